From an optimization exercise on the open Yosys and OpenROAD flow, aimed at small area, a short achievable clock period and few clock cycles per item; shortcuts taken in it are not production practice. RTL that was checked went through simulation tests only; none was proved equivalent to the original. Runs are listed by start time; runs that overlapped did not see each other's results, and the first one shown may already differ from the original design. The series may have gaps, and a smaller design here may also do less where the tests do not look. The RTL of runs 2, 6, 7, 10, 11, 18 and 22 was laid out without a check of its function. Power figures rest on the tool's default switching activity, not on a simulated workload.

===== flow/design.v =====
module fpu32 (
    input  wire        clk,
    input  wire        rst,
    input  wire        in_valid,
    input  wire [3:0]  in_op,
    input  wire [1:0]  in_rm,
    input  wire        in_cnan,
    input  wire [31:0] in_a,
    input  wire [31:0] in_b,
    input  wire [31:0] in_c,
    output reg         out_valid,
    output reg  [31:0] out_result,
    output reg  [4:0]  out_flags
);
    localparam [3:0] OP_FADD = 4'h0, OP_FSUB = 4'h1, OP_FMUL = 4'h2,
                     OP_FMA  = 4'h5, OP_FMS  = 4'h6, OP_FMIN = 4'h7,
                     OP_FMAX = 4'h8, OP_FNEG = 4'h9, OP_FABS = 4'hA;
    localparam [1:0] RNE = 2'd0, RTZ = 2'd1, RDN = 2'd2, RUP = 2'd3;
    localparam [31:0] DEFAULT_NAN = 32'h7FC0_0000;
    localparam [31:0] ONE         = 32'h3F80_0000;
    reg        s0_valid;
    reg [3:0]  s0_op;
    reg [1:0]  s0_rm;
    reg        s0_cnan;
    reg [31:0] s0_a, s0_b, s0_c;
    always @(posedge clk) begin
        if (rst) s0_valid <= 1'b0;
        else     s0_valid <= in_valid;
        s0_op   <= in_op;
        s0_rm   <= in_rm;
        s0_cnan <= in_cnan;
        s0_a    <= in_a;
        s0_b    <= in_b;
        s0_c    <= in_c;
    end
    reg [31:0] x, y, z;
    reg        z_real;     
    reg        z_neg;      
    reg        is_arith;
    always @(*) begin
        x = s0_a;
        y = ONE;
        z = s0_b;
        z_real = 1'b1;
        z_neg = 1'b0;
        is_arith = 1'b1;
        case (s0_op)
            OP_FADD: begin y = ONE;  z = s0_b; end
            OP_FSUB: begin y = ONE;  z = s0_b; z_neg = 1'b1; end
            OP_FMUL: begin y = s0_b; z = {s0_a[31] ^ s0_b[31], 31'b0}; z_real = 1'b0; end
            OP_FMA:  begin y = s0_b; z = s0_c; end
            OP_FMS:  begin y = s0_b; z = s0_c; z_neg = 1'b1; end
            default: is_arith = 1'b0;
        endcase
    end
    wire x_expmax = (x[30:23] == 8'hFF);
    wire y_expmax = (y[30:23] == 8'hFF);
    wire z_expmax = (z[30:23] == 8'hFF);
    wire x_zero = (x[30:0] == 31'b0);
    wire y_zero = (y[30:0] == 31'b0);
    wire z_zero = (z[30:0] == 31'b0);
    wire x_inf  = x_expmax && (x[22:0] == 23'b0);
    wire y_inf  = y_expmax && (y[22:0] == 23'b0);
    wire z_inf  = z_expmax && (z[22:0] == 23'b0);
    wire x_nan  = x_expmax && (x[22:0] != 23'b0);
    wire y_nan  = y_expmax && (y[22:0] != 23'b0);
    wire z_nan  = z_expmax && (z[22:0] != 23'b0) && z_real;
    wire x_snan = x_nan && !x[22];
    wire y_snan = y_nan && !y[22];
    wire z_snan = z_nan && !z[22];
    wire sp = x[31] ^ y[31];              
    wire sz = z[31] ^ z_neg;              
    reg        sp_take;       
    reg [31:0] sp_res;
    reg [4:0]  sp_flags;
    reg        prod_0inf;
    always @(*) begin
        sp_take  = 1'b0;
        sp_res   = 32'b0;
        sp_flags = 5'b0;
        prod_0inf = (x_zero && y_inf) || (x_inf && y_zero);
        if (x_nan || y_nan || z_nan) begin
            sp_take = 1'b1;
            if (s0_cnan)     sp_res = DEFAULT_NAN;
            else if (x_nan)  sp_res = x | 32'h0040_0000;
            else if (y_nan)  sp_res = y | 32'h0040_0000;
            else             sp_res = z | 32'h0040_0000;
            sp_flags[0] = x_snan || y_snan || z_snan || prod_0inf;
        end else if (prod_0inf) begin
            sp_take = 1'b1;
            sp_res = DEFAULT_NAN;
            sp_flags[0] = 1'b1;
        end else if (x_inf || y_inf) begin
            sp_take = 1'b1;
            if (z_inf && (sz != sp)) begin
                sp_res = DEFAULT_NAN;
                sp_flags[0] = 1'b1;
            end else begin
                sp_res = {sp, 31'h7F80_0000};
            end
        end else if (z_inf) begin
            sp_take = 1'b1;
            sp_res = {sz, 31'h7F80_0000};
        end else if (x_zero || y_zero) begin
            sp_take = 1'b1;
            if (z_zero)
                sp_res = {(sp == sz) ? sp : (s0_rm == RDN), 31'b0};
            else
                sp_res = {sz, z[30:0]};
        end
    end
    wire a_nan  = (s0_a[30:23] == 8'hFF) && (s0_a[22:0] != 23'b0);
    wire b_nan  = (s0_b[30:23] == 8'hFF) && (s0_b[22:0] != 23'b0);
    wire a_snan = a_nan && !s0_a[22];
    wire b_snan = b_nan && !s0_b[22];
    reg a_less_b;
    always @(*) begin
        if (s0_a[31] != s0_b[31])
            a_less_b = s0_a[31];
        else if (s0_a[31])
            a_less_b = (s0_a[30:0] > s0_b[30:0]);
        else
            a_less_b = (s0_a[30:0] < s0_b[30:0]);
    end
    reg [31:0] misc_res;
    reg [4:0]  misc_flags;
    always @(*) begin
        misc_res = 32'b0;
        misc_flags = 5'b0;
        case (s0_op)
            OP_FNEG: misc_res = {~s0_a[31], s0_a[30:0]};
            OP_FABS: misc_res = {1'b0, s0_a[30:0]};
            default: begin   
                if (a_snan || b_snan || (a_nan && b_nan)) begin
                    misc_flags[0] = a_snan || b_snan;
                    if (s0_cnan)    misc_res = DEFAULT_NAN;
                    else if (a_nan) misc_res = s0_a | 32'h0040_0000;
                    else            misc_res = s0_b | 32'h0040_0000;
                end else if (a_nan) begin
                    misc_res = s0_b;
                end else if (b_nan) begin
                    misc_res = s0_a;
                end else if (s0_op == OP_FMAX) begin
                    misc_res = a_less_b ? s0_b : s0_a;
                end else begin
                    misc_res = (a_less_b || s0_a == s0_b) ? s0_a : s0_b;
                end
            end
        endcase
    end
    reg [23:0]        mx, my;
    reg signed [11:0] ex, ey;
    reg [4:0]         lzx, lzy;
    integer i;
    always @(*) begin
        lzx = 5'd0;
        for (i = 0; i < 23; i = i + 1)
            if (x[i]) lzx = 5'd23 - i[4:0];
        lzy = 5'd0;
        for (i = 0; i < 23; i = i + 1)
            if (y[i]) lzy = 5'd23 - i[4:0];
        if (x[30:23] != 8'd0) begin
            mx = {1'b1, x[22:0]};
            ex = $signed({4'b0, x[30:23]}) - 12'sd150;
        end else begin
            mx = {1'b0, x[22:0]} << lzx;
            ex = -12'sd149 - $signed({7'b0, lzx});
        end
        if (y[30:23] != 8'd0) begin
            my = {1'b1, y[22:0]};
            ey = $signed({4'b0, y[30:23]}) - 12'sd150;
        end else begin
            my = {1'b0, y[22:0]} << lzy;
            ey = -12'sd149 - $signed({7'b0, lzy});
        end
    end
    wire [23:0]        mz = (z[30:23] != 8'd0) ? {1'b1, z[22:0]} : {1'b0, z[22:0]};
    wire signed [11:0] ez = (z[30:23] != 8'd0) ? ($signed({4'b0, z[30:23]}) - 12'sd150)
                                               : -12'sd149;
    wire [47:0]        prod = mx * my;
    wire signed [11:0] ep   = ex + ey;
    wire signed [11:0] dz   = ez - ep;
    reg [74:0]        aw;
    reg               a_sticky;
    reg signed [11:0] ew;           
    reg [122:0]       abig;
    reg [11:0]        ash;
    always @(*) begin
        if (z_zero) begin
            ash = 12'd99;    
            ew  = ep;
        end else if (dz >= 12'sd51) begin
            ash = 12'd0;
            ew  = ez - 12'sd51;
        end else begin
            ash = 12'd51 - dz;
            ew  = ep;
            if (ash > 12'd99) ash = 12'd99;
        end
        abig = {mz, 99'b0} >> ash;
        aw = abig[122:48];
        a_sticky = (abig[47:0] != 48'b0);
    end
    reg        s1_valid;
    reg [1:0]  s1_rm;
    reg        s1_arith;
    reg        s1_sptake;
    reg [31:0] s1_spres;
    reg [4:0]  s1_spflags;
    reg [47:0] s1_prod;
    reg [74:0] s1_aw;
    reg        s1_asticky;
    reg        s1_sp, s1_sz;
    reg signed [11:0] s1_ew;
    always @(posedge clk) begin
        if (rst) s1_valid <= 1'b0;
        else     s1_valid <= s0_valid;
        s1_rm      <= s0_rm;
        s1_arith   <= is_arith;
        s1_sptake  <= is_arith ? sp_take : 1'b1;
        s1_spres   <= is_arith ? sp_res : misc_res;
        s1_spflags <= is_arith ? sp_flags : misc_flags;
        s1_prod    <= prod;
        s1_aw      <= aw;
        s1_asticky <= a_sticky;
        s1_sp      <= sp;
        s1_sz      <= sz;
        s1_ew      <= ew;
    end
    wire        eff_sub = s1_sp ^ s1_sz;
    wire [75:0] pw = {28'b0, s1_prod};
    wire [75:0] awx = {1'b0, s1_aw};
    reg  [75:0] sum;
    reg  [75:0] mag;
    reg         rsign;
    reg         exact_zero;
    always @(*) begin
        if (eff_sub) begin
            sum = pw - awx - {75'b0, s1_asticky};
            if (sum[75]) begin
                mag = -sum;
                rsign = s1_sz;
            end else begin
                mag = sum;
                rsign = s1_sp;
            end
        end else begin
            sum = pw + awx;
            mag = sum;
            rsign = s1_sp;
        end
        exact_zero = (mag == 76'b0) && !s1_asticky;
    end
    reg [6:0] lz;
    integer j;
    always @(*) begin
        lz = 7'd76;
        for (j = 0; j < 76; j = j + 1)
            if (mag[j]) lz = 7'd75 - j[6:0];
    end
    wire [75:0]        norm = mag << lz;
    wire signed [11:0] bexp = s1_ew + 12'sd202 - $signed({5'b0, lz});
    reg        s2_valid;
    reg [1:0]  s2_rm;
    reg        s2_sptake;
    reg [31:0] s2_spres;
    reg [4:0]  s2_spflags;
    reg [75:0] s2_norm;
    reg        s2_sticky;
    reg        s2_sign;
    reg        s2_zero;
    reg signed [11:0] s2_bexp;
    always @(posedge clk) begin
        if (rst) s2_valid <= 1'b0;
        else     s2_valid <= s1_valid;
        s2_rm      <= s1_rm;
        s2_sptake  <= s1_sptake;
        s2_spres   <= s1_spres;
        s2_spflags <= s1_spflags;
        s2_norm    <= norm;
        s2_sticky  <= s1_asticky;
        s2_sign    <= rsign;
        s2_zero    <= exact_zero;
        s2_bexp    <= bexp;
    end
    wire        tiny = (s2_bexp < 12'sd1);
    reg  [11:0] rsh;
    reg  [75:0] dn;
    reg         dn_sticky;
    reg  [75:0] lost;
    always @(*) begin
        if (tiny) begin
            rsh = 12'sd1 - s2_bexp;
            if (rsh > 12'd76) rsh = 12'd76;
        end else begin
            rsh = 12'd0;
        end
        dn   = s2_norm >> rsh;
        lost = s2_norm & ~({76{1'b1}} << rsh);
        dn_sticky = (lost != 76'b0);
    end
    wire [22:0] frac   = dn[74:52];
    wire        guard  = dn[51];
    wire        sticky = (dn[50:0] != 51'b0) || dn_sticky || s2_sticky;
    wire        inexact = guard || sticky;
    wire [7:0]  efield = tiny ? 8'd0 : s2_bexp[7:0];
    reg round_up;
    always @(*) begin
        case (s2_rm)
            RNE: round_up = guard && (sticky || frac[0]);
            RTZ: round_up = 1'b0;
            RDN: round_up = inexact && s2_sign;
            default: round_up = inexact && !s2_sign;
        endcase
    end
    wire [30:0] rounded = {efield, frac} + {30'b0, round_up};
    wire        ovf = (s2_bexp >= 12'sd255) || (rounded[30:23] == 8'hFF);
    reg [31:0] res;
    reg [4:0]  flg;
    always @(*) begin
        flg = 5'b0;
        if (s2_sptake) begin
            res = s2_spres;
            flg = s2_spflags;
        end else if (s2_zero) begin
            res = {s2_rm == RDN, 31'b0};
        end else if (ovf) begin
            flg[2] = 1'b1;
            flg[4] = 1'b1;
            if (s2_rm == RNE || (s2_rm == RDN && s2_sign) || (s2_rm == RUP && !s2_sign))
                res = {s2_sign, 31'h7F80_0000};
            else
                res = {s2_sign, 31'h7F7F_FFFF};
        end else begin
            res = {s2_sign, rounded};
            flg[4] = inexact;
            flg[3] = inexact && tiny;
        end
    end
    always @(posedge clk) begin
        if (rst) out_valid <= 1'b0;
        else     out_valid <= s2_valid;
        out_result <= res;
        out_flags  <= flg;
    end
endmodule

===== flow/run.sh =====
#!/bin/bash
# synth_recipe.tcl (not shown) runs the flow's synth.tcl, then flattens the netlist and writes it again
# the make line also repeats each setting of config.mk as NAME=value (left out here)
make -C /OpenROAD-flow-scripts/flow DESIGN_CONFIG=/design/flow/config.mk WORK_HOME=/design/flow/orfs CLKGATE_MAP_FILE= SYNTH_SCRIPT=/design/flow/synth_recipe.tcl finish

===== flow/config.mk =====
export PLATFORM = sky130hd
export DESIGN_NAME = fpu32
export DESIGN_NICKNAME = fpu32
export VERILOG_FILES = /design/flow/design.v
export SDC_FILE = /design/flow/constraint.sdc
export NUM_CORES = 4
export LEC_CHECK = 0
export CAP_MARGIN = 20
export CORE_MARGIN = 2
export CORE_UTILIZATION = 40
export SLEW_MARGIN = 20

===== flow/constraint.sdc =====
create_clock -name core_clock -period 11.5 [get_ports {clk}]
set_input_delay 2.3000 -clock core_clock [delete_from_list [all_inputs] [get_ports {clk}]]
set_output_delay 2.3000 -clock core_clock [all_outputs]
set_load 0.01 [all_outputs]

==> results.txt, run 1 <==
outcome=no timing/DRC/antenna violations; final weighted congestion of routability-driven global placement=1.02; peak-usage layer in the global routing report=met2; detail-routed via count per cell=5.96; yosys synthesis warning count=1; total placed cells including tap cells=10300; number of nets produced by synthesis=9223; GR met3 Demand/Resource=4.01%; share of the core filled with cells=45.3%; clk root buf=clkbuf_16; dominant cells by area after synthesis=fa_1 (16%), dfxtp_1 (14%), ha_1 (9.2%), nand2_1 (6.3%), mux2i_1 (5.6%); non-filler instance count after layout=10400; total global routing track utilization=30.8%; IO Port Bufs=142; number of enable-type register cells in the synthesized netlist=0; average detailed-routed wire length per instance=24.4 um; max capacitance violation total=0; standard cell core area=0.154 sq mm; Die Outline Area=0.159 sq mm; Tightest Pin Transition=1220 ps; predominant post-synthesis flop cell=dfxtp_1; fraction of final layout cells sized beyond drive strength 1=8.79%; Min-Delay Path Class=register to register; DP HPWL=208000 um; share of the synthesized area in the top cell type=15.7%; class of the most critical setup path=register to register; maximum fanout along the worst path=20; endpoints failing setup=0; Final Skew=63.3 ps; Final Routed Wirelength=253000 um; Global Route met1 Usage=41.4%; die boundary height=398 um; type of element capturing the critical path=register; required time of the critical path=12060 ps; final-stage net count=9353; DRC Markers=0; clock tree from TritonCTS=done; Arrival @ worst endpoint=11600 ps; hold-fix buffers at CTS=0; final worst path period share=96.0%; critical path launch point type=register; final count of pins violating max slew=0; async set or reset register ratio after synthesis=0%; clock period minus final worst setup slack=11050 ps; initial antenna violation count=3; clock net sink count=444; CTS H-tree lvls=2; Filler Cells Inserted=15800; library cells used by synthesis=122; die width=398 um; longest individual stage delay on the worst path=560 ps; cell area after technology mapping=0.0622 sq mm; first-pass GRT wire length=375000 um; routed via count=61900; mean instance size in the synthesized netlist=7.61 sq um; clock transition at the registers of the reported paths=70 ps; final hold violation count=0; first-pass detailed-route iteration total=8; crit-path leading delay family=compound AO/OA/AOI/OAI gates; total CTS buffers=46; sequential cell area fraction in the yosys report=14.3%; routing usage on met2=50.7%; Area Overhead vs Synth=12.2%; number of placement rows=144; clock tree buffer depth=3; number of nets with antenna violations after detailed routing=0; Crit path buffers/inverters=6; initial core utilization=40.3%; residual overflow from global routing=0; peak clock frequency supported by timing=0.0905 GHz; Yosys top cell by area=fa_1; number of global-route vias before repair=59300; worst skew pair latency=680 ps; largest net degree at the start of global routing=77; Starting DRT DRC Count=6560; I/O pin count=144; number of register bits inferred by synthesis=444; worst-path cell with the longest stage delay=fa_1; post-synthesis instance total=8173; Max-Slew Margin vs Limit=17.8%; cell repeated most along the worst path=fa_1
cells in the mapped netlist (all sizes together) (74+ instances only):
library cell	n
nand2	1039
inv	830
nor2	744
o21ai	520
fa	488
a21oi	469
ha	456
dfxtp	444
clkbuf	370
mux2i	345
xnor2	213
nor3	197
nand3	186
and2	135
a22oi	98
nand4	93
mux2	89
nor4	85
a21o	84
o22ai	80
nor2b	79
buf	74
logic make-up (layout without fill, tap and decap cells):
logic type	after synthesis	after routing	share of synthesized area, %
AND/OR/NAND/NOR	2852	2852	21.2
multiplexers	453	453	7.85
flip-flops	444	444	14.3
other	1	2	0.00603
XOR/XNOR	280	280	3.94
adder cells (fa/ha/maj)	944	944	24.9
buffers and inverters	1281	1447	7.89
AO/OA/AOI/OAI	1918	1918	19.9
worst paths after layout:
path	startpoint	endpoint	slack, ps	depth (start not counted)
max	s0_op[0]$_DFF_P_	s1_prod[45]$_DFF_P_	450	42
min	s1_spres[6]$_DFF_P_	s2_spres[6]$_DFF_P_	320	0
max reg2reg	s0_op[0]$_DFF_P_	s1_prod[45]$_DFF_P_	450	42
min reg2reg	s1_spres[6]$_DFF_P_	s2_spres[6]$_DFF_P_	320	0
through the flow:
stage	hold slack, ps	worst slack (ps)	area [sq um]	TNS, ps
detailed placement	312	152	67600	0
floorplan	310	282	62200	0
finish	323	455	69800	0
global route	331	-47.3	69800	-58.6
CTS	325	140	69400	0
global placement	313	162	67600	0
routing by layer:
layer,up-vias,share of wire [%]
li1,28500,-
met1,30200,42
met2,2674,46
met3,500,7.5
met4,0,4.1
met5,-,0
cell type report:
cell class / instances / area [sq um] / area share, %
Antenna cell: 1 / 2.50 / 0.00358
Clock buffer: 59 / 1270 / 1.82
Clock inverter: 25 / 468 / 0.670
Inverter: 837 / 3140 / 4.50
Multi-Input combinational cell: 6448 / 48900 / 70.1
Sequential cell: 444 / 8890 / 12.7
Tap cell: 2044 / 2560 / 3.66
Timing Repair Buffer: 526 / 4540 / 6.50
what timing repair did:
action	in CTS	in global routing
endpoints found under the setup margin	0	10
setup buffers	0	18
gates resized for setup	0	63
endpoints found under the hold margin	0	0
worst register-to-register path: cells and delay by family (launching register included):
family	cells	cell delay, ps
AOI/OAI and AO/OA	18	4330
and+or+nand+nor	8	980
adders and majority gates	8	3700
DFF	1	510
buffers and inverters	6	1040
muxes	1	310
xor gates and xnor gates	1	120
cells in the final DEF (no fill, tap or decap), drive strengths merged, types with 69 or more instances in the layout:
cell type / count
nand2: 1039
inv: 837
nor2: 744
o21ai: 520
fa: 488
a21oi: 469
ha: 456
dfxtp: 444
buf: 382
mux2i: 345
xnor2: 213
nor3: 197
nand3: 186
clkdlybuf4s50: 142
and2: 135
a22oi: 98
nand4: 93
mux2: 89
nor4: 85
a21o: 84
o22ai: 80
nor2b: 79
and3: 69
state kept, by name, summed over array words and instances (netlist names), 12 cells and up:
signal and cells:
s1_spres 32, s0_a 32, s0_c 32, s2_bexp 12
s0_b 32, s1_ew 12, out_result 32, s1_prod 48
s1_aw 75, s2_norm 76, s2_spres 32
Testbench counts, summed over its fixed seeds: cycles 16,032, items 16,000.
Power of run 1 is left out: the tool's default activity adds up to more than one toggle a clock period on the data nets, which glitch-free logic cannot reach.
==> run 2: too many edits to list; what changed since run 1 <==
flow/design.v: 346 -> 2469 lines; modules unchanged: 0
  fpu32: edited, 346 -> 364 lines
  fpu32_mul: new, 2105 lines, shown in part
==> module fpu32 as of run 2 <==
module fpu32 (
    input  wire        clk,
    input  wire        rst,
    input  wire        in_valid,
    input  wire [3:0]  in_op,
    input  wire [1:0]  in_rm,
    input  wire        in_cnan,
    input  wire [31:0] in_a,
    input  wire [31:0] in_b,
    input  wire [31:0] in_c,
    output wire        out_valid,
    output wire [31:0] out_result,
    output wire [4:0]  out_flags
);
    localparam C0 = 1;   
    localparam C1 = 1;   
    localparam C2 = 1;   
    localparam C3 = 1;   
    localparam C4 = 1;   
    localparam C5 = 1;   
    localparam C6 = 1;   
    localparam [3:0] OP_FADD = 4'h0, OP_FSUB = 4'h1, OP_FMUL = 4'h2,
                     OP_FMA  = 4'h5, OP_FMS  = 4'h6, OP_FMAX = 4'h8,
                     OP_FNEG = 4'h9, OP_FABS = 4'hA;
    localparam [1:0] RNE = 2'd0, RTZ = 2'd1, RDN = 2'd2, RUP = 2'd3;
    localparam [31:0] DEFAULT_NAN = 32'h7FC0_0000;
    localparam [31:0] ONE         = 32'h3F80_0000;
    localparam NST = C0 + C1 + C2 + C3 + C4 + C5 + C6;
    reg [NST-1:0] vpipe;
    always @(posedge clk) begin
        if (rst) vpipe <= {NST{1'b0}};
        else     vpipe <= {vpipe[NST-2:0], in_valid};
    end
    assign out_valid = vpipe[NST-1];
    wire [3:0]  op;
    wire [1:0]  rm0;
    wire        cnan;
    wire [31:0] a, b, c;
    generate if (C0) begin : g_c0
        reg [3:0]  q_op;
        reg [1:0]  q_rm;
        reg        q_cnan;
        reg [31:0] q_a, q_b, q_c;
        always @(posedge clk) begin
            q_op <= in_op; q_rm <= in_rm; q_cnan <= in_cnan;
            q_a <= in_a; q_b <= in_b; q_c <= in_c;
        end
        assign op = q_op; assign rm0 = q_rm; assign cnan = q_cnan;
        assign a = q_a; assign b = q_b; assign c = q_c;
    end else begin : g_c0n
        assign op = in_op; assign rm0 = in_rm; assign cnan = in_cnan;
        assign a = in_a; assign b = in_b; assign c = in_c;
    end endgenerate
    wire op_addsub = (op == OP_FADD) || (op == OP_FSUB);
    wire op_mul    = (op == OP_FMUL);
    wire op_fmas   = (op == OP_FMA) || (op == OP_FMS);
    wire is_arith  = op_addsub || op_mul || op_fmas;
    wire z_neg     = (op == OP_FSUB) || (op == OP_FMS);
    wire [31:0] x = a;
    wire [31:0] y = op_addsub ? ONE : b;
    wire [31:0] z = op_mul ? {a[31] ^ b[31], 31'b0} : (op_fmas ? c : b);
    wire        z_real = !op_mul;
    wire x_expmax = (x[30:23] == 8'hFF);
    wire y_expmax = (y[30:23] == 8'hFF);
    wire z_expmax = (z[30:23] == 8'hFF);
    wire x_zero = (x[30:0] == 31'b0);
    wire y_zero = (y[30:0] == 31'b0);
    wire z_zero = (z[30:0] == 31'b0);
    wire x_inf  = x_expmax && (x[22:0] == 23'b0);
    wire y_inf  = y_expmax && (y[22:0] == 23'b0);
    wire z_inf  = z_expmax && (z[22:0] == 23'b0);
    wire x_nan  = x_expmax && (x[22:0] != 23'b0);
    wire y_nan  = y_expmax && (y[22:0] != 23'b0);
    wire z_nan  = z_expmax && (z[22:0] != 23'b0) && z_real;
    wire x_snan = x_nan && !x[22];
    wire y_snan = y_nan && !y[22];
    wire z_snan = z_nan && !z[22];
    wire sp = x[31] ^ y[31];
    wire sz = z[31] ^ z_neg;
    reg        sp_take;
    reg [31:0] sp_res;
    reg        sp_inv;
    wire prod_0inf = (x_zero && y_inf) || (x_inf && y_zero);
    always @(*) begin
        sp_take = 1'b0;
        sp_res  = 32'b0;
        sp_inv  = 1'b0;
        if (x_nan || y_nan || z_nan) begin
            sp_take = 1'b1;
            if (cnan)        sp_res = DEFAULT_NAN;
            else if (x_nan)  sp_res = x | 32'h0040_0000;
            else if (y_nan)  sp_res = y | 32'h0040_0000;
            else             sp_res = z | 32'h0040_0000;
            sp_inv = x_snan || y_snan || z_snan || prod_0inf;
        end else if (prod_0inf) begin
            sp_take = 1'b1;
            sp_res = DEFAULT_NAN;
            sp_inv = 1'b1;
        end else if (x_inf || y_inf) begin
            sp_take = 1'b1;
            if (z_inf && (sz != sp)) begin
                sp_res = DEFAULT_NAN;
                sp_inv = 1'b1;
            end else begin
                sp_res = {sp, 31'h7F80_0000};
            end
        end else if (z_inf) begin
            sp_take = 1'b1;
            sp_res = {sz, 31'h7F80_0000};
        end else if (x_zero || y_zero) begin
            sp_take = 1'b1;
            if (z_zero)
                sp_res = {(sp == sz) ? sp : (rm0 == RDN), 31'b0};
            else
                sp_res = {sz, z[30:0]};
        end
    end
    wire a_nan  = (a[30:23] == 8'hFF) && (a[22:0] != 23'b0);
    wire b_nan  = (b[30:23] == 8'hFF) && (b[22:0] != 23'b0);
    wire a_snan = a_nan && !a[22];
    wire b_snan = b_nan && !b[22];
    reg a_less_b;
    always @(*) begin
        if (a[31] != b[31])
            a_less_b = a[31];
        else if (a[31])
            a_less_b = (a[30:0] > b[30:0]);
        else
            a_less_b = (a[30:0] < b[30:0]);
    end
    reg [31:0] misc_res;
    reg        misc_inv;
    always @(*) begin
        misc_res = 32'b0;
        misc_inv = 1'b0;
        case (op)
            OP_FNEG: misc_res = {~a[31], a[30:0]};
            OP_FABS: misc_res = {1'b0, a[30:0]};
            default: begin
                if (a_snan || b_snan || (a_nan && b_nan)) begin
                    misc_inv = a_snan || b_snan;
                    if (cnan)       misc_res = DEFAULT_NAN;
                    else if (a_nan) misc_res = a | 32'h0040_0000;
                    else            misc_res = b | 32'h0040_0000;
                end else if (a_nan) begin
                    misc_res = b;
                end else if (b_nan) begin
                    misc_res = a;
                end else if (op == OP_FMAX) begin
                    misc_res = a_less_b ? b : a;
                end else begin
                    misc_res = (a_less_b || a == b) ? a : b;
                end
            end
        endcase
    end
    wire        take  = !is_arith || sp_take;
    wire [31:0] v     = is_arith ? sp_res : misc_res;
    wire        inv0  = is_arith ? sp_inv : misc_inv;
    wire        expff = take && (v[30:23] == 8'hFF);
    wire [31:0] X  = take ? v : x;
    wire [31:0] Y  = take ? ONE : y;
    wire [31:0] Z  = take ? {v[31], 31'b0} : z;
    wire        Zn = take ? 1'b0 : z_neg;
    wire [7:0]  ea = {a[30:24], a[23] | (a[30:23] == 8'd0)};
    wire [7:0]  ebx = {b[30:24], b[23] | (b[30:23] == 8'd0)};
    wire [7:0]  ec = {c[30:24], c[23] | (c[30:23] == 8'd0)};
    wire [7:0]  eyv = op_addsub ? 8'd127 : ebx;
    wire [7:0]  ezv = op_mul ? 8'd1 : (op_fmas ? ec : ebx);
    wire signed [10:0] sh = $signed({3'b0, ea}) + $signed({3'b0, eyv}) - $signed({3'b0, ezv}) - 11'sd100;
    wire        clamp0 = sh[10] && !take;
    wire [6:0]  shc0 = sh[10] ? 7'd0 : ((sh[9:7] != 3'b0) ? 7'd127 : sh[6:0]);
    localparam W1 = 2 + 1 + 1 + 1 + 32 * 3 + 1 + 7;
    wire [W1-1:0] c1_d = {rm0, expff, inv0, Zn, X, Y, Z, clamp0, shc0};
    wire [W1-1:0] c1_q;
    generate if (C1) begin : g_c1
        reg [W1-1:0] q; always @(posedge clk) q <= c1_d; assign c1_q = q;
    end else begin : g_c1n
        assign c1_q = c1_d;
    end endgenerate
    wire [1:0]  rm1; wire expff1, inv1, zn1; wire [31:0] x1, y1, z1; wire clamp1; wire [6:0] shc;
    assign {rm1, expff1, inv1, zn1, x1, y1, z1, clamp1, shc} = c1_q;
    wire        xn = (x1[30:23] != 8'd0);
    wire        yn = (y1[30:23] != 8'd0);
    wire        zn = (z1[30:23] != 8'd0);
    wire [23:0] mx = {xn, x1[22:0]};
    wire [23:0] my = {yn, y1[22:0]};
    wire [23:0] mz = {zn, z1[22:0]};
    wire        sp1 = x1[31] ^ y1[31];
    wire        sz1 = z1[31] ^ zn1;
    wire        esub1 = sp1 ^ sz1;
    wire [74:0] ps_w, pc_w;
    fpu32_mul u_mul (.mx(mx), .my(my), .ps(ps_w), .pc(pc_w));
    wire [8:0]  epbm = {1'b0, x1[30:24], x1[23] | !xn} + {1'b0, y1[30:24], y1[23] | !yn} - 9'd100;
    wire [8:0]  eb = clamp1 ? {1'b0, z1[30:24], z1[23] | !zn} : epbm;
    wire [75:0] aw = {mz, 52'b0} >> shc;
    wire [75:0] zi = aw ^ {76{esub1}};
    reg         ast;
    integer i;
    always @(*) begin
        ast = 1'b0;
        for (i = 0; i < 24; i = i + 1)
            if (mz[i] && (shc > 7'd52 + i[6:0])) ast = 1'b1;
    end
    localparam W2 = 2 + 1 + 1 + 50 + 50 + 76 + 1 + 3 + 9;
    wire [W2-1:0] c2_d = {rm1, expff1, inv1, ps_w[49:0], pc_w[49:0], zi, ast, sp1, sz1, esub1, eb};
    wire [W2-1:0] c2_q;
    generate if (C2) begin : g_c2
        reg [W2-1:0] q; always @(posedge clk) q <= c2_d; assign c2_q = q;
    end else begin : g_c2n
        assign c2_q = c2_d;
    end endgenerate
    wire [1:0]  rm2; wire expff2, inv2;
    wire [49:0] ps2, pc2; wire [75:0] zi2; wire ast2, sp2, sz2, esub2; wire [8:0] eb2;
    assign {rm2, expff2, inv2, ps2, pc2, zi2, ast2, sp2, sz2, esub2, eb2} = c2_q;
    wire [76:0] oa = {25'h1FF_FFFF, ps2, 2'b0};    
    wire [76:0] ob = {27'b0, pc2, 2'b0};
    wire [76:0] oc = {1'b0, zi2};
    wire [76:0] s3 = oa ^ ob ^ oc;
    wire [76:0] c3 = {(oa[75:0] & ob[75:0]) | (oa[75:0] & oc[75:0]) | (ob[75:0] & oc[75:0]), 1'b0};
    wire [76:0] t0 = s3 + c3;
    wire        cout = t0[76];
    wire [75:0] pv = s3[75:0] ^ c3[75:0];
    wire [75:0] pall;
    genvar gi;
    generate
        wire [9:0] blk;
        wire [9:0] bpre;
        for (gi = 0; gi < 10; gi = gi + 1) begin : g_blk
            if (gi < 9) assign blk[gi] = &pv[8*gi+7:8*gi];
            else        assign blk[gi] = &pv[75:72];
            if (gi == 0) assign bpre[gi] = 1'b1;
            else         assign bpre[gi] = &blk[gi-1:0];
        end
        for (gi = 0; gi < 76; gi = gi + 1) begin : g_pall
            if (gi % 8 == 0) assign pall[gi] = bpre[gi/8];
            else             assign pall[gi] = bpre[gi/8] & (&pv[gi-1:(gi/8)*8]);
        end
    endgenerate
    wire        incr = esub2 & !ast2;
    wire        neg  = esub2 & !cout;
    wire [75:0] mag  = t0[75:0] ^ (cout ? (pall & {76{incr}}) : {76{esub2}});
    wire        rsign = neg ? sz2 : sp2;
    localparam W3 = 2 + 1 + 1 + 76 + 1 + 1 + 1 + 9;
    wire [W3-1:0] c3_d = {rm2, expff2, inv2, mag, ast2, rsign, esub2, eb2};
    wire [W3-1:0] c3_q;
    generate if (C3) begin : g_c3
        reg [W3-1:0] q; always @(posedge clk) q <= c3_d; assign c3_q = q;
    end else begin : g_c3n
        assign c3_q = c3_d;
    end endgenerate
    wire [1:0]  rm3; wire expff3, inv3;
    wire [75:0] mag3; wire ast3, rsign3, esub3; wire [8:0] eb3;
    assign {rm3, expff3, inv3, mag3, ast3, rsign3, esub3, eb3} = c3_q;
    wire ezero3 = (mag3 == 76'b0) && !ast3;
    reg [75:0] mk;
    integer k;
    always @(*) begin
        for (k = 0; k < 76; k = k + 1)
            mk[k] = (eb3 == 9'd76 - k[8:0]);
    end
    wire [127:0] lzin = {mag3 | mk, 52'b0};
    reg [127:0]  zl [0:7];
    reg [6:0]    cl [0:7][0:127];
    reg [6:0]    lzc;
    integer lv, g;
    always @(*) begin
        for (g = 0; g < 128; g = g + 1) begin
            zl[0][g] = !lzin[g];
            cl[0][g] = 7'd0;
        end
        for (lv = 1; lv < 8; lv = lv + 1) begin
            zl[lv] = 128'b0;
            for (g = 0; g < (128 >> lv); g = g + 1) begin
                zl[lv][g] = zl[lv-1][2*g+1] & zl[lv-1][2*g];
                if (zl[lv-1][2*g+1])
                    cl[lv][g] = cl[lv-1][2*g] | (7'd1 << (lv-1));
                else
                    cl[lv][g] = cl[lv-1][2*g+1];
            end
            for (g = (128 >> lv); g < 128; g = g + 1)
                cl[lv][g] = 7'd0;
        end
        lzc = cl[7][0];
    end
    localparam W4 = 2 + 1 + 1 + 76 + 7 + 1 + 1 + 1 + 1 + 9;
    wire [W4-1:0] c4_d = {rm3, expff3, inv3, mag3, lzc, ast3, rsign3, esub3, ezero3, eb3};
    wire [W4-1:0] c4_q;
    generate if (C4) begin : g_c4
        reg [W4-1:0] q; always @(posedge clk) q <= c4_d; assign c4_q = q;
    end else begin : g_c4n
        assign c4_q = c4_d;
    end endgenerate
    wire [1:0]  rm4; wire expff4, inv4;
    wire [75:0] mag4; wire [6:0] lz4; wire ast4, rsign4, esub4, ezero4; wire [8:0] eb4;
    assign {rm4, expff4, inv4, mag4, lz4, ast4, rsign4, esub4, ezero4, eb4} = c4_q;
    wire [75:0] nrm    = mag4 << lz4;
    wire        hidden = nrm[75];
    wire [22:0] frac   = nrm[74:52];
    wire        guard  = nrm[51];
    reg  [50:0] smask;
    integer q;
    always @(*) begin
        for (q = 0; q < 51; q = q + 1)
            smask[q] = ({1'b0, lz4} < 8'd51 - q[7:0]);
    end
    wire        stk    = ((mag4[50:0] & smask) != 51'b0) || ast4;
    wire [9:0]  efld   = hidden ? ({1'b0, eb4} - {3'b0, lz4}) : 10'd0;
    wire        zsign  = esub4 ? (rm4 == RDN) : rsign4;
    localparam W5 = 2 + 1 + 1 + 1 + 23 + 1 + 1 + 1 + 1 + 1 + 10;
    wire [W5-1:0] c5_d = {rm4, expff4, inv4, hidden, frac, guard, stk, rsign4, ezero4, zsign, efld};
    wire [W5-1:0] c5_q;
    generate if (C5) begin : g_c5
        reg [W5-1:0] q; always @(posedge clk) q <= c5_d; assign c5_q = q;
    end else begin : g_c5n
        assign c5_q = c5_d;
    end endgenerate
    wire [1:0]  rm5; wire expff5, inv5;
    wire hid5; wire [22:0] frac5; wire guard5, stk5, rsign5, ezero5, zsign5; wire [9:0] efld5;
    assign {rm5, expff5, inv5, hid5, frac5, guard5, stk5, rsign5, ezero5, zsign5, efld5} = c5_q;
    wire inexact = guard5 | stk5;
    reg  round_up;
    always @(*) begin
        case (rm5)
            RNE: round_up = guard5 && (stk5 || frac5[0]);
            RTZ: round_up = 1'b0;
            RDN: round_up = inexact && rsign5;
            default: round_up = inexact && !rsign5;
        endcase
    end
    wire [23:0] finc = {1'b0, frac5} + 24'd1;
    wire        fcar = round_up && finc[23];
    wire [22:0] rfrac = round_up ? finc[22:0] : frac5;
    wire [9:0]  efp1 = efld5 + 10'd1;
    wire [9:0]  rexp = fcar ? efp1 : efld5;
    wire        ovf = ((efld5 >= 10'd255) || (fcar && efld5 == 10'd254)) && !expff5;
    wire [32:0] rnd = {rexp, rfrac};
    reg [31:0] res;
    reg [4:0]  flg;
    always @(*) begin
        flg = {4'b0, inv5};
        if (ezero5) begin
            res = {zsign5, 31'b0};
        end else if (ovf) begin
            flg[2] = 1'b1;
            flg[4] = 1'b1;
            if (rm5 == RNE || (rm5 == RDN && rsign5) || (rm5 == RUP && !rsign5))
                res = {rsign5, 31'h7F80_0000};
            else
                res = {rsign5, 31'h7F7F_FFFF};
        end else begin
            res = {rsign5, rnd[30:0]};
            flg[4] = inexact;
            flg[3] = inexact && !hid5;
        end
    end
    generate if (C6) begin : g_c6
        reg [31:0] q_res; reg [4:0] q_flg;
        always @(posedge clk) begin q_res <= res; q_flg <= flg; end
        assign out_result = q_res; assign out_flags = q_flg;
    end else begin : g_c6n
        assign out_result = res; assign out_flags = flg;
    end endgenerate
endmodule
==> module fpu32_mul as of run 2, first 109 of 2105 lines <==
module fpu32_mul (
    input  wire [23:0] mx,
    input  wire [23:0] my,
    output wire [74:0] ps,
    output wire [74:0] pc
);
    wire bo0;
    wire bt0;
    wire bn0;
    wire pp0_0;
    wire pp0_1;
    wire pp0_2;
    wire pp0_3;
    wire pp0_4;
    wire pp0_5;
    wire pp0_6;
    wire pp0_7;
    wire pp0_8;
    wire pp0_9;
    wire pp0_10;
    wire pp0_11;
    wire pp0_12;
    wire pp0_13;
    wire pp0_14;
    wire pp0_15;
    wire pp0_16;
    wire pp0_17;
    wire pp0_18;
    wire pp0_19;
    wire pp0_20;
    wire pp0_21;
    wire pp0_22;
    wire pp0_23;
    wire pp0_24;
    wire pn0;
    wire bo1;
    wire bt1;
    wire bn1;
    wire pp1_0;
    wire pp1_1;
    wire pp1_2;
    wire pp1_3;
    wire pp1_4;
    wire pp1_5;
    wire pp1_6;
    wire pp1_7;
    wire pp1_8;
    wire pp1_9;
    wire pp1_10;
    wire pp1_11;
    wire pp1_12;
    wire pp1_13;
    wire pp1_14;
    wire pp1_15;
    wire pp1_16;
    wire pp1_17;
    wire pp1_18;
    wire pp1_19;
    wire pp1_20;
    wire pp1_21;
    wire pp1_22;
    wire pp1_23;
    wire pp1_24;
    wire pn1;
    wire bo2;
    wire bt2;
    wire bn2;
    wire pp2_0;
    wire pp2_1;
    wire pp2_2;
    wire pp2_3;
    wire pp2_4;
    wire pp2_5;
    wire pp2_6;
    wire pp2_7;
    wire pp2_8;
    wire pp2_9;
    wire pp2_10;
    wire pp2_11;
    wire pp2_12;
    wire pp2_13;
    wire pp2_14;
    wire pp2_15;
    wire pp2_16;
    wire pp2_17;
    wire pp2_18;
    wire pp2_19;
    wire pp2_20;
    wire pp2_21;
    wire pp2_22;
    wire pp2_23;
    wire pp2_24;
    wire pn2;
    wire bo3;
    wire bt3;
    wire bn3;
    wire pp3_0;
    wire pp3_1;
    wire pp3_2;
    wire pp3_3;
    wire pp3_4;
    wire pp3_5;
    wire pp3_6;
    wire pp3_7;
    wire pp3_8;
    wire pp3_9;
    wire pp3_10;
    wire pp3_11;
    wire pp3_12;
==> results.txt, run 2 <==
outcome=no timing/DRC/antenna violations; library cells used by synthesis=99; I/O pin count=144; Max-Slew Margin vs Limit=19.5%; DP HPWL=137000 um; unrepaired setup endpoints after global routing=false; top register by number of flip-flops=g_c2.q; dominant cells by area after synthesis=dfxtp_1 (27%), fa_1 (12%), xnor2_1 (7.4%), ha_1 (4.9%), a22oi_1 (4.3%); standard cell core area=0.124 sq mm; hold-fix buffers at CTS=0; peak clock frequency supported by timing=0.188 GHz; first-pass GRT wire length=270000 um; max capacitance violation total=0; post-synthesis instance total=5812; postcts setup bufs=0; final count of pins violating max slew=0; Area Overhead vs Synth=11.3%; largest net degree at the start of global routing=68; number of placement rows=129; average detailed-routed wire length per instance=24.2 um; max FFs per register=189; routed via count=43700; Final Skew=43.2 ps; residual overflow from global routing=0; DRC Markers=0; final hold violation count=0; die width=358 um; endpoints failing setup=0; clock net sink count=679; Die Outline Area=0.128 sq mm; Min-Delay Path Class=register to register; fraction of final layout cells sized beyond drive strength 1=7.11%; async set or reset register ratio after synthesis=0%; leading cell type in the layout, fill and taps excluded=dfxtp_1; detail-routed via count per cell=5.87; initial antenna violation count=4; Starting DRT DRC Count=4439; number of global-route vias before repair=42600; maximum fanout along the worst path=34; type of element capturing the critical path=register; number of nets produced by synthesis=6414; required time of the critical path=12060 ps; Regs by FF count=g_c2.q: 189 flops, g_c1.q: 109 flops, g_c4.q: 100 flops; most numerous cell in the Yosys netlist=dfxtp_1; first-pass detailed-route iteration total=10; initial core utilization=40.5%; class of the most critical setup path=register to register; Arrival @ worst endpoint=5860 ps; clock transition at the registers of the reported paths=60 ps; IO Port Bufs=142; number of nets with antenna violations after detailed routing=0; Final Routed Wirelength=180000 um; CTS H-tree lvls=3; top cell types by occurrence after synthesis=dfxtp_1 (679), nand2_1 (493), inv_1 (452); worst skew pair latency=720 ps; clock tree from TritonCTS=done; final worst path period share=46.1%; die boundary height=358 um; share of the synthesized area in the top cell type=27.1%; predominant post-synthesis flop cell=dfxtp_1; Tightest Pin Transition=1210 ps; clock tree buffer depth=3; final-stage net count=6347; Yosys top cell by area=dfxtp_1; total global routing track utilization=27.6%; post-cts repair resize count=0; final weighted congestion of routability-driven global placement=0.975; clock period minus final worst setup slack=5310 ps; cell area after technology mapping=0.0502 sq mm; total CTS buffers=78; highest-count cells in the layout ignoring fill and taps=dfxtp_1 (673), nand2_1 (492), inv_1 (452), nor2_1 (437), xnor2_1 (423); clk root buf=clkbuf_16; number of enable-type register cells in the synthesized netlist=0; TNS Setup=0 ps; number of register bits inferred by synthesis=679; critical path launch point type=register; sequential cell area fraction in the yosys report=27.1%; yosys synthesis warning count=3; mean instance size in the synthesized netlist=8.64 sq um
[run 2: cell count changes in the layout (fill, tap and decap cells not counted), sizes merged, moves of 87 or more]
| cell | previous run | this run |
|---|---|---|
| nor3 | 197 | 110 |
| dfxtp | 444 | 679 |
| nor2 | 744 | 437 |
| mux2i | 345 | 123 |
| buf | 382 | 112 |
| inv | 837 | 462 |
| and2 | 135 | 42 |
| a22oi | 98 | 289 |
| fa | 488 | 300 |
| nand3 | 186 | 80 |
| nand2 | 1039 | 493 |
| o21ai | 520 | 261 |
| xnor2 | 213 | 424 |
| ha | 456 | 196 |
[run 2: cell families after synthesis]
| kind of cell | synth area share, % |
|---|---|
| compound gates | 19.8 |
| xor+xnor | 9.82 |
| fa+ha+maj | 16.9 |
| buf+inv | 6.70 |
| flops | 27.1 |
| mux | 5.79 |
| other cells | 0.00747 |
| simple gates | 13.9 |
[run 2: path summary, 6_finish.rpt]
kind / start / end / slack (ps) / depth (start not counted)
max: g_c1.q[41]$_SDFF_PN0_ / g_c2.q[115]$_DFF_P_ / 6190 / 14
min: g_c3.q[91]$_DFF_P_ / g_c4.q[99]$_DFF_P_ / 310 / 0
max reg2reg: g_c1.q[41]$_SDFF_PN0_ / g_c2.q[115]$_DFF_P_ / 6190 / 14
min reg2reg: g_c3.q[91]$_DFF_P_ / g_c4.q[99]$_DFF_P_ / 310 / 0
[run 2: cell type report]
| class | instances | area, sq um |
|---|---|---|
| diodes | 1 | 2.50 |
| clock buffers | 99 | 2120 |
| clock inverters | 44 | 694 |
| fillers | 12100 | 68300 |
| inverters | 463 | 1740 |
| multi-input cells | 4269 | 33400 |
| flip-flops and latches | 679 | 13600 |
| well taps | 1637 | 2050 |
| repair buffers | 254 | 2260 |
[run 2: per-stage QoR]
stage / hold WS, ps / util (%) / instance area, sq um / cells / setup WS [ps]
after global routing: 311 / 45.0 / 55900 / 7445 / 5810
after global placement: 312 / 42.7 / 53100 / 7302 / 6270
final: 310 / 45.0 / 55900 / 7446 / 6190
after floorplan: 310 / - / 50200 / 5812 / 6810
after detailed placement: 312 / 42.7 / 53100 / 7302 / 6230
after CTS: 307 / 45.0 / 55900 / 7445 / 6220
[run 2: routing by layer]
metal	global-route usage, %	up-vias	routed length, um
met5	0	-	13
met4	15.7	2	11800
met1	34.7	21000	72600
met2	45.4	2029	83800
met3	3.98	537	12100
li1	-	20100	-
[run 2: critical path, cell delays in order, from the launching register on]
cell	delay [ps]
dfxtp_2	890
nand2_1	140
o21ai_2	840
a22oi_1	190
xnor2_1	190
ha_1	310
inv_1	60
fa_1	550
inv_1	60
fa_1	410
fa_1	520
inv_1	50
fa_1	480
inv_1	50
fa_1	440
Power of run 2 is not shown: the default activity estimate is doubtful for this run.
==> run 3, diff against run 2 <==
--- a/flow/design.v
+++ b/flow/design.v
@@ -170,19 +170,19 @@
     wire signed [10:0] sh = $signed({3'b0, ea}) + $signed({3'b0, eyv}) - $signed({3'b0, ezv}) - 11'sd100;
     wire        clamp0 = sh[10] && !take;
     wire [6:0]  shc0 = sh[10] ? 7'd0 : ((sh[9:7] != 3'b0) ? 7'd127 : sh[6:0]);
-    localparam W1 = 2 + 1 + 1 + 1 + 32 * 3 + 1 + 7;
-    wire [W1-1:0] c1_d = {rm0, expff, inv0, Zn, X, Y, Z, clamp0, shc0};
+    wire        Xn = (X[30:23] != 8'd0);
+    wire        Yn = (Y[30:23] != 8'd0);
+    wire        Zh = (Z[30:23] != 8'd0);
+    localparam W1 = 2 + 1 + 1 + 1 + 32 * 3 + 3 + 1 + 7;
+    wire [W1-1:0] c1_d = {rm0, expff, inv0, Zn, X, Y, Z, Xn, Yn, Zh, clamp0, shc0};
     wire [W1-1:0] c1_q;
     generate if (C1) begin : g_c1
         reg [W1-1:0] q; always @(posedge clk) q <= c1_d; assign c1_q = q;
     end else begin : g_c1n
         assign c1_q = c1_d;
     end endgenerate
-    wire [1:0]  rm1; wire expff1, inv1, zn1; wire [31:0] x1, y1, z1; wire clamp1; wire [6:0] shc;
-    assign {rm1, expff1, inv1, zn1, x1, y1, z1, clamp1, shc} = c1_q;
-    wire        xn = (x1[30:23] != 8'd0);
-    wire        yn = (y1[30:23] != 8'd0);
-    wire        zn = (z1[30:23] != 8'd0);
+    wire [1:0]  rm1; wire expff1, inv1, zn1; wire [31:0] x1, y1, z1; wire xn, yn, zn, clamp1; wire [6:0] shc;
+    assign {rm1, expff1, inv1, zn1, x1, y1, z1, xn, yn, zn, clamp1, shc} = c1_q;
     wire [23:0] mx = {xn, x1[22:0]};
     wire [23:0] my = {yn, y1[22:0]};
     wire [23:0] mz = {zn, z1[22:0]};
@@ -218,25 +218,11 @@
     wire [76:0] oc = {1'b0, zi2};
     wire [76:0] s3 = oa ^ ob ^ oc;
     wire [76:0] c3 = {(oa[75:0] & ob[75:0]) | (oa[75:0] & oc[75:0]) | (ob[75:0] & oc[75:0]), 1'b0};
-    wire [76:0] t0 = s3 + c3;
+    wire [76:0] t0, pall77;
+    wire        co_unused;
+    fpu32_add u_add (.a(s3), .b(c3), .s(t0), .pall(pall77), .co(co_unused));
     wire        cout = t0[76];
-    wire [75:0] pv = s3[75:0] ^ c3[75:0];
-    wire [75:0] pall;
-    genvar gi;
-    generate
-        wire [9:0] blk;
-        wire [9:0] bpre;
-        for (gi = 0; gi < 10; gi = gi + 1) begin : g_blk
-            if (gi < 9) assign blk[gi] = &pv[8*gi+7:8*gi];
-            else        assign blk[gi] = &pv[75:72];
-            if (gi == 0) assign bpre[gi] = 1'b1;
-            else         assign bpre[gi] = &blk[gi-1:0];
-        end
-        for (gi = 0; gi < 76; gi = gi + 1) begin : g_pall
-            if (gi % 8 == 0) assign pall[gi] = bpre[gi/8];
-            else             assign pall[gi] = bpre[gi/8] & (&pv[gi-1:(gi/8)*8]);
-        end
-    endgenerate
+    wire [75:0] pall = pall77[75:0];
     wire        incr = esub2 & !ast2;
     wire        neg  = esub2 & !cout;
     wire [75:0] mag  = t0[75:0] ^ (cout ? (pall & {76{incr}}) : {76{esub2}});
@@ -294,7 +280,13 @@
     wire [1:0]  rm4; wire expff4, inv4;
     wire [75:0] mag4; wire [6:0] lz4; wire ast4, rsign4, esub4, ezero4; wire [8:0] eb4;
     assign {rm4, expff4, inv4, mag4, lz4, ast4, rsign4, esub4, ezero4, eb4} = c4_q;
-    wire [75:0] nrm    = mag4 << lz4;
+    wire [75:0] n6 = lz4[6] ? {mag4[11:0], 64'b0} : mag4;
+    wire [75:0] n5 = lz4[5] ? {n6[43:0], 32'b0} : n6;
+    wire [75:0] n4 = lz4[4] ? {n5[59:0], 16'b0} : n5;
+    wire [75:0] n3 = lz4[3] ? {n4[67:0], 8'b0} : n4;
+    wire [75:0] n2 = lz4[2] ? {n3[71:0], 4'b0} : n3;
+    wire [75:0] n1 = lz4[1] ? {n2[73:0], 2'b0} : n2;
+    wire [75:0] nrm = lz4[0] ? {n1[74:0], 1'b0} : n1;
     wire        hidden = nrm[75];
     wire [22:0] frac   = nrm[74:52];
     wire        guard  = nrm[51];
@@ -2467,3 +2459,597 @@
     assign ps[74] = 1'b1;
     assign pc[74] = 1'b0;
 endmodule
+module fpu32_add (
+    input  wire [76:0] a,
+    input  wire [76:0] b,
+    output wire [76:0] s,
+    output wire [76:0] pall,
+    output wire co
+);
+    wire [76:0] g = a & b;
+    wire [76:0] p = a ^ b;
+    wire G1, P1;
+    wire G2, P2;
+    wire G3, P3;
+    wire G4, P4;
+    wire G5, P5;
+    wire G6, P6;
+    wire G7, P7;
+    wire G8, P8;
+    wire G9, P9;
+    wire G10, P10;
+    wire G11, P11;
+    wire G12, P12;
+    wire G13, P13;
+    wire G14, P14;
+    wire G15, P15;
+    wire G16, P16;
+    wire G17, P17;
+    wire G18, P18;
+    wire G19, P19;
+    wire G20, P20;
+    wire G21, P21;
+    wire G22, P22;
+    wire G23, P23;
+    wire G24, P24;
+    wire G25, P25;
+    wire G26, P26;
+    wire G27, P27;
+    wire G28, P28;
+    wire G29, P29;
+    wire G30, P30;
+    wire G31, P31;
+    wire G32, P32;
+    wire G33, P33;
+    wire G34, P34;
+    wire G35, P35;
+    wire G36, P36;
+    wire G37, P37;
+    wire G38, P38;
+    wire G39, P39;
+    wire G40, P40;
+    wire G41, P41;
+    wire G42, P42;
+    wire G43, P43;
+    wire G44, P44;
+    wire G45, P45;
+    wire G46, P46;
+    wire G47, P47;
+    wire G48, P48;
+    wire G49, P49;
+    wire G50, P50;
+    wire G51, P51;
+    wire G52, P52;
+    wire G53, P53;
+    wire G54, P54;
+    wire G55, P55;
+    wire G56, P56;
+    wire G57, P57;
+    wire G58, P58;
+    wire G59, P59;
+    wire G60, P60;
+    wire G61, P61;
+    wire G62, P62;
+    wire G63, P63;
+    wire G64, P64;
+    wire G65, P65;
+    wire G66, P66;
+    wire G67, P67;
+    wire G68, P68;
+    wire G69, P69;
+    wire G70, P70;
+    wire G71, P71;
+    wire G72, P72;
+    wire G73, P73;
+    wire G74, P74;
+    wire G75, P75;
+    wire G76, P76;
+    wire G77, P77;
+    wire G78, P78;
+    wire G79, P79;
+    wire G80, P80;
+    wire G81, P81;
+    wire G82, P82;
+    wire G83, P83;
+    wire G84, P84;
+    wire G85, P85;
+    wire G86, P86;
+    wire G87, P87;
+    wire G88, P88;
+    wire G89, P89;
+    wire G90, P90;
+    wire G91, P91;
+    wire G92, P92;
+    wire G93, P93;
+    wire G94, P94;
+    wire G95, P95;
+    wire G96, P96;
+    wire G97, P97;
+    wire G98, P98;
+    wire G99, P99;
+    wire G100, P100;
+    wire G101, P101;
+    wire G102, P102;
+    wire G103, P103;
+    wire G104, P104;
+    wire G105, P105;
+    wire G106, P106;
+    wire G107, P107;
+    wire G108, P108;
+    wire G109, P109;
+    wire G110, P110;
+    wire G111, P111;
+    wire G112, P112;
+    wire G113, P113;
+    wire G114, P114;
+    wire G115, P115;
+    wire G116, P116;
+    wire G117, P117;
+    wire G118, P118;
+    wire G119, P119;
+    wire G120, P120;
+    wire G121, P121;
+    wire G122, P122;
+    wire G123, P123;
+    wire G124, P124;
+    wire G125, P125;
+    wire G126, P126;
+    wire G127, P127;
+    wire G128, P128;
+    wire G129, P129;
+    wire G130, P130;
+    wire G131, P131;
+    wire G132, P132;
+    wire G133, P133;
+    wire G134, P134;
+    wire G135, P135;
+    wire G136, P136;
+    wire G137, P137;
+    wire G138, P138;
+    wire G139, P139;
+    wire G140, P140;
+    wire G141, P141;
+    wire G142, P142;
+    wire G143, P143;
+    assign G1 = g[1] | (p[1] & g[0]);
+    assign P1 = p[1] & p[0];
+    assign G2 = g[3] | (p[3] & g[2]);
+    assign P2 = p[3] & p[2];
+    assign G3 = g[5] | (p[5] & g[4]);
+    assign P3 = p[5] & p[4];
+    assign G4 = g[7] | (p[7] & g[6]);
+    assign P4 = p[7] & p[6];
+    assign G5 = g[9] | (p[9] & g[8]);
+    assign P5 = p[9] & p[8];
+    assign G6 = g[11] | (p[11] & g[10]);
+    assign P6 = p[11] & p[10];
+    assign G7 = g[13] | (p[13] & g[12]);
+    assign P7 = p[13] & p[12];
+    assign G8 = g[15] | (p[15] & g[14]);
+    assign P8 = p[15] & p[14];
+    assign G9 = g[17] | (p[17] & g[16]);
+    assign P9 = p[17] & p[16];
+    assign G10 = g[19] | (p[19] & g[18]);
+    assign P10 = p[19] & p[18];
+    assign G11 = g[21] | (p[21] & g[20]);
+    assign P11 = p[21] & p[20];
+    assign G12 = g[23] | (p[23] & g[22]);
+    assign P12 = p[23] & p[22];
+    assign G13 = g[25] | (p[25] & g[24]);
+    assign P13 = p[25] & p[24];
+    assign G14 = g[27] | (p[27] & g[26]);
+    assign P14 = p[27] & p[26];
+    assign G15 = g[29] | (p[29] & g[28]);
+    assign P15 = p[29] & p[28];
+    assign G16 = g[31] | (p[31] & g[30]);
+    assign P16 = p[31] & p[30];
+    assign G17 = g[33] | (p[33] & g[32]);
+    assign P17 = p[33] & p[32];
+    assign G18 = g[35] | (p[35] & g[34]);
+    assign P18 = p[35] & p[34];
+    assign G19 = g[37] | (p[37] & g[36]);
+    assign P19 = p[37] & p[36];
+    assign G20 = g[39] | (p[39] & g[38]);
+    assign P20 = p[39] & p[38];
+    assign G21 = g[41] | (p[41] & g[40]);
+    assign P21 = p[41] & p[40];
+    assign G22 = g[43] | (p[43] & g[42]);
+    assign P22 = p[43] & p[42];
+    assign G23 = g[45] | (p[45] & g[44]);
+    assign P23 = p[45] & p[44];
+    assign G24 = g[47] | (p[47] & g[46]);
+    assign P24 = p[47] & p[46];
+    assign G25 = g[49] | (p[49] & g[48]);
+    assign P25 = p[49] & p[48];
+    assign G26 = g[51] | (p[51] & g[50]);
+    assign P26 = p[51] & p[50];
+    assign G27 = g[53] | (p[53] & g[52]);
+    assign P27 = p[53] & p[52];
+    assign G28 = g[55] | (p[55] & g[54]);
+    assign P28 = p[55] & p[54];
+    assign G29 = g[57] | (p[57] & g[56]);
+    assign P29 = p[57] & p[56];
+    assign G30 = g[59] | (p[59] & g[58]);
+    assign P30 = p[59] & p[58];
+    assign G31 = g[61] | (p[61] & g[60]);
+    assign P31 = p[61] & p[60];
+    assign G32 = g[63] | (p[63] & g[62]);
+    assign P32 = p[63] & p[62];
+    assign G33 = g[65] | (p[65] & g[64]);
+    assign P33 = p[65] & p[64];
+    assign G34 = g[67] | (p[67] & g[66]);
+    assign P34 = p[67] & p[66];
+    assign G35 = g[69] | (p[69] & g[68]);
+    assign P35 = p[69] & p[68];
+    assign G36 = g[71] | (p[71] & g[70]);
+    assign P36 = p[71] & p[70];
+    assign G37 = g[73] | (p[73] & g[72]);
+    assign P37 = p[73] & p[72];
+    assign G38 = g[75] | (p[75] & g[74]);
+    assign P38 = p[75] & p[74];
+    assign G39 = G2 | (P2 & G1);
+    assign P39 = P2 & P1;
+    assign G40 = G4 | (P4 & G3);
+    assign P40 = P4 & P3;
+    assign G41 = G6 | (P6 & G5);
+    assign P41 = P6 & P5;
+    assign G42 = G8 | (P8 & G7);
+    assign P42 = P8 & P7;
+    assign G43 = G10 | (P10 & G9);
+    assign P43 = P10 & P9;
+    assign G44 = G12 | (P12 & G11);
+    assign P44 = P12 & P11;
+    assign G45 = G14 | (P14 & G13);
+    assign P45 = P14 & P13;
+    assign G46 = G16 | (P16 & G15);
+    assign P46 = P16 & P15;
+    assign G47 = G18 | (P18 & G17);
+    assign P47 = P18 & P17;
+    assign G48 = G20 | (P20 & G19);
+    assign P48 = P20 & P19;
+    assign G49 = G22 | (P22 & G21);
+    assign P49 = P22 & P21;
+    assign G50 = G24 | (P24 & G23);
+    assign P50 = P24 & P23;
+    assign G51 = G26 | (P26 & G25);
+    assign P51 = P26 & P25;
+    assign G52 = G28 | (P28 & G27);
+    assign P52 = P28 & P27;
+    assign G53 = G30 | (P30 & G29);
+    assign P53 = P30 & P29;
+    assign G54 = G32 | (P32 & G31);
+    assign P54 = P32 & P31;
+    assign G55 = G34 | (P34 & G33);
+    assign P55 = P34 & P33;
+    assign G56 = G36 | (P36 & G35);
+    assign P56 = P36 & P35;
+    assign G57 = G38 | (P38 & G37);
+    assign P57 = P38 & P37;
+    assign G58 = G40 | (P40 & G39);
+    assign P58 = P40 & P39;
+    assign G59 = G42 | (P42 & G41);
+    assign P59 = P42 & P41;
+    assign G60 = G44 | (P44 & G43);
+    assign P60 = P44 & P43;
+    assign G61 = G46 | (P46 & G45);
+    assign P61 = P46 & P45;
+    assign G62 = G48 | (P48 & G47);
+    assign P62 = P48 & P47;
+    assign G63 = G50 | (P50 & G49);
+    assign P63 = P50 & P49;
+    assign G64 = G52 | (P52 & G51);
+    assign P64 = P52 & P51;
+    assign G65 = G54 | (P54 & G53);
+    assign P65 = P54 & P53;
+    assign G66 = G56 | (P56 & G55);
+    assign P66 = P56 & P55;
+    assign G67 = G59 | (P59 & G58);
+    assign P67 = P59 & P58;
+    assign G68 = G61 | (P61 & G60);
+    assign P68 = P61 & P60;
+    assign G69 = G63 | (P63 & G62);
+    assign P69 = P63 & P62;
+    assign G70 = G65 | (P65 & G64);
+    assign P70 = P65 & P64;
+    assign G71 = G68 | (P68 & G67);
+    assign P71 = P68 & P67;
+    assign G72 = G70 | (P70 & G69);
+    assign P72 = P70 & P69;
+    assign G73 = G72 | (P72 & G71);
+    assign P73 = P72 & P71;
+    assign G74 = G69 | (P69 & G71);
+    assign P74 = P69 & P71;
+    assign G75 = G60 | (P60 & G67);
+    assign P75 = P60 & P67;
+    assign G76 = G62 | (P62 & G71);
+    assign P76 = P62 & P71;
+    assign G77 = G64 | (P64 & G74);
+    assign P77 = P64 & P74;
+    assign G78 = G66 | (P66 & G73);
+    assign P78 = P66 & P73;
+    assign G79 = G41 | (P41 & G58);
+    assign P79 = P41 & P58;
+    assign G80 = G43 | (P43 & G67);
+    assign P80 = P43 & P67;
+    assign G81 = G45 | (P45 & G75);
+    assign P81 = P45 & P75;
+    assign G82 = G47 | (P47 & G71);
+    assign P82 = P47 & P71;
+    assign G83 = G49 | (P49 & G76);
+    assign P83 = P49 & P76;
+    assign G84 = G51 | (P51 & G74);
+    assign P84 = P51 & P74;
+    assign G85 = G53 | (P53 & G77);
+    assign P85 = P53 & P77;
+    assign G86 = G55 | (P55 & G73);
+    assign P86 = P55 & P73;
+    assign G87 = G57 | (P57 & G78);
+    assign P87 = P57 & P78;
+    assign G88 = G3 | (P3 & G39);
+    assign P88 = P3 & P39;
+    assign G89 = G5 | (P5 & G58);
+    assign P89 = P5 & P58;
+    assign G90 = G7 | (P7 & G79);
+    assign P90 = P7 & P79;
+    assign G91 = G9 | (P9 & G67);
+    assign P91 = P9 & P67;
+    assign G92 = G11 | (P11 & G80);
+    assign P92 = P11 & P80;
+    assign G93 = G13 | (P13 & G75);
+    assign P93 = P13 & P75;
+    assign G94 = G15 | (P15 & G81);
+    assign P94 = P15 & P81;
+    assign G95 = G17 | (P17 & G71);
+    assign P95 = P17 & P71;
+    assign G96 = G19 | (P19 & G82);
+    assign P96 = P19 & P82;
+    assign G97 = G21 | (P21 & G76);
+    assign P97 = P21 & P76;
+    assign G98 = G23 | (P23 & G83);
+    assign P98 = P23 & P83;
+    assign G99 = G25 | (P25 & G74);
+    assign P99 = P25 & P74;
+    assign G100 = G27 | (P27 & G84);
+    assign P100 = P27 & P84;
+    assign G101 = G29 | (P29 & G77);
+    assign P101 = P29 & P77;
+    assign G102 = G31 | (P31 & G85);
+    assign P102 = P31 & P85;
+    assign G103 = G33 | (P33 & G73);
+    assign P103 = P33 & P73;
+    assign G104 = G35 | (P35 & G86);
+    assign P104 = P35 & P86;
+    assign G105 = G37 | (P37 & G78);
+    assign P105 = P37 & P78;
+    assign G106 = g[2] | (p[2] & G1);
+    assign P106 = p[2] & P1;
+    assign G107 = g[4] | (p[4] & G39);
+    assign P107 = p[4] & P39;
+    assign G108 = g[6] | (p[6] & G88);
+    assign P108 = p[6] & P88;
+    assign G109 = g[8] | (p[8] & G58);
+    assign P109 = p[8] & P58;
+    assign G110 = g[10] | (p[10] & G89);
+    assign P110 = p[10] & P89;
+    assign G111 = g[12] | (p[12] & G79);
+    assign P111 = p[12] & P79;
+    assign G112 = g[14] | (p[14] & G90);
+    assign P112 = p[14] & P90;
+    assign G113 = g[16] | (p[16] & G67);
+    assign P113 = p[16] & P67;
+    assign G114 = g[18] | (p[18] & G91);
+    assign P114 = p[18] & P91;
+    assign G115 = g[20] | (p[20] & G80);
+    assign P115 = p[20] & P80;
+    assign G116 = g[22] | (p[22] & G92);
+    assign P116 = p[22] & P92;
+    assign G117 = g[24] | (p[24] & G75);
+    assign P117 = p[24] & P75;
+    assign G118 = g[26] | (p[26] & G93);
+    assign P118 = p[26] & P93;
+    assign G119 = g[28] | (p[28] & G81);
+    assign P119 = p[28] & P81;
+    assign G120 = g[30] | (p[30] & G94);
+    assign P120 = p[30] & P94;
+    assign G121 = g[32] | (p[32] & G71);
+    assign P121 = p[32] & P71;
+    assign G122 = g[34] | (p[34] & G95);
+    assign P122 = p[34] & P95;
+    assign G123 = g[36] | (p[36] & G82);
+    assign P123 = p[36] & P82;
+    assign G124 = g[38] | (p[38] & G96);
+    assign P124 = p[38] & P96;
+    assign G125 = g[40] | (p[40] & G76);
+    assign P125 = p[40] & P76;
+    assign G126 = g[42] | (p[42] & G97);
+    assign P126 = p[42] & P97;
+    assign G127 = g[44] | (p[44] & G83);
+    assign P127 = p[44] & P83;
+    assign G128 = g[46] | (p[46] & G98);
+    assign P128 = p[46] & P98;
+    assign G129 = g[48] | (p[48] & G74);
+    assign P129 = p[48] & P74;
+    assign G130 = g[50] | (p[50] & G99);
+    assign P130 = p[50] & P99;
+    assign G131 = g[52] | (p[52] & G84);
+    assign P131 = p[52] & P84;
+    assign G132 = g[54] | (p[54] & G100);
+    assign P132 = p[54] & P100;
+    assign G133 = g[56] | (p[56] & G77);
+    assign P133 = p[56] & P77;
+    assign G134 = g[58] | (p[58] & G101);
+    assign P134 = p[58] & P101;
+    assign G135 = g[60] | (p[60] & G85);
+    assign P135 = p[60] & P85;
+    assign G136 = g[62] | (p[62] & G102);
+    assign P136 = p[62] & P102;
+    assign G137 = g[64] | (p[64] & G73);
+    assign P137 = p[64] & P73;
+    assign G138 = g[66] | (p[66] & G103);
+    assign P138 = p[66] & P103;
+    assign G139 = g[68] | (p[68] & G86);
+    assign P139 = p[68] & P86;
+    assign G140 = g[70] | (p[70] & G104);
+    assign P140 = p[70] & P104;
+    assign G141 = g[72] | (p[72] & G78);
+    assign P141 = p[72] & P78;
+    assign G142 = g[74] | (p[74] & G105);
+    assign P142 = p[74] & P105;
+    assign G143 = g[76] | (p[76] & G87);
+    assign P143 = p[76] & P87;
+    assign s[0] = p[0];
+    assign pall[0] = 1'b1;
+    assign s[1] = p[1] ^ g[0];
+    assign pall[1] = p[0];
+    assign s[2] = p[2] ^ G1;
+    assign pall[2] = P1;
+    assign s[3] = p[3] ^ G106;
+    assign pall[3] = P106;
+    assign s[4] = p[4] ^ G39;
+    assign pall[4] = P39;
+    assign s[5] = p[5] ^ G107;
+    assign pall[5] = P107;
+    assign s[6] = p[6] ^ G88;
+    assign pall[6] = P88;
+    assign s[7] = p[7] ^ G108;
+    assign pall[7] = P108;
+    assign s[8] = p[8] ^ G58;
+    assign pall[8] = P58;
+    assign s[9] = p[9] ^ G109;
+    assign pall[9] = P109;
+    assign s[10] = p[10] ^ G89;
+    assign pall[10] = P89;
+    assign s[11] = p[11] ^ G110;
+    assign pall[11] = P110;
+    assign s[12] = p[12] ^ G79;
+    assign pall[12] = P79;
+    assign s[13] = p[13] ^ G111;
+    assign pall[13] = P111;
+    assign s[14] = p[14] ^ G90;
+    assign pall[14] = P90;
+    assign s[15] = p[15] ^ G112;
+    assign pall[15] = P112;
+    assign s[16] = p[16] ^ G67;
+    assign pall[16] = P67;
+    assign s[17] = p[17] ^ G113;
+    assign pall[17] = P113;
+    assign s[18] = p[18] ^ G91;
+    assign pall[18] = P91;
+    assign s[19] = p[19] ^ G114;
+    assign pall[19] = P114;
+    assign s[20] = p[20] ^ G80;
+    assign pall[20] = P80;
+    assign s[21] = p[21] ^ G115;
+    assign pall[21] = P115;
+    assign s[22] = p[22] ^ G92;
+    assign pall[22] = P92;
+    assign s[23] = p[23] ^ G116;
+    assign pall[23] = P116;
+    assign s[24] = p[24] ^ G75;
+    assign pall[24] = P75;
+    assign s[25] = p[25] ^ G117;
+    assign pall[25] = P117;
+    assign s[26] = p[26] ^ G93;
+    assign pall[26] = P93;
+    assign s[27] = p[27] ^ G118;
+    assign pall[27] = P118;
+    assign s[28] = p[28] ^ G81;
+    assign pall[28] = P81;
+    assign s[29] = p[29] ^ G119;
+    assign pall[29] = P119;
+    assign s[30] = p[30] ^ G94;
+    assign pall[30] = P94;
+    assign s[31] = p[31] ^ G120;
+    assign pall[31] = P120;
+    assign s[32] = p[32] ^ G71;
+    assign pall[32] = P71;
+    assign s[33] = p[33] ^ G121;
+    assign pall[33] = P121;
+    assign s[34] = p[34] ^ G95;
+    assign pall[34] = P95;
+    assign s[35] = p[35] ^ G122;
+    assign pall[35] = P122;
+    assign s[36] = p[36] ^ G82;
+    assign pall[36] = P82;
+    assign s[37] = p[37] ^ G123;
+    assign pall[37] = P123;
+    assign s[38] = p[38] ^ G96;
+    assign pall[38] = P96;
+    assign s[39] = p[39] ^ G124;
+    assign pall[39] = P124;
+    assign s[40] = p[40] ^ G76;
+    assign pall[40] = P76;
+    assign s[41] = p[41] ^ G125;
+    assign pall[41] = P125;
+    assign s[42] = p[42] ^ G97;
+    assign pall[42] = P97;
+    assign s[43] = p[43] ^ G126;
+    assign pall[43] = P126;
+    assign s[44] = p[44] ^ G83;
+    assign pall[44] = P83;
+    assign s[45] = p[45] ^ G127;
+    assign pall[45] = P127;
+    assign s[46] = p[46] ^ G98;
+    assign pall[46] = P98;
+    assign s[47] = p[47] ^ G128;
+    assign pall[47] = P128;
+    assign s[48] = p[48] ^ G74;
+    assign pall[48] = P74;
+    assign s[49] = p[49] ^ G129;
+    assign pall[49] = P129;
+    assign s[50] = p[50] ^ G99;
+    assign pall[50] = P99;
+    assign s[51] = p[51] ^ G130;
+    assign pall[51] = P130;
+    assign s[52] = p[52] ^ G84;
+    assign pall[52] = P84;
+    assign s[53] = p[53] ^ G131;
+    assign pall[53] = P131;
+    assign s[54] = p[54] ^ G100;
+    assign pall[54] = P100;
+    assign s[55] = p[55] ^ G132;
+    assign pall[55] = P132;
+    assign s[56] = p[56] ^ G77;
+    assign pall[56] = P77;
+    assign s[57] = p[57] ^ G133;
+    assign pall[57] = P133;
+    assign s[58] = p[58] ^ G101;
+    assign pall[58] = P101;
+    assign s[59] = p[59] ^ G134;
+    assign pall[59] = P134;
+    assign s[60] = p[60] ^ G85;
+    assign pall[60] = P85;
+    assign s[61] = p[61] ^ G135;
+    assign pall[61] = P135;
+    assign s[62] = p[62] ^ G102;
+    assign pall[62] = P102;
+    assign s[63] = p[63] ^ G136;
+    assign pall[63] = P136;
+    assign s[64] = p[64] ^ G73;
+    assign pall[64] = P73;
+    assign s[65] = p[65] ^ G137;
+    assign pall[65] = P137;
+    assign s[66] = p[66] ^ G103;
+    assign pall[66] = P103;
+    assign s[67] = p[67] ^ G138;
+    assign pall[67] = P138;
+    assign s[68] = p[68] ^ G86;
+    assign pall[68] = P86;
+    assign s[69] = p[69] ^ G139;
+    assign pall[69] = P139;
+    assign s[70] = p[70] ^ G104;
+    assign pall[70] = P104;
+    assign s[71] = p[71] ^ G140;
+    assign pall[71] = P140;
+    assign s[72] = p[72] ^ G78;
+    assign pall[72] = P78;
+    assign s[73] = p[73] ^ G141;
+    assign pall[73] = P141;
+    assign s[74] = p[74] ^ G105;
+    assign pall[74] = P105;
+    assign s[75] = p[75] ^ G142;
+    assign pall[75] = P142;
+    assign s[76] = p[76] ^ G87;
+    assign pall[76] = P87;
+    assign co = G143;
+endmodule
==> flow/flow/run.sh (new file) <==
#!/bin/bash
# Layout flow: the standard synthesis unchanged, then the standard ORFS
# layout steps with a larger setup margin for the resizer's timing repair,
# so that it keeps improving paths well below the 11.5 ns clock.
set -euo pipefail
MARGIN=$(cat flow/margin.txt)
bash standard.sh synth > synth.log 2>&1
bash standard.sh SETUP_SLACK_MARGIN=$MARGIN finish > layout.log 2>&1
==> flow/flow/margin.txt (new file) <==
7.0
==> flow/standard.sh (new file) <==
#!/bin/bash
# synth_recipe.tcl (not shown) runs the flow's synth.tcl, then flattens the netlist and writes it again
# the make line also repeats each setting of config.mk as NAME=value (left out here)
make -C /OpenROAD-flow-scripts/flow DESIGN_CONFIG=/design/flow/config.mk WORK_HOME=/design/flow/orfs CLKGATE_MAP_FILE= SYNTH_SCRIPT=/design/flow/synth_recipe.tcl "${@:-finish}"
removed: flow/run.sh
==> results.txt, run 3 <==
final worst path period share=38.3%; detail-routed via count per cell=5.74; class of the most critical setup path=register to register; initial core utilization=40.1%; standard cell core area=0.118 sq mm; DP HPWL=122000 um; CTS H-tree lvls=3; worst skew pair latency=660 ps; Die Outline Area=0.121 sq mm; highest-count cells in the layout ignoring fill and taps=dfxtp_1 (670), inv_1 (500), xnor2_1 (400), nor2_1 (353), nand2_1 (338); fraction of final layout cells sized beyond drive strength 1=8.42%; type of element capturing the critical path=register; async set or reset register ratio after synthesis=0%; unrepaired setup endpoints after global routing=false; predominant post-synthesis flop cell=dfxtp_1; top register by number of flip-flops=g_c2.q; required time of the critical path=11980 ps; worst flop-to-flop path endpoint=g_c1.q[109]$_DFF_P_; total global routing track utilization=26.8%; final count of pins violating max slew=0; max FFs per register=189; R2R Path Start=g_c0.q_b[16]$_DFF_P_; most numerous cell in the Yosys netlist=dfxtp_1; total CTS buffers=77; Arrival @ worst endpoint=4880 ps; number of enable-type register cells in the synthesized netlist=0; endpoints failing setup=0; Global Route met1 Usage=34.6%; depth of the worst register-to-register path=12; mean instance size in the synthesized netlist=8.92 sq um; Starting DRT DRC Count=4427; die width=348 um; dominant cells by area after synthesis=dfxtp_1 (29%), fa_1 (14%), xnor2_1 (7.4%), ha_1 (5.2%), a22oi_1 (4.8%); first-pass GRT wire length=248000 um; max capacitance violation total=0; number of nets produced by synthesis=5927; number of global-route vias before repair=38900; largest net degree at the start of global routing=56; post-synthesis instance total=5290; GR met3 Demand/Resource=4.44%; peak clock frequency supported by timing=0.227 GHz; maximum fanout along the worst path=7; clock tree from TritonCTS=done; initial antenna violation count=3; Min-Delay Path Class=register to register; die boundary height=348 um; outcome=no timing/DRC/antenna violations; final weighted congestion of routability-driven global placement=0.942; routing usage on met2=43.2%; number of register bits inferred by synthesis=682; clock period minus final worst setup slack=4400 ps; clk root buf=clkbuf_16; routed via count=39500; Final Routed Wirelength=165000 um; top cell types by occurrence after synthesis=dfxtp_1 (682), inv_1 (500), xnor2_1 (400); number of placement rows=126; worst hold slack across all endpoints=324 ps; I/O pin count=144; total placed cells including tap cells=6721; Storage cell area=0.0137 sq mm; clock transition at the registers of the reported paths=60 ps; residual overflow from global routing=0; Max-Slew Margin vs Limit=31.2%; area of the multi-input gates=0.0305 sq mm; Area Overhead vs Synth=13.0%; clock tree buffer depth=3; non-filler instance count after layout=6883; leading cell type in the layout, fill and taps excluded=dfxtp_1; sequential cell area fraction in the yosys report=28.9%; capture point of the critical path=g_c1.q[109]$_DFF_P_; critical path launch point type=register; Regs by FF count=g_c2.q: 189 flops, g_c1.q: 112 flops, g_c4.q: 100 flops; post-route design area=0.0533 sq mm; final hold violation count=0; Yosys top cell by area=dfxtp_1; peak-usage layer in the global routing report=met2; library cells used by synthesis=99; Final Skew=33.4 ps; Filler Cells Inserted=11200; cell area after technology mapping=0.0472 sq mm; final-stage net count=5924; launch point of the critical path=g_c0.q_b[16]$_DFF_P_; DRC Markers=0; average detailed-routed wire length per instance=24.0 um; TNS Setup=0 ps; Placed Instance Area=0.0501 sq mm; first-pass detailed-route iteration total=7; number of nets with antenna violations after detailed routing=0; share of the synthesized area in the top cell type=28.9%; Tightest Pin Transition=1030 ps; clock net sink count=682; yosys synthesis warning count=3; IO Port Bufs=142; hold-fix buffers at CTS=0; worst reg-to-reg setup slack=7100 ps
==> run 3: changes by cell type after synthesis, moves of 26 or more <==
cell,before,now
inv_1,452,500
nand2_1,493,338
mux4_2,58,8
nor2_1,437,355
o21ai_1,44,18
a211oi_1,57,31
fa_1,300,335
a21oi_1,391,312
==> run 3: how the worst min path moves through the flow <==
stage	startpoint	to	slack [ps]	cells after the start
4_1_cts	g_c2.q[2]$_DFF_P_	g_c3.q[2]$_DFF_P_	320	0
6_report	g_c1.q[109]$_DFF_P_	g_c2.q[190]$_DFF_P_	320	0
2_1_floorplan	g_c1.q[108]$_DFF_P_	g_c2.q[189]$_DFF_P_	310	0
3_5_place_dp	g_c1.q[109]$_DFF_P_	g_c2.q[190]$_DFF_P_	310	0
5_1_grt	g_c2.q[2]$_DFF_P_	g_c3.q[2]$_DFF_P_	330	0
3_3_place_gp	g_c3.q[89]$_DFF_P_	g_c4.q[97]$_DFF_P_	310	0
==> run 3: through the flow <==
stage / util, % / setup slack [ps]
after floorplan: - / 7110
after global placement: 42.6 / 6290
after detailed placement: 42.6 / 6290
after CTS: 45.1 / 7000
after global routing: 45.4 / 6990
final: 45.4 / 7100
==> run 3: area by class of cell <==
type	count	share of cell area, %
clock buffers	89	3.79
flip-flops and latches	682	25.6
diodes	2	0.00938
inverters	511	3.64
repair buffers	277	4.71
multi-input cells	3738	57.2
well taps	1536	3.60
clock inverters	48	1.42
==> run 3: what timing repair did <==
item | CTS | global route
pin swaps | 2 | 8
cloned | 2 | 1
setup endpoints to repair | 125 | 138
setup buffers | 4 | 16
resized for setup | 27 | 38
==> run 3: kinds of logic after synthesis <==
logic type      count (synthesis)  synth area share, %
flops                         682                 28.9
xor+xnor                      553                 10.3
mux                           181                 4.14
buf+inv                       873                 7.09
simple gates                 1167                 11.8
fa+ha+maj                     536                 19.5
compound gates               1297                 18.2
other cells                     1              0.00795
==> run 3: critical path, cell delays in order (launching register included) <==
cell      delay [ps]
dfxtp_1          570
inv_1            130
ha_1             310
and4_1           280
and4_1           320
o311ai_1         170
o211ai_2         300
nor4b_4          600
or2_2            260
o22ai_1           80
a31oi_1          450
a21oi_1           90
nor4bb_1         650
==> run 3: layer usage <==
layer  up-vias  routed length, um
met5         -                 11
met4         2               9280
met3       476              13400
met2      2084              75200
met1     18800              67300
li1      18200                  -
Testbench counts for the RTL of run 3, summed over its fixed seeds: cycles 16,056, items 16,000.
Power of run 3 is not shown: the default activity estimate is doubtful for this run.
==> run 4, diff against run 3 <==
==> flow/flow/margin.txt (replaced) <==
7.5
==> results.txt, run 4 <==
outcome=no timing/DRC/antenna violations; clock period minus final worst setup slack=4020 ps; final weighted congestion of routability-driven global placement=0.965; unrepaired setup endpoints after global routing=true; critical path launch point type=register; I/O pin count=144; number of placement rows=126; simple-gate share of the synthesized area=11.8%; dominant cells by area after synthesis=dfxtp_1 (29%), fa_1 (14%), xnor2_1 (7.4%), ha_1 (5.2%), a22oi_1 (4.8%); cell area after technology mapping=0.0472 sq mm; Regs by FF count=g_c2.q: 189 flops, g_c1.q: 112 flops, g_c4.q: 100 flops; maximum fanout along the worst path=6; final count of pins violating max slew=0; required time of the critical path=12050 ps; final worst path period share=34.9%; Tightest Pin Transition=1070 ps; detail-routed via count per cell=5.79; worst reg-to-reg setup slack=7480 ps; DP HPWL=121000 um; top register by number of flip-flops=g_c2.q; clk root buf=clkbuf_16; Min-Delay Path Class=register to register; cell repeated most along the worst path=buf_6; share of the synthesized area in the top cell type=28.9%; clock transition at the registers of the reported paths=60 ps; longest individual stage delay on the worst path=520 ps; die width=348 um; share of synthesized area spent on multiplexers=4.14%; first-pass detailed-route iteration total=7; synthesized-area fraction occupied by ao, oa, aoi and oai cells=18.2%; Die Outline Area=0.121 sq mm; Final Skew=45.2 ps; library cells used by synthesis=99; largest net degree at the start of global routing=56; cells along the critical path=fa_1 > ha_4 > nand4_1 > or3_1 > o221a_4 > a21oi_4 > o31ai_4 > a311oi_2 > buf_4 > o21a_4 > buf_6 > buf_6 > mux2i_4 > buf_12 > a41oi_2 > xor2_1; total CTS buffers=77; DRC Markers=0; clock net sink count=682; type of element capturing the critical path=register; standard cell core area=0.118 sq mm; initial core utilization=40.1%; leading cell type in the layout, fill and taps excluded=dfxtp_1; residual overflow from global routing=0; sequential cell area fraction in the yosys report=28.9%; main combinational cell family by area after synthesis=adder cells; final-stage net count=6048; worst skew pair latency=680 ps; Crit path buffers/inverters=4; routed via count=40600; Max-Slew Margin vs Limit=28.3%; fraction of synthesized cell area in xor and xnor cells=10.3%; average detailed-routed wire length per instance=24.3 um; endpoints failing setup=0; worst hold slack across all endpoints=318 ps; Yosys top cell by area=dfxtp_1; number of nets with antenna violations after detailed routing=0; clock tree from TritonCTS=done; async set or reset register ratio after synthesis=0%; number of enable-type register cells in the synthesized netlist=0; Arrival @ worst endpoint=4570 ps; predominant post-synthesis flop cell=dfxtp_1; Starting DRT DRC Count=4342; worst-path cell with the longest stage delay=fa_1; die boundary height=348 um; first-pass GRT wire length=249000 um; max FFs per register=189; peak clock frequency supported by timing=0.249 GHz; initial antenna violation count=3; mean instance size in the synthesized netlist=8.92 sq um; crit-path leading delay family=compound AO/OA/AOI/OAI gates; adder-cell area share of the yosys netlist=19.5%; class of the most critical setup path=register to register; number of nets produced by synthesis=5927; most numerous cell in the Yosys netlist=dfxtp_1; final hold violation count=0; total global routing track utilization=27.0%; IO Port Bufs=142; highest-count cells in the layout ignoring fill and taps=dfxtp_1 (608), inv_1 (481), xnor2_1 (377), nor2_1 (348), nand2_1 (331); number of global-route vias before repair=39600; number of register bits inferred by synthesis=682; clock tree buffer depth=3; Final Routed Wirelength=170000 um; Area Overhead vs Synth=19.9%; top cell types by occurrence after synthesis=dfxtp_1 (682), inv_1 (500), xnor2_1 (400); post-synthesis instance total=5290; yosys synthesis warning count=3; max capacitance violation total=0; TNS Setup=0 ps; fraction of final layout cells sized beyond drive strength 1=16.1%; CTS H-tree lvls=3
==> run 4: cell counts after synthesis <==
No cell type changed its count.
==> run 4: final cells by class <==
type / count / area (sq um)
timing repair inverter: 1 / 8.76
timing repair buffer: 395 / 3960
multi-input combinational: 3743 / 32100
sequential: 682 / 13800
clock inverter: 41 / 617
inverter: 511 / 1990
antenna: 1 / 2.50
fill: 11000 / 61000
clock buffer: 101 / 2180
tap: 1536 / 1920
==> run 4: path summary, 6_finish.rpt <==
path / from / end / cells after the start
min reg2reg: g_c4.q[9]$_DFF_P_ / g_c5.q[11]$_DFF_P_ / 0
max: g_c2.q[128]$_DFF_P_ / g_c3.q[66]$_DFF_P_ / 16
max reg2reg: g_c2.q[128]$_DFF_P_ / g_c3.q[66]$_DFF_P_ / 16
min: g_c4.q[9]$_DFF_P_ / g_c5.q[11]$_DFF_P_ / 0
==> run 4: per-stage QoR <==
step | utilization, % | setup slack (ps) | area [sq um] | cells
6_report | 48.1 | 7480 | 56600 | 7011
5_1_grt | 48.1 | 7400 | 56600 | 7011
4_1_cts | 46.4 | 7460 | 54600 | 6928
3_5_place_dp | 42.6 | 6550 | 50100 | 6715
3_3_place_gp | 42.6 | 6600 | 50100 | 6715
2_1_floorplan | - | 7480 | 47300 | 5290
==> run 4: kinds of logic (layout without fill, tap and decap cells) <==
group / after synthesis / count (layout)
AO/OA/AOI/OAI: 1297 / 1299
XOR/XNOR: 553 / 553
adder cells (fa/ha/maj): 536 / 536
buffers and inverters: 873 / 1049
flip-flops: 682 / 682
multiplexers: 181 / 185
other: 1 / 2
AND/OR/NAND/NOR: 1167 / 1169
==> run 4: routing by layer <==
layer  wire length [um]  up-vias  GRT usage, %  part of all wire, %
met3              13800      560          4.49                  8.1
met1              67800    19500          34.4                   40
met2              76300     2175          42.8                   45
li1                   -    18400             -                    -
met4              12300        2          16.4                  7.2
met5                 15        -             0               0.0088
==> run 4: repair_timing <==
item / in CTS / in global routing
endpoints found under the setup margin: 213 / 167
setup buffers: 59 / 71
gates cloned: 12 / 11
pin swaps: 51 / 103
resized for setup: 243 / 287
hold buffers: 0 / 0
Power of run 4 is not shown: the default activity estimate is doubtful for this run.
==> run 5, diff against run 4 <==
==> flow/flow/margin.txt (replaced) <==
8.0
==> results.txt, run 5 <==
IO Port Bufs=142; worst reg-to-reg setup slack=7440 ps; first-pass GRT wire length=267000 um; die width=348 um; cells along the critical path=fa_1 > ha_4 > nand3_4 > o211ai_1 > a32oi_2 > a21oi_2 > o21ai_2 > a311oi_2 > buf_4 > o21a_4 > buf_6 > buf_6 > buf_6 > mux2i_4 > buf_6 > buf_12 > buf_12 > o21ai_4 > xnor2_1; maximum fanout along the worst path=5; average detailed-routed wire length per instance=25.3 um; first-pass detailed-route iteration total=7; detail-routed via count per cell=5.85; clock net sink count=682; type of element capturing the critical path=register; clock transition at the registers of the reported paths=70 ps; clock tree from TritonCTS=done; total global routing track utilization=29.1%; max capacitance violation total=0; post-route design area=0.0612 sq mm; initial antenna violation count=6; share of synthesized area spent on multiplexers=4.14%; Min-Delay Path Class=register to register; simple-gate share of the synthesized area=11.8%; class of the most critical setup path=register to register; share of the synthesized area in the top cell type=28.9%; fraction of final layout cells sized beyond drive strength 1=27.1%; Starting DRT DRC Count=4777; worst skew pair latency=680 ps; final weighted congestion of routability-driven global placement=0.945; Filler Cells Inserted=10400; final count of pins violating max slew=0; predominant post-synthesis flop cell=dfxtp_1; die boundary height=348 um; cell area after technology mapping=0.0472 sq mm; sequential cell area fraction in the yosys report=28.9%; clock period minus final worst setup slack=4060 ps; largest net degree at the start of global routing=68; number of global-route vias before repair=41800; DP HPWL=121000 um; Yosys top cell by area=dfxtp_1; library cells used by synthesis=99; longest individual stage delay on the worst path=520 ps; number of nets produced by synthesis=5927; async set or reset register ratio after synthesis=0%; outcome=no timing/DRC/antenna violations; CTS H-tree lvls=3; Die Outline Area=0.121 sq mm; Placed Instance Area=0.0510 sq mm; final worst path period share=35.3%; fraction of synthesized cell area in xor and xnor cells=10.3%; clk root buf=clkbuf_16; most numerous cell in the Yosys netlist=dfxtp_1; routed via count=42400; critical path launch point type=register; main combinational cell family by area after synthesis=adder cells; total CTS buffers=76; max FFs per register=189; initial core utilization=40.1%; top cell types by occurrence after synthesis=dfxtp_1 (682), inv_1 (500), xnor2_1 (400); Final Routed Wirelength=183000 um; final-stage net count=6272; standard cell core area=0.118 sq mm; Max-Slew Margin vs Limit=34.9%; Regs by FF count=g_c2.q: 189 flops, g_c1.q: 112 flops, g_c4.q: 100 flops; Final Skew=62.9 ps; number of nets with antenna violations after detailed routing=0; worst-path cell with the longest stage delay=fa_1; peak clock frequency supported by timing=0.246 GHz; dominant cells by area after synthesis=dfxtp_1 (29%), fa_1 (14%), xnor2_1 (7.4%), ha_1 (5.2%), a22oi_1 (4.8%); DRC Markers=0; TNS Setup=0 ps; top register by number of flip-flops=g_c2.q; adder-cell area share of the yosys netlist=19.5%; leading cell type in the layout, fill and taps excluded=dfxtp_1; Arrival @ worst endpoint=4620 ps; synthesized-area fraction occupied by ao, oa, aoi and oai cells=18.2%; unrepaired setup endpoints after global routing=true; I/O pin count=144; clock tree buffer depth=3; cell repeated most along the worst path=buf_6; mean instance size in the synthesized netlist=8.92 sq um; number of register bits inferred by synthesis=682; Area Overhead vs Synth=29.7%; required time of the critical path=12050 ps; number of enable-type register cells in the synthesized netlist=0; highest-count cells in the layout ignoring fill and taps=dfxtp_1 (595), inv_1 (417), xnor2_1 (353), nor2_1 (334), nand2_1 (321); final hold violation count=0; residual overflow from global routing=0; post-synthesis instance total=5290; Tightest Pin Transition=968 ps; number of placement rows=126; endpoints failing setup=0; yosys synthesis warning count=3
==> run 5: logic make-up after synthesis <==
group | Yosys count
other | 1
AND/OR/NAND/NOR | 1167
multiplexers | 181
flip-flops | 682
adder cells (fa/ha/maj) | 536
buffers and inverters | 873
XOR/XNOR | 553
AO/OA/AOI/OAI | 1297
==> run 5: worst paths after layout <==
kind | to | cells past startpoint | startpoint
worst max-delay path | g_c3.q[41]$_DFF_P_ | 19 | g_c2.q[142]$_DFF_P_
worst min-delay path | g_c3.q[89]$_DFF_P_ | 0 | g_c2.q[190]$_DFF_P_
worst max register to register | g_c3.q[41]$_DFF_P_ | 19 | g_c2.q[142]$_DFF_P_
worst min register to register | g_c3.q[89]$_DFF_P_ | 0 | g_c2.q[190]$_DFF_P_
==> run 5: layer usage <==
metal  part of all wire, %  wire (um)  up-vias  global-route usage, %
li1                      -          -    18900                      -
met1                    38      69700    20400                   35.5
met2                    46      83500     2359                   47.3
met3                   9.1      16700      737                   6.58
met4                   7.3      13300        6                   16.9
met5                 0.032         58        -                      0
==> run 5: area by class of cell <==
| cell class | instances | area, sq um | area share [%] |
|---|---|---|---|
| multi-input combinational | 3744 | 34400 | 56.2 |
| sequential | 682 | 13900 | 22.7 |
| timing repair buffer | 619 | 6450 | 10.5 |
| clock buffer | 103 | 2110 | 3.45 |
| inverter | 511 | 2020 | 3.30 |
| tap | 1536 | 1920 | 3.14 |
| clock inverter | 37 | 424 | 0.693 |
| timing repair inverter | 1 | 8.76 | 0.0143 |
| antenna | 2 | 5.00 | 0.00818 |
==> run 5: timing repair <==
item / CTS / global route
resized for setup: 795 / 347
hold buffers: 0 / 0
setup buffers: 254 / 94
pin swaps: 304 / 180
gates cloned: 32 / 6
endpoints found under the setup margin: 299 / 229
==> run 5: stage by stage <==
step	utilization, %	instances	hold WS, ps	setup slack [ps]
after floorplan	-	5290	310	7620
after global placement	43.3	6706	311	6460
after detailed placement	43.4	6707	312	6400
after CTS	50.0	7133	326	7590
after global routing	52.0	7234	327	7360
final	52.0	7235	325	7440
==> run 5: worst max-delay path, delay by kind of cell (launching register included) <==
family | cells | cell delay (ps)
AOI/OAI and AO/OA | 7 | 1410
xor gates and xnor gates | 1 | 140
adders and majority gates | 2 | 830
buffers and inverters | 7 | 850
DFF | 1 | 320
muxes | 1 | 280
and+or+nand+nor | 1 | 70
Power of run 5 is not shown: the default activity estimate is doubtful for this run.
==> run 6, diff against run 5 <==
--- a/flow/design.v
+++ b/flow/design.v
@@ -12,54 +12,47 @@
     output wire [31:0] out_result,
     output wire [4:0]  out_flags
 );
-    localparam C0 = 1;   
-    localparam C1 = 1;   
-    localparam C2 = 1;   
-    localparam C3 = 1;   
-    localparam C4 = 1;   
-    localparam C5 = 1;   
-    localparam C6 = 1;   
     localparam [3:0] OP_FADD = 4'h0, OP_FSUB = 4'h1, OP_FMUL = 4'h2,
                      OP_FMA  = 4'h5, OP_FMS  = 4'h6, OP_FMAX = 4'h8,
                      OP_FNEG = 4'h9, OP_FABS = 4'hA;
     localparam [1:0] RNE = 2'd0, RTZ = 2'd1, RDN = 2'd2, RUP = 2'd3;
     localparam [31:0] DEFAULT_NAN = 32'h7FC0_0000;
     localparam [31:0] ONE         = 32'h3F80_0000;
-    localparam NST = C0 + C1 + C2 + C3 + C4 + C5 + C6;
+    localparam C2 = 1, C3 = 1, C4 = 1, C5 = 1, C6 = 1;
+    localparam NST = 1 + C2 + C3 + C4 + C5 + C6;
     reg [NST-1:0] vpipe;
     always @(posedge clk) begin
         if (rst) vpipe <= {NST{1'b0}};
         else     vpipe <= {vpipe[NST-2:0], in_valid};
     end
     assign out_valid = vpipe[NST-1];
-    wire [3:0]  op;
-    wire [1:0]  rm0;
-    wire        cnan;
-    wire [31:0] a, b, c;
-    generate if (C0) begin : g_c0
-        reg [3:0]  q_op;
-        reg [1:0]  q_rm;
-        reg        q_cnan;
-        reg [31:0] q_a, q_b, q_c;
-        always @(posedge clk) begin
-            q_op <= in_op; q_rm <= in_rm; q_cnan <= in_cnan;
-            q_a <= in_a; q_b <= in_b; q_c <= in_c;
-        end
-        assign op = q_op; assign rm0 = q_rm; assign cnan = q_cnan;
-        assign a = q_a; assign b = q_b; assign c = q_c;
-    end else begin : g_c0n
-        assign op = in_op; assign rm0 = in_rm; assign cnan = in_cnan;
-        assign a = in_a; assign b = in_b; assign c = in_c;
-    end endgenerate
-    wire op_addsub = (op == OP_FADD) || (op == OP_FSUB);
-    wire op_mul    = (op == OP_FMUL);
-    wire op_fmas   = (op == OP_FMA) || (op == OP_FMS);
+    wire op_addsub = (in_op == OP_FADD) || (in_op == OP_FSUB);
+    wire op_mul    = (in_op == OP_FMUL);
+    wire op_fmas   = (in_op == OP_FMA) || (in_op == OP_FMS);
     wire is_arith  = op_addsub || op_mul || op_fmas;
-    wire z_neg     = (op == OP_FSUB) || (op == OP_FMS);
-    wire [31:0] x = a;
-    wire [31:0] y = op_addsub ? ONE : b;
-    wire [31:0] z = op_mul ? {a[31] ^ b[31], 31'b0} : (op_fmas ? c : b);
-    wire        z_real = !op_mul;
+    wire z_neg     = (in_op == OP_FSUB) || (in_op == OP_FMS);
+    wire ha = (in_a[30:23] != 8'd0);
+    wire hb = (in_b[30:23] != 8'd0);
+    wire hc = (in_c[30:23] != 8'd0);
+    wire [31:0] x0 = in_a;
+    wire [31:0] y0 = op_addsub ? ONE : in_b;
+    wire [31:0] z0 = op_mul ? {in_a[31] ^ in_b[31], 31'b0} : (op_fmas ? in_c : in_b);
+    wire        hx0 = ha;
+    wire        hy0 = op_addsub | hb;
+    wire        hz0 = op_mul ? 1'b0 : (op_fmas ? hc : hb);
+    reg  [1:0]  rm1;
+    reg         cnan1, arith1, mul1, zneg1, max1, neg1, abs1;
+    reg  [31:0] x1, y1, z1;
+    reg         xn, yn, zn;
+    always @(posedge clk) begin
+        rm1 <= in_rm; cnan1 <= in_cnan;
+        arith1 <= is_arith; mul1 <= op_mul; zneg1 <= z_neg;
+        max1 <= (in_op == OP_FMAX); neg1 <= (in_op == OP_FNEG); abs1 <= (in_op == OP_FABS);
+        x1 <= x0; y1 <= y0; z1 <= z0;
+        xn <= hx0; yn <= hy0; zn <= hz0;
+    end
+    wire [31:0] x = x1, y = y1, z = z1;
+    wire        z_real = !mul1;
     wire x_expmax = (x[30:23] == 8'hFF);
     wire y_expmax = (y[30:23] == 8'hFF);
     wire z_expmax = (z[30:23] == 8'hFF);
@@ -75,8 +68,9 @@
     wire x_snan = x_nan && !x[22];
     wire y_snan = y_nan && !y[22];
     wire z_snan = z_nan && !z[22];
-    wire sp = x[31] ^ y[31];
-    wire sz = z[31] ^ z_neg;
+    wire sp1 = x[31] ^ y[31];
+    wire sz1 = z[31] ^ zneg1;
+    wire esub1 = sp1 ^ sz1;
     reg        sp_take;
     reg [31:0] sp_res;
     reg        sp_inv;
@@ -87,7 +81,7 @@
         sp_inv  = 1'b0;
         if (x_nan || y_nan || z_nan) begin
             sp_take = 1'b1;
-            if (cnan)        sp_res = DEFAULT_NAN;
+            if (cnan1)       sp_res = DEFAULT_NAN;
             else if (x_nan)  sp_res = x | 32'h0040_0000;
             else if (y_nan)  sp_res = y | 32'h0040_0000;
             else             sp_res = z | 32'h0040_0000;
@@ -98,112 +92,92 @@
             sp_inv = 1'b1;
         end else if (x_inf || y_inf) begin
             sp_take = 1'b1;
-            if (z_inf && (sz != sp)) begin
+            if (z_inf && (sz1 != sp1)) begin
                 sp_res = DEFAULT_NAN;
                 sp_inv = 1'b1;
             end else begin
-                sp_res = {sp, 31'h7F80_0000};
+                sp_res = {sp1, 31'h7F80_0000};
             end
         end else if (z_inf) begin
             sp_take = 1'b1;
-            sp_res = {sz, 31'h7F80_0000};
+            sp_res = {sz1, 31'h7F80_0000};
         end else if (x_zero || y_zero) begin
             sp_take = 1'b1;
             if (z_zero)
-                sp_res = {(sp == sz) ? sp : (rm0 == RDN), 31'b0};
+                sp_res = {(sp1 == sz1) ? sp1 : (rm1 == RDN), 31'b0};
             else
-                sp_res = {sz, z[30:0]};
+                sp_res = {sz1, z[30:0]};
         end
     end
-    wire a_nan  = (a[30:23] == 8'hFF) && (a[22:0] != 23'b0);
-    wire b_nan  = (b[30:23] == 8'hFF) && (b[22:0] != 23'b0);
-    wire a_snan = a_nan && !a[22];
-    wire b_snan = b_nan && !b[22];
+    wire a_snan = x_nan && !x[22];
+    wire b_snan = y_nan && !y[22];
     reg a_less_b;
     always @(*) begin
-        if (a[31] != b[31])
-            a_less_b = a[31];
-        else if (a[31])
-            a_less_b = (a[30:0] > b[30:0]);
+        if (x[31] != y[31])
+            a_less_b = x[31];
+        else if (x[31])
+            a_less_b = (x[30:0] > y[30:0]);
         else
-            a_less_b = (a[30:0] < b[30:0]);
+            a_less_b = (x[30:0] < y[30:0]);
     end
     reg [31:0] misc_res;
     reg        misc_inv;
     always @(*) begin
         misc_res = 32'b0;
         misc_inv = 1'b0;
-        case (op)
-            OP_FNEG: misc_res = {~a[31], a[30:0]};
-            OP_FABS: misc_res = {1'b0, a[30:0]};
-            default: begin
-                if (a_snan || b_snan || (a_nan && b_nan)) begin
-                    misc_inv = a_snan || b_snan;
-                    if (cnan)       misc_res = DEFAULT_NAN;
-                    else if (a_nan) misc_res = a | 32'h0040_0000;
-                    else            misc_res = b | 32'h0040_0000;
-                end else if (a_nan) begin
-                    misc_res = b;
-                end else if (b_nan) begin
-                    misc_res = a;
-                end else if (op == OP_FMAX) begin
-                    misc_res = a_less_b ? b : a;
-                end else begin
-                    misc_res = (a_less_b || a == b) ? a : b;
-                end
-            end
-        endcase
+        if (neg1)
+            misc_res = {~x[31], x[30:0]};
+        else if (abs1)
+            misc_res = {1'b0, x[30:0]};
+        else if (a_snan || b_snan || (x_nan && y_nan)) begin
+            misc_inv = a_snan || b_snan;
+            if (cnan1)      misc_res = DEFAULT_NAN;
+            else if (x_nan) misc_res = x | 32'h0040_0000;
+            else            misc_res = y | 32'h0040_0000;
+        end else if (x_nan) begin
+            misc_res = y;
+        end else if (y_nan) begin
+            misc_res = x;
+        end else if (max1) begin
+            misc_res = a_less_b ? y : x;
+        end else begin
+            misc_res = (a_less_b || x == y) ? x : y;
+        end
     end
-    wire        take  = !is_arith || sp_take;
-    wire [31:0] v     = is_arith ? sp_res : misc_res;
-    wire        inv0  = is_arith ? sp_inv : misc_inv;
-    wire        expff = take && (v[30:23] == 8'hFF);
-    wire [31:0] X  = take ? v : x;
-    wire [31:0] Y  = take ? ONE : y;
-    wire [31:0] Z  = take ? {v[31], 31'b0} : z;
-    wire        Zn = take ? 1'b0 : z_neg;
-    wire [7:0]  ea = {a[30:24], a[23] | (a[30:23] == 8'd0)};
-    wire [7:0]  ebx = {b[30:24], b[23] | (b[30:23] == 8'd0)};
-    wire [7:0]  ec = {c[30:24], c[23] | (c[30:23] == 8'd0)};
-    wire [7:0]  eyv = op_addsub ? 8'd127 : ebx;
-    wire [7:0]  ezv = op_mul ? 8'd1 : (op_fmas ? ec : ebx);
-    wire signed [10:0] sh = $signed({3'b0, ea}) + $signed({3'b0, eyv}) - $signed({3'b0, ezv}) - 11'sd100;
-    wire        clamp0 = sh[10] && !take;
-    wire [6:0]  shc0 = sh[10] ? 7'd0 : ((sh[9:7] != 3'b0) ? 7'd127 : sh[6:0]);
-    wire        Xn = (X[30:23] != 8'd0);
-    wire        Yn = (Y[30:23] != 8'd0);
-    wire        Zh = (Z[30:23] != 8'd0);
-    localparam W1 = 2 + 1 + 1 + 1 + 32 * 3 + 3 + 1 + 7;
-    wire [W1-1:0] c1_d = {rm0, expff, inv0, Zn, X, Y, Z, Xn, Yn, Zh, clamp0, shc0};
-    wire [W1-1:0] c1_q;
-    generate if (C1) begin : g_c1
-        reg [W1-1:0] q; always @(posedge clk) q <= c1_d; assign c1_q = q;
-    end else begin : g_c1n
-        assign c1_q = c1_d;
-    end endgenerate
-    wire [1:0]  rm1; wire expff1, inv1, zn1; wire [31:0] x1, y1, z1; wire xn, yn, zn, clamp1; wire [6:0] shc;
-    assign {rm1, expff1, inv1, zn1, x1, y1, z1, xn, yn, zn, clamp1, shc} = c1_q;
+    wire        take1  = !arith1 || sp_take;
+    wire [31:0] v      = arith1 ? sp_res : misc_res;
+    wire        inv1   = arith1 ? sp_inv : misc_inv;
+    wire        vnorm  = (v[30:23] != 8'd0);
+    wire        expff1 = take1 && (v[30:23] == 8'hFF);
+    wire [8:0]  evb    = {1'b0, v[30:24], v[23] | !vnorm};
     wire [23:0] mx = {xn, x1[22:0]};
     wire [23:0] my = {yn, y1[22:0]};
     wire [23:0] mz = {zn, z1[22:0]};
-    wire        sp1 = x1[31] ^ y1[31];
-    wire        sz1 = z1[31] ^ zn1;
-    wire        esub1 = sp1 ^ sz1;
     wire [74:0] ps_w, pc_w;
     fpu32_mul u_mul (.mx(mx), .my(my), .ps(ps_w), .pc(pc_w));
-    wire [8:0]  epbm = {1'b0, x1[30:24], x1[23] | !xn} + {1'b0, y1[30:24], y1[23] | !yn} - 9'd100;
-    wire [8:0]  eb = clamp1 ? {1'b0, z1[30:24], z1[23] | !zn} : epbm;
-    wire [75:0] aw = {mz, 52'b0} >> shc;
-    wire [75:0] zi = aw ^ {76{esub1}};
-    reg         ast;
+    wire [7:0]  exb = {x1[30:24], x1[23] | !xn};
+    wire [7:0]  eyb = {y1[30:24], y1[23] | !yn};
+    wire [7:0]  ezb = {z1[30:24], z1[23] | !zn};
+    wire signed [10:0] sh = $signed({3'b0, exb}) + $signed({3'b0, eyb}) - $signed({3'b0, ezb}) - 11'sd100;
+    wire        clamp1 = sh[10];
+    wire [8:0]  epbm = {1'b0, exb} + {1'b0, eyb} - 9'd100;
+    wire [8:0]  eb = clamp1 ? {1'b0, ezb} : epbm;
+    wire [75:0] awr = {mz, 52'b0} >> sh[6:0];
+    wire [75:0] aw  = sh[10] ? {mz, 52'b0} : ((sh[9:7] != 3'b0) ? 76'b0 : awr);
+    wire [75:0] zi  = aw ^ {76{esub1}};
+    reg  [4:0]  tz;
     integer i;
     always @(*) begin
-        ast = 1'b0;
-        for (i = 0; i < 24; i = i + 1)
-            if (mz[i] && (shc > 7'd52 + i[6:0])) ast = 1'b1;
+        tz = 5'd0;
+        for (i = 23; i >= 0; i = i - 1)
+            if (mz[i]) tz = i[4:0];
     end
-    localparam W2 = 2 + 1 + 1 + 50 + 50 + 76 + 1 + 3 + 9;
-    wire [W2-1:0] c2_d = {rm1, expff1, inv1, ps_w[49:0], pc_w[49:0], zi, ast, sp1, sz1, esub1, eb};
+    wire signed [10:0] shl = $signed({3'b0, exb}) + $signed({3'b0, eyb}) - $signed({3'b0, ezb})
+                             - $signed({6'b0, tz}) - 11'sd153;
+    wire        ast = (mz != 24'b0) && !shl[10];
+    localparam W2 = 2 + 1 + 1 + 50 + 50 + 76 + 1 + 3 + 9 + 1 + 1 + 24 + 9;
+    wire [W2-1:0] c2_d = {rm1, expff1, inv1, ps_w[49:0], pc_w[49:0], zi, ast, sp1, sz1, esub1, eb,
+                          take1, v[31], vnorm, v[22:0], evb};
     wire [W2-1:0] c2_q;
     generate if (C2) begin : g_c2
         reg [W2-1:0] q; always @(posedge clk) q <= c2_d; assign c2_q = q;
@@ -212,23 +186,23 @@
     end endgenerate
     wire [1:0]  rm2; wire expff2, inv2;
     wire [49:0] ps2, pc2; wire [75:0] zi2; wire ast2, sp2, sz2, esub2; wire [8:0] eb2;
-    assign {rm2, expff2, inv2, ps2, pc2, zi2, ast2, sp2, sz2, esub2, eb2} = c2_q;
+    wire        take2, vs2, vh2; wire [22:0] vf2; wire [8:0] ev2;
+    assign {rm2, expff2, inv2, ps2, pc2, zi2, ast2, sp2, sz2, esub2, eb2, take2, vs2, vh2, vf2, ev2} = c2_q;
     wire [76:0] oa = {25'h1FF_FFFF, ps2, 2'b0};    
     wire [76:0] ob = {27'b0, pc2, 2'b0};
     wire [76:0] oc = {1'b0, zi2};
     wire [76:0] s3 = oa ^ ob ^ oc;
     wire [76:0] c3 = {(oa[75:0] & ob[75:0]) | (oa[75:0] & oc[75:0]) | (ob[75:0] & oc[75:0]), 1'b0};
-    wire [76:0] t0, pall77;
+    wire [76:0] t0, pall_unused;
     wire        co_unused;
-    fpu32_add u_add (.a(s3), .b(c3), .s(t0), .pall(pall77), .co(co_unused));
+    fpu32_add u_add (.a(s3), .b(c3), .s(t0), .pall(pall_unused), .co(co_unused));
     wire        cout = t0[76];
-    wire [75:0] pall = pall77[75:0];
-    wire        incr = esub2 & !ast2;
+    wire        incr = esub2 & !ast2 & cout;
     wire        neg  = esub2 & !cout;
-    wire [75:0] mag  = t0[75:0] ^ (cout ? (pall & {76{incr}}) : {76{esub2}});
     wire        rsign = neg ? sz2 : sp2;
-    localparam W3 = 2 + 1 + 1 + 76 + 1 + 1 + 1 + 9;
-    wire [W3-1:0] c3_d = {rm2, expff2, inv2, mag, ast2, rsign, esub2, eb2};
+    localparam W3 = 2 + 1 + 1 + 76 + 1 + 1 + 1 + 1 + 1 + 9;
+    wire [W3-1:0] c3_d = take2 ? {rm2, expff2, inv2, vh2, vf2, 52'b0, 1'b0, 1'b0, 1'b0, vs2, 1'b0, ev2}
+                               : {rm2, expff2, inv2, t0[75:0], incr, neg, ast2, rsign, esub2, eb2};
     wire [W3-1:0] c3_q;
     generate if (C3) begin : g_c3
         reg [W3-1:0] q; always @(posedge clk) q <= c3_d; assign c3_q = q;
@@ -236,8 +210,25 @@
         assign c3_q = c3_d;
     end endgenerate
     wire [1:0]  rm3; wire expff3, inv3;
-    wire [75:0] mag3; wire ast3, rsign3, esub3; wire [8:0] eb3;
-    assign {rm3, expff3, inv3, mag3, ast3, rsign3, esub3, eb3} = c3_q;
+    wire [75:0] t3; wire incr3, neg3, ast3, rsign3, esub3; wire [8:0] eb3;
+    assign {rm3, expff3, inv3, t3, incr3, neg3, ast3, rsign3, esub3, eb3} = c3_q;
+    wire [75:0] tall;      
+    genvar gi;
+    generate
+        wire [9:0] blk;
+        wire [9:0] bpre;
+        for (gi = 0; gi < 10; gi = gi + 1) begin : g_blk
+            if (gi < 9) assign blk[gi] = &t3[8*gi+7:8*gi];
+            else        assign blk[gi] = &t3[75:72];
+            if (gi == 0) assign bpre[gi] = 1'b1;
+            else         assign bpre[gi] = &blk[gi-1:0];
+        end
+        for (gi = 0; gi < 76; gi = gi + 1) begin : g_tall
+            if (gi % 8 == 0) assign tall[gi] = bpre[gi/8];
+            else             assign tall[gi] = bpre[gi/8] & (&t3[gi-1:(gi/8)*8]);
+        end
+    endgenerate
+    wire [75:0] mag3 = t3 ^ ((tall & {76{incr3}}) | {76{neg3}});
     wire ezero3 = (mag3 == 76'b0) && !ast3;
     reg [75:0] mk;
     integer k;
==> flow/flow/margin.txt (replaced) <==
7.5
==> results.txt, run 6 <==
predominant post-synthesis flop cell=dfxtp_1; total CTS buffers=73; clock period minus final worst setup slack=4110 ps; average detailed-routed wire length per instance=24.7 um; library cells used by synthesis=92; critical path launch point type=register; CTS H-tree lvls=3; clk root buf=clkbuf_16; instance count on the critical path=18; final count of pins violating max slew=0; detail-routed via count per cell=5.84; number of global-route vias before repair=40500; worst-path cell with the longest stage delay=fa_1; Arrival @ worst endpoint=4620 ps; initial antenna violation count=2; TNS Setup=0 ps; number of placement rows=125; post-synthesis instance total=5472; routed via count=41800; worst skew pair latency=640 ps; die width=346 um; unrepaired setup endpoints after global routing=true; outcome=no timing/DRC/antenna violations; clock tree buffer depth=3; type of element capturing the critical path=register; cells along the critical path=fa_1 > ha_1 > a21oi_2 > nand4b_1 > a2111oi_4 > o21a_2 > o31ai_4 > buf_6 > buf_4 > buf_6 > nor2_4 > nand4_1 > and2_4 > o21ai_4 > a21o_1 > a21o_1 > fa_2 > nor2b_4; clock transition at the registers of the reported paths=60 ps; largest net degree at the start of global routing=74; final weighted congestion of routability-driven global placement=0.983; WHS Path Cells=0; number of nets produced by synthesis=6121; worst reg-to-reg setup slack=7390 ps; leading cell type in the layout, fill and taps excluded=dfxtp_1; clock net sink count=610; number of enable-type register cells in the synthesized netlist=0; Regs by FF count=g_c2.q: 223 flops, g_c4.q: 100 flops, g_c3.q: 94 flops; top cell types by occurrence after synthesis=dfxtp_1 (610), nand2_1 (505), inv_1 (484); clock tree from TritonCTS=done; crit-path leading delay family=adder cells; dominant cells by area after synthesis=dfxtp_1 (26%), fa_1 (14%), xnor2_1 (7.7%), ha_1 (5.6%), a22oi_1 (4.6%); sequential cell area fraction in the yosys report=26.1%; yosys synthesis warning count=3; Yosys top cell by area=dfxtp_1; hold-fix buffers at CTS=0; Die Outline Area=0.120 sq mm; first-pass GRT wire length=258000 um; residual overflow from global routing=0; endpoints failing setup=0; standard cell core area=0.116 sq mm; DP HPWL=125000 um; Storage cell area=0.0124 sq mm; area of the multi-input gates=0.0336 sq mm; highest-count cells in the layout ignoring fill and taps=dfxtp_1 (541), nand2_1 (482), inv_1 (439), xnor2_1 (384), nor2_1 (330); required time of the critical path=12010 ps; die boundary height=346 um; diodes inserted=0; share of the synthesized area in the top cell type=26.1%; Starting DRT DRC Count=4797; top register by number of flip-flops=g_c2.q; first-pass detailed-route iteration total=9; Tightest Pin Transition=1120 ps; number of register bits inferred by synthesis=610; mean instance size in the synthesized netlist=8.55 sq um; Area Overhead vs Synth=21.6%; initial core utilization=40.3%; number of nets with antenna violations after detailed routing=0; fraction of final layout cells sized beyond drive strength 1=16.4%; Crit path buffers/inverters=3; Final Skew=25.8 ps; final worst path period share=35.7%; total global routing track utilization=28.2%; class of the most critical setup path=register to register; max capacitance violation total=0; Max-Slew Margin vs Limit=23.2%; async set or reset register ratio after synthesis=0%; IO Port Bufs=142; max FFs per register=223; peak clock frequency supported by timing=0.243 GHz; maximum fanout along the worst path=4; final hold violation count=0; DRC Markers=0; Final Routed Wirelength=177000 um; Filler Cells Inserted=10900; longest individual stage delay on the worst path=510 ps; Min-Delay Path Class=register to register; most numerous cell in the Yosys netlist=dfxtp_1; I/O pin count=144; final-stage net count=6236; depth of the worst register-to-register path=18; cell area after technology mapping=0.0468 sq mm
-- run 6: cell types whose count changed after synthesis, sizes merged, moves of 21 or more --
cell	before	now
nand3	73	125
nand2	338	505
a21oi	334	300
xor2	152	117
o31ai	41	13
a21o	40	63
nor2b	34	82
dfxtp	682	610
o21a	18	39
mux2i	138	174
a221oi	11	35
-- run 6: area by class of cell --
class / instances / share of cell area [%]
Timing Repair Buffer: 408 / 7.85
Timing Repair inverter: 3 / 0.0374
Inverter: 493 / 3.36
Clock buffer: 90 / 3.50
Tap cell: 1524 / 3.35
Clock inverter: 41 / 1.05
Multi-Input combinational cell: 3998 / 59.1
Sequential cell: 610 / 21.8
-- run 6: kinds of logic after synthesis --
logic type | share of synthesized area [%]
AO/OA/AOI/OAI | 17.6
XOR/XNOR | 9.88
adder cells (fa/ha/maj) | 20.0
buffers and inverters | 7.04
flip-flops | 26.1
multiplexers | 4.54
other | 0.00802
AND/OR/NAND/NOR | 14.8
-- run 6: per-stage QoR --
step / area [sq um] / util (%) / cells / hold slack [ps] / setup slack, ps
floorplan: 47000 / - / 5472 / 310 / 7470
detailed placement: 49700 / 42.8 / 6859 / 312 / 5890
global placement: 49700 / 42.8 / 6859 / 311 / 6020
CTS: 54500 / 47.0 / 7084 / 316 / 7400
finish: 56900 / 49.0 / 7167 / 318 / 7390
global route: 56900 / 49.0 / 7167 / 327 / 7250
-- run 6: worst paths after layout --
| check | startpoint | end |
|---|---|---|
| max | g_c2.q[126]$_DFF_P_ | g_c3.q[60]$_SDFF_PP0_ |
| max reg2reg | g_c2.q[126]$_DFF_P_ | g_c3.q[60]$_SDFF_PP0_ |
| min | g_c2.q[226]$_DFF_P_ | g_c3.q[92]$_DFF_P_ |
| min reg2reg | g_c2.q[226]$_DFF_P_ | g_c3.q[92]$_DFF_P_ |
-- run 6: repair_timing --
item,4_1_cts,5_1_grt
gates resized for setup,322,364
setup buffers,77,70
pin swaps,75,169
cloned,17,13
setup endpoints to repair,249,205
-- run 6: per-layer routing --
metal / GRT usage [%] / wire (um)
met1: 36.6 / 71000
met2: 44.7 / 79900
met3: 5.72 / 15500
met4: 13.8 / 10700
met5: 0 / 13
Power of run 6 is not shown: the default activity estimate is doubtful for this run.
==> run 7, diff against run 6 <==
--- a/flow/config.mk
+++ b/flow/config.mk
@@ -7,5 +7,5 @@
 export LEC_CHECK = 0
 export CAP_MARGIN = 20
 export CORE_MARGIN = 2
-export CORE_UTILIZATION = 40
+export CORE_UTILIZATION = 60
 export SLEW_MARGIN = 20
==> results.txt, run 7 <==
DRC Markers=0; cell area after technology mapping=0.0468 sq mm; Lkg Pwr=23.1 nW; DP Worst Slack=6000 ps; clock net sink count=610; leading cell type in the layout, fill and taps excluded=dfxtp_1; top register by number of flip-flops=g_c2.q; endpoints failing setup=0; longest individual stage delay on the worst path=590 ps; yosys synthesis warning count=3; Crit path buffers/inverters=5; sequential cell area fraction in the yosys report=26.1%; predominant post-synthesis flop cell=dfxtp_1; async set or reset register ratio after synthesis=0%; initial antenna violation count=6; Regs by FF count=g_c2.q: 223 flops, g_c4.q: 100 flops, g_c3.q: 94 flops; setup slack of the critical path after layout=7320 ps; worst-path cell with the longest stage delay=fa_1; share of the synthesized area in the top cell type=26.1%; final hold violation count=0; Arrival @ worst endpoint=4710 ps; CTS H-tree lvls=3; outcome=no timing/DRC/antenna violations; required time of the critical path=12020 ps; max capacitance violation total=0; worst-case vdd ir drop=0.289 mV; number of register bits inferred by synthesis=610; Final Skew=22.2 ps; unrepaired setup endpoints after global routing=true; total CTS buffers=68; routed via count=44300; clock tree from TritonCTS=done; fraction of final layout cells sized beyond drive strength 1=16.8%; Area Overhead vs Synth=19.9%; number of enable-type register cells in the synthesized netlist=0; post-synthesis instance total=5472; total placed cells including tap cells=6378; clk root buf=clkbuf_16; critical path launch point type=register; final weighted congestion of routability-driven global placement=1.03; non-filler instance count after layout=6695; number of nets produced by synthesis=6121; maximum fanout along the worst path=14; standard cell core area=0.0773 sq mm; DP HPWL=123000 um; I/O pin count=144; average detailed-routed wire length per instance=27.6 um; number of placement rows=102; crit-path leading delay family=adder cells; first-pass detailed-route iteration total=16; number of nets with antenna violations after detailed routing=0; Tightest Pin Transition=1210 ps; IO Port Bufs=142; clock tree buffer depth=3; largest net degree at the start of global routing=93; library cells used by synthesis=92; dominant cells by area after synthesis=dfxtp_1 (26%), fa_1 (14%), xnor2_1 (7.7%), ha_1 (5.6%), a22oi_1 (4.6%); max FFs per register=223; highest-count cells in the layout ignoring fill and taps=dfxtp_1 (550), nand2_1 (483), inv_1 (439), xnor2_1 (386), nor2_1 (328); detail-routed via count per cell=6.61; clock period minus final worst setup slack=4180 ps; total power consumption of the routed design=18.4 mW; initial core utilization=60.5%; final-stage net count=6249; Final Routed Wirelength=184000 um; Max-Slew Margin vs Limit=19.2%; class of the most critical setup path=register to register; PD cells=328 mW/mm^2; peak clock frequency supported by timing=0.239 GHz; final count of pins violating max slew=0; clock transition at the registers of the reported paths=70 ps; final worst path period share=36.4%; die boundary height=283 um; total global routing track utilization=42.3%; type of element capturing the critical path=register; Starting DRT DRC Count=6893; worst skew pair latency=650 ps; most numerous cell in the Yosys netlist=dfxtp_1; Die Outline Area=0.0802 sq mm; Min-Delay Path Class=register to register; number of global-route vias before repair=42100; top cell types by occurrence after synthesis=dfxtp_1 (610), nand2_1 (505), inv_1 (484); cells along the critical path=buf_4 > ha_4 > nor2_4 > inv_8 > xnor2_1 > fa_1 > inv_1 > fa_2 > inv_1 > fa_2 > fa_1 > inv_1 > fa_1; die width=283 um; Yosys top cell by area=dfxtp_1; residual overflow from global routing=0; first-pass GRT wire length=259000 um; TNS Setup=0 ps; mean instance size in the synthesized netlist=8.55 sq um
==> run 7: cell types whose count changed in the layout (fill, tap and decap cells not counted), moves of 9 or more <==
| cell | before | now |
|---|---|---|
| buf_4 | 167 | 193 |
| buf_6 | 30 | 20 |
| a22oi_1 | 256 | 239 |
| dfxtp_1 | 541 | 550 |
| a22oi_2 | 31 | 48 |
| dfxtp_2 | 35 | 24 |
==> run 7: routing by layer <==
metal  GRT usage [%]  up-vias  part of all wire [%]
li1                -    18900                     -
met1            51.4    20800                    35
met2            65.9     3322                    43
met3            11.6     1152                    13
met4            28.1        4                   9.5
met5               0        -                 0.029
==> run 7: what timing repair did <==
action | 4_1_cts | 5_1_grt
endpoints found under the setup margin | 249 | 197
pin swaps | 51 | 188
resized for setup | 283 | 387
hold buffers | 0 | 0
setup buffers | 80 | 79
cloned | 16 | 17
==> run 7: power breakdown <==
group | internal, mW | switching, mW
sequential | 2.98 | 0.827
clock | 1.32 | 0.993
combinational | 5.19 | 7.07
==> run 7: cell type report <==
| class | count | area [sq um] |
|---|---|---|
| flip-flops and latches | 610 | 12400 |
| clock inverters | 38 | 507 |
| well taps | 1040 | 1300 |
| repair buffers | 426 | 4570 |
| multi-input cells | 3998 | 33500 |
| fillers | 5654 | 21200 |
| clock buffers | 85 | 1870 |
| inverters | 493 | 1910 |
| diodes | 2 | 5.00 |
| repair inverters | 3 | 16.3 |
==> run 7: path summary, 6_finish.rpt <==
| kind | from | end | slack [ps] | depth (start not counted) |
|---|---|---|---|---|
| worst max register to register | y1[5]$_SDFF_PP0_ | g_c2.q[148]$_DFF_P_ | 7320 | 13 |
| worst min-delay path | g_c2.q[225]$_DFF_P_ | g_c3.q[91]$_DFF_P_ | 320 | 0 |
| worst max-delay path | y1[5]$_SDFF_PP0_ | g_c2.q[148]$_DFF_P_ | 7320 | 13 |
| worst min register to register | g_c2.q[225]$_DFF_P_ | g_c3.q[91]$_DFF_P_ | 320 | 0 |
==> run 7: metrics by stage <==
| step | cell area, sq um | hold slack [ps] | utilization, % |
|---|---|---|---|
| after global routing | 56100 | 334 | 72.5 |
| after detailed placement | 49100 | 312 | 63.5 |
| after global placement | 49100 | 310 | 63.5 |
| after floorplan | 47000 | 310 | - |
| final | 56100 | 324 | 72.5 |
| after CTS | 53600 | 326 | 69.2 |
==> run 7: logic make-up after synthesis <==
group / after synthesis / share of synthesized area (%)
simple gates: 1458 / 14.8
buf+inv: 870 / 7.04
fa+ha+maj: 549 / 20.0
other cells: 1 / 0.00802
xor+xnor: 528 / 9.88
compound gates: 1249 / 17.6
flops: 610 / 26.1
mux: 207 / 4.54
==> run 8, diff against run 7 <==
==> flow/design.v: back to that of run 3 <==
--- a/flow/config.mk
+++ b/flow/config.mk
@@ -7,5 +7,7 @@
 export LEC_CHECK = 0
 export CAP_MARGIN = 20
 export CORE_MARGIN = 2
-export CORE_UTILIZATION = 60
+export CORE_UTILIZATION = 40
+export CTS_BUF_LIST = sky130_fd_sc_hd__clkbuf_8
+export CTS_CLUSTER_SIZE = 20
 export SLEW_MARGIN = 20
==> results.txt, run 8 <==
initial antenna violation count=3; TNS Setup=0 ps; top register by number of flip-flops=g_c2.q; first-pass GRT wire length=250000 um; average detailed-routed wire length per instance=24.0 um; library cells used by synthesis=99; total CTS buffers=115; Starting DRT DRC Count=4348; IO Port Bufs=142; unrepaired setup endpoints after global routing=true; I/O pin count=144; cell area after technology mapping=0.0472 sq mm; capture point of the critical path=g_c1.q[10]$_DFF_P_; leading cell type in the layout, fill and taps excluded=dfxtp_1; clock tree buffer depth=3; share of the synthesized area in the top cell type=28.9%; top cell types by occurrence after synthesis=dfxtp_1 (682), inv_1 (500), xnor2_1 (400); routed via count=40700; number of nets with antenna violations after detailed routing=0; worst skew pair latency=820 ps; Die Outline Area=0.121 sq mm; worst flop-to-flop path endpoint=g_c1.q[10]$_DFF_P_; number of placement rows=126; WHS Path Cells=0; Final Skew=66.7 ps; dominant cells by area after synthesis=dfxtp_1 (29%), fa_1 (14%), xnor2_1 (7.4%), ha_1 (5.2%), a22oi_1 (4.8%); total global routing track utilization=27.0%; class of the most critical setup path=register to register; largest net degree at the start of global routing=56; DP Worst Slack=6550 ps; critical path launch point type=register; final-stage net count=6079; max FFs per register=189; DP HPWL=121000 um; async set or reset register ratio after synthesis=0%; Filler Cells Inserted=11200; worst reg-to-reg setup slack=7460 ps; yosys synthesis warning count=3; hold-fix buffers at CTS=0; number of register bits inferred by synthesis=682; initial core utilization=40.1%; most numerous cell in the Yosys netlist=dfxtp_1; residual overflow from global routing=0; peak clock frequency supported by timing=0.247 GHz; fraction of final layout cells sized beyond drive strength 1=16.8%; post-synthesis instance total=5290; final worst path period share=35.2%; Area Overhead vs Synth=19.4%; standard cell core area=0.118 sq mm; Tightest Pin Transition=1030 ps; die boundary height=348 um; Min-Delay Path Class=register to register; CTS H-tree lvls=3; area of the multi-input gates=0.0321 sq mm; Max-Slew Margin vs Limit=30.9%; clk root buf=clkbuf_8; mean instance size in the synthesized netlist=8.92 sq um; number of nets produced by synthesis=5927; first-pass detailed-route iteration total=6; sequential cell area fraction in the yosys report=28.9%; endpoints failing setup=0; max capacitance violation total=0; clock tree from TritonCTS=done; depth of the worst register-to-register path=13; die width=348 um; detail-routed via count per cell=5.75; Storage cell area=0.0138 sq mm; Regs by FF count=g_c2.q: 189 flops, g_c1.q: 112 flops, g_c4.q: 100 flops; maximum fanout along the worst path=7; type of element capturing the critical path=register; clock transition at the registers of the reported paths=60 ps; Yosys top cell by area=dfxtp_1; R2R Path Start=g_c0.q_b[16]$_DFF_P_; clock net sink count=682; clock period minus final worst setup slack=4040 ps; setup slack of the critical path after layout=7460 ps; DRC Markers=0; launch point of the critical path=g_c0.q_b[16]$_DFF_P_; predominant post-synthesis flop cell=dfxtp_1; final count of pins violating max slew=0; Final Routed Wirelength=170000 um; highest-count cells in the layout ignoring fill and taps=dfxtp_1 (623), inv_1 (499), xnor2_1 (379), nor2_1 (349), nand2_1 (330); final weighted congestion of routability-driven global placement=0.965; outcome=no timing/DRC/antenna violations; number of global-route vias before repair=40300; required time of the critical path=12160 ps; number of enable-type register cells in the synthesized netlist=0; final hold violation count=0; Arrival @ worst endpoint=4700 ps
-- run 8: cell types whose count changed after synthesis, moves of 16 or more --
cell	change
nand2_1	-167
dfxtp_1	+72
nand3_1	-51
nor2b_1	-48
mux2i_1	-36
xor2_1	+35
o31ai_1	+29
a221oi_1	-24
a21o_1	-23
a21oi_2	+22
o21a_1	-21
inv_1	+16
-- run 8: worst min path at each step --
stage                              from             endpoint  slack, ps
finish               g_c4.q[97]$_DFF_P_   g_c5.q[40]$_DFF_P_        320
global route        g_c2.q[191]$_DFF_P_   g_c3.q[90]$_DFF_P_        330
CTS                 g_c2.q[192]$_DFF_P_   g_c3.q[91]$_DFF_P_        320
detailed placement  g_c1.q[111]$_DFF_P_  g_c2.q[192]$_DFF_P_        310
global placement     g_c4.q[96]$_DFF_P_   g_c5.q[39]$_DFF_P_        310
floorplan           g_c1.q[108]$_DFF_P_  g_c2.q[189]$_DFF_P_        310
-- run 8: kinds of logic after synthesis --
| logic type | Yosys count | synth area share (%) |
|---|---|---|
| other cells | 1 | 0.00795 |
| buf+inv | 873 | 7.09 |
| flops | 682 | 28.9 |
| mux | 181 | 4.14 |
| simple gates | 1167 | 11.8 |
| compound gates | 1297 | 18.2 |
| fa+ha+maj | 536 | 19.5 |
| xor+xnor | 553 | 10.3 |
-- run 8: per-stage QoR --
step	hold WS, ps	area, sq um	utilization (%)	cells
final	321	56300	47.9	7077
after global routing	331	56300	47.9	7076
after CTS	324	54600	46.4	7014
after detailed placement	312	50100	42.6	6715
after global placement	312	50100	42.6	6715
after floorplan	310	47300	-	5290
-- run 8: timing repair --
item	CTS	global route
setup buffers	75	52
endpoints found under the setup margin	248	174
gates resized for setup	277	281
cloned	10	9
pin swaps	59	116
-- run 8: worst max-delay path: stages, from the launching register on --
cell,delay [ps]
dfxtp_2,470
inv_1,130
ha_1,310
a21oi_1,70
o21ai_0,580
a311oi_4,240
buf_4,200
and2_4,160
o221ai_1,190
nor3_1,80
o41a_1,510
o22a_1,250
a21o_1,200
or4_1,530
-- run 8: layer usage --
layer | vias to the layer above | track usage, % | share of wire, %
li1 | 18500 | - | -
met1 | 19500 | 34.3 | 40
met2 | 2139 | 42.9 | 45
met3 | 558 | 4.61 | 7.8
met4 | 4 | 16.8 | 7.1
met5 | - | 0 | 0.019
-- run 8: area by class of cell --
cell class	count	area share [%]
clock inverter	70	1.21
clock buffer	144	3.52
sequential	682	24.5
timing repair inverter	1	0.0155
inverter	511	3.52
timing repair buffer	387	6.80
tap	1536	3.41
multi-input combinational	3744	57.1
antenna	2	0.00888
Testbench counts for the RTL of run 8, summed over its fixed seeds: cycles 16,056, items 16,000.
Power of run 8 is not shown: the default activity estimate is doubtful for this run.
==> run 9, diff against run 8 <==
==> flow/flow/margin.txt (replaced) <==
7.7
--- a/flow/config.mk
+++ b/flow/config.mk
@@ -8,6 +8,4 @@
 export CAP_MARGIN = 20
 export CORE_MARGIN = 2
 export CORE_UTILIZATION = 40
-export CTS_BUF_LIST = sky130_fd_sc_hd__clkbuf_8
-export CTS_CLUSTER_SIZE = 20
 export SLEW_MARGIN = 20
==> results.txt, run 9 <==
Final Routed Wirelength=177000 um; cell area after technology mapping=0.0472 sq mm; first-pass GRT wire length=256000 um; residual overflow from global routing=0; most numerous cell in the Yosys netlist=dfxtp_1; number of global-route vias before repair=40200; first-pass detailed-route iteration total=7; Filler Cells Inserted=10700; type of element capturing the critical path=register; async set or reset register ratio after synthesis=0%; unrepaired setup endpoints after global routing=true; dominant cells by area after synthesis=dfxtp_1 (29%), fa_1 (14%), xnor2_1 (7.4%), ha_1 (5.2%), a22oi_1 (4.8%); max capacitance violation total=0; die boundary height=348 um; Max-Slew Margin vs Limit=27.5%; Yosys top cell by area=dfxtp_1; Die Outline Area=0.121 sq mm; die width=348 um; number of register bits inferred by synthesis=682; worst flop-to-flop path endpoint=g_c3.q[74]$_DFF_P_; worst hold slack across all endpoints=324 ps; detail-routed via count per cell=5.85; clock tree from TritonCTS=done; adder-cell area share of the yosys netlist=19.5%; R2R Path Start=g_c2.q[127]$_DFF_P_; class of the most critical setup path=register to register; final hold violation count=0; sink of the worst hold path=g_c3.q[4]$_DFF_P_; peak clock frequency supported by timing=0.251 GHz; initial core utilization=40.1%; WHS Path Cells=0; DRC Markers=0; Min-Delay Path Class=register to register; simple-gate share of the synthesized area=11.8%; yosys synthesis warning count=3; I/O pin count=144; post-route design area=0.0587 sq mm; top register by number of flip-flops=g_c2.q; total CTS buffers=77; final worst path period share=34.7%; max FFs per register=189; number of placement rows=126; number of nets with antenna violations after detailed routing=0; hold-fix buffers at CTS=0; highest-count cells in the layout ignoring fill and taps=dfxtp_1 (617), inv_1 (447), xnor2_1 (370), nor2_1 (344), nand2_1 (323); library cells used by synthesis=99; clock period minus final worst setup slack=3990 ps; largest net degree at the start of global routing=57; depth of the worst register-to-register path=14; average detailed-routed wire length per instance=24.9 um; mean instance size in the synthesized netlist=8.92 sq um; final-stage net count=6149; main combinational cell family by area after synthesis=adder cells; share of the synthesized area in the top cell type=28.9%; Tightest Pin Transition=1090 ps; Final Skew=65.9 ps; share of synthesized area spent on multiplexers=4.14%; clock net sink count=682; synthesized-area fraction occupied by ao, oa, aoi and oai cells=18.2%; clock tree buffer depth=3; critical path launch point type=register; Area Overhead vs Synth=24.4%; diodes inserted=0; number of enable-type register cells in the synthesized netlist=0; final weighted congestion of routability-driven global placement=0.982; predominant post-synthesis flop cell=dfxtp_1; fraction of final layout cells sized beyond drive strength 1=20.8%; required time of the critical path=12060 ps; clock transition at the registers of the reported paths=60 ps; Regs by FF count=g_c2.q: 189 flops, g_c1.q: 112 flops, g_c4.q: 100 flops; final count of pins violating max slew=0; Arrival @ worst endpoint=4550 ps; sequential cell area fraction in the yosys report=28.9%; maximum fanout along the worst path=6; standard cell core area=0.118 sq mm; Starting DRT DRC Count=4054; clk root buf=clkbuf_16; leading cell type in the layout, fill and taps excluded=dfxtp_1; routed via count=41600; CTS H-tree lvls=3; top cell types by occurrence after synthesis=dfxtp_1 (682), inv_1 (500), xnor2_1 (400); endpoints failing setup=0; Placed Instance Area=0.0502 sq mm; outcome=no timing/DRC/antenna violations; total global routing track utilization=27.8%; TNS Setup=0 ps; fraction of synthesized cell area in xor and xnor cells=10.3%; worst skew pair latency=690 ps; number of nets produced by synthesis=5927; post-synthesis instance total=5290; initial antenna violation count=1; hold path startpoint=g_c2.q[4]$_DFF_P_; IO Port Bufs=142; worst reg-to-reg setup slack=7510 ps; DP HPWL=119000 um
[run 9: changes by cell type in the layout (fill, tap and decap cells not counted), sizes merged, moves of 2 or more]
cell	previous run	this run
buf	235	330
dlymetal6s2s	5	0
dlygate4sd2	32	37
bufbuf	4	7
bufinv	9	7
inv	530	514
diode	2	0
clkbuf	150	113
clkinv	33	18
clkinvlp	10	8
[run 9: cell families after synthesis]
group                    Yosys count
buffers and inverters            873
multiplexers                     181
adder cells (fa/ha/maj)          536
AND/OR/NAND/NOR                 1167
flip-flops                       682
AO/OA/AOI/OAI                   1297
XOR/XNOR                         553
other                              1
[run 9: stage by stage]
step	util, %	setup WS, ps	std cells
final	49.9	7510	7107
after global routing	49.9	7420	7107
after CTS	47.8	7590	7016
after detailed placement	42.7	6250	6711
after global placement	42.7	6260	6711
after floorplan	-	7550	5290
[run 9: worst max path at each step]
stage	from	end	slack (ps)
5_1_grt	g_c2.q[110]$_DFF_P_	g_c3.q[74]$_DFF_P_	7420
6_report	g_c2.q[127]$_DFF_P_	g_c3.q[74]$_DFF_P_	7510
3_5_place_dp	g_c1.q[44]$_SDFF_PN0_	g_c2.q[108]$_DFF_P_	6250
3_3_place_gp	g_c1.q[44]$_SDFF_PN0_	g_c2.q[108]$_DFF_P_	6260
2_1_floorplan	g_c1.q[44]$_SDFF_PN0_	g_c2.q[115]$_DFF_P_	7550
4_1_cts	g_c1.q[51]$_SDFF_PN0_	g_c2.q[112]$_DFF_P_	7590
[run 9: critical path, cell delays in order (launching register included)]
cell and delay [ps]:
dfxtp_2 320, fa_1 540, ha_4 320, nand4_1 120
or3_1 380, o221a_4 280, a21oi_4 150, o31ai_4 80
a311oi_2 310, o21a_2 330, clkbuf_16 190, mux2i_4 340
clkbuf_16 240, o21ai_1 120, xnor2_2 170
[run 9: cell type report]
class | instances | area [sq um] | area share [%]
clock buffers | 103 | 2120 | 3.62
clock inverters | 35 | 529 | 0.901
inverters | 511 | 2000 | 3.40
multi-input cells | 3750 | 33200 | 56.6
flip-flops and latches | 682 | 13800 | 23.5
well taps | 1536 | 1920 | 3.27
repair buffers | 489 | 5130 | 8.73
repair inverters | 1 | 8.76 | 0.0149
[run 9: layer usage]
layer	share of wire, %	GRT usage [%]
met1	38	34.0
met4	7.3	16.2
met5	0.0074	0.120
met3	8.8	5.56
met2	46	45.4
[run 9: what timing repair did]
action / in CTS / in global routing
setup buffers: 143 / 78
pin swaps: 104 / 210
gates cloned: 24 / 13
endpoints found under the setup margin: 256 / 196
gates resized for setup: 399 / 422
Power of run 9 is not shown: the default activity estimate is doubtful for this run.
==> run 10, diff against run 9 <==
--- a/flow/design.v
+++ b/flow/design.v
@@ -165,9 +165,10 @@
     wire [7:0]  ea = {a[30:24], a[23] | (a[30:23] == 8'd0)};
     wire [7:0]  ebx = {b[30:24], b[23] | (b[30:23] == 8'd0)};
     wire [7:0]  ec = {c[30:24], c[23] | (c[30:23] == 8'd0)};
-    wire [7:0]  eyv = op_addsub ? 8'd127 : ebx;
-    wire [7:0]  ezv = op_mul ? 8'd1 : (op_fmas ? ec : ebx);
-    wire signed [10:0] sh = $signed({3'b0, ea}) + $signed({3'b0, eyv}) - $signed({3'b0, ezv}) - 11'sd100;
+    wire signed [10:0] sh_fma = $signed({3'b0, ea}) + $signed({3'b0, ebx}) - $signed({3'b0, ec}) - 11'sd100;
+    wire signed [10:0] sh_add = $signed({3'b0, ea}) - $signed({3'b0, ebx}) + 11'sd27;
+    wire signed [10:0] sh_mul = $signed({3'b0, ea}) + $signed({3'b0, ebx}) - 11'sd101;
+    wire signed [10:0] sh = op_addsub ? sh_add : (op_mul ? sh_mul : sh_fma);
     wire        clamp0 = sh[10] && !take;
     wire [6:0]  shc0 = sh[10] ? 7'd0 : ((sh[9:7] != 3'b0) ? 7'd127 : sh[6:0]);
     wire        Xn = (X[30:23] != 8'd0);
@@ -218,17 +219,15 @@
     wire [76:0] oc = {1'b0, zi2};
     wire [76:0] s3 = oa ^ ob ^ oc;
     wire [76:0] c3 = {(oa[75:0] & ob[75:0]) | (oa[75:0] & oc[75:0]) | (ob[75:0] & oc[75:0]), 1'b0};
-    wire [76:0] t0, pall77;
+    wire [76:0] t0, pall_unused;
     wire        co_unused;
-    fpu32_add u_add (.a(s3), .b(c3), .s(t0), .pall(pall77), .co(co_unused));
+    fpu32_add u_add (.a(s3), .b(c3), .s(t0), .pall(pall_unused), .co(co_unused));
     wire        cout = t0[76];
-    wire [75:0] pall = pall77[75:0];
-    wire        incr = esub2 & !ast2;
+    wire        incr = esub2 & !ast2 & cout;
     wire        neg  = esub2 & !cout;
-    wire [75:0] mag  = t0[75:0] ^ (cout ? (pall & {76{incr}}) : {76{esub2}});
     wire        rsign = neg ? sz2 : sp2;
-    localparam W3 = 2 + 1 + 1 + 76 + 1 + 1 + 1 + 9;
-    wire [W3-1:0] c3_d = {rm2, expff2, inv2, mag, ast2, rsign, esub2, eb2};
+    localparam W3 = 2 + 1 + 1 + 76 + 1 + 1 + 1 + 1 + 1 + 9;
+    wire [W3-1:0] c3_d = {rm2, expff2, inv2, t0[75:0], incr, neg, ast2, rsign, esub2, eb2};
     wire [W3-1:0] c3_q;
     generate if (C3) begin : g_c3
         reg [W3-1:0] q; always @(posedge clk) q <= c3_d; assign c3_q = q;
@@ -236,8 +235,25 @@
         assign c3_q = c3_d;
     end endgenerate
     wire [1:0]  rm3; wire expff3, inv3;
-    wire [75:0] mag3; wire ast3, rsign3, esub3; wire [8:0] eb3;
-    assign {rm3, expff3, inv3, mag3, ast3, rsign3, esub3, eb3} = c3_q;
+    wire [75:0] t3; wire incr3, neg3, ast3, rsign3, esub3; wire [8:0] eb3;
+    assign {rm3, expff3, inv3, t3, incr3, neg3, ast3, rsign3, esub3, eb3} = c3_q;
+    wire [75:0] tall;      
+    genvar gi;
+    generate
+        wire [9:0] blk;
+        wire [9:0] bpre;
+        for (gi = 0; gi < 10; gi = gi + 1) begin : g_blk
+            if (gi < 9) assign blk[gi] = &t3[8*gi+7:8*gi];
+            else        assign blk[gi] = &t3[75:72];
+            if (gi == 0) assign bpre[gi] = 1'b1;
+            else         assign bpre[gi] = &blk[gi-1:0];
+        end
+        for (gi = 0; gi < 76; gi = gi + 1) begin : g_tall
+            if (gi % 8 == 0) assign tall[gi] = bpre[gi/8];
+            else             assign tall[gi] = bpre[gi/8] & (&t3[gi-1:(gi/8)*8]);
+        end
+    endgenerate
+    wire [75:0] mag3 = t3 ^ ((tall & {76{incr3}}) | {76{neg3}});
     wire ezero3 = (mag3 == 76'b0) && !ast3;
     reg [75:0] mk;
     integer k;
==> flow/flow/margin.txt (replaced) <==
7.5
==> results.txt, run 10 <==
number of placement rows=130; final hold violation count=0; dominant cells by area after synthesis=dfxtp_1 (27%), fa_1 (13%), xnor2_1 (7.3%), ha_1 (5.3%), a22oi_1 (4.0%); die width=358 um; DP HPWL=132000 um; largest net degree at the start of global routing=64; unrepaired setup endpoints after global routing=true; worst-case vdd ir drop=0.168 mV; final count of pins violating max slew=0; hold-fix buffers at CTS=0; most numerous cell in the Yosys netlist=dfxtp_1; TNS Setup=0 ps; CTS H-tree lvls=3; Final Skew=29.1 ps; clock period minus final worst setup slack=4580 ps; Yosys top cell by area=dfxtp_1; share of the synthesized area in the top cell type=27.2%; total CTS buffers=80; I/O pin count=144; Max-Slew Margin vs Limit=29.1%; top register by number of flip-flops=g_c2.q; number of enable-type register cells in the synthesized netlist=0; post-synthesis instance total=5742; Final Routed Wirelength=183000 um; number of register bits inferred by synthesis=684; Area Overhead vs Synth=18.2%; detail-routed via count per cell=5.82; Die Outline Area=0.129 sq mm; Min-Delay Path Class=register to register; critical path launch point type=register; IO Port Bufs=142; total global routing track utilization=27.6%; average detailed-routed wire length per instance=24.3 um; predominant post-synthesis flop cell=dfxtp_1; leading cell type in the layout, fill and taps excluded=dfxtp_1; final worst path period share=39.8%; async set or reset register ratio after synthesis=0%; yosys synthesis warning count=3; worst skew pair latency=690 ps; final-stage net count=6468; clock tree buffer depth=3; Tightest Pin Transition=1060 ps; Filler Cells Inserted=11800; first-pass detailed-route iteration total=6; mean instance size in the synthesized netlist=8.75 sq um; max capacitance violation total=0; Arrival @ worst endpoint=5120 ps; type of element capturing the critical path=register; area of the multi-input gates=0.0346 sq mm; routed via count=43900; maximum fanout along the worst path=7; number of global-route vias before repair=42900; highest-count cells in the layout ignoring fill and taps=dfxtp_1 (641), inv_1 (500), xnor2_1 (408), nor2_1 (378), nand2_1 (372); clock transition at the registers of the reported paths=60 ps; class of the most critical setup path=register to register; initial core utilization=40.2%; DRC Markers=0; peak clock frequency supported by timing=0.218 GHz; cell area after technology mapping=0.0503 sq mm; required time of the critical path=12040 ps; non-filler instance count after layout=7537; library cells used by synthesis=103; Storage cell area=0.0138 sq mm; outcome=no timing/DRC/antenna violations; Regs by FF count=g_c2.q: 189 flops, g_c1.q: 112 flops, g_c4.q: 100 flops; standard cell core area=0.125 sq mm; PD cells=306 mW/mm^2; total placed cells including tap cells=7261; final weighted congestion of routability-driven global placement=1.02; number of nets produced by synthesis=6391; number of nets with antenna violations after detailed routing=0; clk root buf=clkbuf_16; clock net sink count=684; endpoints failing setup=0; clock tree from TritonCTS=done; residual overflow from global routing=0; die boundary height=358 um; top cell types by occurrence after synthesis=dfxtp_1 (684), inv_1 (525), xnor2_1 (419); fraction of final layout cells sized beyond drive strength 1=14.7%; initial antenna violation count=5; first-pass GRT wire length=270000 um; Lkg Pwr=24.2 nW; sequential cell area fraction in the yosys report=27.2%; max FFs per register=189; Starting DRT DRC Count=4126
## run 10: cell count changes after synthesis, sizes merged, moves of 18 or more
| cell | delta |
|---|---|
| a21oi | +24 |
| clkbuf | +19 |
| nor3 | +23 |
| nand2 | +43 |
| a221oi | +53 |
| a22oi | -34 |
| xnor2 | +18 |
| buf | +26 |
| nand2b | +18 |
| inv | +26 |
| a2bb2oi | +20 |
| nor2 | +31 |
| a211oi | +23 |
## run 10: cells by family (layout without fill, tap and decap cells)
family | Yosys count | after routing | synth area share (%)
adder cells (fa/ha/maj) | 548 | 548 | 18.5
XOR/XNOR | 559 | 559 | 9.74
AND/OR/NAND/NOR | 1399 | 1401 | 13.8
multiplexers | 208 | 208 | 4.57
AO/OA/AOI/OAI | 1398 | 1400 | 18.8
flip-flops | 684 | 684 | 27.2
buffers and inverters | 945 | 1084 | 7.20
other | 1 | 3 | 0.00746
## run 10: power breakdown
group | switching, mW | internal, mW | total [mW]
registers | 0.950 | 3.45 | 4.40
logic | 6.42 | 4.62 | 11.0
clock network | 1.11 | 1.62 | 2.73
## run 10: cell type report
cell class	count	share of cell area, %
Clock buffer	103	3.70
Clock inverter	45	1.05
Inverter	538	3.49
Timing Repair inverter	2	0.0274
Tap cell	1650	3.48
Multi-Input combinational cell	4117	58.3
Timing Repair Buffer	396	6.77
Antenna cell	2	0.00843
Sequential cell	684	23.2
## run 10: timing repair
item	in CTS	in global routing
pin swaps	46	116
setup endpoints to repair	186	137
setup buffers	49	60
gates cloned	8	9
gates resized for setup	183	291
## run 10: critical path, cell delays in order (launching register included)
cell      delay (ps)
dfxtp_4          340
or4_4            510
or4_4            510
nand2b_4         100
ha_4             130
nor2b_1          130
o21a_1           190
o21bai_1         100
a21oi_2          180
o21bai_1         110
a21oi_2          200
o21ai_2           90
and2_4           160
ha_1             280
inv_2             50
ha_4             240
or4_4            540
a31oi_4          180
o21ai_2           80
o22ai_2          100
buf_6            150
a21oi_1           60
## run 10: worst paths after layout
kind	from	to	slack (ps)	depth (start not counted)
hold / removal	g_c2.q[5]$_DFF_P_	g_c3.q[5]$_DFF_P_	320	0
setup reg to reg	g_c0.q_a[27]$_DFF_P_	g_c1.q[3]$_SDFF_PP0_	6920	21
hold reg to reg	g_c2.q[5]$_DFF_P_	g_c3.q[5]$_DFF_P_	320	0
setup / recovery	g_c0.q_a[27]$_DFF_P_	g_c1.q[3]$_SDFF_PP0_	6920	21
## run 10: metal layers
layer / track usage, % / routed length, um / up-vias
met1: 35.2 / 74800 / 21300
met2: 44.9 / 84100 / 2023
met5: 0 / 13 / -
met3: 4.26 / 12900 / 505
li1: - / - / 20100
met4: 14.9 / 11100 / 2
## run 10: per-stage QoR
stage	setup WS [ps]	util [%]	instance area [sq um]	power (mW)	hold WS (ps)
2_1_floorplan	7100	-	50400	11.3	310
3_5_place_dp	6410	42.7	53400	14.7	312
6_report	6920	47.5	59400	18.2	324
3_3_place_gp	6540	42.7	53400	14.5	310
5_1_grt	6790	47.5	59400	19.7	329
4_1_cts	6820	45.9	57400	17.7	323
==> run 11, diff against run 10 <==
--- a/flow/design.v
+++ b/flow/design.v
@@ -174,24 +174,40 @@
     wire        Xn = (X[30:23] != 8'd0);
     wire        Yn = (Y[30:23] != 8'd0);
     wire        Zh = (Z[30:23] != 8'd0);
-    localparam W1 = 2 + 1 + 1 + 1 + 32 * 3 + 3 + 1 + 7;
-    wire [W1-1:0] c1_d = {rm0, expff, inv0, Zn, X, Y, Z, Xn, Yn, Zh, clamp0, shc0};
+    wire [25:0] mye = {2'b0, Yn, Y[22:0]};
+    wire [12:0] bo0;
+    wire [11:0] bt0, bn0;
+    genvar gj;
+    generate
+        for (gj = 0; gj < 13; gj = gj + 1) begin : g_enc
+            wire b2 = mye[2*gj+1];
+            wire b1 = mye[2*gj];
+            wire b0 = (gj == 0) ? 1'b0 : mye[2*gj-1];
+            assign bo0[gj] = b1 ^ b0;
+            if (gj < 12) begin : g_tn
+                assign bt0[gj] = (b2 & ~b1 & ~b0) | (~b2 & b1 & b0);
+                assign bn0[gj] = b2 & ~(b1 & b0);
+            end
+        end
+    endgenerate
+    localparam W1 = 2 + 1 + 1 + 1 + 32 + 9 + 37 + 32 + 3 + 1 + 7;
+    wire [W1-1:0] c1_d = {rm0, expff, inv0, Zn, X, Y[31:23], bo0, bt0, bn0, Z, Xn, Yn, Zh, clamp0, shc0};
     wire [W1-1:0] c1_q;
     generate if (C1) begin : g_c1
         reg [W1-1:0] q; always @(posedge clk) q <= c1_d; assign c1_q = q;
     end else begin : g_c1n
         assign c1_q = c1_d;
     end endgenerate
-    wire [1:0]  rm1; wire expff1, inv1, zn1; wire [31:0] x1, y1, z1; wire xn, yn, zn, clamp1; wire [6:0] shc;
-    assign {rm1, expff1, inv1, zn1, x1, y1, z1, xn, yn, zn, clamp1, shc} = c1_q;
+    wire [1:0]  rm1; wire expff1, inv1, zn1; wire [31:0] x1, z1; wire [31:23] y1;
+    wire [12:0] bo1; wire [11:0] bt1, bn1; wire xn, yn, zn, clamp1; wire [6:0] shc;
+    assign {rm1, expff1, inv1, zn1, x1, y1, bo1, bt1, bn1, z1, xn, yn, zn, clamp1, shc} = c1_q;
     wire [23:0] mx = {xn, x1[22:0]};
-    wire [23:0] my = {yn, y1[22:0]};
     wire [23:0] mz = {zn, z1[22:0]};
     wire        sp1 = x1[31] ^ y1[31];
     wire        sz1 = z1[31] ^ zn1;
     wire        esub1 = sp1 ^ sz1;
     wire [74:0] ps_w, pc_w;
-    fpu32_mul u_mul (.mx(mx), .my(my), .ps(ps_w), .pc(pc_w));
+    fpu32_mul u_mul (.mx(mx), .bo(bo1), .bt(bt1), .bn(bn1), .ps(ps_w), .pc(pc_w));
     wire [8:0]  epbm = {1'b0, x1[30:24], x1[23] | !xn} + {1'b0, y1[30:24], y1[23] | !yn} - 9'd100;
     wire [8:0]  eb = clamp1 ? {1'b0, z1[30:24], z1[23] | !zn} : epbm;
     wire [75:0] aw = {mz, 52'b0} >> shc;
@@ -372,13 +388,12 @@
 endmodule
 module fpu32_mul (
     input  wire [23:0] mx,
-    input  wire [23:0] my,
+    input  wire [12:0] bo,
+    input  wire [11:0] bt,
+    input  wire [11:0] bn,
     output wire [74:0] ps,
     output wire [74:0] pc
 );
-    wire bo0;
-    wire bt0;
-    wire bn0;
     wire pp0_0;
     wire pp0_1;
     wire pp0_2;
@@ -405,9 +420,6 @@
     wire pp0_23;
     wire pp0_24;
     wire pn0;
-    wire bo1;
-    wire bt1;
-    wire bn1;
     wire pp1_0;
     wire pp1_1;
     wire pp1_2;
@@ -434,9 +446,6 @@
     wire pp1_23;
     wire pp1_24;
     wire pn1;
-    wire bo2;
-    wire bt2;
-    wire bn2;
     wire pp2_0;
     wire pp2_1;
     wire pp2_2;
@@ -463,9 +472,6 @@
     wire pp2_23;
     wire pp2_24;
     wire pn2;
-    wire bo3;
-    wire bt3;
-    wire bn3;
     wire pp3_0;
     wire pp3_1;
     wire pp3_2;
@@ -492,9 +498,6 @@
     wire pp3_23;
     wire pp3_24;
     wire pn3;
-    wire bo4;
-    wire bt4;
-    wire bn4;
     wire pp4_0;
     wire pp4_1;
     wire pp4_2;
@@ -521,9 +524,6 @@
     wire pp4_23;
     wire pp4_24;
     wire pn4;
-    wire bo5;
-    wire bt5;
-    wire bn5;
     wire pp5_0;
     wire pp5_1;
     wire pp5_2;
@@ -550,9 +550,6 @@
     wire pp5_23;
     wire pp5_24;
     wire pn5;
-    wire bo6;
-    wire bt6;
-    wire bn6;
     wire pp6_0;
     wire pp6_1;
     wire pp6_2;
@@ -579,9 +576,6 @@
     wire pp6_23;
     wire pp6_24;
     wire pn6;
-    wire bo7;
-    wire bt7;
-    wire bn7;
     wire pp7_0;
     wire pp7_1;
     wire pp7_2;
@@ -608,9 +602,6 @@
     wire pp7_23;
     wire pp7_24;
     wire pn7;
-    wire bo8;
-    wire bt8;
-    wire bn8;
     wire pp8_0;
     wire pp8_1;
     wire pp8_2;
@@ -637,9 +628,6 @@
     wire pp8_23;
     wire pp8_24;
     wire pn8;
-    wire bo9;
-    wire bt9;
-    wire bn9;
     wire pp9_0;
     wire pp9_1;
     wire pp9_2;
@@ -666,9 +654,6 @@
     wire pp9_23;
     wire pp9_24;
     wire pn9;
-    wire bo10;
-    wire bt10;
-    wire bn10;
     wire pp10_0;
     wire pp10_1;
     wire pp10_2;
@@ -695,9 +680,6 @@
     wire pp10_23;
     wire pp10_24;
     wire pn10;
-    wire bo11;
-    wire bt11;
-    wire bn11;
     wire pp11_0;
     wire pp11_1;
     wire pp11_2;
@@ -724,9 +706,6 @@
     wire pp11_23;
     wire pp11_24;
     wire pn11;
-    wire bo12;
-    wire bt12;
-    wire bn12;
     wire pp12_0;
     wire pp12_1;
     wire pp12_2;
@@ -1350,382 +1329,343 @@
     wire fc596;
     wire hs597;
     wire hc598;
-    assign bo0 = my[0] ^ 1'b0;
-    assign bt0 = (my[1] & ~my[0] & ~1'b0) | (~my[1] & my[0] & 1'b0);
-    assign bn0 = my[1] & ~(my[0] & 1'b0);
-    assign pp0_0 = ((bo0 & mx[0]) | (bt0 & 1'b0)) ^ bn0;
-    assign pp0_1 = ((bo0 & mx[1]) | (bt0 & mx[0])) ^ bn0;
-    assign pp0_2 = ((bo0 & mx[2]) | (bt0 & mx[1])) ^ bn0;
-    assign pp0_3 = ((bo0 & mx[3]) | (bt0 & mx[2])) ^ bn0;
-    assign pp0_4 = ((bo0 & mx[4]) | (bt0 & mx[3])) ^ bn0;
-    assign pp0_5 = ((bo0 & mx[5]) | (bt0 & mx[4])) ^ bn0;
-    assign pp0_6 = ((bo0 & mx[6]) | (bt0 & mx[5])) ^ bn0;
-    assign pp0_7 = ((bo0 & mx[7]) | (bt0 & mx[6])) ^ bn0;
-    assign pp0_8 = ((bo0 & mx[8]) | (bt0 & mx[7])) ^ bn0;
-    assign pp0_9 = ((bo0 & mx[9]) | (bt0 & mx[8])) ^ bn0;
-    assign pp0_10 = ((bo0 & mx[10]) | (bt0 & mx[9])) ^ bn0;
-    assign pp0_11 = ((bo0 & mx[11]) | (bt0 & mx[10])) ^ bn0;
-    assign pp0_12 = ((bo0 & mx[12]) | (bt0 & mx[11])) ^ bn0;
-    assign pp0_13 = ((bo0 & mx[13]) | (bt0 & mx[12])) ^ bn0;
-    assign pp0_14 = ((bo0 & mx[14]) | (bt0 & mx[13])) ^ bn0;
-    assign pp0_15 = ((bo0 & mx[15]) | (bt0 & mx[14])) ^ bn0;
-    assign pp0_16 = ((bo0 & mx[16]) | (bt0 & mx[15])) ^ bn0;
-    assign pp0_17 = ((bo0 & mx[17]) | (bt0 & mx[16])) ^ bn0;
-    assign pp0_18 = ((bo0 & mx[18]) | (bt0 & mx[17])) ^ bn0;
-    assign pp0_19 = ((bo0 & mx[19]) | (bt0 & mx[18])) ^ bn0;
-    assign pp0_20 = ((bo0 & mx[20]) | (bt0 & mx[19])) ^ bn0;
-    assign pp0_21 = ((bo0 & mx[21]) | (bt0 & mx[20])) ^ bn0;
-    assign pp0_22 = ((bo0 & mx[22]) | (bt0 & mx[21])) ^ bn0;
-    assign pp0_23 = ((bo0 & mx[23]) | (bt0 & mx[22])) ^ bn0;
-    assign pp0_24 = ((bo0 & 1'b0) | (bt0 & mx[23])) ^ bn0;
-    assign pn0 = ~bn0;
-    assign bo1 = my[2] ^ my[1];
-    assign bt1 = (my[3] & ~my[2] & ~my[1]) | (~my[3] & my[2] & my[1]);
-    assign bn1 = my[3] & ~(my[2] & my[1]);
-    assign pp1_0 = ((bo1 & mx[0]) | (bt1 & 1'b0)) ^ bn1;
-    assign pp1_1 = ((bo1 & mx[1]) | (bt1 & mx[0])) ^ bn1;
-    assign pp1_2 = ((bo1 & mx[2]) | (bt1 & mx[1])) ^ bn1;
-    assign pp1_3 = ((bo1 & mx[3]) | (bt1 & mx[2])) ^ bn1;
-    assign pp1_4 = ((bo1 & mx[4]) | (bt1 & mx[3])) ^ bn1;
-    assign pp1_5 = ((bo1 & mx[5]) | (bt1 & mx[4])) ^ bn1;
-    assign pp1_6 = ((bo1 & mx[6]) | (bt1 & mx[5])) ^ bn1;
-    assign pp1_7 = ((bo1 & mx[7]) | (bt1 & mx[6])) ^ bn1;
-    assign pp1_8 = ((bo1 & mx[8]) | (bt1 & mx[7])) ^ bn1;
-    assign pp1_9 = ((bo1 & mx[9]) | (bt1 & mx[8])) ^ bn1;
-    assign pp1_10 = ((bo1 & mx[10]) | (bt1 & mx[9])) ^ bn1;
-    assign pp1_11 = ((bo1 & mx[11]) | (bt1 & mx[10])) ^ bn1;
-    assign pp1_12 = ((bo1 & mx[12]) | (bt1 & mx[11])) ^ bn1;
-    assign pp1_13 = ((bo1 & mx[13]) | (bt1 & mx[12])) ^ bn1;
-    assign pp1_14 = ((bo1 & mx[14]) | (bt1 & mx[13])) ^ bn1;
-    assign pp1_15 = ((bo1 & mx[15]) | (bt1 & mx[14])) ^ bn1;
-    assign pp1_16 = ((bo1 & mx[16]) | (bt1 & mx[15])) ^ bn1;
-    assign pp1_17 = ((bo1 & mx[17]) | (bt1 & mx[16])) ^ bn1;
-    assign pp1_18 = ((bo1 & mx[18]) | (bt1 & mx[17])) ^ bn1;
-    assign pp1_19 = ((bo1 & mx[19]) | (bt1 & mx[18])) ^ bn1;
-    assign pp1_20 = ((bo1 & mx[20]) | (bt1 & mx[19])) ^ bn1;
-    assign pp1_21 = ((bo1 & mx[21]) | (bt1 & mx[20])) ^ bn1;
-    assign pp1_22 = ((bo1 & mx[22]) | (bt1 & mx[21])) ^ bn1;
-    assign pp1_23 = ((bo1 & mx[23]) | (bt1 & mx[22])) ^ bn1;
-    assign pp1_24 = ((bo1 & 1'b0) | (bt1 & mx[23])) ^ bn1;
-    assign pn1 = ~bn1;
-    assign bo2 = my[4] ^ my[3];
-    assign bt2 = (my[5] & ~my[4] & ~my[3]) | (~my[5] & my[4] & my[3]);
-    assign bn2 = my[5] & ~(my[4] & my[3]);
-    assign pp2_0 = ((bo2 & mx[0]) | (bt2 & 1'b0)) ^ bn2;
-    assign pp2_1 = ((bo2 & mx[1]) | (bt2 & mx[0])) ^ bn2;
-    assign pp2_2 = ((bo2 & mx[2]) | (bt2 & mx[1])) ^ bn2;
-    assign pp2_3 = ((bo2 & mx[3]) | (bt2 & mx[2])) ^ bn2;
-    assign pp2_4 = ((bo2 & mx[4]) | (bt2 & mx[3])) ^ bn2;
-    assign pp2_5 = ((bo2 & mx[5]) | (bt2 & mx[4])) ^ bn2;
-    assign pp2_6 = ((bo2 & mx[6]) | (bt2 & mx[5])) ^ bn2;
-    assign pp2_7 = ((bo2 & mx[7]) | (bt2 & mx[6])) ^ bn2;
-    assign pp2_8 = ((bo2 & mx[8]) | (bt2 & mx[7])) ^ bn2;
-    assign pp2_9 = ((bo2 & mx[9]) | (bt2 & mx[8])) ^ bn2;
-    assign pp2_10 = ((bo2 & mx[10]) | (bt2 & mx[9])) ^ bn2;
-    assign pp2_11 = ((bo2 & mx[11]) | (bt2 & mx[10])) ^ bn2;
-    assign pp2_12 = ((bo2 & mx[12]) | (bt2 & mx[11])) ^ bn2;
-    assign pp2_13 = ((bo2 & mx[13]) | (bt2 & mx[12])) ^ bn2;
-    assign pp2_14 = ((bo2 & mx[14]) | (bt2 & mx[13])) ^ bn2;
-    assign pp2_15 = ((bo2 & mx[15]) | (bt2 & mx[14])) ^ bn2;
-    assign pp2_16 = ((bo2 & mx[16]) | (bt2 & mx[15])) ^ bn2;
-    assign pp2_17 = ((bo2 & mx[17]) | (bt2 & mx[16])) ^ bn2;
-    assign pp2_18 = ((bo2 & mx[18]) | (bt2 & mx[17])) ^ bn2;
-    assign pp2_19 = ((bo2 & mx[19]) | (bt2 & mx[18])) ^ bn2;
-    assign pp2_20 = ((bo2 & mx[20]) | (bt2 & mx[19])) ^ bn2;
-    assign pp2_21 = ((bo2 & mx[21]) | (bt2 & mx[20])) ^ bn2;
-    assign pp2_22 = ((bo2 & mx[22]) | (bt2 & mx[21])) ^ bn2;
-    assign pp2_23 = ((bo2 & mx[23]) | (bt2 & mx[22])) ^ bn2;
-    assign pp2_24 = ((bo2 & 1'b0) | (bt2 & mx[23])) ^ bn2;
-    assign pn2 = ~bn2;
-    assign bo3 = my[6] ^ my[5];
-    assign bt3 = (my[7] & ~my[6] & ~my[5]) | (~my[7] & my[6] & my[5]);
-    assign bn3 = my[7] & ~(my[6] & my[5]);
-    assign pp3_0 = ((bo3 & mx[0]) | (bt3 & 1'b0)) ^ bn3;
-    assign pp3_1 = ((bo3 & mx[1]) | (bt3 & mx[0])) ^ bn3;
-    assign pp3_2 = ((bo3 & mx[2]) | (bt3 & mx[1])) ^ bn3;
-    assign pp3_3 = ((bo3 & mx[3]) | (bt3 & mx[2])) ^ bn3;
-    assign pp3_4 = ((bo3 & mx[4]) | (bt3 & mx[3])) ^ bn3;
-    assign pp3_5 = ((bo3 & mx[5]) | (bt3 & mx[4])) ^ bn3;
-    assign pp3_6 = ((bo3 & mx[6]) | (bt3 & mx[5])) ^ bn3;
-    assign pp3_7 = ((bo3 & mx[7]) | (bt3 & mx[6])) ^ bn3;
-    assign pp3_8 = ((bo3 & mx[8]) | (bt3 & mx[7])) ^ bn3;
-    assign pp3_9 = ((bo3 & mx[9]) | (bt3 & mx[8])) ^ bn3;
-    assign pp3_10 = ((bo3 & mx[10]) | (bt3 & mx[9])) ^ bn3;
-    assign pp3_11 = ((bo3 & mx[11]) | (bt3 & mx[10])) ^ bn3;
-    assign pp3_12 = ((bo3 & mx[12]) | (bt3 & mx[11])) ^ bn3;
-    assign pp3_13 = ((bo3 & mx[13]) | (bt3 & mx[12])) ^ bn3;
-    assign pp3_14 = ((bo3 & mx[14]) | (bt3 & mx[13])) ^ bn3;
-    assign pp3_15 = ((bo3 & mx[15]) | (bt3 & mx[14])) ^ bn3;
-    assign pp3_16 = ((bo3 & mx[16]) | (bt3 & mx[15])) ^ bn3;
-    assign pp3_17 = ((bo3 & mx[17]) | (bt3 & mx[16])) ^ bn3;
-    assign pp3_18 = ((bo3 & mx[18]) | (bt3 & mx[17])) ^ bn3;
-    assign pp3_19 = ((bo3 & mx[19]) | (bt3 & mx[18])) ^ bn3;
-    assign pp3_20 = ((bo3 & mx[20]) | (bt3 & mx[19])) ^ bn3;
-    assign pp3_21 = ((bo3 & mx[21]) | (bt3 & mx[20])) ^ bn3;
-    assign pp3_22 = ((bo3 & mx[22]) | (bt3 & mx[21])) ^ bn3;
-    assign pp3_23 = ((bo3 & mx[23]) | (bt3 & mx[22])) ^ bn3;
-    assign pp3_24 = ((bo3 & 1'b0) | (bt3 & mx[23])) ^ bn3;
-    assign pn3 = ~bn3;
-    assign bo4 = my[8] ^ my[7];
-    assign bt4 = (my[9] & ~my[8] & ~my[7]) | (~my[9] & my[8] & my[7]);
-    assign bn4 = my[9] & ~(my[8] & my[7]);
-    assign pp4_0 = ((bo4 & mx[0]) | (bt4 & 1'b0)) ^ bn4;
-    assign pp4_1 = ((bo4 & mx[1]) | (bt4 & mx[0])) ^ bn4;
-    assign pp4_2 = ((bo4 & mx[2]) | (bt4 & mx[1])) ^ bn4;
-    assign pp4_3 = ((bo4 & mx[3]) | (bt4 & mx[2])) ^ bn4;
-    assign pp4_4 = ((bo4 & mx[4]) | (bt4 & mx[3])) ^ bn4;
-    assign pp4_5 = ((bo4 & mx[5]) | (bt4 & mx[4])) ^ bn4;
-    assign pp4_6 = ((bo4 & mx[6]) | (bt4 & mx[5])) ^ bn4;
-    assign pp4_7 = ((bo4 & mx[7]) | (bt4 & mx[6])) ^ bn4;
-    assign pp4_8 = ((bo4 & mx[8]) | (bt4 & mx[7])) ^ bn4;
-    assign pp4_9 = ((bo4 & mx[9]) | (bt4 & mx[8])) ^ bn4;
-    assign pp4_10 = ((bo4 & mx[10]) | (bt4 & mx[9])) ^ bn4;
-    assign pp4_11 = ((bo4 & mx[11]) | (bt4 & mx[10])) ^ bn4;
-    assign pp4_12 = ((bo4 & mx[12]) | (bt4 & mx[11])) ^ bn4;
-    assign pp4_13 = ((bo4 & mx[13]) | (bt4 & mx[12])) ^ bn4;
-    assign pp4_14 = ((bo4 & mx[14]) | (bt4 & mx[13])) ^ bn4;
-    assign pp4_15 = ((bo4 & mx[15]) | (bt4 & mx[14])) ^ bn4;
-    assign pp4_16 = ((bo4 & mx[16]) | (bt4 & mx[15])) ^ bn4;
-    assign pp4_17 = ((bo4 & mx[17]) | (bt4 & mx[16])) ^ bn4;
-    assign pp4_18 = ((bo4 & mx[18]) | (bt4 & mx[17])) ^ bn4;
-    assign pp4_19 = ((bo4 & mx[19]) | (bt4 & mx[18])) ^ bn4;
-    assign pp4_20 = ((bo4 & mx[20]) | (bt4 & mx[19])) ^ bn4;
-    assign pp4_21 = ((bo4 & mx[21]) | (bt4 & mx[20])) ^ bn4;
-    assign pp4_22 = ((bo4 & mx[22]) | (bt4 & mx[21])) ^ bn4;
-    assign pp4_23 = ((bo4 & mx[23]) | (bt4 & mx[22])) ^ bn4;
-    assign pp4_24 = ((bo4 & 1'b0) | (bt4 & mx[23])) ^ bn4;
-    assign pn4 = ~bn4;
-    assign bo5 = my[10] ^ my[9];
-    assign bt5 = (my[11] & ~my[10] & ~my[9]) | (~my[11] & my[10] & my[9]);
-    assign bn5 = my[11] & ~(my[10] & my[9]);
-    assign pp5_0 = ((bo5 & mx[0]) | (bt5 & 1'b0)) ^ bn5;
-    assign pp5_1 = ((bo5 & mx[1]) | (bt5 & mx[0])) ^ bn5;
-    assign pp5_2 = ((bo5 & mx[2]) | (bt5 & mx[1])) ^ bn5;
-    assign pp5_3 = ((bo5 & mx[3]) | (bt5 & mx[2])) ^ bn5;
-    assign pp5_4 = ((bo5 & mx[4]) | (bt5 & mx[3])) ^ bn5;
-    assign pp5_5 = ((bo5 & mx[5]) | (bt5 & mx[4])) ^ bn5;
-    assign pp5_6 = ((bo5 & mx[6]) | (bt5 & mx[5])) ^ bn5;
-    assign pp5_7 = ((bo5 & mx[7]) | (bt5 & mx[6])) ^ bn5;
-    assign pp5_8 = ((bo5 & mx[8]) | (bt5 & mx[7])) ^ bn5;
-    assign pp5_9 = ((bo5 & mx[9]) | (bt5 & mx[8])) ^ bn5;
-    assign pp5_10 = ((bo5 & mx[10]) | (bt5 & mx[9])) ^ bn5;
-    assign pp5_11 = ((bo5 & mx[11]) | (bt5 & mx[10])) ^ bn5;
-    assign pp5_12 = ((bo5 & mx[12]) | (bt5 & mx[11])) ^ bn5;
-    assign pp5_13 = ((bo5 & mx[13]) | (bt5 & mx[12])) ^ bn5;
-    assign pp5_14 = ((bo5 & mx[14]) | (bt5 & mx[13])) ^ bn5;
-    assign pp5_15 = ((bo5 & mx[15]) | (bt5 & mx[14])) ^ bn5;
-    assign pp5_16 = ((bo5 & mx[16]) | (bt5 & mx[15])) ^ bn5;
-    assign pp5_17 = ((bo5 & mx[17]) | (bt5 & mx[16])) ^ bn5;
-    assign pp5_18 = ((bo5 & mx[18]) | (bt5 & mx[17])) ^ bn5;
-    assign pp5_19 = ((bo5 & mx[19]) | (bt5 & mx[18])) ^ bn5;
-    assign pp5_20 = ((bo5 & mx[20]) | (bt5 & mx[19])) ^ bn5;
-    assign pp5_21 = ((bo5 & mx[21]) | (bt5 & mx[20])) ^ bn5;
-    assign pp5_22 = ((bo5 & mx[22]) | (bt5 & mx[21])) ^ bn5;
-    assign pp5_23 = ((bo5 & mx[23]) | (bt5 & mx[22])) ^ bn5;
-    assign pp5_24 = ((bo5 & 1'b0) | (bt5 & mx[23])) ^ bn5;
-    assign pn5 = ~bn5;
-    assign bo6 = my[12] ^ my[11];
-    assign bt6 = (my[13] & ~my[12] & ~my[11]) | (~my[13] & my[12] & my[11]);
-    assign bn6 = my[13] & ~(my[12] & my[11]);
-    assign pp6_0 = ((bo6 & mx[0]) | (bt6 & 1'b0)) ^ bn6;
-    assign pp6_1 = ((bo6 & mx[1]) | (bt6 & mx[0])) ^ bn6;
-    assign pp6_2 = ((bo6 & mx[2]) | (bt6 & mx[1])) ^ bn6;
-    assign pp6_3 = ((bo6 & mx[3]) | (bt6 & mx[2])) ^ bn6;
-    assign pp6_4 = ((bo6 & mx[4]) | (bt6 & mx[3])) ^ bn6;
-    assign pp6_5 = ((bo6 & mx[5]) | (bt6 & mx[4])) ^ bn6;
-    assign pp6_6 = ((bo6 & mx[6]) | (bt6 & mx[5])) ^ bn6;
-    assign pp6_7 = ((bo6 & mx[7]) | (bt6 & mx[6])) ^ bn6;
-    assign pp6_8 = ((bo6 & mx[8]) | (bt6 & mx[7])) ^ bn6;
-    assign pp6_9 = ((bo6 & mx[9]) | (bt6 & mx[8])) ^ bn6;
-    assign pp6_10 = ((bo6 & mx[10]) | (bt6 & mx[9])) ^ bn6;
-    assign pp6_11 = ((bo6 & mx[11]) | (bt6 & mx[10])) ^ bn6;
-    assign pp6_12 = ((bo6 & mx[12]) | (bt6 & mx[11])) ^ bn6;
-    assign pp6_13 = ((bo6 & mx[13]) | (bt6 & mx[12])) ^ bn6;
-    assign pp6_14 = ((bo6 & mx[14]) | (bt6 & mx[13])) ^ bn6;
-    assign pp6_15 = ((bo6 & mx[15]) | (bt6 & mx[14])) ^ bn6;
-    assign pp6_16 = ((bo6 & mx[16]) | (bt6 & mx[15])) ^ bn6;
-    assign pp6_17 = ((bo6 & mx[17]) | (bt6 & mx[16])) ^ bn6;
-    assign pp6_18 = ((bo6 & mx[18]) | (bt6 & mx[17])) ^ bn6;
-    assign pp6_19 = ((bo6 & mx[19]) | (bt6 & mx[18])) ^ bn6;
-    assign pp6_20 = ((bo6 & mx[20]) | (bt6 & mx[19])) ^ bn6;
-    assign pp6_21 = ((bo6 & mx[21]) | (bt6 & mx[20])) ^ bn6;
-    assign pp6_22 = ((bo6 & mx[22]) | (bt6 & mx[21])) ^ bn6;
-    assign pp6_23 = ((bo6 & mx[23]) | (bt6 & mx[22])) ^ bn6;
-    assign pp6_24 = ((bo6 & 1'b0) | (bt6 & mx[23])) ^ bn6;
-    assign pn6 = ~bn6;
-    assign bo7 = my[14] ^ my[13];
-    assign bt7 = (my[15] & ~my[14] & ~my[13]) | (~my[15] & my[14] & my[13]);
-    assign bn7 = my[15] & ~(my[14] & my[13]);
-    assign pp7_0 = ((bo7 & mx[0]) | (bt7 & 1'b0)) ^ bn7;
-    assign pp7_1 = ((bo7 & mx[1]) | (bt7 & mx[0])) ^ bn7;
-    assign pp7_2 = ((bo7 & mx[2]) | (bt7 & mx[1])) ^ bn7;
-    assign pp7_3 = ((bo7 & mx[3]) | (bt7 & mx[2])) ^ bn7;
-    assign pp7_4 = ((bo7 & mx[4]) | (bt7 & mx[3])) ^ bn7;
-    assign pp7_5 = ((bo7 & mx[5]) | (bt7 & mx[4])) ^ bn7;
-    assign pp7_6 = ((bo7 & mx[6]) | (bt7 & mx[5])) ^ bn7;
-    assign pp7_7 = ((bo7 & mx[7]) | (bt7 & mx[6])) ^ bn7;
-    assign pp7_8 = ((bo7 & mx[8]) | (bt7 & mx[7])) ^ bn7;
-    assign pp7_9 = ((bo7 & mx[9]) | (bt7 & mx[8])) ^ bn7;
-    assign pp7_10 = ((bo7 & mx[10]) | (bt7 & mx[9])) ^ bn7;
-    assign pp7_11 = ((bo7 & mx[11]) | (bt7 & mx[10])) ^ bn7;
-    assign pp7_12 = ((bo7 & mx[12]) | (bt7 & mx[11])) ^ bn7;
-    assign pp7_13 = ((bo7 & mx[13]) | (bt7 & mx[12])) ^ bn7;
-    assign pp7_14 = ((bo7 & mx[14]) | (bt7 & mx[13])) ^ bn7;
-    assign pp7_15 = ((bo7 & mx[15]) | (bt7 & mx[14])) ^ bn7;
-    assign pp7_16 = ((bo7 & mx[16]) | (bt7 & mx[15])) ^ bn7;
-    assign pp7_17 = ((bo7 & mx[17]) | (bt7 & mx[16])) ^ bn7;
-    assign pp7_18 = ((bo7 & mx[18]) | (bt7 & mx[17])) ^ bn7;
-    assign pp7_19 = ((bo7 & mx[19]) | (bt7 & mx[18])) ^ bn7;
-    assign pp7_20 = ((bo7 & mx[20]) | (bt7 & mx[19])) ^ bn7;
-    assign pp7_21 = ((bo7 & mx[21]) | (bt7 & mx[20])) ^ bn7;
-    assign pp7_22 = ((bo7 & mx[22]) | (bt7 & mx[21])) ^ bn7;
-    assign pp7_23 = ((bo7 & mx[23]) | (bt7 & mx[22])) ^ bn7;
-    assign pp7_24 = ((bo7 & 1'b0) | (bt7 & mx[23])) ^ bn7;
-    assign pn7 = ~bn7;
-    assign bo8 = my[16] ^ my[15];
-    assign bt8 = (my[17] & ~my[16] & ~my[15]) | (~my[17] & my[16] & my[15]);
-    assign bn8 = my[17] & ~(my[16] & my[15]);
-    assign pp8_0 = ((bo8 & mx[0]) | (bt8 & 1'b0)) ^ bn8;
-    assign pp8_1 = ((bo8 & mx[1]) | (bt8 & mx[0])) ^ bn8;
-    assign pp8_2 = ((bo8 & mx[2]) | (bt8 & mx[1])) ^ bn8;
-    assign pp8_3 = ((bo8 & mx[3]) | (bt8 & mx[2])) ^ bn8;
-    assign pp8_4 = ((bo8 & mx[4]) | (bt8 & mx[3])) ^ bn8;
-    assign pp8_5 = ((bo8 & mx[5]) | (bt8 & mx[4])) ^ bn8;
-    assign pp8_6 = ((bo8 & mx[6]) | (bt8 & mx[5])) ^ bn8;
-    assign pp8_7 = ((bo8 & mx[7]) | (bt8 & mx[6])) ^ bn8;
-    assign pp8_8 = ((bo8 & mx[8]) | (bt8 & mx[7])) ^ bn8;
-    assign pp8_9 = ((bo8 & mx[9]) | (bt8 & mx[8])) ^ bn8;
-    assign pp8_10 = ((bo8 & mx[10]) | (bt8 & mx[9])) ^ bn8;
-    assign pp8_11 = ((bo8 & mx[11]) | (bt8 & mx[10])) ^ bn8;
-    assign pp8_12 = ((bo8 & mx[12]) | (bt8 & mx[11])) ^ bn8;
-    assign pp8_13 = ((bo8 & mx[13]) | (bt8 & mx[12])) ^ bn8;
-    assign pp8_14 = ((bo8 & mx[14]) | (bt8 & mx[13])) ^ bn8;
-    assign pp8_15 = ((bo8 & mx[15]) | (bt8 & mx[14])) ^ bn8;
-    assign pp8_16 = ((bo8 & mx[16]) | (bt8 & mx[15])) ^ bn8;
-    assign pp8_17 = ((bo8 & mx[17]) | (bt8 & mx[16])) ^ bn8;
-    assign pp8_18 = ((bo8 & mx[18]) | (bt8 & mx[17])) ^ bn8;
-    assign pp8_19 = ((bo8 & mx[19]) | (bt8 & mx[18])) ^ bn8;
-    assign pp8_20 = ((bo8 & mx[20]) | (bt8 & mx[19])) ^ bn8;
-    assign pp8_21 = ((bo8 & mx[21]) | (bt8 & mx[20])) ^ bn8;
-    assign pp8_22 = ((bo8 & mx[22]) | (bt8 & mx[21])) ^ bn8;
-    assign pp8_23 = ((bo8 & mx[23]) | (bt8 & mx[22])) ^ bn8;
-    assign pp8_24 = ((bo8 & 1'b0) | (bt8 & mx[23])) ^ bn8;
-    assign pn8 = ~bn8;
-    assign bo9 = my[18] ^ my[17];
-    assign bt9 = (my[19] & ~my[18] & ~my[17]) | (~my[19] & my[18] & my[17]);
-    assign bn9 = my[19] & ~(my[18] & my[17]);
-    assign pp9_0 = ((bo9 & mx[0]) | (bt9 & 1'b0)) ^ bn9;
-    assign pp9_1 = ((bo9 & mx[1]) | (bt9 & mx[0])) ^ bn9;
-    assign pp9_2 = ((bo9 & mx[2]) | (bt9 & mx[1])) ^ bn9;
-    assign pp9_3 = ((bo9 & mx[3]) | (bt9 & mx[2])) ^ bn9;
-    assign pp9_4 = ((bo9 & mx[4]) | (bt9 & mx[3])) ^ bn9;
-    assign pp9_5 = ((bo9 & mx[5]) | (bt9 & mx[4])) ^ bn9;
-    assign pp9_6 = ((bo9 & mx[6]) | (bt9 & mx[5])) ^ bn9;
-    assign pp9_7 = ((bo9 & mx[7]) | (bt9 & mx[6])) ^ bn9;
-    assign pp9_8 = ((bo9 & mx[8]) | (bt9 & mx[7])) ^ bn9;
-    assign pp9_9 = ((bo9 & mx[9]) | (bt9 & mx[8])) ^ bn9;
-    assign pp9_10 = ((bo9 & mx[10]) | (bt9 & mx[9])) ^ bn9;
-    assign pp9_11 = ((bo9 & mx[11]) | (bt9 & mx[10])) ^ bn9;
-    assign pp9_12 = ((bo9 & mx[12]) | (bt9 & mx[11])) ^ bn9;
-    assign pp9_13 = ((bo9 & mx[13]) | (bt9 & mx[12])) ^ bn9;
-    assign pp9_14 = ((bo9 & mx[14]) | (bt9 & mx[13])) ^ bn9;
-    assign pp9_15 = ((bo9 & mx[15]) | (bt9 & mx[14])) ^ bn9;
-    assign pp9_16 = ((bo9 & mx[16]) | (bt9 & mx[15])) ^ bn9;
-    assign pp9_17 = ((bo9 & mx[17]) | (bt9 & mx[16])) ^ bn9;
-    assign pp9_18 = ((bo9 & mx[18]) | (bt9 & mx[17])) ^ bn9;
-    assign pp9_19 = ((bo9 & mx[19]) | (bt9 & mx[18])) ^ bn9;
-    assign pp9_20 = ((bo9 & mx[20]) | (bt9 & mx[19])) ^ bn9;
-    assign pp9_21 = ((bo9 & mx[21]) | (bt9 & mx[20])) ^ bn9;
-    assign pp9_22 = ((bo9 & mx[22]) | (bt9 & mx[21])) ^ bn9;
-    assign pp9_23 = ((bo9 & mx[23]) | (bt9 & mx[22])) ^ bn9;
-    assign pp9_24 = ((bo9 & 1'b0) | (bt9 & mx[23])) ^ bn9;
-    assign pn9 = ~bn9;
-    assign bo10 = my[20] ^ my[19];
-    assign bt10 = (my[21] & ~my[20] & ~my[19]) | (~my[21] & my[20] & my[19]);
-    assign bn10 = my[21] & ~(my[20] & my[19]);
-    assign pp10_0 = ((bo10 & mx[0]) | (bt10 & 1'b0)) ^ bn10;
-    assign pp10_1 = ((bo10 & mx[1]) | (bt10 & mx[0])) ^ bn10;
-    assign pp10_2 = ((bo10 & mx[2]) | (bt10 & mx[1])) ^ bn10;
-    assign pp10_3 = ((bo10 & mx[3]) | (bt10 & mx[2])) ^ bn10;
-    assign pp10_4 = ((bo10 & mx[4]) | (bt10 & mx[3])) ^ bn10;
-    assign pp10_5 = ((bo10 & mx[5]) | (bt10 & mx[4])) ^ bn10;
-    assign pp10_6 = ((bo10 & mx[6]) | (bt10 & mx[5])) ^ bn10;
-    assign pp10_7 = ((bo10 & mx[7]) | (bt10 & mx[6])) ^ bn10;
-    assign pp10_8 = ((bo10 & mx[8]) | (bt10 & mx[7])) ^ bn10;
-    assign pp10_9 = ((bo10 & mx[9]) | (bt10 & mx[8])) ^ bn10;
-    assign pp10_10 = ((bo10 & mx[10]) | (bt10 & mx[9])) ^ bn10;
-    assign pp10_11 = ((bo10 & mx[11]) | (bt10 & mx[10])) ^ bn10;
-    assign pp10_12 = ((bo10 & mx[12]) | (bt10 & mx[11])) ^ bn10;
-    assign pp10_13 = ((bo10 & mx[13]) | (bt10 & mx[12])) ^ bn10;
-    assign pp10_14 = ((bo10 & mx[14]) | (bt10 & mx[13])) ^ bn10;
-    assign pp10_15 = ((bo10 & mx[15]) | (bt10 & mx[14])) ^ bn10;
-    assign pp10_16 = ((bo10 & mx[16]) | (bt10 & mx[15])) ^ bn10;
-    assign pp10_17 = ((bo10 & mx[17]) | (bt10 & mx[16])) ^ bn10;
-    assign pp10_18 = ((bo10 & mx[18]) | (bt10 & mx[17])) ^ bn10;
-    assign pp10_19 = ((bo10 & mx[19]) | (bt10 & mx[18])) ^ bn10;
-    assign pp10_20 = ((bo10 & mx[20]) | (bt10 & mx[19])) ^ bn10;
-    assign pp10_21 = ((bo10 & mx[21]) | (bt10 & mx[20])) ^ bn10;
-    assign pp10_22 = ((bo10 & mx[22]) | (bt10 & mx[21])) ^ bn10;
-    assign pp10_23 = ((bo10 & mx[23]) | (bt10 & mx[22])) ^ bn10;
-    assign pp10_24 = ((bo10 & 1'b0) | (bt10 & mx[23])) ^ bn10;
-    assign pn10 = ~bn10;
-    assign bo11 = my[22] ^ my[21];
-    assign bt11 = (my[23] & ~my[22] & ~my[21]) | (~my[23] & my[22] & my[21]);
-    assign bn11 = my[23] & ~(my[22] & my[21]);
-    assign pp11_0 = ((bo11 & mx[0]) | (bt11 & 1'b0)) ^ bn11;
-    assign pp11_1 = ((bo11 & mx[1]) | (bt11 & mx[0])) ^ bn11;
-    assign pp11_2 = ((bo11 & mx[2]) | (bt11 & mx[1])) ^ bn11;
-    assign pp11_3 = ((bo11 & mx[3]) | (bt11 & mx[2])) ^ bn11;
-    assign pp11_4 = ((bo11 & mx[4]) | (bt11 & mx[3])) ^ bn11;
-    assign pp11_5 = ((bo11 & mx[5]) | (bt11 & mx[4])) ^ bn11;
-    assign pp11_6 = ((bo11 & mx[6]) | (bt11 & mx[5])) ^ bn11;
-    assign pp11_7 = ((bo11 & mx[7]) | (bt11 & mx[6])) ^ bn11;
-    assign pp11_8 = ((bo11 & mx[8]) | (bt11 & mx[7])) ^ bn11;
-    assign pp11_9 = ((bo11 & mx[9]) | (bt11 & mx[8])) ^ bn11;
-    assign pp11_10 = ((bo11 & mx[10]) | (bt11 & mx[9])) ^ bn11;
-    assign pp11_11 = ((bo11 & mx[11]) | (bt11 & mx[10])) ^ bn11;
-    assign pp11_12 = ((bo11 & mx[12]) | (bt11 & mx[11])) ^ bn11;
-    assign pp11_13 = ((bo11 & mx[13]) | (bt11 & mx[12])) ^ bn11;
-    assign pp11_14 = ((bo11 & mx[14]) | (bt11 & mx[13])) ^ bn11;
-    assign pp11_15 = ((bo11 & mx[15]) | (bt11 & mx[14])) ^ bn11;
-    assign pp11_16 = ((bo11 & mx[16]) | (bt11 & mx[15])) ^ bn11;
-    assign pp11_17 = ((bo11 & mx[17]) | (bt11 & mx[16])) ^ bn11;
-    assign pp11_18 = ((bo11 & mx[18]) | (bt11 & mx[17])) ^ bn11;
-    assign pp11_19 = ((bo11 & mx[19]) | (bt11 & mx[18])) ^ bn11;
-    assign pp11_20 = ((bo11 & mx[20]) | (bt11 & mx[19])) ^ bn11;
-    assign pp11_21 = ((bo11 & mx[21]) | (bt11 & mx[20])) ^ bn11;
-    assign pp11_22 = ((bo11 & mx[22]) | (bt11 & mx[21])) ^ bn11;
-    assign pp11_23 = ((bo11 & mx[23]) | (bt11 & mx[22])) ^ bn11;
-    assign pp11_24 = ((bo11 & 1'b0) | (bt11 & mx[23])) ^ bn11;
-    assign pn11 = ~bn11;
-    assign bo12 = 1'b0 ^ my[23];
-    assign bt12 = (1'b0 & ~1'b0 & ~my[23]) | (~1'b0 & 1'b0 & my[23]);
-    assign bn12 = 1'b0 & ~(1'b0 & my[23]);
-    assign pp12_0 = (bo12 & mx[0]) | (bt12 & 1'b0);
-    assign pp12_1 = (bo12 & mx[1]) | (bt12 & mx[0]);
-    assign pp12_2 = (bo12 & mx[2]) | (bt12 & mx[1]);
-    assign pp12_3 = (bo12 & mx[3]) | (bt12 & mx[2]);
-    assign pp12_4 = (bo12 & mx[4]) | (bt12 & mx[3]);
-    assign pp12_5 = (bo12 & mx[5]) | (bt12 & mx[4]);
-    assign pp12_6 = (bo12 & mx[6]) | (bt12 & mx[5]);
-    assign pp12_7 = (bo12 & mx[7]) | (bt12 & mx[6]);
-    assign pp12_8 = (bo12 & mx[8]) | (bt12 & mx[7]);
-    assign pp12_9 = (bo12 & mx[9]) | (bt12 & mx[8]);
-    assign pp12_10 = (bo12 & mx[10]) | (bt12 & mx[9]);
-    assign pp12_11 = (bo12 & mx[11]) | (bt12 & mx[10]);
-    assign pp12_12 = (bo12 & mx[12]) | (bt12 & mx[11]);
-    assign pp12_13 = (bo12 & mx[13]) | (bt12 & mx[12]);
-    assign pp12_14 = (bo12 & mx[14]) | (bt12 & mx[13]);
-    assign pp12_15 = (bo12 & mx[15]) | (bt12 & mx[14]);
-    assign pp12_16 = (bo12 & mx[16]) | (bt12 & mx[15]);
-    assign pp12_17 = (bo12 & mx[17]) | (bt12 & mx[16]);
-    assign pp12_18 = (bo12 & mx[18]) | (bt12 & mx[17]);
-    assign pp12_19 = (bo12 & mx[19]) | (bt12 & mx[18]);
-    assign pp12_20 = (bo12 & mx[20]) | (bt12 & mx[19]);
-    assign pp12_21 = (bo12 & mx[21]) | (bt12 & mx[20]);
-    assign pp12_22 = (bo12 & mx[22]) | (bt12 & mx[21]);
-    assign pp12_23 = (bo12 & mx[23]) | (bt12 & mx[22]);
-    assign pp12_24 = (bo12 & 1'b0) | (bt12 & mx[23]);
+    assign pp0_0 = ((bo[0] & mx[0]) | (bt[0] & 1'b0)) ^ bn[0];
+    assign pp0_1 = ((bo[0] & mx[1]) | (bt[0] & mx[0])) ^ bn[0];
+    assign pp0_2 = ((bo[0] & mx[2]) | (bt[0] & mx[1])) ^ bn[0];
+    assign pp0_3 = ((bo[0] & mx[3]) | (bt[0] & mx[2])) ^ bn[0];
+    assign pp0_4 = ((bo[0] & mx[4]) | (bt[0] & mx[3])) ^ bn[0];
+    assign pp0_5 = ((bo[0] & mx[5]) | (bt[0] & mx[4])) ^ bn[0];
+    assign pp0_6 = ((bo[0] & mx[6]) | (bt[0] & mx[5])) ^ bn[0];
+    assign pp0_7 = ((bo[0] & mx[7]) | (bt[0] & mx[6])) ^ bn[0];
+    assign pp0_8 = ((bo[0] & mx[8]) | (bt[0] & mx[7])) ^ bn[0];
+    assign pp0_9 = ((bo[0] & mx[9]) | (bt[0] & mx[8])) ^ bn[0];
+    assign pp0_10 = ((bo[0] & mx[10]) | (bt[0] & mx[9])) ^ bn[0];
+    assign pp0_11 = ((bo[0] & mx[11]) | (bt[0] & mx[10])) ^ bn[0];
+    assign pp0_12 = ((bo[0] & mx[12]) | (bt[0] & mx[11])) ^ bn[0];
+    assign pp0_13 = ((bo[0] & mx[13]) | (bt[0] & mx[12])) ^ bn[0];
+    assign pp0_14 = ((bo[0] & mx[14]) | (bt[0] & mx[13])) ^ bn[0];
+    assign pp0_15 = ((bo[0] & mx[15]) | (bt[0] & mx[14])) ^ bn[0];
+    assign pp0_16 = ((bo[0] & mx[16]) | (bt[0] & mx[15])) ^ bn[0];
+    assign pp0_17 = ((bo[0] & mx[17]) | (bt[0] & mx[16])) ^ bn[0];
+    assign pp0_18 = ((bo[0] & mx[18]) | (bt[0] & mx[17])) ^ bn[0];
+    assign pp0_19 = ((bo[0] & mx[19]) | (bt[0] & mx[18])) ^ bn[0];
+    assign pp0_20 = ((bo[0] & mx[20]) | (bt[0] & mx[19])) ^ bn[0];
+    assign pp0_21 = ((bo[0] & mx[21]) | (bt[0] & mx[20])) ^ bn[0];
+    assign pp0_22 = ((bo[0] & mx[22]) | (bt[0] & mx[21])) ^ bn[0];
+    assign pp0_23 = ((bo[0] & mx[23]) | (bt[0] & mx[22])) ^ bn[0];
+    assign pp0_24 = ((bo[0] & 1'b0) | (bt[0] & mx[23])) ^ bn[0];
+    assign pn0 = ~bn[0];
+    assign pp1_0 = ((bo[1] & mx[0]) | (bt[1] & 1'b0)) ^ bn[1];
+    assign pp1_1 = ((bo[1] & mx[1]) | (bt[1] & mx[0])) ^ bn[1];
+    assign pp1_2 = ((bo[1] & mx[2]) | (bt[1] & mx[1])) ^ bn[1];
+    assign pp1_3 = ((bo[1] & mx[3]) | (bt[1] & mx[2])) ^ bn[1];
+    assign pp1_4 = ((bo[1] & mx[4]) | (bt[1] & mx[3])) ^ bn[1];
+    assign pp1_5 = ((bo[1] & mx[5]) | (bt[1] & mx[4])) ^ bn[1];
+    assign pp1_6 = ((bo[1] & mx[6]) | (bt[1] & mx[5])) ^ bn[1];
+    assign pp1_7 = ((bo[1] & mx[7]) | (bt[1] & mx[6])) ^ bn[1];
+    assign pp1_8 = ((bo[1] & mx[8]) | (bt[1] & mx[7])) ^ bn[1];
+    assign pp1_9 = ((bo[1] & mx[9]) | (bt[1] & mx[8])) ^ bn[1];
+    assign pp1_10 = ((bo[1] & mx[10]) | (bt[1] & mx[9])) ^ bn[1];
+    assign pp1_11 = ((bo[1] & mx[11]) | (bt[1] & mx[10])) ^ bn[1];
+    assign pp1_12 = ((bo[1] & mx[12]) | (bt[1] & mx[11])) ^ bn[1];
+    assign pp1_13 = ((bo[1] & mx[13]) | (bt[1] & mx[12])) ^ bn[1];
+    assign pp1_14 = ((bo[1] & mx[14]) | (bt[1] & mx[13])) ^ bn[1];
+    assign pp1_15 = ((bo[1] & mx[15]) | (bt[1] & mx[14])) ^ bn[1];
+    assign pp1_16 = ((bo[1] & mx[16]) | (bt[1] & mx[15])) ^ bn[1];
+    assign pp1_17 = ((bo[1] & mx[17]) | (bt[1] & mx[16])) ^ bn[1];
+    assign pp1_18 = ((bo[1] & mx[18]) | (bt[1] & mx[17])) ^ bn[1];
+    assign pp1_19 = ((bo[1] & mx[19]) | (bt[1] & mx[18])) ^ bn[1];
+    assign pp1_20 = ((bo[1] & mx[20]) | (bt[1] & mx[19])) ^ bn[1];
+    assign pp1_21 = ((bo[1] & mx[21]) | (bt[1] & mx[20])) ^ bn[1];
+    assign pp1_22 = ((bo[1] & mx[22]) | (bt[1] & mx[21])) ^ bn[1];
+    assign pp1_23 = ((bo[1] & mx[23]) | (bt[1] & mx[22])) ^ bn[1];
+    assign pp1_24 = ((bo[1] & 1'b0) | (bt[1] & mx[23])) ^ bn[1];
+    assign pn1 = ~bn[1];
+    assign pp2_0 = ((bo[2] & mx[0]) | (bt[2] & 1'b0)) ^ bn[2];
+    assign pp2_1 = ((bo[2] & mx[1]) | (bt[2] & mx[0])) ^ bn[2];
+    assign pp2_2 = ((bo[2] & mx[2]) | (bt[2] & mx[1])) ^ bn[2];
+    assign pp2_3 = ((bo[2] & mx[3]) | (bt[2] & mx[2])) ^ bn[2];
+    assign pp2_4 = ((bo[2] & mx[4]) | (bt[2] & mx[3])) ^ bn[2];
+    assign pp2_5 = ((bo[2] & mx[5]) | (bt[2] & mx[4])) ^ bn[2];
+    assign pp2_6 = ((bo[2] & mx[6]) | (bt[2] & mx[5])) ^ bn[2];
+    assign pp2_7 = ((bo[2] & mx[7]) | (bt[2] & mx[6])) ^ bn[2];
+    assign pp2_8 = ((bo[2] & mx[8]) | (bt[2] & mx[7])) ^ bn[2];
+    assign pp2_9 = ((bo[2] & mx[9]) | (bt[2] & mx[8])) ^ bn[2];
+    assign pp2_10 = ((bo[2] & mx[10]) | (bt[2] & mx[9])) ^ bn[2];
+    assign pp2_11 = ((bo[2] & mx[11]) | (bt[2] & mx[10])) ^ bn[2];
+    assign pp2_12 = ((bo[2] & mx[12]) | (bt[2] & mx[11])) ^ bn[2];
+    assign pp2_13 = ((bo[2] & mx[13]) | (bt[2] & mx[12])) ^ bn[2];
+    assign pp2_14 = ((bo[2] & mx[14]) | (bt[2] & mx[13])) ^ bn[2];
+    assign pp2_15 = ((bo[2] & mx[15]) | (bt[2] & mx[14])) ^ bn[2];
+    assign pp2_16 = ((bo[2] & mx[16]) | (bt[2] & mx[15])) ^ bn[2];
+    assign pp2_17 = ((bo[2] & mx[17]) | (bt[2] & mx[16])) ^ bn[2];
+    assign pp2_18 = ((bo[2] & mx[18]) | (bt[2] & mx[17])) ^ bn[2];
+    assign pp2_19 = ((bo[2] & mx[19]) | (bt[2] & mx[18])) ^ bn[2];
+    assign pp2_20 = ((bo[2] & mx[20]) | (bt[2] & mx[19])) ^ bn[2];
+    assign pp2_21 = ((bo[2] & mx[21]) | (bt[2] & mx[20])) ^ bn[2];
+    assign pp2_22 = ((bo[2] & mx[22]) | (bt[2] & mx[21])) ^ bn[2];
+    assign pp2_23 = ((bo[2] & mx[23]) | (bt[2] & mx[22])) ^ bn[2];
+    assign pp2_24 = ((bo[2] & 1'b0) | (bt[2] & mx[23])) ^ bn[2];
+    assign pn2 = ~bn[2];
+    assign pp3_0 = ((bo[3] & mx[0]) | (bt[3] & 1'b0)) ^ bn[3];
+    assign pp3_1 = ((bo[3] & mx[1]) | (bt[3] & mx[0])) ^ bn[3];
+    assign pp3_2 = ((bo[3] & mx[2]) | (bt[3] & mx[1])) ^ bn[3];
+    assign pp3_3 = ((bo[3] & mx[3]) | (bt[3] & mx[2])) ^ bn[3];
+    assign pp3_4 = ((bo[3] & mx[4]) | (bt[3] & mx[3])) ^ bn[3];
+    assign pp3_5 = ((bo[3] & mx[5]) | (bt[3] & mx[4])) ^ bn[3];
+    assign pp3_6 = ((bo[3] & mx[6]) | (bt[3] & mx[5])) ^ bn[3];
+    assign pp3_7 = ((bo[3] & mx[7]) | (bt[3] & mx[6])) ^ bn[3];
+    assign pp3_8 = ((bo[3] & mx[8]) | (bt[3] & mx[7])) ^ bn[3];
+    assign pp3_9 = ((bo[3] & mx[9]) | (bt[3] & mx[8])) ^ bn[3];
+    assign pp3_10 = ((bo[3] & mx[10]) | (bt[3] & mx[9])) ^ bn[3];
+    assign pp3_11 = ((bo[3] & mx[11]) | (bt[3] & mx[10])) ^ bn[3];
+    assign pp3_12 = ((bo[3] & mx[12]) | (bt[3] & mx[11])) ^ bn[3];
+    assign pp3_13 = ((bo[3] & mx[13]) | (bt[3] & mx[12])) ^ bn[3];
+    assign pp3_14 = ((bo[3] & mx[14]) | (bt[3] & mx[13])) ^ bn[3];
+    assign pp3_15 = ((bo[3] & mx[15]) | (bt[3] & mx[14])) ^ bn[3];
+    assign pp3_16 = ((bo[3] & mx[16]) | (bt[3] & mx[15])) ^ bn[3];
+    assign pp3_17 = ((bo[3] & mx[17]) | (bt[3] & mx[16])) ^ bn[3];
+    assign pp3_18 = ((bo[3] & mx[18]) | (bt[3] & mx[17])) ^ bn[3];
+    assign pp3_19 = ((bo[3] & mx[19]) | (bt[3] & mx[18])) ^ bn[3];
+    assign pp3_20 = ((bo[3] & mx[20]) | (bt[3] & mx[19])) ^ bn[3];
+    assign pp3_21 = ((bo[3] & mx[21]) | (bt[3] & mx[20])) ^ bn[3];
+    assign pp3_22 = ((bo[3] & mx[22]) | (bt[3] & mx[21])) ^ bn[3];
+    assign pp3_23 = ((bo[3] & mx[23]) | (bt[3] & mx[22])) ^ bn[3];
+    assign pp3_24 = ((bo[3] & 1'b0) | (bt[3] & mx[23])) ^ bn[3];
+    assign pn3 = ~bn[3];
+    assign pp4_0 = ((bo[4] & mx[0]) | (bt[4] & 1'b0)) ^ bn[4];
+    assign pp4_1 = ((bo[4] & mx[1]) | (bt[4] & mx[0])) ^ bn[4];
+    assign pp4_2 = ((bo[4] & mx[2]) | (bt[4] & mx[1])) ^ bn[4];
+    assign pp4_3 = ((bo[4] & mx[3]) | (bt[4] & mx[2])) ^ bn[4];
+    assign pp4_4 = ((bo[4] & mx[4]) | (bt[4] & mx[3])) ^ bn[4];
+    assign pp4_5 = ((bo[4] & mx[5]) | (bt[4] & mx[4])) ^ bn[4];
+    assign pp4_6 = ((bo[4] & mx[6]) | (bt[4] & mx[5])) ^ bn[4];
+    assign pp4_7 = ((bo[4] & mx[7]) | (bt[4] & mx[6])) ^ bn[4];
+    assign pp4_8 = ((bo[4] & mx[8]) | (bt[4] & mx[7])) ^ bn[4];
+    assign pp4_9 = ((bo[4] & mx[9]) | (bt[4] & mx[8])) ^ bn[4];
+    assign pp4_10 = ((bo[4] & mx[10]) | (bt[4] & mx[9])) ^ bn[4];
+    assign pp4_11 = ((bo[4] & mx[11]) | (bt[4] & mx[10])) ^ bn[4];
+    assign pp4_12 = ((bo[4] & mx[12]) | (bt[4] & mx[11])) ^ bn[4];
+    assign pp4_13 = ((bo[4] & mx[13]) | (bt[4] & mx[12])) ^ bn[4];
+    assign pp4_14 = ((bo[4] & mx[14]) | (bt[4] & mx[13])) ^ bn[4];
+    assign pp4_15 = ((bo[4] & mx[15]) | (bt[4] & mx[14])) ^ bn[4];
+    assign pp4_16 = ((bo[4] & mx[16]) | (bt[4] & mx[15])) ^ bn[4];
+    assign pp4_17 = ((bo[4] & mx[17]) | (bt[4] & mx[16])) ^ bn[4];
+    assign pp4_18 = ((bo[4] & mx[18]) | (bt[4] & mx[17])) ^ bn[4];
+    assign pp4_19 = ((bo[4] & mx[19]) | (bt[4] & mx[18])) ^ bn[4];
+    assign pp4_20 = ((bo[4] & mx[20]) | (bt[4] & mx[19])) ^ bn[4];
+    assign pp4_21 = ((bo[4] & mx[21]) | (bt[4] & mx[20])) ^ bn[4];
+    assign pp4_22 = ((bo[4] & mx[22]) | (bt[4] & mx[21])) ^ bn[4];
+    assign pp4_23 = ((bo[4] & mx[23]) | (bt[4] & mx[22])) ^ bn[4];
+    assign pp4_24 = ((bo[4] & 1'b0) | (bt[4] & mx[23])) ^ bn[4];
+    assign pn4 = ~bn[4];
+    assign pp5_0 = ((bo[5] & mx[0]) | (bt[5] & 1'b0)) ^ bn[5];
+    assign pp5_1 = ((bo[5] & mx[1]) | (bt[5] & mx[0])) ^ bn[5];
+    assign pp5_2 = ((bo[5] & mx[2]) | (bt[5] & mx[1])) ^ bn[5];
+    assign pp5_3 = ((bo[5] & mx[3]) | (bt[5] & mx[2])) ^ bn[5];
+    assign pp5_4 = ((bo[5] & mx[4]) | (bt[5] & mx[3])) ^ bn[5];
+    assign pp5_5 = ((bo[5] & mx[5]) | (bt[5] & mx[4])) ^ bn[5];
+    assign pp5_6 = ((bo[5] & mx[6]) | (bt[5] & mx[5])) ^ bn[5];
+    assign pp5_7 = ((bo[5] & mx[7]) | (bt[5] & mx[6])) ^ bn[5];
+    assign pp5_8 = ((bo[5] & mx[8]) | (bt[5] & mx[7])) ^ bn[5];
+    assign pp5_9 = ((bo[5] & mx[9]) | (bt[5] & mx[8])) ^ bn[5];
+    assign pp5_10 = ((bo[5] & mx[10]) | (bt[5] & mx[9])) ^ bn[5];
+    assign pp5_11 = ((bo[5] & mx[11]) | (bt[5] & mx[10])) ^ bn[5];
+    assign pp5_12 = ((bo[5] & mx[12]) | (bt[5] & mx[11])) ^ bn[5];
+    assign pp5_13 = ((bo[5] & mx[13]) | (bt[5] & mx[12])) ^ bn[5];
+    assign pp5_14 = ((bo[5] & mx[14]) | (bt[5] & mx[13])) ^ bn[5];
+    assign pp5_15 = ((bo[5] & mx[15]) | (bt[5] & mx[14])) ^ bn[5];
+    assign pp5_16 = ((bo[5] & mx[16]) | (bt[5] & mx[15])) ^ bn[5];
+    assign pp5_17 = ((bo[5] & mx[17]) | (bt[5] & mx[16])) ^ bn[5];
+    assign pp5_18 = ((bo[5] & mx[18]) | (bt[5] & mx[17])) ^ bn[5];
+    assign pp5_19 = ((bo[5] & mx[19]) | (bt[5] & mx[18])) ^ bn[5];
+    assign pp5_20 = ((bo[5] & mx[20]) | (bt[5] & mx[19])) ^ bn[5];
+    assign pp5_21 = ((bo[5] & mx[21]) | (bt[5] & mx[20])) ^ bn[5];
+    assign pp5_22 = ((bo[5] & mx[22]) | (bt[5] & mx[21])) ^ bn[5];
+    assign pp5_23 = ((bo[5] & mx[23]) | (bt[5] & mx[22])) ^ bn[5];
+    assign pp5_24 = ((bo[5] & 1'b0) | (bt[5] & mx[23])) ^ bn[5];
+    assign pn5 = ~bn[5];
+    assign pp6_0 = ((bo[6] & mx[0]) | (bt[6] & 1'b0)) ^ bn[6];
+    assign pp6_1 = ((bo[6] & mx[1]) | (bt[6] & mx[0])) ^ bn[6];
+    assign pp6_2 = ((bo[6] & mx[2]) | (bt[6] & mx[1])) ^ bn[6];
+    assign pp6_3 = ((bo[6] & mx[3]) | (bt[6] & mx[2])) ^ bn[6];
+    assign pp6_4 = ((bo[6] & mx[4]) | (bt[6] & mx[3])) ^ bn[6];
+    assign pp6_5 = ((bo[6] & mx[5]) | (bt[6] & mx[4])) ^ bn[6];
+    assign pp6_6 = ((bo[6] & mx[6]) | (bt[6] & mx[5])) ^ bn[6];
+    assign pp6_7 = ((bo[6] & mx[7]) | (bt[6] & mx[6])) ^ bn[6];
+    assign pp6_8 = ((bo[6] & mx[8]) | (bt[6] & mx[7])) ^ bn[6];
+    assign pp6_9 = ((bo[6] & mx[9]) | (bt[6] & mx[8])) ^ bn[6];
+    assign pp6_10 = ((bo[6] & mx[10]) | (bt[6] & mx[9])) ^ bn[6];
+    assign pp6_11 = ((bo[6] & mx[11]) | (bt[6] & mx[10])) ^ bn[6];
+    assign pp6_12 = ((bo[6] & mx[12]) | (bt[6] & mx[11])) ^ bn[6];
+    assign pp6_13 = ((bo[6] & mx[13]) | (bt[6] & mx[12])) ^ bn[6];
+    assign pp6_14 = ((bo[6] & mx[14]) | (bt[6] & mx[13])) ^ bn[6];
+    assign pp6_15 = ((bo[6] & mx[15]) | (bt[6] & mx[14])) ^ bn[6];
+    assign pp6_16 = ((bo[6] & mx[16]) | (bt[6] & mx[15])) ^ bn[6];
+    assign pp6_17 = ((bo[6] & mx[17]) | (bt[6] & mx[16])) ^ bn[6];
+    assign pp6_18 = ((bo[6] & mx[18]) | (bt[6] & mx[17])) ^ bn[6];
+    assign pp6_19 = ((bo[6] & mx[19]) | (bt[6] & mx[18])) ^ bn[6];
+    assign pp6_20 = ((bo[6] & mx[20]) | (bt[6] & mx[19])) ^ bn[6];
+    assign pp6_21 = ((bo[6] & mx[21]) | (bt[6] & mx[20])) ^ bn[6];
+    assign pp6_22 = ((bo[6] & mx[22]) | (bt[6] & mx[21])) ^ bn[6];
+    assign pp6_23 = ((bo[6] & mx[23]) | (bt[6] & mx[22])) ^ bn[6];
+    assign pp6_24 = ((bo[6] & 1'b0) | (bt[6] & mx[23])) ^ bn[6];
+    assign pn6 = ~bn[6];
+    assign pp7_0 = ((bo[7] & mx[0]) | (bt[7] & 1'b0)) ^ bn[7];
+    assign pp7_1 = ((bo[7] & mx[1]) | (bt[7] & mx[0])) ^ bn[7];
+    assign pp7_2 = ((bo[7] & mx[2]) | (bt[7] & mx[1])) ^ bn[7];
+    assign pp7_3 = ((bo[7] & mx[3]) | (bt[7] & mx[2])) ^ bn[7];
+    assign pp7_4 = ((bo[7] & mx[4]) | (bt[7] & mx[3])) ^ bn[7];
+    assign pp7_5 = ((bo[7] & mx[5]) | (bt[7] & mx[4])) ^ bn[7];
+    assign pp7_6 = ((bo[7] & mx[6]) | (bt[7] & mx[5])) ^ bn[7];
+    assign pp7_7 = ((bo[7] & mx[7]) | (bt[7] & mx[6])) ^ bn[7];
+    assign pp7_8 = ((bo[7] & mx[8]) | (bt[7] & mx[7])) ^ bn[7];
+    assign pp7_9 = ((bo[7] & mx[9]) | (bt[7] & mx[8])) ^ bn[7];
+    assign pp7_10 = ((bo[7] & mx[10]) | (bt[7] & mx[9])) ^ bn[7];
+    assign pp7_11 = ((bo[7] & mx[11]) | (bt[7] & mx[10])) ^ bn[7];
+    assign pp7_12 = ((bo[7] & mx[12]) | (bt[7] & mx[11])) ^ bn[7];
+    assign pp7_13 = ((bo[7] & mx[13]) | (bt[7] & mx[12])) ^ bn[7];
+    assign pp7_14 = ((bo[7] & mx[14]) | (bt[7] & mx[13])) ^ bn[7];
+    assign pp7_15 = ((bo[7] & mx[15]) | (bt[7] & mx[14])) ^ bn[7];
+    assign pp7_16 = ((bo[7] & mx[16]) | (bt[7] & mx[15])) ^ bn[7];
+    assign pp7_17 = ((bo[7] & mx[17]) | (bt[7] & mx[16])) ^ bn[7];
+    assign pp7_18 = ((bo[7] & mx[18]) | (bt[7] & mx[17])) ^ bn[7];
+    assign pp7_19 = ((bo[7] & mx[19]) | (bt[7] & mx[18])) ^ bn[7];
+    assign pp7_20 = ((bo[7] & mx[20]) | (bt[7] & mx[19])) ^ bn[7];
+    assign pp7_21 = ((bo[7] & mx[21]) | (bt[7] & mx[20])) ^ bn[7];
+    assign pp7_22 = ((bo[7] & mx[22]) | (bt[7] & mx[21])) ^ bn[7];
+    assign pp7_23 = ((bo[7] & mx[23]) | (bt[7] & mx[22])) ^ bn[7];
+    assign pp7_24 = ((bo[7] & 1'b0) | (bt[7] & mx[23])) ^ bn[7];
+    assign pn7 = ~bn[7];
+    assign pp8_0 = ((bo[8] & mx[0]) | (bt[8] & 1'b0)) ^ bn[8];
+    assign pp8_1 = ((bo[8] & mx[1]) | (bt[8] & mx[0])) ^ bn[8];
+    assign pp8_2 = ((bo[8] & mx[2]) | (bt[8] & mx[1])) ^ bn[8];
+    assign pp8_3 = ((bo[8] & mx[3]) | (bt[8] & mx[2])) ^ bn[8];
+    assign pp8_4 = ((bo[8] & mx[4]) | (bt[8] & mx[3])) ^ bn[8];
+    assign pp8_5 = ((bo[8] & mx[5]) | (bt[8] & mx[4])) ^ bn[8];
+    assign pp8_6 = ((bo[8] & mx[6]) | (bt[8] & mx[5])) ^ bn[8];
+    assign pp8_7 = ((bo[8] & mx[7]) | (bt[8] & mx[6])) ^ bn[8];
+    assign pp8_8 = ((bo[8] & mx[8]) | (bt[8] & mx[7])) ^ bn[8];
+    assign pp8_9 = ((bo[8] & mx[9]) | (bt[8] & mx[8])) ^ bn[8];
+    assign pp8_10 = ((bo[8] & mx[10]) | (bt[8] & mx[9])) ^ bn[8];
+    assign pp8_11 = ((bo[8] & mx[11]) | (bt[8] & mx[10])) ^ bn[8];
+    assign pp8_12 = ((bo[8] & mx[12]) | (bt[8] & mx[11])) ^ bn[8];
+    assign pp8_13 = ((bo[8] & mx[13]) | (bt[8] & mx[12])) ^ bn[8];
+    assign pp8_14 = ((bo[8] & mx[14]) | (bt[8] & mx[13])) ^ bn[8];
+    assign pp8_15 = ((bo[8] & mx[15]) | (bt[8] & mx[14])) ^ bn[8];
+    assign pp8_16 = ((bo[8] & mx[16]) | (bt[8] & mx[15])) ^ bn[8];
+    assign pp8_17 = ((bo[8] & mx[17]) | (bt[8] & mx[16])) ^ bn[8];
+    assign pp8_18 = ((bo[8] & mx[18]) | (bt[8] & mx[17])) ^ bn[8];
+    assign pp8_19 = ((bo[8] & mx[19]) | (bt[8] & mx[18])) ^ bn[8];
+    assign pp8_20 = ((bo[8] & mx[20]) | (bt[8] & mx[19])) ^ bn[8];
+    assign pp8_21 = ((bo[8] & mx[21]) | (bt[8] & mx[20])) ^ bn[8];
+    assign pp8_22 = ((bo[8] & mx[22]) | (bt[8] & mx[21])) ^ bn[8];
+    assign pp8_23 = ((bo[8] & mx[23]) | (bt[8] & mx[22])) ^ bn[8];
+    assign pp8_24 = ((bo[8] & 1'b0) | (bt[8] & mx[23])) ^ bn[8];
+    assign pn8 = ~bn[8];
+    assign pp9_0 = ((bo[9] & mx[0]) | (bt[9] & 1'b0)) ^ bn[9];
+    assign pp9_1 = ((bo[9] & mx[1]) | (bt[9] & mx[0])) ^ bn[9];
+    assign pp9_2 = ((bo[9] & mx[2]) | (bt[9] & mx[1])) ^ bn[9];
+    assign pp9_3 = ((bo[9] & mx[3]) | (bt[9] & mx[2])) ^ bn[9];
+    assign pp9_4 = ((bo[9] & mx[4]) | (bt[9] & mx[3])) ^ bn[9];
+    assign pp9_5 = ((bo[9] & mx[5]) | (bt[9] & mx[4])) ^ bn[9];
+    assign pp9_6 = ((bo[9] & mx[6]) | (bt[9] & mx[5])) ^ bn[9];
+    assign pp9_7 = ((bo[9] & mx[7]) | (bt[9] & mx[6])) ^ bn[9];
+    assign pp9_8 = ((bo[9] & mx[8]) | (bt[9] & mx[7])) ^ bn[9];
+    assign pp9_9 = ((bo[9] & mx[9]) | (bt[9] & mx[8])) ^ bn[9];
+    assign pp9_10 = ((bo[9] & mx[10]) | (bt[9] & mx[9])) ^ bn[9];
+    assign pp9_11 = ((bo[9] & mx[11]) | (bt[9] & mx[10])) ^ bn[9];
+    assign pp9_12 = ((bo[9] & mx[12]) | (bt[9] & mx[11])) ^ bn[9];
+    assign pp9_13 = ((bo[9] & mx[13]) | (bt[9] & mx[12])) ^ bn[9];
+    assign pp9_14 = ((bo[9] & mx[14]) | (bt[9] & mx[13])) ^ bn[9];
+    assign pp9_15 = ((bo[9] & mx[15]) | (bt[9] & mx[14])) ^ bn[9];
+    assign pp9_16 = ((bo[9] & mx[16]) | (bt[9] & mx[15])) ^ bn[9];
+    assign pp9_17 = ((bo[9] & mx[17]) | (bt[9] & mx[16])) ^ bn[9];
+    assign pp9_18 = ((bo[9] & mx[18]) | (bt[9] & mx[17])) ^ bn[9];
+    assign pp9_19 = ((bo[9] & mx[19]) | (bt[9] & mx[18])) ^ bn[9];
+    assign pp9_20 = ((bo[9] & mx[20]) | (bt[9] & mx[19])) ^ bn[9];
+    assign pp9_21 = ((bo[9] & mx[21]) | (bt[9] & mx[20])) ^ bn[9];
+    assign pp9_22 = ((bo[9] & mx[22]) | (bt[9] & mx[21])) ^ bn[9];
+    assign pp9_23 = ((bo[9] & mx[23]) | (bt[9] & mx[22])) ^ bn[9];
+    assign pp9_24 = ((bo[9] & 1'b0) | (bt[9] & mx[23])) ^ bn[9];
+    assign pn9 = ~bn[9];
+    assign pp10_0 = ((bo[10] & mx[0]) | (bt[10] & 1'b0)) ^ bn[10];
+    assign pp10_1 = ((bo[10] & mx[1]) | (bt[10] & mx[0])) ^ bn[10];
+    assign pp10_2 = ((bo[10] & mx[2]) | (bt[10] & mx[1])) ^ bn[10];
+    assign pp10_3 = ((bo[10] & mx[3]) | (bt[10] & mx[2])) ^ bn[10];
+    assign pp10_4 = ((bo[10] & mx[4]) | (bt[10] & mx[3])) ^ bn[10];
+    assign pp10_5 = ((bo[10] & mx[5]) | (bt[10] & mx[4])) ^ bn[10];
+    assign pp10_6 = ((bo[10] & mx[6]) | (bt[10] & mx[5])) ^ bn[10];
+    assign pp10_7 = ((bo[10] & mx[7]) | (bt[10] & mx[6])) ^ bn[10];
+    assign pp10_8 = ((bo[10] & mx[8]) | (bt[10] & mx[7])) ^ bn[10];
+    assign pp10_9 = ((bo[10] & mx[9]) | (bt[10] & mx[8])) ^ bn[10];
+    assign pp10_10 = ((bo[10] & mx[10]) | (bt[10] & mx[9])) ^ bn[10];
+    assign pp10_11 = ((bo[10] & mx[11]) | (bt[10] & mx[10])) ^ bn[10];
+    assign pp10_12 = ((bo[10] & mx[12]) | (bt[10] & mx[11])) ^ bn[10];
+    assign pp10_13 = ((bo[10] & mx[13]) | (bt[10] & mx[12])) ^ bn[10];
+    assign pp10_14 = ((bo[10] & mx[14]) | (bt[10] & mx[13])) ^ bn[10];
+    assign pp10_15 = ((bo[10] & mx[15]) | (bt[10] & mx[14])) ^ bn[10];
+    assign pp10_16 = ((bo[10] & mx[16]) | (bt[10] & mx[15])) ^ bn[10];
+    assign pp10_17 = ((bo[10] & mx[17]) | (bt[10] & mx[16])) ^ bn[10];
+    assign pp10_18 = ((bo[10] & mx[18]) | (bt[10] & mx[17])) ^ bn[10];
+    assign pp10_19 = ((bo[10] & mx[19]) | (bt[10] & mx[18])) ^ bn[10];
+    assign pp10_20 = ((bo[10] & mx[20]) | (bt[10] & mx[19])) ^ bn[10];
+    assign pp10_21 = ((bo[10] & mx[21]) | (bt[10] & mx[20])) ^ bn[10];
+    assign pp10_22 = ((bo[10] & mx[22]) | (bt[10] & mx[21])) ^ bn[10];
+    assign pp10_23 = ((bo[10] & mx[23]) | (bt[10] & mx[22])) ^ bn[10];
+    assign pp10_24 = ((bo[10] & 1'b0) | (bt[10] & mx[23])) ^ bn[10];
+    assign pn10 = ~bn[10];
+    assign pp11_0 = ((bo[11] & mx[0]) | (bt[11] & 1'b0)) ^ bn[11];
+    assign pp11_1 = ((bo[11] & mx[1]) | (bt[11] & mx[0])) ^ bn[11];
+    assign pp11_2 = ((bo[11] & mx[2]) | (bt[11] & mx[1])) ^ bn[11];
+    assign pp11_3 = ((bo[11] & mx[3]) | (bt[11] & mx[2])) ^ bn[11];
+    assign pp11_4 = ((bo[11] & mx[4]) | (bt[11] & mx[3])) ^ bn[11];
+    assign pp11_5 = ((bo[11] & mx[5]) | (bt[11] & mx[4])) ^ bn[11];
+    assign pp11_6 = ((bo[11] & mx[6]) | (bt[11] & mx[5])) ^ bn[11];
+    assign pp11_7 = ((bo[11] & mx[7]) | (bt[11] & mx[6])) ^ bn[11];
+    assign pp11_8 = ((bo[11] & mx[8]) | (bt[11] & mx[7])) ^ bn[11];
+    assign pp11_9 = ((bo[11] & mx[9]) | (bt[11] & mx[8])) ^ bn[11];
+    assign pp11_10 = ((bo[11] & mx[10]) | (bt[11] & mx[9])) ^ bn[11];
+    assign pp11_11 = ((bo[11] & mx[11]) | (bt[11] & mx[10])) ^ bn[11];
+    assign pp11_12 = ((bo[11] & mx[12]) | (bt[11] & mx[11])) ^ bn[11];
+    assign pp11_13 = ((bo[11] & mx[13]) | (bt[11] & mx[12])) ^ bn[11];
+    assign pp11_14 = ((bo[11] & mx[14]) | (bt[11] & mx[13])) ^ bn[11];
+    assign pp11_15 = ((bo[11] & mx[15]) | (bt[11] & mx[14])) ^ bn[11];
+    assign pp11_16 = ((bo[11] & mx[16]) | (bt[11] & mx[15])) ^ bn[11];
+    assign pp11_17 = ((bo[11] & mx[17]) | (bt[11] & mx[16])) ^ bn[11];
+    assign pp11_18 = ((bo[11] & mx[18]) | (bt[11] & mx[17])) ^ bn[11];
+    assign pp11_19 = ((bo[11] & mx[19]) | (bt[11] & mx[18])) ^ bn[11];
+    assign pp11_20 = ((bo[11] & mx[20]) | (bt[11] & mx[19])) ^ bn[11];
+    assign pp11_21 = ((bo[11] & mx[21]) | (bt[11] & mx[20])) ^ bn[11];
+    assign pp11_22 = ((bo[11] & mx[22]) | (bt[11] & mx[21])) ^ bn[11];
+    assign pp11_23 = ((bo[11] & mx[23]) | (bt[11] & mx[22])) ^ bn[11];
+    assign pp11_24 = ((bo[11] & 1'b0) | (bt[11] & mx[23])) ^ bn[11];
+    assign pn11 = ~bn[11];
+    assign pp12_0 = (bo[12] & mx[0]) | (1'b0 & 1'b0);
+    assign pp12_1 = (bo[12] & mx[1]) | (1'b0 & mx[0]);
+    assign pp12_2 = (bo[12] & mx[2]) | (1'b0 & mx[1]);
+    assign pp12_3 = (bo[12] & mx[3]) | (1'b0 & mx[2]);
+    assign pp12_4 = (bo[12] & mx[4]) | (1'b0 & mx[3]);
+    assign pp12_5 = (bo[12] & mx[5]) | (1'b0 & mx[4]);
+    assign pp12_6 = (bo[12] & mx[6]) | (1'b0 & mx[5]);
+    assign pp12_7 = (bo[12] & mx[7]) | (1'b0 & mx[6]);
+    assign pp12_8 = (bo[12] & mx[8]) | (1'b0 & mx[7]);
+    assign pp12_9 = (bo[12] & mx[9]) | (1'b0 & mx[8]);
+    assign pp12_10 = (bo[12] & mx[10]) | (1'b0 & mx[9]);
+    assign pp12_11 = (bo[12] & mx[11]) | (1'b0 & mx[10]);
+    assign pp12_12 = (bo[12] & mx[12]) | (1'b0 & mx[11]);
+    assign pp12_13 = (bo[12] & mx[13]) | (1'b0 & mx[12]);
+    assign pp12_14 = (bo[12] & mx[14]) | (1'b0 & mx[13]);
+    assign pp12_15 = (bo[12] & mx[15]) | (1'b0 & mx[14]);
+    assign pp12_16 = (bo[12] & mx[16]) | (1'b0 & mx[15]);
+    assign pp12_17 = (bo[12] & mx[17]) | (1'b0 & mx[16]);
+    assign pp12_18 = (bo[12] & mx[18]) | (1'b0 & mx[17]);
+    assign pp12_19 = (bo[12] & mx[19]) | (1'b0 & mx[18]);
+    assign pp12_20 = (bo[12] & mx[20]) | (1'b0 & mx[19]);
+    assign pp12_21 = (bo[12] & mx[21]) | (1'b0 & mx[20]);
+    assign pp12_22 = (bo[12] & mx[22]) | (1'b0 & mx[21]);
+    assign pp12_23 = (bo[12] & mx[23]) | (1'b0 & mx[22]);
+    assign pp12_24 = (bo[12] & 1'b0) | (1'b0 & mx[23]);
     assign hs1 = pn0 ^ pp1_23;
     assign hc2 = pn0 & pp1_23;
     assign hs3 = pp1_24 ^ pp2_22;
@@ -1862,8 +1802,8 @@
     assign fc134 = (hs5 & pp2_12) | (hs5 & pp3_10) | (pp2_12 & pp3_10);
     assign fs135 = pp4_8 ^ pp5_6 ^ pp6_4;
     assign fc136 = (pp4_8 & pp5_6) | (pp4_8 & pp6_4) | (pp5_6 & pp6_4);
-    assign fs137 = pp7_2 ^ pp8_0 ^ bn8;
-    assign fc138 = (pp7_2 & pp8_0) | (pp7_2 & bn8) | (pp8_0 & bn8);
+    assign fs137 = pp7_2 ^ pp8_0 ^ bn[8];
+    assign fc138 = (pp7_2 & pp8_0) | (pp7_2 & bn[8]) | (pp8_0 & bn[8]);
     assign fs139 = hc6 ^ hs7 ^ pp2_13;
     assign fc140 = (hc6 & hs7) | (hc6 & pp2_13) | (hs7 & pp2_13);
     assign fs141 = pp3_11 ^ pp4_9 ^ pp5_7;
@@ -1874,8 +1814,8 @@
     assign fc146 = (hc8 & fs9) | (hc8 & hs11) | (fs9 & hs11);
     assign fs147 = pp5_8 ^ pp6_6 ^ pp7_4;
     assign fc148 = (pp5_8 & pp6_6) | (pp5_8 & pp7_4) | (pp6_6 & pp7_4);
-    assign fs149 = pp8_2 ^ pp9_0 ^ bn9;
-    assign fc150 = (pp8_2 & pp9_0) | (pp8_2 & bn9) | (pp9_0 & bn9);
+    assign fs149 = pp8_2 ^ pp9_0 ^ bn[9];
+    assign fc150 = (pp8_2 & pp9_0) | (pp8_2 & bn[9]) | (pp9_0 & bn[9]);
     assign fs151 = fc10 ^ hc12 ^ fs13;
     assign fc152 = (fc10 & hc12) | (fc10 & fs13) | (hc12 & fs13);
     assign fs153 = hs15 ^ pp5_9 ^ pp6_7;
@@ -1886,8 +1826,8 @@
     assign fc158 = (fc14 & hc16) | (fc14 & fs17) | (hc16 & fs17);
     assign fs159 = fs19 ^ hs21 ^ pp8_4;
     assign fc160 = (fs19 & hs21) | (fs19 & pp8_4) | (hs21 & pp8_4);
-    assign fs161 = pp9_2 ^ pp10_0 ^ bn10;
-    assign fc162 = (pp9_2 & pp10_0) | (pp9_2 & bn10) | (pp10_0 & bn10);
+    assign fs161 = pp9_2 ^ pp10_0 ^ bn[10];
+    assign fc162 = (pp9_2 & pp10_0) | (pp9_2 & bn[10]) | (pp10_0 & bn[10]);
     assign fs163 = fc18 ^ fc20 ^ hc22;
     assign fc164 = (fc18 & fc20) | (fc18 & hc22) | (fc20 & hc22);
     assign fs165 = fs23 ^ fs25 ^ hs27;
@@ -1898,8 +1838,8 @@
     assign fc170 = (fc24 & fc26) | (fc24 & hc28) | (fc26 & hc28);
     assign fs171 = fs29 ^ fs31 ^ fs33;
     assign fc172 = (fs29 & fs31) | (fs29 & fs33) | (fs31 & fs33);
-    assign fs173 = hs35 ^ pp11_0 ^ bn11;
-    assign fc174 = (hs35 & pp11_0) | (hs35 & bn11) | (pp11_0 & bn11);
+    assign fs173 = hs35 ^ pp11_0 ^ bn[11];
+    assign fc174 = (hs35 & pp11_0) | (hs35 & bn[11]) | (pp11_0 & bn[11]);
     assign fs175 = fc30 ^ fc32 ^ fc34;
     assign fc176 = (fc30 & fc32) | (fc30 & fc34) | (fc32 & fc34);
     assign fs177 = hc36 ^ fs37 ^ fs39;
@@ -2010,24 +1950,24 @@
     assign hc282 = pp3_3 & pp4_1;
     assign fs283 = hs109 ^ pp2_6 ^ pp3_4;
     assign fc284 = (hs109 & pp2_6) | (hs109 & pp3_4) | (pp2_6 & pp3_4);
-    assign fs285 = pp4_2 ^ pp5_0 ^ bn5;
-    assign fc286 = (pp4_2 & pp5_0) | (pp4_2 & bn5) | (pp5_0 & bn5);
+    assign fs285 = pp4_2 ^ pp5_0 ^ bn[5];
+    assign fc286 = (pp4_2 & pp5_0) | (pp4_2 & bn[5]) | (pp5_0 & bn[5]);
     assign fs287 = hc110 ^ hs111 ^ pp2_7;
     assign fc288 = (hc110 & hs111) | (hc110 & pp2_7) | (hs111 & pp2_7);
     assign fs289 = pp3_5 ^ pp4_3 ^ pp5_1;
     assign fc290 = (pp3_5 & pp4_3) | (pp3_5 & pp5_1) | (pp4_3 & pp5_1);
     assign fs291 = hc112 ^ fs113 ^ hs115;
     assign fc292 = (hc112 & fs113) | (hc112 & hs115) | (fs113 & hs115);
-    assign fs293 = pp5_2 ^ pp6_0 ^ bn6;
-    assign fc294 = (pp5_2 & pp6_0) | (pp5_2 & bn6) | (pp6_0 & bn6);
+    assign fs293 = pp5_2 ^ pp6_0 ^ bn[6];
+    assign fc294 = (pp5_2 & pp6_0) | (pp5_2 & bn[6]) | (pp6_0 & bn[6]);
     assign fs295 = fc114 ^ hc116 ^ fs117;
     assign fc296 = (fc114 & hc116) | (fc114 & fs117) | (hc116 & fs117);
     assign fs297 = hs119 ^ pp5_3 ^ pp6_1;
     assign fc298 = (hs119 & pp5_3) | (hs119 & pp6_1) | (pp5_3 & pp6_1);
     assign fs299 = fc118 ^ hc120 ^ fs121;
     assign fc300 = (fc118 & hc120) | (fc118 & fs121) | (hc120 & fs121);
-    assign fs301 = fs123 ^ hs125 ^ bn7;
-    assign fc302 = (fs123 & hs125) | (fs123 & bn7) | (hs125 & bn7);
+    assign fs301 = fs123 ^ hs125 ^ bn[7];
+    assign fc302 = (fs123 & hs125) | (fs123 & bn[7]) | (hs125 & bn[7]);
     assign fs303 = fc122 ^ fc124 ^ hc126;
     assign fc304 = (fc122 & fc124) | (fc122 & hc126) | (fc124 & hc126);
     assign fs305 = fs127 ^ fs129 ^ hs131;
@@ -2234,16 +2174,16 @@
     assign hc506 = pp0_2 & pp1_0;
     assign hs507 = pp0_3 ^ pp1_1;
     assign hc508 = pp0_3 & pp1_1;
-    assign fs509 = hs419 ^ pp2_0 ^ bn2;
-    assign fc510 = (hs419 & pp2_0) | (hs419 & bn2) | (pp2_0 & bn2);
+    assign fs509 = hs419 ^ pp2_0 ^ bn[2];
+    assign fc510 = (hs419 & pp2_0) | (hs419 & bn[2]) | (pp2_0 & bn[2]);
     assign fs511 = hc420 ^ hs421 ^ pp2_1;
     assign fc512 = (hc420 & hs421) | (hc420 & pp2_1) | (hs421 & pp2_1);
-    assign fs513 = hc422 ^ fs423 ^ bn3;
-    assign fc514 = (hc422 & fs423) | (hc422 & bn3) | (fs423 & bn3);
+    assign fs513 = hc422 ^ fs423 ^ bn[3];
+    assign fc514 = (hc422 & fs423) | (hc422 & bn[3]) | (fs423 & bn[3]);
     assign fs515 = fc424 ^ fs425 ^ pp3_1;
     assign fc516 = (fc424 & fs425) | (fc424 & pp3_1) | (fs425 & pp3_1);
-    assign fs517 = fc426 ^ fs427 ^ bn4;
-    assign fc518 = (fc426 & fs427) | (fc426 & bn4) | (fs427 & bn4);
+    assign fs517 = fc426 ^ fs427 ^ bn[4];
+    assign fc518 = (fc426 & fs427) | (fc426 & bn[4]) | (fs427 & bn[4]);
     assign fs519 = fc428 ^ fs429 ^ hs281;
     assign fc520 = (fc428 & fs429) | (fc428 & hs281) | (fs429 & hs281);
     assign fs521 = fc430 ^ fs431 ^ fs285;
@@ -2325,11 +2265,11 @@
     assign hs597 = pp12_24 ^ 1'b1;
     assign hc598 = pp12_24 & 1'b1;
     assign ps[0] = pp0_0;
-    assign pc[0] = bn0;
+    assign pc[0] = bn[0];
     assign ps[1] = pp0_1;
     assign pc[1] = 1'b0;
     assign ps[2] = hs505;
-    assign pc[2] = bn1;
+    assign pc[2] = bn[1];
     assign ps[3] = hc506;
     assign pc[3] = hs507;
     assign ps[4] = hc508;
==> results.txt, run 11 <==
outcome=no timing/DRC/antenna violations; initial core utilization=40.3%; clock net sink count=697; max FFs per register=189; Final Skew=39.7 ps; Tightest Pin Transition=1040 ps; CTS H-tree lvls=3; critical path launch point type=register; total CTS buffers=81; WHS Path Cells=0; predominant post-synthesis flop cell=dfxtp_1; worst flop-to-flop path endpoint=g_c1.q[89]$_DFF_P_; number of nets produced by synthesis=6357; Arrival @ worst endpoint=4530 ps; PD cells=308 mW/mm^2; sequential cell area fraction in the yosys report=28.0%; final worst path period share=34.7%; longest individual stage delay on the worst path=450 ps; die boundary height=357 um; post-route design area=0.0570 sq mm; cell area after technology mapping=0.0499 sq mm; Lkg Pwr=23.1 nW; total power consumption of the routed design=17.5 mW; async set or reset register ratio after synthesis=0%; final weighted congestion of routability-driven global placement=0.979; number of placement rows=129; number of nets with antenna violations after detailed routing=0; Die Outline Area=0.128 sq mm; mean instance size in the synthesized netlist=8.74 sq um; worst-case vdd ir drop=0.149 mV; depth of the worst register-to-register path=12; Regs by FF count=g_c2.q: 189 flops, g_c1.q: 125 flops, g_c4.q: 100 flops; R2R Path Start=g_c0.q_op[3]$_DFF_P_; class of the most critical setup path=register to register; total global routing track utilization=27.4%; non-filler instance count after layout=7403; sink of the worst hold path=g_c4.q[99]$_DFF_P_; clock tree from TritonCTS=done; number of global-route vias before repair=42000; worst-path cell with the longest stage delay=nor4_4; final-stage net count=6348; standard cell core area=0.124 sq mm; total placed cells including tap cells=7196; type of element capturing the critical path=register; IO Port Bufs=142; top cell types by occurrence after synthesis=dfxtp_1 (697), inv_1 (542), xnor2_1 (478); fraction of final layout cells sized beyond drive strength 1=10.5%; Max-Slew Margin vs Limit=30.7%; number of register bits inferred by synthesis=697; final count of pins violating max slew=0; worst skew pair latency=680 ps; initial antenna violation count=1; cells along the critical path=buf_8 > and3b_1 > a221oi_1 > a2bb2oi_1 > nand4_1 > nor4_4 > nand2_1 > a211o_1 > nand2b_4 > a311oi_1 > a311oi_1 > a221oi_1; worst reg-to-reg setup slack=7510 ps; leading cell type in the layout, fill and taps excluded=dfxtp_1; share of the synthesized area in the top cell type=28.0%; required time of the critical path=12040 ps; clock period minus final worst setup slack=3990 ps; Crit path buffers/inverters=1; endpoints failing setup=0; unrepaired setup endpoints after global routing=true; first-pass detailed-route iteration total=27; first-pass GRT wire length=266000 um; dominant cells by area after synthesis=dfxtp_1 (28%), fa_1 (13%), xnor2_1 (8.4%), ha_1 (5.3%), a22oi_1 (4.4%); TNS Setup=0 ps; die width=357 um; Yosys top cell by area=dfxtp_1; detail-routed via count per cell=5.81; highest-count cells in the layout ignoring fill and taps=dfxtp_1 (641), inv_1 (532), xnor2_1 (473), nor2_1 (454), nand2_1 (334); Min-Delay Path Class=register to register; largest net degree at the start of global routing=68; Starting DRT DRC Count=4424; final hold violation count=0; top register by number of flip-flops=g_c2.q; average detailed-routed wire length per instance=24.2 um; residual overflow from global routing=0; hold path startpoint=g_c3.q[93]$_DFF_P_; Placed Instance Area=0.0527 sq mm; clock tree buffer depth=3; Area Overhead vs Synth=14.2%; max capacitance violation total=0; yosys synthesis warning count=3; worst hold slack across all endpoints=323 ps; DRC Markers=0; routed via count=43000; DP HPWL=132000 um; Final Routed Wirelength=179000 um; I/O pin count=144; clk root buf=clkbuf_16; library cells used by synthesis=102; number of enable-type register cells in the synthesized netlist=0; crit-path leading delay family=compound AO/OA/AOI/OAI gates; maximum fanout along the worst path=51; clock transition at the registers of the reported paths=70 ps; most numerous cell in the Yosys netlist=dfxtp_1; peak clock frequency supported by timing=0.251 GHz; post-synthesis instance total=5708
run 11: cell count changes in the layout (fill, tap and decap cells not counted), moves of 24 or more:
cell / delta
a22oi_2: -27
fa_2: -35
a211oi_1: -24
nor2_1: +76
xnor2_1: +65
buf_12: -24
nand2_1: -38
buf_4: -35
a22oi_1: +53
xor2_1: -53
inv_1: +32
fa_1: +35
nand3_1: +32
run 11: repair_timing:
action,4_1_cts,5_1_grt
setup endpoints to repair,169,105
cloned,2,4
pin swaps,14,30
gates resized for setup,105,151
hold buffers,0,0
setup buffers,26,25
run 11: metrics by stage:
step,setup WS (ps),utilization [%]
3_3_place_gp,6640,42.6
3_5_place_dp,6570,42.6
6_report,7510,46.0
5_1_grt,7430,46.0
2_1_floorplan,7510,-
4_1_cts,7470,45.3
run 11: worst max path at each step:
stage                               startpoint                    to  depth (start not counted)
after floorplan             g_c1.q[48]$_DFF_P_   g_c2.q[110]$_DFF_P_                         11
after CTS                  g_c2.q[118]$_DFF_P_    g_c3.q[77]$_DFF_P_                         14
after detailed placement    g_c1.q[46]$_DFF_P_   g_c2.q[110]$_DFF_P_                          8
final                     g_c0.q_op[3]$_DFF_P_    g_c1.q[89]$_DFF_P_                         12
after global placement    g_c0.q_op[3]$_DFF_P_    g_c1.q[89]$_DFF_P_                         12
after global routing      g_c0.q_b[26]$_DFF_P_  g_c1.q[2]$_SDFF_PP0_                         17
run 11: cell families after synthesis:
group | synth area share (%)
flip-flops | 28.0
AO/OA/AOI/OAI | 18.2
multiplexers | 4.27
other | 0.00752
XOR/XNOR | 9.83
adder cells (fa/ha/maj) | 18.7
AND/OR/NAND/NOR | 13.7
buffers and inverters | 7.37
run 11: cell type report:
class / count / area (sq um)
diodes: 1 / 2.50
clock buffers: 117 / 2340
clock inverters: 32 / 464
fillers: 11900 / 66800
inverters: 551 / 2110
multi-input cells: 4057 / 33000
flip-flops and latches: 697 / 14100
well taps: 1637 / 2050
repair buffers: 311 / 2890
run 11: layer usage:
metal  track usage, %  vias to the layer above  wire [um]
li1                 -                    19700          -
met1             35.3                    20700      73900
met2             44.0                     2121      81100
met3             4.62                      550      13400
met4             14.4                        0      10500
met5                0                        -          0
run 11: power by group:
group	internal, mW	total [mW]	switching [mW]	leakage [nW]
Combinational	4.22	10.4	6.13	15.9
Sequential	3.49	4.48	0.981	5.86
Clock	1.63	2.71	1.09	1.35
==> run 12: too many edits to list; what changed since run 11 <==
flow/design.v: 3011 -> 3023 lines; modules unchanged: 1
  fpu32: edited, 388 -> 408 lines
  fpu32_mul: edited, 2029 -> 2021 lines, shown in part
==> module fpu32, changes in run 12 <==
@@ -36,20 +36,38 @@
     wire [1:0]  rm0;
     wire        cnan;
     wire [31:0] a, b, c;
+    wire        za, zb, zc;      
+    wire [8:0]  sab, dab;        
+    wire [7:0]  in_ea = {in_a[30:24], in_a[23] | (in_a[30:23] == 8'd0)};
+    wire [7:0]  in_eb = {in_b[30:24], in_b[23] | (in_b[30:23] == 8'd0)};
     generate if (C0) begin : g_c0
         reg [3:0]  q_op;
         reg [1:0]  q_rm;
         reg        q_cnan;
         reg [31:0] q_a, q_b, q_c;
+        reg        q_za, q_zb, q_zc;
+        reg  [8:0] q_sab, q_dab;
         always @(posedge clk) begin
+            q_sab <= {1'b0, in_ea} + {1'b0, in_eb};
+            q_dab <= {1'b0, in_ea} - {1'b0, in_eb};
             q_op <= in_op; q_rm <= in_rm; q_cnan <= in_cnan;
             q_a <= in_a; q_b <= in_b; q_c <= in_c;
+            q_za <= (in_a[30:23] == 8'd0);
+            q_zb <= (in_b[30:23] == 8'd0);
+            q_zc <= (in_c[30:23] == 8'd0);
         end
         assign op = q_op; assign rm0 = q_rm; assign cnan = q_cnan;
         assign a = q_a; assign b = q_b; assign c = q_c;
+        assign za = q_za; assign zb = q_zb; assign zc = q_zc;
+        assign sab = q_sab; assign dab = q_dab;
     end else begin : g_c0n
+        assign sab = {1'b0, in_ea} + {1'b0, in_eb};
+        assign dab = {1'b0, in_ea} - {1'b0, in_eb};
         assign op = in_op; assign rm0 = in_rm; assign cnan = in_cnan;
         assign a = in_a; assign b = in_b; assign c = in_c;
+        assign za = (in_a[30:23] == 8'd0);
+        assign zb = (in_b[30:23] == 8'd0);
+        assign zc = (in_c[30:23] == 8'd0);
     end endgenerate
     wire op_addsub = (op == OP_FADD) || (op == OP_FSUB);
     wire op_mul    = (op == OP_FMUL);
@@ -162,19 +180,21 @@
     wire [31:0] Y  = take ? ONE : y;
     wire [31:0] Z  = take ? {v[31], 31'b0} : z;
     wire        Zn = take ? 1'b0 : z_neg;
-    wire [7:0]  ea = {a[30:24], a[23] | (a[30:23] == 8'd0)};
-    wire [7:0]  ebx = {b[30:24], b[23] | (b[30:23] == 8'd0)};
-    wire [7:0]  ec = {c[30:24], c[23] | (c[30:23] == 8'd0)};
-    wire signed [10:0] sh_fma = $signed({3'b0, ea}) + $signed({3'b0, ebx}) - $signed({3'b0, ec}) - 11'sd100;
-    wire signed [10:0] sh_add = $signed({3'b0, ea}) - $signed({3'b0, ebx}) + 11'sd27;
-    wire signed [10:0] sh_mul = $signed({3'b0, ea}) + $signed({3'b0, ebx}) - 11'sd101;
+    wire [7:0]  ea = {a[30:24], a[23] | za};
+    wire [7:0]  ebx = {b[30:24], b[23] | zb};
+    wire [7:0]  ec = {c[30:24], c[23] | zc};
+    wire signed [10:0] sh_fma = $signed({2'b0, sab}) - $signed({3'b0, ec}) - 11'sd100;
+    wire signed [10:0] sh_add = $signed({{2{dab[8]}}, dab}) + 11'sd27;
+    wire signed [10:0] sh_mul = $signed({2'b0, sab}) - 11'sd101;
     wire signed [10:0] sh = op_addsub ? sh_add : (op_mul ? sh_mul : sh_fma);
     wire        clamp0 = sh[10] && !take;
     wire [6:0]  shc0 = sh[10] ? 7'd0 : ((sh[9:7] != 3'b0) ? 7'd127 : sh[6:0]);
-    wire        Xn = (X[30:23] != 8'd0);
-    wire        Yn = (Y[30:23] != 8'd0);
-    wire        Zh = (Z[30:23] != 8'd0);
-    wire [25:0] mye = {2'b0, Yn, Y[22:0]};
+    wire        vn = (v[30:23] != 8'd0);
+    wire        Xn = take ? vn : !za;
+    wire        yh = op_addsub | !zb;
+    wire        Yn = take | yh;
+    wire        Zh = take ? 1'b0 : (op_mul ? 1'b0 : (op_fmas ? !zc : !zb));
+    wire [25:0] mye = {2'b0, yh, y[22:0]};
     wire [12:0] bo0;
     wire [11:0] bt0, bn0;
     genvar gj;
@@ -183,10 +203,10 @@
             wire b2 = mye[2*gj+1];
             wire b1 = mye[2*gj];
             wire b0 = (gj == 0) ? 1'b0 : mye[2*gj-1];
-            assign bo0[gj] = b1 ^ b0;
+            assign bo0[gj] = take ? (gj == 12) : (b1 ^ b0);
             if (gj < 12) begin : g_tn
-                assign bt0[gj] = (b2 & ~b1 & ~b0) | (~b2 & b1 & b0);
-                assign bn0[gj] = b2 & ~(b1 & b0);
+                assign bt0[gj] = take ? (gj == 11) : ((b2 & ~b1 & ~b0) | (~b2 & b1 & b0));
+                assign bn0[gj] = take ? (gj == 11) : (b2 & ~(b1 & b0));
             end
         end
     endgenerate
==> module fpu32_mul, changes in run 12, first 111 of 1657 lines <==
@@ -347,8 +347,8 @@
     wire hc2;
     wire hs3;
     wire hc4;
-    wire hs5;
-    wire hc6;
+    wire fs5;
+    wire fc6;
     wire hs7;
     wire hc8;
     wire fs9;
@@ -357,36 +357,36 @@
     wire hc12;
     wire fs13;
     wire fc14;
-    wire hs15;
-    wire hc16;
-    wire fs17;
-    wire fc18;
+    wire fs15;
+    wire fc16;
+    wire hs17;
+    wire hc18;
     wire fs19;
     wire fc20;
-    wire hs21;
-    wire hc22;
-    wire fs23;
-    wire fc24;
+    wire fs21;
+    wire fc22;
+    wire hs23;
+    wire hc24;
     wire fs25;
     wire fc26;
-    wire hs27;
-    wire hc28;
+    wire fs27;
+    wire fc28;
     wire fs29;
     wire fc30;
-    wire fs31;
-    wire fc32;
+    wire hs31;
+    wire hc32;
     wire fs33;
     wire fc34;
-    wire hs35;
-    wire hc36;
+    wire fs35;
+    wire fc36;
     wire fs37;
     wire fc38;
-    wire fs39;
-    wire fc40;
+    wire hs39;
+    wire hc40;
     wire fs41;
     wire fc42;
-    wire hs43;
-    wire hc44;
+    wire fs43;
+    wire fc44;
     wire fs45;
     wire fc46;
     wire fs47;
@@ -421,38 +421,38 @@
     wire fc76;
     wire fs77;
     wire fc78;
-    wire fs79;
-    wire fc80;
+    wire hs79;
+    wire hc80;
     wire fs81;
     wire fc82;
-    wire hs83;
-    wire hc84;
+    wire fs83;
+    wire fc84;
     wire fs85;
     wire fc86;
     wire fs87;
     wire fc88;
     wire fs89;
     wire fc90;
-    wire fs91;
-    wire fc92;
+    wire hs91;
+    wire hc92;
     wire fs93;
     wire fc94;
-    wire hs95;
-    wire hc96;
+    wire fs95;
+    wire fc96;
     wire fs97;
     wire fc98;
-    wire fs99;
-    wire fc100;
+    wire hs99;
+    wire hc100;
     wire fs101;
     wire fc102;
     wire hs103;
     wire hc104;
-    wire fs105;
-    wire fc106;
+    wire hs105;
+    wire hc106;
     wire hs107;
==> results.txt, run 12 <==
outcome=no timing/DRC/antenna violations; DP HPWL=131000 um; Storage cell area=0.0144 sq mm; clock transition at the registers of the reported paths=60 ps; number of nets produced by synthesis=6259; number of nets with antenna violations after detailed routing=0; hold-fix buffers at CTS=0; clk root buf=clkbuf_16; required time of the critical path=12110 ps; average detailed-routed wire length per instance=24.2 um; Filler Cells Inserted=11900; longest individual stage delay on the worst path=540 ps; async set or reset register ratio after synthesis=0%; peak clock frequency supported by timing=0.251 GHz; maximum fanout along the worst path=3; first-pass GRT wire length=263000 um; Starting DRT DRC Count=4362; PD cells=306 mW/mm^2; clock net sink count=718; endpoints failing setup=0; final-stage net count=6276; detail-routed via count per cell=5.78; die width=357 um; worst reg-to-reg setup slack=7550 ps; R2R Path Start=g_c1.q[105]$_DFF_P_; library cells used by synthesis=100; Final Skew=35.5 ps; class of the most critical setup path=primary input to register; standard cell core area=0.124 sq mm; max capacitance violation total=0; hold path startpoint=g_c2.q[13]$_DFF_P_; initial antenna violation count=7; final weighted congestion of routability-driven global placement=1.01; top register by number of flip-flops=g_c2.q; routed via count=42400; unrepaired setup endpoints after global routing=true; I/O pin count=144; cell area after technology mapping=0.0498 sq mm; critical path launch point type=primary input; fraction of final layout cells sized beyond drive strength 1=9.93%; Min-Delay Path Class=register to register; worst skew pair latency=690 ps; setup slack of the critical path after layout=7520 ps; DRC Markers=0; Lkg Pwr=23.1 nW; most numerous cell in the Yosys netlist=dfxtp_1; die boundary height=357 um; non-filler instance count after layout=7329; Tightest Pin Transition=1200 ps; DP Worst Slack=6370 ps; number of register bits inferred by synthesis=718; worst flop-to-flop path endpoint=g_c2.q[108]$_DFF_P_; Regs by FF count=g_c2.q: 189 flops, g_c1.q: 126 flops, g_c4.q: 100 flops; worst-case vdd ir drop=0.197 mV; clock tree from TritonCTS=done; cells along the critical path=buf_6 > or4_4 > nor2_4 > or2_4 > ha_4 > inv_2 > fa_2 > o21bai_1 > a21oi_2 > nor2_1 > nor2_1 > nor2_1 > nor2_2 > nor2_1 > nor2_1 > o21bai_1; Yosys top cell by area=dfxtp_1; mean instance size in the synthesized netlist=8.87 sq um; share of the synthesized area in the top cell type=28.9%; launch point of the critical path=in_a[23]; number of enable-type register cells in the synthesized netlist=0; first-pass detailed-route iteration total=7; Arrival @ worst endpoint=4590 ps; initial core utilization=40.3%; clock tree buffer depth=3; clock period minus final worst setup slack=3980 ps; share of the core filled with cells=45.9%; total CTS buffers=83; number of placement rows=129; number of global-route vias before repair=41600; CTS H-tree lvls=3; sequential cell area fraction in the yosys report=28.9%; depth of the worst register-to-register path=10; highest-count cells in the layout ignoring fill and taps=dfxtp_1 (703), inv_1 (536), xnor2_1 (471), nor2_1 (411), nand2_1 (328); total global routing track utilization=27.2%; yosys synthesis warning count=3; final hold violation count=0; final worst path period share=34.6%; residual overflow from global routing=0; largest net degree at the start of global routing=64; cell repeated most along the worst path=nor2_1; max FFs per register=189; Max-Slew Margin vs Limit=20.2%; total placed cells including tap cells=7132; leading cell type in the layout, fill and taps excluded=dfxtp_1; Die Outline Area=0.127 sq mm; final count of pins violating max slew=0; Final Routed Wirelength=177000 um; IO Port Bufs=142; capture point of the critical path=g_c0.q_sab[8]$_DFF_P_; type of element capturing the critical path=register; Area Overhead vs Synth=13.9%; predominant post-synthesis flop cell=dfxtp_1; area of the multi-input gates=0.0326 sq mm; worst-path cell with the longest stage delay=or4_4; post-synthesis instance total=5611; dominant cells by area after synthesis=dfxtp_1 (29%), fa_1 (13%), xnor2_1 (8.3%), ha_1 (5.3%), a22oi_1 (4.8%); top cell types by occurrence after synthesis=dfxtp_1 (718), inv_1 (541), xnor2_1 (472); TNS Setup=0 ps
==> run 12: cell count changes after synthesis, sizes merged, moves of 28 or more <==
cell	delta
nor2	-45
and2	+34
a211oi	+34
nor3	-30
a22oi	+28
a21oi	-57
o211ai	-32
a221oi	-60
==> run 12: worst min path at each step <==
stage,end,cells after the start
after global routing,g_c3.q[14]$_DFF_P_,0
final,g_c3.q[14]$_DFF_P_,0
after CTS,g_c3.q[14]$_DFF_P_,0
after detailed placement,g_c5.q[39]$_DFF_P_,0
after floorplan,g_c2.q[189]$_DFF_P_,0
after global placement,g_c4.q[99]$_DFF_P_,0
==> run 12: layer usage <==
| metal | vias up | global-route usage [%] | part of all wire, % |
|---|---|---|---|
| li1 | 19300 | - | - |
| met1 | 20400 | 34.0 | 40 |
| met2 | 2106 | 44.3 | 46 |
| met3 | 539 | 4.40 | 7.6 |
| met4 | 2 | 15.9 | 6.4 |
| met5 | - | 0 | 0.0051 |
==> run 12: metrics by stage <==
stage | power (mW) | cell area [sq um] | hold slack, ps
4_1_cts | 17.0 | 56100 | 319
3_3_place_gp | 13.9 | 52800 | 311
3_5_place_dp | 14.0 | 52800 | 312
6_report | 17.3 | 56700 | 316
2_1_floorplan | 10.7 | 49800 | 310
5_1_grt | 18.7 | 56700 | 324
==> run 12: kinds of logic (layout without fill, tap and decap cells) <==
kind of cell,count (synthesis),in the layout,synth area share [%]
AND/OR/NAND/NOR,1391,1393,13.8
AO/OA/AOI/OAI,1266,1266,17.0
buffers and inverters,922,999,7.02
flip-flops,718,718,28.9
XOR/XNOR,567,568,9.97
adder cells (fa/ha/maj),548,548,18.8
multiplexers,198,198,4.60
other,1,2,0.00753
==> run 12: layout make-up <==
class | instances | area share (%)
Multi-Input combinational cell | 3974 | 57.5
Sequential cell | 718 | 25.4
Timing Repair Buffer | 302 | 4.70
Clock buffer | 107 | 4.09
Inverter | 549 | 3.67
Tap cell | 1637 | 3.61
Clock inverter | 41 | 1.03
Antenna cell | 1 | 0.00441
==> run 12: what timing repair did <==
| action | CTS | global route |
|---|---|---|
| pin swaps | 29 | 58 |
| endpoints found under the setup margin | 144 | 103 |
| setup buffers | 21 | 24 |
| gates resized for setup | 110 | 114 |
| gates cloned | 1 | 2 |
| hold endpoints to repair | 0 | 0 |
==> run 12: critical path, delay by kind of cell <==
kind | cells | cell delay (ps)
AND/OR/NAND/NOR | 9 | 1320
AO/OA/AOI/OAI | 3 | 380
adder cells (fa/ha/maj) | 2 | 450
buffers and inverters | 2 | 140
==> run 12: report_power, final <==
group / switching, mW / total (mW) / internal (mW)
registers: 0.964 / 4.50 / 3.54
logic: 5.93 / 10.0 / 4.09
clock network: 1.12 / 2.80 / 1.68
total: 8.01 / 17.3 / 9.32
Testbench counts for the RTL of run 12, summed over its fixed seeds: cycles 16,056, items 16,000.
==> run 13, diff against run 12 <==
--- a/flow/config.mk
+++ b/flow/config.mk
@@ -5,7 +5,7 @@
 export SDC_FILE = /design/flow/constraint.sdc
 export NUM_CORES = 4
 export LEC_CHECK = 0
-export CAP_MARGIN = 20
+export CAP_MARGIN = 5
 export CORE_MARGIN = 2
 export CORE_UTILIZATION = 40
-export SLEW_MARGIN = 20
+export SLEW_MARGIN = 5
==> results.txt, run 13 <==
outcome=no timing/DRC/antenna violations; leading cell type in the layout, fill and taps excluded=dfxtp_1; number of nets with antenna violations after detailed routing=0; routed via count=42500; DP Worst Slack=6350 ps; Yosys top cell by area=dfxtp_1; DP HPWL=131000 um; TNS Setup=0 ps; I/O pin count=144; GR met3 Demand/Resource=4.32%; final worst path period share=34.9%; clock net sink count=718; first-pass detailed-route iteration total=7; worst-path cell with the longest stage delay=or4_4; Final Routed Wirelength=177000 um; type of element capturing the critical path=register; required time of the critical path=12060 ps; residual overflow from global routing=0; diodes inserted=0; Min-Delay Path Class=register to register; max FFs per register=189; clock tree from TritonCTS=done; standard cell core area=0.124 sq mm; clk root buf=clkbuf_16; clock period minus final worst setup slack=4020 ps; Final Skew=31.4 ps; number of placement rows=129; initial core utilization=40.3%; sequential cell area fraction in the yosys report=28.9%; total placed cells including tap cells=7132; die boundary height=357 um; crit-path leading delay family=simple AND/OR/NAND/NOR gates; routing usage on met2=44.4%; Tightest Pin Transition=1170 ps; Starting DRT DRC Count=4317; Max-Slew Margin vs Limit=21.7%; Crit path buffers/inverters=2; post-synthesis instance total=5611; number of nets produced by synthesis=6259; largest net degree at the start of global routing=64; share of the core filled with cells=46.0%; class of the most critical setup path=primary input to register; number of global-route vias before repair=41700; share of the synthesized area in the top cell type=28.9%; peak clock frequency supported by timing=0.249 GHz; first-pass GRT wire length=263000 um; peak-usage layer in the global routing report=met2; top register by number of flip-flops=g_c2.q; post-route design area=0.0569 sq mm; yosys synthesis warning count=3; fraction of final layout cells sized beyond drive strength 1=10.1%; total global routing track utilization=27.2%; average detailed-routed wire length per instance=24.2 um; cells along the critical path=buf_4 > or4_4 > nor2_4 > or2_4 > inv_2 > ha_4 > fa_2 > nor2_4 > o21ai_4 > a21oi_2 > o21a_1 > nor2_2 > o21bai_1 > a21oi_1; clock transition at the registers of the reported paths=60 ps; final hold violation count=0; critical path launch point type=primary input; setup slack of the critical path after layout=7480 ps; final count of pins violating max slew=0; clock tree buffer depth=3; Placed Instance Area=0.0528 sq mm; number of enable-type register cells in the synthesized netlist=0; worst skew pair latency=700 ps; worst-case vdd ir drop=0.207 mV; non-filler instance count after layout=7334; die width=357 um; Regs by FF count=g_c2.q: 189 flops, g_c1.q: 126 flops, g_c4.q: 100 flops; total power consumption of the routed design=17.6 mW; worst hold slack across all endpoints=320 ps; predominant post-synthesis flop cell=dfxtp_1; final weighted congestion of routability-driven global placement=1.01; maximum fanout along the worst path=4; total CTS buffers=83; library cells used by synthesis=100; max capacitance violation total=0; Arrival @ worst endpoint=4570 ps; async set or reset register ratio after synthesis=0%; IO Port Bufs=142; most numerous cell in the Yosys netlist=dfxtp_1; top cell types by occurrence after synthesis=dfxtp_1 (718), inv_1 (541), xnor2_1 (472); cell area after technology mapping=0.0498 sq mm; CTS H-tree lvls=3; unrepaired setup endpoints after global routing=true; Die Outline Area=0.127 sq mm; Lkg Pwr=23.2 nW; longest individual stage delay on the worst path=530 ps; cell repeated most along the worst path=nor2_4; number of register bits inferred by synthesis=718; initial antenna violation count=8; DRC Markers=0; highest-count cells in the layout ignoring fill and taps=dfxtp_1 (701), inv_1 (538), xnor2_1 (472), nor2_1 (411), nand2_1 (328); mean instance size in the synthesized netlist=8.87 sq um; detail-routed via count per cell=5.80; Area Overhead vs Synth=14.2%; endpoints failing setup=0; final-stage net count=6279; Global Route met1 Usage=34.0%; dominant cells by area after synthesis=dfxtp_1 (29%), fa_1 (13%), xnor2_1 (8.3%), ha_1 (5.3%), a22oi_1 (4.8%); PD cells=309 mW/mm^2
-- run 13: cell count changes in the layout (fill, tap and decap cells not counted), sizes merged --
cell	change
buf	+3
bufinv	+2
clkbuf	+4
clkinv	-1
clkinvlp	-3
diode	-1
inv	+1
or2	+1
or4	-1
-- run 13: kinds of logic (layout without fill, tap and decap cells) --
| group | after synthesis | after routing | synth area share [%] |
|---|---|---|---|
| DFF | 718 | 718 | 28.9 |
| AOI/OAI and AO/OA | 1266 | 1266 | 17.0 |
| adders and majority gates | 548 | 548 | 18.8 |
| and+or+nand+nor | 1391 | 1393 | 13.8 |
| xor gates and xnor gates | 567 | 568 | 9.97 |
| buffers and inverters | 922 | 1005 | 7.02 |
| other | 1 | 1 | 0.00753 |
| muxes | 198 | 198 | 4.60 |
-- run 13: worst paths after layout --
kind                   startpoint                     to  slack [ps]  depth (start not counted)
max                      in_a[30]  g_c0.q_dab[8]$_DFF_P_        7480                         14
min            g_c2.q[13]$_DFF_P_     g_c3.q[14]$_DFF_P_         320                          0
max reg2reg  g_c0.q_b[11]$_DFF_P_    g_c1.q[123]$_DFF_P_        7530                         12
min reg2reg    g_c2.q[13]$_DFF_P_     g_c3.q[14]$_DFF_P_         320                          0
-- run 13: power by group --
part	total (mW)	internal, mW	switching, mW	leakage [nW]
sequential	4.51	3.54	0.967	6.02
clock	2.88	1.76	1.12	1.46
combinational	10.2	4.18	5.99	15.7
-- run 13: repair_timing --
item / 4_1_cts / 5_1_grt
hold buffers: 0 / 0
pin swaps: 35 / 64
setup buffers: 25 / 23
resized for setup: 117 / 111
setup endpoints to repair: 147 / 101
cloned: 2 / 1
-- run 13: area by class of cell --
type                    instances  area (sq um)
fillers                     11900         66800
inverters                     549          2070
well taps                    1637          2050
clock buffers                 111          2370
clock inverters                40           629
flip-flops and latches        718         14400
multi-input cells            3974         32700
repair buffers                305          2660
-- run 13: metal layers --
metal	vias to the layer above	part of all wire (%)	routed length (um)
met1	20400	40	70800
li1	19300	-	-
met4	0	6.7	11900
met5	-	0	0
met3	569	7.6	13600
met2	2181	46	81300
==> run 14, diff against run 13 <==
--- a/flow/config.mk
+++ b/flow/config.mk
@@ -5,7 +5,8 @@
 export SDC_FILE = /design/flow/constraint.sdc
 export NUM_CORES = 4
 export LEC_CHECK = 0
-export CAP_MARGIN = 5
+export ABC_AREA = 1
+export CAP_MARGIN = 20
 export CORE_MARGIN = 2
 export CORE_UTILIZATION = 40
-export SLEW_MARGIN = 5
+export SLEW_MARGIN = 20
==> results.txt, run 14 <==
total placed cells including tap cells=8341; library cells used by synthesis=75; part of the power in combinational logic=57.7%; number of nets produced by synthesis=7441; non-filler instance count after layout=8608; critical path launch point type=primary input; highest-count cells in the layout ignoring fill and taps=nand2_1 (1114), inv_1 (993), dfxtp_1 (680), nor2_1 (503), o21ai_0 (444); clock tree buffer depth=3; final weighted congestion of routability-driven global placement=1.00; DRC Markers=0; residual overflow from global routing=0; final hold violation count=0; total global routing track utilization=28.5%; Max-Slew Margin vs Limit=27.7%; initial antenna violation count=5; post-synthesis instance total=6793; async set or reset register ratio after synthesis=0%; routed via count=47000; worst hold slack across all endpoints=321 ps; average detailed-routed wire length per instance=22.1 um; share of the core filled with cells=46.0%; number of enable-type register cells in the synthesized netlist=0; internal portion of total power=8.85 mW; total CTS buffers=84; first-pass GRT wire length=285000 um; Final Routed Wirelength=190000 um; top register by number of flip-flops=g_c2.q; dominant cells by area after synthesis=dfxtp_1 (28%), fa_1 (13%), nand2_1 (8.2%), inv_1 (7.6%), xor2_1 (7.6%); endpoints failing setup=0; clk root buf=clkbuf_16; required time of the critical path=12120 ps; class of the most critical setup path=primary input to register; final-stage net count=7523; longest individual stage delay on the worst path=380 ps; Arrival @ worst endpoint=4560 ps; share of the synthesized area in the top cell type=28.0%; DP HPWL=143000 um; first-pass detailed-route iteration total=8; maximum fanout along the worst path=4; CTS H-tree lvls=3; Die Outline Area=0.131 sq mm; fraction of final layout cells sized beyond drive strength 1=8.86%; final count of pins violating max slew=0; Min-Delay Path Class=register to register; standard cell core area=0.127 sq mm; die boundary height=362 um; type of element capturing the critical path=register; most numerous cell in the Yosys netlist=nand2_1; switching power share of the total=48.0%; worst skew pair latency=720 ps; clock net sink count=718; unrepaired setup endpoints after global routing=true; Area Overhead vs Synth=14.2%; proportion of power drawn by flip-flops and latches=25.4%; Regs by FF count=g_c2.q: 189 flops, g_c1.q: 126 flops, g_c4.q: 100 flops; largest net degree at the start of global routing=89; sequential cell area fraction in the yosys report=28.0%; max capacitance violation total=0; TNS Setup=0 ps; detail-routed via count per cell=5.46; net switching power=8.18 mW; hold-fix buffers at CTS=0; Yosys top cell by area=dfxtp_1; max FFs per register=189; PD cells=291 mW/mm^2; IO Port Bufs=142; clock transition at the registers of the reported paths=70 ps; number of placement rows=131; I/O pin count=144; worst-case vdd ir drop=0.148 mV; outcome=no timing/DRC/antenna violations; clock period minus final worst setup slack=3940 ps; number of register bits inferred by synthesis=718; mean instance size in the synthesized netlist=7.55 sq um; Tightest Pin Transition=1080 ps; final worst path period share=34.3%; Crit path buffers/inverters=4; top cell types by occurrence after synthesis=nand2_1 (1123), inv_1 (1043), dfxtp_1 (718); Final Skew=40.9 ps; crit-path leading delay family=compound AO/OA/AOI/OAI gates; peak clock frequency supported by timing=0.254 GHz; Lkg Pwr=27.4 nW; clock group share of total power=16.9%; clock tree from TritonCTS=done; leading cell type in the layout, fill and taps excluded=nand2_1; Starting DRT DRC Count=4575; cells along the critical path=dlygate4sd2_1 > inv_2 > nand4_1 > o21ai_2 > ha_1 > inv_1 > fa_2 > o31ai_4 > a21oi_1 > o21bai_1 > nand2_1 > inv_1 > nor2_1 > o21bai_1; predominant post-synthesis flop cell=dfxtp_1; number of nets with antenna violations after detailed routing=0; die width=362 um; worst-path cell with the longest stage delay=fa_2; number of global-route vias before repair=45700; initial core utilization=40.3%; yosys synthesis warning count=3; cell area after technology mapping=0.0513 sq mm
## run 14: logic make-up after synthesis
group                      count (synthesis)  share of synthesized area (%)
and+or+nand+nor                         2237                           18.9
buffers and inverters                   1407                           10.5
AOI/OAI and AO/OA                       1356                           15.3
DFF                                      718                           28.0
adders and majority gates                543                           18.1
xor gates and xnor gates                 493                           8.43
muxes                                     38                          0.751
other                                      1                        0.00731
## run 14: through the flow
stage	power [mW]	setup slack [ps]	area, sq um
floorplan	10.6	7370	51300
global placement	13.8	6590	54100
detailed placement	14.0	6540	54100
CTS	17.0	7500	58000
global route	18.5	7410	58600
finish	17.0	7560	58600
## run 14: layer usage
| metal | vias to the layer above | GRT usage, % | routed length (um) |
|---|---|---|---|
| li1 | 22200 | - | - |
| met5 | - | 0 | 0 |
| met1 | 22000 | 36.1 | 76900 |
| met3 | 550 | 4.73 | 14800 |
| met2 | 2225 | 46.3 | 86600 |
| met4 | 0 | 15.6 | 11900 |
## run 14: layout make-up
type                            count  area, sq um
Fill cell                       12600        68800
Multi-Input combinational cell   4670        31800
Sequential cell                   718        14400
Inverter                         1073         4200
Timing Repair Buffer              308         2880
Clock buffer                      103         2320
Tap cell                         1662         2080
Clock inverter                     53          677
Timing Repair inverter             20          120
Antenna cell                        1         2.50
## run 14: final timing paths
kind | cells after the start | slack (ps) | endpoint | from
worst max register to register | 11 | 7570 | g_c2.q[112]$_DFF_P_ | g_c1.q[106]$_DFF_P_
worst min register to register | 0 | 320 | g_c3.q[5]$_DFF_P_ | g_c2.q[5]$_DFF_P_
worst min-delay path | 0 | 320 | g_c3.q[5]$_DFF_P_ | g_c2.q[5]$_DFF_P_
worst max-delay path | 14 | 7560 | g_c0.q_sab[8]$_DFF_P_ | in_b[24]
## run 14: power by group through the flow
stage,sequential [mW],clock (mW),combinational [mW]
floorplan,3.99,0,6.64
global placement,4.34,0,9.46
detailed placement,4.35,0,9.61
CTS,4.31,2.93,9.72
global route,4.40,3.03,11.1
finish,4.32,2.89,9.82
## run 14: what timing repair did
item / in CTS / in global routing
setup buffers: 68 / 19
pin swaps: 7 / 15
endpoints found under the setup margin: 199 / 173
gates resized for setup: 98 / 137
gates cloned: 20 / 3
==> run 15, diff against run 14 <==
--- a/flow/config.mk
+++ b/flow/config.mk
@@ -5,8 +5,8 @@
 export SDC_FILE = /design/flow/constraint.sdc
 export NUM_CORES = 4
 export LEC_CHECK = 0
-export ABC_AREA = 1
 export CAP_MARGIN = 20
 export CORE_MARGIN = 2
 export CORE_UTILIZATION = 40
+export PLACE_DENSITY = 0.75
 export SLEW_MARGIN = 20
==> results.txt, run 15 <==
worst hold slack across all endpoints=316 ps; fraction of final layout cells sized beyond drive strength 1=10.1%; endpoints failing setup=0; top register by number of flip-flops=g_c2.q; required time of the critical path=12070 ps; average detailed-routed wire length per instance=23.2 um; async set or reset register ratio after synthesis=0%; worst skew pair latency=700 ps; max capacitance violation total=0; Final Routed Wirelength=170000 um; max FFs per register=189; Area Overhead vs Synth=14.0%; final hold violation count=0; Arrival @ worst endpoint=4660 ps; standard cell core area=0.124 sq mm; initial core utilization=40.3%; clock net sink count=718; maximum fanout along the worst path=5; library cells used by synthesis=100; Starting DRT DRC Count=5136; highest-count cells in the layout ignoring fill and taps=dfxtp_1 (697), inv_1 (538), xnor2_1 (471), nor2_1 (412), fa_1 (330); Tightest Pin Transition=1300 ps; Yosys top cell by area=dfxtp_1; TNS Setup=0 ps; clock transition at the registers of the reported paths=70 ps; worst-case vdd ir drop=0.206 mV; leading cell type in the layout, fill and taps excluded=dfxtp_1; first-pass GRT wire length=256000 um; clock period minus final worst setup slack=4090 ps; I/O pin count=144; clock tree from TritonCTS=done; DP HPWL=125000 um; post-route design area=0.0568 sq mm; clock tree buffer depth=3; diodes inserted=0; total global routing track utilization=26.0%; die boundary height=357 um; sequential cell area fraction in the yosys report=28.9%; post-synthesis instance total=5611; critical path launch point type=register; Final Skew=44.4 ps; PD cells=304 mW/mm^2; yosys synthesis warning count=3; final count of pins violating max slew=0; number of register bits inferred by synthesis=718; share of the synthesized area in the top cell type=28.9%; final weighted congestion of routability-driven global placement=1.06; type of element capturing the critical path=register; predominant post-synthesis flop cell=dfxtp_1; final worst path period share=35.5%; setup slack of the critical path after layout=7410 ps; largest net degree at the start of global routing=93; hold-fix buffers at CTS=0; Regs by FF count=g_c2.q: 189 flops, g_c1.q: 126 flops, g_c4.q: 100 flops; routed via count=43300; Max-Slew Margin vs Limit=12.7%; Die Outline Area=0.127 sq mm; DP Worst Slack=6370 ps; Min-Delay Path Class=register to register; Lkg Pwr=23.2 nW; first-pass detailed-route iteration total=9; residual overflow from global routing=0; clk root buf=clkbuf_16; initial antenna violation count=8; final-stage net count=6288; dominant cells by area after synthesis=dfxtp_1 (29%), fa_1 (13%), xnor2_1 (8.3%), ha_1 (5.3%), a22oi_1 (4.8%); unrepaired setup endpoints after global routing=true; Filler Cells Inserted=11600; total CTS buffers=79; number of enable-type register cells in the synthesized netlist=0; class of the most critical setup path=register to register; die width=357 um; top cell types by occurrence after synthesis=dfxtp_1 (718), inv_1 (541), xnor2_1 (472); number of nets produced by synthesis=6259; number of global-route vias before repair=42300; outcome=no timing/DRC/antenna violations; Placed Instance Area=0.0528 sq mm; CTS H-tree lvls=3; DRC Markers=0; mean instance size in the synthesized netlist=8.87 sq um; peak clock frequency supported by timing=0.245 GHz; detail-routed via count per cell=5.91; number of nets with antenna violations after detailed routing=0; IO Port Bufs=142; most numerous cell in the Yosys netlist=dfxtp_1; number of placement rows=129; cell area after technology mapping=0.0498 sq mm
run 15: cell count changes in the layout (fill, tap and decap cells not counted), sizes merged, moves of 118 or more:
cell | before | now
nand2 | 1154 | 331
inv | 1045 | 554
xnor2 | 48 | 472
xor2 | 445 | 96
a22oi | 9 | 322
o22ai | 324 | 61
o21ai | 471 | 209
nand3 | 294 | 126
nor2 | 536 | 418
run 15: worst paths after layout:
check / from / to / slack [ps] / depth (start not counted)
max reg2reg: g_c2.q[128]$_DFF_P_ / g_c3.q[10]$_DFF_P_ / 7410 / 13
max: g_c2.q[128]$_DFF_P_ / g_c3.q[10]$_DFF_P_ / 7410 / 13
min reg2reg: g_c2.q[192]$_DFF_P_ / g_c3.q[93]$_DFF_P_ / 320 / 0
min: g_c2.q[192]$_DFF_P_ / g_c3.q[93]$_DFF_P_ / 320 / 0
run 15: through the flow:
stage          power, mW  utilization, %  instances
2_1_floorplan       10.7               -       5611
3_3_place_gp        13.6            42.7       7130
3_5_place_dp        13.9            42.7       7130
4_1_cts             16.8            45.4       7314
5_1_grt             18.6            45.9       7340
6_report            17.3            45.9       7340
run 15: layout make-up:
type | count | area, sq um | share of cell area [%]
flip-flops and latches | 718 | 14400 | 25.4
multi-input cells | 3974 | 32600 | 57.4
inverters | 549 | 2080 | 3.66
repair buffers | 318 | 2800 | 4.94
well taps | 1637 | 2050 | 3.61
clock buffers | 108 | 2320 | 4.09
clock inverters | 36 | 527 | 0.928
run 15: worst max-delay path, stage by stage (launching register included):
cell and delay (ps):
dfxtp_1 320, fa_1 520, ha_4 330, nand4_1 210
nor4_2 420, nand2_1 170, o32ai_4 420, o31ai_4 120
a211oi_2 420, o21ai_1 150, a31oi_1 150, buf_4 150
mux2i_2 220, mux2_2 350
run 15: power by group:
part	internal, mW	switching [mW]	leakage [nW]	total, mW
combinational	4.12	5.92	15.7	10.0
clock	1.64	1.11	1.39	2.74
sequential	3.54	0.952	6.02	4.49
total	9.30	7.98	23.2	17.3
run 15: logic make-up (layout without fill, tap and decap cells):
kind of cell	Yosys count	after routing	share of synthesized area, %
AO/OA/AOI/OAI	1266	1266	17.0
AND/OR/NAND/NOR	1391	1393	13.8
buffers and inverters	922	1011	7.02
XOR/XNOR	567	568	9.97
other	1	1	0.00753
adder cells (fa/ha/maj)	548	548	18.8
flip-flops	718	718	28.9
multiplexers	198	198	4.60
run 15: metal layers:
metal	up-vias	track usage [%]	wire, um	part of all wire (%)
met1	20800	32.0	66400	39
met3	644	5.31	14800	8.7
met2	2567	41.8	76400	45
met5	-	0	53	0.031
met4	8	16.2	12500	7.3
li1	19400	-	-	-
run 15: timing repair:
action | 4_1_cts | 5_1_grt
resized for setup | 118 | 111
setup buffers | 39 | 24
setup endpoints to repair | 150 | 108
pin swaps | 30 | 63
cloned | 1 | 2
==> run 16, diff against run 15 <==
--- a/flow/config.mk
+++ b/flow/config.mk
@@ -8,5 +8,6 @@
 export CAP_MARGIN = 20
 export CORE_MARGIN = 2
 export CORE_UTILIZATION = 40
-export PLACE_DENSITY = 0.75
+export CTS_CLUSTER_DIAMETER = 100
+export CTS_CLUSTER_SIZE = 20
 export SLEW_MARGIN = 20
==> results.txt, run 16 <==
clk root buf=clkbuf_16; number of nets with antenna violations after detailed routing=0; residual overflow from global routing=0; number of placement rows=129; DRC Markers=0; worst-case vdd ir drop=0.154 mV; CTS H-tree lvls=2; mean instance size in the synthesized netlist=8.87 sq um; maximum fanout along the worst path=3; setup slack of the critical path after layout=7480 ps; type of element capturing the critical path=register; Final Routed Wirelength=176000 um; standard cell core area=0.124 sq mm; Area Overhead vs Synth=10.8%; async set or reset register ratio after synthesis=0%; highest-count cells in the layout ignoring fill and taps=dfxtp_1 (699), inv_1 (536), xnor2_1 (470), nor2_1 (410), nand2_1 (328); critical path launch point type=register; IO Port Bufs=142; final worst path period share=34.9%; clock period minus final worst setup slack=4020 ps; library cells used by synthesis=100; leading cell type in the layout, fill and taps excluded=dfxtp_1; top register by number of flip-flops=g_c2.q; total CTS buffers=46; number of enable-type register cells in the synthesized netlist=0; Lkg Pwr=22.3 nW; number of nets produced by synthesis=6259; most numerous cell in the Yosys netlist=dfxtp_1; final-stage net count=6239; fraction of final layout cells sized beyond drive strength 1=8.78%; yosys synthesis warning count=3; top cell types by occurrence after synthesis=dfxtp_1 (718), inv_1 (541), xnor2_1 (472); peak clock frequency supported by timing=0.249 GHz; hold path startpoint=g_c2.q[191]$_DFF_P_; DP HPWL=131000 um; routed via count=42100; TNS Setup=0 ps; worst skew pair latency=680 ps; average detailed-routed wire length per instance=24.4 um; die boundary height=357 um; worst reg-to-reg setup slack=7480 ps; largest net degree at the start of global routing=64; max capacitance violation total=0; depth of the worst register-to-register path=12; detail-routed via count per cell=5.81; final count of pins violating max slew=0; clock tree from TritonCTS=done; number of register bits inferred by synthesis=718; Placed Instance Area=0.0528 sq mm; Min-Delay Path Class=register to register; required time of the critical path=12050 ps; worst hold slack across all endpoints=330 ps; endpoints failing setup=0; initial antenna violation count=10; DP Worst Slack=6370 ps; sink of the worst hold path=g_c3.q[92]$_DFF_P_; Die Outline Area=0.127 sq mm; class of the most critical setup path=register to register; share of the synthesized area in the top cell type=28.9%; Arrival @ worst endpoint=4570 ps; Yosys top cell by area=dfxtp_1; Regs by FF count=g_c2.q: 189 flops, g_c1.q: 126 flops, g_c4.q: 100 flops; first-pass GRT wire length=261000 um; total global routing track utilization=26.9%; initial core utilization=40.3%; final weighted congestion of routability-driven global placement=1.01; Final Skew=41.5 ps; cell area after technology mapping=0.0498 sq mm; die width=357 um; WHS Path Cells=0; R2R Path Start=g_c2.q[127]$_DFF_P_; clock transition at the registers of the reported paths=80 ps; Max-Slew Margin vs Limit=20.9%; predominant post-synthesis flop cell=dfxtp_1; dominant cells by area after synthesis=dfxtp_1 (29%), fa_1 (13%), xnor2_1 (8.3%), ha_1 (5.3%), a22oi_1 (4.8%); max FFs per register=189; PD cells=294 mW/mm^2; worst flop-to-flop path endpoint=g_c3.q[10]$_DFF_P_; sequential cell area fraction in the yosys report=28.9%; outcome=no timing/DRC/antenna violations; final hold violation count=0; number of global-route vias before repair=41200; share of the core filled with cells=44.6%; clock net sink count=718; clock tree buffer depth=3; Starting DRT DRC Count=4337; I/O pin count=144; unrepaired setup endpoints after global routing=true; first-pass detailed-route iteration total=6; post-route design area=0.0552 sq mm; Tightest Pin Transition=1180 ps; post-synthesis instance total=5611
[run 16: cell types whose count changed in the layout (fill, tap and decap cells not counted), sizes merged, moves of 2 or more]
cell    previous run  this run
bufinv             9         0
diode              0         3
clkbuf           110        52
buf              187       170
clkinv            18         5
inv              554       552
[run 16: cell families after synthesis]
| group | after synthesis | synth area share (%) |
|---|---|---|
| fa+ha+maj | 548 | 18.8 |
| xor+xnor | 567 | 9.97 |
| compound gates | 1266 | 17.0 |
| other cells | 1 | 0.00753 |
| buf+inv | 922 | 7.02 |
| flops | 718 | 28.9 |
| mux | 198 | 4.60 |
| simple gates | 1391 | 13.8 |
[run 16: stage by stage]
| step | total power, mW | cells |
|---|---|---|
| 5_1_grt | 17.5 | 7241 |
| 3_3_place_gp | 13.9 | 7132 |
| 3_5_place_dp | 14.0 | 7132 |
| 4_1_cts | 15.9 | 7215 |
| 6_report | 16.2 | 7244 |
| 2_1_floorplan | 10.7 | 5611 |
[run 16: worst max-delay path, stage by stage (launching register included)]
cell and delay [ps]:
dfxtp_1 390, fa_1 470, ha_1 340, nand4_1 230, nor4_2 390, nand2_1 150, o32ai_4 410, o31ai_4 140
a211oi_2 400, o21ai_1 140, a31oi_2 240, mux2i_1 260, mux2_2 350
[run 16: layer usage]
metal  wire, um  part of all wire, %  track usage (%)
met1      70700                   40             33.8
met2      81000                   46             44.1
met3      13500                  7.6             4.32
met4      11200                  6.4             14.9
met5         34                0.019            0.148
[run 16: area by class of cell]
class | count | area, sq um
Sequential cell | 718 | 14400
Clock buffer | 50 | 1200
Fill cell | 12100 | 68400
Multi-Input combinational cell | 3975 | 32700
Clock inverter | 11 | 150
Inverter | 549 | 2080
Antenna cell | 3 | 7.51
Tap cell | 1637 | 2050
Timing Repair Buffer | 301 | 2660
[run 16: power breakdown]
part	total, mW	switching (mW)	internal, mW	leakage [nW]
registers	4.49	0.959	3.54	6.02
logic	10.0	5.92	4.10	15.7
clock network	1.70	0.934	0.765	0.658
total	16.2	7.81	8.40	22.3
[run 16: repair_timing]
| item | in CTS | in global routing |
|---|---|---|
| resized for setup | 121 | 110 |
| endpoints found under the setup margin | 146 | 108 |
| cloned | 1 | 3 |
| hold buffers | 0 | 0 |
| setup buffers | 21 | 23 |
| pin swaps | 30 | 59 |
[run 16: worst max-delay path by stage]
stage	startpoint	end	slack, ps
2_1_floorplan	in_a[23]	g_c0.q_dab[8]$_DFF_P_	7100
3_3_place_gp	in_b[24]	g_c0.q_sab[8]$_DFF_P_	6370
3_5_place_dp	in_a[26]	g_c0.q_dab[8]$_DFF_P_	6370
4_1_cts	g_c2.q[60]$_DFF_P_	g_c3.q[10]$_DFF_P_	7500
5_1_grt	g_c5.q[42]$_DFF_P_	g_c6.q_res[23]$_SDFF_PP0_	7360
6_report	g_c2.q[127]$_DFF_P_	g_c3.q[10]$_DFF_P_	7480
==> run 17, diff against run 16 <==
--- a/flow/config.mk
+++ b/flow/config.mk
@@ -9,5 +9,5 @@
 export CORE_MARGIN = 2
 export CORE_UTILIZATION = 40
 export CTS_CLUSTER_DIAMETER = 100
-export CTS_CLUSTER_SIZE = 20
+export CTS_CLUSTER_SIZE = 25
 export SLEW_MARGIN = 20
==> results.txt, run 17 <==
cell repeated most along the worst path=nor2_2; number of nets with antenna violations after detailed routing=0; longest individual stage delay on the worst path=540 ps; crit-path leading delay family=simple AND/OR/NAND/NOR gates; dominant cells by area after synthesis=dfxtp_1 (29%), fa_1 (13%), xnor2_1 (8.3%), ha_1 (5.3%), a22oi_1 (4.8%); residual overflow from global routing=0; GR met3 Demand/Resource=4.22%; worst-path cell with the longest stage delay=or4_4; Starting DRT DRC Count=4397; Regs by FF count=g_c2.q: 189 flops, g_c1.q: 126 flops, g_c4.q: 100 flops; total global routing track utilization=26.9%; cells along the critical path=buf_8 > or4_4 > nor2_4 > or2_4 > inv_2 > ha_4 > fa_2 > nor2_2 > o21ai_2 > a21oi_2 > o21a_1 > nor2_2 > o21bai_1 > a21oi_1; yosys synthesis warning count=3; share of the synthesized area in the top cell type=28.9%; final weighted congestion of routability-driven global placement=1.01; routed via count=42000; type of element capturing the critical path=register; Lkg Pwr=22.3 nW; Final Skew=44.5 ps; initial antenna violation count=6; number of placement rows=129; number of nets produced by synthesis=6259; top cell types by occurrence after synthesis=dfxtp_1 (718), inv_1 (541), xnor2_1 (472); DP HPWL=131000 um; worst-case vdd ir drop=0.167 mV; IO Port Bufs=142; final hold violation count=0; I/O pin count=144; first-pass GRT wire length=261000 um; standard cell core area=0.124 sq mm; clock period minus final worst setup slack=3950 ps; endpoints failing setup=0; share of the core filled with cells=44.6%; clock transition at the registers of the reported paths=110 ps; DRC Markers=0; library cells used by synthesis=100; TNS Setup=0 ps; Tightest Pin Transition=1140 ps; routing usage on met2=44.0%; number of global-route vias before repair=41100; leading cell type in the layout, fill and taps excluded=dfxtp_1; max FFs per register=189; Final Routed Wirelength=176000 um; required time of the critical path=12050 ps; Yosys top cell by area=dfxtp_1; die boundary height=357 um; sequential cell area fraction in the yosys report=28.9%; Area Overhead vs Synth=10.8%; number of enable-type register cells in the synthesized netlist=0; clock tree from TritonCTS=done; total CTS buffers=39; fraction of final layout cells sized beyond drive strength 1=8.82%; cell area after technology mapping=0.0498 sq mm; critical path launch point type=primary input; number of register bits inferred by synthesis=718; Arrival @ worst endpoint=4500 ps; PD cells=293 mW/mm^2; async set or reset register ratio after synthesis=0%; predominant post-synthesis flop cell=dfxtp_1; max capacitance violation total=0; final count of pins violating max slew=0; worst skew pair latency=650 ps; Min-Delay Path Class=register to register; top register by number of flip-flops=g_c2.q; Global Route met1 Usage=34.0%; clk root buf=clkbuf_16; die width=357 um; CTS H-tree lvls=2; initial core utilization=40.3%; mean instance size in the synthesized netlist=8.87 sq um; highest-count cells in the layout ignoring fill and taps=dfxtp_1 (696), inv_1 (536), xnor2_1 (471), nor2_1 (411), nand2_1 (328); outcome=no timing/DRC/antenna violations; Die Outline Area=0.127 sq mm; first-pass detailed-route iteration total=7; post-synthesis instance total=5611; final-stage net count=6235; Max-Slew Margin vs Limit=23.3%; most numerous cell in the Yosys netlist=dfxtp_1; final worst path period share=34.3%; clock net sink count=718; peak clock frequency supported by timing=0.253 GHz; clock tree buffer depth=3; maximum fanout along the worst path=2; peak-usage layer in the global routing report=met2; unrepaired setup endpoints after global routing=true; class of the most critical setup path=primary input to register; Crit path buffers/inverters=2; largest net degree at the start of global routing=64; detail-routed via count per cell=5.80; average detailed-routed wire length per instance=24.3 um
run 17: cell counts after synthesis:
No cell type changed its count.
run 17: what timing repair did:
action / CTS / global route
setup buffers: 22 / 25
pin swaps: 29 / 59
gates resized for setup: 121 / 119
hold buffers: 0 / 0
setup endpoints to repair: 146 / 107
gates cloned: 1 / 3
run 17: final cells by class:
cell class / instances / area (sq um)
antenna: 1 / 2.50
timing repair buffer: 304 / 2710
inverter: 549 / 2080
clock buffer: 42 / 1020
tap: 1637 / 2050
fill: 12000 / 68500
clock inverter: 16 / 269
multi-input combinational: 3975 / 32600
sequential: 718 / 14400
run 17: per-layer routing:
| metal | vias up | wire, um |
|---|---|---|
| met5 | - | 13 |
| met1 | 20200 | 70600 |
| li1 | 19200 | - |
| met3 | 496 | 13600 |
| met4 | 2 | 11300 |
| met2 | 2090 | 80700 |
run 17: path summary, 6_finish.rpt:
check	cells past startpoint	slack, ps	from	end
max	14	7550	in_a[30]	g_c0.q_dab[8]$_DFF_P_
min	0	330	g_c2.q[191]$_DFF_P_	g_c3.q[92]$_DFF_P_
max reg2reg	14	7570	g_c2.q[180]$_DFF_P_	g_c3.q[10]$_DFF_P_
min reg2reg	0	330	g_c2.q[191]$_DFF_P_	g_c3.q[92]$_DFF_P_
run 17: where the power goes:
group | leakage, nW | switching (mW) | internal, mW
Clock | 0.623 | 0.907 | 0.734
Combinational | 15.7 | 5.92 | 4.09
Sequential | 6.02 | 0.961 | 3.53
run 17: cells by family (layout without fill, tap and decap cells):
| group | after synthesis | in the layout | share of synthesized area (%) |
|---|---|---|---|
| compound gates | 1266 | 1266 | 17.0 |
| mux | 198 | 198 | 4.60 |
| fa+ha+maj | 548 | 548 | 18.8 |
| buf+inv | 922 | 911 | 7.02 |
| simple gates | 1391 | 1394 | 13.8 |
| other cells | 1 | 2 | 0.00753 |
| flops | 718 | 718 | 28.9 |
| xor+xnor | 567 | 568 | 9.97 |
run 17: stage by stage:
step                      std cells  power, mW  hold slack, ps  area (sq um)  worst slack, ps
after global placement         7132       13.9             311         52800             6370
after detailed placement       7132       14.0             312         52800             6370
final                          7242       16.1             334         55200             7550
after global routing           7241       17.5             339         55200             7400
after CTS                      7213       15.8             336         54500             7500
after floorplan                5611       10.7             310         49800             7100
==> run 18, diff against run 17 <==
--- a/flow/design.v
+++ b/flow/design.v
@@ -137,15 +137,10 @@
     wire b_nan  = (b[30:23] == 8'hFF) && (b[22:0] != 23'b0);
     wire a_snan = a_nan && !a[22];
     wire b_snan = b_nan && !b[22];
-    reg a_less_b;
-    always @(*) begin
-        if (a[31] != b[31])
-            a_less_b = a[31];
-        else if (a[31])
-            a_less_b = (a[30:0] > b[30:0]);
-        else
-            a_less_b = (a[30:0] < b[30:0]);
-    end
+    wire mag_lt = (a[30:0] < b[30:0]);
+    wire mag_eq = (a[30:0] == b[30:0]);
+    wire a_less_b = (a[31] != b[31]) ? a[31] : (a[31] ? !(mag_lt || mag_eq) : mag_lt);
+    wire a_eq_b   = mag_eq && (a[31] == b[31]);
     reg [31:0] misc_res;
     reg        misc_inv;
     always @(*) begin
@@ -167,7 +162,7 @@
                 end else if (op == OP_FMAX) begin
                     misc_res = a_less_b ? b : a;
                 end else begin
-                    misc_res = (a_less_b || a == b) ? a : b;
+                    misc_res = (a_less_b || a_eq_b) ? a : b;
                 end
             end
         endcase
==> results.txt, run 18 <==
largest net degree at the start of global routing=62; final-stage net count=6231; most numerous cell in the Yosys netlist=dfxtp_1; type of element capturing the critical path=register; worst-path cell with the longest stage delay=dfxtp_1; Tightest Pin Transition=1080 ps; DRC Markers=0; clock tree buffer depth=3; diodes inserted=0; final hold violation count=0; clock transition at the registers of the reported paths=110 ps; top cell types by occurrence after synthesis=dfxtp_1 (718), inv_1 (538), xnor2_1 (472); I/O pin count=144; sequential cell area fraction in the yosys report=28.7%; outcome=no timing/DRC/antenna violations; die boundary height=358 um; longest individual stage delay on the worst path=530 ps; Lkg Pwr=22.3 nW; total global routing track utilization=26.8%; number of global-route vias before repair=41400; clk root buf=clkbuf_16; crit-path leading delay family=compound AO/OA/AOI/OAI gates; number of nets produced by synthesis=6282; total CTS buffers=41; predominant post-synthesis flop cell=dfxtp_1; R2R Path Start=g_c0.q_b[4]$_DFF_P_; critical path launch point type=register; required time of the critical path=12030 ps; CTS H-tree lvls=2; worst hold slack across all endpoints=325 ps; capture point of the critical path=g_c1.q[10]$_DFF_P_; cell area after technology mapping=0.0501 sq mm; standard cell core area=0.124 sq mm; Die Outline Area=0.128 sq mm; worst-case vdd ir drop=0.144 mV; clock tree from TritonCTS=done; worst flop-to-flop path endpoint=g_c1.q[10]$_DFF_P_; number of register bits inferred by synthesis=718; DP HPWL=132000 um; post-synthesis instance total=5633; unrepaired setup endpoints after global routing=true; average detailed-routed wire length per instance=24.2 um; instance count on the critical path=12; Yosys top cell by area=dfxtp_1; worst reg-to-reg setup slack=7450 ps; yosys synthesis warning count=3; dominant cells by area after synthesis=dfxtp_1 (29%), fa_1 (13%), xnor2_1 (8.3%), ha_1 (5.2%), a22oi_1 (4.3%); IO Port Bufs=142; Min-Delay Path Class=register to register; maximum fanout along the worst path=10; hold-fix buffers at CTS=0; share of the synthesized area in the top cell type=28.7%; residual overflow from global routing=0; Final Skew=45.2 ps; leading cell type in the layout, fill and taps excluded=dfxtp_1; Filler Cells Inserted=12100; library cells used by synthesis=98; Regs by FF count=g_c2.q: 189 flops, g_c1.q: 126 flops, g_c4.q: 100 flops; Crit path buffers/inverters=1; final weighted congestion of routability-driven global placement=0.987; highest-count cells in the layout ignoring fill and taps=dfxtp_1 (698), inv_1 (533), xnor2_1 (471), nor2_1 (383), fa_1 (330); Final Routed Wirelength=175000 um; max capacitance violation total=0; routed via count=41900; number of enable-type register cells in the synthesized netlist=0; first-pass detailed-route iteration total=8; share of the core filled with cells=44.4%; number of placement rows=129; max FFs per register=189; initial core utilization=40.4%; TNS Setup=0 ps; final worst path period share=35.2%; Starting DRT DRC Count=3943; launch point of the critical path=g_c0.q_b[4]$_DFF_P_; worst skew pair latency=680 ps; top register by number of flip-flops=g_c2.q; die width=358 um; async set or reset register ratio after synthesis=0%; PD cells=292 mW/mm^2; mean instance size in the synthesized netlist=8.89 sq um; Area Overhead vs Synth=9.99%; final count of pins violating max slew=0; number of nets with antenna violations after detailed routing=0; fraction of final layout cells sized beyond drive strength 1=8.12%; cells along the critical path=inv_1 > ha_1 > a211oi_1 > nor2_1 > o31a_1 > a2111oi_4 > a22oi_2 > mux2_4 > or4_1 > o211a_1 > nor4_1 > a32oi_1; Max-Slew Margin vs Limit=27.4%; initial antenna violation count=5; first-pass GRT wire length=262000 um; Arrival @ worst endpoint=4580 ps; peak clock frequency supported by timing=0.247 GHz; clock period minus final worst setup slack=4050 ps; class of the most critical setup path=register to register; endpoints failing setup=0; clock net sink count=718; detail-routed via count per cell=5.78; depth of the worst register-to-register path=12
[run 18: power breakdown]
part | switching (mW) | internal [mW] | leakage (nW)
sequential | 0.911 | 3.54 | 6.02
clock | 0.961 | 0.783 | 0.667
combinational | 5.89 | 4.01 | 15.6
total | 7.76 | 8.34 | 22.3
[run 18: routing by layer]
| layer | GRT usage [%] | up-vias | part of all wire (%) |
|---|---|---|---|
| met5 | 0 | - | 0 |
| met4 | 13.7 | 0 | 6.1 |
| met3 | 3.67 | 511 | 7.0 |
| met2 | 43.8 | 1964 | 46 |
| met1 | 34.7 | 20200 | 41 |
| li1 | - | 19200 | - |
[run 18: how the worst min path moves through the flow]
stage                              startpoint                   to  slack, ps  depth (start not counted)
after floorplan           g_c1.q[122]$_DFF_P_  g_c2.q[189]$_DFF_P_        310                          0
after global routing        g_c2.q[6]$_DFF_P_    g_c3.q[6]$_DFF_P_        330                          0
final                       g_c2.q[6]$_DFF_P_    g_c3.q[6]$_DFF_P_        320                          0
after global placement     g_c3.q[92]$_DFF_P_   g_c4.q[98]$_DFF_P_        310                          0
after CTS                   g_c2.q[6]$_DFF_P_    g_c3.q[6]$_DFF_P_        320                          0
after detailed placement    g_c2.q[6]$_DFF_P_    g_c3.q[6]$_DFF_P_        310                          0
[run 18: final cells by class]
class	instances	area [sq um]	area share, %
Multi-Input combinational cell	3998	32700	59.3
Clock inverter	21	347	0.629
Sequential cell	718	14400	26.2
Clock buffer	42	1040	1.89
Inverter	546	2070	3.76
Timing Repair Buffer	277	2500	4.54
Tap cell	1637	2050	3.72
[run 18: stage by stage]
| stage | setup slack [ps] | std cells | instance area [sq um] | power (mW) |
|---|---|---|---|---|
| finish | 7450 | 7239 | 55100 | 16.1 |
| global route | 7370 | 7239 | 55100 | 17.4 |
| CTS | 7440 | 7235 | 54800 | 15.9 |
| detailed placement | 6330 | 7151 | 53000 | 14.1 |
| global placement | 6250 | 7151 | 53000 | 14.0 |
| floorplan | 7100 | 5633 | 50100 | 10.9 |
[run 18: timing repair]
action                                  CTS  global route
pin swaps                                31            28
endpoints found under the setup margin  131           100
hold endpoints to repair                  0             0
setup buffers                            21             4
gates resized for setup                 111            69
[run 18: kinds of logic (layout without fill, tap and decap cells)]
| logic type | Yosys count | count (layout) | synth area share [%] |
|---|---|---|---|
| adders and majority gates | 550 | 550 | 18.7 |
| other | 1 | 1 | 0.00749 |
| and+or+nand+nor | 1410 | 1410 | 14.1 |
| DFF | 718 | 718 | 28.7 |
| AOI/OAI and AO/OA | 1265 | 1265 | 16.8 |
| buffers and inverters | 917 | 886 | 6.99 |
| muxes | 206 | 206 | 4.77 |
| xor gates and xnor gates | 566 | 566 | 9.92 |
==> run 19, diff against run 18 <==
--- a/flow/design.v
+++ b/flow/design.v
@@ -137,10 +137,15 @@
     wire b_nan  = (b[30:23] == 8'hFF) && (b[22:0] != 23'b0);
     wire a_snan = a_nan && !a[22];
     wire b_snan = b_nan && !b[22];
-    wire mag_lt = (a[30:0] < b[30:0]);
-    wire mag_eq = (a[30:0] == b[30:0]);
-    wire a_less_b = (a[31] != b[31]) ? a[31] : (a[31] ? !(mag_lt || mag_eq) : mag_lt);
-    wire a_eq_b   = mag_eq && (a[31] == b[31]);
+    reg a_less_b;
+    always @(*) begin
+        if (a[31] != b[31])
+            a_less_b = a[31];
+        else if (a[31])
+            a_less_b = (a[30:0] > b[30:0]);
+        else
+            a_less_b = (a[30:0] < b[30:0]);
+    end
     reg [31:0] misc_res;
     reg        misc_inv;
     always @(*) begin
@@ -162,7 +167,7 @@
                 end else if (op == OP_FMAX) begin
                     misc_res = a_less_b ? b : a;
                 end else begin
-                    misc_res = (a_less_b || a_eq_b) ? a : b;
+                    misc_res = (a_less_b || a == b) ? a : b;
                 end
             end
         endcase
--- a/flow/config.mk
+++ b/flow/config.mk
@@ -9,5 +9,5 @@
 export CORE_MARGIN = 2
 export CORE_UTILIZATION = 40
 export CTS_CLUSTER_DIAMETER = 100
-export CTS_CLUSTER_SIZE = 25
+export CTS_CLUSTER_SIZE = 30
 export SLEW_MARGIN = 20
==> results.txt, run 19 <==
outcome=no timing/DRC/antenna violations; cell repeated most along the worst path=nor2_4; library cells used by synthesis=100; number of global-route vias before repair=41100; sequential cell area fraction in the yosys report=28.9%; R2R Path Start=g_c1.q[105]$_DFF_P_; standard cell core area=0.124 sq mm; endpoints failing setup=0; max capacitance violation total=0; number of enable-type register cells in the synthesized netlist=0; setup slack of the critical path after layout=7540 ps; max FFs per register=189; cells along the critical path=buf_8 > or4_4 > nor2_4 > or2_4 > inv_2 > ha_4 > fa_2 > nor2_4 > o21ai_2 > a21oi_2 > o21a_1 > nor2_2 > o21bai_1 > a21oi_1; number of register bits inferred by synthesis=718; unrepaired setup endpoints after global routing=true; Area Overhead vs Synth=10.6%; post-synthesis instance total=5611; largest net degree at the start of global routing=64; number of nets with antenna violations after detailed routing=0; total power consumption of the routed design=16.1 mW; fraction of final layout cells sized beyond drive strength 1=8.73%; clock tree buffer depth=3; final hold violation count=0; clock net sink count=718; worst flop-to-flop path endpoint=g_c2.q[108]$_DFF_P_; final worst path period share=34.4%; non-filler instance count after layout=7241; routed via count=41900; launch point of the critical path=in_a[30]; capture point of the critical path=g_c0.q_dab[8]$_DFF_P_; final-stage net count=6231; total CTS buffers=36; worst-case vdd ir drop=0.197 mV; die width=357 um; clock transition at the registers of the reported paths=110 ps; predominant post-synthesis flop cell=dfxtp_1; Tightest Pin Transition=1110 ps; total global routing track utilization=27.0%; number of placement rows=129; maximum fanout along the worst path=2; Final Routed Wirelength=176000 um; CTS H-tree lvls=2; Max-Slew Margin vs Limit=26.1%; residual overflow from global routing=0; longest individual stage delay on the worst path=540 ps; first-pass GRT wire length=261000 um; yosys synthesis warning count=3; final weighted congestion of routability-driven global placement=1.01; final count of pins violating max slew=0; highest-count cells in the layout ignoring fill and taps=dfxtp_1 (698), inv_1 (535), xnor2_1 (471), nor2_1 (411), nand2_1 (329); instance count on the critical path=14; share of the synthesized area in the top cell type=28.9%; average detailed-routed wire length per instance=24.4 um; DP HPWL=131000 um; TNS Setup=0 ps; worst hold slack across all endpoints=330 ps; worst skew pair latency=660 ps; first-pass detailed-route iteration total=6; PD cells=292 mW/mm^2; post-route design area=0.0551 sq mm; most numerous cell in the Yosys netlist=dfxtp_1; Storage cell area=0.0144 sq mm; class of the most critical setup path=primary input to register; critical path launch point type=primary input; mean instance size in the synthesized netlist=8.87 sq um; Min-Delay Path Class=register to register; Yosys top cell by area=dfxtp_1; top cell types by occurrence after synthesis=dfxtp_1 (718), inv_1 (541), xnor2_1 (472); number of nets produced by synthesis=6259; initial antenna violation count=6; dominant cells by area after synthesis=dfxtp_1 (29%), fa_1 (13%), xnor2_1 (8.3%), ha_1 (5.3%), a22oi_1 (4.8%); type of element capturing the critical path=register; Regs by FF count=g_c2.q: 189 flops, g_c1.q: 126 flops, g_c4.q: 100 flops; detail-routed via count per cell=5.79; DRC Markers=0; crit-path leading delay family=simple AND/OR/NAND/NOR gates; cell area after technology mapping=0.0498 sq mm; leading cell type in the layout, fill and taps excluded=dfxtp_1; area of the multi-input gates=0.0326 sq mm; Arrival @ worst endpoint=4510 ps; share of the core filled with cells=44.5%; Placed Instance Area=0.0528 sq mm; clock period minus final worst setup slack=3960 ps; depth of the worst register-to-register path=10; async set or reset register ratio after synthesis=0%; hold-fix buffers at CTS=0; Lkg Pwr=22.3 nW; top register by number of flip-flops=g_c2.q; total placed cells including tap cells=7132; Crit path buffers/inverters=2; die boundary height=357 um; Die Outline Area=0.127 sq mm; clock tree from TritonCTS=done; peak clock frequency supported by timing=0.253 GHz; DP Worst Slack=6370 ps; worst-path cell with the longest stage delay=or4_4; clk root buf=clkbuf_16; required time of the critical path=12050 ps; IO Port Bufs=142; I/O pin count=144; Final Skew=53.0 ps; Filler Cells Inserted=12100; worst reg-to-reg setup slack=7580 ps; initial core utilization=40.3%; Starting DRT DRC Count=4330
[run 19: cell types whose count changed after synthesis, moves of 11 or more]
cell / delta
and3_1: -22
nor4_1: +13
a221oi_1: -22
clkbuf_1: +27
a21oi_1: -38
nand3_1: -39
a22oi_1: +32
a31oi_1: -18
nor2_1: +29
mux2_2: -15
nand4_1: -12
a211oi_1: +11
o21ai_0: +14
buf_1: -16
[run 19: routing by layer]
| layer | track usage, % | routed length (um) |
|---|---|---|
| met1 | 34.2 | 71500 |
| met2 | 44.1 | 80900 |
| met3 | 4.00 | 12800 |
| met4 | 14.8 | 11200 |
| met5 | 0.148 | 13 |
[run 19: cell families after synthesis]
family	after synthesis	synth area share [%]
compound gates	1266	17.0
simple gates	1391	13.8
fa+ha+maj	548	18.8
buf+inv	922	7.02
xor+xnor	567	9.97
flops	718	28.9
other cells	1	0.00753
mux	198	4.60
[run 19: cell type report]
type | instances | area share, %
multi-input cells | 3975 | 59.3
flip-flops and latches | 718 | 26.1
repair buffers | 303 | 4.90
inverters | 549 | 3.77
well taps | 1637 | 3.72
clock buffers | 37 | 1.68
clock inverters | 20 | 0.488
diodes | 2 | 0.00909
[run 19: timing repair]
item                                    CTS  global route
gates resized for setup                 121           114
endpoints found under the setup margin  147           104
cloned                                    2             2
pin swaps                                31            59
setup buffers                            22            24
[run 19: report_power, final]
part	switching [mW]	internal [mW]	leakage, nW
combinational	5.94	4.10	15.7
sequential	0.961	3.53	6.02
clock	0.941	0.635	0.574
total	7.84	8.26	22.3
[run 19: how the worst min path moves through the flow]
stage | start | endpoint | slack (ps) | cells after the start
global route | g_c2.q[191]$_DFF_P_ | g_c3.q[92]$_DFF_P_ | 340 | 0
CTS | g_c2.q[189]$_DFF_P_ | g_c3.q[90]$_DFF_P_ | 340 | 0
floorplan | g_c1.q[122]$_DFF_P_ | g_c2.q[189]$_DFF_P_ | 310 | 0
detailed placement | g_c4.q[96]$_DFF_P_ | g_c5.q[39]$_DFF_P_ | 310 | 0
global placement | g_c3.q[93]$_DFF_P_ | g_c4.q[99]$_DFF_P_ | 310 | 0
finish | g_c4.q[9]$_DFF_P_ | g_c5.q[11]$_DFF_P_ | 330 | 0
Testbench counts for the RTL of run 19, summed over its fixed seeds: cycles 16,056, items 16,000.
==> run 20, diff against run 19 <==
==> flow/flow/margin.txt (replaced) <==
7.6
--- a/flow/config.mk
+++ b/flow/config.mk
@@ -9,5 +9,5 @@
 export CORE_MARGIN = 2
 export CORE_UTILIZATION = 40
 export CTS_CLUSTER_DIAMETER = 100
-export CTS_CLUSTER_SIZE = 30
+export CTS_CLUSTER_SIZE = 25
 export SLEW_MARGIN = 20
==> results.txt, run 20 <==
most numerous cell in the Yosys netlist=dfxtp_1; number of register bits inferred by synthesis=718; Min-Delay Path Class=register to register; number of placement rows=129; max capacitance violation total=0; final weighted congestion of routability-driven global placement=0.980; top register by number of flip-flops=g_c2.q; routed via count=42000; Lkg Pwr=22.5 nW; die boundary height=357 um; Max-Slew Margin vs Limit=24.9%; final worst path period share=34.5%; total global routing track utilization=26.6%; cell repeated most along the worst path=nor2_4; Regs by FF count=g_c2.q: 189 flops, g_c1.q: 126 flops, g_c4.q: 100 flops; TNS Setup=0 ps; clock period minus final worst setup slack=3970 ps; I/O pin count=144; average detailed-routed wire length per instance=23.9 um; first-pass detailed-route iteration total=6; total power consumption of the routed design=16.3 mW; largest net degree at the start of global routing=59; number of nets produced by synthesis=6259; total placed cells including tap cells=7130; clock net sink count=718; class of the most critical setup path=primary input to register; outcome=no timing/DRC/antenna violations; unrepaired setup endpoints after global routing=true; Yosys top cell by area=dfxtp_1; clk root buf=clkbuf_16; DRC Markers=0; worst-path cell with the longest stage delay=or4_4; yosys synthesis warning count=3; final-stage net count=6256; endpoints failing setup=0; initial antenna violation count=6; cell area after technology mapping=0.0498 sq mm; mean instance size in the synthesized netlist=8.87 sq um; CTS H-tree lvls=2; library cells used by synthesis=100; fraction of final layout cells sized beyond drive strength 1=9.67%; PD cells=293 mW/mm^2; standard cell core area=0.124 sq mm; required time of the critical path=12030 ps; number of global-route vias before repair=41300; share of the synthesized area in the top cell type=28.9%; Die Outline Area=0.127 sq mm; predominant post-synthesis flop cell=dfxtp_1; Storage cell area=0.0144 sq mm; routing usage on met2=43.5%; type of element capturing the critical path=register; final count of pins violating max slew=0; final hold violation count=0; post-synthesis instance total=5611; cells along the critical path=buf_8 > or4_4 > nor2_4 > or2_4 > inv_2 > ha_4 > fa_2 > nor2_4 > o21ai_2 > a21oi_2 > o21a_1 > nor2_2 > o21bai_1 > a21oi_1; crit-path leading delay family=simple AND/OR/NAND/NOR gates; Final Routed Wirelength=174000 um; GR met3 Demand/Resource=4.23%; non-filler instance count after layout=7265; longest individual stage delay on the worst path=540 ps; total CTS buffers=41; clock transition at the registers of the reported paths=90 ps; worst skew pair latency=650 ps; top cell types by occurrence after synthesis=dfxtp_1 (718), inv_1 (541), xnor2_1 (472); die width=357 um; number of nets with antenna violations after detailed routing=0; detail-routed via count per cell=5.79; clock tree from TritonCTS=done; dominant cells by area after synthesis=dfxtp_1 (29%), fa_1 (13%), xnor2_1 (8.3%), ha_1 (5.3%), a22oi_1 (4.8%); max FFs per register=189; worst-case vdd ir drop=0.181 mV; sequential cell area fraction in the yosys report=28.9%; post-route design area=0.0555 sq mm; peak-usage layer in the global routing report=met2; number of enable-type register cells in the synthesized netlist=0; async set or reset register ratio after synthesis=0%; DP HPWL=129000 um; share of the core filled with cells=44.9%; Filler Cells Inserted=12100; Crit path buffers/inverters=2; peak clock frequency supported by timing=0.252 GHz; maximum fanout along the worst path=3; Starting DRT DRC Count=3904; initial core utilization=40.3%; Final Skew=42.3 ps; critical path launch point type=primary input; IO Port Bufs=142; leading cell type in the layout, fill and taps excluded=dfxtp_1; Global Route met1 Usage=33.6%; Placed Instance Area=0.0528 sq mm; residual overflow from global routing=0; Tightest Pin Transition=1120 ps; first-pass GRT wire length=259000 um; clock tree buffer depth=3; area of the multi-input gates=0.0327 sq mm; Arrival @ worst endpoint=4500 ps; Area Overhead vs Synth=11.5%; highest-count cells in the layout ignoring fill and taps=dfxtp_1 (674), inv_1 (536), xnor2_1 (472), nor2_1 (410), nand2_1 (329)
-- run 20: cell families (layout without fill, tap and decap cells) --
group	count (synthesis)	count (layout)	synth area share (%)
flip-flops	718	718	28.9
XOR/XNOR	567	567	9.97
AO/OA/AOI/OAI	1266	1266	17.0
other	1	3	0.00753
buffers and inverters	922	933	7.02
multiplexers	198	198	4.60
AND/OR/NAND/NOR	1391	1395	13.8
adder cells (fa/ha/maj)	548	548	18.8
-- run 20: final timing paths --
| check | start | endpoint | slack (ps) | depth (start not counted) |
|---|---|---|---|---|
| max | in_a[30] | g_c0.q_dab[8]$_DFF_P_ | 7530 | 14 |
| min | g_c2.q[190]$_DFF_P_ | g_c3.q[91]$_DFF_P_ | 330 | 0 |
| max reg2reg | g_c3.q[33]$_DFF_P_ | g_c4.q[9]$_DFF_P_ | 7550 | 10 |
| min reg2reg | g_c2.q[190]$_DFF_P_ | g_c3.q[91]$_DFF_P_ | 330 | 0 |
-- run 20: per-stage QoR --
step / setup WS [ps] / hold WS, ps
6_report: 7530 / 329
4_1_cts: 7490 / 331
3_3_place_gp: 6270 / 311
5_1_grt: 7450 / 339
2_1_floorplan: 7100 / 310
3_5_place_dp: 6380 / 312
-- run 20: per-layer routing --
layer	part of all wire [%]	wire length, um	vias up
li1	-	-	19300
met1	40	70000	20200
met2	46	79800	2052
met3	7.5	13000	535
met4	6.3	11000	2
met5	0.0052	9	-
-- run 20: what timing repair did --
item / 4_1_cts / 5_1_grt
resized for setup: 166 / 139
pin swaps: 48 / 69
setup buffers: 33 / 35
gates cloned: 1 / 3
setup endpoints to repair: 167 / 127
endpoints found under the hold margin: 0 / 0
hold buffers: 0 / 0
-- run 20: power breakdown --
part | total (mW) | leakage, nW | switching, mW | internal (mW)
Sequential | 4.46 | 6.02 | 0.920 | 3.54
Combinational | 10.1 | 15.8 | 5.96 | 4.18
Clock | 1.67 | 0.655 | 0.933 | 0.737
-- run 20: cell type report --
type | instances | share of cell area, %
flip-flops and latches | 718 | 26.0
multi-input cells | 3975 | 58.8
clock inverters | 17 | 0.487
diodes | 2 | 0.00902
inverters | 549 | 3.74
repair buffers | 323 | 5.27
clock buffers | 44 | 1.94
well taps | 1637 | 3.69
==> run 21, diff against run 20 <==
==> flow/flow/margin.txt (replaced) <==
7.5
--- a/flow/config.mk
+++ b/flow/config.mk
@@ -11,3 +11,4 @@
 export CTS_CLUSTER_DIAMETER = 100
 export CTS_CLUSTER_SIZE = 25
 export SLEW_MARGIN = 20
+export TNS_END_PERCENT = 20
==> results.txt, run 21 <==
Crit path buffers/inverters=2; number of enable-type register cells in the synthesized netlist=0; clock period minus final worst setup slack=4100 ps; die boundary height=357 um; total placed cells including tap cells=7136; Regs by FF count=g_c2.q: 189 flops, g_c1.q: 126 flops, g_c4.q: 100 flops; worst hold slack across all endpoints=331 ps; top cell types by occurrence after synthesis=dfxtp_1 (718), inv_1 (541), xnor2_1 (472); I/O pin count=144; longest individual stage delay on the worst path=550 ps; max capacitance violation total=0; maximum fanout along the worst path=4; leading cell type in the layout, fill and taps excluded=dfxtp_1; clock transition at the registers of the reported paths=100 ps; Arrival @ worst endpoint=4650 ps; final-stage net count=6223; top register by number of flip-flops=g_c2.q; standard cell core area=0.124 sq mm; PD cells=291 mW/mm^2; initial core utilization=40.3%; cell area after technology mapping=0.0498 sq mm; detail-routed via count per cell=5.78; Lkg Pwr=22.2 nW; unrepaired setup endpoints after global routing=true; type of element capturing the critical path=register; part of the power in combinational logic=62.1%; initial antenna violation count=4; predominant post-synthesis flop cell=dfxtp_1; routed via count=41800; clk root buf=clkbuf_16; final worst path period share=35.6%; async set or reset register ratio after synthesis=0%; WHS Path Cells=0; average detailed-routed wire length per instance=24.1 um; total CTS buffers=40; fraction of final layout cells sized beyond drive strength 1=8.19%; number of nets with antenna violations after detailed routing=0; cells along the critical path=buf_8 > or4_4 > nor2_4 > or2_4 > inv_2 > ha_4 > fa_2 > nor2_2 > o21ai_2 > a21oi_2 > o21a_1 > nor2_2 > o21bai_1 > a21oi_1; dominant cells by area after synthesis=dfxtp_1 (29%), fa_1 (13%), xnor2_1 (8.3%), ha_1 (5.3%), a22oi_1 (4.8%); final weighted congestion of routability-driven global placement=1.01; Area Overhead vs Synth=10.1%; post-route design area=0.0548 sq mm; worst skew pair latency=660 ps; IO Port Bufs=142; peak clock frequency supported by timing=0.244 GHz; number of placement rows=129; total global routing track utilization=26.8%; number of nets produced by synthesis=6259; switching power share of the total=48.3%; clock tree from TritonCTS=done; first-pass detailed-route iteration total=9; Die Outline Area=0.127 sq mm; total power consumption of the routed design=15.9 mW; clock group share of total power=10.1%; share of the synthesized area in the top cell type=28.9%; CTS H-tree lvls=2; depth of the worst register-to-register path=9; instance count on the critical path=14; die width=357 um; Max-Slew Margin vs Limit=20.7%; max FFs per register=189; final count of pins violating max slew=0; net switching power=7.70 mW; worst-case vdd ir drop=0.187 mV; class of the most critical setup path=primary input to register; number of global-route vias before repair=41200; post-synthesis instance total=5611; internal portion of total power=8.25 mW; most numerous cell in the Yosys netlist=dfxtp_1; Placed Instance Area=0.0528 sq mm; outcome=no timing/DRC/antenna violations; cell repeated most along the worst path=nor2_2; yosys synthesis warning count=3; largest net degree at the start of global routing=59; highest-count cells in the layout ignoring fill and taps=dfxtp_1 (693), inv_1 (537), xnor2_1 (472), nor2_1 (409); number of register bits inferred by synthesis=718; clock tree buffer depth=3; clock net sink count=718; Starting DRT DRC Count=3940; first-pass GRT wire length=260000 um; required time of the critical path=12050 ps; sequential cell area fraction in the yosys report=28.9%; Yosys top cell by area=dfxtp_1; worst-path cell with the longest stage delay=or4_4; Min-Delay Path Class=register to register; crit-path leading delay family=simple AND/OR/NAND/NOR gates; library cells used by synthesis=100; Final Routed Wirelength=174000 um; DP HPWL=130000 um; proportion of power drawn by flip-flops and latches=27.8%; critical path launch point type=primary input; Tightest Pin Transition=1180 ps; mean instance size in the synthesized netlist=8.87 sq um; final hold violation count=0; hold-fix buffers at CTS=0; Final Skew=35.9 ps; TNS Setup=0 ps; residual overflow from global routing=0; endpoints failing setup=0; DRC Markers=0; non-filler instance count after layout=7231
-- run 21: logic make-up (layout without fill, tap and decap cells) --
kind of cell,Yosys count,after routing,share of synthesized area [%]
simple gates,1391,1393,13.8
compound gates,1266,1266,17.0
buf+inv,922,902,7.02
flops,718,718,28.9
xor+xnor,567,567,9.97
fa+ha+maj,548,548,18.8
mux,198,198,4.60
other cells,1,2,0.00753
-- run 21: cell type report --
type                            instances  area (sq um)
Antenna cell                            1          2.50
Clock buffer                           44          1040
Clock inverter                         16           198
Fill cell                           12100         68800
Inverter                              549          2070
Multi-Input combinational cell       3973         32500
Sequential cell                       718         14400
Tap cell                             1637          2050
Timing Repair Buffer                  293          2560
-- run 21: metal layers --
layer	wire [um]	up-vias	GRT usage [%]
met5	51	-	0.259
met2	80900	1975	44.3
met1	70700	20200	33.8
met4	10400	2	14.2
li1	-	19200	-
met3	12300	507	3.95
-- run 21: what timing repair did --
action / in CTS / in global routing
endpoints found under the setup margin: 152 / 131
pin swaps: 22 / 53
setup buffers: 19 / 13
gates resized for setup: 90 / 97
cloned: 1 / 1
-- run 21: power by group through the flow --
stage	clock network (mW)	logic, mW	registers (mW)
6_report	1.62	9.90	4.43
5_1_grt	1.75	11.0	4.53
2_1_floorplan	0	6.65	4.06
4_1_cts	1.66	9.66	4.42
3_3_place_gp	0	9.38	4.46
3_5_place_dp	0	9.49	4.48
-- run 21: through the flow --
step	utilization (%)	setup WS, ps
finish	44.3	7400
global route	44.3	7330
CTS	44.1	7390
detailed placement	42.7	6390
global placement	42.7	6380
floorplan	-	7100
-- run 21: path summary, 6_finish.rpt --
path | start | endpoint | slack (ps)
hold / removal | g_c1.q[125]$_DFF_P_ | g_c2.q[192]$_DFF_P_ | 330
setup / recovery | in_a[27] | g_c0.q_dab[8]$_DFF_P_ | 7400
hold reg to reg | g_c1.q[125]$_DFF_P_ | g_c2.q[192]$_DFF_P_ | 330
setup reg to reg | g_c3.q[12]$_DFF_P_ | g_c4.q[9]$_DFF_P_ | 7460
==> run 22, diff against run 21 <==
--- a/flow/design.v
+++ b/flow/design.v
@@ -12,72 +12,70 @@
     output wire [31:0] out_result,
     output wire [4:0]  out_flags
 );
-    localparam C0 = 1;   
-    localparam C1 = 1;   
-    localparam C2 = 1;   
-    localparam C3 = 1;   
-    localparam C4 = 1;   
-    localparam C5 = 1;   
-    localparam C6 = 1;   
     localparam [3:0] OP_FADD = 4'h0, OP_FSUB = 4'h1, OP_FMUL = 4'h2,
                      OP_FMA  = 4'h5, OP_FMS  = 4'h6, OP_FMAX = 4'h8,
                      OP_FNEG = 4'h9, OP_FABS = 4'hA;
     localparam [1:0] RNE = 2'd0, RTZ = 2'd1, RDN = 2'd2, RUP = 2'd3;
     localparam [31:0] DEFAULT_NAN = 32'h7FC0_0000;
     localparam [31:0] ONE         = 32'h3F80_0000;
-    localparam NST = C0 + C1 + C2 + C3 + C4 + C5 + C6;
+    localparam C3 = 1, C4 = 1, C5 = 1, C6 = 1;
+    localparam NST = 2 + C3 + C4 + C5 + C6;
     reg [NST-1:0] vpipe;
     always @(posedge clk) begin
         if (rst) vpipe <= {NST{1'b0}};
         else     vpipe <= {vpipe[NST-2:0], in_valid};
     end
     assign out_valid = vpipe[NST-1];
-    wire [3:0]  op;
-    wire [1:0]  rm0;
-    wire        cnan;
-    wire [31:0] a, b, c;
-    wire        za, zb, zc;      
-    wire [8:0]  sab, dab;        
-    wire [7:0]  in_ea = {in_a[30:24], in_a[23] | (in_a[30:23] == 8'd0)};
-    wire [7:0]  in_eb = {in_b[30:24], in_b[23] | (in_b[30:23] == 8'd0)};
-    generate if (C0) begin : g_c0
-        reg [3:0]  q_op;
-        reg [1:0]  q_rm;
-        reg        q_cnan;
-        reg [31:0] q_a, q_b, q_c;
-        reg        q_za, q_zb, q_zc;
-        reg  [8:0] q_sab, q_dab;
-        always @(posedge clk) begin
-            q_sab <= {1'b0, in_ea} + {1'b0, in_eb};
-            q_dab <= {1'b0, in_ea} - {1'b0, in_eb};
-            q_op <= in_op; q_rm <= in_rm; q_cnan <= in_cnan;
-            q_a <= in_a; q_b <= in_b; q_c <= in_c;
-            q_za <= (in_a[30:23] == 8'd0);
-            q_zb <= (in_b[30:23] == 8'd0);
-            q_zc <= (in_c[30:23] == 8'd0);
-        end
-        assign op = q_op; assign rm0 = q_rm; assign cnan = q_cnan;
-        assign a = q_a; assign b = q_b; assign c = q_c;
-        assign za = q_za; assign zb = q_zb; assign zc = q_zc;
-        assign sab = q_sab; assign dab = q_dab;
-    end else begin : g_c0n
-        assign sab = {1'b0, in_ea} + {1'b0, in_eb};
-        assign dab = {1'b0, in_ea} - {1'b0, in_eb};
-        assign op = in_op; assign rm0 = in_rm; assign cnan = in_cnan;
-        assign a = in_a; assign b = in_b; assign c = in_c;
-        assign za = (in_a[30:23] == 8'd0);
-        assign zb = (in_b[30:23] == 8'd0);
-        assign zc = (in_c[30:23] == 8'd0);
-    end endgenerate
-    wire op_addsub = (op == OP_FADD) || (op == OP_FSUB);
-    wire op_mul    = (op == OP_FMUL);
-    wire op_fmas   = (op == OP_FMA) || (op == OP_FMS);
+    wire op_addsub = (in_op == OP_FADD) || (in_op == OP_FSUB);
+    wire op_mul    = (in_op == OP_FMUL);
+    wire op_fmas   = (in_op == OP_FMA) || (in_op == OP_FMS);
     wire is_arith  = op_addsub || op_mul || op_fmas;
-    wire z_neg     = (op == OP_FSUB) || (op == OP_FMS);
-    wire [31:0] x = a;
-    wire [31:0] y = op_addsub ? ONE : b;
-    wire [31:0] z = op_mul ? {a[31] ^ b[31], 31'b0} : (op_fmas ? c : b);
-    wire        z_real = !op_mul;
+    wire z_neg     = (in_op == OP_FSUB) || (in_op == OP_FMS);
+    wire za = (in_a[30:23] == 8'd0);
+    wire zb = (in_b[30:23] == 8'd0);
+    wire zc = (in_c[30:23] == 8'd0);
+    wire [7:0] ea0 = {in_a[30:24], in_a[23] | za};
+    wire [7:0] eb0 = {in_b[30:24], in_b[23] | zb};
+    wire [31:0] y0 = op_addsub ? ONE : in_b;
+    wire [31:0] z0 = op_mul ? {in_a[31] ^ in_b[31], 31'b0} : (op_fmas ? in_c : in_b);
+    wire        hy0 = op_addsub | !zb;
+    wire        hz0 = op_mul ? 1'b0 : (op_fmas ? !zc : !zb);
+    wire [25:0] mye = {2'b0, hy0, y0[22:0]};
+    wire [12:0] bo0;
+    wire [11:0] bt0, bn0;
+    genvar gj;
+    generate
+        for (gj = 0; gj < 13; gj = gj + 1) begin : g_enc
+            wire b2 = mye[2*gj+1];
+            wire b1 = mye[2*gj];
+            wire b0 = (gj == 0) ? 1'b0 : mye[2*gj-1];
+            assign bo0[gj] = b1 ^ b0;
+            if (gj < 12) begin : g_tn
+                assign bt0[gj] = (b2 & ~b1 & ~b0) | (~b2 & b1 & b0);
+                assign bn0[gj] = b2 & ~(b1 & b0);
+            end
+        end
+    endgenerate
+    reg  [1:0]  rm1;
+    reg         cnan1, arith1, addsub1, mul1, zneg1, max1, neg1, abs1;
+    reg  [31:0] x1, y1, z1;
+    reg         xn, zn;
+    reg  [12:0] bo1;
+    reg  [11:0] bt1, bn1;
+    reg  [8:0]  sab1, dab1;
+    always @(posedge clk) begin
+        rm1 <= in_rm; cnan1 <= in_cnan;
+        arith1 <= is_arith; addsub1 <= op_addsub; mul1 <= op_mul; zneg1 <= z_neg;
+        max1 <= (in_op == OP_FMAX); neg1 <= (in_op == OP_FNEG); abs1 <= (in_op == OP_FABS);
+        x1 <= in_a; y1 <= y0; z1 <= z0;
+        xn <= !za; zn <= hz0;
+        bo1 <= bo0; bt1 <= bt0; bn1 <= bn0;
+        sab1 <= {1'b0, ea0} + {1'b0, eb0};
+        dab1 <= {1'b0, ea0} - {1'b0, eb0};
+    end
+    wire [31:0] a = x1, b = y1;      
+    wire [31:0] x = x1, y = y1, z = z1;
+    wire        z_real = !mul1;
     wire x_expmax = (x[30:23] == 8'hFF);
     wire y_expmax = (y[30:23] == 8'hFF);
     wire z_expmax = (z[30:23] == 8'hFF);
@@ -93,8 +91,9 @@
     wire x_snan = x_nan && !x[22];
     wire y_snan = y_nan && !y[22];
     wire z_snan = z_nan && !z[22];
-    wire sp = x[31] ^ y[31];
-    wire sz = z[31] ^ z_neg;
+    wire sp1 = x[31] ^ y[31];
+    wire sz1 = z[31] ^ zneg1;
+    wire esub1 = sp1 ^ sz1;
     reg        sp_take;
     reg [31:0] sp_res;
     reg        sp_inv;
@@ -105,7 +104,7 @@
         sp_inv  = 1'b0;
         if (x_nan || y_nan || z_nan) begin
             sp_take = 1'b1;
-            if (cnan)        sp_res = DEFAULT_NAN;
+            if (cnan1)       sp_res = DEFAULT_NAN;
             else if (x_nan)  sp_res = x | 32'h0040_0000;
             else if (y_nan)  sp_res = y | 32'h0040_0000;
             else             sp_res = z | 32'h0040_0000;
@@ -116,141 +115,99 @@
             sp_inv = 1'b1;
         end else if (x_inf || y_inf) begin
             sp_take = 1'b1;
-            if (z_inf && (sz != sp)) begin
+            if (z_inf && (sz1 != sp1)) begin
                 sp_res = DEFAULT_NAN;
                 sp_inv = 1'b1;
             end else begin
-                sp_res = {sp, 31'h7F80_0000};
+                sp_res = {sp1, 31'h7F80_0000};
             end
         end else if (z_inf) begin
             sp_take = 1'b1;
-            sp_res = {sz, 31'h7F80_0000};
+            sp_res = {sz1, 31'h7F80_0000};
         end else if (x_zero || y_zero) begin
             sp_take = 1'b1;
             if (z_zero)
-                sp_res = {(sp == sz) ? sp : (rm0 == RDN), 31'b0};
+                sp_res = {(sp1 == sz1) ? sp1 : (rm1 == RDN), 31'b0};
             else
-                sp_res = {sz, z[30:0]};
+                sp_res = {sz1, z[30:0]};
         end
     end
-    wire a_nan  = (a[30:23] == 8'hFF) && (a[22:0] != 23'b0);
-    wire b_nan  = (b[30:23] == 8'hFF) && (b[22:0] != 23'b0);
-    wire a_snan = a_nan && !a[22];
-    wire b_snan = b_nan && !b[22];
-    reg a_less_b;
-    always @(*) begin
-        if (a[31] != b[31])
-            a_less_b = a[31];
-        else if (a[31])
-            a_less_b = (a[30:0] > b[30:0]);
-        else
-            a_less_b = (a[30:0] < b[30:0]);
-    end
+    wire a_nan  = x_nan;
+    wire b_nan  = y_nan;
+    wire a_snan = x_snan;
+    wire b_snan = y_snan;
+    wire mag_lt = (a[30:0] < b[30:0]);
+    wire mag_eq = (a[30:0] == b[30:0]);
+    wire a_less_b = (a[31] != b[31]) ? a[31] : (a[31] ? !(mag_lt || mag_eq) : mag_lt);
+    wire a_eq_b   = mag_eq && (a[31] == b[31]);
     reg [31:0] misc_res;
     reg        misc_inv;
     always @(*) begin
         misc_res = 32'b0;
         misc_inv = 1'b0;
-        case (op)
-            OP_FNEG: misc_res = {~a[31], a[30:0]};
-            OP_FABS: misc_res = {1'b0, a[30:0]};
-            default: begin
-                if (a_snan || b_snan || (a_nan && b_nan)) begin
-                    misc_inv = a_snan || b_snan;
-                    if (cnan)       misc_res = DEFAULT_NAN;
-                    else if (a_nan) misc_res = a | 32'h0040_0000;
-                    else            misc_res = b | 32'h0040_0000;
-                end else if (a_nan) begin
-                    misc_res = b;
-                end else if (b_nan) begin
-                    misc_res = a;
-                end else if (op == OP_FMAX) begin
-                    misc_res = a_less_b ? b : a;
-                end else begin
-                    misc_res = (a_less_b || a == b) ? a : b;
-                end
-            end
-        endcase
-    end
-    wire        take  = !is_arith || sp_take;
-    wire [31:0] v     = is_arith ? sp_res : misc_res;
-    wire        inv0  = is_arith ? sp_inv : misc_inv;
-    wire        expff = take && (v[30:23] == 8'hFF);
-    wire [31:0] X  = take ? v : x;
-    wire [31:0] Y  = take ? ONE : y;
-    wire [31:0] Z  = take ? {v[31], 31'b0} : z;
-    wire        Zn = take ? 1'b0 : z_neg;
-    wire [7:0]  ea = {a[30:24], a[23] | za};
-    wire [7:0]  ebx = {b[30:24], b[23] | zb};
-    wire [7:0]  ec = {c[30:24], c[23] | zc};
-    wire signed [10:0] sh_fma = $signed({2'b0, sab}) - $signed({3'b0, ec}) - 11'sd100;
-    wire signed [10:0] sh_add = $signed({{2{dab[8]}}, dab}) + 11'sd27;
-    wire signed [10:0] sh_mul = $signed({2'b0, sab}) - 11'sd101;
-    wire signed [10:0] sh = op_addsub ? sh_add : (op_mul ? sh_mul : sh_fma);
-    wire        clamp0 = sh[10] && !take;
-    wire [6:0]  shc0 = sh[10] ? 7'd0 : ((sh[9:7] != 3'b0) ? 7'd127 : sh[6:0]);
-    wire        vn = (v[30:23] != 8'd0);
-    wire        Xn = take ? vn : !za;
-    wire        yh = op_addsub | !zb;
-    wire        Yn = take | yh;
-    wire        Zh = take ? 1'b0 : (op_mul ? 1'b0 : (op_fmas ? !zc : !zb));
-    wire [25:0] mye = {2'b0, yh, y[22:0]};
-    wire [12:0] bo0;
-    wire [11:0] bt0, bn0;
-    genvar gj;
-    generate
-        for (gj = 0; gj < 13; gj = gj + 1) begin : g_enc
-            wire b2 = mye[2*gj+1];
-            wire b1 = mye[2*gj];
-            wire b0 = (gj == 0) ? 1'b0 : mye[2*gj-1];
-            assign bo0[gj] = take ? (gj == 12) : (b1 ^ b0);
-            if (gj < 12) begin : g_tn
-                assign bt0[gj] = take ? (gj == 11) : ((b2 & ~b1 & ~b0) | (~b2 & b1 & b0));
-                assign bn0[gj] = take ? (gj == 11) : (b2 & ~(b1 & b0));
-            end
+        if (neg1)
+            misc_res = {~a[31], a[30:0]};
+        else if (abs1)
+            misc_res = {1'b0, a[30:0]};
+        else if (a_snan || b_snan || (a_nan && b_nan)) begin
+            misc_inv = a_snan || b_snan;
+            if (cnan1)      misc_res = DEFAULT_NAN;
+            else if (a_nan) misc_res = a | 32'h0040_0000;
+            else            misc_res = b | 32'h0040_0000;
+        end else if (a_nan) begin
+            misc_res = b;
+        end else if (b_nan) begin
+            misc_res = a;
+        end else if (max1) begin
+            misc_res = a_less_b ? b : a;
+        end else begin
+            misc_res = (a_less_b || a_eq_b) ? a : b;
         end
-    endgenerate
-    localparam W1 = 2 + 1 + 1 + 1 + 32 + 9 + 37 + 32 + 3 + 1 + 7;
-    wire [W1-1:0] c1_d = {rm0, expff, inv0, Zn, X, Y[31:23], bo0, bt0, bn0, Z, Xn, Yn, Zh, clamp0, shc0};
-    wire [W1-1:0] c1_q;
-    generate if (C1) begin : g_c1
-        reg [W1-1:0] q; always @(posedge clk) q <= c1_d; assign c1_q = q;
-    end else begin : g_c1n
-        assign c1_q = c1_d;
-    end endgenerate
-    wire [1:0]  rm1; wire expff1, inv1, zn1; wire [31:0] x1, z1; wire [31:23] y1;
-    wire [12:0] bo1; wire [11:0] bt1, bn1; wire xn, yn, zn, clamp1; wire [6:0] shc;
-    assign {rm1, expff1, inv1, zn1, x1, y1, bo1, bt1, bn1, z1, xn, yn, zn, clamp1, shc} = c1_q;
+    end
+    wire        take1  = !arith1 || sp_take;
+    wire [31:0] v      = arith1 ? sp_res : misc_res;
+    wire        inv1   = arith1 ? sp_inv : misc_inv;
+    wire        vh     = (v[30:23] != 8'd0);
+    wire        expff1 = take1 && (v[30:23] == 8'hFF);
+    wire [8:0]  evb    = {1'b0, v[30:24], v[23] | !vh};
     wire [23:0] mx = {xn, x1[22:0]};
     wire [23:0] mz = {zn, z1[22:0]};
-    wire        sp1 = x1[31] ^ y1[31];
-    wire        sz1 = z1[31] ^ zn1;
-    wire        esub1 = sp1 ^ sz1;
     wire [74:0] ps_w, pc_w;
     fpu32_mul u_mul (.mx(mx), .bo(bo1), .bt(bt1), .bn(bn1), .ps(ps_w), .pc(pc_w));
-    wire [8:0]  epbm = {1'b0, x1[30:24], x1[23] | !xn} + {1'b0, y1[30:24], y1[23] | !yn} - 9'd100;
-    wire [8:0]  eb = clamp1 ? {1'b0, z1[30:24], z1[23] | !zn} : epbm;
-    wire [75:0] aw = {mz, 52'b0} >> shc;
-    wire [75:0] zi = aw ^ {76{esub1}};
-    reg         ast;
+    wire [7:0]  ezb = {z1[30:24], z1[23] | !zn};
+    wire signed [10:0] sh_fma = $signed({2'b0, sab1}) - $signed({3'b0, ezb}) - 11'sd100;
+    wire signed [10:0] sh_add = $signed({{2{dab1[8]}}, dab1}) + 11'sd27;
+    wire signed [10:0] sh_mul = $signed({2'b0, sab1}) - 11'sd101;
+    wire signed [10:0] sh = addsub1 ? sh_add : (mul1 ? sh_mul : sh_fma);
+    wire        clamp1 = sh[10];
+    wire [8:0]  eb = {1'b0, ezb} + (clamp1 ? 9'd0 : sh[8:0]);
+    wire [75:0] awr = {mz, 52'b0} >> sh[6:0];
+    wire [75:0] aw  = sh[10] ? {mz, 52'b0} : ((sh[9:7] != 3'b0) ? 76'b0 : awr);
+    wire [75:0] zi  = aw ^ {76{esub1}};
+    reg  [4:0]  tz;
     integer i;
     always @(*) begin
-        ast = 1'b0;
-        for (i = 0; i < 24; i = i + 1)
-            if (mz[i] && (shc > 7'd52 + i[6:0])) ast = 1'b1;
+        tz = 5'd0;
+        for (i = 23; i >= 0; i = i - 1)
+            if (mz[i]) tz = i[4:0];
     end
-    localparam W2 = 2 + 1 + 1 + 50 + 50 + 76 + 1 + 3 + 9;
-    wire [W2-1:0] c2_d = {rm1, expff1, inv1, ps_w[49:0], pc_w[49:0], zi, ast, sp1, sz1, esub1, eb};
-    wire [W2-1:0] c2_q;
-    generate if (C2) begin : g_c2
-        reg [W2-1:0] q; always @(posedge clk) q <= c2_d; assign c2_q = q;
-    end else begin : g_c2n
-        assign c2_q = c2_d;
-    end endgenerate
+    wire signed [10:0] shl = sh - $signed({6'b0, tz}) - 11'sd53;
+    wire        ast = (mz != 24'b0) && !shl[10];
+    wire [75:0] zi_t   = take1 ? {vh, v[22:0], 52'b0} : zi;
+    wire [49:0] ps_t   = take1 ? 50'b0 : ps_w[49:0];
+    wire [49:0] pc_t   = take1 ? 50'b0 : pc_w[49:0];
+    wire        ast_t  = !take1 && ast;
+    wire        sp_t   = take1 ? v[31] : sp1;
+    wire        esub_t = !take1 && esub1;
+    wire [8:0]  eb_t   = take1 ? evb : eb;
+    localparam W2 = 2 + 1 + 1 + 50 + 50 + 76 + 1 + 3 + 9 + 1;
+    reg  [W2-1:0] c2_q;
+    always @(posedge clk)
+        c2_q <= {rm1, expff1, inv1, ps_t, pc_t, zi_t, ast_t, sp_t, sz1, esub_t, eb_t, take1};
     wire [1:0]  rm2; wire expff2, inv2;
-    wire [49:0] ps2, pc2; wire [75:0] zi2; wire ast2, sp2, sz2, esub2; wire [8:0] eb2;
-    assign {rm2, expff2, inv2, ps2, pc2, zi2, ast2, sp2, sz2, esub2, eb2} = c2_q;
-    wire [76:0] oa = {25'h1FF_FFFF, ps2, 2'b0};    
+    wire [49:0] ps2, pc2; wire [75:0] zi2; wire ast2, sp2, sz2, esub2; wire [8:0] eb2; wire take2;
+    assign {rm2, expff2, inv2, ps2, pc2, zi2, ast2, sp2, sz2, esub2, eb2, take2} = c2_q;
+    wire [76:0] oa = {{25{!take2}}, ps2, 2'b0};
     wire [76:0] ob = {27'b0, pc2, 2'b0};
     wire [76:0] oc = {1'b0, zi2};
     wire [76:0] s3 = oa ^ ob ^ oc;
--- a/flow/config.mk
+++ b/flow/config.mk
@@ -11,4 +11,3 @@
 export CTS_CLUSTER_DIAMETER = 100
 export CTS_CLUSTER_SIZE = 25
 export SLEW_MARGIN = 20
-export TNS_END_PERCENT = 20
==> results.txt, run 22 <==
type of element capturing the critical path=register; WHS Path Cells=0; total CTS buffers=38; Arrival @ worst endpoint=4640 ps; Max-Slew Margin vs Limit=25.9%; DRC Markers=0; final-stage net count=6303; number of placement rows=128; endpoints failing setup=0; yosys synthesis warning count=3; peak clock frequency supported by timing=0.245 GHz; Min-Delay Path Class=register to register; post-synthesis instance total=5620; total global routing track utilization=27.7%; leading cell type in the layout, fill and taps excluded=dfxtp_1; number of enable-type register cells in the synthesized netlist=0; Final Routed Wirelength=182000 um; Final Skew=46.8 ps; max capacitance violation total=0; routed via count=42600; first-pass detailed-route iteration total=6; PD cells=253 mW/mm^2; outcome=no timing/DRC/antenna violations; async set or reset register ratio after synthesis=0%; final weighted congestion of routability-driven global placement=0.969; share of the core filled with cells=45.7%; critical path launch point type=register; hold path startpoint=g_c4.q[9]$_DFF_P_; Die Outline Area=0.126 sq mm; post-route design area=0.0556 sq mm; DP HPWL=132000 um; Lkg Pwr=23.4 nW; depth of the worst register-to-register path=18; final worst path period share=35.6%; required time of the critical path=12050 ps; clock net sink count=630; residual overflow from global routing=0; Starting DRT DRC Count=4299; CTS H-tree lvls=2; max FFs per register=191; clock tree buffer depth=3; worst flop-to-flop path endpoint=c2_q[13]$_DFF_P_; die boundary height=354 um; IO Port Bufs=142; dominant cells by area after synthesis=dfxtp_1 (26%), fa_1 (14%), xnor2_1 (7.0%), ha_1 (6.0%), a22oi_1 (4.3%); clock period minus final worst setup slack=4090 ps; Placed Instance Area=0.0520 sq mm; clk root buf=clkbuf_16; initial core utilization=40.3%; Yosys top cell by area=dfxtp_1; maximum fanout along the worst path=13; cell area after technology mapping=0.0491 sq mm; standard cell core area=0.122 sq mm; unrepaired setup endpoints after global routing=true; clock tree from TritonCTS=done; worst-case vdd ir drop=0.163 mV; fraction of final layout cells sized beyond drive strength 1=11.7%; predominant post-synthesis flop cell=dfxtp_1; largest net degree at the start of global routing=85; number of global-route vias before repair=41600; average detailed-routed wire length per instance=25.1 um; first-pass GRT wire length=266000 um; worst reg-to-reg setup slack=7410 ps; Area Overhead vs Synth=13.3%; number of nets with antenna violations after detailed routing=0; share of the synthesized area in the top cell type=25.7%; die width=354 um; final hold violation count=0; sequential cell area fraction in the yosys report=25.7%; initial antenna violation count=5; most numerous cell in the Yosys netlist=dfxtp_1; total power consumption of the routed design=14.1 mW; R2R Path Start=z1[23]$_SDFF_PP0_; number of register bits inferred by synthesis=630; highest-count cells in the layout ignoring fill and taps=dfxtp_1 (591), inv_1 (466), nor2_1 (411), nand2_1 (395), xnor2_1 (386); TNS Setup=0 ps; top register by number of flip-flops=c2_q; library cells used by synthesis=116; final count of pins violating max slew=0; top cell types by occurrence after synthesis=dfxtp_1 (630), inv_1 (482), nor2_1 (420); worst skew pair latency=660 ps; sink of the worst hold path=g_c5.q[11]$_DFF_P_; I/O pin count=144; clock transition at the registers of the reported paths=100 ps; Regs by FF count=c2_q: 191 flops, g_c4.q: 100 flops, g_c3.q: 94 flops; number of nets produced by synthesis=6297; Tightest Pin Transition=1110 ps; mean instance size in the synthesized netlist=8.73 sq um; class of the most critical setup path=register to register; detail-routed via count per cell=5.86
==> run 22: changes by cell type after synthesis, moves of 32 or more <==
cell      before  now
a21o_1        47   95
a221oi_1      14   48
a22oi_1      321  281
and2_1        81  148
buf_1         39   71
dfxtp_1      718  630
inv_1        541  482
mux2i_1      131  168
nand2_1      330  397
nand3_1      125   77
o21ai_0      208  138
xnor2_1      472  394
xor2_1        95  127
==> run 22: where the power goes <==
part | leakage (nW) | switching [mW] | total [mW] | internal, mW
logic | 17.6 | 5.25 | 8.93 | 3.68
registers | 5.27 | 0.760 | 3.63 | 2.87
clock network | 0.594 | 0.882 | 1.53 | 0.649
total | 23.4 | 6.89 | 14.1 | 7.20
==> run 22: logic make-up (layout without fill, tap and decap cells) <==
family	Yosys count	count (layout)	share of synthesized area (%)
and+or+nand+nor	1498	1503	15.3
AOI/OAI and AO/OA	1273	1273	17.8
buffers and inverters	890	908	6.97
DFF	630	630	25.7
adders and majority gates	576	576	19.8
xor gates and xnor gates	526	526	9.50
muxes	226	226	5.03
other	1	2	0.00764
==> run 22: what timing repair did <==
item | CTS | global route
setup endpoints to repair | 210 | 149
hold buffers | 0 | 0
pin swaps | 49 | 78
resized for setup | 171 | 228
setup buffers | 61 | 41
gates cloned | 6 | 9
==> run 22: area by class of cell <==
type | instances | area, sq um
antenna | 1 | 2.50
clock buffer | 38 | 951
clock inverter | 19 | 277
fill | 11900 | 66100
inverter | 489 | 1900
multi-input combinational | 4105 | 34100
sequential | 630 | 12700
tap | 1625 | 2030
timing repair buffer | 359 | 3620
timing repair inverter | 3 | 26.3
==> run 22: critical path, stage by stage (launching register included) <==
cell and delay [ps]:
dfxtp_2 340, nand2b_4 140, ha_4 140, inv_2 30
fa_2 420, xnor2_2 180, ha_2 230, nand2_1 50
mux2_4 270, and4_4 190, o311ai_2 270, a21boi_2 220
buf_6 190, ha_1 190, nand4_1 90, or3_4 390
nor4_4 290, a2111oi_2 60, nor4_1 260
==> run 22: worst max path at each step <==
stage                       from               end  slack [ps]
2_1_floorplan           in_b[26]   sab1[8]$_DFF_P_        7160
3_3_place_gp       zn$_SDFF_PP0_  c2_q[13]$_DFF_P_        6290
3_5_place_dp       zn$_SDFF_PP0_  c2_q[13]$_DFF_P_        6110
4_1_cts        z1[23]$_SDFF_PP0_   c2_q[8]$_DFF_P_        7260
5_1_grt        z1[23]$_SDFF_PP0_  c2_q[13]$_DFF_P_        7230
6_report       z1[23]$_SDFF_PP0_  c2_q[13]$_DFF_P_        7410
==> run 22: routing by layer <==
| metal | GRT usage (%) | vias to the layer above | share of wire [%] |
|---|---|---|---|
| met1 | 36.9 | 20700 | 42 |
| li1 | - | 19300 | - |
| met5 | 0 | - | 0.0099 |
| met3 | 4.25 | 479 | 7.8 |
| met4 | 12.6 | 2 | 5.3 |
| met2 | 44.5 | 2101 | 45 |
==> run 22: through the flow <==
| step | worst slack, ps | hold WS (ps) | cells |
|---|---|---|---|
| 6_report | 7410 | 330 | 7269 |
| 2_1_floorplan | 7160 | 310 | 5620 |
| 3_3_place_gp | 6290 | 313 | 7094 |
| 3_5_place_dp | 6110 | 312 | 7094 |
| 4_1_cts | 7260 | 328 | 7218 |
| 5_1_grt | 7230 | 330 | 7268 |
==> run 23, diff against run 22 <==
--- a/flow/design.v
+++ b/flow/design.v
@@ -62,7 +62,9 @@
     reg         xn, zn;
     reg  [12:0] bo1;
     reg  [11:0] bt1, bn1;
-    reg  [8:0]  sab1, dab1;
+    reg  [9:0]  sabm1;
+    reg  [8:0]  dab1;
+    reg  [7:0]  ezb1;
     always @(posedge clk) begin
         rm1 <= in_rm; cnan1 <= in_cnan;
         arith1 <= is_arith; addsub1 <= op_addsub; mul1 <= op_mul; zneg1 <= z_neg;
@@ -70,8 +72,9 @@
         x1 <= in_a; y1 <= y0; z1 <= z0;
         xn <= !za; zn <= hz0;
         bo1 <= bo0; bt1 <= bt0; bn1 <= bn0;
-        sab1 <= {1'b0, ea0} + {1'b0, eb0};
+        sabm1 <= {2'b0, ea0} + {2'b0, eb0} - 10'd100;
         dab1 <= {1'b0, ea0} - {1'b0, eb0};
+        ezb1 <= op_mul ? 8'd1 : (op_fmas ? {in_c[30:24], in_c[23] | zc} : eb0);
     end
     wire [31:0] a = x1, b = y1;      
     wire [31:0] x = x1, y = y1, z = z1;
@@ -174,10 +177,10 @@
     wire [23:0] mz = {zn, z1[22:0]};
     wire [74:0] ps_w, pc_w;
     fpu32_mul u_mul (.mx(mx), .bo(bo1), .bt(bt1), .bn(bn1), .ps(ps_w), .pc(pc_w));
-    wire [7:0]  ezb = {z1[30:24], z1[23] | !zn};
-    wire signed [10:0] sh_fma = $signed({2'b0, sab1}) - $signed({3'b0, ezb}) - 11'sd100;
+    wire [7:0]  ezb = ezb1;
+    wire signed [10:0] sh_fma = $signed({sabm1[9], sabm1}) - $signed({3'b0, ezb});
     wire signed [10:0] sh_add = $signed({{2{dab1[8]}}, dab1}) + 11'sd27;
-    wire signed [10:0] sh_mul = $signed({2'b0, sab1}) - 11'sd101;
+    wire signed [10:0] sh_mul = $signed({sabm1[9], sabm1}) - 11'sd1;
     wire signed [10:0] sh = addsub1 ? sh_add : (mul1 ? sh_mul : sh_fma);
     wire        clamp1 = sh[10];
     wire [8:0]  eb = {1'b0, ezb} + (clamp1 ? 9'd0 : sh[8:0]);
==> results.txt, run 23 <==
net switching power=6.49 mW; highest-count cells in the layout ignoring fill and taps=dfxtp_1 (589), inv_1 (475), nor2_1 (395), xnor2_1 (381), nand2_1 (339); hold-fix buffers at CTS=0; routed via count=42100; final-stage net count=6217; clock group share of total power=11.2%; DP HPWL=130000 um; clock period minus final worst setup slack=3940 ps; Filler Cells Inserted=11800; predominant post-synthesis flop cell=dfxtp_1; share of the synthesized area in the top cell type=26.0%; standard cell core area=0.121 sq mm; DRC Markers=0; number of nets with antenna violations after detailed routing=0; Starting DRT DRC Count=4210; class of the most critical setup path=register to register; hold path startpoint=g_c4.q[9]$_DFF_P_; I/O pin count=144; top cell types by occurrence after synthesis=dfxtp_1 (632), inv_1 (484), nor2_1 (398); die boundary height=353 um; initial core utilization=40.1%; clock tree from TritonCTS=done; yosys synthesis warning count=3; PD cells=242 mW/mm^2; residual overflow from global routing=0; switching power share of the total=48.7%; detail-routed via count per cell=5.86; peak clock frequency supported by timing=0.254 GHz; number of enable-type register cells in the synthesized netlist=0; area of the multi-input gates=0.0338 sq mm; Min-Delay Path Class=register to register; worst-case vdd ir drop=0.165 mV; Yosys top cell by area=dfxtp_1; Die Outline Area=0.125 sq mm; sequential cell area fraction in the yosys report=26.0%; proportion of power drawn by flip-flops and latches=27.2%; most numerous cell in the Yosys netlist=dfxtp_1; cell area after technology mapping=0.0487 sq mm; required time of the critical path=12020 ps; Max-Slew Margin vs Limit=19.9%; critical path launch point type=register; Arrival @ worst endpoint=4460 ps; number of placement rows=128; R2R Path Start=bn1[2]$_DFF_P_; Tightest Pin Transition=1200 ps; number of nets produced by synthesis=6243; final hold violation count=0; Final Skew=57.3 ps; average detailed-routed wire length per instance=25.2 um; share of the core filled with cells=45.4%; endpoints failing setup=0; total global routing track utilization=27.4%; dominant cells by area after synthesis=dfxtp_1 (26%), fa_1 (14%), xnor2_1 (6.9%), ha_1 (6.2%), a22oi_1 (4.6%); clock net sink count=632; Area Overhead vs Synth=13.1%; die width=353 um; top register by number of flip-flops=c2_q; Lkg Pwr=22.8 nW; number of register bits inferred by synthesis=632; first-pass detailed-route iteration total=8; first-pass GRT wire length=263000 um; IO Port Bufs=142; Final Routed Wirelength=181000 um; clk root buf=clkbuf_16; post-synthesis instance total=5561; max FFs per register=191; async set or reset register ratio after synthesis=0%; TNS Setup=0 ps; maximum fanout along the worst path=24; type of element capturing the critical path=register; final worst path period share=34.3%; final count of pins violating max slew=0; mean instance size in the synthesized netlist=8.76 sq um; number of global-route vias before repair=41500; internal portion of total power=6.83 mW; max capacitance violation total=0; worst skew pair latency=660 ps; largest net degree at the start of global routing=85; unrepaired setup endpoints after global routing=true; fraction of final layout cells sized beyond drive strength 1=9.71%; leading cell type in the layout, fill and taps excluded=dfxtp_1; Regs by FF count=c2_q: 191 flops, g_c4.q: 100 flops, g_c3.q: 94 flops; outcome=no timing/DRC/antenna violations; clock tree buffer depth=3; part of the power in combinational logic=61.7%; library cells used by synthesis=94; initial antenna violation count=5; Storage cell area=0.0128 sq mm; total CTS buffers=37; CTS H-tree lvls=2; launch point of the critical path=bn1[2]$_DFF_P_; clock transition at the registers of the reported paths=100 ps; final weighted congestion of routability-driven global placement=0.987
run 23: changes by cell type in the layout (fill, tap and decap cells not counted), moves of 24 or more:
cell / previous run / this run
o21ai_0: 122 / 146
a21o_1: 94 / 58
xor2_1: 122 / 167
a21oi_1: 280 / 255
buf_4: 139 / 115
nor3_1: 70 / 118
nand2_1: 395 / 339
run 23: final cells by class:
cell class,count,share of cell area [%]
clock inverters,16,0.422
flip-flops and latches,632,23.1
repair buffers,327,6.33
repair inverters,2,0.0227
multi-input cells,4045,61.2
clock buffers,40,1.74
well taps,1625,3.69
inverters,490,3.40
diodes,4,0.0182
run 23: critical path: stages (launching register included):
cell        delay (ps)
dfxtp_1            330
clkbuf_8           320
clkinvlp_4         270
fa_1               510
fa_1               490
fa_1               570
inv_1               60
fa_1               470
inv_1               50
fa_1               520
and2_1             170
run 23: power groups by stage:
| stage | logic (mW) | registers [mW] | clock network, mW |
|---|---|---|---|
| floorplan | 5.32 | 3.28 | 0 |
| global placement | 7.58 | 3.65 | 0 |
| detailed placement | 7.66 | 3.66 | 0 |
| CTS | 7.82 | 3.60 | 1.53 |
| global route | 9.11 | 3.68 | 1.61 |
| finish | 8.21 | 3.62 | 1.49 |
run 23: final timing paths:
kind	slack, ps	cells after the start	end
worst max-delay path	7560	10	c2_q[121]$_SDFF_PN0_
worst min-delay path	330	0	g_c5.q[11]$_DFF_P_
worst max register to register	7560	10	c2_q[121]$_SDFF_PN0_
worst min register to register	330	0	g_c5.q[11]$_DFF_P_
run 23: cell families (layout without fill, tap and decap cells):
logic type,count (synthesis),count (layout),synth area share (%)
AOI/OAI and AO/OA,1237,1237,17.3
buffers and inverters,888,875,6.92
and+or+nand+nor,1437,1438,14.7
xor gates and xnor gates,555,555,9.98
DFF,632,632,26.0
adders and majority gates,582,582,20.1
other,1,5,0.00770
muxes,229,232,5.11
run 23: repair_timing:
| action | in CTS | in global routing |
|---|---|---|
| endpoints found under the setup margin | 213 | 147 |
| pin swaps | 12 | 52 |
| cloned | 5 | 11 |
| hold endpoints to repair | 0 | 0 |
| resized for setup | 117 | 251 |
| setup buffers | 29 | 39 |
run 23: per-stage QoR:
step                      std cells  worst slack [ps]  power, mW  instance area [sq um]  hold WS, ps
after floorplan                5561              7430       8.60                  48800          310
after global placement         7036              6450       11.2                  51600          311
after detailed placement       7037              6380       11.3                  51600          312
after CTS                      7127              7390       13.0                  53500          333
after global routing           7177              7420       14.4                  55100          343
final                          7181              7560       13.3                  55100          331
run 23: per-layer routing:
metal / part of all wire (%) / global-route usage (%) / wire (um) / up-vias
li1: - / - / - / 19100
met1: 41 / 35.8 / 73900 / 20300
met2: 45 / 43.4 / 81200 / 2164
met3: 8.2 / 4.54 / 14900 / 504
met4: 6.0 / 14.3 / 10900 / 0
met5: 0 / 0 / 0 / -
Testbench counts for the RTL of run 23, summed over its fixed seeds: cycles 16,048, items 16,000.
==> run 24, diff against run 23 <==
==> flow/flow/margin.txt (replaced) <==
7.4
==> results.txt, run 24 <==
first-pass GRT wire length=257000 um; Arrival @ worst endpoint=4580 ps; class of the most critical setup path=register to register; hold path startpoint=g_c5.q[39]$_DFF_P_; IO Port Bufs=142; largest net degree at the start of global routing=86; async set or reset register ratio after synthesis=0%; highest-count cells in the layout ignoring fill and taps=dfxtp_1 (610), inv_1 (480), nor2_1 (394), xnor2_1 (382), nand2_1 (340); longest individual stage delay on the worst path=540 ps; Yosys top cell by area=dfxtp_1; max capacitance violation total=0; routed via count=41600; number of global-route vias before repair=41000; worst-case vdd ir drop=0.120 mV; Filler Cells Inserted=12000; net switching power=6.33 mW; top cell types by occurrence after synthesis=dfxtp_1 (632), inv_1 (484), nor2_1 (398); clk root buf=clkbuf_16; final worst path period share=35.3%; final hold violation count=0; Min-Delay Path Class=register to register; DRC Markers=0; proportion of power drawn by flip-flops and latches=27.4%; Final Skew=39.7 ps; post-synthesis instance total=5561; top register by number of flip-flops=c2_q; Die Outline Area=0.125 sq mm; Max-Slew Margin vs Limit=23.2%; peak clock frequency supported by timing=0.247 GHz; total CTS buffers=36; clock transition at the registers of the reported paths=90 ps; library cells used by synthesis=94; number of enable-type register cells in the synthesized netlist=0; final-stage net count=6174; cell repeated most along the worst path=fa_1; final count of pins violating max slew=0; I/O pin count=144; DP HPWL=128000 um; TNS Setup=0 ps; clock tree from TritonCTS=done; sequential cell area fraction in the yosys report=26.0%; worst-path cell with the longest stage delay=fa_1; mean instance size in the synthesized netlist=8.76 sq um; number of register bits inferred by synthesis=632; clock tree buffer depth=3; cells along the critical path=buf_4 > a22oi_1 > xnor2_1 > fa_1 > inv_1 > fa_1 > fa_1 > fa_1 > inv_1 > fa_1 > and2_1; clock period minus final worst setup slack=4050 ps; WHS Path Cells=0; clock net sink count=632; maximum fanout along the worst path=24; dominant cells by area after synthesis=dfxtp_1 (26%), fa_1 (14%), xnor2_1 (6.9%), ha_1 (6.2%), a22oi_1 (4.6%); Starting DRT DRC Count=4289; Crit path buffers/inverters=3; predominant post-synthesis flop cell=dfxtp_1; detail-routed via count per cell=5.83; Final Routed Wirelength=172000 um; total global routing track utilization=26.6%; launch point of the critical path=bo1[5]$_DFF_P_; worst skew pair latency=640 ps; cell area after technology mapping=0.0487 sq mm; unrepaired setup endpoints after global routing=true; depth of the worst register-to-register path=11; final weighted congestion of routability-driven global placement=1.00; average detailed-routed wire length per instance=24.1 um; Regs by FF count=c2_q: 191 flops, g_c4.q: 100 flops, g_c3.q: 94 flops; critical path launch point type=register; type of element capturing the critical path=register; first-pass detailed-route iteration total=6; leading cell type in the layout, fill and taps excluded=dfxtp_1; initial antenna violation count=1; max FFs per register=191; endpoints failing setup=0; die boundary height=353 um; part of the power in combinational logic=61.3%; Lkg Pwr=22.4 nW; Tightest Pin Transition=1140 ps; clock group share of total power=11.2%; number of nets produced by synthesis=6243; number of placement rows=128; share of the core filled with cells=44.2%; standard cell core area=0.121 sq mm; crit-path leading delay family=adder cells; instance count on the critical path=11; residual overflow from global routing=0; number of nets with antenna violations after detailed routing=0; hold-fix buffers at CTS=0; CTS H-tree lvls=2; initial core utilization=40.1%; fraction of final layout cells sized beyond drive strength 1=7.22%; share of the synthesized area in the top cell type=26.0%; switching power share of the total=48.4%; die width=353 um; yosys synthesis warning count=3; R2R Path Start=bo1[5]$_DFF_P_; Area Overhead vs Synth=10.2%; outcome=no timing/DRC/antenna violations; internal portion of total power=6.76 mW; most numerous cell in the Yosys netlist=dfxtp_1; required time of the critical path=12030 ps; PD cells=244 mW/mm^2
==> run 24: worst paths after layout <==
| kind | endpoint | slack, ps |
|---|---|---|
| worst max register to register | c2_q[122]$_SDFF_PN0_ | 7450 |
| worst min register to register | g_c6.q_flg[0]$_DFF_P_ | 330 |
| worst max-delay path | c2_q[122]$_SDFF_PN0_ | 7450 |
| worst min-delay path | g_c6.q_flg[0]$_DFF_P_ | 330 |
==> run 24: layer usage <==
layer	routed length (um)	GRT usage, %	share of wire (%)	vias to the layer above
met5	0	0	0	-
met4	9300	12.0	5.4	0
met3	12800	4.02	7.4	445
met2	78400	43.5	46	2015
met1	71600	34.9	42	20100
li1	-	-	-	19000
==> run 24: logic make-up (layout without fill, tap and decap cells) <==
group / Yosys count / in the layout / share of synthesized area [%]
and+or+nand+nor: 1437 / 1437 / 14.7
AOI/OAI and AO/OA: 1237 / 1237 / 17.3
buffers and inverters: 888 / 833 / 6.92
DFF: 632 / 632 / 26.0
adders and majority gates: 582 / 582 / 20.1
xor gates and xnor gates: 555 / 555 / 9.98
muxes: 229 / 232 / 5.11
other: 1 / 2 / 0.00770
==> run 24: timing repair <==
action	4_1_cts	5_1_grt
pin swaps	7	21
cloned	3	4
gates resized for setup	58	113
endpoints found under the setup margin	162	137
setup buffers	11	16
==> run 24: metrics by stage <==
| stage | std cells | cell area, sq um | setup WS [ps] | hold slack (ps) | power (mW) |
|---|---|---|---|---|---|
| after detailed placement | 7045 | 51600 | 6490 | 312 | 11.4 |
| after floorplan | 5561 | 48800 | 7390 | 310 | 8.59 |
| after global placement | 7044 | 51600 | 6520 | 309 | 11.3 |
| final | 7135 | 53700 | 7450 | 333 | 13.1 |
| after CTS | 7114 | 53100 | 7340 | 334 | 12.9 |
| after global routing | 7134 | 53700 | 7210 | 338 | 14.2 |
==> run 24: final cells by class <==
| type | count | area [sq um] | share of cell area, % |
|---|---|---|---|
| clock buffers | 40 | 947 | 1.76 |
| repair inverters | 2 | 15.0 | 0.0280 |
| well taps | 1625 | 2030 | 3.79 |
| diodes | 1 | 2.50 | 0.00466 |
| inverters | 490 | 1860 | 3.46 |
| repair buffers | 286 | 2710 | 5.05 |
| clock inverters | 15 | 216 | 0.403 |
| flip-flops and latches | 632 | 12700 | 23.7 |
| multi-input cells | 4044 | 33200 | 61.8 |
==> run 24: worst reg2reg max path, delay by kind of cell, from the launching register on <==
kind            cells  cell delay, ps
simple gates        1             170
compound gates      1             200
flops               1             350
fa+ha+maj           5            2520
xor+xnor            1             170
buf+inv             3             550
==> run 24: power by group through the flow <==
stage	clock [mW]	combinational, mW	sequential [mW]
detailed placement	0	7.75	3.63
CTS	1.52	7.83	3.57
floorplan	0	5.32	3.28
global route	1.60	8.96	3.65
finish	1.47	8.03	3.59
global placement	0	7.69	3.61
==> run 25, diff against run 24 <==
==> flow/flow/margin.txt (replaced) <==
7.5
--- a/flow/config.mk
+++ b/flow/config.mk
@@ -10,4 +10,5 @@
 export CORE_UTILIZATION = 40
 export CTS_CLUSTER_DIAMETER = 100
 export CTS_CLUSTER_SIZE = 25
+export GPL_ROUTABILITY_DRIVEN = 0
 export SLEW_MARGIN = 20
==> results.txt, run 25 <==
final-stage net count=6199; total global routing track utilization=26.0%; share of the core filled with cells=44.9%; clock tree from TritonCTS=done; cell area after technology mapping=0.0487 sq mm; Arrival @ worst endpoint=4460 ps; async set or reset register ratio after synthesis=0%; Yosys top cell by area=dfxtp_1; sequential cell area fraction in the yosys report=26.0%; total length of routed met3 wires=15400 um; dominant cells by area after synthesis=dfxtp_1 (26%), fa_1 (14%), xnor2_1 (6.9%), ha_1 (6.2%), a22oi_1 (4.6%); standard cell core area=0.121 sq mm; class of the most critical setup path=primary input to register; total CTS buffers=37; number of global-route vias before repair=40500; Placed Instance Area=0.0516 sq mm; worst skew pair latency=630 ps; max FFs per register=191; first-pass detailed-route iteration total=9; total routed wire length on the met1 layer=69000 um; share of the synthesized area in the top cell type=26.0%; outcome=no timing/DRC/antenna violations; hold-fix buffers at CTS=0; number of register bits inferred by synthesis=632; clock tree buffer depth=3; final hold violation count=0; highest-count cells in the layout ignoring fill and taps=dfxtp_1 (595), inv_1 (473), nor2_1 (395), xnor2_1 (380), nand2_1 (339); clock net sink count=632; leading cell type in the layout, fill and taps excluded=dfxtp_1; number of nets produced by synthesis=6243; Lkg Pwr=22.6 nW; top cell types by occurrence after synthesis=dfxtp_1 (632), inv_1 (484), nor2_1 (398); Starting DRT DRC Count=4581; part of the power in combinational logic=60.7%; IO Port Bufs=142; number of enable-type register cells in the synthesized netlist=0; residual overflow from global routing=0; yosys synthesis warning count=3; post-synthesis instance total=5561; die boundary height=353 um; internal portion of total power=6.80 mW; proportion of power drawn by flip-flops and latches=27.6%; diodes inserted=0; CTS H-tree lvls=2; worst reg-to-reg setup slack=7550 ps; maximum fanout along the worst path=34; routed via count=42000; peak clock frequency supported by timing=0.249 GHz; first-pass GRT wire length=252000 um; average detailed-routed wire length per instance=23.8 um; number of placement rows=128; clock period minus final worst setup slack=4020 ps; die width=353 um; Filler Cells Inserted=11900; final count of pins violating max slew=0; switching power share of the total=47.8%; detail-routed via count per cell=5.87; Area Overhead vs Synth=11.8%; Min-Delay Path Class=register to register; final worst path period share=34.9%; endpoints failing setup=0; post-route design area=0.0545 sq mm; library cells used by synthesis=94; fraction of final layout cells sized beyond drive strength 1=8.89%; max capacitance violation total=0; top register by number of flip-flops=c2_q; largest net degree at the start of global routing=99; top routing layer in use=met4; met2 routed WL=75000 um; unrepaired setup endpoints after global routing=true; Final Skew=37.7 ps; DRC Markers=0; clock transition at the registers of the reported paths=90 ps; predominant post-synthesis flop cell=dfxtp_1; most numerous cell in the Yosys netlist=dfxtp_1; I/O pin count=144; required time of the critical path=11940 ps; Max-Slew Margin vs Limit=26.1%; PD cells=239 mW/mm^2; Final Routed Wirelength=170000 um; clk root buf=clkbuf_16; initial core utilization=40.1%; type of element capturing the critical path=register; clock group share of total power=11.6%; critical path launch point type=primary input; Regs by FF count=c2_q: 191 flops, g_c4.q: 100 flops, g_c3.q: 94 flops; number of nets with antenna violations after detailed routing=0; net switching power=6.23 mW; DP HPWL=123000 um; mean instance size in the synthesized netlist=8.76 sq um; Die Outline Area=0.125 sq mm; TNS Setup=0 ps; initial antenna violation count=1; Tightest Pin Transition=1080 ps; worst-case vdd ir drop=0.129 mV
-- run 25: cell counts after synthesis --
Identical to the previous run, type by type.
-- run 25: kinds of logic after synthesis --
group	Yosys count	synth area share, %
simple gates	1437	14.7
compound gates	1237	17.3
mux	229	5.11
other cells	1	0.00770
flops	632	26.0
fa+ha+maj	582	20.1
xor+xnor	555	9.98
buf+inv	888	6.92
-- run 25: path summary, 6_finish.rpt --
| kind | start | endpoint | cells past startpoint |
|---|---|---|---|
| worst min register to register | g_c4.q[97]$_DFF_P_ | g_c5.q[40]$_DFF_P_ | 0 |
| worst max-delay path | in_op[2] | bn1[4]$_DFF_P_ | 6 |
| worst min-delay path | g_c4.q[97]$_DFF_P_ | g_c5.q[40]$_DFF_P_ | 0 |
| worst max register to register | bt1[5]$_DFF_P_ | c2_q[122]$_SDFF_PN0_ | 11 |
-- run 25: final cells by class --
type | count | area [sq um] | area share (%)
Clock buffer | 40 | 990 | 1.82
Clock inverter | 18 | 235 | 0.432
Inverter | 490 | 1880 | 3.45
Multi-Input combinational cell | 4042 | 33400 | 61.3
Sequential cell | 632 | 12700 | 23.4
Tap cell | 1625 | 2030 | 3.73
Timing Repair Buffer | 312 | 3190 | 5.86
Timing Repair inverter | 2 | 12.5 | 0.0230
-- run 25: through the flow --
step	power (mW)	worst slack, ps	cells	hold slack, ps
after floorplan	8.60	7430	5561	310
after detailed placement	11.2	6460	7035	312
after global routing	14.1	7370	7161	342
after global placement	11.0	6560	7035	312
final	13.0	7480	7161	333
after CTS	12.8	7430	7113	334
-- run 25: what timing repair did --
item	in CTS	in global routing
setup buffers	17	43
setup endpoints to repair	202	147
resized for setup	108	201
pin swaps	12	44
gates cloned	3	5
-- run 25: critical path: stages --
cell	delay (ps)
clkdlybuf4s50_1	560
or3_1	400
buf_4	250
and2_1	260
ha_1	220
nor2b_1	470
-- run 25: power groups by stage --
stage / registers, mW / clock network, mW / logic (mW)
finish: 3.60 / 1.51 / 7.91
global route: 3.66 / 1.62 / 8.79
CTS: 3.57 / 1.55 / 7.64
detailed placement: 3.63 / 0 / 7.53
global placement: 3.62 / 0 / 7.38
floorplan: 3.28 / 0 / 5.32
-- run 25: routing by layer --
| layer | vias to the layer above | track usage (%) |
|---|---|---|
| li1 | 19100 | - |
| met1 | 20000 | 34.1 |
| met2 | 2351 | 41.6 |
| met3 | 580 | 4.90 |
| met4 | 0 | 12.1 |
| met5 | - | 0 |
==> run 26, diff against run 25 <==
--- a/flow/config.mk
+++ b/flow/config.mk
@@ -7,8 +7,7 @@
 export LEC_CHECK = 0
 export CAP_MARGIN = 20
 export CORE_MARGIN = 2
-export CORE_UTILIZATION = 40
+export CORE_UTILIZATION = 50
 export CTS_CLUSTER_DIAMETER = 100
 export CTS_CLUSTER_SIZE = 25
-export GPL_ROUTABILITY_DRIVEN = 0
 export SLEW_MARGIN = 20
==> results.txt, run 26 <==
outcome=no timing/DRC/antenna violations; hold-fix buffers at CTS=0; mean instance size in the synthesized netlist=8.76 sq um; max capacitance violation total=0; fraction of final layout cells sized beyond drive strength 1=8.67%; I/O pin count=144; number of register bits inferred by synthesis=632; yosys synthesis warning count=3; net switching power=6.32 mW; dominant cells by area after synthesis=dfxtp_1 (26%), fa_1 (14%), xnor2_1 (6.9%), ha_1 (6.2%), a22oi_1 (4.6%); clock net sink count=632; Placed Instance Area=0.0512 sq mm; worst skew pair latency=670 ps; routed via count=41700; clk root buf=clkbuf_16; top cell types by occurrence after synthesis=dfxtp_1 (632), inv_1 (484), nor2_1 (398); total CTS buffers=35; share of the core filled with cells=55.9%; initial antenna violation count=3; Arrival @ worst endpoint=4510 ps; total placed cells including tap cells=6691; standard cell core area=0.0966 sq mm; clock tree buffer depth=3; non-filler instance count after layout=6798; final hold violation count=0; final weighted congestion of routability-driven global placement=1.00; Yosys top cell by area=dfxtp_1; average detailed-routed wire length per instance=25.4 um; worst hold slack across all endpoints=332 ps; critical path launch point type=register; DP Worst Slack=6410 ps; Global Route met1 Usage=44.1%; Final Skew=43.0 ps; class of the most critical setup path=register to register; number of global-route vias before repair=40500; Area Overhead vs Synth=10.7%; clock transition at the registers of the reported paths=100 ps; TNS Setup=0 ps; number of nets with antenna violations after detailed routing=0; first-pass GRT wire length=253000 um; die boundary height=316 um; DP HPWL=126000 um; Min-Delay Path Class=register to register; final count of pins violating max slew=0; die width=316 um; share of the synthesized area in the top cell type=26.0%; routing usage on met2=52.6%; type of element capturing the critical path=register; first-pass detailed-route iteration total=9; post-route design area=0.0539 sq mm; unrepaired setup endpoints after global routing=true; Die Outline Area=0.100 sq mm; endpoints failing setup=0; peak-usage layer in the global routing report=met2; switching power share of the total=48.5%; peak clock frequency supported by timing=0.251 GHz; most numerous cell in the Yosys netlist=dfxtp_1; IO Port Bufs=142; proportion of power drawn by flip-flops and latches=27.6%; highest-count cells in the layout ignoring fill and taps=dfxtp_1 (597), inv_1 (476), nor2_1 (396), xnor2_1 (381), nand2_1 (338); initial core utilization=50.5%; maximum fanout along the worst path=24; async set or reset register ratio after synthesis=0%; Regs by FF count=c2_q: 191 flops, g_c4.q: 100 flops, g_c3.q: 94 flops; number of nets produced by synthesis=6243; sequential cell area fraction in the yosys report=26.0%; clock tree from TritonCTS=done; clock group share of total power=10.8%; clock period minus final worst setup slack=3980 ps; final-stage net count=6192; required time of the critical path=12030 ps; Starting DRT DRC Count=4722; total global routing track utilization=33.5%; Lkg Pwr=22.6 nW; final worst path period share=34.6%; residual overflow from global routing=0; post-synthesis instance total=5561; Tightest Pin Transition=1120 ps; setup slack of the critical path after layout=7520 ps; top register by number of flip-flops=c2_q; largest net degree at the start of global routing=91; part of the power in combinational logic=61.6%; cell area after technology mapping=0.0487 sq mm; Filler Cells Inserted=8882; detail-routed via count per cell=6.14; number of enable-type register cells in the synthesized netlist=0; internal portion of total power=6.72 mW; GR met3 Demand/Resource=6.63%; Max-Slew Margin vs Limit=24.9%; number of placement rows=114; PD cells=242 mW/mm^2; library cells used by synthesis=94; predominant post-synthesis flop cell=dfxtp_1; diodes inserted=0; leading cell type in the layout, fill and taps excluded=dfxtp_1; CTS H-tree lvls=2; worst-case vdd ir drop=0.153 mV; DRC Markers=0; max FFs per register=191; Final Routed Wirelength=173000 um; total power consumption of the routed design=13.0 mW
-- run 26: cell families (layout without fill, tap and decap cells) --
logic type               count (synthesis)  in the layout  share of synthesized area [%]
XOR/XNOR                               555            555                           9.98
other                                    1              1                        0.00770
multiplexers                           229            230                           5.11
adder cells (fa/ha/maj)                582            582                           20.1
buffers and inverters                  888            848                           6.92
AND/OR/NAND/NOR                       1437           1437                           14.7
flip-flops                             632            632                           26.0
AO/OA/AOI/OAI                         1237           1237                           17.3
-- run 26: worst paths after layout --
kind	depth (start not counted)	to	slack (ps)	startpoint
worst max-delay path	11	c2_q[122]$_SDFF_PN0_	7520	bo1[4]$_DFF_P_
worst min-delay path	0	g_c4.q[98]$_DFF_P_	330	g_c3.q[92]$_DFF_P_
worst max register to register	11	c2_q[122]$_SDFF_PN0_	7520	bo1[4]$_DFF_P_
worst min register to register	0	g_c4.q[98]$_DFF_P_	330	g_c3.q[92]$_DFF_P_
-- run 26: per-layer routing --
layer	vias to the layer above	wire length, um
met3	488	15000
met2	2085	76300
li1	19100	-
met4	0	11100
met5	-	0
met1	20100	70400
-- run 26: critical path: stages, from the launching register on --
cell     delay [ps]
dfxtp_1         350
buf_8           230
a22oi_1         150
xnor2_1         180
fa_1            600
inv_1            90
fa_1            500
fa_1            420
fa_1            520
inv_1            60
fa_1            530
and2_1          180
-- run 26: power groups by stage --
| stage | logic (mW) | clock network [mW] | registers [mW] |
|---|---|---|---|
| 3_5_place_dp | 7.64 | 0 | 3.62 |
| 2_1_floorplan | 5.32 | 0 | 3.28 |
| 5_1_grt | 8.93 | 1.52 | 3.65 |
| 6_report | 8.03 | 1.41 | 3.60 |
| 3_3_place_gp | 7.50 | 0 | 3.61 |
| 4_1_cts | 7.76 | 1.45 | 3.57 |
-- run 26: layout make-up --
cell class / count / area (sq um) / area share (%)
multi-input cells: 4042 / 33400 / 62.0
flip-flops and latches: 632 / 12700 / 23.6
repair buffers: 307 / 3220 / 5.98
inverters: 490 / 1870 / 3.46
well taps: 1276 / 1600 / 2.96
clock buffers: 35 / 876 / 1.62
clock inverters: 14 / 194 / 0.360
repair inverters: 2 / 15.0 / 0.0278
-- run 26: repair_timing --
item | 4_1_cts | 5_1_grt
setup buffers | 19 | 29
endpoints found under the setup margin | 209 | 196
gates resized for setup | 122 | 192
endpoints found under the hold margin | 0 | 0
cloned | 4 | 6
pin swaps | 15 | 48
==> run 27, diff against run 26 <==
--- a/flow/config.mk
+++ b/flow/config.mk
@@ -7,7 +7,7 @@
 export LEC_CHECK = 0
 export CAP_MARGIN = 20
 export CORE_MARGIN = 2
-export CORE_UTILIZATION = 50
+export CORE_UTILIZATION = 55
 export CTS_CLUSTER_DIAMETER = 100
 export CTS_CLUSTER_SIZE = 25
 export SLEW_MARGIN = 20
==> results.txt, run 27 <==
clock group share of total power=10.7%; Max-Slew Margin vs Limit=24.6%; required time of the critical path=11960 ps; number of global-route vias before repair=40900; yosys synthesis warning count=3; Arrival @ worst endpoint=4430 ps; Yosys top cell by area=dfxtp_1; share of the synthesized area in the top cell type=26.0%; Die Outline Area=0.0910 sq mm; number of enable-type register cells in the synthesized netlist=0; cell area after technology mapping=0.0487 sq mm; final hold violation count=0; TNS Setup=0 ps; detail-routed via count per cell=6.31; die width=302 um; clk root buf=clkbuf_16; Lkg Pwr=22.7 nW; total power consumption of the routed design=13.3 mW; clock period minus final worst setup slack=3970 ps; Regs by FF count=c2_q: 191 flops, g_c4.q: 100 flops, g_c3.q: 94 flops; Filler Cells Inserted=7810; total placed cells including tap cells=6571; Starting DRT DRC Count=5094; post-synthesis instance total=5561; worst-case vdd ir drop=0.204 mV; total global routing track utilization=37.1%; top register by number of flip-flops=c2_q; worst skew pair latency=610 ps; unrepaired setup endpoints after global routing=true; maximum fanout along the worst path=40; async set or reset register ratio after synthesis=0%; highest-count cells in the layout ignoring fill and taps=dfxtp_1 (586), inv_1 (474), nor2_1 (397), xnor2_1 (379), nand2_1 (338); clock tree buffer depth=3; post-route design area=0.0541 sq mm; internal portion of total power=6.80 mW; leading cell type in the layout, fill and taps excluded=dfxtp_1; first-pass GRT wire length=255000 um; proportion of power drawn by flip-flops and latches=27.5%; final worst path period share=34.5%; Final Routed Wirelength=176000 um; PD cells=245 mW/mm^2; switching power share of the total=48.7%; DP HPWL=128000 um; number of register bits inferred by synthesis=632; DRC Markers=0; net switching power=6.45 mW; die boundary height=302 um; fraction of final layout cells sized beyond drive strength 1=9.14%; clock transition at the registers of the reported paths=100 ps; Area Overhead vs Synth=11.0%; Final Skew=24.6 ps; max capacitance violation total=0; outcome=no timing/DRC/antenna violations; most numerous cell in the Yosys netlist=dfxtp_1; clock tree from TritonCTS=done; CTS H-tree lvls=2; max FFs per register=191; first-pass detailed-route iteration total=6; non-filler instance count after layout=6701; standard cell core area=0.0881 sq mm; peak clock frequency supported by timing=0.252 GHz; final count of pins violating max slew=0; hold-fix buffers at CTS=0; part of the power in combinational logic=61.8%; mean instance size in the synthesized netlist=8.76 sq um; IO Port Bufs=142; dominant cells by area after synthesis=dfxtp_1 (26%), fa_1 (14%), xnor2_1 (6.9%), ha_1 (6.2%), a22oi_1 (4.6%); class of the most critical setup path=register to register; depth of the worst register-to-register path=15; number of nets with antenna violations after detailed routing=0; routed via count=42300; predominant post-synthesis flop cell=dfxtp_1; initial antenna violation count=3; endpoints failing setup=0; total CTS buffers=35; average detailed-routed wire length per instance=26.3 um; number of placement rows=109; final weighted congestion of routability-driven global placement=1.04; Min-Delay Path Class=register to register; number of nets produced by synthesis=6243; top cell types by occurrence after synthesis=dfxtp_1 (632), inv_1 (484), nor2_1 (398); WHS Path Cells=0; critical path launch point type=register; sequential cell area fraction in the yosys report=26.0%; final-stage net count=6203; Tightest Pin Transition=1120 ps; type of element capturing the critical path=register; residual overflow from global routing=0; Placed Instance Area=0.0510 sq mm; area of the multi-input gates=0.0336 sq mm; largest net degree at the start of global routing=94; initial core utilization=55.3%; library cells used by synthesis=94; clock net sink count=632; I/O pin count=144; Storage cell area=0.0128 sq mm
run 27: worst paths after layout:
check                      from               endpoint  slack [ps]
max                mul1$_DFF_P_    c2_q[40]$_SDFF_PN0_        7530
min          g_c5.q[39]$_DFF_P_  g_c6.q_flg[0]$_DFF_P_         330
max reg2reg        mul1$_DFF_P_    c2_q[40]$_SDFF_PN0_        7530
min reg2reg  g_c5.q[39]$_DFF_P_  g_c6.q_flg[0]$_DFF_P_         330
run 27: what timing repair did:
action / in CTS / in global routing
gates cloned: 3 / 12
gates resized for setup: 142 / 199
endpoints found under the hold margin: 0 / 0
endpoints found under the setup margin: 210 / 144
setup buffers: 28 / 35
pin swaps: 21 / 56
run 27: worst max-delay path, stage by stage, from the launching register on:
cell,delay (ps)
dfxtp_4,380
or2_4,130
ha_4,130
inv_2,40
fa_2,420
buf_4,160
xor2_1,180
a21oi_4,160
buf_4,470
mux2i_1,230
mux2_2,320
o21ai_0,470
a21oi_1,140
nor2_1,150
xor2_1,350
nor2_1,80
run 27: logic make-up (layout without fill, tap and decap cells):
group,Yosys count,in the layout,synth area share [%]
flops,632,632,26.0
fa+ha+maj,582,582,20.1
xor+xnor,555,555,9.98
simple gates,1437,1437,14.7
mux,229,230,5.11
compound gates,1237,1238,17.3
other cells,1,2,0.00770
buf+inv,888,860,6.92
run 27: power groups by stage:
stage                     clock network [mW]  logic (mW)  registers [mW]
after floorplan                            0        5.32            3.28
after global placement                     0        7.57            3.66
after detailed placement                   0        7.69            3.67
after CTS                               1.44        7.82            3.62
after global routing                    1.51        9.03            3.70
final                                   1.42        8.19            3.65
run 27: per-layer routing:
layer	routed length (um)	up-vias	track usage [%]
li1	-	19100	-
met1	69100	20200	48.4
met2	77700	2364	58.1
met3	16400	611	6.78
met4	13100	4	20.7
met5	35	-	0
run 27: cell type report:
cell class	count	share of cell area, %
clock inverters	12	0.301
inverters	490	3.46
flip-flops and latches	632	23.6
repair buffers	317	6.11
clock buffers	39	1.72
well taps	1165	2.70
repair inverters	2	0.0231
diodes	1	0.00463
multi-input cells	4043	62.1
run 27: per-stage QoR:
stage	hold slack, ps	utilization, %	worst slack [ps]
final	333	61.4	7530
after global routing	337	61.4	7390
after CTS	333	59.9	7480
after detailed placement	312	57.9	6330
after global placement	310	57.9	6370
after floorplan	310	-	7430
==> run 28, diff against run 27 <==
--- a/flow/config.mk
+++ b/flow/config.mk
@@ -7,7 +7,8 @@
 export LEC_CHECK = 0
 export CAP_MARGIN = 20
 export CORE_MARGIN = 2
-export CORE_UTILIZATION = 55
+export CORE_UTILIZATION = 50
 export CTS_CLUSTER_DIAMETER = 100
 export CTS_CLUSTER_SIZE = 25
+export GPL_ROUTABILITY_DRIVEN = 0
 export SLEW_MARGIN = 20
==> results.txt, run 28 <==
standard cell core area=0.0966 sq mm; library cells used by synthesis=94; Final Routed Wirelength=169000 um; number of register bits inferred by synthesis=632; die boundary height=316 um; worst skew pair latency=620 ps; top cell types by occurrence after synthesis=dfxtp_1 (632), inv_1 (484), nor2_1 (398); final hold violation count=0; number of nets produced by synthesis=6243; DRC Markers=0; Yosys top cell by area=dfxtp_1; cell area after technology mapping=0.0487 sq mm; clock period minus final worst setup slack=3930 ps; Final Skew=26.1 ps; predominant post-synthesis flop cell=dfxtp_1; Regs by FF count=c2_q: 191 flops, g_c4.q: 100 flops, g_c3.q: 94 flops; clock tree buffer depth=3; mean instance size in the synthesized netlist=8.76 sq um; clock transition at the registers of the reported paths=100 ps; Crit path buffers/inverters=2; PD cells=242 mW/mm^2; post-route design area=0.0540 sq mm; required time of the critical path=12010 ps; average detailed-routed wire length per instance=24.8 um; final worst path period share=34.2%; total CTS buffers=36; sequential cell area fraction in the yosys report=26.0%; TNS Setup=0 ps; simple-gate share of the synthesized area=14.7%; clock net sink count=632; Starting DRT DRC Count=5017; total global routing track utilization=32.5%; detail-routed via count per cell=6.16; type of element capturing the critical path=register; number of nets with antenna violations after detailed routing=0; main combinational cell family by area after synthesis=adder cells; Arrival @ worst endpoint=4440 ps; routed via count=41900; initial antenna violation count=3; clk root buf=clkbuf_16; Max-Slew Margin vs Limit=26.4%; highest-count cells in the layout ignoring fill and taps=dfxtp_1 (601), inv_1 (477), nor2_1 (395), xnor2_1 (378), nand2_1 (338); async set or reset register ratio after synthesis=0%; top register by number of flip-flops=c2_q; DP HPWL=122000 um; first-pass detailed-route iteration total=7; die width=316 um; share of the synthesized area in the top cell type=26.0%; critical path launch point type=register; Die Outline Area=0.100 sq mm; residual overflow from global routing=0; final-stage net count=6194; fraction of final layout cells sized beyond drive strength 1=8.79%; yosys synthesis warning count=3; leading cell type in the layout, fill and taps excluded=dfxtp_1; first-pass GRT wire length=249000 um; largest net degree at the start of global routing=82; number of global-route vias before repair=40700; worst hold slack across all endpoints=332 ps; max FFs per register=191; CTS H-tree lvls=2; maximum fanout along the worst path=39; endpoints failing setup=0; Tightest Pin Transition=1100 ps; cell repeated most along the worst path=o31a_1; I/O pin count=144; max capacitance violation total=0; number of placement rows=114; most numerous cell in the Yosys netlist=dfxtp_1; Lkg Pwr=22.6 nW; outcome=no timing/DRC/antenna violations; Placed Instance Area=0.0512 sq mm; longest individual stage delay on the worst path=600 ps; share of synthesized area spent on multiplexers=5.11%; adder-cell area share of the yosys netlist=20.1%; number of enable-type register cells in the synthesized netlist=0; synthesized-area fraction occupied by ao, oa, aoi and oai cells=17.3%; worst-path cell with the longest stage delay=or4_1; unrepaired setup endpoints after global routing=true; peak clock frequency supported by timing=0.254 GHz; fraction of synthesized cell area in xor and xnor cells=9.98%; clock tree from TritonCTS=done; dominant cells by area after synthesis=dfxtp_1 (26%), fa_1 (14%), xnor2_1 (6.9%), ha_1 (6.2%), a22oi_1 (4.6%); IO Port Bufs=142; crit-path leading delay family=simple AND/OR/NAND/NOR gates; worst-case vdd ir drop=0.153 mV; final count of pins violating max slew=0; cells along the critical path=buf_4 > nand2b_1 > ha_1 > o21a_1 > o31a_1 > o31a_1 > a21oi_1 > mux2_2 > buf_12 > or4_1 > o32ai_1 > nand2_1 > xnor2_1 > nor2_1; Area Overhead vs Synth=10.7%; post-synthesis instance total=5561; Min-Delay Path Class=register to register; initial core utilization=50.5%; class of the most critical setup path=register to register
[run 28: cell counts after synthesis]
Identical to the previous run, type by type.
[run 28: cell families (layout without fill, tap and decap cells)]
group / count (synthesis) / in the layout
multiplexers: 229 / 229
other: 1 / 3
XOR/XNOR: 555 / 555
adder cells (fa/ha/maj): 582 / 582
AND/OR/NAND/NOR: 1437 / 1438
buffers and inverters: 888 / 854
AO/OA/AOI/OAI: 1237 / 1237
flip-flops: 632 / 632
[run 28: timing repair]
item                                    in CTS  in global routing
cloned                                       2                  8
endpoints found under the setup margin     225                221
setup buffers                               21                 31
pin swaps                                   15                 48
resized for setup                          101                211
hold buffers                                 0                  0
[run 28: path summary, 6_finish.rpt]
| path | cells past startpoint | slack (ps) | start | endpoint |
|---|---|---|---|---|
| min reg2reg | 0 | 330 | c2_q[7]$_DFF_P_ | g_c3.q[6]$_DFF_P_ |
| min | 0 | 330 | c2_q[7]$_DFF_P_ | g_c3.q[6]$_DFF_P_ |
| max | 14 | 7570 | mul1$_DFF_P_ | c2_q[35]$_SDFF_PN0_ |
| max reg2reg | 14 | 7570 | mul1$_DFF_P_ | c2_q[35]$_SDFF_PN0_ |
[run 28: final cells by class]
type | count | area (sq um)
fill | 8905 | 42600
multi-input combinational | 4042 | 33500
sequential | 632 | 12700
timing repair buffer | 307 | 3120
inverter | 490 | 1870
tap | 1276 | 1600
clock buffer | 37 | 905
clock inverter | 17 | 246
timing repair inverter | 3 | 20.0
antenna | 2 | 5.00
[run 28: power breakdown]
part	switching, mW	total (mW)	internal [mW]
Clock	0.816	1.45	0.631
Combinational	4.73	8.00	3.27
Sequential	0.727	3.59	2.86
Total	6.27	13.0	6.76
[run 28: metal layers]
| metal | vias to the layer above | global-route usage [%] | part of all wire (%) |
|---|---|---|---|
| li1 | 19000 | - | - |
| met1 | 20000 | 43.3 | 41 |
| met2 | 2288 | 50.8 | 44 |
| met3 | 532 | 6.00 | 9.5 |
| met4 | 2 | 15.6 | 5.9 |
| met5 | - | 0 | 0.011 |
[run 28: worst register-to-register path, stage by stage (launching register included)]
cell	delay, ps
dfxtp_4	380
buf_4	140
nand2b_1	140
ha_1	350
o21a_1	140
o31a_1	190
o31a_1	230
a21oi_1	60
mux2_2	310
buf_12	200
or4_1	620
o32ai_1	420
nand2_1	190
xnor2_1	160
nor2_1	310
[run 28: metrics by stage]
stage / util [%] / power [mW] / setup slack, ps / cells
5_1_grt: 55.9 / 14.1 / 7440 / 6804
2_1_floorplan: - / 8.60 / 7430 / 5561
3_5_place_dp: 53.0 / 11.2 / 6390 / 6688
6_report: 55.9 / 13.0 / 7570 / 6806
3_3_place_gp: 53.0 / 11.0 / 6540 / 6688
4_1_cts: 54.7 / 12.7 / 7490 / 6765
==> run 29, diff against run 28 <==
--- a/flow/config.mk
+++ b/flow/config.mk
@@ -7,7 +7,7 @@
 export LEC_CHECK = 0
 export CAP_MARGIN = 20
 export CORE_MARGIN = 2
-export CORE_UTILIZATION = 50
+export CORE_UTILIZATION = 45
 export CTS_CLUSTER_DIAMETER = 100
 export CTS_CLUSTER_SIZE = 25
 export GPL_ROUTABILITY_DRIVEN = 0
==> results.txt, run 29 <==
maximum fanout along the worst path=34; number of placement rows=120; critical path launch point type=primary input; Min-Delay Path Class=register to register; library cells used by synthesis=94; DRC Markers=0; Crit path buffers/inverters=2; sequential cell area fraction in the yosys report=26.0%; clock period minus final worst setup slack=4000 ps; Storage cell area=0.0127 sq mm; non-filler instance count after layout=6930; Final Routed Wirelength=170000 um; die boundary height=333 um; max capacitance violation total=0; number of enable-type register cells in the synthesized netlist=0; number of nets produced by synthesis=6243; yosys synthesis warning count=3; class of the most critical setup path=primary input to register; dominant cells by area after synthesis=dfxtp_1 (26%), fa_1 (14%), xnor2_1 (6.9%), ha_1 (6.2%), a22oi_1 (4.6%); Area Overhead vs Synth=11.2%; CTS H-tree lvls=2; DP HPWL=122000 um; fraction of final layout cells sized beyond drive strength 1=8.71%; IO Port Bufs=142; final-stage net count=6190; outcome=no timing/DRC/antenna violations; Tightest Pin Transition=1090 ps; total power consumption of the routed design=13.1 mW; largest net degree at the start of global routing=88; worst skew pair latency=660 ps; area of the multi-input gates=0.0335 sq mm; number of global-route vias before repair=41000; Arrival @ worst endpoint=4440 ps; highest-count cells in the layout ignoring fill and taps=dfxtp_1 (595), inv_1 (477), nor2_1 (391), xnor2_1 (379), nand2_1 (339); Filler Cells Inserted=10000; longest individual stage delay on the worst path=570 ps; PD cells=242 mW/mm^2; Max-Slew Margin vs Limit=27.1%; final count of pins violating max slew=0; cell area after technology mapping=0.0487 sq mm; I/O pin count=144; number of nets with antenna violations after detailed routing=0; clock tree from TritonCTS=done; required time of the critical path=11940 ps; top cell types by occurrence after synthesis=dfxtp_1 (632), inv_1 (484), nor2_1 (398); routed via count=42200; cells along the critical path=clkdlybuf4s50_1 > or3_1 > buf_4 > and2_1 > ha_1 > nor2b_1; share of the core filled with cells=50.5%; Final Skew=51.6 ps; total placed cells including tap cells=6812; endpoints failing setup=0; detail-routed via count per cell=6.08; total CTS buffers=36; unrepaired setup endpoints after global routing=true; type of element capturing the critical path=register; leading cell type in the layout, fill and taps excluded=dfxtp_1; top register by number of flip-flops=c2_q; most numerous cell in the Yosys netlist=dfxtp_1; max FFs per register=191; predominant post-synthesis flop cell=dfxtp_1; initial antenna violation count=6; mean instance size in the synthesized netlist=8.76 sq um; final worst path period share=34.8%; worst-case vdd ir drop=0.143 mV; Lkg Pwr=22.6 nW; clock net sink count=632; clock transition at the registers of the reported paths=90 ps; initial core utilization=45.5%; peak clock frequency supported by timing=0.250 GHz; worst-path cell with the longest stage delay=clkdlybuf4s50_1; standard cell core area=0.107 sq mm; crit-path leading delay family=simple AND/OR/NAND/NOR gates; clk root buf=clkbuf_16; Regs by FF count=c2_q: 191 flops, g_c4.q: 100 flops, g_c3.q: 94 flops; residual overflow from global routing=0; Yosys top cell by area=dfxtp_1; clock tree buffer depth=3; average detailed-routed wire length per instance=24.6 um; share of the synthesized area in the top cell type=26.0%; hold-fix buffers at CTS=0; final hold violation count=0; first-pass detailed-route iteration total=8; number of register bits inferred by synthesis=632; post-synthesis instance total=5561; Starting DRT DRC Count=5017; async set or reset register ratio after synthesis=0%; Die Outline Area=0.111 sq mm; first-pass GRT wire length=251000 um; TNS Setup=0 ps; total global routing track utilization=29.2%; die width=333 um
-- run 29: cell counts after synthesis --
Identical to the previous run, type by type.
-- run 29: worst reg2reg max path, stage by stage (launching register included) --
cell	delay, ps
dfxtp_4	370
or2_4	240
ha_4	160
inv_2	50
fa_2	430
inv_1	150
mux2_2	470
mux2i_1	300
mux2i_1	150
mux2i_1	430
mux2i_1	250
nor3_1	480
xor2_1	210
nor2_1	100
-- run 29: path summary, 6_finish.rpt --
check / from / endpoint / slack, ps / depth (start not counted)
worst max-delay path: in_op[2] / bn1[4]$_DFF_P_ / 7500 / 6
worst min-delay path: c2_q[3]$_DFF_P_ / g_c3.q[2]$_DFF_P_ / 330 / 0
worst max register to register: mul1$_DFF_P_ / c2_q[31]$_SDFF_PN0_ / 7520 / 13
worst min register to register: c2_q[3]$_DFF_P_ / g_c3.q[2]$_DFF_P_ / 330 / 0
-- run 29: repair_timing --
action / CTS / global route
gates resized for setup: 104 / 221
pin swaps: 12 / 43
cloned: 4 / 11
setup buffers: 17 / 29
setup endpoints to repair: 200 / 151
-- run 29: kinds of logic (layout without fill, tap and decap cells) --
logic type | Yosys count | count (layout) | share of synthesized area, %
mux | 229 | 233 | 5.11
buf+inv | 888 | 847 | 6.92
other cells | 1 | 4 | 0.00770
compound gates | 1237 | 1237 | 17.3
flops | 632 | 632 | 26.0
simple gates | 1437 | 1437 | 14.7
fa+ha+maj | 582 | 582 | 20.1
xor+xnor | 555 | 555 | 9.98
-- run 29: per-stage QoR --
step / instance area (sq um) / setup WS [ps] / hold WS (ps)
final: 54200 / 7500 / 332
after CTS: 53000 / 7500 / 335
after floorplan: 48800 / 7430 / 310
after detailed placement: 51300 / 6440 / 312
after global placement: 51300 / 6540 / 310
after global routing: 54200 / 7350 / 339
-- run 29: report_power, final --
group	internal (mW)	switching, mW	total (mW)
combinational	3.30	4.77	8.08
sequential	2.86	0.717	3.58
clock	0.637	0.822	1.46
-- run 29: area by class of cell --
| class | count | share of cell area (%) |
|---|---|---|
| Clock buffer | 38 | 1.69 |
| Clock inverter | 16 | 0.434 |
| Timing Repair Buffer | 300 | 5.88 |
| Sequential cell | 632 | 23.5 |
| Tap cell | 1403 | 3.24 |
| Antenna cell | 3 | 0.0139 |
| Timing Repair inverter | 3 | 0.0369 |
| Multi-Input combinational cell | 4045 | 61.7 |
| Inverter | 490 | 3.44 |
-- run 29: routing by layer --
layer,vias up,part of all wire [%],global-route usage (%)
met5,-,0.014,0
met4,4,6.5,15.1
met3,607,9.0,5.40
met2,2328,44,46.3
met1,20100,40,38.0
li1,19100,-,-
==> run 30, diff against run 29 <==
--- a/flow/config.mk
+++ b/flow/config.mk
@@ -7,8 +7,8 @@
 export LEC_CHECK = 0
 export CAP_MARGIN = 20
 export CORE_MARGIN = 2
-export CORE_UTILIZATION = 45
-export CTS_CLUSTER_DIAMETER = 100
+export CORE_UTILIZATION = 50
+export CTS_CLUSTER_DIAMETER = 140
 export CTS_CLUSTER_SIZE = 25
 export GPL_ROUTABILITY_DRIVEN = 0
 export SLEW_MARGIN = 20
==> results.txt, run 30 <==
outcome=no timing/DRC/antenna violations; IO Port Bufs=142; DRC Markers=0; initial core utilization=50.5%; yosys synthesis warning count=3; average detailed-routed wire length per instance=25.0 um; non-filler instance count after layout=6787; highest-count cells in the layout ignoring fill and taps=dfxtp_1 (596), inv_1 (480), nor2_1 (395), xnor2_1 (381), nand2_1 (339); sequential cell area fraction in the yosys report=26.0%; share of the synthesized area in the top cell type=26.0%; clock net sink count=632; share of the core filled with cells=55.5%; number of placement rows=114; Die Outline Area=0.100 sq mm; DP HPWL=122000 um; number of nets produced by synthesis=6243; library cells used by synthesis=94; leading cell type in the layout, fill and taps excluded=dfxtp_1; standard cell core area=0.0966 sq mm; initial antenna violation count=3; Min-Delay Path Class=register to register; number of global-route vias before repair=40600; maximum fanout along the worst path=5; total power consumption of the routed design=12.8 mW; Starting DRT DRC Count=4837; detail-routed via count per cell=6.16; launch point of the critical path=mul1$_DFF_P_; number of register bits inferred by synthesis=632; type of element capturing the critical path=register; Area Overhead vs Synth=10.0%; I/O pin count=144; Regs by FF count=c2_q: 191 flops, g_c4.q: 100 flops, g_c3.q: 94 flops; top register by number of flip-flops=c2_q; peak clock frequency supported by timing=0.250 GHz; predominant post-synthesis flop cell=dfxtp_1; number of enable-type register cells in the synthesized netlist=0; cell area after technology mapping=0.0487 sq mm; Placed Instance Area=0.0512 sq mm; Filler Cells Inserted=8936; clock period minus final worst setup slack=4000 ps; PD cells=238 mW/mm^2; fraction of final layout cells sized beyond drive strength 1=8.04%; Final Routed Wirelength=169000 um; clk root buf=clkbuf_16; post-synthesis instance total=5561; mean instance size in the synthesized netlist=8.76 sq um; total placed cells including tap cells=6688; hold-fix buffers at CTS=0; hold path startpoint=c2_q[14]$_SDFF_PN0_; Arrival @ worst endpoint=4570 ps; clock transition at the registers of the reported paths=110 ps; worst skew pair latency=700 ps; endpoints failing setup=0; class of the most critical setup path=register to register; total global routing track utilization=32.4%; Final Skew=43.1 ps; most numerous cell in the Yosys netlist=dfxtp_1; max FFs per register=191; Yosys top cell by area=dfxtp_1; top cell types by occurrence after synthesis=dfxtp_1 (632), inv_1 (484), nor2_1 (398); die width=316 um; unrepaired setup endpoints after global routing=true; required time of the critical path=12060 ps; clock tree buffer depth=3; final worst path period share=34.8%; area of the multi-input gates=0.0333 sq mm; async set or reset register ratio after synthesis=0%; final hold violation count=0; TNS Setup=0 ps; CTS H-tree lvls=1; largest net degree at the start of global routing=82; final count of pins violating max slew=0; Storage cell area=0.0127 sq mm; number of nets with antenna violations after detailed routing=0; post-route design area=0.0536 sq mm; total CTS buffers=31; critical path launch point type=register; residual overflow from global routing=0; Tightest Pin Transition=1080 ps; dominant cells by area after synthesis=dfxtp_1 (26%), fa_1 (14%), xnor2_1 (6.9%), ha_1 (6.2%), a22oi_1 (4.6%); clock tree from TritonCTS=done; Lkg Pwr=22.5 nW; routed via count=41800; Max-Slew Margin vs Limit=27.7%; R2R Path Start=mul1$_DFF_P_; max capacitance violation total=0; die boundary height=316 um; worst-case vdd ir drop=0.170 mV; final-stage net count=6185; first-pass GRT wire length=248000 um; first-pass detailed-route iteration total=7
-- run 30: changes by cell type in the layout (fill, tap and decap cells not counted), sizes merged, moves of 2 or more --
cell	change
mux2	-2
clkinv	-3
clkbuf	-9
buf	+2
clkdlybuf4s15	+3
inv	-7
-- run 30: layer usage --
metal  global-route usage, %  share of wire (%)
met1                    43.3                 40
met2                    50.8                 44
met3                    5.93                9.7
met4                    15.3                6.1
met5                       0             0.0077
-- run 30: repair_timing --
item	in CTS	in global routing
setup buffers	12	35
pin swaps	12	35
cloned	4	7
endpoints found under the setup margin	235	205
resized for setup	86	191
-- run 30: cells by family (layout without fill, tap and decap cells) --
kind of cell	after synthesis	after routing	synth area share (%)
AOI/OAI and AO/OA	1237	1237	17.3
xor gates and xnor gates	555	555	9.98
adders and majority gates	582	582	20.1
buffers and inverters	888	834	6.92
DFF	632	632	26.0
muxes	229	230	5.11
other	1	3	0.00770
and+or+nand+nor	1437	1438	14.7
-- run 30: worst max-delay path, stage by stage (launching register included) --
cell	delay (ps)
dfxtp_4	380
or2_2	110
ha_2	160
inv_1	50
fa_2	370
a211oi_2	270
o21ai_1	90
a31oi_1	270
a211oi_2	140
a21oi_4	180
buf_12	140
nor2b_1	40
ha_1	190
inv_1	70
fa_2	210
inv_1	50
a21oi_2	110
o21ai_1	80
and2_1	170
o21ai_1	140
nand2b_1	110
a21o_1	200
a21oi_2	140
xor2_1	140
nor2_1	50
-- run 30: report_power, final --
part	switching, mW	total [mW]	internal, mW
Sequential	0.730	3.59	2.86
Combinational	4.67	7.89	3.23
Clock	0.760	1.27	0.513
-- run 30: worst paths after layout --
check,end,slack [ps],cells past startpoint
worst min-delay path,g_c3.q[14]$_DFF_P_,330,0
worst min register to register,g_c3.q[14]$_DFF_P_,330,0
worst max-delay path,c2_q[9]$_SDFF_PN0_,7500,24
worst max register to register,c2_q[9]$_SDFF_PN0_,7500,24
-- run 30: cell type report --
| type | count | share of cell area, % |
|---|---|---|
| Antenna cell | 2 | 0.00934 |
| Clock buffer | 33 | 1.50 |
| Clock inverter | 6 | 0.189 |
| Inverter | 490 | 3.49 |
| Multi-Input combinational cell | 4043 | 62.1 |
| Sequential cell | 632 | 23.8 |
| Tap cell | 1276 | 2.98 |
| Timing Repair Buffer | 302 | 5.89 |
| Timing Repair inverter | 3 | 0.0374 |
-- run 30: per-stage QoR --
step / hold slack, ps / worst slack [ps]
floorplan: 310 / 7430
detailed placement: 312 / 6390
CTS: 333 / 7320
finish: 331 / 7500
global placement: 310 / 6540
global route: 335 / 7330

-- port drivers added, routing unchanged --
In the flow no input, the clock included, has a driving cell. The finished layouts below were timed again as built, in two steps.
Step 1 assumes that a clkbuf_16 drives the clock port and a buf_2 every other input.
Step 2, shift: input delay + t, output delay - t, t = (earliest + latest rising clock arrival at the registers) / 2. This alone moves slack from input paths to output paths.
a / b / c = ideal ports / drivers / drivers and shift; a / b = the first two.
| run | shift t [ns] | setup WS [ns] | slew at the worst register clock pin (ns) |
|---|---|---|---|
| run 1 | 0.730 | 0.455 / 0.455 / 0.455 | 0.09 / 0.09 |
| run 2 | 0.776 | 6.194 / 6.194 / 6.194 | 0.07 / 0.07 |
| run 3 | 0.716 | 7.099 / 7.099 / 7.099 | 0.08 / 0.08 |
| run 4 | 0.733 | 7.482 / 7.482 / 7.482 | 0.07 / 0.07 |
| run 5 | 0.727 | 7.438 / 7.438 / 7.438 | 0.07 / 0.07 |
| run 6 | 0.705 | 7.391 / 7.391 / 7.011 | 0.07 / 0.07 |
| run 7 | 0.708 | 7.318 / 7.318 / 7.016 | 0.07 / 0.07 |
| run 8 | 0.863 | 7.457 / 7.457 / 7.457 | 0.07 / 0.07 |
| run 9 | 0.736 | 7.513 / 7.513 / 7.513 | 0.07 / 0.07 |
| run 10 | 0.755 | 6.919 / 6.919 / 6.919 | 0.07 / 0.07 |
| run 11 | 0.746 | 7.510 / 7.510 / 7.510 | 0.08 / 0.08 |
| run 12 | 0.756 | 7.517 / 7.479 / 6.809 | 0.07 / 0.07 |
| run 13 | 0.763 | 7.485 / 7.492 / 6.779 | 0.07 / 0.07 |
| run 14 | 0.770 | 7.557 / 7.526 / 6.837 | 0.07 / 0.07 |
| run 15 | 0.755 | 7.412 / 7.412 / 6.765 | 0.07 / 0.07 |
| run 16 | 0.743 | 7.485 / 7.485 / 6.856 | 0.09 / 0.09 |
| run 17 | 0.713 | 7.552 / 7.536 / 6.880 | 0.11 / 0.11 |
| run 18 | 0.734 | 7.453 / 7.453 / 6.791 | 0.11 / 0.11 |
| run 19 | 0.718 | 7.540 / 7.510 / 6.867 | 0.12 / 0.12 |
| run 20 | 0.714 | 7.531 / 7.553 / 6.841 | 0.11 / 0.11 |
| run 21 | 0.714 | 7.401 / 7.438 / 6.724 | 0.10 / 0.10 |
| run 22 | 0.712 | 7.411 / 7.411 / 6.840 | 0.11 / 0.11 |
| run 23 | 0.709 | 7.559 / 7.559 / 6.929 | 0.11 / 0.11 |
| run 24 | 0.695 | 7.446 / 7.446 / 6.855 | 0.10 / 0.10 |
| run 25 | 0.682 | 7.481 / 7.527 / 6.845 | 0.10 / 0.10 |
| run 26 | 0.714 | 7.522 / 7.522 / 6.921 | 0.11 / 0.11 |
| run 27 | 0.669 | 7.533 / 7.533 / 6.994 | 0.11 / 0.11 |
| run 28 | 0.678 | 7.567 / 7.567 / 6.992 | 0.10 / 0.10 |
| run 29 | 0.707 | 7.504 / 7.523 / 6.849 | 0.10 / 0.10 |
| run 30 | 0.746 | 7.495 / 7.495 / 6.931 | 0.11 / 0.11 |
After both steps setup and hold are still met in every run listed. For run 14, which loses most, drivers alone change the setup slack by -0.031 ns; drivers and shift together by -0.720 ns.
